Context: an optimization exercise on an open-source flow, tuned for small area, a short achievable clock period and few clock cycles per item. The choices shown serve that exercise and are no tape-out recipe.
At most, simulation tests tie the RTL to the original design; equivalence was not proved.
Order is by start time. A run may have started before the one above it ended, and the first run may already hold edits.
Some runs may be left out. An edit can pass the tests and still lose a function that they never use.
Function not checked in runs 2 and 3: the RTL went through the layout flow alone.
Power and IR drop assume default switching activity.

===== design/flow/constraint.sdc =====
create_clock -name core_clock -period 25.0 [get_ports {clk}]
set_input_delay 5.0000 -clock core_clock [delete_from_list [all_inputs] [get_ports {clk}]]
set_output_delay 5.0000 -clock core_clock [all_outputs]
set_load 0.01 [all_outputs]

===== design/flow/run.sh =====
#!/bin/bash
# synth_recipe.tcl (not shown) runs the flow's synth.tcl, then flattens the netlist and writes it again
# the make line also repeats each setting of config.mk as NAME=value (left out here)
make -C /OpenROAD-flow-scripts/flow DESIGN_CONFIG=/design/flow/config.mk WORK_HOME=/design/flow/orfs CLKGATE_MAP_FILE= SYNTH_SCRIPT=/design/flow/synth_recipe.tcl finish

===== design/flow/config.mk =====
export PLATFORM = sky130hd
export DESIGN_NAME = ce_mac
export DESIGN_NICKNAME = ce_mac
export VERILOG_FILES = /design/flow/design.v
export SDC_FILE = /design/flow/constraint.sdc
export NUM_CORES = 4
export LEC_CHECK = 0
export CAP_MARGIN = 20
export CORE_MARGIN = 2
export CORE_UTILIZATION = 40
export SLEW_MARGIN = 20

===== design/flow/design.v =====
module ce_mac (
    input  wire        clk,
    input  wire        rst,         
    input  wire        in_valid,
    output wire        in_ready,
    input  wire [1:0]  in_op,
    input  wire [31:0] in_mant,     
    input  wire [5:0]  in_shift,    
    input  wire [31:0] in_x,        
    input  wire [4:0]  in_osh,      
    output reg         out_valid,
    output reg  [31:0] out_y,
    output reg         out_sat
);
    localparam [1:0] OP_CLR  = 2'd0;
    localparam [1:0] OP_LOAD = 2'd1;
    localparam [1:0] OP_MAC  = 2'd2;
    localparam [1:0] OP_WB   = 2'd3;
    localparam signed [95:0] ACC_MAX = (96'sd1 <<< 79) - 96'sd1;
    localparam signed [95:0] ACC_MIN = -(96'sd1 <<< 79);
    reg signed [79:0] acc;
    reg               satflag;
    wire fire = in_valid & in_ready;
    assign in_ready = 1'b1;
    wire signed [63:0] prod = $signed(in_mant) * $signed(in_x);
    wire signed [95:0] prod_w = prod;
    wire        shift_neg = in_shift[5];
    wire [5:0]  rshamt    = 6'd0 - in_shift;           
    wire [4:0]  lshamt    = in_shift[4:0];             
    wire signed [95:0] half_t   = (96'sd1 <<< rshamt) >>> 1;
    wire signed [95:0] prod_rnd = prod_w + half_t - (prod_w < 0 ? 96'sd1 : 96'sd0);
    wire signed [95:0] t_right  = prod_rnd >>> rshamt;
    wire signed [95:0] t_left   = prod_w <<< lshamt;
    wire signed [95:0] t_full   = shift_neg ? t_right : t_left;
    wire               t_hi   = t_full > ACC_MAX;
    wire               t_lo   = t_full < ACC_MIN;
    wire signed [79:0] term   = t_hi ? ACC_MAX[79:0] : t_lo ? ACC_MIN[79:0] : t_full[79:0];
    wire signed [95:0] sum_full = $signed(acc) + $signed(term);
    wire               s_hi     = sum_full > ACC_MAX;
    wire               s_lo     = sum_full < ACC_MIN;
    wire signed [79:0] sum_sat  = s_hi ? ACC_MAX[79:0] : s_lo ? ACC_MIN[79:0] : sum_full[79:0];
    wire signed [5:0]  osh_s   = {in_osh[4], in_osh};
    wire [5:0]         wbamt   = 6'sd30 - osh_s;
    wire signed [95:0] acc_w   = acc;
    wire signed [95:0] half_w  = (96'sd1 <<< wbamt) >>> 1;
    wire signed [95:0] acc_rnd = acc_w + half_w - (acc_w < 0 ? 96'sd1 : 96'sd0);
    wire signed [95:0] y_full  = acc_rnd >>> wbamt;
    wire               y_hi    = y_full > 96'sd2147483647;
    wire               y_lo    = y_full < -96'sd2147483648;
    wire [31:0]        y_sat   = y_hi ? 32'h7FFF_FFFF : y_lo ? 32'h8000_0000 : y_full[31:0];
    always @(posedge clk) begin
        if (rst) begin
            acc       <= 80'sd0;
            satflag   <= 1'b0;
            out_valid <= 1'b0;
            out_y     <= 32'd0;
            out_sat   <= 1'b0;
        end else begin
            out_valid <= fire && in_op == OP_WB;
            if (fire) begin
                case (in_op)
                    OP_CLR: begin
                        acc     <= 80'sd0;
                        satflag <= 1'b0;
                    end
                    OP_LOAD: begin
                        acc     <= {{18{in_x[31]}}, in_x, 30'd0};
                        satflag <= 1'b0;
                    end
                    OP_MAC: begin
                        acc     <= sum_sat;
                        satflag <= satflag | t_hi | t_lo | s_hi | s_lo;
                    end
                    OP_WB: begin
                        out_y   <= y_sat;
                        out_sat <= satflag | y_hi | y_lo;
                    end
                endcase
            end
        end
    end
endmodule

==> results of run 1 <==
==> routing by layer <==
metal | vias up | track usage (%)
li1 | 36193 | -
met4 | 8 | 17.1
met2 | 4049 | 54.0
met1 | 40699 | 45.9
met3 | 826 | 5.39
met5 | - | 0
==> metrics by stage <==
stage,utilization (%),hold WS [ns]
global route,42.9,0.495
detailed placement,42.6,0.452
global placement,42.5,0.454
finish,42.9,0.469
CTS,42.8,0.471
floorplan,-,0.460
==> flip-flops by register name, summed over array words and instances (netlist names) <==
| name | cells |
|---|---|
| acc | 80 |
| out_y | 32 |
| satflag | 1 |
| out_sat | 1 |
| out_valid | 1 |
==> cell usage in the layout, fill, tap and decap left out, types with 38 or more instances in the layout <==
cell type        count
xnor2_1            136
ha_1               549
mux4_2              50
xor2_1              99
o21ai_0            428
nand2b_1            48
o21ai_1             44
o22ai_1             68
a21oi_1            644
nor3_1             176
dfxtp_1            115
nor2_1             659
a22oi_1             51
and2_1             511
a211o_1             38
mux2_2              64
nand2_1           1272
o221ai_1            40
inv_1             1531
nand4_1            129
a221o_1             57
fa_1              1085
o211ai_1           104
o31ai_1             78
a31oi_1            119
mux2i_1            250
a211oi_1           177
clkdlybuf4s50_1     98
or3_1               51
nand3_1            284
o21bai_1            63
o21a_1              88
nor4_1              69
buf_4              348
a221oi_1            46
a21o_1             210
and3_1              78
==> logic make-up after synthesis <==
group / Yosys count
adders and majority gates: 1637
AOI/OAI and AO/OA: 2661
xor gates and xnor gates: 253
other: 1
DFF: 115
buffers and inverters: 2260
muxes: 364
and+or+nand+nor: 3448
==> final cells by class <==
cell class	count	area, µm²	share of cell area [%]
multi-input combinational	8372	70000	81.6
inverter	1542	5790	6.76
timing repair buffer	463	3770	4.40
tap	2656	3320	3.88
sequential	115	2300	2.69
clock buffer	17	425	0.496
clock inverter	15	123	0.143
antenna	6	15.0	0.0175
==> critical path: cells and delay by family <==
kind            cells  cell delay (ns)
mux                 2             0.49
fa+ha+maj          12             5.50
compound gates     25             7.94
buf+inv            11             2.37
simple gates       15             3.26
==> repair_timing <==
action                                 CTS  global route
gates resized for setup                  0            14
setup endpoints to repair                0            81
endpoints found under the hold margin    0             0
==> path summary, 6_finish.rpt <==
check,start,endpoint,slack (ns),cells after the start
max,in_mant[14],acc[75],0.83,65
min,out_y[31],out_y[31],0.47,2
max reg2reg,acc[79],out_y[28],16.43,21
min reg2reg,out_y[31],out_y[31],0.47,2
==> flow_metrics.py, run 1 <==
metrics = {
    "clock_tree": {
        "clock_latency_ns": 0.50,
        "post_cts_buffers": 0,
        "cts_root_buf": "clkbuf_16",
        "clock-sinks": 115,
        "cts-buffers-inserted": 17,
        "clockBufferDepth": 2,
        "htree_levels": 4,
        "cts_tree": "built",
        "clkSlewWorstSetupHoldPaths_ns": 0.07,
        "cts_hold_buffers": 0,
    },
    "layout": {
        "nFillCells": 20763,
        "nets": 12228,
        "area_growth_pct": 6.41,
        "stdcell_count": 13186,
        "design_area_um2": 85700,
        "drive_gt1_share_pct": 6.52,
    },
    "timing": {
        "clock_skew_ns": 0.0190,
        "slew_headroom_pct": 13.0,
        "setup_violations": 0,
        "rsz0062_at_grt": "no",
        "fin_crit_sh_pct": 96.7,
        "drv_slew": 0,
        "hold_viol": 0,
        "fin_ws_ns": 0.834,
        "fin_setup_tns_ns": 0,
        "fmax_ghz": 0.0414,
        "min_period_ns": 24.17,
        "worstMarginPinSlew_ns": 1.29,
    },
    "route": {
        "first_iter_violations": 9448,
        "post_drt_wl_per_cell_um": 27.1,
        "via_count": 81775,
        "viasPerCell": 6.20,
        "drt_pass1_iterations": 9,
        "m1WireLength_mm": 147,
        "ant_nets": 0,
        "drc": 0,
        "met3_length_mm": 29.8,
        "routed_wl_mm": 357,
        "top_layer": "met5",
        "wl_met2_mm": 158,
    },
    "floorplan": {
        "rows": 164,
        "core_um2": 200000,
        "die_h_um": 453,
        "die_area_um2": 205000,
        "io_pins": 115,
        "start_util_pct": 40.3,
        "die_w_um": 453,
    },
    "critical_path": {
        "cp_common_cell": "fa_1",
        "cp_max_fo": 21,
        "arrival_ns": 24.59,
        "start_kind": "primary input",
        "critPathSlowestCell": "clkdlybuf4s50_1",
        "cp.required_ns": 25.43,
        "setup.worst_path.class": "primary input to flop",
        "max_stage_delay_ns": 0.84,
        "endpoint_kind": "flop",
    },
    "placement": {
        "pre_cts_ws_ns": -0.175,
        "portBuffers": 113,
        "hpwl_mm": 295,
        "dp.cells": 13148,
        "globalplace.congestion": 1.11,
        "place_area_um2": 85100,
    },
    "job": {
        "cap_violations": 0,
    },
    "global_route": {
        "grt_max_degree": 71,
        "overflow": 0,
        "grt_pass1_vias": 81484,
        "grt_pass1_wl_mm": 533,
        "grt.total_usage_pct": 34.4,
        "antenna_found_initial": 10,
    },
    "yosys": {
        "ys_ff_latch": 115,
        "async_flop_share_pct": 0,
        "syn_inst": 10739,
        "synth_cell_types": 120,
        "synthTopCellsByCount": "inv_1 (1534), nand2_1 (1273), fa_1 (1085)",
        "synth_top_area_share_pct": 27.0,
        "ys.flop_type": "dfxtp_1",
        "ys_seq_area_share_pct": 2.86,
        "syn-mean-instance-area_um2": 7.50,
        "yosysTopAreaCell": "fa_1",
        "muxShareOfSynthArea_pct": 5.40,
        "synth_adder_area_share_pct": 35.5,
        "synth_edf_count": 0,
        "yosysMostFrequentCell": "inv_1",
        "synth-simple-area-share_pct": 20.3,
        "yosysWarnings": 1,
        "synth_area_um2": 80600,
        "synthTopCellsByArea": "fa_1 (27%), ha_1 (8.6%), inv_1 (7.1%)",
        "synth-compound-area-share_pct": 22.5,
        "synth_comb_area_leader": "adder cells",
        "yosys.area_share.xor_xnor_pct": 2.76,
    },
    "run_status": {
        "status": "finished clean",
    },
    "min_path": {
        "hold_path.class": "flop to flop",
    },
}
Testbench counts, summed over its fixed seeds: cycles 24,057, items 24,049.
Power of run 1 is not shown: default switching activity piles up to over one toggle a cycle in this logic, so the estimate is an artifact.
==> run 2, diff against run 1 <==
==> design/flow/design.v (replaced) <==
module ce_mac (
    input  wire        clk,
    input  wire        rst,         
    input  wire        in_valid,
    output wire        in_ready,
    input  wire [1:0]  in_op,
    input  wire [31:0] in_mant,     
    input  wire [5:0]  in_shift,    
    input  wire [31:0] in_x,        
    input  wire [4:0]  in_osh,      
    output reg         out_valid,
    output reg  [31:0] out_y,
    output reg         out_sat
);
    assign in_ready = 1'b1;
    reg        v0;
    reg [1:0]  op0;
    reg [31:0] mant0, x0;
    reg [5:0]  sh0;
    reg [4:0]  osh0;
    always @(posedge clk) begin
        v0    <= in_valid & ~rst;
        op0   <= in_op;
        mant0 <= in_mant;
        x0    <= in_x;
        sh0   <= in_shift;
        osh0  <= in_osh;
    end
    wire mac0  = op0 == 2'd2;
    wire load0 = op0 == 2'd1;
    wire wb0   = op0 == 2'd3;
    wire [31:0] a = (v0 & mac0) ? mant0 : {1'b0, v0 & load0, 30'd0};
    wire [32:0] ax = {a[31], a};
    wire [33:0] bx = {x0, 1'b0};
    wire [15:0] bone, btwo, bneg;
    wire [32:0] pp0, pp1, pp2, pp3, pp4, pp5, pp6, pp7,
                pp8, pp9, pp10, pp11, pp12, pp13, pp14, pp15;
    wire [32:0] pp [0:15];
    genvar gi;
    generate
        for (gi = 0; gi < 16; gi = gi + 1) begin : g_booth
            wire b0 = bx[2*gi], b1 = bx[2*gi+1], b2 = bx[2*gi+2];
            assign bone[gi] = b1 ^ b0;
            assign btwo[gi] = (b2 & ~b1 & ~b0) | (~b2 & b1 & b0);
            assign bneg[gi] = b2;
            assign pp[gi] = {33{bneg[gi]}} ^ (({33{bone[gi]}} & ax) | ({33{btwo[gi]}} & {ax[31:0], 1'b0}));
        end
    endgenerate
    assign pp0 = pp[0];   assign pp1 = pp[1];   assign pp2 = pp[2];   assign pp3 = pp[3];
    assign pp4 = pp[4];   assign pp5 = pp[5];   assign pp6 = pp[6];   assign pp7 = pp[7];
    assign pp8 = pp[8];   assign pp9 = pp[9];   assign pp10 = pp[10]; assign pp11 = pp[11];
    assign pp12 = pp[12]; assign pp13 = pp[13]; assign pp14 = pp[14]; assign pp15 = pp[15];
    wire hs0, hc0;
    wire hs1, hc1;
    wire fs0, fc0;
    wire hs2, hc2;
    wire fs1, fc1;
    wire hs3, hc3;
    wire fs2, fc2;
    wire fs3, fc3;
    wire hs4, hc4;
    wire fs4, fc4;
    wire fs5, fc5;
    wire hs5, hc5;
    wire fs6, fc6;
    wire fs7, fc7;
    wire fs8, fc8;
    wire hs6, hc6;
    wire fs9, fc9;
    wire fs10, fc10;
    wire fs11, fc11;
    wire hs7, hc7;
    wire fs12, fc12;
    wire fs13, fc13;
    wire fs14, fc14;
    wire fs15, fc15;
    wire fs16, fc16;
    wire fs17, fc17;
    wire fs18, fc18;
    wire hs8, hc8;
    wire fs19, fc19;
    wire fs20, fc20;
    wire fs21, fc21;
    wire fs22, fc22;
    wire fs23, fc23;
    wire hs9, hc9;
    wire fs24, fc24;
    wire fs25, fc25;
    wire fs26, fc26;
    wire hs10, hc10;
    wire fs27, fc27;
    wire hs11, hc11;
    wire hs12, hc12;
    wire hs13, hc13;
    wire fs28, fc28;
    wire hs14, hc14;
    wire fs29, fc29;
    wire hs15, hc15;
    wire fs30, fc30;
    wire fs31, fc31;
    wire hs16, hc16;
    wire fs32, fc32;
    wire fs33, fc33;
    wire hs17, hc17;
    wire fs34, fc34;
    wire fs35, fc35;
    wire fs36, fc36;
    wire hs18, hc18;
    wire fs37, fc37;
    wire fs38, fc38;
    wire fs39, fc39;
    wire hs19, hc19;
    wire fs40, fc40;
    wire fs41, fc41;
    wire fs42, fc42;
    wire fs43, fc43;
    wire fs44, fc44;
    wire fs45, fc45;
    wire fs46, fc46;
    wire fs47, fc47;
    wire fs48, fc48;
    wire fs49, fc49;
    wire fs50, fc50;
    wire fs51, fc51;
    wire fs52, fc52;
    wire fs53, fc53;
    wire fs54, fc54;
    wire fs55, fc55;
    wire fs56, fc56;
    wire fs57, fc57;
    wire fs58, fc58;
    wire fs59, fc59;
    wire fs60, fc60;
    wire fs61, fc61;
    wire fs62, fc62;
    wire fs63, fc63;
    wire fs64, fc64;
    wire fs65, fc65;
    wire fs66, fc66;
    wire fs67, fc67;
    wire fs68, fc68;
    wire fs69, fc69;
    wire fs70, fc70;
    wire fs71, fc71;
    wire fs72, fc72;
    wire fs73, fc73;
    wire fs74, fc74;
    wire fs75, fc75;
    wire fs76, fc76;
    wire fs77, fc77;
    wire fs78, fc78;
    wire fs79, fc79;
    wire fs80, fc80;
    wire fs81, fc81;
    wire fs82, fc82;
    wire fs83, fc83;
    wire fs84, fc84;
    wire fs85, fc85;
    wire fs86, fc86;
    wire fs87, fc87;
    wire fs88, fc88;
    wire fs89, fc89;
    wire fs90, fc90;
    wire fs91, fc91;
    wire fs92, fc92;
    wire fs93, fc93;
    wire fs94, fc94;
    wire fs95, fc95;
    wire fs96, fc96;
    wire fs97, fc97;
    wire fs98, fc98;
    wire fs99, fc99;
    wire fs100, fc100;
    wire fs101, fc101;
    wire fs102, fc102;
    wire fs103, fc103;
    wire fs104, fc104;
    wire fs105, fc105;
    wire fs106, fc106;
    wire fs107, fc107;
    wire fs108, fc108;
    wire fs109, fc109;
    wire fs110, fc110;
    wire hs20, hc20;
    wire fs111, fc111;
    wire fs112, fc112;
    wire fs113, fc113;
    wire fs114, fc114;
    wire fs115, fc115;
    wire hs21, hc21;
    wire fs116, fc116;
    wire fs117, fc117;
    wire fs118, fc118;
    wire hs22, hc22;
    wire fs119, fc119;
    wire hs23, hc23;
    wire hs24, hc24;
    wire hs25, hc25;
    wire fs120, fc120;
    wire hs26, hc26;
    wire fs121, fc121;
    wire hs27, hc27;
    wire fs122, fc122;
    wire fs123, fc123;
    wire hs28, hc28;
    wire fs124, fc124;
    wire fs125, fc125;
    wire hs29, hc29;
    wire fs126, fc126;
    wire fs127, fc127;
    wire fs128, fc128;
    wire fs129, fc129;
    wire fs130, fc130;
    wire fs131, fc131;
    wire fs132, fc132;
    wire fs133, fc133;
    wire fs134, fc134;
    wire fs135, fc135;
    wire fs136, fc136;
    wire fs137, fc137;
    wire fs138, fc138;
    wire fs139, fc139;
    wire fs140, fc140;
    wire fs141, fc141;
    wire fs142, fc142;
    wire fs143, fc143;
    wire fs144, fc144;
    wire fs145, fc145;
    wire fs146, fc146;
    wire fs147, fc147;
    wire fs148, fc148;
    wire fs149, fc149;
    wire fs150, fc150;
    wire fs151, fc151;
    wire fs152, fc152;
    wire fs153, fc153;
    wire fs154, fc154;
    wire fs155, fc155;
    wire fs156, fc156;
    wire fs157, fc157;
    wire fs158, fc158;
    wire fs159, fc159;
    wire fs160, fc160;
    wire fs161, fc161;
    wire fs162, fc162;
    wire fs163, fc163;
    wire fs164, fc164;
    wire fs165, fc165;
    wire fs166, fc166;
    wire fs167, fc167;
    wire fs168, fc168;
    wire fs169, fc169;
    wire fs170, fc170;
    wire fs171, fc171;
    wire fs172, fc172;
    wire fs173, fc173;
    wire fs174, fc174;
    wire fs175, fc175;
    wire fs176, fc176;
    wire fs177, fc177;
    wire fs178, fc178;
    wire fs179, fc179;
    wire fs180, fc180;
    wire fs181, fc181;
    wire fs182, fc182;
    wire fs183, fc183;
    wire fs184, fc184;
    wire fs185, fc185;
    wire fs186, fc186;
    wire fs187, fc187;
    wire fs188, fc188;
    wire fs189, fc189;
    wire fs190, fc190;
    wire fs191, fc191;
    wire fs192, fc192;
    wire fs193, fc193;
    wire fs194, fc194;
    wire fs195, fc195;
    wire fs196, fc196;
    wire fs197, fc197;
    wire fs198, fc198;
    wire fs199, fc199;
    wire fs200, fc200;
    wire fs201, fc201;
    wire fs202, fc202;
    wire fs203, fc203;
    wire fs204, fc204;
    wire fs205, fc205;
    wire fs206, fc206;
    wire fs207, fc207;
    wire fs208, fc208;
    wire fs209, fc209;
    wire fs210, fc210;
    wire fs211, fc211;
    wire fs212, fc212;
    wire fs213, fc213;
    wire fs214, fc214;
    wire fs215, fc215;
    wire fs216, fc216;
    wire fs217, fc217;
    wire fs218, fc218;
    wire fs219, fc219;
    wire fs220, fc220;
    wire fs221, fc221;
    wire fs222, fc222;
    wire fs223, fc223;
    wire fs224, fc224;
    wire fs225, fc225;
    wire fs226, fc226;
    wire hs30, hc30;
    wire fs227, fc227;
    wire fs228, fc228;
    wire fs229, fc229;
    wire hs31, hc31;
    wire fs230, fc230;
    wire hs32, hc32;
    wire hs33, hc33;
    wire hs34, hc34;
    wire fs231, fc231;
    wire hs35, hc35;
    wire fs232, fc232;
    wire hs36, hc36;
    wire fs233, fc233;
    wire fs234, fc234;
    wire fs235, fc235;
    wire fs236, fc236;
    wire fs237, fc237;
    wire fs238, fc238;
    wire fs239, fc239;
    wire fs240, fc240;
    wire fs241, fc241;
    wire fs242, fc242;
    wire fs243, fc243;
    wire fs244, fc244;
    wire fs245, fc245;
    wire fs246, fc246;
    wire fs247, fc247;
    wire fs248, fc248;
    wire fs249, fc249;
    wire fs250, fc250;
    wire fs251, fc251;
    wire fs252, fc252;
    wire fs253, fc253;
    wire fs254, fc254;
    wire fs255, fc255;
    wire fs256, fc256;
    wire fs257, fc257;
    wire fs258, fc258;
    wire fs259, fc259;
    wire fs260, fc260;
    wire fs261, fc261;
    wire fs262, fc262;
    wire fs263, fc263;
    wire fs264, fc264;
    wire fs265, fc265;
    wire fs266, fc266;
    wire fs267, fc267;
    wire fs268, fc268;
    wire fs269, fc269;
    wire fs270, fc270;
    wire fs271, fc271;
    wire fs272, fc272;
    wire fs273, fc273;
    wire fs274, fc274;
    wire fs275, fc275;
    wire fs276, fc276;
    wire fs277, fc277;
    wire fs278, fc278;
    wire fs279, fc279;
    wire fs280, fc280;
    wire fs281, fc281;
    wire fs282, fc282;
    wire fs283, fc283;
    wire fs284, fc284;
    wire fs285, fc285;
    wire fs286, fc286;
    wire fs287, fc287;
    wire fs288, fc288;
    wire fs289, fc289;
    wire fs290, fc290;
    wire fs291, fc291;
    wire fs292, fc292;
    wire fs293, fc293;
    wire fs294, fc294;
    wire fs295, fc295;
    wire fs296, fc296;
    wire fs297, fc297;
    wire fs298, fc298;
    wire fs299, fc299;
    wire fs300, fc300;
    wire fs301, fc301;
    wire fs302, fc302;
    wire fs303, fc303;
    wire fs304, fc304;
    wire fs305, fc305;
    wire fs306, fc306;
    wire fs307, fc307;
    wire fs308, fc308;
    wire fs309, fc309;
    wire fs310, fc310;
    wire fs311, fc311;
    wire fs312, fc312;
    wire fs313, fc313;
    wire fs314, fc314;
    wire fs315, fc315;
    wire fs316, fc316;
    wire fs317, fc317;
    wire fs318, fc318;
    wire fs319, fc319;
    wire fs320, fc320;
    wire fs321, fc321;
    wire fs322, fc322;
    wire fs323, fc323;
    wire hs37, hc37;
    wire fs324, fc324;
    wire hs38, hc38;
    wire hs39, hc39;
    wire hs40, hc40;
    wire fs325, fc325;
    wire fs326, fc326;
    wire fs327, fc327;
    wire fs328, fc328;
    wire fs329, fc329;
    wire fs330, fc330;
    wire fs331, fc331;
    wire fs332, fc332;
    wire fs333, fc333;
    wire fs334, fc334;
    wire fs335, fc335;
    wire fs336, fc336;
    wire fs337, fc337;
    wire fs338, fc338;
    wire fs339, fc339;
    wire fs340, fc340;
    wire fs341, fc341;
    wire fs342, fc342;
    wire fs343, fc343;
    wire fs344, fc344;
    wire fs345, fc345;
    wire fs346, fc346;
    wire fs347, fc347;
    wire fs348, fc348;
    wire fs349, fc349;
    wire fs350, fc350;
    wire fs351, fc351;
    wire fs352, fc352;
    wire fs353, fc353;
    wire fs354, fc354;
    wire fs355, fc355;
    wire fs356, fc356;
    wire fs357, fc357;
    wire fs358, fc358;
    wire fs359, fc359;
    wire fs360, fc360;
    wire fs361, fc361;
    wire fs362, fc362;
    wire fs363, fc363;
    wire fs364, fc364;
    wire fs365, fc365;
    wire fs366, fc366;
    wire fs367, fc367;
    wire fs368, fc368;
    wire fs369, fc369;
    wire fs370, fc370;
    wire fs371, fc371;
    wire fs372, fc372;
    wire fs373, fc373;
    wire fs374, fc374;
    wire fs375, fc375;
    wire fs376, fc376;
    wire fs377, fc377;
    wire hs41, hc41;
    wire hs42, hc42;
    wire hs43, hc43;
    wire fs378, fc378;
    wire fs379, fc379;
    wire fs380, fc380;
    wire fs381, fc381;
    wire fs382, fc382;
    wire fs383, fc383;
    wire fs384, fc384;
    wire fs385, fc385;
    wire fs386, fc386;
    wire fs387, fc387;
    wire fs388, fc388;
    wire fs389, fc389;
    wire fs390, fc390;
    wire fs391, fc391;
    wire fs392, fc392;
    wire fs393, fc393;
    wire fs394, fc394;
    wire fs395, fc395;
    wire fs396, fc396;
    wire fs397, fc397;
    wire fs398, fc398;
    wire fs399, fc399;
    wire fs400, fc400;
    wire fs401, fc401;
    wire fs402, fc402;
    wire fs403, fc403;
    wire fs404, fc404;
    wire fs405, fc405;
    wire fs406, fc406;
    wire fs407, fc407;
    wire fs408, fc408;
    wire fs409, fc409;
    wire fs410, fc410;
    wire fs411, fc411;
    wire fs412, fc412;
    wire fs413, fc413;
    wire fs414, fc414;
    wire fs415, fc415;
    wire fs416, fc416;
    wire fs417, fc417;
    wire fs418, fc418;
    wire fs419, fc419;
    wire fs420, fc420;
    wire fs421, fc421;
    wire fs422, fc422;
    wire fs423, fc423;
    wire fs424, fc424;
    wire fs425, fc425;
    wire fs426, fc426;
    wire fs427, fc427;
    wire fs428, fc428;
    wire fs429, fc429;
    wire fs430, fc430;
    wire fs431, fc431;
    wire fs432, fc432;
    wire fs433, fc433;
    wire fs434, fc434;
    wire hs44, hc44;
    assign hs0 = pp0[24] ^ pp1[22];
    assign hc0 = pp0[24] & pp1[22];
    assign hs1 = pp0[25] ^ pp1[23];
    assign hc1 = pp0[25] & pp1[23];
    assign fs0 = pp0[26] ^ pp1[24] ^ pp2[22];
    assign fc0 = (pp0[26] & pp1[24]) | (pp0[26] & pp2[22]) | (pp1[24] & pp2[22]);
    assign hs2 = pp3[20] ^ pp4[18];
    assign hc2 = pp3[20] & pp4[18];
    assign fs1 = pp0[27] ^ pp1[25] ^ pp2[23];
    assign fc1 = (pp0[27] & pp1[25]) | (pp0[27] & pp2[23]) | (pp1[25] & pp2[23]);
    assign hs3 = pp3[21] ^ pp4[19];
    assign hc3 = pp3[21] & pp4[19];
    assign fs2 = pp0[28] ^ pp1[26] ^ pp2[24];
    assign fc2 = (pp0[28] & pp1[26]) | (pp0[28] & pp2[24]) | (pp1[26] & pp2[24]);
    assign fs3 = pp3[22] ^ pp4[20] ^ pp5[18];
    assign fc3 = (pp3[22] & pp4[20]) | (pp3[22] & pp5[18]) | (pp4[20] & pp5[18]);
    assign hs4 = pp6[16] ^ pp7[14];
    assign hc4 = pp6[16] & pp7[14];
    assign fs4 = pp0[29] ^ pp1[27] ^ pp2[25];
    assign fc4 = (pp0[29] & pp1[27]) | (pp0[29] & pp2[25]) | (pp1[27] & pp2[25]);
    assign fs5 = pp3[23] ^ pp4[21] ^ pp5[19];
    assign fc5 = (pp3[23] & pp4[21]) | (pp3[23] & pp5[19]) | (pp4[21] & pp5[19]);
    assign hs5 = pp6[17] ^ pp7[15];
    assign hc5 = pp6[17] & pp7[15];
    assign fs6 = pp0[30] ^ pp1[28] ^ pp2[26];
    assign fc6 = (pp0[30] & pp1[28]) | (pp0[30] & pp2[26]) | (pp1[28] & pp2[26]);
    assign fs7 = pp3[24] ^ pp4[22] ^ pp5[20];
    assign fc7 = (pp3[24] & pp4[22]) | (pp3[24] & pp5[20]) | (pp4[22] & pp5[20]);
    assign fs8 = pp6[18] ^ pp7[16] ^ pp8[14];
    assign fc8 = (pp6[18] & pp7[16]) | (pp6[18] & pp8[14]) | (pp7[16] & pp8[14]);
    assign hs6 = pp9[12] ^ pp10[10];
    assign hc6 = pp9[12] & pp10[10];
    assign fs9 = pp0[31] ^ pp1[29] ^ pp2[27];
    assign fc9 = (pp0[31] & pp1[29]) | (pp0[31] & pp2[27]) | (pp1[29] & pp2[27]);
    assign fs10 = pp3[25] ^ pp4[23] ^ pp5[21];
    assign fc10 = (pp3[25] & pp4[23]) | (pp3[25] & pp5[21]) | (pp4[23] & pp5[21]);
    assign fs11 = pp6[19] ^ pp7[17] ^ pp8[15];
    assign fc11 = (pp6[19] & pp7[17]) | (pp6[19] & pp8[15]) | (pp7[17] & pp8[15]);
    assign hs7 = pp9[13] ^ pp10[11];
    assign hc7 = pp9[13] & pp10[11];
    assign fs12 = ~pp0[32] ^ pp1[30] ^ pp2[28];
    assign fc12 = (~pp0[32] & pp1[30]) | (~pp0[32] & pp2[28]) | (pp1[30] & pp2[28]);
    assign fs13 = pp3[26] ^ pp4[24] ^ pp5[22];
    assign fc13 = (pp3[26] & pp4[24]) | (pp3[26] & pp5[22]) | (pp4[24] & pp5[22]);
    assign fs14 = pp6[20] ^ pp7[18] ^ pp8[16];
    assign fc14 = (pp6[20] & pp7[18]) | (pp6[20] & pp8[16]) | (pp7[18] & pp8[16]);
    assign fs15 = pp9[14] ^ pp10[12] ^ pp11[10];
    assign fc15 = (pp9[14] & pp10[12]) | (pp9[14] & pp11[10]) | (pp10[12] & pp11[10]);
    assign fs16 = pp1[31] ^ pp2[29] ^ pp3[27];
    assign fc16 = (pp1[31] & pp2[29]) | (pp1[31] & pp3[27]) | (pp2[29] & pp3[27]);
    assign fs17 = pp4[25] ^ pp5[23] ^ pp6[21];
    assign fc17 = (pp4[25] & pp5[23]) | (pp4[25] & pp6[21]) | (pp5[23] & pp6[21]);
    assign fs18 = pp7[19] ^ pp8[17] ^ pp9[15];
    assign fc18 = (pp7[19] & pp8[17]) | (pp7[19] & pp9[15]) | (pp8[17] & pp9[15]);
    assign hs8 = pp10[13] ^ pp11[11];
    assign hc8 = pp10[13] & pp11[11];
    assign fs19 = ~pp1[32] ^ pp2[30] ^ pp3[28];
    assign fc19 = (~pp1[32] & pp2[30]) | (~pp1[32] & pp3[28]) | (pp2[30] & pp3[28]);
    assign fs20 = pp4[26] ^ pp5[24] ^ pp6[22];
    assign fc20 = (pp4[26] & pp5[24]) | (pp4[26] & pp6[22]) | (pp5[24] & pp6[22]);
    assign fs21 = pp7[20] ^ pp8[18] ^ pp9[16];
    assign fc21 = (pp7[20] & pp8[18]) | (pp7[20] & pp9[16]) | (pp8[18] & pp9[16]);
    assign fs22 = pp2[31] ^ pp3[29] ^ pp4[27];
    assign fc22 = (pp2[31] & pp3[29]) | (pp2[31] & pp4[27]) | (pp3[29] & pp4[27]);
    assign fs23 = pp5[25] ^ pp6[23] ^ pp7[21];
    assign fc23 = (pp5[25] & pp6[23]) | (pp5[25] & pp7[21]) | (pp6[23] & pp7[21]);
    assign hs9 = pp8[19] ^ pp9[17];
    assign hc9 = pp8[19] & pp9[17];
    assign fs24 = ~pp2[32] ^ pp3[30] ^ pp4[28];
    assign fc24 = (~pp2[32] & pp3[30]) | (~pp2[32] & pp4[28]) | (pp3[30] & pp4[28]);
    assign fs25 = pp5[26] ^ pp6[24] ^ pp7[22];
    assign fc25 = (pp5[26] & pp6[24]) | (pp5[26] & pp7[22]) | (pp6[24] & pp7[22]);
    assign fs26 = pp3[31] ^ pp4[29] ^ pp5[27];
    assign fc26 = (pp3[31] & pp4[29]) | (pp3[31] & pp5[27]) | (pp4[29] & pp5[27]);
    assign hs10 = pp6[25] ^ pp7[23];
    assign hc10 = pp6[25] & pp7[23];
    assign fs27 = ~pp3[32] ^ pp4[30] ^ pp5[28];
    assign fc27 = (~pp3[32] & pp4[30]) | (~pp3[32] & pp5[28]) | (pp4[30] & pp5[28]);
    assign hs11 = pp4[31] ^ pp5[29];
    assign hc11 = pp4[31] & pp5[29];
    assign hs12 = pp0[16] ^ pp1[14];
    assign hc12 = pp0[16] & pp1[14];
    assign hs13 = pp0[17] ^ pp1[15];
    assign hc13 = pp0[17] & pp1[15];
    assign fs28 = pp0[18] ^ pp1[16] ^ pp2[14];
    assign fc28 = (pp0[18] & pp1[16]) | (pp0[18] & pp2[14]) | (pp1[16] & pp2[14]);
    assign hs14 = pp3[12] ^ pp4[10];
    assign hc14 = pp3[12] & pp4[10];
    assign fs29 = pp0[19] ^ pp1[17] ^ pp2[15];
    assign fc29 = (pp0[19] & pp1[17]) | (pp0[19] & pp2[15]) | (pp1[17] & pp2[15]);
    assign hs15 = pp3[13] ^ pp4[11];
    assign hc15 = pp3[13] & pp4[11];
    assign fs30 = pp0[20] ^ pp1[18] ^ pp2[16];
    assign fc30 = (pp0[20] & pp1[18]) | (pp0[20] & pp2[16]) | (pp1[18] & pp2[16]);
    assign fs31 = pp3[14] ^ pp4[12] ^ pp5[10];
    assign fc31 = (pp3[14] & pp4[12]) | (pp3[14] & pp5[10]) | (pp4[12] & pp5[10]);
    assign hs16 = pp6[8] ^ pp7[6];
    assign hc16 = pp6[8] & pp7[6];
    assign fs32 = pp0[21] ^ pp1[19] ^ pp2[17];
    assign fc32 = (pp0[21] & pp1[19]) | (pp0[21] & pp2[17]) | (pp1[19] & pp2[17]);
    assign fs33 = pp3[15] ^ pp4[13] ^ pp5[11];
    assign fc33 = (pp3[15] & pp4[13]) | (pp3[15] & pp5[11]) | (pp4[13] & pp5[11]);
    assign hs17 = pp6[9] ^ pp7[7];
    assign hc17 = pp6[9] & pp7[7];
    assign fs34 = pp0[22] ^ pp1[20] ^ pp2[18];
    assign fc34 = (pp0[22] & pp1[20]) | (pp0[22] & pp2[18]) | (pp1[20] & pp2[18]);
    assign fs35 = pp3[16] ^ pp4[14] ^ pp5[12];
    assign fc35 = (pp3[16] & pp4[14]) | (pp3[16] & pp5[12]) | (pp4[14] & pp5[12]);
    assign fs36 = pp6[10] ^ pp7[8] ^ pp8[6];
    assign fc36 = (pp6[10] & pp7[8]) | (pp6[10] & pp8[6]) | (pp7[8] & pp8[6]);
    assign hs18 = pp9[4] ^ pp10[2];
    assign hc18 = pp9[4] & pp10[2];
    assign fs37 = pp0[23] ^ pp1[21] ^ pp2[19];
    assign fc37 = (pp0[23] & pp1[21]) | (pp0[23] & pp2[19]) | (pp1[21] & pp2[19]);
    assign fs38 = pp3[17] ^ pp4[15] ^ pp5[13];
    assign fc38 = (pp3[17] & pp4[15]) | (pp3[17] & pp5[13]) | (pp4[15] & pp5[13]);
    assign fs39 = pp6[11] ^ pp7[9] ^ pp8[7];
    assign fc39 = (pp6[11] & pp7[9]) | (pp6[11] & pp8[7]) | (pp7[9] & pp8[7]);
    assign hs19 = pp9[5] ^ pp10[3];
    assign hc19 = pp9[5] & pp10[3];
    assign fs40 = hs0 ^ pp2[20] ^ pp3[18];
    assign fc40 = (hs0 & pp2[20]) | (hs0 & pp3[18]) | (pp2[20] & pp3[18]);
    assign fs41 = pp4[16] ^ pp5[14] ^ pp6[12];
    assign fc41 = (pp4[16] & pp5[14]) | (pp4[16] & pp6[12]) | (pp5[14] & pp6[12]);
    assign fs42 = pp7[10] ^ pp8[8] ^ pp9[6];
    assign fc42 = (pp7[10] & pp8[8]) | (pp7[10] & pp9[6]) | (pp8[8] & pp9[6]);
    assign fs43 = pp10[4] ^ pp11[2] ^ pp12[0];
    assign fc43 = (pp10[4] & pp11[2]) | (pp10[4] & pp12[0]) | (pp11[2] & pp12[0]);
    assign fs44 = hc0 ^ hs1 ^ pp2[21];
    assign fc44 = (hc0 & hs1) | (hc0 & pp2[21]) | (hs1 & pp2[21]);
    assign fs45 = pp3[19] ^ pp4[17] ^ pp5[15];
    assign fc45 = (pp3[19] & pp4[17]) | (pp3[19] & pp5[15]) | (pp4[17] & pp5[15]);
    assign fs46 = pp6[13] ^ pp7[11] ^ pp8[9];
    assign fc46 = (pp6[13] & pp7[11]) | (pp6[13] & pp8[9]) | (pp7[11] & pp8[9]);
    assign fs47 = pp9[7] ^ pp10[5] ^ pp11[3];
    assign fc47 = (pp9[7] & pp10[5]) | (pp9[7] & pp11[3]) | (pp10[5] & pp11[3]);
    assign fs48 = hc1 ^ fs0 ^ hs2;
    assign fc48 = (hc1 & fs0) | (hc1 & hs2) | (fs0 & hs2);
    assign fs49 = pp5[16] ^ pp6[14] ^ pp7[12];
    assign fc49 = (pp5[16] & pp6[14]) | (pp5[16] & pp7[12]) | (pp6[14] & pp7[12]);
    assign fs50 = pp8[10] ^ pp9[8] ^ pp10[6];
    assign fc50 = (pp8[10] & pp9[8]) | (pp8[10] & pp10[6]) | (pp9[8] & pp10[6]);
    assign fs51 = pp11[4] ^ pp12[2] ^ pp13[0];
    assign fc51 = (pp11[4] & pp12[2]) | (pp11[4] & pp13[0]) | (pp12[2] & pp13[0]);
    assign fs52 = fc0 ^ hc2 ^ fs1;
    assign fc52 = (fc0 & hc2) | (fc0 & fs1) | (hc2 & fs1);
    assign fs53 = hs3 ^ pp5[17] ^ pp6[15];
    assign fc53 = (hs3 & pp5[17]) | (hs3 & pp6[15]) | (pp5[17] & pp6[15]);
    assign fs54 = pp7[13] ^ pp8[11] ^ pp9[9];
    assign fc54 = (pp7[13] & pp8[11]) | (pp7[13] & pp9[9]) | (pp8[11] & pp9[9]);
    assign fs55 = pp10[7] ^ pp11[5] ^ pp12[3];
    assign fc55 = (pp10[7] & pp11[5]) | (pp10[7] & pp12[3]) | (pp11[5] & pp12[3]);
    assign fs56 = fc1 ^ hc3 ^ fs2;
    assign fc56 = (fc1 & hc3) | (fc1 & fs2) | (hc3 & fs2);
    assign fs57 = fs3 ^ hs4 ^ pp8[12];
    assign fc57 = (fs3 & hs4) | (fs3 & pp8[12]) | (hs4 & pp8[12]);
    assign fs58 = pp9[10] ^ pp10[8] ^ pp11[6];
    assign fc58 = (pp9[10] & pp10[8]) | (pp9[10] & pp11[6]) | (pp10[8] & pp11[6]);
    assign fs59 = pp12[4] ^ pp13[2] ^ pp14[0];
    assign fc59 = (pp12[4] & pp13[2]) | (pp12[4] & pp14[0]) | (pp13[2] & pp14[0]);
    assign fs60 = fc2 ^ fc3 ^ hc4;
    assign fc60 = (fc2 & fc3) | (fc2 & hc4) | (fc3 & hc4);
    assign fs61 = fs4 ^ fs5 ^ hs5;
    assign fc61 = (fs4 & fs5) | (fs4 & hs5) | (fs5 & hs5);
    assign fs62 = pp8[13] ^ pp9[11] ^ pp10[9];
    assign fc62 = (pp8[13] & pp9[11]) | (pp8[13] & pp10[9]) | (pp9[11] & pp10[9]);
    assign fs63 = pp11[7] ^ pp12[5] ^ pp13[3];
    assign fc63 = (pp11[7] & pp12[5]) | (pp11[7] & pp13[3]) | (pp12[5] & pp13[3]);
    assign fs64 = fc4 ^ fc5 ^ hc5;
    assign fc64 = (fc4 & fc5) | (fc4 & hc5) | (fc5 & hc5);
    assign fs65 = fs6 ^ fs7 ^ fs8;
    assign fc65 = (fs6 & fs7) | (fs6 & fs8) | (fs7 & fs8);
    assign fs66 = hs6 ^ pp11[8] ^ pp12[6];
    assign fc66 = (hs6 & pp11[8]) | (hs6 & pp12[6]) | (pp11[8] & pp12[6]);
    assign fs67 = pp13[4] ^ pp14[2] ^ pp15[0];
    assign fc67 = (pp13[4] & pp14[2]) | (pp13[4] & pp15[0]) | (pp14[2] & pp15[0]);
    assign fs68 = fc6 ^ fc7 ^ fc8;
    assign fc68 = (fc6 & fc7) | (fc6 & fc8) | (fc7 & fc8);
    assign fs69 = hc6 ^ fs9 ^ fs10;
    assign fc69 = (hc6 & fs9) | (hc6 & fs10) | (fs9 & fs10);
    assign fs70 = fs11 ^ hs7 ^ pp11[9];
    assign fc70 = (fs11 & hs7) | (fs11 & pp11[9]) | (hs7 & pp11[9]);
    assign fs71 = pp12[7] ^ pp13[5] ^ pp14[3];
    assign fc71 = (pp12[7] & pp13[5]) | (pp12[7] & pp14[3]) | (pp13[5] & pp14[3]);
    assign fs72 = fc9 ^ fc10 ^ fc11;
    assign fc72 = (fc9 & fc10) | (fc9 & fc11) | (fc10 & fc11);
    assign fs73 = hc7 ^ fs12 ^ fs13;
    assign fc73 = (hc7 & fs12) | (hc7 & fs13) | (fs12 & fs13);
    assign fs74 = fs14 ^ fs15 ^ pp12[8];
    assign fc74 = (fs14 & fs15) | (fs14 & pp12[8]) | (fs15 & pp12[8]);
    assign fs75 = pp13[6] ^ pp14[4] ^ pp15[2];
    assign fc75 = (pp13[6] & pp14[4]) | (pp13[6] & pp15[2]) | (pp14[4] & pp15[2]);
    assign fs76 = fc12 ^ fc13 ^ fc14;
    assign fc76 = (fc12 & fc13) | (fc12 & fc14) | (fc13 & fc14);
    assign fs77 = fc15 ^ fs16 ^ fs17;
    assign fc77 = (fc15 & fs16) | (fc15 & fs17) | (fs16 & fs17);
    assign fs78 = fs18 ^ hs8 ^ pp12[9];
    assign fc78 = (fs18 & hs8) | (fs18 & pp12[9]) | (hs8 & pp12[9]);
    assign fs79 = pp13[7] ^ pp14[5] ^ pp15[3];
    assign fc79 = (pp13[7] & pp14[5]) | (pp13[7] & pp15[3]) | (pp14[5] & pp15[3]);
    assign fs80 = fc16 ^ fc17 ^ fc18;
    assign fc80 = (fc16 & fc17) | (fc16 & fc18) | (fc17 & fc18);
    assign fs81 = hc8 ^ fs19 ^ fs20;
    assign fc81 = (hc8 & fs19) | (hc8 & fs20) | (fs19 & fs20);
    assign fs82 = fs21 ^ pp10[14] ^ pp11[12];
    assign fc82 = (fs21 & pp10[14]) | (fs21 & pp11[12]) | (pp10[14] & pp11[12]);
    assign fs83 = pp12[10] ^ pp13[8] ^ pp14[6];
    assign fc83 = (pp12[10] & pp13[8]) | (pp12[10] & pp14[6]) | (pp13[8] & pp14[6]);
    assign fs84 = fc19 ^ fc20 ^ fc21;
    assign fc84 = (fc19 & fc20) | (fc19 & fc21) | (fc20 & fc21);
    assign fs85 = fs22 ^ fs23 ^ hs9;
    assign fc85 = (fs22 & fs23) | (fs22 & hs9) | (fs23 & hs9);
    assign fs86 = pp10[15] ^ pp11[13] ^ pp12[11];
    assign fc86 = (pp10[15] & pp11[13]) | (pp10[15] & pp12[11]) | (pp11[13] & pp12[11]);
    assign fs87 = pp13[9] ^ pp14[7] ^ pp15[5];
    assign fc87 = (pp13[9] & pp14[7]) | (pp13[9] & pp15[5]) | (pp14[7] & pp15[5]);
    assign fs88 = fc22 ^ fc23 ^ hc9;
    assign fc88 = (fc22 & fc23) | (fc22 & hc9) | (fc23 & hc9);
    assign fs89 = fs24 ^ fs25 ^ pp8[20];
    assign fc89 = (fs24 & fs25) | (fs24 & pp8[20]) | (fs25 & pp8[20]);
    assign fs90 = pp9[18] ^ pp10[16] ^ pp11[14];
    assign fc90 = (pp9[18] & pp10[16]) | (pp9[18] & pp11[14]) | (pp10[16] & pp11[14]);
    assign fs91 = pp12[12] ^ pp13[10] ^ pp14[8];
    assign fc91 = (pp12[12] & pp13[10]) | (pp12[12] & pp14[8]) | (pp13[10] & pp14[8]);
    assign fs92 = fc24 ^ fc25 ^ fs26;
    assign fc92 = (fc24 & fc25) | (fc24 & fs26) | (fc25 & fs26);
    assign fs93 = hs10 ^ pp8[21] ^ pp9[19];
    assign fc93 = (hs10 & pp8[21]) | (hs10 & pp9[19]) | (pp8[21] & pp9[19]);
    assign fs94 = pp10[17] ^ pp11[15] ^ pp12[13];
    assign fc94 = (pp10[17] & pp11[15]) | (pp10[17] & pp12[13]) | (pp11[15] & pp12[13]);
    assign fs95 = pp13[11] ^ pp14[9] ^ pp15[7];
    assign fc95 = (pp13[11] & pp14[9]) | (pp13[11] & pp15[7]) | (pp14[9] & pp15[7]);
    assign fs96 = fc26 ^ hc10 ^ fs27;
    assign fc96 = (fc26 & hc10) | (fc26 & fs27) | (hc10 & fs27);
    assign fs97 = pp6[26] ^ pp7[24] ^ pp8[22];
    assign fc97 = (pp6[26] & pp7[24]) | (pp6[26] & pp8[22]) | (pp7[24] & pp8[22]);
    assign fs98 = pp9[20] ^ pp10[18] ^ pp11[16];
    assign fc98 = (pp9[20] & pp10[18]) | (pp9[20] & pp11[16]) | (pp10[18] & pp11[16]);
    assign fs99 = pp12[14] ^ pp13[12] ^ pp14[10];
    assign fc99 = (pp12[14] & pp13[12]) | (pp12[14] & pp14[10]) | (pp13[12] & pp14[10]);
    assign fs100 = fc27 ^ hs11 ^ pp6[27];
    assign fc100 = (fc27 & hs11) | (fc27 & pp6[27]) | (hs11 & pp6[27]);
    assign fs101 = pp7[25] ^ pp8[23] ^ pp9[21];
    assign fc101 = (pp7[25] & pp8[23]) | (pp7[25] & pp9[21]) | (pp8[23] & pp9[21]);
    assign fs102 = pp10[19] ^ pp11[17] ^ pp12[15];
    assign fc102 = (pp10[19] & pp11[17]) | (pp10[19] & pp12[15]) | (pp11[17] & pp12[15]);
    assign fs103 = pp13[13] ^ pp14[11] ^ pp15[9];
    assign fc103 = (pp13[13] & pp14[11]) | (pp13[13] & pp15[9]) | (pp14[11] & pp15[9]);
    assign fs104 = hc11 ^ ~pp4[32] ^ pp5[30];
    assign fc104 = (hc11 & ~pp4[32]) | (hc11 & pp5[30]) | (~pp4[32] & pp5[30]);
    assign fs105 = pp6[28] ^ pp7[26] ^ pp8[24];
    assign fc105 = (pp6[28] & pp7[26]) | (pp6[28] & pp8[24]) | (pp7[26] & pp8[24]);
    assign fs106 = pp9[22] ^ pp10[20] ^ pp11[18];
    assign fc106 = (pp9[22] & pp10[20]) | (pp9[22] & pp11[18]) | (pp10[20] & pp11[18]);
    assign fs107 = pp12[16] ^ pp13[14] ^ pp14[12];
    assign fc107 = (pp12[16] & pp13[14]) | (pp12[16] & pp14[12]) | (pp13[14] & pp14[12]);
    assign fs108 = pp5[31] ^ pp6[29] ^ pp7[27];
    assign fc108 = (pp5[31] & pp6[29]) | (pp5[31] & pp7[27]) | (pp6[29] & pp7[27]);
    assign fs109 = pp8[25] ^ pp9[23] ^ pp10[21];
    assign fc109 = (pp8[25] & pp9[23]) | (pp8[25] & pp10[21]) | (pp9[23] & pp10[21]);
    assign fs110 = pp11[19] ^ pp12[17] ^ pp13[15];
    assign fc110 = (pp11[19] & pp12[17]) | (pp11[19] & pp13[15]) | (pp12[17] & pp13[15]);
    assign hs20 = pp14[13] ^ pp15[11];
    assign hc20 = pp14[13] & pp15[11];
    assign fs111 = ~pp5[32] ^ pp6[30] ^ pp7[28];
    assign fc111 = (~pp5[32] & pp6[30]) | (~pp5[32] & pp7[28]) | (pp6[30] & pp7[28]);
    assign fs112 = pp8[26] ^ pp9[24] ^ pp10[22];
    assign fc112 = (pp8[26] & pp9[24]) | (pp8[26] & pp10[22]) | (pp9[24] & pp10[22]);
    assign fs113 = pp11[20] ^ pp12[18] ^ pp13[16];
    assign fc113 = (pp11[20] & pp12[18]) | (pp11[20] & pp13[16]) | (pp12[18] & pp13[16]);
    assign fs114 = pp6[31] ^ pp7[29] ^ pp8[27];
    assign fc114 = (pp6[31] & pp7[29]) | (pp6[31] & pp8[27]) | (pp7[29] & pp8[27]);
    assign fs115 = pp9[25] ^ pp10[23] ^ pp11[21];
    assign fc115 = (pp9[25] & pp10[23]) | (pp9[25] & pp11[21]) | (pp10[23] & pp11[21]);
    assign hs21 = pp12[19] ^ pp13[17];
    assign hc21 = pp12[19] & pp13[17];
    assign fs116 = ~pp6[32] ^ pp7[30] ^ pp8[28];
    assign fc116 = (~pp6[32] & pp7[30]) | (~pp6[32] & pp8[28]) | (pp7[30] & pp8[28]);
    assign fs117 = pp9[26] ^ pp10[24] ^ pp11[22];
    assign fc117 = (pp9[26] & pp10[24]) | (pp9[26] & pp11[22]) | (pp10[24] & pp11[22]);
    assign fs118 = pp7[31] ^ pp8[29] ^ pp9[27];
    assign fc118 = (pp7[31] & pp8[29]) | (pp7[31] & pp9[27]) | (pp8[29] & pp9[27]);
    assign hs22 = pp10[25] ^ pp11[23];
    assign hc22 = pp10[25] & pp11[23];
    assign fs119 = ~pp7[32] ^ pp8[30] ^ pp9[28];
    assign fc119 = (~pp7[32] & pp8[30]) | (~pp7[32] & pp9[28]) | (pp8[30] & pp9[28]);
    assign hs23 = pp8[31] ^ pp9[29];
    assign hc23 = pp8[31] & pp9[29];
    assign hs24 = pp0[10] ^ pp1[8];
    assign hc24 = pp0[10] & pp1[8];
    assign hs25 = pp0[11] ^ pp1[9];
    assign hc25 = pp0[11] & pp1[9];
    assign fs120 = pp0[12] ^ pp1[10] ^ pp2[8];
    assign fc120 = (pp0[12] & pp1[10]) | (pp0[12] & pp2[8]) | (pp1[10] & pp2[8]);
    assign hs26 = pp3[6] ^ pp4[4];
    assign hc26 = pp3[6] & pp4[4];
    assign fs121 = pp0[13] ^ pp1[11] ^ pp2[9];
    assign fc121 = (pp0[13] & pp1[11]) | (pp0[13] & pp2[9]) | (pp1[11] & pp2[9]);
    assign hs27 = pp3[7] ^ pp4[5];
    assign hc27 = pp3[7] & pp4[5];
    assign fs122 = pp0[14] ^ pp1[12] ^ pp2[10];
    assign fc122 = (pp0[14] & pp1[12]) | (pp0[14] & pp2[10]) | (pp1[12] & pp2[10]);
    assign fs123 = pp3[8] ^ pp4[6] ^ pp5[4];
    assign fc123 = (pp3[8] & pp4[6]) | (pp3[8] & pp5[4]) | (pp4[6] & pp5[4]);
    assign hs28 = pp6[2] ^ pp7[0];
    assign hc28 = pp6[2] & pp7[0];
    assign fs124 = pp0[15] ^ pp1[13] ^ pp2[11];
    assign fc124 = (pp0[15] & pp1[13]) | (pp0[15] & pp2[11]) | (pp1[13] & pp2[11]);
    assign fs125 = pp3[9] ^ pp4[7] ^ pp5[5];
    assign fc125 = (pp3[9] & pp4[7]) | (pp3[9] & pp5[5]) | (pp4[7] & pp5[5]);
    assign hs29 = pp6[3] ^ pp7[1];
    assign hc29 = pp6[3] & pp7[1];
    assign fs126 = hs12 ^ pp2[12] ^ pp3[10];
    assign fc126 = (hs12 & pp2[12]) | (hs12 & pp3[10]) | (pp2[12] & pp3[10]);
    assign fs127 = pp4[8] ^ pp5[6] ^ pp6[4];
    assign fc127 = (pp4[8] & pp5[6]) | (pp4[8] & pp6[4]) | (pp5[6] & pp6[4]);
    assign fs128 = pp7[2] ^ pp8[0] ^ bneg[8];
    assign fc128 = (pp7[2] & pp8[0]) | (pp7[2] & bneg[8]) | (pp8[0] & bneg[8]);
    assign fs129 = hc12 ^ hs13 ^ pp2[13];
    assign fc129 = (hc12 & hs13) | (hc12 & pp2[13]) | (hs13 & pp2[13]);
    assign fs130 = pp3[11] ^ pp4[9] ^ pp5[7];
    assign fc130 = (pp3[11] & pp4[9]) | (pp3[11] & pp5[7]) | (pp4[9] & pp5[7]);
    assign fs131 = pp6[5] ^ pp7[3] ^ pp8[1];
    assign fc131 = (pp6[5] & pp7[3]) | (pp6[5] & pp8[1]) | (pp7[3] & pp8[1]);
    assign fs132 = hc13 ^ fs28 ^ hs14;
    assign fc132 = (hc13 & fs28) | (hc13 & hs14) | (fs28 & hs14);
    assign fs133 = pp5[8] ^ pp6[6] ^ pp7[4];
    assign fc133 = (pp5[8] & pp6[6]) | (pp5[8] & pp7[4]) | (pp6[6] & pp7[4]);
    assign fs134 = pp8[2] ^ pp9[0] ^ bneg[9];
    assign fc134 = (pp8[2] & pp9[0]) | (pp8[2] & bneg[9]) | (pp9[0] & bneg[9]);
    assign fs135 = fc28 ^ hc14 ^ fs29;
    assign fc135 = (fc28 & hc14) | (fc28 & fs29) | (hc14 & fs29);
    assign fs136 = hs15 ^ pp5[9] ^ pp6[7];
    assign fc136 = (hs15 & pp5[9]) | (hs15 & pp6[7]) | (pp5[9] & pp6[7]);
    assign fs137 = pp7[5] ^ pp8[3] ^ pp9[1];
    assign fc137 = (pp7[5] & pp8[3]) | (pp7[5] & pp9[1]) | (pp8[3] & pp9[1]);
    assign fs138 = fc29 ^ hc15 ^ fs30;
    assign fc138 = (fc29 & hc15) | (fc29 & fs30) | (hc15 & fs30);
    assign fs139 = fs31 ^ hs16 ^ pp8[4];
    assign fc139 = (fs31 & hs16) | (fs31 & pp8[4]) | (hs16 & pp8[4]);
    assign fs140 = pp9[2] ^ pp10[0] ^ bneg[10];
    assign fc140 = (pp9[2] & pp10[0]) | (pp9[2] & bneg[10]) | (pp10[0] & bneg[10]);
    assign fs141 = fc30 ^ fc31 ^ hc16;
    assign fc141 = (fc30 & fc31) | (fc30 & hc16) | (fc31 & hc16);
    assign fs142 = fs32 ^ fs33 ^ hs17;
    assign fc142 = (fs32 & fs33) | (fs32 & hs17) | (fs33 & hs17);
    assign fs143 = pp8[5] ^ pp9[3] ^ pp10[1];
    assign fc143 = (pp8[5] & pp9[3]) | (pp8[5] & pp10[1]) | (pp9[3] & pp10[1]);
    assign fs144 = fc32 ^ fc33 ^ hc17;
    assign fc144 = (fc32 & fc33) | (fc32 & hc17) | (fc33 & hc17);
    assign fs145 = fs34 ^ fs35 ^ fs36;
    assign fc145 = (fs34 & fs35) | (fs34 & fs36) | (fs35 & fs36);
    assign fs146 = hs18 ^ pp11[0] ^ bneg[11];
    assign fc146 = (hs18 & pp11[0]) | (hs18 & bneg[11]) | (pp11[0] & bneg[11]);
    assign fs147 = fc34 ^ fc35 ^ fc36;
    assign fc147 = (fc34 & fc35) | (fc34 & fc36) | (fc35 & fc36);
    assign fs148 = hc18 ^ fs37 ^ fs38;
    assign fc148 = (hc18 & fs37) | (hc18 & fs38) | (fs37 & fs38);
    assign fs149 = fs39 ^ hs19 ^ pp11[1];
    assign fc149 = (fs39 & hs19) | (fs39 & pp11[1]) | (hs19 & pp11[1]);
    assign fs150 = fc37 ^ fc38 ^ fc39;
    assign fc150 = (fc37 & fc38) | (fc37 & fc39) | (fc38 & fc39);
    assign fs151 = hc19 ^ fs40 ^ fs41;
    assign fc151 = (hc19 & fs40) | (hc19 & fs41) | (fs40 & fs41);
    assign fs152 = fs42 ^ fs43 ^ bneg[12];
    assign fc152 = (fs42 & fs43) | (fs42 & bneg[12]) | (fs43 & bneg[12]);
    assign fs153 = fc40 ^ fc41 ^ fc42;
    assign fc153 = (fc40 & fc41) | (fc40 & fc42) | (fc41 & fc42);
    assign fs154 = fc43 ^ fs44 ^ fs45;
    assign fc154 = (fc43 & fs44) | (fc43 & fs45) | (fs44 & fs45);
    assign fs155 = fs46 ^ fs47 ^ pp12[1];
    assign fc155 = (fs46 & fs47) | (fs46 & pp12[1]) | (fs47 & pp12[1]);
    assign fs156 = fc44 ^ fc45 ^ fc46;
    assign fc156 = (fc44 & fc45) | (fc44 & fc46) | (fc45 & fc46);
    assign fs157 = fc47 ^ fs48 ^ fs49;
    assign fc157 = (fc47 & fs48) | (fc47 & fs49) | (fs48 & fs49);
    assign fs158 = fs50 ^ fs51 ^ bneg[13];
    assign fc158 = (fs50 & fs51) | (fs50 & bneg[13]) | (fs51 & bneg[13]);
    assign fs159 = fc48 ^ fc49 ^ fc50;
    assign fc159 = (fc48 & fc49) | (fc48 & fc50) | (fc49 & fc50);
    assign fs160 = fc51 ^ fs52 ^ fs53;
    assign fc160 = (fc51 & fs52) | (fc51 & fs53) | (fs52 & fs53);
    assign fs161 = fs54 ^ fs55 ^ pp13[1];
    assign fc161 = (fs54 & fs55) | (fs54 & pp13[1]) | (fs55 & pp13[1]);
    assign fs162 = fc52 ^ fc53 ^ fc54;
    assign fc162 = (fc52 & fc53) | (fc52 & fc54) | (fc53 & fc54);
    assign fs163 = fc55 ^ fs56 ^ fs57;
    assign fc163 = (fc55 & fs56) | (fc55 & fs57) | (fs56 & fs57);
    assign fs164 = fs58 ^ fs59 ^ bneg[14];
    assign fc164 = (fs58 & fs59) | (fs58 & bneg[14]) | (fs59 & bneg[14]);
    assign fs165 = fc56 ^ fc57 ^ fc58;
    assign fc165 = (fc56 & fc57) | (fc56 & fc58) | (fc57 & fc58);
    assign fs166 = fc59 ^ fs60 ^ fs61;
    assign fc166 = (fc59 & fs60) | (fc59 & fs61) | (fs60 & fs61);
    assign fs167 = fs62 ^ fs63 ^ pp14[1];
    assign fc167 = (fs62 & fs63) | (fs62 & pp14[1]) | (fs63 & pp14[1]);
    assign fs168 = fc60 ^ fc61 ^ fc62;
    assign fc168 = (fc60 & fc61) | (fc60 & fc62) | (fc61 & fc62);
    assign fs169 = fc63 ^ fs64 ^ fs65;
    assign fc169 = (fc63 & fs64) | (fc63 & fs65) | (fs64 & fs65);
    assign fs170 = fs66 ^ fs67 ^ bneg[15];
    assign fc170 = (fs66 & fs67) | (fs66 & bneg[15]) | (fs67 & bneg[15]);
    assign fs171 = fc64 ^ fc65 ^ fc66;
    assign fc171 = (fc64 & fc65) | (fc64 & fc66) | (fc65 & fc66);
    assign fs172 = fc67 ^ fs68 ^ fs69;
    assign fc172 = (fc67 & fs68) | (fc67 & fs69) | (fs68 & fs69);
    assign fs173 = fs70 ^ fs71 ^ pp15[1];
    assign fc173 = (fs70 & fs71) | (fs70 & pp15[1]) | (fs71 & pp15[1]);
    assign fs174 = fc68 ^ fc69 ^ fc70;
    assign fc174 = (fc68 & fc69) | (fc68 & fc70) | (fc69 & fc70);
    assign fs175 = fc71 ^ fs72 ^ fs73;
    assign fc175 = (fc71 & fs72) | (fc71 & fs73) | (fs72 & fs73);
    assign fs176 = fs74 ^ fs75 ^ 1'b1;
    assign fc176 = (fs74 & fs75) | (fs74 & 1'b1) | (fs75 & 1'b1);
    assign fs177 = fc72 ^ fc73 ^ fc74;
    assign fc177 = (fc72 & fc73) | (fc72 & fc74) | (fc73 & fc74);
    assign fs178 = fc75 ^ fs76 ^ fs77;
    assign fc178 = (fc75 & fs76) | (fc75 & fs77) | (fs76 & fs77);
    assign fs179 = fs78 ^ fs79 ^ 1'b1;
    assign fc179 = (fs78 & fs79) | (fs78 & 1'b1) | (fs79 & 1'b1);
    assign fs180 = fc76 ^ fc77 ^ fc78;
    assign fc180 = (fc76 & fc77) | (fc76 & fc78) | (fc77 & fc78);
    assign fs181 = fc79 ^ fs80 ^ fs81;
    assign fc181 = (fc79 & fs80) | (fc79 & fs81) | (fs80 & fs81);
    assign fs182 = fs82 ^ fs83 ^ pp15[4];
    assign fc182 = (fs82 & fs83) | (fs82 & pp15[4]) | (fs83 & pp15[4]);
    assign fs183 = fc80 ^ fc81 ^ fc82;
    assign fc183 = (fc80 & fc81) | (fc80 & fc82) | (fc81 & fc82);
    assign fs184 = fc83 ^ fs84 ^ fs85;
    assign fc184 = (fc83 & fs84) | (fc83 & fs85) | (fs84 & fs85);
    assign fs185 = fs86 ^ fs87 ^ 1'b1;
    assign fc185 = (fs86 & fs87) | (fs86 & 1'b1) | (fs87 & 1'b1);
    assign fs186 = fc84 ^ fc85 ^ fc86;
    assign fc186 = (fc84 & fc85) | (fc84 & fc86) | (fc85 & fc86);
    assign fs187 = fc87 ^ fs88 ^ fs89;
    assign fc187 = (fc87 & fs88) | (fc87 & fs89) | (fs88 & fs89);
    assign fs188 = fs90 ^ fs91 ^ pp15[6];
    assign fc188 = (fs90 & fs91) | (fs90 & pp15[6]) | (fs91 & pp15[6]);
    assign fs189 = fc88 ^ fc89 ^ fc90;
    assign fc189 = (fc88 & fc89) | (fc88 & fc90) | (fc89 & fc90);
    assign fs190 = fc91 ^ fs92 ^ fs93;
    assign fc190 = (fc91 & fs92) | (fc91 & fs93) | (fs92 & fs93);
    assign fs191 = fs94 ^ fs95 ^ 1'b1;
    assign fc191 = (fs94 & fs95) | (fs94 & 1'b1) | (fs95 & 1'b1);
    assign fs192 = fc92 ^ fc93 ^ fc94;
    assign fc192 = (fc92 & fc93) | (fc92 & fc94) | (fc93 & fc94);
    assign fs193 = fc95 ^ fs96 ^ fs97;
    assign fc193 = (fc95 & fs96) | (fc95 & fs97) | (fs96 & fs97);
    assign fs194 = fs98 ^ fs99 ^ pp15[8];
    assign fc194 = (fs98 & fs99) | (fs98 & pp15[8]) | (fs99 & pp15[8]);
    assign fs195 = fc96 ^ fc97 ^ fc98;
    assign fc195 = (fc96 & fc97) | (fc96 & fc98) | (fc97 & fc98);
    assign fs196 = fc99 ^ fs100 ^ fs101;
    assign fc196 = (fc99 & fs100) | (fc99 & fs101) | (fs100 & fs101);
    assign fs197 = fs102 ^ fs103 ^ 1'b1;
    assign fc197 = (fs102 & fs103) | (fs102 & 1'b1) | (fs103 & 1'b1);
    assign fs198 = fc100 ^ fc101 ^ fc102;
    assign fc198 = (fc100 & fc101) | (fc100 & fc102) | (fc101 & fc102);
    assign fs199 = fc103 ^ fs104 ^ fs105;
    assign fc199 = (fc103 & fs104) | (fc103 & fs105) | (fs104 & fs105);
    assign fs200 = fs106 ^ fs107 ^ pp15[10];
    assign fc200 = (fs106 & fs107) | (fs106 & pp15[10]) | (fs107 & pp15[10]);
    assign fs201 = fc104 ^ fc105 ^ fc106;
    assign fc201 = (fc104 & fc105) | (fc104 & fc106) | (fc105 & fc106);
    assign fs202 = fc107 ^ fs108 ^ fs109;
    assign fc202 = (fc107 & fs108) | (fc107 & fs109) | (fs108 & fs109);
    assign fs203 = fs110 ^ hs20 ^ 1'b1;
    assign fc203 = (fs110 & hs20) | (fs110 & 1'b1) | (hs20 & 1'b1);
    assign fs204 = fc108 ^ fc109 ^ fc110;
    assign fc204 = (fc108 & fc109) | (fc108 & fc110) | (fc109 & fc110);
    assign fs205 = hc20 ^ fs111 ^ fs112;
    assign fc205 = (hc20 & fs111) | (hc20 & fs112) | (fs111 & fs112);
    assign fs206 = fs113 ^ pp14[14] ^ pp15[12];
    assign fc206 = (fs113 & pp14[14]) | (fs113 & pp15[12]) | (pp14[14] & pp15[12]);
    assign fs207 = fc111 ^ fc112 ^ fc113;
    assign fc207 = (fc111 & fc112) | (fc111 & fc113) | (fc112 & fc113);
    assign fs208 = fs114 ^ fs115 ^ hs21;
    assign fc208 = (fs114 & fs115) | (fs114 & hs21) | (fs115 & hs21);
    assign fs209 = pp14[15] ^ pp15[13] ^ 1'b1;
    assign fc209 = (pp14[15] & pp15[13]) | (pp14[15] & 1'b1) | (pp15[13] & 1'b1);
    assign fs210 = fc114 ^ fc115 ^ hc21;
    assign fc210 = (fc114 & fc115) | (fc114 & hc21) | (fc115 & hc21);
    assign fs211 = fs116 ^ fs117 ^ pp12[20];
    assign fc211 = (fs116 & fs117) | (fs116 & pp12[20]) | (fs117 & pp12[20]);
    assign fs212 = pp13[18] ^ pp14[16] ^ pp15[14];
    assign fc212 = (pp13[18] & pp14[16]) | (pp13[18] & pp15[14]) | (pp14[16] & pp15[14]);
    assign fs213 = fc116 ^ fc117 ^ fs118;
    assign fc213 = (fc116 & fc117) | (fc116 & fs118) | (fc117 & fs118);
    assign fs214 = hs22 ^ pp12[21] ^ pp13[19];
    assign fc214 = (hs22 & pp12[21]) | (hs22 & pp13[19]) | (pp12[21] & pp13[19]);
    assign fs215 = pp14[17] ^ pp15[15] ^ 1'b1;
    assign fc215 = (pp14[17] & pp15[15]) | (pp14[17] & 1'b1) | (pp15[15] & 1'b1);
    assign fs216 = fc118 ^ hc22 ^ fs119;
    assign fc216 = (fc118 & hc22) | (fc118 & fs119) | (hc22 & fs119);
    assign fs217 = pp10[26] ^ pp11[24] ^ pp12[22];
    assign fc217 = (pp10[26] & pp11[24]) | (pp10[26] & pp12[22]) | (pp11[24] & pp12[22]);
    assign fs218 = pp13[20] ^ pp14[18] ^ pp15[16];
    assign fc218 = (pp13[20] & pp14[18]) | (pp13[20] & pp15[16]) | (pp14[18] & pp15[16]);
    assign fs219 = fc119 ^ hs23 ^ pp10[27];
    assign fc219 = (fc119 & hs23) | (fc119 & pp10[27]) | (hs23 & pp10[27]);
    assign fs220 = pp11[25] ^ pp12[23] ^ pp13[21];
    assign fc220 = (pp11[25] & pp12[23]) | (pp11[25] & pp13[21]) | (pp12[23] & pp13[21]);
    assign fs221 = pp14[19] ^ pp15[17] ^ 1'b1;
    assign fc221 = (pp14[19] & pp15[17]) | (pp14[19] & 1'b1) | (pp15[17] & 1'b1);
    assign fs222 = hc23 ^ ~pp8[32] ^ pp9[30];
    assign fc222 = (hc23 & ~pp8[32]) | (hc23 & pp9[30]) | (~pp8[32] & pp9[30]);
    assign fs223 = pp10[28] ^ pp11[26] ^ pp12[24];
    assign fc223 = (pp10[28] & pp11[26]) | (pp10[28] & pp12[24]) | (pp11[26] & pp12[24]);
    assign fs224 = pp13[22] ^ pp14[20] ^ pp15[18];
    assign fc224 = (pp13[22] & pp14[20]) | (pp13[22] & pp15[18]) | (pp14[20] & pp15[18]);
    assign fs225 = pp9[31] ^ pp10[29] ^ pp11[27];
    assign fc225 = (pp9[31] & pp10[29]) | (pp9[31] & pp11[27]) | (pp10[29] & pp11[27]);
    assign fs226 = pp12[25] ^ pp13[23] ^ pp14[21];
    assign fc226 = (pp12[25] & pp13[23]) | (pp12[25] & pp14[21]) | (pp13[23] & pp14[21]);
    assign hs30 = pp15[19] ^ 1'b1;
    assign hc30 = pp15[19] & 1'b1;
    assign fs227 = ~pp9[32] ^ pp10[30] ^ pp11[28];
    assign fc227 = (~pp9[32] & pp10[30]) | (~pp9[32] & pp11[28]) | (pp10[30] & pp11[28]);
    assign fs228 = pp12[26] ^ pp13[24] ^ pp14[22];
    assign fc228 = (pp12[26] & pp13[24]) | (pp12[26] & pp14[22]) | (pp13[24] & pp14[22]);
    assign fs229 = pp10[31] ^ pp11[29] ^ pp12[27];
    assign fc229 = (pp10[31] & pp11[29]) | (pp10[31] & pp12[27]) | (pp11[29] & pp12[27]);
    assign hs31 = pp13[25] ^ pp14[23];
    assign hc31 = pp13[25] & pp14[23];
    assign fs230 = ~pp10[32] ^ pp11[30] ^ pp12[28];
    assign fc230 = (~pp10[32] & pp11[30]) | (~pp10[32] & pp12[28]) | (pp11[30] & pp12[28]);
    assign hs32 = pp11[31] ^ pp12[29];
    assign hc32 = pp11[31] & pp12[29];
    assign hs33 = pp0[6] ^ pp1[4];
    assign hc33 = pp0[6] & pp1[4];
    assign hs34 = pp0[7] ^ pp1[5];
    assign hc34 = pp0[7] & pp1[5];
    assign fs231 = pp0[8] ^ pp1[6] ^ pp2[4];
    assign fc231 = (pp0[8] & pp1[6]) | (pp0[8] & pp2[4]) | (pp1[6] & pp2[4]);
    assign hs35 = pp3[2] ^ pp4[0];
    assign hc35 = pp3[2] & pp4[0];
    assign fs232 = pp0[9] ^ pp1[7] ^ pp2[5];
    assign fc232 = (pp0[9] & pp1[7]) | (pp0[9] & pp2[5]) | (pp1[7] & pp2[5]);
    assign hs36 = pp3[3] ^ pp4[1];
    assign hc36 = pp3[3] & pp4[1];
    assign fs233 = hs24 ^ pp2[6] ^ pp3[4];
    assign fc233 = (hs24 & pp2[6]) | (hs24 & pp3[4]) | (pp2[6] & pp3[4]);
    assign fs234 = pp4[2] ^ pp5[0] ^ bneg[5];
    assign fc234 = (pp4[2] & pp5[0]) | (pp4[2] & bneg[5]) | (pp5[0] & bneg[5]);
    assign fs235 = hc24 ^ hs25 ^ pp2[7];
    assign fc235 = (hc24 & hs25) | (hc24 & pp2[7]) | (hs25 & pp2[7]);
    assign fs236 = pp3[5] ^ pp4[3] ^ pp5[1];
    assign fc236 = (pp3[5] & pp4[3]) | (pp3[5] & pp5[1]) | (pp4[3] & pp5[1]);
    assign fs237 = hc25 ^ fs120 ^ hs26;
    assign fc237 = (hc25 & fs120) | (hc25 & hs26) | (fs120 & hs26);
    assign fs238 = pp5[2] ^ pp6[0] ^ bneg[6];
    assign fc238 = (pp5[2] & pp6[0]) | (pp5[2] & bneg[6]) | (pp6[0] & bneg[6]);
    assign fs239 = fc120 ^ hc26 ^ fs121;
    assign fc239 = (fc120 & hc26) | (fc120 & fs121) | (hc26 & fs121);
    assign fs240 = hs27 ^ pp5[3] ^ pp6[1];
    assign fc240 = (hs27 & pp5[3]) | (hs27 & pp6[1]) | (pp5[3] & pp6[1]);
    assign fs241 = fc121 ^ hc27 ^ fs122;
    assign fc241 = (fc121 & hc27) | (fc121 & fs122) | (hc27 & fs122);
    assign fs242 = fs123 ^ hs28 ^ bneg[7];
    assign fc242 = (fs123 & hs28) | (fs123 & bneg[7]) | (hs28 & bneg[7]);
    assign fs243 = fc122 ^ fc123 ^ hc28;
    assign fc243 = (fc122 & fc123) | (fc122 & hc28) | (fc123 & hc28);
    assign fs244 = fs124 ^ fs125 ^ hs29;
    assign fc244 = (fs124 & fs125) | (fs124 & hs29) | (fs125 & hs29);
    assign fs245 = fc124 ^ fc125 ^ hc29;
    assign fc245 = (fc124 & fc125) | (fc124 & hc29) | (fc125 & hc29);
    assign fs246 = fs126 ^ fs127 ^ fs128;
    assign fc246 = (fs126 & fs127) | (fs126 & fs128) | (fs127 & fs128);
    assign fs247 = fc126 ^ fc127 ^ fc128;
    assign fc247 = (fc126 & fc127) | (fc126 & fc128) | (fc127 & fc128);
    assign fs248 = fs129 ^ fs130 ^ fs131;
    assign fc248 = (fs129 & fs130) | (fs129 & fs131) | (fs130 & fs131);
    assign fs249 = fc129 ^ fc130 ^ fc131;
    assign fc249 = (fc129 & fc130) | (fc129 & fc131) | (fc130 & fc131);
    assign fs250 = fs132 ^ fs133 ^ fs134;
    assign fc250 = (fs132 & fs133) | (fs132 & fs134) | (fs133 & fs134);
    assign fs251 = fc132 ^ fc133 ^ fc134;
    assign fc251 = (fc132 & fc133) | (fc132 & fc134) | (fc133 & fc134);
    assign fs252 = fs135 ^ fs136 ^ fs137;
    assign fc252 = (fs135 & fs136) | (fs135 & fs137) | (fs136 & fs137);
    assign fs253 = fc135 ^ fc136 ^ fc137;
    assign fc253 = (fc135 & fc136) | (fc135 & fc137) | (fc136 & fc137);
    assign fs254 = fs138 ^ fs139 ^ fs140;
    assign fc254 = (fs138 & fs139) | (fs138 & fs140) | (fs139 & fs140);
    assign fs255 = fc138 ^ fc139 ^ fc140;
    assign fc255 = (fc138 & fc139) | (fc138 & fc140) | (fc139 & fc140);
    assign fs256 = fs141 ^ fs142 ^ fs143;
    assign fc256 = (fs141 & fs142) | (fs141 & fs143) | (fs142 & fs143);
    assign fs257 = fc141 ^ fc142 ^ fc143;
    assign fc257 = (fc141 & fc142) | (fc141 & fc143) | (fc142 & fc143);
    assign fs258 = fs144 ^ fs145 ^ fs146;
    assign fc258 = (fs144 & fs145) | (fs144 & fs146) | (fs145 & fs146);
    assign fs259 = fc144 ^ fc145 ^ fc146;
    assign fc259 = (fc144 & fc145) | (fc144 & fc146) | (fc145 & fc146);
    assign fs260 = fs147 ^ fs148 ^ fs149;
    assign fc260 = (fs147 & fs148) | (fs147 & fs149) | (fs148 & fs149);
    assign fs261 = fc147 ^ fc148 ^ fc149;
    assign fc261 = (fc147 & fc148) | (fc147 & fc149) | (fc148 & fc149);
    assign fs262 = fs150 ^ fs151 ^ fs152;
    assign fc262 = (fs150 & fs151) | (fs150 & fs152) | (fs151 & fs152);
    assign fs263 = fc150 ^ fc151 ^ fc152;
    assign fc263 = (fc150 & fc151) | (fc150 & fc152) | (fc151 & fc152);
    assign fs264 = fs153 ^ fs154 ^ fs155;
    assign fc264 = (fs153 & fs154) | (fs153 & fs155) | (fs154 & fs155);
    assign fs265 = fc153 ^ fc154 ^ fc155;
    assign fc265 = (fc153 & fc154) | (fc153 & fc155) | (fc154 & fc155);
    assign fs266 = fs156 ^ fs157 ^ fs158;
    assign fc266 = (fs156 & fs157) | (fs156 & fs158) | (fs157 & fs158);
    assign fs267 = fc156 ^ fc157 ^ fc158;
    assign fc267 = (fc156 & fc157) | (fc156 & fc158) | (fc157 & fc158);
    assign fs268 = fs159 ^ fs160 ^ fs161;
    assign fc268 = (fs159 & fs160) | (fs159 & fs161) | (fs160 & fs161);
    assign fs269 = fc159 ^ fc160 ^ fc161;
    assign fc269 = (fc159 & fc160) | (fc159 & fc161) | (fc160 & fc161);
    assign fs270 = fs162 ^ fs163 ^ fs164;
    assign fc270 = (fs162 & fs163) | (fs162 & fs164) | (fs163 & fs164);
    assign fs271 = fc162 ^ fc163 ^ fc164;
    assign fc271 = (fc162 & fc163) | (fc162 & fc164) | (fc163 & fc164);
    assign fs272 = fs165 ^ fs166 ^ fs167;
    assign fc272 = (fs165 & fs166) | (fs165 & fs167) | (fs166 & fs167);
    assign fs273 = fc165 ^ fc166 ^ fc167;
    assign fc273 = (fc165 & fc166) | (fc165 & fc167) | (fc166 & fc167);
    assign fs274 = fs168 ^ fs169 ^ fs170;
    assign fc274 = (fs168 & fs169) | (fs168 & fs170) | (fs169 & fs170);
    assign fs275 = fc168 ^ fc169 ^ fc170;
    assign fc275 = (fc168 & fc169) | (fc168 & fc170) | (fc169 & fc170);
    assign fs276 = fs171 ^ fs172 ^ fs173;
    assign fc276 = (fs171 & fs172) | (fs171 & fs173) | (fs172 & fs173);
    assign fs277 = fc171 ^ fc172 ^ fc173;
    assign fc277 = (fc171 & fc172) | (fc171 & fc173) | (fc172 & fc173);
    assign fs278 = fs174 ^ fs175 ^ fs176;
    assign fc278 = (fs174 & fs175) | (fs174 & fs176) | (fs175 & fs176);
    assign fs279 = fc174 ^ fc175 ^ fc176;
    assign fc279 = (fc174 & fc175) | (fc174 & fc176) | (fc175 & fc176);
    assign fs280 = fs177 ^ fs178 ^ fs179;
    assign fc280 = (fs177 & fs178) | (fs177 & fs179) | (fs178 & fs179);
    assign fs281 = fc177 ^ fc178 ^ fc179;
    assign fc281 = (fc177 & fc178) | (fc177 & fc179) | (fc178 & fc179);
    assign fs282 = fs180 ^ fs181 ^ fs182;
    assign fc282 = (fs180 & fs181) | (fs180 & fs182) | (fs181 & fs182);
    assign fs283 = fc180 ^ fc181 ^ fc182;
    assign fc283 = (fc180 & fc181) | (fc180 & fc182) | (fc181 & fc182);
    assign fs284 = fs183 ^ fs184 ^ fs185;
    assign fc284 = (fs183 & fs184) | (fs183 & fs185) | (fs184 & fs185);
    assign fs285 = fc183 ^ fc184 ^ fc185;
    assign fc285 = (fc183 & fc184) | (fc183 & fc185) | (fc184 & fc185);
    assign fs286 = fs186 ^ fs187 ^ fs188;
    assign fc286 = (fs186 & fs187) | (fs186 & fs188) | (fs187 & fs188);
    assign fs287 = fc186 ^ fc187 ^ fc188;
    assign fc287 = (fc186 & fc187) | (fc186 & fc188) | (fc187 & fc188);
    assign fs288 = fs189 ^ fs190 ^ fs191;
    assign fc288 = (fs189 & fs190) | (fs189 & fs191) | (fs190 & fs191);
    assign fs289 = fc189 ^ fc190 ^ fc191;
    assign fc289 = (fc189 & fc190) | (fc189 & fc191) | (fc190 & fc191);
    assign fs290 = fs192 ^ fs193 ^ fs194;
    assign fc290 = (fs192 & fs193) | (fs192 & fs194) | (fs193 & fs194);
    assign fs291 = fc192 ^ fc193 ^ fc194;
    assign fc291 = (fc192 & fc193) | (fc192 & fc194) | (fc193 & fc194);
    assign fs292 = fs195 ^ fs196 ^ fs197;
    assign fc292 = (fs195 & fs196) | (fs195 & fs197) | (fs196 & fs197);
    assign fs293 = fc195 ^ fc196 ^ fc197;
    assign fc293 = (fc195 & fc196) | (fc195 & fc197) | (fc196 & fc197);
    assign fs294 = fs198 ^ fs199 ^ fs200;
    assign fc294 = (fs198 & fs199) | (fs198 & fs200) | (fs199 & fs200);
    assign fs295 = fc198 ^ fc199 ^ fc200;
    assign fc295 = (fc198 & fc199) | (fc198 & fc200) | (fc199 & fc200);
    assign fs296 = fs201 ^ fs202 ^ fs203;
    assign fc296 = (fs201 & fs202) | (fs201 & fs203) | (fs202 & fs203);
    assign fs297 = fc201 ^ fc202 ^ fc203;
    assign fc297 = (fc201 & fc202) | (fc201 & fc203) | (fc202 & fc203);
    assign fs298 = fs204 ^ fs205 ^ fs206;
    assign fc298 = (fs204 & fs205) | (fs204 & fs206) | (fs205 & fs206);
    assign fs299 = fc204 ^ fc205 ^ fc206;
    assign fc299 = (fc204 & fc205) | (fc204 & fc206) | (fc205 & fc206);
    assign fs300 = fs207 ^ fs208 ^ fs209;
    assign fc300 = (fs207 & fs208) | (fs207 & fs209) | (fs208 & fs209);
    assign fs301 = fc207 ^ fc208 ^ fc209;
    assign fc301 = (fc207 & fc208) | (fc207 & fc209) | (fc208 & fc209);
    assign fs302 = fs210 ^ fs211 ^ fs212;
    assign fc302 = (fs210 & fs211) | (fs210 & fs212) | (fs211 & fs212);
    assign fs303 = fc210 ^ fc211 ^ fc212;
    assign fc303 = (fc210 & fc211) | (fc210 & fc212) | (fc211 & fc212);
    assign fs304 = fs213 ^ fs214 ^ fs215;
    assign fc304 = (fs213 & fs214) | (fs213 & fs215) | (fs214 & fs215);
    assign fs305 = fc213 ^ fc214 ^ fc215;
    assign fc305 = (fc213 & fc214) | (fc213 & fc215) | (fc214 & fc215);
    assign fs306 = fs216 ^ fs217 ^ fs218;
    assign fc306 = (fs216 & fs217) | (fs216 & fs218) | (fs217 & fs218);
    assign fs307 = fc216 ^ fc217 ^ fc218;
    assign fc307 = (fc216 & fc217) | (fc216 & fc218) | (fc217 & fc218);
    assign fs308 = fs219 ^ fs220 ^ fs221;
    assign fc308 = (fs219 & fs220) | (fs219 & fs221) | (fs220 & fs221);
    assign fs309 = fc219 ^ fc220 ^ fc221;
    assign fc309 = (fc219 & fc220) | (fc219 & fc221) | (fc220 & fc221);
    assign fs310 = fs222 ^ fs223 ^ fs224;
    assign fc310 = (fs222 & fs223) | (fs222 & fs224) | (fs223 & fs224);
    assign fs311 = fc222 ^ fc223 ^ fc224;
    assign fc311 = (fc222 & fc223) | (fc222 & fc224) | (fc223 & fc224);
    assign fs312 = fs225 ^ fs226 ^ hs30;
    assign fc312 = (fs225 & fs226) | (fs225 & hs30) | (fs226 & hs30);
    assign fs313 = fc225 ^ fc226 ^ hc30;
    assign fc313 = (fc225 & fc226) | (fc225 & hc30) | (fc226 & hc30);
    assign fs314 = fs227 ^ fs228 ^ pp15[20];
    assign fc314 = (fs227 & fs228) | (fs227 & pp15[20]) | (fs228 & pp15[20]);
    assign fs315 = fc227 ^ fc228 ^ fs229;
    assign fc315 = (fc227 & fc228) | (fc227 & fs229) | (fc228 & fs229);
    assign fs316 = hs31 ^ pp15[21] ^ 1'b1;
    assign fc316 = (hs31 & pp15[21]) | (hs31 & 1'b1) | (pp15[21] & 1'b1);
    assign fs317 = fc229 ^ hc31 ^ fs230;
    assign fc317 = (fc229 & hc31) | (fc229 & fs230) | (hc31 & fs230);
    assign fs318 = pp13[26] ^ pp14[24] ^ pp15[22];
    assign fc318 = (pp13[26] & pp14[24]) | (pp13[26] & pp15[22]) | (pp14[24] & pp15[22]);
    assign fs319 = fc230 ^ hs32 ^ pp13[27];
    assign fc319 = (fc230 & hs32) | (fc230 & pp13[27]) | (hs32 & pp13[27]);
    assign fs320 = pp14[25] ^ pp15[23] ^ 1'b1;
    assign fc320 = (pp14[25] & pp15[23]) | (pp14[25] & 1'b1) | (pp15[23] & 1'b1);
    assign fs321 = hc32 ^ ~pp11[32] ^ pp12[30];
    assign fc321 = (hc32 & ~pp11[32]) | (hc32 & pp12[30]) | (~pp11[32] & pp12[30]);
    assign fs322 = pp13[28] ^ pp14[26] ^ pp15[24];
    assign fc322 = (pp13[28] & pp14[26]) | (pp13[28] & pp15[24]) | (pp14[26] & pp15[24]);
    assign fs323 = pp12[31] ^ pp13[29] ^ pp14[27];
    assign fc323 = (pp12[31] & pp13[29]) | (pp12[31] & pp14[27]) | (pp13[29] & pp14[27]);
    assign hs37 = pp15[25] ^ 1'b1;
    assign hc37 = pp15[25] & 1'b1;
    assign fs324 = ~pp12[32] ^ pp13[30] ^ pp14[28];
    assign fc324 = (~pp12[32] & pp13[30]) | (~pp12[32] & pp14[28]) | (pp13[30] & pp14[28]);
    assign hs38 = pp13[31] ^ pp14[29];
    assign hc38 = pp13[31] & pp14[29];
    assign hs39 = pp0[4] ^ pp1[2];
    assign hc39 = pp0[4] & pp1[2];
    assign hs40 = pp0[5] ^ pp1[3];
    assign hc40 = pp0[5] & pp1[3];
    assign fs325 = hs33 ^ pp2[2] ^ pp3[0];
    assign fc325 = (hs33 & pp2[2]) | (hs33 & pp3[0]) | (pp2[2] & pp3[0]);
    assign fs326 = hc33 ^ hs34 ^ pp2[3];
    assign fc326 = (hc33 & hs34) | (hc33 & pp2[3]) | (hs34 & pp2[3]);
    assign fs327 = hc34 ^ fs231 ^ hs35;
    assign fc327 = (hc34 & fs231) | (hc34 & hs35) | (fs231 & hs35);
    assign fs328 = fc231 ^ hc35 ^ fs232;
    assign fc328 = (fc231 & hc35) | (fc231 & fs232) | (hc35 & fs232);
    assign fs329 = fc232 ^ hc36 ^ fs233;
    assign fc329 = (fc232 & hc36) | (fc232 & fs233) | (hc36 & fs233);
    assign fs330 = fc233 ^ fc234 ^ fs235;
    assign fc330 = (fc233 & fc234) | (fc233 & fs235) | (fc234 & fs235);
    assign fs331 = fc235 ^ fc236 ^ fs237;
    assign fc331 = (fc235 & fc236) | (fc235 & fs237) | (fc236 & fs237);
    assign fs332 = fc237 ^ fc238 ^ fs239;
    assign fc332 = (fc237 & fc238) | (fc237 & fs239) | (fc238 & fs239);
    assign fs333 = fc239 ^ fc240 ^ fs241;
    assign fc333 = (fc239 & fc240) | (fc239 & fs241) | (fc240 & fs241);
    assign fs334 = fc241 ^ fc242 ^ fs243;
    assign fc334 = (fc241 & fc242) | (fc241 & fs243) | (fc242 & fs243);
    assign fs335 = fc243 ^ fc244 ^ fs245;
    assign fc335 = (fc243 & fc244) | (fc243 & fs245) | (fc244 & fs245);
    assign fs336 = fc245 ^ fc246 ^ fs247;
    assign fc336 = (fc245 & fc246) | (fc245 & fs247) | (fc246 & fs247);
    assign fs337 = fc247 ^ fc248 ^ fs249;
    assign fc337 = (fc247 & fc248) | (fc247 & fs249) | (fc248 & fs249);
    assign fs338 = fc249 ^ fc250 ^ fs251;
    assign fc338 = (fc249 & fc250) | (fc249 & fs251) | (fc250 & fs251);
    assign fs339 = fc251 ^ fc252 ^ fs253;
    assign fc339 = (fc251 & fc252) | (fc251 & fs253) | (fc252 & fs253);
    assign fs340 = fc253 ^ fc254 ^ fs255;
    assign fc340 = (fc253 & fc254) | (fc253 & fs255) | (fc254 & fs255);
    assign fs341 = fc255 ^ fc256 ^ fs257;
    assign fc341 = (fc255 & fc256) | (fc255 & fs257) | (fc256 & fs257);
    assign fs342 = fc257 ^ fc258 ^ fs259;
    assign fc342 = (fc257 & fc258) | (fc257 & fs259) | (fc258 & fs259);
    assign fs343 = fc259 ^ fc260 ^ fs261;
    assign fc343 = (fc259 & fc260) | (fc259 & fs261) | (fc260 & fs261);
    assign fs344 = fc261 ^ fc262 ^ fs263;
    assign fc344 = (fc261 & fc262) | (fc261 & fs263) | (fc262 & fs263);
    assign fs345 = fc263 ^ fc264 ^ fs265;
    assign fc345 = (fc263 & fc264) | (fc263 & fs265) | (fc264 & fs265);
    assign fs346 = fc265 ^ fc266 ^ fs267;
    assign fc346 = (fc265 & fc266) | (fc265 & fs267) | (fc266 & fs267);
    assign fs347 = fc267 ^ fc268 ^ fs269;
    assign fc347 = (fc267 & fc268) | (fc267 & fs269) | (fc268 & fs269);
    assign fs348 = fc269 ^ fc270 ^ fs271;
    assign fc348 = (fc269 & fc270) | (fc269 & fs271) | (fc270 & fs271);
    assign fs349 = fc271 ^ fc272 ^ fs273;
    assign fc349 = (fc271 & fc272) | (fc271 & fs273) | (fc272 & fs273);
    assign fs350 = fc273 ^ fc274 ^ fs275;
    assign fc350 = (fc273 & fc274) | (fc273 & fs275) | (fc274 & fs275);
    assign fs351 = fc275 ^ fc276 ^ fs277;
    assign fc351 = (fc275 & fc276) | (fc275 & fs277) | (fc276 & fs277);
    assign fs352 = fc277 ^ fc278 ^ fs279;
    assign fc352 = (fc277 & fc278) | (fc277 & fs279) | (fc278 & fs279);
    assign fs353 = fc279 ^ fc280 ^ fs281;
    assign fc353 = (fc279 & fc280) | (fc279 & fs281) | (fc280 & fs281);
    assign fs354 = fc281 ^ fc282 ^ fs283;
    assign fc354 = (fc281 & fc282) | (fc281 & fs283) | (fc282 & fs283);
    assign fs355 = fc283 ^ fc284 ^ fs285;
    assign fc355 = (fc283 & fc284) | (fc283 & fs285) | (fc284 & fs285);
    assign fs356 = fc285 ^ fc286 ^ fs287;
    assign fc356 = (fc285 & fc286) | (fc285 & fs287) | (fc286 & fs287);
    assign fs357 = fc287 ^ fc288 ^ fs289;
    assign fc357 = (fc287 & fc288) | (fc287 & fs289) | (fc288 & fs289);
    assign fs358 = fc289 ^ fc290 ^ fs291;
    assign fc358 = (fc289 & fc290) | (fc289 & fs291) | (fc290 & fs291);
    assign fs359 = fc291 ^ fc292 ^ fs293;
    assign fc359 = (fc291 & fc292) | (fc291 & fs293) | (fc292 & fs293);
    assign fs360 = fc293 ^ fc294 ^ fs295;
    assign fc360 = (fc293 & fc294) | (fc293 & fs295) | (fc294 & fs295);
    assign fs361 = fc295 ^ fc296 ^ fs297;
    assign fc361 = (fc295 & fc296) | (fc295 & fs297) | (fc296 & fs297);
    assign fs362 = fc297 ^ fc298 ^ fs299;
    assign fc362 = (fc297 & fc298) | (fc297 & fs299) | (fc298 & fs299);
    assign fs363 = fc299 ^ fc300 ^ fs301;
    assign fc363 = (fc299 & fc300) | (fc299 & fs301) | (fc300 & fs301);
    assign fs364 = fc301 ^ fc302 ^ fs303;
    assign fc364 = (fc301 & fc302) | (fc301 & fs303) | (fc302 & fs303);
    assign fs365 = fc303 ^ fc304 ^ fs305;
    assign fc365 = (fc303 & fc304) | (fc303 & fs305) | (fc304 & fs305);
    assign fs366 = fc305 ^ fc306 ^ fs307;
    assign fc366 = (fc305 & fc306) | (fc305 & fs307) | (fc306 & fs307);
    assign fs367 = fc307 ^ fc308 ^ fs309;
    assign fc367 = (fc307 & fc308) | (fc307 & fs309) | (fc308 & fs309);
    assign fs368 = fc309 ^ fc310 ^ fs311;
    assign fc368 = (fc309 & fc310) | (fc309 & fs311) | (fc310 & fs311);
    assign fs369 = fc311 ^ fc312 ^ fs313;
    assign fc369 = (fc311 & fc312) | (fc311 & fs313) | (fc312 & fs313);
    assign fs370 = fc313 ^ fc314 ^ fs315;
    assign fc370 = (fc313 & fc314) | (fc313 & fs315) | (fc314 & fs315);
    assign fs371 = fc315 ^ fc316 ^ fs317;
    assign fc371 = (fc315 & fc316) | (fc315 & fs317) | (fc316 & fs317);
    assign fs372 = fc317 ^ fc318 ^ fs319;
    assign fc372 = (fc317 & fc318) | (fc317 & fs319) | (fc318 & fs319);
    assign fs373 = fc319 ^ fc320 ^ fs321;
    assign fc373 = (fc319 & fc320) | (fc319 & fs321) | (fc320 & fs321);
    assign fs374 = fc321 ^ fc322 ^ fs323;
    assign fc374 = (fc321 & fc322) | (fc321 & fs323) | (fc322 & fs323);
    assign fs375 = fc323 ^ hc37 ^ fs324;
    assign fc375 = (fc323 & hc37) | (fc323 & fs324) | (hc37 & fs324);
    assign fs376 = fc324 ^ hs38 ^ pp15[27];
    assign fc376 = (fc324 & hs38) | (fc324 & pp15[27]) | (hs38 & pp15[27]);
    assign fs377 = hc38 ^ ~pp13[32] ^ pp14[30];
    assign fc377 = (hc38 & ~pp13[32]) | (hc38 & pp14[30]) | (~pp13[32] & pp14[30]);
    assign hs41 = pp14[31] ^ pp15[29];
    assign hc41 = pp14[31] & pp15[29];
    assign hs42 = pp0[2] ^ pp1[0];
    assign hc42 = pp0[2] & pp1[0];
    assign hs43 = pp0[3] ^ pp1[1];
    assign hc43 = pp0[3] & pp1[1];
    assign fs378 = hs39 ^ pp2[0] ^ bneg[2];
    assign fc378 = (hs39 & pp2[0]) | (hs39 & bneg[2]) | (pp2[0] & bneg[2]);
    assign fs379 = hc39 ^ hs40 ^ pp2[1];
    assign fc379 = (hc39 & hs40) | (hc39 & pp2[1]) | (hs40 & pp2[1]);
    assign fs380 = hc40 ^ fs325 ^ bneg[3];
    assign fc380 = (hc40 & fs325) | (hc40 & bneg[3]) | (fs325 & bneg[3]);
    assign fs381 = fc325 ^ fs326 ^ pp3[1];
    assign fc381 = (fc325 & fs326) | (fc325 & pp3[1]) | (fs326 & pp3[1]);
    assign fs382 = fc326 ^ fs327 ^ bneg[4];
    assign fc382 = (fc326 & fs327) | (fc326 & bneg[4]) | (fs327 & bneg[4]);
    assign fs383 = fc327 ^ fs328 ^ hs36;
    assign fc383 = (fc327 & fs328) | (fc327 & hs36) | (fs328 & hs36);
    assign fs384 = fc328 ^ fs329 ^ fs234;
    assign fc384 = (fc328 & fs329) | (fc328 & fs234) | (fs329 & fs234);
    assign fs385 = fc329 ^ fs330 ^ fs236;
    assign fc385 = (fc329 & fs330) | (fc329 & fs236) | (fs330 & fs236);
    assign fs386 = fc330 ^ fs331 ^ fs238;
    assign fc386 = (fc330 & fs331) | (fc330 & fs238) | (fs331 & fs238);
    assign fs387 = fc331 ^ fs332 ^ fs240;
    assign fc387 = (fc331 & fs332) | (fc331 & fs240) | (fs332 & fs240);
    assign fs388 = fc332 ^ fs333 ^ fs242;
    assign fc388 = (fc332 & fs333) | (fc332 & fs242) | (fs333 & fs242);
    assign fs389 = fc333 ^ fs334 ^ fs244;
    assign fc389 = (fc333 & fs334) | (fc333 & fs244) | (fs334 & fs244);
    assign fs390 = fc334 ^ fs335 ^ fs246;
    assign fc390 = (fc334 & fs335) | (fc334 & fs246) | (fs335 & fs246);
    assign fs391 = fc335 ^ fs336 ^ fs248;
    assign fc391 = (fc335 & fs336) | (fc335 & fs248) | (fs336 & fs248);
    assign fs392 = fc336 ^ fs337 ^ fs250;
    assign fc392 = (fc336 & fs337) | (fc336 & fs250) | (fs337 & fs250);
    assign fs393 = fc337 ^ fs338 ^ fs252;
    assign fc393 = (fc337 & fs338) | (fc337 & fs252) | (fs338 & fs252);
    assign fs394 = fc338 ^ fs339 ^ fs254;
    assign fc394 = (fc338 & fs339) | (fc338 & fs254) | (fs339 & fs254);
    assign fs395 = fc339 ^ fs340 ^ fs256;
    assign fc395 = (fc339 & fs340) | (fc339 & fs256) | (fs340 & fs256);
    assign fs396 = fc340 ^ fs341 ^ fs258;
    assign fc396 = (fc340 & fs341) | (fc340 & fs258) | (fs341 & fs258);
    assign fs397 = fc341 ^ fs342 ^ fs260;
    assign fc397 = (fc341 & fs342) | (fc341 & fs260) | (fs342 & fs260);
    assign fs398 = fc342 ^ fs343 ^ fs262;
    assign fc398 = (fc342 & fs343) | (fc342 & fs262) | (fs343 & fs262);
    assign fs399 = fc343 ^ fs344 ^ fs264;
    assign fc399 = (fc343 & fs344) | (fc343 & fs264) | (fs344 & fs264);
    assign fs400 = fc344 ^ fs345 ^ fs266;
    assign fc400 = (fc344 & fs345) | (fc344 & fs266) | (fs345 & fs266);
    assign fs401 = fc345 ^ fs346 ^ fs268;
    assign fc401 = (fc345 & fs346) | (fc345 & fs268) | (fs346 & fs268);
    assign fs402 = fc346 ^ fs347 ^ fs270;
    assign fc402 = (fc346 & fs347) | (fc346 & fs270) | (fs347 & fs270);
    assign fs403 = fc347 ^ fs348 ^ fs272;
    assign fc403 = (fc347 & fs348) | (fc347 & fs272) | (fs348 & fs272);
    assign fs404 = fc348 ^ fs349 ^ fs274;
    assign fc404 = (fc348 & fs349) | (fc348 & fs274) | (fs349 & fs274);
    assign fs405 = fc349 ^ fs350 ^ fs276;
    assign fc405 = (fc349 & fs350) | (fc349 & fs276) | (fs350 & fs276);
    assign fs406 = fc350 ^ fs351 ^ fs278;
    assign fc406 = (fc350 & fs351) | (fc350 & fs278) | (fs351 & fs278);
    assign fs407 = fc351 ^ fs352 ^ fs280;
    assign fc407 = (fc351 & fs352) | (fc351 & fs280) | (fs352 & fs280);
    assign fs408 = fc352 ^ fs353 ^ fs282;
    assign fc408 = (fc352 & fs353) | (fc352 & fs282) | (fs353 & fs282);
    assign fs409 = fc353 ^ fs354 ^ fs284;
    assign fc409 = (fc353 & fs354) | (fc353 & fs284) | (fs354 & fs284);
    assign fs410 = fc354 ^ fs355 ^ fs286;
    assign fc410 = (fc354 & fs355) | (fc354 & fs286) | (fs355 & fs286);
    assign fs411 = fc355 ^ fs356 ^ fs288;
    assign fc411 = (fc355 & fs356) | (fc355 & fs288) | (fs356 & fs288);
    assign fs412 = fc356 ^ fs357 ^ fs290;
    assign fc412 = (fc356 & fs357) | (fc356 & fs290) | (fs357 & fs290);
    assign fs413 = fc357 ^ fs358 ^ fs292;
    assign fc413 = (fc357 & fs358) | (fc357 & fs292) | (fs358 & fs292);
    assign fs414 = fc358 ^ fs359 ^ fs294;
    assign fc414 = (fc358 & fs359) | (fc358 & fs294) | (fs359 & fs294);
    assign fs415 = fc359 ^ fs360 ^ fs296;
    assign fc415 = (fc359 & fs360) | (fc359 & fs296) | (fs360 & fs296);
    assign fs416 = fc360 ^ fs361 ^ fs298;
    assign fc416 = (fc360 & fs361) | (fc360 & fs298) | (fs361 & fs298);
    assign fs417 = fc361 ^ fs362 ^ fs300;
    assign fc417 = (fc361 & fs362) | (fc361 & fs300) | (fs362 & fs300);
    assign fs418 = fc362 ^ fs363 ^ fs302;
    assign fc418 = (fc362 & fs363) | (fc362 & fs302) | (fs363 & fs302);
    assign fs419 = fc363 ^ fs364 ^ fs304;
    assign fc419 = (fc363 & fs364) | (fc363 & fs304) | (fs364 & fs304);
    assign fs420 = fc364 ^ fs365 ^ fs306;
    assign fc420 = (fc364 & fs365) | (fc364 & fs306) | (fs365 & fs306);
    assign fs421 = fc365 ^ fs366 ^ fs308;
    assign fc421 = (fc365 & fs366) | (fc365 & fs308) | (fs366 & fs308);
    assign fs422 = fc366 ^ fs367 ^ fs310;
    assign fc422 = (fc366 & fs367) | (fc366 & fs310) | (fs367 & fs310);
    assign fs423 = fc367 ^ fs368 ^ fs312;
    assign fc423 = (fc367 & fs368) | (fc367 & fs312) | (fs368 & fs312);
    assign fs424 = fc368 ^ fs369 ^ fs314;
    assign fc424 = (fc368 & fs369) | (fc368 & fs314) | (fs369 & fs314);
    assign fs425 = fc369 ^ fs370 ^ fs316;
    assign fc425 = (fc369 & fs370) | (fc369 & fs316) | (fs370 & fs316);
    assign fs426 = fc370 ^ fs371 ^ fs318;
    assign fc426 = (fc370 & fs371) | (fc370 & fs318) | (fs371 & fs318);
    assign fs427 = fc371 ^ fs372 ^ fs320;
    assign fc427 = (fc371 & fs372) | (fc371 & fs320) | (fs372 & fs320);
    assign fs428 = fc372 ^ fs373 ^ fs322;
    assign fc428 = (fc372 & fs373) | (fc372 & fs322) | (fs373 & fs322);
    assign fs429 = fc373 ^ fs374 ^ hs37;
    assign fc429 = (fc373 & fs374) | (fc373 & hs37) | (fs374 & hs37);
    assign fs430 = fc374 ^ fs375 ^ pp15[26];
    assign fc430 = (fc374 & fs375) | (fc374 & pp15[26]) | (fs375 & pp15[26]);
    assign fs431 = fc375 ^ fs376 ^ 1'b1;
    assign fc431 = (fc375 & fs376) | (fc375 & 1'b1) | (fs376 & 1'b1);
    assign fs432 = fc376 ^ fs377 ^ pp15[28];
    assign fc432 = (fc376 & fs377) | (fc376 & pp15[28]) | (fs377 & pp15[28]);
    assign fs433 = fc377 ^ hs41 ^ 1'b1;
    assign fc433 = (fc377 & hs41) | (fc377 & 1'b1) | (hs41 & 1'b1);
    assign fs434 = hc41 ^ ~pp14[32] ^ pp15[30];
    assign fc434 = (hc41 & ~pp14[32]) | (hc41 & pp15[30]) | (~pp14[32] & pp15[30]);
    assign hs44 = pp15[31] ^ 1'b1;
    assign hc44 = pp15[31] & 1'b1;
    wire [5:0] shsel = (mac0) ? sh0 : (wb0 ? {osh0[4], osh0} : 6'd0);
    reg        v1;
    reg [1:0]  op1;
    reg [63:0] cs0, cs1;
    reg [5:0]  sh1;
    always @(posedge clk) begin
        v1  <= v0 & ~rst;
        op1 <= op0;
        cs0 <= {1'b1, hc44, fc434, fc433, fc432, fc431, fc430, fc429, fc428, fc427, fc426, fc425, fc424, fc423, fc422, fc421, fc420, fc419, fc418, fc417, fc416, fc415, fc414, fc413, fc412, fc411, fc410, fc409, fc408, fc407, fc406, fc405, fc404, fc403, fc402, fc401, fc400, fc399, fc398, fc397, fc396, fc395, fc394, fc393, fc392, fc391, fc390, fc389, fc388, fc387, fc386, fc385, fc384, fc383, fc382, fc381, fc380, fc379, fc378, hc43, hc42, hs42, pp0[1], pp0[0]};
        cs1 <= {1'b0, ~pp15[32], hs44, fs434, fs433, fs432, fs431, fs430, fs429, fs428, fs427, fs426, fs425, fs424, fs423, fs422, fs421, fs420, fs419, fs418, fs417, fs416, fs415, fs414, fs413, fs412, fs411, fs410, fs409, fs408, fs407, fs406, fs405, fs404, fs403, fs402, fs401, fs400, fs399, fs398, fs397, fs396, fs395, fs394, fs393, fs392, fs391, fs390, fs389, fs388, fs387, fs386, fs385, fs384, fs383, fs382, fs381, fs380, fs379, fs378, hs43, bneg[1], 1'b0, bneg[0]};
        sh1 <= shsel;
    end
    wire [63:0] p  = cs0 + cs1;
    wire        pn = p[63];
    wire [5:0]  amt = {sh1[5], ~sh1[4:0]};
    wire [96:0] vin = {pn, p, 32'd0};
    wire [96:0] vsh = $signed(vin) >>> amt;
    wire [5:0] rneg = 6'd0 - sh1;     
    reg ovf_l;
    reg stk;
    integer j;
    always @(*) begin
        ovf_l = 1'b0;
        for (j = 48; j <= 62; j = j + 1)
            if (!sh1[5] && sh1[4:0] >= (79 - j))
                ovf_l = ovf_l | (p[j] ^ pn);
        stk = 1'b0;
        for (j = 0; j <= 30; j = j + 1)
            if (sh1[5] && rneg >= (j + 2))
                stk = stk | p[j];
    end
    wire        rinc = vsh[0] & (~pn | stk);
    wire [79:0] term = ovf_l ? {pn, {79{~pn}}} : vsh[80:1];
    reg        v2;
    reg [1:0]  op2;
    reg [79:0] t2;
    reg        inc2, tov2;
    reg [4:0]  osh2;
    always @(posedge clk) begin
        v2   <= v1 & ~rst;
        op2  <= op1;
        t2   <= term;
        inc2 <= rinc;
        tov2 <= ovf_l;
        osh2 <= sh1[4:0];
    end
    reg [79:0] acc;
    reg        sf;
    reg        zf;       
    wire rowst = v2 & ~op2[1];           
    wire macv  = v2 & ~(op2 == 2'd3);    
    wire wbv   = v2 & (op2 == 2'd3);
    wire [79:0] ab  = (zf | rowst) ? 80'd0 : acc;
    wire        sfb = (zf | rowst) ? 1'b0 : sf;
    wire [80:0] sum = {ab[79], ab} + {t2[79], t2} + {80'd0, inc2};
    wire        aov = sum[80] ^ sum[79];
    wire [79:0] anew = aov ? {sum[80], {79{~sum[80]}}} : sum[79:0];
    always @(posedge clk) begin
        acc <= anew;
        if (rst) begin
            zf <= 1'b1;
            sf <= 1'b0;
        end else begin
            if (macv) zf <= 1'b0;
            sf <= sfb | tov2 | aov;
        end
    end
    wire [4:0]  wamt = {osh2[4], ~osh2[3:0]};        
    wire [65:0] win  = ab[79:14];
    wire [65:0] wsh  = $signed(win) >>> wamt;
    wire [32:0] y0   = wsh[32:0];                    
    reg         wstk, wbad;
    always @(*) begin
        wstk = |ab[13:0];
        for (j = 14; j <= 44; j = j + 1)
            if (wamt >= (j - 13))
                wstk = wstk | ab[j];
        wbad = 1'b0;
        for (j = 47; j <= 78; j = j + 1)
            if (wamt <= (j - 47))
                wbad = wbad | (ab[j] ^ ab[79]);
    end
    wire        winc = y0[0] & (~ab[79] | wstk);
    wire [32:0] y1   = {ab[79], y0[32:1]} + {32'd0, winc};
    wire        yov  = wbad | (y1[32] ^ y1[31]);
    wire [31:0] ysat = yov ? {ab[79], {31{~ab[79]}}} : y1[31:0];
    always @(posedge clk) begin
        out_valid <= wbv & ~rst;
        out_y     <= ysat;
        out_sat   <= sfb | yov;
    end
endmodule
--- a/design/flow/config.mk
+++ b/design/flow/config.mk
@@ -5,7 +5,8 @@
 export SDC_FILE = /design/flow/constraint.sdc
 export NUM_CORES = 4
 export LEC_CHECK = 0
+export ABC_AREA = 1
 export CAP_MARGIN = 20
 export CORE_MARGIN = 2
-export CORE_UTILIZATION = 40
+export CORE_UTILIZATION = 50
 export SLEW_MARGIN = 20
==> flow_metrics.py, run 2 <==
metrics = {
    "run_status": {
        "status": "finished clean",
    },
    "timing": {
        "drv_slew": 0,
        "rsz0062_at_grt": "no",
        "hold_viol": 0,
        "min_period_ns": 6.88,
        "fin_setup_tns_ns": 0,
        "worstMarginPinSlew_ns": 1.21,
        "clock_skew_ns": 0.0367,
        "slew_headroom_pct": 19.2,
        "fin_ws_ns": 18.12,
        "fmax_ghz": 0.145,
        "fin_crit_sh_pct": 27.5,
        "setup_violations": 0,
    },
    "layout": {
        "mostFrequentLayoutCell": "nand2_1",
        "final_cell_mix": "nand2_1 (1754), inv_1 (1222), nand3_1 (1004)",
        "multiInputGateArea_um2": 39000,
        "area_growth_pct": 6.93,
        "design_area_um2": 57700,
        "seqCellArea_um2": 8380,
        "nets": 8654,
        "drive_gt1_share_pct": 4.59,
        "nFillCells": 11083,
    },
    "power_and_ir_drop": {
        "sequentialPowerShare_pct": 17.3,
        "ir_drop_v": 0.0000607,
        "pwr_density_cell_nw_per_um2": 117,
        "clkPwrFrac_pct": 12.3,
        "internal-power_mw": 2.93,
        "p_comb_share_pct": 70.4,
        "swShare_pct": 56.5,
        "switching_power_mw": 3.80,
        "leakagePower_nw": 29.2,
    },
    "floorplan": {
        "core_um2": 107000,
        "start_util_pct": 50.4,
        "die_area_um2": 111000,
        "rows": 120,
        "die_w_um": 333,
        "die_h_um": 333,
        "io_pins": 115,
    },
    "critical_path": {
        "cp.required_ns": 25.53,
        "path_cells": "inv_1, nor2_1, inv_1, nor2_2, buf_4, inv_1, o21ai_0, inv_1, o22ai_1, xor2_1, fa_1, inv_1, fa_1, inv_1, fa_1, inv_1, fa_1, fa_1, inv_1, fa_1",
        "critPathSlowestCell": "o21ai_0",
        "setup.worst_path.class": "flop to flop",
        "max_stage_delay_ns": 0.87,
        "ff2ff_setup_slack_ns": 18.12,
        "cp_num_buf_inv": 9,
        "cp_max_fo": 32,
        "cp_top_family": "adder cells",
        "endpoint_kind": "flop",
        "start_kind": "flop",
        "arrival_ns": 7.41,
        "cp_common_cell": "inv_1",
    },
    "yosys": {
        "ys.flop_type": "dfxtp_1",
        "async_flop_share_pct": 0,
        "yosysTopAreaCell": "dfxtp_1",
        "ys_seq_area_share_pct": 15.5,
        "synth_area_um2": 54000,
        "synthTopCellsByCount": "nand2_1 (1762), inv_1 (1229), nand3_1 (1004)",
        "syn-mean-instance-area_um2": 6.63,
        "synthTopCellsByArea": "dfxtp_1 (16%), fa_1 (15%), nand2_1 (12%)",
        "ys_ff_latch": 418,
        "synth_top_area_share_pct": 15.5,
        "synth_cell_types": 66,
        "yosysWarnings": 1,
        "syn_inst": 8139,
        "yosysMostFrequentCell": "nand2_1",
        "synth_edf_count": 0,
    },
    "placement": {
        "portBuffers": 113,
        "pre_cts_ws_ns": 18.22,
        "place_area_um2": 55800,
        "globalplace.congestion": 1.07,
        "hpwl_mm": 173,
    },
    "global_route": {
        "grt_max_degree": 71,
        "grt_pass1_wl_mm": 338,
        "grt_pass1_vias": 54520,
        "overflow": 0,
        "antenna_found_initial": 3,
        "grt.total_usage_pct": 40.0,
    },
    "clock_tree": {
        "cts_root_buf": "clkbuf_16",
        "cts_hold_buffers": 0,
        "ctsResizeCount": 0,
        "post_cts_buffers": 0,
        "htree_levels": 2,
        "cts_tree": "built",
        "cts-buffers-inserted": 52,
        "clkSlewWorstSetupHoldPaths_ns": 0.06,
        "clock_latency_ns": 0.68,
        "clock-sinks": 418,
        "clockBufferDepth": 3,
    },
    "min_path": {
        "hold_path.class": "flop to flop",
    },
    "route": {
        "first_iter_violations": 7167,
        "routed_wl_mm": 228,
        "drc": 0,
        "viasPerCell": 6.00,
        "ant_nets": 0,
        "post_drt_wl_per_cell_um": 24.2,
        "via_count": 56439,
        "drt_pass1_iterations": 7,
    },
    "job": {
        "cap_violations": 0,
    },
}
run 2: power groups by stage:
| stage | logic, mW | clock network, mW | registers, mW |
|---|---|---|---|
| finish | 4.74 | 0.828 | 1.17 |
| global route | 5.22 | 0.862 | 1.18 |
| CTS | 4.61 | 0.838 | 1.16 |
| detailed placement | 4.59 | 0 | 1.18 |
| global placement | 4.55 | 0 | 1.18 |
| floorplan | 3.07 | 0 | 1.08 |
run 2: cells by family after synthesis:
group                    Yosys count  share of synthesized area (%)
adder cells (fa/ha/maj)          623                           20.2
AO/OA/AOI/OAI                   1212                           13.2
XOR/XNOR                         633                           10.3
AND/OR/NAND/NOR                 3528                           28.4
buffers and inverters           1722                           12.4
multiplexers                       2                         0.0371
other                              1                        0.00695
flip-flops                       418                           15.5
run 2: area by class of cell:
class	count	share of cell area, %
antenna	1	0.00434
clock buffer	63	2.40
clock inverter	35	0.809
inverter	1252	8.14
multi-input combinational	5999	67.6
sequential	418	14.5
tap	1403	3.04
timing repair buffer	228	3.48
run 2: final timing paths:
kind	start	end	cells past startpoint
setup / recovery	op0[1]	cs1[31]	20
hold / removal	op1[0]	op2[0]	0
setup reg to reg	op0[1]	cs1[31]	20
hold reg to reg	op1[0]	op2[0]	0
run 2: metrics by stage:
| stage | cells | hold WS [ns] | total power, mW | util (%) |
|---|---|---|---|---|
| CTS | 9397 | 0.325 | 6.61 | 53.9 |
| global placement | 9299 | 0.311 | 5.73 | 52.2 |
| global route | 9398 | 0.329 | 7.26 | 53.9 |
| finish | 9399 | 0.326 | 6.73 | 53.9 |
| detailed placement | 9299 | 0.312 | 5.77 | 52.2 |
| floorplan | 8139 | 0.310 | 4.14 | - |
run 2: layer usage:
metal	wire [µm]	vias up	GRT usage, %
met5	51	-	0
met4	17400	2	25.0
met3	20600	818	6.58
met2	104000	3334	65.6
met1	85800	26370	49.1
li1	-	25915	-
## Run 3: large edit since run 2, in outline
design/flow/design.v: 1584 -> 1742 lines; modules unchanged: 0
  ce_mac: edited, 1584 -> 1111 lines, shown in part
  ce_fa: new, 4 lines
  ce_ha: new, 4 lines
  ce_add64: new, 249 lines
  ce_add80: new, 311 lines
  ce_inc33: new, 63 lines
==> module ce_mac, changes in run 3, first 48 of 1529 lines <==
@@ -14,12 +14,15 @@
 );
     assign in_ready = 1'b1;
     reg        v0;
+    reg        mv0, ld0;     
     reg [1:0]  op0;
     reg [31:0] mant0, x0;
     reg [5:0]  sh0;
     reg [4:0]  osh0;
     always @(posedge clk) begin
         v0    <= in_valid & ~rst;
+        mv0   <= in_valid & ~rst & (in_op == 2'd2);
+        ld0   <= in_valid & ~rst & (in_op == 2'd1);
         op0   <= in_op;
         mant0 <= in_mant;
         x0    <= in_x;
@@ -27,9 +30,8 @@
         osh0  <= in_osh;
     end
     wire mac0  = op0 == 2'd2;
-    wire load0 = op0 == 2'd1;
     wire wb0   = op0 == 2'd3;
-    wire [31:0] a = (v0 & mac0) ? mant0 : {1'b0, v0 & load0, 30'd0};
+    wire [31:0] a = mv0 ? mant0 : {1'b0, ld0, 30'd0};
     wire [32:0] ax = {a[31], a};
     wire [33:0] bx = {x0, 1'b0};
     wire [15:0] bone, btwo, bneg;
@@ -530,966 +532,486 @@
     wire fs433, fc433;
     wire fs434, fc434;
     wire hs44, hc44;
-    assign hs0 = pp0[24] ^ pp1[22];
-    assign hc0 = pp0[24] & pp1[22];
-    assign hs1 = pp0[25] ^ pp1[23];
-    assign hc1 = pp0[25] & pp1[23];
-    assign fs0 = pp0[26] ^ pp1[24] ^ pp2[22];
-    assign fc0 = (pp0[26] & pp1[24]) | (pp0[26] & pp2[22]) | (pp1[24] & pp2[22]);
-    assign hs2 = pp3[20] ^ pp4[18];
-    assign hc2 = pp3[20] & pp4[18];
-    assign fs1 = pp0[27] ^ pp1[25] ^ pp2[23];
-    assign fc1 = (pp0[27] & pp1[25]) | (pp0[27] & pp2[23]) | (pp1[25] & pp2[23]);
-    assign hs3 = pp3[21] ^ pp4[19];
-    assign hc3 = pp3[21] & pp4[19];
-    assign fs2 = pp0[28] ^ pp1[26] ^ pp2[24];
-    assign fc2 = (pp0[28] & pp1[26]) | (pp0[28] & pp2[24]) | (pp1[26] & pp2[24]);
-    assign fs3 = pp3[22] ^ pp4[20] ^ pp5[18];
-    assign fc3 = (pp3[22] & pp4[20]) | (pp3[22] & pp5[18]) | (pp4[20] & pp5[18]);
-    assign hs4 = pp6[16] ^ pp7[14];
==> module ce_fa as of run 3 <==
module ce_fa (input wire a, input wire b, input wire c, output wire s, output wire co);
    assign s  = a ^ b ^ c;
    assign co = (a & b) | (a & c) | (b & c);
endmodule
==> module ce_ha as of run 3 <==
module ce_ha (input wire a, input wire b, output wire s, output wire co);
    assign s  = a ^ b;
    assign co = a & b;
endmodule
==> module ce_add64 as of run 3 <==
module ce_add64 (input wire [63:0] a, input wire [63:0] b, input wire ci,
    output wire [63:0] s, output wire co, output wire c1);
    wire [63:0] p0 = a ^ b;
    wire [63:0] g0 = a & b;
    wire gc0 = g0[0] | (p0[0] & ci);
    wire gn0 = g0[1] | (p0[1] & gc0);
    wire pn0 = p0[1] & p0[0];
    wire gn1 = g0[3] | (p0[3] & g0[2]);
    wire pn1 = p0[3] & p0[2];
    wire gn2 = g0[5] | (p0[5] & g0[4]);
    wire pn2 = p0[5] & p0[4];
    wire gn3 = g0[7] | (p0[7] & g0[6]);
    wire pn3 = p0[7] & p0[6];
    wire gn4 = g0[9] | (p0[9] & g0[8]);
    wire pn4 = p0[9] & p0[8];
    wire gn5 = g0[11] | (p0[11] & g0[10]);
    wire pn5 = p0[11] & p0[10];
    wire gn6 = g0[13] | (p0[13] & g0[12]);
    wire pn6 = p0[13] & p0[12];
    wire gn7 = g0[15] | (p0[15] & g0[14]);
    wire pn7 = p0[15] & p0[14];
    wire gn8 = g0[17] | (p0[17] & g0[16]);
    wire pn8 = p0[17] & p0[16];
    wire gn9 = g0[19] | (p0[19] & g0[18]);
    wire pn9 = p0[19] & p0[18];
    wire gn10 = g0[21] | (p0[21] & g0[20]);
    wire pn10 = p0[21] & p0[20];
    wire gn11 = g0[23] | (p0[23] & g0[22]);
    wire pn11 = p0[23] & p0[22];
    wire gn12 = g0[25] | (p0[25] & g0[24]);
    wire pn12 = p0[25] & p0[24];
    wire gn13 = g0[27] | (p0[27] & g0[26]);
    wire pn13 = p0[27] & p0[26];
    wire gn14 = g0[29] | (p0[29] & g0[28]);
    wire pn14 = p0[29] & p0[28];
    wire gn15 = g0[31] | (p0[31] & g0[30]);
    wire pn15 = p0[31] & p0[30];
    wire gn16 = g0[33] | (p0[33] & g0[32]);
    wire pn16 = p0[33] & p0[32];
    wire gn17 = g0[35] | (p0[35] & g0[34]);
    wire pn17 = p0[35] & p0[34];
    wire gn18 = g0[37] | (p0[37] & g0[36]);
    wire pn18 = p0[37] & p0[36];
    wire gn19 = g0[39] | (p0[39] & g0[38]);
    wire pn19 = p0[39] & p0[38];
    wire gn20 = g0[41] | (p0[41] & g0[40]);
    wire pn20 = p0[41] & p0[40];
    wire gn21 = g0[43] | (p0[43] & g0[42]);
    wire pn21 = p0[43] & p0[42];
    wire gn22 = g0[45] | (p0[45] & g0[44]);
    wire pn22 = p0[45] & p0[44];
    wire gn23 = g0[47] | (p0[47] & g0[46]);
    wire pn23 = p0[47] & p0[46];
    wire gn24 = g0[49] | (p0[49] & g0[48]);
    wire pn24 = p0[49] & p0[48];
    wire gn25 = g0[51] | (p0[51] & g0[50]);
    wire pn25 = p0[51] & p0[50];
    wire gn26 = g0[53] | (p0[53] & g0[52]);
    wire pn26 = p0[53] & p0[52];
    wire gn27 = g0[55] | (p0[55] & g0[54]);
    wire pn27 = p0[55] & p0[54];
    wire gn28 = g0[57] | (p0[57] & g0[56]);
    wire pn28 = p0[57] & p0[56];
    wire gn29 = g0[59] | (p0[59] & g0[58]);
    wire pn29 = p0[59] & p0[58];
    wire gn30 = g0[61] | (p0[61] & g0[60]);
    wire pn30 = p0[61] & p0[60];
    wire gn31 = g0[63] | (p0[63] & g0[62]);
    wire pn31 = p0[63] & p0[62];
    wire gn32 = gn1 | (pn1 & gn0);
    wire pn32 = pn1 & pn0;
    wire gn33 = gn3 | (pn3 & gn2);
    wire pn33 = pn3 & pn2;
    wire gn34 = gn5 | (pn5 & gn4);
    wire pn34 = pn5 & pn4;
    wire gn35 = gn7 | (pn7 & gn6);
    wire pn35 = pn7 & pn6;
    wire gn36 = gn9 | (pn9 & gn8);
    wire pn36 = pn9 & pn8;
    wire gn37 = gn11 | (pn11 & gn10);
    wire pn37 = pn11 & pn10;
    wire gn38 = gn13 | (pn13 & gn12);
    wire pn38 = pn13 & pn12;
    wire gn39 = gn15 | (pn15 & gn14);
    wire pn39 = pn15 & pn14;
    wire gn40 = gn17 | (pn17 & gn16);
    wire pn40 = pn17 & pn16;
    wire gn41 = gn19 | (pn19 & gn18);
    wire pn41 = pn19 & pn18;
    wire gn42 = gn21 | (pn21 & gn20);
    wire pn42 = pn21 & pn20;
    wire gn43 = gn23 | (pn23 & gn22);
    wire pn43 = pn23 & pn22;
    wire gn44 = gn25 | (pn25 & gn24);
    wire pn44 = pn25 & pn24;
    wire gn45 = gn27 | (pn27 & gn26);
    wire pn45 = pn27 & pn26;
    wire gn46 = gn29 | (pn29 & gn28);
    wire pn46 = pn29 & pn28;
    wire gn47 = gn31 | (pn31 & gn30);
    wire pn47 = pn31 & pn30;
    wire gn48 = gn33 | (pn33 & gn32);
    wire pn48 = pn33 & pn32;
    wire gn49 = gn35 | (pn35 & gn34);
    wire pn49 = pn35 & pn34;
    wire gn50 = gn37 | (pn37 & gn36);
    wire pn50 = pn37 & pn36;
    wire gn51 = gn39 | (pn39 & gn38);
    wire pn51 = pn39 & pn38;
    wire gn52 = gn41 | (pn41 & gn40);
    wire pn52 = pn41 & pn40;
    wire gn53 = gn43 | (pn43 & gn42);
    wire pn53 = pn43 & pn42;
    wire gn54 = gn45 | (pn45 & gn44);
    wire pn54 = pn45 & pn44;
    wire gn55 = gn47 | (pn47 & gn46);
    wire pn55 = pn47 & pn46;
    wire gn56 = gn49 | (pn49 & gn48);
    wire pn56 = pn49 & pn48;
    wire gn57 = gn51 | (pn51 & gn50);
    wire pn57 = pn51 & pn50;
    wire gn58 = gn53 | (pn53 & gn52);
    wire pn58 = pn53 & pn52;
    wire gn59 = gn55 | (pn55 & gn54);
    wire pn59 = pn55 & pn54;
    wire gn60 = gn57 | (pn57 & gn56);
    wire pn60 = pn57 & pn56;
    wire gn61 = gn59 | (pn59 & gn58);
    wire pn61 = pn59 & pn58;
    wire gn62 = gn61 | (pn61 & gn60);
    wire pn62 = pn61 & pn60;
    wire gn63 = gn58 | (pn58 & gn60);
    wire pn63 = pn58 & pn60;
    wire gn64 = gn50 | (pn50 & gn56);
    wire pn64 = pn50 & pn56;
    wire gn65 = gn52 | (pn52 & gn60);
    wire pn65 = pn52 & pn60;
    wire gn66 = gn54 | (pn54 & gn63);
    wire pn66 = pn54 & pn63;
    wire gn67 = gn34 | (pn34 & gn48);
    wire pn67 = pn34 & pn48;
    wire gn68 = gn36 | (pn36 & gn56);
    wire pn68 = pn36 & pn56;
    wire gn69 = gn38 | (pn38 & gn64);
    wire pn69 = pn38 & pn64;
    wire gn70 = gn40 | (pn40 & gn60);
    wire pn70 = pn40 & pn60;
    wire gn71 = gn42 | (pn42 & gn65);
    wire pn71 = pn42 & pn65;
    wire gn72 = gn44 | (pn44 & gn63);
    wire pn72 = pn44 & pn63;
    wire gn73 = gn46 | (pn46 & gn66);
    wire pn73 = pn46 & pn66;
    wire gn74 = gn2 | (pn2 & gn32);
    wire pn74 = pn2 & pn32;
    wire gn75 = gn4 | (pn4 & gn48);
    wire pn75 = pn4 & pn48;
    wire gn76 = gn6 | (pn6 & gn67);
    wire pn76 = pn6 & pn67;
    wire gn77 = gn8 | (pn8 & gn56);
    wire pn77 = pn8 & pn56;
    wire gn78 = gn10 | (pn10 & gn68);
    wire pn78 = pn10 & pn68;
    wire gn79 = gn12 | (pn12 & gn64);
    wire pn79 = pn12 & pn64;
    wire gn80 = gn14 | (pn14 & gn69);
    wire pn80 = pn14 & pn69;
    wire gn81 = gn16 | (pn16 & gn60);
    wire pn81 = pn16 & pn60;
    wire gn82 = gn18 | (pn18 & gn70);
    wire pn82 = pn18 & pn70;
    wire gn83 = gn20 | (pn20 & gn65);
    wire pn83 = pn20 & pn65;
    wire gn84 = gn22 | (pn22 & gn71);
    wire pn84 = pn22 & pn71;
    wire gn85 = gn24 | (pn24 & gn63);
    wire pn85 = pn24 & pn63;
    wire gn86 = gn26 | (pn26 & gn72);
    wire pn86 = pn26 & pn72;
    wire gn87 = gn28 | (pn28 & gn66);
    wire pn87 = pn28 & pn66;
    wire gn88 = gn30 | (pn30 & gn73);
    wire pn88 = pn30 & pn73;
    wire gn89 = g0[2] | (p0[2] & gn0);
    wire pn89 = p0[2] & pn0;
    wire gn90 = g0[4] | (p0[4] & gn32);
    wire pn90 = p0[4] & pn32;
    wire gn91 = g0[6] | (p0[6] & gn74);
    wire pn91 = p0[6] & pn74;
    wire gn92 = g0[8] | (p0[8] & gn48);
    wire pn92 = p0[8] & pn48;
    wire gn93 = g0[10] | (p0[10] & gn75);
    wire pn93 = p0[10] & pn75;
    wire gn94 = g0[12] | (p0[12] & gn67);
    wire pn94 = p0[12] & pn67;
    wire gn95 = g0[14] | (p0[14] & gn76);
    wire pn95 = p0[14] & pn76;
    wire gn96 = g0[16] | (p0[16] & gn56);
    wire pn96 = p0[16] & pn56;
    wire gn97 = g0[18] | (p0[18] & gn77);
    wire pn97 = p0[18] & pn77;
    wire gn98 = g0[20] | (p0[20] & gn68);
    wire pn98 = p0[20] & pn68;
    wire gn99 = g0[22] | (p0[22] & gn78);
    wire pn99 = p0[22] & pn78;
    wire gn100 = g0[24] | (p0[24] & gn64);
    wire pn100 = p0[24] & pn64;
    wire gn101 = g0[26] | (p0[26] & gn79);
    wire pn101 = p0[26] & pn79;
    wire gn102 = g0[28] | (p0[28] & gn69);
    wire pn102 = p0[28] & pn69;
    wire gn103 = g0[30] | (p0[30] & gn80);
    wire pn103 = p0[30] & pn80;
    wire gn104 = g0[32] | (p0[32] & gn60);
    wire pn104 = p0[32] & pn60;
    wire gn105 = g0[34] | (p0[34] & gn81);
    wire pn105 = p0[34] & pn81;
    wire gn106 = g0[36] | (p0[36] & gn70);
    wire pn106 = p0[36] & pn70;
    wire gn107 = g0[38] | (p0[38] & gn82);
    wire pn107 = p0[38] & pn82;
    wire gn108 = g0[40] | (p0[40] & gn65);
    wire pn108 = p0[40] & pn65;
    wire gn109 = g0[42] | (p0[42] & gn83);
    wire pn109 = p0[42] & pn83;
    wire gn110 = g0[44] | (p0[44] & gn71);
    wire pn110 = p0[44] & pn71;
    wire gn111 = g0[46] | (p0[46] & gn84);
    wire pn111 = p0[46] & pn84;
    wire gn112 = g0[48] | (p0[48] & gn63);
    wire pn112 = p0[48] & pn63;
    wire gn113 = g0[50] | (p0[50] & gn85);
    wire pn113 = p0[50] & pn85;
    wire gn114 = g0[52] | (p0[52] & gn72);
    wire pn114 = p0[52] & pn72;
    wire gn115 = g0[54] | (p0[54] & gn86);
    wire pn115 = p0[54] & pn86;
    wire gn116 = g0[56] | (p0[56] & gn66);
    wire pn116 = p0[56] & pn66;
    wire gn117 = g0[58] | (p0[58] & gn87);
    wire pn117 = p0[58] & pn87;
    wire gn118 = g0[60] | (p0[60] & gn73);
    wire pn118 = p0[60] & pn73;
    wire gn119 = g0[62] | (p0[62] & gn88);
    wire pn119 = p0[62] & pn88;
    assign s = p0 ^ {gn119, gn88, gn118, gn73, gn117, gn87, gn116, gn66, gn115, gn86, gn114, gn72, gn113, gn85, gn112, gn63, gn111, gn84, gn110, gn71, gn109, gn83, gn108, gn65, gn107, gn82, gn106, gn70, gn105, gn81, gn104, gn60, gn103, gn80, gn102, gn69, gn101, gn79, gn100, gn64, gn99, gn78, gn98, gn68, gn97, gn77, gn96, gn56, gn95, gn76, gn94, gn67, gn93, gn75, gn92, gn48, gn91, gn74, gn90, gn32, gn89, gn0, gc0, ci};
    assign co = gn62;
    assign c1 = gn119;
endmodule
==> module ce_add80 as of run 3 <==
module ce_add80 (input wire [79:0] a, input wire [79:0] b, input wire ci,
    output wire [79:0] s, output wire co, output wire c1);
    wire [79:0] p0 = a ^ b;
    wire [79:0] g0 = a & b;
    wire gc0 = g0[0] | (p0[0] & ci);
    wire gn0 = g0[1] | (p0[1] & gc0);
    wire pn0 = p0[1] & p0[0];
    wire gn1 = g0[3] | (p0[3] & g0[2]);
    wire pn1 = p0[3] & p0[2];
    wire gn2 = g0[5] | (p0[5] & g0[4]);
    wire pn2 = p0[5] & p0[4];
    wire gn3 = g0[7] | (p0[7] & g0[6]);
    wire pn3 = p0[7] & p0[6];
    wire gn4 = g0[9] | (p0[9] & g0[8]);
    wire pn4 = p0[9] & p0[8];
    wire gn5 = g0[11] | (p0[11] & g0[10]);
    wire pn5 = p0[11] & p0[10];
    wire gn6 = g0[13] | (p0[13] & g0[12]);
    wire pn6 = p0[13] & p0[12];
    wire gn7 = g0[15] | (p0[15] & g0[14]);
    wire pn7 = p0[15] & p0[14];
    wire gn8 = g0[17] | (p0[17] & g0[16]);
    wire pn8 = p0[17] & p0[16];
    wire gn9 = g0[19] | (p0[19] & g0[18]);
    wire pn9 = p0[19] & p0[18];
    wire gn10 = g0[21] | (p0[21] & g0[20]);
    wire pn10 = p0[21] & p0[20];
    wire gn11 = g0[23] | (p0[23] & g0[22]);
    wire pn11 = p0[23] & p0[22];
    wire gn12 = g0[25] | (p0[25] & g0[24]);
    wire pn12 = p0[25] & p0[24];
    wire gn13 = g0[27] | (p0[27] & g0[26]);
    wire pn13 = p0[27] & p0[26];
    wire gn14 = g0[29] | (p0[29] & g0[28]);
    wire pn14 = p0[29] & p0[28];
    wire gn15 = g0[31] | (p0[31] & g0[30]);
    wire pn15 = p0[31] & p0[30];
    wire gn16 = g0[33] | (p0[33] & g0[32]);
    wire pn16 = p0[33] & p0[32];
    wire gn17 = g0[35] | (p0[35] & g0[34]);
    wire pn17 = p0[35] & p0[34];
    wire gn18 = g0[37] | (p0[37] & g0[36]);
    wire pn18 = p0[37] & p0[36];
    wire gn19 = g0[39] | (p0[39] & g0[38]);
    wire pn19 = p0[39] & p0[38];
    wire gn20 = g0[41] | (p0[41] & g0[40]);
    wire pn20 = p0[41] & p0[40];
    wire gn21 = g0[43] | (p0[43] & g0[42]);
    wire pn21 = p0[43] & p0[42];
    wire gn22 = g0[45] | (p0[45] & g0[44]);
    wire pn22 = p0[45] & p0[44];
    wire gn23 = g0[47] | (p0[47] & g0[46]);
    wire pn23 = p0[47] & p0[46];
    wire gn24 = g0[49] | (p0[49] & g0[48]);
    wire pn24 = p0[49] & p0[48];
    wire gn25 = g0[51] | (p0[51] & g0[50]);
    wire pn25 = p0[51] & p0[50];
    wire gn26 = g0[53] | (p0[53] & g0[52]);
    wire pn26 = p0[53] & p0[52];
    wire gn27 = g0[55] | (p0[55] & g0[54]);
    wire pn27 = p0[55] & p0[54];
    wire gn28 = g0[57] | (p0[57] & g0[56]);
    wire pn28 = p0[57] & p0[56];
    wire gn29 = g0[59] | (p0[59] & g0[58]);
    wire pn29 = p0[59] & p0[58];
    wire gn30 = g0[61] | (p0[61] & g0[60]);
    wire pn30 = p0[61] & p0[60];
    wire gn31 = g0[63] | (p0[63] & g0[62]);
    wire pn31 = p0[63] & p0[62];
    wire gn32 = g0[65] | (p0[65] & g0[64]);
    wire pn32 = p0[65] & p0[64];
    wire gn33 = g0[67] | (p0[67] & g0[66]);
    wire pn33 = p0[67] & p0[66];
    wire gn34 = g0[69] | (p0[69] & g0[68]);
    wire pn34 = p0[69] & p0[68];
    wire gn35 = g0[71] | (p0[71] & g0[70]);
    wire pn35 = p0[71] & p0[70];
    wire gn36 = g0[73] | (p0[73] & g0[72]);
    wire pn36 = p0[73] & p0[72];
    wire gn37 = g0[75] | (p0[75] & g0[74]);
    wire pn37 = p0[75] & p0[74];
    wire gn38 = g0[77] | (p0[77] & g0[76]);
    wire pn38 = p0[77] & p0[76];
    wire gn39 = g0[79] | (p0[79] & g0[78]);
    wire pn39 = p0[79] & p0[78];
    wire gn40 = gn1 | (pn1 & gn0);
    wire pn40 = pn1 & pn0;
    wire gn41 = gn3 | (pn3 & gn2);
    wire pn41 = pn3 & pn2;
    wire gn42 = gn5 | (pn5 & gn4);
    wire pn42 = pn5 & pn4;
    wire gn43 = gn7 | (pn7 & gn6);
    wire pn43 = pn7 & pn6;
    wire gn44 = gn9 | (pn9 & gn8);
    wire pn44 = pn9 & pn8;
    wire gn45 = gn11 | (pn11 & gn10);
    wire pn45 = pn11 & pn10;
    wire gn46 = gn13 | (pn13 & gn12);
    wire pn46 = pn13 & pn12;
    wire gn47 = gn15 | (pn15 & gn14);
    wire pn47 = pn15 & pn14;
    wire gn48 = gn17 | (pn17 & gn16);
    wire pn48 = pn17 & pn16;
    wire gn49 = gn19 | (pn19 & gn18);
    wire pn49 = pn19 & pn18;
    wire gn50 = gn21 | (pn21 & gn20);
    wire pn50 = pn21 & pn20;
    wire gn51 = gn23 | (pn23 & gn22);
    wire pn51 = pn23 & pn22;
    wire gn52 = gn25 | (pn25 & gn24);
    wire pn52 = pn25 & pn24;
    wire gn53 = gn27 | (pn27 & gn26);
    wire pn53 = pn27 & pn26;
    wire gn54 = gn29 | (pn29 & gn28);
    wire pn54 = pn29 & pn28;
    wire gn55 = gn31 | (pn31 & gn30);
    wire pn55 = pn31 & pn30;
    wire gn56 = gn33 | (pn33 & gn32);
    wire pn56 = pn33 & pn32;
    wire gn57 = gn35 | (pn35 & gn34);
    wire pn57 = pn35 & pn34;
    wire gn58 = gn37 | (pn37 & gn36);
    wire pn58 = pn37 & pn36;
    wire gn59 = gn39 | (pn39 & gn38);
    wire pn59 = pn39 & pn38;
    wire gn60 = gn41 | (pn41 & gn40);
    wire pn60 = pn41 & pn40;
    wire gn61 = gn43 | (pn43 & gn42);
    wire pn61 = pn43 & pn42;
    wire gn62 = gn45 | (pn45 & gn44);
    wire pn62 = pn45 & pn44;
    wire gn63 = gn47 | (pn47 & gn46);
    wire pn63 = pn47 & pn46;
    wire gn64 = gn49 | (pn49 & gn48);
    wire pn64 = pn49 & pn48;
    wire gn65 = gn51 | (pn51 & gn50);
    wire pn65 = pn51 & pn50;
    wire gn66 = gn53 | (pn53 & gn52);
    wire pn66 = pn53 & pn52;
    wire gn67 = gn55 | (pn55 & gn54);
    wire pn67 = pn55 & pn54;
    wire gn68 = gn57 | (pn57 & gn56);
    wire pn68 = pn57 & pn56;
    wire gn69 = gn59 | (pn59 & gn58);
    wire pn69 = pn59 & pn58;
    wire gn70 = gn61 | (pn61 & gn60);
    wire pn70 = pn61 & pn60;
    wire gn71 = gn63 | (pn63 & gn62);
    wire pn71 = pn63 & pn62;
    wire gn72 = gn65 | (pn65 & gn64);
    wire pn72 = pn65 & pn64;
    wire gn73 = gn67 | (pn67 & gn66);
    wire pn73 = pn67 & pn66;
    wire gn74 = gn69 | (pn69 & gn68);
    wire pn74 = pn69 & pn68;
    wire gn75 = gn71 | (pn71 & gn70);
    wire pn75 = pn71 & pn70;
    wire gn76 = gn73 | (pn73 & gn72);
    wire pn76 = pn73 & pn72;
    wire gn77 = gn76 | (pn76 & gn75);
    wire pn77 = pn76 & pn75;
    wire gn78 = gn72 | (pn72 & gn75);
    wire pn78 = pn72 & pn75;
    wire gn79 = gn74 | (pn74 & gn77);
    wire pn79 = pn74 & pn77;
    wire gn80 = gn62 | (pn62 & gn70);
    wire pn80 = pn62 & pn70;
    wire gn81 = gn64 | (pn64 & gn75);
    wire pn81 = pn64 & pn75;
    wire gn82 = gn66 | (pn66 & gn78);
    wire pn82 = pn66 & pn78;
    wire gn83 = gn68 | (pn68 & gn77);
    wire pn83 = pn68 & pn77;
    wire gn84 = gn42 | (pn42 & gn60);
    wire pn84 = pn42 & pn60;
    wire gn85 = gn44 | (pn44 & gn70);
    wire pn85 = pn44 & pn70;
    wire gn86 = gn46 | (pn46 & gn80);
    wire pn86 = pn46 & pn80;
    wire gn87 = gn48 | (pn48 & gn75);
    wire pn87 = pn48 & pn75;
    wire gn88 = gn50 | (pn50 & gn81);
    wire pn88 = pn50 & pn81;
    wire gn89 = gn52 | (pn52 & gn78);
    wire pn89 = pn52 & pn78;
    wire gn90 = gn54 | (pn54 & gn82);
    wire pn90 = pn54 & pn82;
    wire gn91 = gn56 | (pn56 & gn77);
    wire pn91 = pn56 & pn77;
    wire gn92 = gn58 | (pn58 & gn83);
    wire pn92 = pn58 & pn83;
    wire gn93 = gn2 | (pn2 & gn40);
    wire pn93 = pn2 & pn40;
    wire gn94 = gn4 | (pn4 & gn60);
    wire pn94 = pn4 & pn60;
    wire gn95 = gn6 | (pn6 & gn84);
    wire pn95 = pn6 & pn84;
    wire gn96 = gn8 | (pn8 & gn70);
    wire pn96 = pn8 & pn70;
    wire gn97 = gn10 | (pn10 & gn85);
    wire pn97 = pn10 & pn85;
    wire gn98 = gn12 | (pn12 & gn80);
    wire pn98 = pn12 & pn80;
    wire gn99 = gn14 | (pn14 & gn86);
    wire pn99 = pn14 & pn86;
    wire gn100 = gn16 | (pn16 & gn75);
    wire pn100 = pn16 & pn75;
    wire gn101 = gn18 | (pn18 & gn87);
    wire pn101 = pn18 & pn87;
    wire gn102 = gn20 | (pn20 & gn81);
    wire pn102 = pn20 & pn81;
    wire gn103 = gn22 | (pn22 & gn88);
    wire pn103 = pn22 & pn88;
    wire gn104 = gn24 | (pn24 & gn78);
    wire pn104 = pn24 & pn78;
    wire gn105 = gn26 | (pn26 & gn89);
    wire pn105 = pn26 & pn89;
    wire gn106 = gn28 | (pn28 & gn82);
    wire pn106 = pn28 & pn82;
    wire gn107 = gn30 | (pn30 & gn90);
    wire pn107 = pn30 & pn90;
    wire gn108 = gn32 | (pn32 & gn77);
    wire pn108 = pn32 & pn77;
    wire gn109 = gn34 | (pn34 & gn91);
    wire pn109 = pn34 & pn91;
    wire gn110 = gn36 | (pn36 & gn83);
    wire pn110 = pn36 & pn83;
    wire gn111 = gn38 | (pn38 & gn92);
    wire pn111 = pn38 & pn92;
    wire gn112 = g0[2] | (p0[2] & gn0);
    wire pn112 = p0[2] & pn0;
    wire gn113 = g0[4] | (p0[4] & gn40);
    wire pn113 = p0[4] & pn40;
    wire gn114 = g0[6] | (p0[6] & gn93);
    wire pn114 = p0[6] & pn93;
    wire gn115 = g0[8] | (p0[8] & gn60);
    wire pn115 = p0[8] & pn60;
    wire gn116 = g0[10] | (p0[10] & gn94);
    wire pn116 = p0[10] & pn94;
    wire gn117 = g0[12] | (p0[12] & gn84);
    wire pn117 = p0[12] & pn84;
    wire gn118 = g0[14] | (p0[14] & gn95);
    wire pn118 = p0[14] & pn95;
    wire gn119 = g0[16] | (p0[16] & gn70);
    wire pn119 = p0[16] & pn70;
    wire gn120 = g0[18] | (p0[18] & gn96);
    wire pn120 = p0[18] & pn96;
    wire gn121 = g0[20] | (p0[20] & gn85);
    wire pn121 = p0[20] & pn85;
    wire gn122 = g0[22] | (p0[22] & gn97);
    wire pn122 = p0[22] & pn97;
    wire gn123 = g0[24] | (p0[24] & gn80);
    wire pn123 = p0[24] & pn80;
    wire gn124 = g0[26] | (p0[26] & gn98);
    wire pn124 = p0[26] & pn98;
    wire gn125 = g0[28] | (p0[28] & gn86);
    wire pn125 = p0[28] & pn86;
    wire gn126 = g0[30] | (p0[30] & gn99);
    wire pn126 = p0[30] & pn99;
    wire gn127 = g0[32] | (p0[32] & gn75);
    wire pn127 = p0[32] & pn75;
    wire gn128 = g0[34] | (p0[34] & gn100);
    wire pn128 = p0[34] & pn100;
    wire gn129 = g0[36] | (p0[36] & gn87);
    wire pn129 = p0[36] & pn87;
    wire gn130 = g0[38] | (p0[38] & gn101);
    wire pn130 = p0[38] & pn101;
    wire gn131 = g0[40] | (p0[40] & gn81);
    wire pn131 = p0[40] & pn81;
    wire gn132 = g0[42] | (p0[42] & gn102);
    wire pn132 = p0[42] & pn102;
    wire gn133 = g0[44] | (p0[44] & gn88);
    wire pn133 = p0[44] & pn88;
    wire gn134 = g0[46] | (p0[46] & gn103);
    wire pn134 = p0[46] & pn103;
    wire gn135 = g0[48] | (p0[48] & gn78);
    wire pn135 = p0[48] & pn78;
    wire gn136 = g0[50] | (p0[50] & gn104);
    wire pn136 = p0[50] & pn104;
    wire gn137 = g0[52] | (p0[52] & gn89);
    wire pn137 = p0[52] & pn89;
    wire gn138 = g0[54] | (p0[54] & gn105);
    wire pn138 = p0[54] & pn105;
    wire gn139 = g0[56] | (p0[56] & gn82);
    wire pn139 = p0[56] & pn82;
    wire gn140 = g0[58] | (p0[58] & gn106);
    wire pn140 = p0[58] & pn106;
    wire gn141 = g0[60] | (p0[60] & gn90);
    wire pn141 = p0[60] & pn90;
    wire gn142 = g0[62] | (p0[62] & gn107);
    wire pn142 = p0[62] & pn107;
    wire gn143 = g0[64] | (p0[64] & gn77);
    wire pn143 = p0[64] & pn77;
    wire gn144 = g0[66] | (p0[66] & gn108);
    wire pn144 = p0[66] & pn108;
    wire gn145 = g0[68] | (p0[68] & gn91);
    wire pn145 = p0[68] & pn91;
    wire gn146 = g0[70] | (p0[70] & gn109);
    wire pn146 = p0[70] & pn109;
    wire gn147 = g0[72] | (p0[72] & gn83);
    wire pn147 = p0[72] & pn83;
    wire gn148 = g0[74] | (p0[74] & gn110);
    wire pn148 = p0[74] & pn110;
    wire gn149 = g0[76] | (p0[76] & gn92);
    wire pn149 = p0[76] & pn92;
    wire gn150 = g0[78] | (p0[78] & gn111);
    wire pn150 = p0[78] & pn111;
    assign s = p0 ^ {gn150, gn111, gn149, gn92, gn148, gn110, gn147, gn83, gn146, gn109, gn145, gn91, gn144, gn108, gn143, gn77, gn142, gn107, gn141, gn90, gn140, gn106, gn139, gn82, gn138, gn105, gn137, gn89, gn136, gn104, gn135, gn78, gn134, gn103, gn133, gn88, gn132, gn102, gn131, gn81, gn130, gn101, gn129, gn87, gn128, gn100, gn127, gn75, gn126, gn99, gn125, gn86, gn124, gn98, gn123, gn80, gn122, gn97, gn121, gn85, gn120, gn96, gn119, gn70, gn118, gn95, gn117, gn84, gn116, gn94, gn115, gn60, gn114, gn93, gn113, gn40, gn112, gn0, gc0, ci};
    assign co = gn79;
    assign c1 = gn150;
endmodule
==> module ce_inc33 as of run 3 <==
module ce_inc33 (input wire [32:0] a, input wire ci, output wire [32:0] s, output wire co);
    wire gc0 = a[0] & ci;
    wire gn0 = a[1] & gc0;
    wire pn1 = a[3] & a[2];
    wire pn2 = a[5] & a[4];
    wire pn3 = a[7] & a[6];
    wire pn4 = a[9] & a[8];
    wire pn5 = a[11] & a[10];
    wire pn6 = a[13] & a[12];
    wire pn7 = a[15] & a[14];
    wire pn8 = a[17] & a[16];
    wire pn9 = a[19] & a[18];
    wire pn10 = a[21] & a[20];
    wire pn11 = a[23] & a[22];
    wire pn12 = a[25] & a[24];
    wire pn13 = a[27] & a[26];
    wire pn14 = a[29] & a[28];
    wire pn15 = a[31] & a[30];
    wire gn16 = pn1 & gn0;
    wire pn17 = pn3 & pn2;
    wire pn18 = pn5 & pn4;
    wire pn19 = pn7 & pn6;
    wire pn20 = pn9 & pn8;
    wire pn21 = pn11 & pn10;
    wire pn22 = pn13 & pn12;
    wire pn23 = pn15 & pn14;
    wire gn24 = pn17 & gn16;
    wire pn25 = pn19 & pn18;
    wire pn26 = pn21 & pn20;
    wire pn27 = pn23 & pn22;
    wire gn28 = pn25 & gn24;
    wire pn29 = pn27 & pn26;
    wire gn30 = pn29 & gn28;
    wire gn31 = pn26 & gn28;
    wire gn32 = pn18 & gn24;
    wire gn33 = pn20 & gn28;
    wire gn34 = pn22 & gn31;
    wire gn35 = pn2 & gn16;
    wire gn36 = pn4 & gn24;
    wire gn37 = pn6 & gn32;
    wire gn38 = pn8 & gn28;
    wire gn39 = pn10 & gn33;
    wire gn40 = pn12 & gn31;
    wire gn41 = pn14 & gn34;
    wire gn42 = a[2] & gn0;
    wire gn43 = a[4] & gn16;
    wire gn44 = a[6] & gn35;
    wire gn45 = a[8] & gn24;
    wire gn46 = a[10] & gn36;
    wire gn47 = a[12] & gn32;
    wire gn48 = a[14] & gn37;
    wire gn49 = a[16] & gn28;
    wire gn50 = a[18] & gn38;
    wire gn51 = a[20] & gn33;
    wire gn52 = a[22] & gn39;
    wire gn53 = a[24] & gn31;
    wire gn54 = a[26] & gn40;
    wire gn55 = a[28] & gn34;
    wire gn56 = a[30] & gn41;
    wire gn57 = a[32] & gn30;
    assign s = a ^ {gn30, gn56, gn41, gn55, gn34, gn54, gn40, gn53, gn31, gn52, gn39, gn51, gn33, gn50, gn38, gn49, gn28, gn48, gn37, gn47, gn32, gn46, gn36, gn45, gn24, gn44, gn35, gn43, gn16, gn42, gn0, gc0, ci};
    assign co = gn57;
endmodule
removed: design/flow/run.sh
==> design/flow/flow/run.sh (new file) <==
#!/bin/bash
set -euo pipefail
MARGIN=$(cat flow/margin.txt)
bash standard.sh synth > log_synth.txt 2>&1
bash standard.sh SETUP_SLACK_MARGIN=$MARGIN MATCH_CELL_FOOTPRINT=0 \
  "BUFFER_PORTS_ARGS=-buffer_cell sky130_fd_sc_hd__buf_4" finish > log_layout.txt 2>&1
==> design/flow/flow/margin.txt (new file) <==
19.2
==> design/flow/standard.sh (new file) <==
#!/bin/bash
# synth_recipe.tcl (not shown) runs the flow's synth.tcl, then flattens the netlist and writes it again
# the make line also repeats each setting of config.mk as NAME=value (left out here)
make -C /OpenROAD-flow-scripts/flow DESIGN_CONFIG=/design/flow/config.mk WORK_HOME=/design/flow/orfs CLKGATE_MAP_FILE= SYNTH_SCRIPT=/design/flow/synth_recipe.tcl "${@:-finish}"
--- a/design/flow/config.mk
+++ b/design/flow/config.mk
@@ -10,3 +10,4 @@
 export CORE_MARGIN = 2
 export CORE_UTILIZATION = 50
 export SLEW_MARGIN = 20
+export SYNTH_HIERARCHICAL = 1
==> flow_metrics.py, run 3 <==
metrics = {
    "clock_tree": {
        "htree_levels": 2,
        "clock_latency_ns": 0.66,
        "cts-buffers-inserted": 54,
        "cts_tree": "built",
        "cts_root_buf": "clkbuf_16",
        "clock-sinks": 421,
        "clockBufferDepth": 3,
        "clkSlewWorstSetupHoldPaths_ns": 0.06,
        "cts_hold_buffers": 0,
    },
    "global_route": {
        "grt_pass1_vias": 41391,
        "overflow": 0,
        "grt_pass1_wl_mm": 247,
        "grt_max_degree": 80,
        "use_met2_pct": 55.0,
        "top_usage_layer": "met2",
        "grt.total_usage_pct": 34.0,
        "grtUsageMet3_pct": 6.73,
        "use_met1_pct": 42.5,
        "antenna_found_initial": 1,
    },
    "timing": {
        "fin_crit_sh_pct": 24.4,
        "rsz0062_at_grt": "yes",
        "fin_setup_tns_ns": 0,
        "setup_violations": 0,
        "slew_headroom_pct": 27.0,
        "clock_skew_ns": 0.0235,
        "min_period_ns": 6.09,
        "fmax_ghz": 0.164,
        "drv_slew": 0,
        "hold_viol": 0,
        "worstMarginPinSlew_ns": 1.09,
    },
    "floorplan": {
        "rows": 111,
        "die_w_um": 307,
        "core_um2": 91400,
        "die_h_um": 307,
        "start_util_pct": 50.3,
        "io_pins": 115,
        "die_area_um2": 94400,
    },
    "yosys": {
        "yosysWarnings": 7,
        "synth_area_um2": 46000,
        "syn-mean-instance-area_um2": 7.84,
        "syn_inst": 5864,
    },
    "layout": {
        "nFillCells": 8862,
        "final_cell_mix": "nand2_1 (1201), xor2_1 (575), nand3_1 (509), fa_1 (509), o22ai_1 (503)",
        "area_growth_pct": 7.59,
        "mostFrequentLayoutCell": "nand2_1",
        "antenna_cells": 0,
        "nets": 6481,
        "drive_gt1_share_pct": 9.61,
    },
    "critical_path": {
        "max_stage_delay_ns": 0.32,
        "setup.worst_path.class": "flop to output port",
        "critPathSlowestCell": "dfxtp_2",
        "cp_num_buf_inv": 1,
        "endpoint_kind": "output port",
        "cp_top_family": "flip-flops",
        "arrival_ns": 1.09,
        "cp.required_ns": 20.00,
        "cp_max_fo": 1,
        "start_kind": "flop",
        "path_cells": "buf_6",
    },
    "route": {
        "routed_wl_mm": 162,
        "first_iter_violations": 4290,
        "via_count": 41544,
        "ant_nets": 0,
        "post_drt_wl_per_cell_um": 23.4,
        "viasPerCell": 6.01,
        "drt_pass1_iterations": 7,
        "drc": 0,
    },
    "placement": {
        "globalplace.congestion": 0.978,
        "hpwl_mm": 115,
        "portBuffers": 113,
    },
    "power_and_ir_drop": {
        "sequentialPowerShare_pct": 20.3,
        "pwr_density_cell_nw_per_um2": 114,
        "p_total_mw": 5.66,
        "ir_drop_v": 0.0000586,
        "swShare_pct": 49.3,
        "clkPwrFrac_pct": 14.8,
        "leakagePower_nw": 23.2,
        "switching_power_mw": 2.79,
        "p_comb_share_pct": 64.8,
        "internal-power_mw": 2.87,
    },
    "min_path": {
        "hold_path.class": "flop to flop",
    },
    "job": {
        "cap_violations": 0,
    },
    "run_status": {
        "status": "finished clean",
    },
}
-- run 3: through the flow --
stage	cell area (µm²)	hold slack [ns]	cells	util, %	setup slack, ns
after floorplan	46100	0.310	5883	-	19.67
after global placement	47300	0.312	6812	51.8	18.73
after detailed placement	47300	0.314	6812	51.8	18.67
after CTS	49400	0.328	6909	54.1	18.87
after global routing	49500	0.330	6910	54.1	18.87
final	49500	0.327	6910	54.1	18.91
-- run 3: final timing paths --
check | depth (start not counted) | to | from | slack (ns)
setup reg to reg | 12 | cs1[37] | x0[9] | 19.27
hold / removal | 0 | op2[0] | op1[0] | 0.33
hold reg to reg | 0 | op2[0] | op1[0] | 0.33
setup / recovery | 1 | out_y[17] | out_y[17] | 18.91
-- run 3: what timing repair did --
item,in CTS,in global routing
setup buffers,0,1
cloned,1,0
endpoints found under the setup margin,67,155
gates resized for setup,60,20
pin swaps,1,1
endpoints found under the hold margin,0,0
-- run 3: layout make-up --
type                            count  area [µm²]  area share (%)
Multi-Input combinational cell   4610       34400            69.5
Sequential cell                   421        8500            17.2
Timing Repair Buffer              210        1720            3.47
Clock buffer                       69        1510            3.05
Tap cell                         1186        1480            3.00
Inverter                          387        1470            2.96
Clock inverter                     27         399           0.807
-- run 3: power groups by stage --
stage / Combinational (mW) / Sequential, mW / Clock (mW)
after CTS: 3.63 / 1.15 / 0.861
after detailed placement: 3.61 / 1.16 / 0
after global routing: 4.08 / 1.18 / 0.884
after floorplan: 2.44 / 1.10 / 0
final: 3.67 / 1.15 / 0.840
after global placement: 3.55 / 1.16 / 0
-- run 3: metal layers --
layer / up-vias / part of all wire, %
met5: - / 0
met4: 0 / 6.3
met3: 576 / 8.5
met2: 2154 / 46
met1: 19713 / 39
li1: 19101 / -
==> run 4, diff against run 3 <==
--- a/design/flow/design.v
+++ b/design/flow/design.v
@@ -14,15 +14,12 @@
 );
     assign in_ready = 1'b1;
     reg        v0;
-    reg        mv0, ld0;     
     reg [1:0]  op0;
     reg [31:0] mant0, x0;
     reg [5:0]  sh0;
     reg [4:0]  osh0;
     always @(posedge clk) begin
         v0    <= in_valid & ~rst;
-        mv0   <= in_valid & ~rst & (in_op == 2'd2);
-        ld0   <= in_valid & ~rst & (in_op == 2'd1);
         op0   <= in_op;
         mant0 <= in_mant;
         x0    <= in_x;
@@ -30,8 +27,9 @@
         osh0  <= in_osh;
     end
     wire mac0  = op0 == 2'd2;
+    wire load0 = op0 == 2'd1;
     wire wb0   = op0 == 2'd3;
-    wire [31:0] a = mv0 ? mant0 : {1'b0, ld0, 30'd0};
+    wire [31:0] a = (v0 & mac0) ? mant0 : {1'b0, v0 & load0, 30'd0};
     wire [32:0] ax = {a[31], a};
     wire [33:0] bx = {x0, 1'b0};
     wire [15:0] bone, btwo, bneg;
@@ -1050,7 +1048,6 @@
     reg [1:0]  op2;
     reg [79:0] t2;
     reg        inc2, tov2;
-    reg        kill2;     
     reg [4:0]  osh2;
     always @(posedge clk) begin
         v2   <= v1 & ~rst;
@@ -1059,15 +1056,15 @@
         inc2 <= rinc;
         tov2 <= ovf_l;
         osh2 <= sh1[4:0];
-        kill2 <= rst | (zf & ~macv) | (v1 & ~op1[1]);
     end
     reg [79:0] acc;
     reg        sf;
     reg        zf;       
+    wire rowst = v2 & ~op2[1];           
     wire macv  = v2 & ~(op2 == 2'd3);    
     wire wbv   = v2 & (op2 == 2'd3);
-    wire [79:0] ab  = kill2 ? 80'd0 : acc;
-    wire        sfb = kill2 ? 1'b0 : sf;
+    wire [79:0] ab  = (zf | rowst) ? 80'd0 : acc;
+    wire        sfb = (zf | rowst) ? 1'b0 : sf;
     wire [79:0] sum;
     wire        sc80, sc79;
     ce_add80 u_acc (.a(ab), .b(t2), .ci(inc2), .s(sum), .co(sc80), .c1(sc79));
==> design/flow/flow/run.sh (replaced) <==
#!/bin/bash
set -euo pipefail
MARGIN=$(cat flow/margin.txt)
bash standard.sh synth > log_synth.txt 2>&1
bash standard.sh SETUP_SLACK_MARGIN=$MARGIN finish > log_layout.txt 2>&1
==> design/flow/flow/margin.txt (replaced) <==
19
==> flow_metrics.py, run 4 <==
metrics = {
    "critical_path": {
        "path_cells": "buf_6",
        "arrival_ns": 1.06,
        "critPathSlowestCell": "dfxtp_2",
        "setup.worst_path.class": "flop to output port",
        "cp.required_ns": 20.00,
        "endpoint_kind": "output port",
        "cp_num_buf_inv": 1,
        "cp_max_fo": 1,
        "start_kind": "flop",
        "max_stage_delay_ns": 0.32,
        "cp_top_family": "flip-flops",
    },
    "global_route": {
        "antenna_found_initial": 2,
        "overflow": 0,
        "grt_max_degree": 80,
        "grt_pass1_wl_mm": 252,
        "grt.total_usage_pct": 34.9,
        "grt_pass1_vias": 42320,
    },
    "clock_tree": {
        "htree_levels": 2,
        "cts_root_buf": "clkbuf_16",
        "cts_tree": "built",
        "clock-sinks": 418,
        "cts_hold_buffers": 0,
        "clkSlewWorstSetupHoldPaths_ns": 0.06,
        "clockBufferDepth": 3,
        "cts-buffers-inserted": 53,
        "clock_latency_ns": 0.66,
    },
    "layout": {
        "stdcell_count": 6944,
        "final_core_util_pct": 54.0,
        "antenna_cells": 0,
        "area_growth_pct": 7.33,
        "drive_gt1_share_pct": 7.28,
        "nets": 6516,
        "mostFrequentLayoutCell": "nand2_1",
        "final_cell_mix": "nand2_1 (1251), xor2_1 (576), fa_1 (509)",
    },
    "route": {
        "post_drt_wl_per_cell_um": 23.9,
        "drt_pass1_iterations": 9,
        "drc": 0,
        "routed_wl_mm": 166,
        "first_iter_violations": 4632,
        "ant_nets": 0,
        "viasPerCell": 6.07,
        "via_count": 42127,
    },
    "yosys": {
        "synth_area_um2": 46100,
        "yosysWarnings": 7,
        "syn_inst": 5898,
        "syn-mean-instance-area_um2": 7.81,
    },
    "placement": {
        "hpwl_mm": 115,
        "globalplace.congestion": 0.944,
        "dp.cells": 6849,
        "portBuffers": 113,
        "pre_cts_ws_ns": 18.98,
    },
    "timing": {
        "slew_headroom_pct": 32.6,
        "hold_viol": 0,
        "rsz0062_at_grt": "yes",
        "fin_ws_ns": 18.94,
        "fin_setup_tns_ns": 0,
        "clock_skew_ns": 0.0350,
        "min_period_ns": 6.06,
        "worstMarginPinSlew_ns": 1.01,
        "fmax_ghz": 0.165,
        "setup_violations": 0,
        "drv_slew": 0,
        "fin_crit_sh_pct": 24.2,
    },
    "power_and_ir_drop": {
        "p_total_mw": 5.54,
        "leakagePower_nw": 23.2,
        "pwr_density_cell_nw_per_um2": 112,
        "ir_drop_v": 0.0000615,
    },
    "floorplan": {
        "die_h_um": 308,
        "rows": 111,
        "die_w_um": 308,
        "io_pins": 115,
        "start_util_pct": 50.3,
        "die_area_um2": 94600,
        "core_um2": 91500,
    },
    "run_status": {
        "status": "finished clean",
    },
    "min_path": {
        "hold_path.class": "flop to flop",
    },
    "job": {
        "cap_violations": 0,
    },
}
## run 4: report_power, final
group	internal (mW)	total, mW	switching, mW	leakage, nW
registers	0.979	1.13	0.156	3.52
clock network	0.482	0.800	0.318	0.873
logic	1.31	3.60	2.30	18.8
## run 4: stage by stage
stage	instance area (µm²)	hold WS, ns
after floorplan	46100	0.310
after global placement	47700	0.315
after detailed placement	47700	0.313
after CTS	49300	0.327
after global routing	49500	0.333
final	49500	0.327
## run 4: final timing paths
check / from / endpoint / slack (ns) / depth (start not counted)
setup / recovery: out_y[10] / out_y[10] / 18.94 / 1
hold / removal: op1[0] / op2[0] / 0.33 / 0
setup reg to reg: x0[9] / cs1[29] / 19.26 / 14
hold reg to reg: op1[0] / op2[0] / 0.33 / 0
## run 4: per-layer routing
metal	track usage, %	routed length (µm)	vias to the layer above	part of all wire, %
li1	-	-	19162	-
met1	42.9	64600	20009	39
met2	56.5	75400	2265	45
met3	7.89	15000	691	9.1
met4	19.7	10900	0	6.6
met5	0	0	-	0
## run 4: area by class of cell
cell class	count	area [µm²]
sequential	418	8410
fill	8929	42100
multi-input combinational	4639	34500
timing repair buffer	207	1740
clock buffer	66	1450
clock inverter	28	360
inverter	399	1510
timing repair inverter	1	5.00
tap	1186	1480
## run 4: timing repair
item                       4_1_cts  5_1_grt
gates resized for setup        143       30
setup endpoints to repair       65       97
hold endpoints to repair         0        0
setup buffers                    0        0
cloned                           0        1
pin swaps                        0        0
Testbench counts for the RTL of run 4, summed over its fixed seeds: cycles 24,081, items 24,049.
==> run 5, diff against run 4 <==
--- a/design/flow/design.v
+++ b/design/flow/design.v
@@ -14,35 +14,44 @@
 );
     assign in_ready = 1'b1;
     reg        v0;
+    reg        mv0, ld0;     
     reg [1:0]  op0;
-    reg [31:0] mant0, x0;
+    reg [31:0] mant0;
+    reg [15:0] bone, btwo, bneg;    
     reg [5:0]  sh0;
     reg [4:0]  osh0;
+    wire [33:0] bx = {in_x, 1'b0};
+    wire [15:0] e_one, e_two, e_neg;
+    genvar gi;
+    generate
+        for (gi = 0; gi < 16; gi = gi + 1) begin : g_benc
+            wire b0 = bx[2*gi], b1 = bx[2*gi+1], b2 = bx[2*gi+2];
+            assign e_one[gi] = b1 ^ b0;
+            assign e_two[gi] = (b2 & ~b1 & ~b0) | (~b2 & b1 & b0);
+            assign e_neg[gi] = b2;
+        end
+    endgenerate
     always @(posedge clk) begin
         v0    <= in_valid & ~rst;
+        mv0   <= in_valid & ~rst & (in_op == 2'd2);
+        ld0   <= in_valid & ~rst & (in_op == 2'd1);
         op0   <= in_op;
         mant0 <= in_mant;
-        x0    <= in_x;
+        bone  <= e_one;
+        btwo  <= e_two;
+        bneg  <= e_neg;
         sh0   <= in_shift;
         osh0  <= in_osh;
     end
     wire mac0  = op0 == 2'd2;
-    wire load0 = op0 == 2'd1;
     wire wb0   = op0 == 2'd3;
-    wire [31:0] a = (v0 & mac0) ? mant0 : {1'b0, v0 & load0, 30'd0};
+    wire [31:0] a = mv0 ? mant0 : {1'b0, ld0, 30'd0};
     wire [32:0] ax = {a[31], a};
-    wire [33:0] bx = {x0, 1'b0};
-    wire [15:0] bone, btwo, bneg;
     wire [32:0] pp0, pp1, pp2, pp3, pp4, pp5, pp6, pp7,
                 pp8, pp9, pp10, pp11, pp12, pp13, pp14, pp15;
     wire [32:0] pp [0:15];
-    genvar gi;
     generate
         for (gi = 0; gi < 16; gi = gi + 1) begin : g_booth
-            wire b0 = bx[2*gi], b1 = bx[2*gi+1], b2 = bx[2*gi+2];
-            assign bone[gi] = b1 ^ b0;
-            assign btwo[gi] = (b2 & ~b1 & ~b0) | (~b2 & b1 & b0);
-            assign bneg[gi] = b2;
             assign pp[gi] = {33{bneg[gi]}} ^ (({33{bone[gi]}} & ax) | ({33{btwo[gi]}} & {ax[31:0], 1'b0}));
         end
     endgenerate
@@ -1023,7 +1032,256 @@
         sh1 <= shsel;
     end
     wire [63:0] p;
-    ce_add64 u_cpa (.a(cs0), .b(cs1), .ci(1'b0), .s(p), .co(), .c1());
+    wire        cpa_co, cpa_c1;
+    wire [63:0] cpa_a = cs0;
+    wire [63:0] cpa_b = cs1;
+    wire cpa_ci = 1'b0;
+    wire [63:0] cpa_p0 = cpa_a ^ cpa_b;
+    wire [63:0] cpa_g0 = cpa_a & cpa_b;
+    wire cpa_gc0 = cpa_g0[0] | (cpa_p0[0] & cpa_ci);
+    wire cpa_gn0 = cpa_g0[1] | (cpa_p0[1] & cpa_gc0);
+    wire cpa_pn0 = cpa_p0[1] & cpa_p0[0];
+    wire cpa_gn1 = cpa_g0[3] | (cpa_p0[3] & cpa_g0[2]);
+    wire cpa_pn1 = cpa_p0[3] & cpa_p0[2];
+    wire cpa_gn2 = cpa_g0[5] | (cpa_p0[5] & cpa_g0[4]);
+    wire cpa_pn2 = cpa_p0[5] & cpa_p0[4];
+    wire cpa_gn3 = cpa_g0[7] | (cpa_p0[7] & cpa_g0[6]);
+    wire cpa_pn3 = cpa_p0[7] & cpa_p0[6];
+    wire cpa_gn4 = cpa_g0[9] | (cpa_p0[9] & cpa_g0[8]);
+    wire cpa_pn4 = cpa_p0[9] & cpa_p0[8];
+    wire cpa_gn5 = cpa_g0[11] | (cpa_p0[11] & cpa_g0[10]);
+    wire cpa_pn5 = cpa_p0[11] & cpa_p0[10];
+    wire cpa_gn6 = cpa_g0[13] | (cpa_p0[13] & cpa_g0[12]);
+    wire cpa_pn6 = cpa_p0[13] & cpa_p0[12];
+    wire cpa_gn7 = cpa_g0[15] | (cpa_p0[15] & cpa_g0[14]);
+    wire cpa_pn7 = cpa_p0[15] & cpa_p0[14];
+    wire cpa_gn8 = cpa_g0[17] | (cpa_p0[17] & cpa_g0[16]);
+    wire cpa_pn8 = cpa_p0[17] & cpa_p0[16];
+    wire cpa_gn9 = cpa_g0[19] | (cpa_p0[19] & cpa_g0[18]);
+    wire cpa_pn9 = cpa_p0[19] & cpa_p0[18];
+    wire cpa_gn10 = cpa_g0[21] | (cpa_p0[21] & cpa_g0[20]);
+    wire cpa_pn10 = cpa_p0[21] & cpa_p0[20];
+    wire cpa_gn11 = cpa_g0[23] | (cpa_p0[23] & cpa_g0[22]);
+    wire cpa_pn11 = cpa_p0[23] & cpa_p0[22];
+    wire cpa_gn12 = cpa_g0[25] | (cpa_p0[25] & cpa_g0[24]);
+    wire cpa_pn12 = cpa_p0[25] & cpa_p0[24];
+    wire cpa_gn13 = cpa_g0[27] | (cpa_p0[27] & cpa_g0[26]);
+    wire cpa_pn13 = cpa_p0[27] & cpa_p0[26];
+    wire cpa_gn14 = cpa_g0[29] | (cpa_p0[29] & cpa_g0[28]);
+    wire cpa_pn14 = cpa_p0[29] & cpa_p0[28];
+    wire cpa_gn15 = cpa_g0[31] | (cpa_p0[31] & cpa_g0[30]);
+    wire cpa_pn15 = cpa_p0[31] & cpa_p0[30];
+    wire cpa_gn16 = cpa_g0[33] | (cpa_p0[33] & cpa_g0[32]);
+    wire cpa_pn16 = cpa_p0[33] & cpa_p0[32];
+    wire cpa_gn17 = cpa_g0[35] | (cpa_p0[35] & cpa_g0[34]);
+    wire cpa_pn17 = cpa_p0[35] & cpa_p0[34];
+    wire cpa_gn18 = cpa_g0[37] | (cpa_p0[37] & cpa_g0[36]);
+    wire cpa_pn18 = cpa_p0[37] & cpa_p0[36];
+    wire cpa_gn19 = cpa_g0[39] | (cpa_p0[39] & cpa_g0[38]);
+    wire cpa_pn19 = cpa_p0[39] & cpa_p0[38];
+    wire cpa_gn20 = cpa_g0[41] | (cpa_p0[41] & cpa_g0[40]);
+    wire cpa_pn20 = cpa_p0[41] & cpa_p0[40];
+    wire cpa_gn21 = cpa_g0[43] | (cpa_p0[43] & cpa_g0[42]);
+    wire cpa_pn21 = cpa_p0[43] & cpa_p0[42];
+    wire cpa_gn22 = cpa_g0[45] | (cpa_p0[45] & cpa_g0[44]);
+    wire cpa_pn22 = cpa_p0[45] & cpa_p0[44];
+    wire cpa_gn23 = cpa_g0[47] | (cpa_p0[47] & cpa_g0[46]);
+    wire cpa_pn23 = cpa_p0[47] & cpa_p0[46];
+    wire cpa_gn24 = cpa_g0[49] | (cpa_p0[49] & cpa_g0[48]);
+    wire cpa_pn24 = cpa_p0[49] & cpa_p0[48];
+    wire cpa_gn25 = cpa_g0[51] | (cpa_p0[51] & cpa_g0[50]);
+    wire cpa_pn25 = cpa_p0[51] & cpa_p0[50];
+    wire cpa_gn26 = cpa_g0[53] | (cpa_p0[53] & cpa_g0[52]);
+    wire cpa_pn26 = cpa_p0[53] & cpa_p0[52];
+    wire cpa_gn27 = cpa_g0[55] | (cpa_p0[55] & cpa_g0[54]);
+    wire cpa_pn27 = cpa_p0[55] & cpa_p0[54];
+    wire cpa_gn28 = cpa_g0[57] | (cpa_p0[57] & cpa_g0[56]);
+    wire cpa_pn28 = cpa_p0[57] & cpa_p0[56];
+    wire cpa_gn29 = cpa_g0[59] | (cpa_p0[59] & cpa_g0[58]);
+    wire cpa_pn29 = cpa_p0[59] & cpa_p0[58];
+    wire cpa_gn30 = cpa_g0[61] | (cpa_p0[61] & cpa_g0[60]);
+    wire cpa_pn30 = cpa_p0[61] & cpa_p0[60];
+    wire cpa_gn31 = cpa_g0[63] | (cpa_p0[63] & cpa_g0[62]);
+    wire cpa_pn31 = cpa_p0[63] & cpa_p0[62];
+    wire cpa_gn32 = cpa_gn1 | (cpa_pn1 & cpa_gn0);
+    wire cpa_pn32 = cpa_pn1 & cpa_pn0;
+    wire cpa_gn33 = cpa_gn3 | (cpa_pn3 & cpa_gn2);
+    wire cpa_pn33 = cpa_pn3 & cpa_pn2;
+    wire cpa_gn34 = cpa_gn5 | (cpa_pn5 & cpa_gn4);
+    wire cpa_pn34 = cpa_pn5 & cpa_pn4;
+    wire cpa_gn35 = cpa_gn7 | (cpa_pn7 & cpa_gn6);
+    wire cpa_pn35 = cpa_pn7 & cpa_pn6;
+    wire cpa_gn36 = cpa_gn9 | (cpa_pn9 & cpa_gn8);
+    wire cpa_pn36 = cpa_pn9 & cpa_pn8;
+    wire cpa_gn37 = cpa_gn11 | (cpa_pn11 & cpa_gn10);
+    wire cpa_pn37 = cpa_pn11 & cpa_pn10;
+    wire cpa_gn38 = cpa_gn13 | (cpa_pn13 & cpa_gn12);
+    wire cpa_pn38 = cpa_pn13 & cpa_pn12;
+    wire cpa_gn39 = cpa_gn15 | (cpa_pn15 & cpa_gn14);
+    wire cpa_pn39 = cpa_pn15 & cpa_pn14;
+    wire cpa_gn40 = cpa_gn17 | (cpa_pn17 & cpa_gn16);
+    wire cpa_pn40 = cpa_pn17 & cpa_pn16;
+    wire cpa_gn41 = cpa_gn19 | (cpa_pn19 & cpa_gn18);
+    wire cpa_pn41 = cpa_pn19 & cpa_pn18;
+    wire cpa_gn42 = cpa_gn21 | (cpa_pn21 & cpa_gn20);
+    wire cpa_pn42 = cpa_pn21 & cpa_pn20;
+    wire cpa_gn43 = cpa_gn23 | (cpa_pn23 & cpa_gn22);
+    wire cpa_pn43 = cpa_pn23 & cpa_pn22;
+    wire cpa_gn44 = cpa_gn25 | (cpa_pn25 & cpa_gn24);
+    wire cpa_pn44 = cpa_pn25 & cpa_pn24;
+    wire cpa_gn45 = cpa_gn27 | (cpa_pn27 & cpa_gn26);
+    wire cpa_pn45 = cpa_pn27 & cpa_pn26;
+    wire cpa_gn46 = cpa_gn29 | (cpa_pn29 & cpa_gn28);
+    wire cpa_pn46 = cpa_pn29 & cpa_pn28;
+    wire cpa_gn47 = cpa_gn31 | (cpa_pn31 & cpa_gn30);
+    wire cpa_pn47 = cpa_pn31 & cpa_pn30;
+    wire cpa_gn48 = cpa_gn33 | (cpa_pn33 & cpa_gn32);
+    wire cpa_pn48 = cpa_pn33 & cpa_pn32;
+    wire cpa_gn49 = cpa_gn35 | (cpa_pn35 & cpa_gn34);
+    wire cpa_pn49 = cpa_pn35 & cpa_pn34;
+    wire cpa_gn50 = cpa_gn37 | (cpa_pn37 & cpa_gn36);
+    wire cpa_pn50 = cpa_pn37 & cpa_pn36;
+    wire cpa_gn51 = cpa_gn39 | (cpa_pn39 & cpa_gn38);
+    wire cpa_pn51 = cpa_pn39 & cpa_pn38;
+    wire cpa_gn52 = cpa_gn41 | (cpa_pn41 & cpa_gn40);
+    wire cpa_pn52 = cpa_pn41 & cpa_pn40;
+    wire cpa_gn53 = cpa_gn43 | (cpa_pn43 & cpa_gn42);
+    wire cpa_pn53 = cpa_pn43 & cpa_pn42;
+    wire cpa_gn54 = cpa_gn45 | (cpa_pn45 & cpa_gn44);
+    wire cpa_pn54 = cpa_pn45 & cpa_pn44;
+    wire cpa_gn55 = cpa_gn47 | (cpa_pn47 & cpa_gn46);
+    wire cpa_pn55 = cpa_pn47 & cpa_pn46;
+    wire cpa_gn56 = cpa_gn49 | (cpa_pn49 & cpa_gn48);
+    wire cpa_pn56 = cpa_pn49 & cpa_pn48;
+    wire cpa_gn57 = cpa_gn51 | (cpa_pn51 & cpa_gn50);
+    wire cpa_pn57 = cpa_pn51 & cpa_pn50;
+    wire cpa_gn58 = cpa_gn53 | (cpa_pn53 & cpa_gn52);
+    wire cpa_pn58 = cpa_pn53 & cpa_pn52;
+    wire cpa_gn59 = cpa_gn55 | (cpa_pn55 & cpa_gn54);
+    wire cpa_pn59 = cpa_pn55 & cpa_pn54;
+    wire cpa_gn60 = cpa_gn57 | (cpa_pn57 & cpa_gn56);
+    wire cpa_pn60 = cpa_pn57 & cpa_pn56;
+    wire cpa_gn61 = cpa_gn59 | (cpa_pn59 & cpa_gn58);
+    wire cpa_pn61 = cpa_pn59 & cpa_pn58;
+    wire cpa_gn62 = cpa_gn61 | (cpa_pn61 & cpa_gn60);
+    wire cpa_pn62 = cpa_pn61 & cpa_pn60;
+    wire cpa_gn63 = cpa_gn58 | (cpa_pn58 & cpa_gn60);
+    wire cpa_pn63 = cpa_pn58 & cpa_pn60;
+    wire cpa_gn64 = cpa_gn50 | (cpa_pn50 & cpa_gn56);
+    wire cpa_pn64 = cpa_pn50 & cpa_pn56;
+    wire cpa_gn65 = cpa_gn52 | (cpa_pn52 & cpa_gn60);
+    wire cpa_pn65 = cpa_pn52 & cpa_pn60;
+    wire cpa_gn66 = cpa_gn54 | (cpa_pn54 & cpa_gn63);
+    wire cpa_pn66 = cpa_pn54 & cpa_pn63;
+    wire cpa_gn67 = cpa_gn34 | (cpa_pn34 & cpa_gn48);
+    wire cpa_pn67 = cpa_pn34 & cpa_pn48;
+    wire cpa_gn68 = cpa_gn36 | (cpa_pn36 & cpa_gn56);
+    wire cpa_pn68 = cpa_pn36 & cpa_pn56;
+    wire cpa_gn69 = cpa_gn38 | (cpa_pn38 & cpa_gn64);
+    wire cpa_pn69 = cpa_pn38 & cpa_pn64;
+    wire cpa_gn70 = cpa_gn40 | (cpa_pn40 & cpa_gn60);
+    wire cpa_pn70 = cpa_pn40 & cpa_pn60;
+    wire cpa_gn71 = cpa_gn42 | (cpa_pn42 & cpa_gn65);
+    wire cpa_pn71 = cpa_pn42 & cpa_pn65;
+    wire cpa_gn72 = cpa_gn44 | (cpa_pn44 & cpa_gn63);
+    wire cpa_pn72 = cpa_pn44 & cpa_pn63;
+    wire cpa_gn73 = cpa_gn46 | (cpa_pn46 & cpa_gn66);
+    wire cpa_pn73 = cpa_pn46 & cpa_pn66;
+    wire cpa_gn74 = cpa_gn2 | (cpa_pn2 & cpa_gn32);
+    wire cpa_pn74 = cpa_pn2 & cpa_pn32;
+    wire cpa_gn75 = cpa_gn4 | (cpa_pn4 & cpa_gn48);
+    wire cpa_pn75 = cpa_pn4 & cpa_pn48;
+    wire cpa_gn76 = cpa_gn6 | (cpa_pn6 & cpa_gn67);
+    wire cpa_pn76 = cpa_pn6 & cpa_pn67;
+    wire cpa_gn77 = cpa_gn8 | (cpa_pn8 & cpa_gn56);
+    wire cpa_pn77 = cpa_pn8 & cpa_pn56;
+    wire cpa_gn78 = cpa_gn10 | (cpa_pn10 & cpa_gn68);
+    wire cpa_pn78 = cpa_pn10 & cpa_pn68;
+    wire cpa_gn79 = cpa_gn12 | (cpa_pn12 & cpa_gn64);
+    wire cpa_pn79 = cpa_pn12 & cpa_pn64;
+    wire cpa_gn80 = cpa_gn14 | (cpa_pn14 & cpa_gn69);
+    wire cpa_pn80 = cpa_pn14 & cpa_pn69;
+    wire cpa_gn81 = cpa_gn16 | (cpa_pn16 & cpa_gn60);
+    wire cpa_pn81 = cpa_pn16 & cpa_pn60;
+    wire cpa_gn82 = cpa_gn18 | (cpa_pn18 & cpa_gn70);
+    wire cpa_pn82 = cpa_pn18 & cpa_pn70;
+    wire cpa_gn83 = cpa_gn20 | (cpa_pn20 & cpa_gn65);
+    wire cpa_pn83 = cpa_pn20 & cpa_pn65;
+    wire cpa_gn84 = cpa_gn22 | (cpa_pn22 & cpa_gn71);
+    wire cpa_pn84 = cpa_pn22 & cpa_pn71;
+    wire cpa_gn85 = cpa_gn24 | (cpa_pn24 & cpa_gn63);
+    wire cpa_pn85 = cpa_pn24 & cpa_pn63;
+    wire cpa_gn86 = cpa_gn26 | (cpa_pn26 & cpa_gn72);
+    wire cpa_pn86 = cpa_pn26 & cpa_pn72;
+    wire cpa_gn87 = cpa_gn28 | (cpa_pn28 & cpa_gn66);
+    wire cpa_pn87 = cpa_pn28 & cpa_pn66;
+    wire cpa_gn88 = cpa_gn30 | (cpa_pn30 & cpa_gn73);
+    wire cpa_pn88 = cpa_pn30 & cpa_pn73;
+    wire cpa_gn89 = cpa_g0[2] | (cpa_p0[2] & cpa_gn0);
+    wire cpa_pn89 = cpa_p0[2] & cpa_pn0;
+    wire cpa_gn90 = cpa_g0[4] | (cpa_p0[4] & cpa_gn32);
+    wire cpa_pn90 = cpa_p0[4] & cpa_pn32;
+    wire cpa_gn91 = cpa_g0[6] | (cpa_p0[6] & cpa_gn74);
+    wire cpa_pn91 = cpa_p0[6] & cpa_pn74;
+    wire cpa_gn92 = cpa_g0[8] | (cpa_p0[8] & cpa_gn48);
+    wire cpa_pn92 = cpa_p0[8] & cpa_pn48;
+    wire cpa_gn93 = cpa_g0[10] | (cpa_p0[10] & cpa_gn75);
+    wire cpa_pn93 = cpa_p0[10] & cpa_pn75;
+    wire cpa_gn94 = cpa_g0[12] | (cpa_p0[12] & cpa_gn67);
+    wire cpa_pn94 = cpa_p0[12] & cpa_pn67;
+    wire cpa_gn95 = cpa_g0[14] | (cpa_p0[14] & cpa_gn76);
+    wire cpa_pn95 = cpa_p0[14] & cpa_pn76;
+    wire cpa_gn96 = cpa_g0[16] | (cpa_p0[16] & cpa_gn56);
+    wire cpa_pn96 = cpa_p0[16] & cpa_pn56;
+    wire cpa_gn97 = cpa_g0[18] | (cpa_p0[18] & cpa_gn77);
+    wire cpa_pn97 = cpa_p0[18] & cpa_pn77;
+    wire cpa_gn98 = cpa_g0[20] | (cpa_p0[20] & cpa_gn68);
+    wire cpa_pn98 = cpa_p0[20] & cpa_pn68;
+    wire cpa_gn99 = cpa_g0[22] | (cpa_p0[22] & cpa_gn78);
+    wire cpa_pn99 = cpa_p0[22] & cpa_pn78;
+    wire cpa_gn100 = cpa_g0[24] | (cpa_p0[24] & cpa_gn64);
+    wire cpa_pn100 = cpa_p0[24] & cpa_pn64;
+    wire cpa_gn101 = cpa_g0[26] | (cpa_p0[26] & cpa_gn79);
+    wire cpa_pn101 = cpa_p0[26] & cpa_pn79;
+    wire cpa_gn102 = cpa_g0[28] | (cpa_p0[28] & cpa_gn69);
+    wire cpa_pn102 = cpa_p0[28] & cpa_pn69;
+    wire cpa_gn103 = cpa_g0[30] | (cpa_p0[30] & cpa_gn80);
+    wire cpa_pn103 = cpa_p0[30] & cpa_pn80;
+    wire cpa_gn104 = cpa_g0[32] | (cpa_p0[32] & cpa_gn60);
+    wire cpa_pn104 = cpa_p0[32] & cpa_pn60;
+    wire cpa_gn105 = cpa_g0[34] | (cpa_p0[34] & cpa_gn81);
+    wire cpa_pn105 = cpa_p0[34] & cpa_pn81;
+    wire cpa_gn106 = cpa_g0[36] | (cpa_p0[36] & cpa_gn70);
+    wire cpa_pn106 = cpa_p0[36] & cpa_pn70;
+    wire cpa_gn107 = cpa_g0[38] | (cpa_p0[38] & cpa_gn82);
+    wire cpa_pn107 = cpa_p0[38] & cpa_pn82;
+    wire cpa_gn108 = cpa_g0[40] | (cpa_p0[40] & cpa_gn65);
+    wire cpa_pn108 = cpa_p0[40] & cpa_pn65;
+    wire cpa_gn109 = cpa_g0[42] | (cpa_p0[42] & cpa_gn83);
+    wire cpa_pn109 = cpa_p0[42] & cpa_pn83;
+    wire cpa_gn110 = cpa_g0[44] | (cpa_p0[44] & cpa_gn71);
+    wire cpa_pn110 = cpa_p0[44] & cpa_pn71;
+    wire cpa_gn111 = cpa_g0[46] | (cpa_p0[46] & cpa_gn84);
+    wire cpa_pn111 = cpa_p0[46] & cpa_pn84;
+    wire cpa_gn112 = cpa_g0[48] | (cpa_p0[48] & cpa_gn63);
+    wire cpa_pn112 = cpa_p0[48] & cpa_pn63;
+    wire cpa_gn113 = cpa_g0[50] | (cpa_p0[50] & cpa_gn85);
+    wire cpa_pn113 = cpa_p0[50] & cpa_pn85;
+    wire cpa_gn114 = cpa_g0[52] | (cpa_p0[52] & cpa_gn72);
+    wire cpa_pn114 = cpa_p0[52] & cpa_pn72;
+    wire cpa_gn115 = cpa_g0[54] | (cpa_p0[54] & cpa_gn86);
+    wire cpa_pn115 = cpa_p0[54] & cpa_pn86;
+    wire cpa_gn116 = cpa_g0[56] | (cpa_p0[56] & cpa_gn66);
+    wire cpa_pn116 = cpa_p0[56] & cpa_pn66;
+    wire cpa_gn117 = cpa_g0[58] | (cpa_p0[58] & cpa_gn87);
+    wire cpa_pn117 = cpa_p0[58] & cpa_pn87;
+    wire cpa_gn118 = cpa_g0[60] | (cpa_p0[60] & cpa_gn73);
+    wire cpa_pn118 = cpa_p0[60] & cpa_pn73;
+    wire cpa_gn119 = cpa_g0[62] | (cpa_p0[62] & cpa_gn88);
+    wire cpa_pn119 = cpa_p0[62] & cpa_pn88;
+    assign p = cpa_p0 ^ {cpa_gn119, cpa_gn88, cpa_gn118, cpa_gn73, cpa_gn117, cpa_gn87, cpa_gn116, cpa_gn66, cpa_gn115, cpa_gn86, cpa_gn114, cpa_gn72, cpa_gn113, cpa_gn85, cpa_gn112, cpa_gn63, cpa_gn111, cpa_gn84, cpa_gn110, cpa_gn71, cpa_gn109, cpa_gn83, cpa_gn108, cpa_gn65, cpa_gn107, cpa_gn82, cpa_gn106, cpa_gn70, cpa_gn105, cpa_gn81, cpa_gn104, cpa_gn60, cpa_gn103, cpa_gn80, cpa_gn102, cpa_gn69, cpa_gn101, cpa_gn79, cpa_gn100, cpa_gn64, cpa_gn99, cpa_gn78, cpa_gn98, cpa_gn68, cpa_gn97, cpa_gn77, cpa_gn96, cpa_gn56, cpa_gn95, cpa_gn76, cpa_gn94, cpa_gn67, cpa_gn93, cpa_gn75, cpa_gn92, cpa_gn48, cpa_gn91, cpa_gn74, cpa_gn90, cpa_gn32, cpa_gn89, cpa_gn0, cpa_gc0, cpa_ci};
+    assign cpa_co = cpa_gn62;
+    assign cpa_c1 = cpa_gn119;
     wire        pn = p[63];
     wire [5:0]  amt = {sh1[5], ~sh1[4:0]};
     wire [96:0] vin = {pn, p, 32'd0};
@@ -1048,6 +1306,7 @@
     reg [1:0]  op2;
     reg [79:0] t2;
     reg        inc2, tov2;
+    reg        kill2;     
     reg [4:0]  osh2;
     always @(posedge clk) begin
         v2   <= v1 & ~rst;
@@ -1056,18 +1315,328 @@
         inc2 <= rinc;
         tov2 <= ovf_l;
         osh2 <= sh1[4:0];
+        kill2 <= rst | (zf & ~macv) | (v1 & ~op1[1]);
     end
     reg [79:0] acc;
     reg        sf;
     reg        zf;       
-    wire rowst = v2 & ~op2[1];           
     wire macv  = v2 & ~(op2 == 2'd3);    
     wire wbv   = v2 & (op2 == 2'd3);
-    wire [79:0] ab  = (zf | rowst) ? 80'd0 : acc;
-    wire        sfb = (zf | rowst) ? 1'b0 : sf;
+    wire [79:0] ab  = kill2 ? 80'd0 : acc;
+    wire        sfb = kill2 ? 1'b0 : sf;
     wire [79:0] sum;
     wire        sc80, sc79;
-    ce_add80 u_acc (.a(ab), .b(t2), .ci(inc2), .s(sum), .co(sc80), .c1(sc79));
+    wire [79:0] acc_a = ab;
+    wire [79:0] acc_b = t2;
+    wire acc_ci = inc2;
+    wire [79:0] acc_p0 = acc_a ^ acc_b;
+    wire [79:0] acc_g0 = acc_a & acc_b;
+    wire acc_gc0 = acc_g0[0] | (acc_p0[0] & acc_ci);
+    wire acc_gn0 = acc_g0[1] | (acc_p0[1] & acc_gc0);
+    wire acc_pn0 = acc_p0[1] & acc_p0[0];
+    wire acc_gn1 = acc_g0[3] | (acc_p0[3] & acc_g0[2]);
+    wire acc_pn1 = acc_p0[3] & acc_p0[2];
+    wire acc_gn2 = acc_g0[5] | (acc_p0[5] & acc_g0[4]);
+    wire acc_pn2 = acc_p0[5] & acc_p0[4];
+    wire acc_gn3 = acc_g0[7] | (acc_p0[7] & acc_g0[6]);
+    wire acc_pn3 = acc_p0[7] & acc_p0[6];
+    wire acc_gn4 = acc_g0[9] | (acc_p0[9] & acc_g0[8]);
+    wire acc_pn4 = acc_p0[9] & acc_p0[8];
+    wire acc_gn5 = acc_g0[11] | (acc_p0[11] & acc_g0[10]);
+    wire acc_pn5 = acc_p0[11] & acc_p0[10];
+    wire acc_gn6 = acc_g0[13] | (acc_p0[13] & acc_g0[12]);
+    wire acc_pn6 = acc_p0[13] & acc_p0[12];
+    wire acc_gn7 = acc_g0[15] | (acc_p0[15] & acc_g0[14]);
+    wire acc_pn7 = acc_p0[15] & acc_p0[14];
+    wire acc_gn8 = acc_g0[17] | (acc_p0[17] & acc_g0[16]);
+    wire acc_pn8 = acc_p0[17] & acc_p0[16];
+    wire acc_gn9 = acc_g0[19] | (acc_p0[19] & acc_g0[18]);
+    wire acc_pn9 = acc_p0[19] & acc_p0[18];
+    wire acc_gn10 = acc_g0[21] | (acc_p0[21] & acc_g0[20]);
+    wire acc_pn10 = acc_p0[21] & acc_p0[20];
+    wire acc_gn11 = acc_g0[23] | (acc_p0[23] & acc_g0[22]);
+    wire acc_pn11 = acc_p0[23] & acc_p0[22];
+    wire acc_gn12 = acc_g0[25] | (acc_p0[25] & acc_g0[24]);
+    wire acc_pn12 = acc_p0[25] & acc_p0[24];
+    wire acc_gn13 = acc_g0[27] | (acc_p0[27] & acc_g0[26]);
+    wire acc_pn13 = acc_p0[27] & acc_p0[26];
+    wire acc_gn14 = acc_g0[29] | (acc_p0[29] & acc_g0[28]);
+    wire acc_pn14 = acc_p0[29] & acc_p0[28];
+    wire acc_gn15 = acc_g0[31] | (acc_p0[31] & acc_g0[30]);
+    wire acc_pn15 = acc_p0[31] & acc_p0[30];
+    wire acc_gn16 = acc_g0[33] | (acc_p0[33] & acc_g0[32]);
+    wire acc_pn16 = acc_p0[33] & acc_p0[32];
+    wire acc_gn17 = acc_g0[35] | (acc_p0[35] & acc_g0[34]);
+    wire acc_pn17 = acc_p0[35] & acc_p0[34];
+    wire acc_gn18 = acc_g0[37] | (acc_p0[37] & acc_g0[36]);
+    wire acc_pn18 = acc_p0[37] & acc_p0[36];
+    wire acc_gn19 = acc_g0[39] | (acc_p0[39] & acc_g0[38]);
+    wire acc_pn19 = acc_p0[39] & acc_p0[38];
+    wire acc_gn20 = acc_g0[41] | (acc_p0[41] & acc_g0[40]);
+    wire acc_pn20 = acc_p0[41] & acc_p0[40];
+    wire acc_gn21 = acc_g0[43] | (acc_p0[43] & acc_g0[42]);
+    wire acc_pn21 = acc_p0[43] & acc_p0[42];
+    wire acc_gn22 = acc_g0[45] | (acc_p0[45] & acc_g0[44]);
+    wire acc_pn22 = acc_p0[45] & acc_p0[44];
+    wire acc_gn23 = acc_g0[47] | (acc_p0[47] & acc_g0[46]);
+    wire acc_pn23 = acc_p0[47] & acc_p0[46];
+    wire acc_gn24 = acc_g0[49] | (acc_p0[49] & acc_g0[48]);
+    wire acc_pn24 = acc_p0[49] & acc_p0[48];
+    wire acc_gn25 = acc_g0[51] | (acc_p0[51] & acc_g0[50]);
+    wire acc_pn25 = acc_p0[51] & acc_p0[50];
+    wire acc_gn26 = acc_g0[53] | (acc_p0[53] & acc_g0[52]);
+    wire acc_pn26 = acc_p0[53] & acc_p0[52];
+    wire acc_gn27 = acc_g0[55] | (acc_p0[55] & acc_g0[54]);
+    wire acc_pn27 = acc_p0[55] & acc_p0[54];
+    wire acc_gn28 = acc_g0[57] | (acc_p0[57] & acc_g0[56]);
+    wire acc_pn28 = acc_p0[57] & acc_p0[56];
+    wire acc_gn29 = acc_g0[59] | (acc_p0[59] & acc_g0[58]);
+    wire acc_pn29 = acc_p0[59] & acc_p0[58];
+    wire acc_gn30 = acc_g0[61] | (acc_p0[61] & acc_g0[60]);
+    wire acc_pn30 = acc_p0[61] & acc_p0[60];
+    wire acc_gn31 = acc_g0[63] | (acc_p0[63] & acc_g0[62]);
+    wire acc_pn31 = acc_p0[63] & acc_p0[62];
+    wire acc_gn32 = acc_g0[65] | (acc_p0[65] & acc_g0[64]);
+    wire acc_pn32 = acc_p0[65] & acc_p0[64];
+    wire acc_gn33 = acc_g0[67] | (acc_p0[67] & acc_g0[66]);
+    wire acc_pn33 = acc_p0[67] & acc_p0[66];
+    wire acc_gn34 = acc_g0[69] | (acc_p0[69] & acc_g0[68]);
+    wire acc_pn34 = acc_p0[69] & acc_p0[68];
+    wire acc_gn35 = acc_g0[71] | (acc_p0[71] & acc_g0[70]);
+    wire acc_pn35 = acc_p0[71] & acc_p0[70];
+    wire acc_gn36 = acc_g0[73] | (acc_p0[73] & acc_g0[72]);
+    wire acc_pn36 = acc_p0[73] & acc_p0[72];
+    wire acc_gn37 = acc_g0[75] | (acc_p0[75] & acc_g0[74]);
+    wire acc_pn37 = acc_p0[75] & acc_p0[74];
+    wire acc_gn38 = acc_g0[77] | (acc_p0[77] & acc_g0[76]);
+    wire acc_pn38 = acc_p0[77] & acc_p0[76];
+    wire acc_gn39 = acc_g0[79] | (acc_p0[79] & acc_g0[78]);
+    wire acc_pn39 = acc_p0[79] & acc_p0[78];
+    wire acc_gn40 = acc_gn1 | (acc_pn1 & acc_gn0);
+    wire acc_pn40 = acc_pn1 & acc_pn0;
+    wire acc_gn41 = acc_gn3 | (acc_pn3 & acc_gn2);
+    wire acc_pn41 = acc_pn3 & acc_pn2;
+    wire acc_gn42 = acc_gn5 | (acc_pn5 & acc_gn4);
+    wire acc_pn42 = acc_pn5 & acc_pn4;
+    wire acc_gn43 = acc_gn7 | (acc_pn7 & acc_gn6);
+    wire acc_pn43 = acc_pn7 & acc_pn6;
+    wire acc_gn44 = acc_gn9 | (acc_pn9 & acc_gn8);
+    wire acc_pn44 = acc_pn9 & acc_pn8;
+    wire acc_gn45 = acc_gn11 | (acc_pn11 & acc_gn10);
+    wire acc_pn45 = acc_pn11 & acc_pn10;
+    wire acc_gn46 = acc_gn13 | (acc_pn13 & acc_gn12);
+    wire acc_pn46 = acc_pn13 & acc_pn12;
+    wire acc_gn47 = acc_gn15 | (acc_pn15 & acc_gn14);
+    wire acc_pn47 = acc_pn15 & acc_pn14;
+    wire acc_gn48 = acc_gn17 | (acc_pn17 & acc_gn16);
+    wire acc_pn48 = acc_pn17 & acc_pn16;
+    wire acc_gn49 = acc_gn19 | (acc_pn19 & acc_gn18);
+    wire acc_pn49 = acc_pn19 & acc_pn18;
+    wire acc_gn50 = acc_gn21 | (acc_pn21 & acc_gn20);
+    wire acc_pn50 = acc_pn21 & acc_pn20;
+    wire acc_gn51 = acc_gn23 | (acc_pn23 & acc_gn22);
+    wire acc_pn51 = acc_pn23 & acc_pn22;
+    wire acc_gn52 = acc_gn25 | (acc_pn25 & acc_gn24);
+    wire acc_pn52 = acc_pn25 & acc_pn24;
+    wire acc_gn53 = acc_gn27 | (acc_pn27 & acc_gn26);
+    wire acc_pn53 = acc_pn27 & acc_pn26;
+    wire acc_gn54 = acc_gn29 | (acc_pn29 & acc_gn28);
+    wire acc_pn54 = acc_pn29 & acc_pn28;
+    wire acc_gn55 = acc_gn31 | (acc_pn31 & acc_gn30);
+    wire acc_pn55 = acc_pn31 & acc_pn30;
+    wire acc_gn56 = acc_gn33 | (acc_pn33 & acc_gn32);
+    wire acc_pn56 = acc_pn33 & acc_pn32;
+    wire acc_gn57 = acc_gn35 | (acc_pn35 & acc_gn34);
+    wire acc_pn57 = acc_pn35 & acc_pn34;
+    wire acc_gn58 = acc_gn37 | (acc_pn37 & acc_gn36);
+    wire acc_pn58 = acc_pn37 & acc_pn36;
+    wire acc_gn59 = acc_gn39 | (acc_pn39 & acc_gn38);
+    wire acc_pn59 = acc_pn39 & acc_pn38;
+    wire acc_gn60 = acc_gn41 | (acc_pn41 & acc_gn40);
+    wire acc_pn60 = acc_pn41 & acc_pn40;
+    wire acc_gn61 = acc_gn43 | (acc_pn43 & acc_gn42);
+    wire acc_pn61 = acc_pn43 & acc_pn42;
+    wire acc_gn62 = acc_gn45 | (acc_pn45 & acc_gn44);
+    wire acc_pn62 = acc_pn45 & acc_pn44;
+    wire acc_gn63 = acc_gn47 | (acc_pn47 & acc_gn46);
+    wire acc_pn63 = acc_pn47 & acc_pn46;
+    wire acc_gn64 = acc_gn49 | (acc_pn49 & acc_gn48);
+    wire acc_pn64 = acc_pn49 & acc_pn48;
+    wire acc_gn65 = acc_gn51 | (acc_pn51 & acc_gn50);
+    wire acc_pn65 = acc_pn51 & acc_pn50;
+    wire acc_gn66 = acc_gn53 | (acc_pn53 & acc_gn52);
+    wire acc_pn66 = acc_pn53 & acc_pn52;
+    wire acc_gn67 = acc_gn55 | (acc_pn55 & acc_gn54);
+    wire acc_pn67 = acc_pn55 & acc_pn54;
+    wire acc_gn68 = acc_gn57 | (acc_pn57 & acc_gn56);
+    wire acc_pn68 = acc_pn57 & acc_pn56;
+    wire acc_gn69 = acc_gn59 | (acc_pn59 & acc_gn58);
+    wire acc_pn69 = acc_pn59 & acc_pn58;
+    wire acc_gn70 = acc_gn61 | (acc_pn61 & acc_gn60);
+    wire acc_pn70 = acc_pn61 & acc_pn60;
+    wire acc_gn71 = acc_gn63 | (acc_pn63 & acc_gn62);
+    wire acc_pn71 = acc_pn63 & acc_pn62;
+    wire acc_gn72 = acc_gn65 | (acc_pn65 & acc_gn64);
+    wire acc_pn72 = acc_pn65 & acc_pn64;
+    wire acc_gn73 = acc_gn67 | (acc_pn67 & acc_gn66);
+    wire acc_pn73 = acc_pn67 & acc_pn66;
+    wire acc_gn74 = acc_gn69 | (acc_pn69 & acc_gn68);
+    wire acc_pn74 = acc_pn69 & acc_pn68;
+    wire acc_gn75 = acc_gn71 | (acc_pn71 & acc_gn70);
+    wire acc_pn75 = acc_pn71 & acc_pn70;
+    wire acc_gn76 = acc_gn73 | (acc_pn73 & acc_gn72);
+    wire acc_pn76 = acc_pn73 & acc_pn72;
+    wire acc_gn77 = acc_gn76 | (acc_pn76 & acc_gn75);
+    wire acc_pn77 = acc_pn76 & acc_pn75;
+    wire acc_gn78 = acc_gn72 | (acc_pn72 & acc_gn75);
+    wire acc_pn78 = acc_pn72 & acc_pn75;
+    wire acc_gn79 = acc_gn74 | (acc_pn74 & acc_gn77);
+    wire acc_pn79 = acc_pn74 & acc_pn77;
+    wire acc_gn80 = acc_gn62 | (acc_pn62 & acc_gn70);
+    wire acc_pn80 = acc_pn62 & acc_pn70;
+    wire acc_gn81 = acc_gn64 | (acc_pn64 & acc_gn75);
+    wire acc_pn81 = acc_pn64 & acc_pn75;
+    wire acc_gn82 = acc_gn66 | (acc_pn66 & acc_gn78);
+    wire acc_pn82 = acc_pn66 & acc_pn78;
+    wire acc_gn83 = acc_gn68 | (acc_pn68 & acc_gn77);
+    wire acc_pn83 = acc_pn68 & acc_pn77;
+    wire acc_gn84 = acc_gn42 | (acc_pn42 & acc_gn60);
+    wire acc_pn84 = acc_pn42 & acc_pn60;
+    wire acc_gn85 = acc_gn44 | (acc_pn44 & acc_gn70);
+    wire acc_pn85 = acc_pn44 & acc_pn70;
+    wire acc_gn86 = acc_gn46 | (acc_pn46 & acc_gn80);
+    wire acc_pn86 = acc_pn46 & acc_pn80;
+    wire acc_gn87 = acc_gn48 | (acc_pn48 & acc_gn75);
+    wire acc_pn87 = acc_pn48 & acc_pn75;
+    wire acc_gn88 = acc_gn50 | (acc_pn50 & acc_gn81);
+    wire acc_pn88 = acc_pn50 & acc_pn81;
+    wire acc_gn89 = acc_gn52 | (acc_pn52 & acc_gn78);
+    wire acc_pn89 = acc_pn52 & acc_pn78;
+    wire acc_gn90 = acc_gn54 | (acc_pn54 & acc_gn82);
+    wire acc_pn90 = acc_pn54 & acc_pn82;
+    wire acc_gn91 = acc_gn56 | (acc_pn56 & acc_gn77);
+    wire acc_pn91 = acc_pn56 & acc_pn77;
+    wire acc_gn92 = acc_gn58 | (acc_pn58 & acc_gn83);
+    wire acc_pn92 = acc_pn58 & acc_pn83;
+    wire acc_gn93 = acc_gn2 | (acc_pn2 & acc_gn40);
+    wire acc_pn93 = acc_pn2 & acc_pn40;
+    wire acc_gn94 = acc_gn4 | (acc_pn4 & acc_gn60);
+    wire acc_pn94 = acc_pn4 & acc_pn60;
+    wire acc_gn95 = acc_gn6 | (acc_pn6 & acc_gn84);
+    wire acc_pn95 = acc_pn6 & acc_pn84;
+    wire acc_gn96 = acc_gn8 | (acc_pn8 & acc_gn70);
+    wire acc_pn96 = acc_pn8 & acc_pn70;
+    wire acc_gn97 = acc_gn10 | (acc_pn10 & acc_gn85);
+    wire acc_pn97 = acc_pn10 & acc_pn85;
+    wire acc_gn98 = acc_gn12 | (acc_pn12 & acc_gn80);
+    wire acc_pn98 = acc_pn12 & acc_pn80;
+    wire acc_gn99 = acc_gn14 | (acc_pn14 & acc_gn86);
+    wire acc_pn99 = acc_pn14 & acc_pn86;
+    wire acc_gn100 = acc_gn16 | (acc_pn16 & acc_gn75);
+    wire acc_pn100 = acc_pn16 & acc_pn75;
+    wire acc_gn101 = acc_gn18 | (acc_pn18 & acc_gn87);
+    wire acc_pn101 = acc_pn18 & acc_pn87;
+    wire acc_gn102 = acc_gn20 | (acc_pn20 & acc_gn81);
+    wire acc_pn102 = acc_pn20 & acc_pn81;
+    wire acc_gn103 = acc_gn22 | (acc_pn22 & acc_gn88);
+    wire acc_pn103 = acc_pn22 & acc_pn88;
+    wire acc_gn104 = acc_gn24 | (acc_pn24 & acc_gn78);
+    wire acc_pn104 = acc_pn24 & acc_pn78;
+    wire acc_gn105 = acc_gn26 | (acc_pn26 & acc_gn89);
+    wire acc_pn105 = acc_pn26 & acc_pn89;
+    wire acc_gn106 = acc_gn28 | (acc_pn28 & acc_gn82);
+    wire acc_pn106 = acc_pn28 & acc_pn82;
+    wire acc_gn107 = acc_gn30 | (acc_pn30 & acc_gn90);
+    wire acc_pn107 = acc_pn30 & acc_pn90;
+    wire acc_gn108 = acc_gn32 | (acc_pn32 & acc_gn77);
+    wire acc_pn108 = acc_pn32 & acc_pn77;
+    wire acc_gn109 = acc_gn34 | (acc_pn34 & acc_gn91);
+    wire acc_pn109 = acc_pn34 & acc_pn91;
+    wire acc_gn110 = acc_gn36 | (acc_pn36 & acc_gn83);
+    wire acc_pn110 = acc_pn36 & acc_pn83;
+    wire acc_gn111 = acc_gn38 | (acc_pn38 & acc_gn92);
+    wire acc_pn111 = acc_pn38 & acc_pn92;
+    wire acc_gn112 = acc_g0[2] | (acc_p0[2] & acc_gn0);
+    wire acc_pn112 = acc_p0[2] & acc_pn0;
+    wire acc_gn113 = acc_g0[4] | (acc_p0[4] & acc_gn40);
+    wire acc_pn113 = acc_p0[4] & acc_pn40;
+    wire acc_gn114 = acc_g0[6] | (acc_p0[6] & acc_gn93);
+    wire acc_pn114 = acc_p0[6] & acc_pn93;
+    wire acc_gn115 = acc_g0[8] | (acc_p0[8] & acc_gn60);
+    wire acc_pn115 = acc_p0[8] & acc_pn60;
+    wire acc_gn116 = acc_g0[10] | (acc_p0[10] & acc_gn94);
+    wire acc_pn116 = acc_p0[10] & acc_pn94;
+    wire acc_gn117 = acc_g0[12] | (acc_p0[12] & acc_gn84);
+    wire acc_pn117 = acc_p0[12] & acc_pn84;
+    wire acc_gn118 = acc_g0[14] | (acc_p0[14] & acc_gn95);
+    wire acc_pn118 = acc_p0[14] & acc_pn95;
+    wire acc_gn119 = acc_g0[16] | (acc_p0[16] & acc_gn70);
+    wire acc_pn119 = acc_p0[16] & acc_pn70;
+    wire acc_gn120 = acc_g0[18] | (acc_p0[18] & acc_gn96);
+    wire acc_pn120 = acc_p0[18] & acc_pn96;
+    wire acc_gn121 = acc_g0[20] | (acc_p0[20] & acc_gn85);
+    wire acc_pn121 = acc_p0[20] & acc_pn85;
+    wire acc_gn122 = acc_g0[22] | (acc_p0[22] & acc_gn97);
+    wire acc_pn122 = acc_p0[22] & acc_pn97;
+    wire acc_gn123 = acc_g0[24] | (acc_p0[24] & acc_gn80);
+    wire acc_pn123 = acc_p0[24] & acc_pn80;
+    wire acc_gn124 = acc_g0[26] | (acc_p0[26] & acc_gn98);
+    wire acc_pn124 = acc_p0[26] & acc_pn98;
+    wire acc_gn125 = acc_g0[28] | (acc_p0[28] & acc_gn86);
+    wire acc_pn125 = acc_p0[28] & acc_pn86;
+    wire acc_gn126 = acc_g0[30] | (acc_p0[30] & acc_gn99);
+    wire acc_pn126 = acc_p0[30] & acc_pn99;
+    wire acc_gn127 = acc_g0[32] | (acc_p0[32] & acc_gn75);
+    wire acc_pn127 = acc_p0[32] & acc_pn75;
+    wire acc_gn128 = acc_g0[34] | (acc_p0[34] & acc_gn100);
+    wire acc_pn128 = acc_p0[34] & acc_pn100;
+    wire acc_gn129 = acc_g0[36] | (acc_p0[36] & acc_gn87);
+    wire acc_pn129 = acc_p0[36] & acc_pn87;
+    wire acc_gn130 = acc_g0[38] | (acc_p0[38] & acc_gn101);
+    wire acc_pn130 = acc_p0[38] & acc_pn101;
+    wire acc_gn131 = acc_g0[40] | (acc_p0[40] & acc_gn81);
+    wire acc_pn131 = acc_p0[40] & acc_pn81;
+    wire acc_gn132 = acc_g0[42] | (acc_p0[42] & acc_gn102);
+    wire acc_pn132 = acc_p0[42] & acc_pn102;
+    wire acc_gn133 = acc_g0[44] | (acc_p0[44] & acc_gn88);
+    wire acc_pn133 = acc_p0[44] & acc_pn88;
+    wire acc_gn134 = acc_g0[46] | (acc_p0[46] & acc_gn103);
+    wire acc_pn134 = acc_p0[46] & acc_pn103;
+    wire acc_gn135 = acc_g0[48] | (acc_p0[48] & acc_gn78);
+    wire acc_pn135 = acc_p0[48] & acc_pn78;
+    wire acc_gn136 = acc_g0[50] | (acc_p0[50] & acc_gn104);
+    wire acc_pn136 = acc_p0[50] & acc_pn104;
+    wire acc_gn137 = acc_g0[52] | (acc_p0[52] & acc_gn89);
+    wire acc_pn137 = acc_p0[52] & acc_pn89;
+    wire acc_gn138 = acc_g0[54] | (acc_p0[54] & acc_gn105);
+    wire acc_pn138 = acc_p0[54] & acc_pn105;
+    wire acc_gn139 = acc_g0[56] | (acc_p0[56] & acc_gn82);
+    wire acc_pn139 = acc_p0[56] & acc_pn82;
+    wire acc_gn140 = acc_g0[58] | (acc_p0[58] & acc_gn106);
+    wire acc_pn140 = acc_p0[58] & acc_pn106;
+    wire acc_gn141 = acc_g0[60] | (acc_p0[60] & acc_gn90);
+    wire acc_pn141 = acc_p0[60] & acc_pn90;
+    wire acc_gn142 = acc_g0[62] | (acc_p0[62] & acc_gn107);
+    wire acc_pn142 = acc_p0[62] & acc_pn107;
+    wire acc_gn143 = acc_g0[64] | (acc_p0[64] & acc_gn77);
+    wire acc_pn143 = acc_p0[64] & acc_pn77;
+    wire acc_gn144 = acc_g0[66] | (acc_p0[66] & acc_gn108);
+    wire acc_pn144 = acc_p0[66] & acc_pn108;
+    wire acc_gn145 = acc_g0[68] | (acc_p0[68] & acc_gn91);
+    wire acc_pn145 = acc_p0[68] & acc_pn91;
+    wire acc_gn146 = acc_g0[70] | (acc_p0[70] & acc_gn109);
+    wire acc_pn146 = acc_p0[70] & acc_pn109;
+    wire acc_gn147 = acc_g0[72] | (acc_p0[72] & acc_gn83);
+    wire acc_pn147 = acc_p0[72] & acc_pn83;
+    wire acc_gn148 = acc_g0[74] | (acc_p0[74] & acc_gn110);
+    wire acc_pn148 = acc_p0[74] & acc_pn110;
+    wire acc_gn149 = acc_g0[76] | (acc_p0[76] & acc_gn92);
+    wire acc_pn149 = acc_p0[76] & acc_pn92;
+    wire acc_gn150 = acc_g0[78] | (acc_p0[78] & acc_gn111);
+    wire acc_pn150 = acc_p0[78] & acc_pn111;
+    assign sum = acc_p0 ^ {acc_gn150, acc_gn111, acc_gn149, acc_gn92, acc_gn148, acc_gn110, acc_gn147, acc_gn83, acc_gn146, acc_gn109, acc_gn145, acc_gn91, acc_gn144, acc_gn108, acc_gn143, acc_gn77, acc_gn142, acc_gn107, acc_gn141, acc_gn90, acc_gn140, acc_gn106, acc_gn139, acc_gn82, acc_gn138, acc_gn105, acc_gn137, acc_gn89, acc_gn136, acc_gn104, acc_gn135, acc_gn78, acc_gn134, acc_gn103, acc_gn133, acc_gn88, acc_gn132, acc_gn102, acc_gn131, acc_gn81, acc_gn130, acc_gn101, acc_gn129, acc_gn87, acc_gn128, acc_gn100, acc_gn127, acc_gn75, acc_gn126, acc_gn99, acc_gn125, acc_gn86, acc_gn124, acc_gn98, acc_gn123, acc_gn80, acc_gn122, acc_gn97, acc_gn121, acc_gn85, acc_gn120, acc_gn96, acc_gn119, acc_gn70, acc_gn118, acc_gn95, acc_gn117, acc_gn84, acc_gn116, acc_gn94, acc_gn115, acc_gn60, acc_gn114, acc_gn93, acc_gn113, acc_gn40, acc_gn112, acc_gn0, acc_gc0, acc_ci};
+    assign sc80 = acc_gn79;
+    assign sc79 = acc_gn150;
     wire        aov  = sc80 ^ sc79;
     wire [79:0] anew = aov ? {ab[79], {79{~ab[79]}}} : sum;
     always @(posedge clk) begin
@@ -1097,7 +1666,68 @@
     end
     wire        winc = y0[0] & (~ab[79] | wstk);
     wire [32:0] y1;
-    ce_inc33 u_inc (.a({ab[79], y0[32:1]}), .ci(winc), .s(y1), .co());
+    wire [32:0] wbi_a = {ab[79], y0[32:1]};
+    wire wbi_ci = winc;
+    wire wbi_gc0 = wbi_a[0] & wbi_ci;
+    wire wbi_gn0 = wbi_a[1] & wbi_gc0;
+    wire wbi_pn1 = wbi_a[3] & wbi_a[2];
+    wire wbi_pn2 = wbi_a[5] & wbi_a[4];
+    wire wbi_pn3 = wbi_a[7] & wbi_a[6];
+    wire wbi_pn4 = wbi_a[9] & wbi_a[8];
+    wire wbi_pn5 = wbi_a[11] & wbi_a[10];
+    wire wbi_pn6 = wbi_a[13] & wbi_a[12];
+    wire wbi_pn7 = wbi_a[15] & wbi_a[14];
+    wire wbi_pn8 = wbi_a[17] & wbi_a[16];
+    wire wbi_pn9 = wbi_a[19] & wbi_a[18];
+    wire wbi_pn10 = wbi_a[21] & wbi_a[20];
+    wire wbi_pn11 = wbi_a[23] & wbi_a[22];
+    wire wbi_pn12 = wbi_a[25] & wbi_a[24];
+    wire wbi_pn13 = wbi_a[27] & wbi_a[26];
+    wire wbi_pn14 = wbi_a[29] & wbi_a[28];
+    wire wbi_pn15 = wbi_a[31] & wbi_a[30];
+    wire wbi_gn16 = wbi_pn1 & wbi_gn0;
+    wire wbi_pn17 = wbi_pn3 & wbi_pn2;
+    wire wbi_pn18 = wbi_pn5 & wbi_pn4;
+    wire wbi_pn19 = wbi_pn7 & wbi_pn6;
+    wire wbi_pn20 = wbi_pn9 & wbi_pn8;
+    wire wbi_pn21 = wbi_pn11 & wbi_pn10;
+    wire wbi_pn22 = wbi_pn13 & wbi_pn12;
+    wire wbi_pn23 = wbi_pn15 & wbi_pn14;
+    wire wbi_gn24 = wbi_pn17 & wbi_gn16;
+    wire wbi_pn25 = wbi_pn19 & wbi_pn18;
+    wire wbi_pn26 = wbi_pn21 & wbi_pn20;
+    wire wbi_pn27 = wbi_pn23 & wbi_pn22;
+    wire wbi_gn28 = wbi_pn25 & wbi_gn24;
+    wire wbi_pn29 = wbi_pn27 & wbi_pn26;
+    wire wbi_gn30 = wbi_pn29 & wbi_gn28;
+    wire wbi_gn31 = wbi_pn26 & wbi_gn28;
+    wire wbi_gn32 = wbi_pn18 & wbi_gn24;
+    wire wbi_gn33 = wbi_pn20 & wbi_gn28;
+    wire wbi_gn34 = wbi_pn22 & wbi_gn31;
+    wire wbi_gn35 = wbi_pn2 & wbi_gn16;
+    wire wbi_gn36 = wbi_pn4 & wbi_gn24;
+    wire wbi_gn37 = wbi_pn6 & wbi_gn32;
+    wire wbi_gn38 = wbi_pn8 & wbi_gn28;
+    wire wbi_gn39 = wbi_pn10 & wbi_gn33;
+    wire wbi_gn40 = wbi_pn12 & wbi_gn31;
+    wire wbi_gn41 = wbi_pn14 & wbi_gn34;
+    wire wbi_gn42 = wbi_a[2] & wbi_gn0;
+    wire wbi_gn43 = wbi_a[4] & wbi_gn16;
+    wire wbi_gn44 = wbi_a[6] & wbi_gn35;
+    wire wbi_gn45 = wbi_a[8] & wbi_gn24;
+    wire wbi_gn46 = wbi_a[10] & wbi_gn36;
+    wire wbi_gn47 = wbi_a[12] & wbi_gn32;
+    wire wbi_gn48 = wbi_a[14] & wbi_gn37;
+    wire wbi_gn49 = wbi_a[16] & wbi_gn28;
+    wire wbi_gn50 = wbi_a[18] & wbi_gn38;
+    wire wbi_gn51 = wbi_a[20] & wbi_gn33;
+    wire wbi_gn52 = wbi_a[22] & wbi_gn39;
+    wire wbi_gn53 = wbi_a[24] & wbi_gn31;
+    wire wbi_gn54 = wbi_a[26] & wbi_gn40;
+    wire wbi_gn55 = wbi_a[28] & wbi_gn34;
+    wire wbi_gn56 = wbi_a[30] & wbi_gn41;
+    wire wbi_gn57 = wbi_a[32] & wbi_gn30;
+    assign y1 = wbi_a ^ {wbi_gn30, wbi_gn56, wbi_gn41, wbi_gn55, wbi_gn34, wbi_gn54, wbi_gn40, wbi_gn53, wbi_gn31, wbi_gn52, wbi_gn39, wbi_gn51, wbi_gn33, wbi_gn50, wbi_gn38, wbi_gn49, wbi_gn28, wbi_gn48, wbi_gn37, wbi_gn47, wbi_gn32, wbi_gn46, wbi_gn36, wbi_gn45, wbi_gn24, wbi_gn44, wbi_gn35, wbi_gn43, wbi_gn16, wbi_gn42, wbi_gn0, wbi_gc0, wbi_ci};
     wire        yov  = wbad | (y1[32] ^ y1[31]);
     wire [31:0] ysat = yov ? {ab[79], {31{~ab[79]}}} : y1[31:0];
     always @(posedge clk) begin
@@ -1114,626 +1744,3 @@
     assign s  = a ^ b;
     assign co = a & b;
 endmodule
-module ce_add64 (input wire [63:0] a, input wire [63:0] b, input wire ci,
-    output wire [63:0] s, output wire co, output wire c1);
-    wire [63:0] p0 = a ^ b;
-    wire [63:0] g0 = a & b;
-    wire gc0 = g0[0] | (p0[0] & ci);
-    wire gn0 = g0[1] | (p0[1] & gc0);
-    wire pn0 = p0[1] & p0[0];
-    wire gn1 = g0[3] | (p0[3] & g0[2]);
-    wire pn1 = p0[3] & p0[2];
-    wire gn2 = g0[5] | (p0[5] & g0[4]);
-    wire pn2 = p0[5] & p0[4];
-    wire gn3 = g0[7] | (p0[7] & g0[6]);
-    wire pn3 = p0[7] & p0[6];
-    wire gn4 = g0[9] | (p0[9] & g0[8]);
-    wire pn4 = p0[9] & p0[8];
-    wire gn5 = g0[11] | (p0[11] & g0[10]);
-    wire pn5 = p0[11] & p0[10];
-    wire gn6 = g0[13] | (p0[13] & g0[12]);
-    wire pn6 = p0[13] & p0[12];
-    wire gn7 = g0[15] | (p0[15] & g0[14]);
-    wire pn7 = p0[15] & p0[14];
-    wire gn8 = g0[17] | (p0[17] & g0[16]);
-    wire pn8 = p0[17] & p0[16];
-    wire gn9 = g0[19] | (p0[19] & g0[18]);
-    wire pn9 = p0[19] & p0[18];
-    wire gn10 = g0[21] | (p0[21] & g0[20]);
-    wire pn10 = p0[21] & p0[20];
-    wire gn11 = g0[23] | (p0[23] & g0[22]);
-    wire pn11 = p0[23] & p0[22];
-    wire gn12 = g0[25] | (p0[25] & g0[24]);
-    wire pn12 = p0[25] & p0[24];
-    wire gn13 = g0[27] | (p0[27] & g0[26]);
-    wire pn13 = p0[27] & p0[26];
-    wire gn14 = g0[29] | (p0[29] & g0[28]);
-    wire pn14 = p0[29] & p0[28];
-    wire gn15 = g0[31] | (p0[31] & g0[30]);
-    wire pn15 = p0[31] & p0[30];
-    wire gn16 = g0[33] | (p0[33] & g0[32]);
-    wire pn16 = p0[33] & p0[32];
-    wire gn17 = g0[35] | (p0[35] & g0[34]);
-    wire pn17 = p0[35] & p0[34];
-    wire gn18 = g0[37] | (p0[37] & g0[36]);
-    wire pn18 = p0[37] & p0[36];
-    wire gn19 = g0[39] | (p0[39] & g0[38]);
-    wire pn19 = p0[39] & p0[38];
-    wire gn20 = g0[41] | (p0[41] & g0[40]);
-    wire pn20 = p0[41] & p0[40];
-    wire gn21 = g0[43] | (p0[43] & g0[42]);
-    wire pn21 = p0[43] & p0[42];
-    wire gn22 = g0[45] | (p0[45] & g0[44]);
-    wire pn22 = p0[45] & p0[44];
-    wire gn23 = g0[47] | (p0[47] & g0[46]);
-    wire pn23 = p0[47] & p0[46];
-    wire gn24 = g0[49] | (p0[49] & g0[48]);
-    wire pn24 = p0[49] & p0[48];
-    wire gn25 = g0[51] | (p0[51] & g0[50]);
-    wire pn25 = p0[51] & p0[50];
-    wire gn26 = g0[53] | (p0[53] & g0[52]);
-    wire pn26 = p0[53] & p0[52];
-    wire gn27 = g0[55] | (p0[55] & g0[54]);
-    wire pn27 = p0[55] & p0[54];
-    wire gn28 = g0[57] | (p0[57] & g0[56]);
-    wire pn28 = p0[57] & p0[56];
-    wire gn29 = g0[59] | (p0[59] & g0[58]);
-    wire pn29 = p0[59] & p0[58];
-    wire gn30 = g0[61] | (p0[61] & g0[60]);
-    wire pn30 = p0[61] & p0[60];
-    wire gn31 = g0[63] | (p0[63] & g0[62]);
-    wire pn31 = p0[63] & p0[62];
-    wire gn32 = gn1 | (pn1 & gn0);
-    wire pn32 = pn1 & pn0;
-    wire gn33 = gn3 | (pn3 & gn2);
-    wire pn33 = pn3 & pn2;
-    wire gn34 = gn5 | (pn5 & gn4);
-    wire pn34 = pn5 & pn4;
-    wire gn35 = gn7 | (pn7 & gn6);
-    wire pn35 = pn7 & pn6;
-    wire gn36 = gn9 | (pn9 & gn8);
-    wire pn36 = pn9 & pn8;
-    wire gn37 = gn11 | (pn11 & gn10);
-    wire pn37 = pn11 & pn10;
-    wire gn38 = gn13 | (pn13 & gn12);
-    wire pn38 = pn13 & pn12;
-    wire gn39 = gn15 | (pn15 & gn14);
-    wire pn39 = pn15 & pn14;
-    wire gn40 = gn17 | (pn17 & gn16);
-    wire pn40 = pn17 & pn16;
-    wire gn41 = gn19 | (pn19 & gn18);
-    wire pn41 = pn19 & pn18;
-    wire gn42 = gn21 | (pn21 & gn20);
-    wire pn42 = pn21 & pn20;
-    wire gn43 = gn23 | (pn23 & gn22);
-    wire pn43 = pn23 & pn22;
-    wire gn44 = gn25 | (pn25 & gn24);
-    wire pn44 = pn25 & pn24;
-    wire gn45 = gn27 | (pn27 & gn26);
-    wire pn45 = pn27 & pn26;
-    wire gn46 = gn29 | (pn29 & gn28);
-    wire pn46 = pn29 & pn28;
-    wire gn47 = gn31 | (pn31 & gn30);
-    wire pn47 = pn31 & pn30;
-    wire gn48 = gn33 | (pn33 & gn32);
-    wire pn48 = pn33 & pn32;
-    wire gn49 = gn35 | (pn35 & gn34);
-    wire pn49 = pn35 & pn34;
-    wire gn50 = gn37 | (pn37 & gn36);
-    wire pn50 = pn37 & pn36;
-    wire gn51 = gn39 | (pn39 & gn38);
-    wire pn51 = pn39 & pn38;
-    wire gn52 = gn41 | (pn41 & gn40);
-    wire pn52 = pn41 & pn40;
-    wire gn53 = gn43 | (pn43 & gn42);
-    wire pn53 = pn43 & pn42;
-    wire gn54 = gn45 | (pn45 & gn44);
-    wire pn54 = pn45 & pn44;
-    wire gn55 = gn47 | (pn47 & gn46);
-    wire pn55 = pn47 & pn46;
-    wire gn56 = gn49 | (pn49 & gn48);
-    wire pn56 = pn49 & pn48;
-    wire gn57 = gn51 | (pn51 & gn50);
-    wire pn57 = pn51 & pn50;
-    wire gn58 = gn53 | (pn53 & gn52);
-    wire pn58 = pn53 & pn52;
-    wire gn59 = gn55 | (pn55 & gn54);
-    wire pn59 = pn55 & pn54;
-    wire gn60 = gn57 | (pn57 & gn56);
-    wire pn60 = pn57 & pn56;
-    wire gn61 = gn59 | (pn59 & gn58);
-    wire pn61 = pn59 & pn58;
-    wire gn62 = gn61 | (pn61 & gn60);
-    wire pn62 = pn61 & pn60;
-    wire gn63 = gn58 | (pn58 & gn60);
-    wire pn63 = pn58 & pn60;
-    wire gn64 = gn50 | (pn50 & gn56);
-    wire pn64 = pn50 & pn56;
-    wire gn65 = gn52 | (pn52 & gn60);
-    wire pn65 = pn52 & pn60;
-    wire gn66 = gn54 | (pn54 & gn63);
-    wire pn66 = pn54 & pn63;
-    wire gn67 = gn34 | (pn34 & gn48);
-    wire pn67 = pn34 & pn48;
-    wire gn68 = gn36 | (pn36 & gn56);
-    wire pn68 = pn36 & pn56;
-    wire gn69 = gn38 | (pn38 & gn64);
-    wire pn69 = pn38 & pn64;
-    wire gn70 = gn40 | (pn40 & gn60);
-    wire pn70 = pn40 & pn60;
-    wire gn71 = gn42 | (pn42 & gn65);
-    wire pn71 = pn42 & pn65;
-    wire gn72 = gn44 | (pn44 & gn63);
-    wire pn72 = pn44 & pn63;
-    wire gn73 = gn46 | (pn46 & gn66);
-    wire pn73 = pn46 & pn66;
-    wire gn74 = gn2 | (pn2 & gn32);
-    wire pn74 = pn2 & pn32;
-    wire gn75 = gn4 | (pn4 & gn48);
-    wire pn75 = pn4 & pn48;
-    wire gn76 = gn6 | (pn6 & gn67);
-    wire pn76 = pn6 & pn67;
-    wire gn77 = gn8 | (pn8 & gn56);
-    wire pn77 = pn8 & pn56;
-    wire gn78 = gn10 | (pn10 & gn68);
-    wire pn78 = pn10 & pn68;
-    wire gn79 = gn12 | (pn12 & gn64);
-    wire pn79 = pn12 & pn64;
-    wire gn80 = gn14 | (pn14 & gn69);
-    wire pn80 = pn14 & pn69;
-    wire gn81 = gn16 | (pn16 & gn60);
-    wire pn81 = pn16 & pn60;
-    wire gn82 = gn18 | (pn18 & gn70);
-    wire pn82 = pn18 & pn70;
-    wire gn83 = gn20 | (pn20 & gn65);
-    wire pn83 = pn20 & pn65;
-    wire gn84 = gn22 | (pn22 & gn71);
-    wire pn84 = pn22 & pn71;
-    wire gn85 = gn24 | (pn24 & gn63);
-    wire pn85 = pn24 & pn63;
-    wire gn86 = gn26 | (pn26 & gn72);
-    wire pn86 = pn26 & pn72;
-    wire gn87 = gn28 | (pn28 & gn66);
-    wire pn87 = pn28 & pn66;
-    wire gn88 = gn30 | (pn30 & gn73);
-    wire pn88 = pn30 & pn73;
-    wire gn89 = g0[2] | (p0[2] & gn0);
-    wire pn89 = p0[2] & pn0;
-    wire gn90 = g0[4] | (p0[4] & gn32);
-    wire pn90 = p0[4] & pn32;
-    wire gn91 = g0[6] | (p0[6] & gn74);
-    wire pn91 = p0[6] & pn74;
-    wire gn92 = g0[8] | (p0[8] & gn48);
-    wire pn92 = p0[8] & pn48;
-    wire gn93 = g0[10] | (p0[10] & gn75);
-    wire pn93 = p0[10] & pn75;
-    wire gn94 = g0[12] | (p0[12] & gn67);
-    wire pn94 = p0[12] & pn67;
-    wire gn95 = g0[14] | (p0[14] & gn76);
-    wire pn95 = p0[14] & pn76;
-    wire gn96 = g0[16] | (p0[16] & gn56);
-    wire pn96 = p0[16] & pn56;
-    wire gn97 = g0[18] | (p0[18] & gn77);
-    wire pn97 = p0[18] & pn77;
-    wire gn98 = g0[20] | (p0[20] & gn68);
-    wire pn98 = p0[20] & pn68;
-    wire gn99 = g0[22] | (p0[22] & gn78);
-    wire pn99 = p0[22] & pn78;
-    wire gn100 = g0[24] | (p0[24] & gn64);
-    wire pn100 = p0[24] & pn64;
-    wire gn101 = g0[26] | (p0[26] & gn79);
-    wire pn101 = p0[26] & pn79;
-    wire gn102 = g0[28] | (p0[28] & gn69);
-    wire pn102 = p0[28] & pn69;
-    wire gn103 = g0[30] | (p0[30] & gn80);
-    wire pn103 = p0[30] & pn80;
-    wire gn104 = g0[32] | (p0[32] & gn60);
-    wire pn104 = p0[32] & pn60;
-    wire gn105 = g0[34] | (p0[34] & gn81);
-    wire pn105 = p0[34] & pn81;
-    wire gn106 = g0[36] | (p0[36] & gn70);
-    wire pn106 = p0[36] & pn70;
-    wire gn107 = g0[38] | (p0[38] & gn82);
-    wire pn107 = p0[38] & pn82;
-    wire gn108 = g0[40] | (p0[40] & gn65);
-    wire pn108 = p0[40] & pn65;
-    wire gn109 = g0[42] | (p0[42] & gn83);
-    wire pn109 = p0[42] & pn83;
-    wire gn110 = g0[44] | (p0[44] & gn71);
-    wire pn110 = p0[44] & pn71;
-    wire gn111 = g0[46] | (p0[46] & gn84);
-    wire pn111 = p0[46] & pn84;
-    wire gn112 = g0[48] | (p0[48] & gn63);
-    wire pn112 = p0[48] & pn63;
-    wire gn113 = g0[50] | (p0[50] & gn85);
-    wire pn113 = p0[50] & pn85;
-    wire gn114 = g0[52] | (p0[52] & gn72);
-    wire pn114 = p0[52] & pn72;
-    wire gn115 = g0[54] | (p0[54] & gn86);
-    wire pn115 = p0[54] & pn86;
-    wire gn116 = g0[56] | (p0[56] & gn66);
-    wire pn116 = p0[56] & pn66;
-    wire gn117 = g0[58] | (p0[58] & gn87);
-    wire pn117 = p0[58] & pn87;
-    wire gn118 = g0[60] | (p0[60] & gn73);
-    wire pn118 = p0[60] & pn73;
-    wire gn119 = g0[62] | (p0[62] & gn88);
-    wire pn119 = p0[62] & pn88;
-    assign s = p0 ^ {gn119, gn88, gn118, gn73, gn117, gn87, gn116, gn66, gn115, gn86, gn114, gn72, gn113, gn85, gn112, gn63, gn111, gn84, gn110, gn71, gn109, gn83, gn108, gn65, gn107, gn82, gn106, gn70, gn105, gn81, gn104, gn60, gn103, gn80, gn102, gn69, gn101, gn79, gn100, gn64, gn99, gn78, gn98, gn68, gn97, gn77, gn96, gn56, gn95, gn76, gn94, gn67, gn93, gn75, gn92, gn48, gn91, gn74, gn90, gn32, gn89, gn0, gc0, ci};
-    assign co = gn62;
-    assign c1 = gn119;
-endmodule
-module ce_add80 (input wire [79:0] a, input wire [79:0] b, input wire ci,
-    output wire [79:0] s, output wire co, output wire c1);
-    wire [79:0] p0 = a ^ b;
-    wire [79:0] g0 = a & b;
-    wire gc0 = g0[0] | (p0[0] & ci);
-    wire gn0 = g0[1] | (p0[1] & gc0);
-    wire pn0 = p0[1] & p0[0];
-    wire gn1 = g0[3] | (p0[3] & g0[2]);
-    wire pn1 = p0[3] & p0[2];
-    wire gn2 = g0[5] | (p0[5] & g0[4]);
-    wire pn2 = p0[5] & p0[4];
-    wire gn3 = g0[7] | (p0[7] & g0[6]);
-    wire pn3 = p0[7] & p0[6];
-    wire gn4 = g0[9] | (p0[9] & g0[8]);
-    wire pn4 = p0[9] & p0[8];
-    wire gn5 = g0[11] | (p0[11] & g0[10]);
-    wire pn5 = p0[11] & p0[10];
-    wire gn6 = g0[13] | (p0[13] & g0[12]);
-    wire pn6 = p0[13] & p0[12];
-    wire gn7 = g0[15] | (p0[15] & g0[14]);
-    wire pn7 = p0[15] & p0[14];
-    wire gn8 = g0[17] | (p0[17] & g0[16]);
-    wire pn8 = p0[17] & p0[16];
-    wire gn9 = g0[19] | (p0[19] & g0[18]);
-    wire pn9 = p0[19] & p0[18];
-    wire gn10 = g0[21] | (p0[21] & g0[20]);
-    wire pn10 = p0[21] & p0[20];
-    wire gn11 = g0[23] | (p0[23] & g0[22]);
-    wire pn11 = p0[23] & p0[22];
-    wire gn12 = g0[25] | (p0[25] & g0[24]);
-    wire pn12 = p0[25] & p0[24];
-    wire gn13 = g0[27] | (p0[27] & g0[26]);
-    wire pn13 = p0[27] & p0[26];
-    wire gn14 = g0[29] | (p0[29] & g0[28]);
-    wire pn14 = p0[29] & p0[28];
-    wire gn15 = g0[31] | (p0[31] & g0[30]);
-    wire pn15 = p0[31] & p0[30];
-    wire gn16 = g0[33] | (p0[33] & g0[32]);
-    wire pn16 = p0[33] & p0[32];
-    wire gn17 = g0[35] | (p0[35] & g0[34]);
-    wire pn17 = p0[35] & p0[34];
-    wire gn18 = g0[37] | (p0[37] & g0[36]);
-    wire pn18 = p0[37] & p0[36];
-    wire gn19 = g0[39] | (p0[39] & g0[38]);
-    wire pn19 = p0[39] & p0[38];
-    wire gn20 = g0[41] | (p0[41] & g0[40]);
-    wire pn20 = p0[41] & p0[40];
-    wire gn21 = g0[43] | (p0[43] & g0[42]);
-    wire pn21 = p0[43] & p0[42];
-    wire gn22 = g0[45] | (p0[45] & g0[44]);
-    wire pn22 = p0[45] & p0[44];
-    wire gn23 = g0[47] | (p0[47] & g0[46]);
-    wire pn23 = p0[47] & p0[46];
-    wire gn24 = g0[49] | (p0[49] & g0[48]);
-    wire pn24 = p0[49] & p0[48];
-    wire gn25 = g0[51] | (p0[51] & g0[50]);
-    wire pn25 = p0[51] & p0[50];
-    wire gn26 = g0[53] | (p0[53] & g0[52]);
-    wire pn26 = p0[53] & p0[52];
-    wire gn27 = g0[55] | (p0[55] & g0[54]);
-    wire pn27 = p0[55] & p0[54];
-    wire gn28 = g0[57] | (p0[57] & g0[56]);
-    wire pn28 = p0[57] & p0[56];
-    wire gn29 = g0[59] | (p0[59] & g0[58]);
-    wire pn29 = p0[59] & p0[58];
-    wire gn30 = g0[61] | (p0[61] & g0[60]);
-    wire pn30 = p0[61] & p0[60];
-    wire gn31 = g0[63] | (p0[63] & g0[62]);
-    wire pn31 = p0[63] & p0[62];
-    wire gn32 = g0[65] | (p0[65] & g0[64]);
-    wire pn32 = p0[65] & p0[64];
-    wire gn33 = g0[67] | (p0[67] & g0[66]);
-    wire pn33 = p0[67] & p0[66];
-    wire gn34 = g0[69] | (p0[69] & g0[68]);
-    wire pn34 = p0[69] & p0[68];
-    wire gn35 = g0[71] | (p0[71] & g0[70]);
-    wire pn35 = p0[71] & p0[70];
-    wire gn36 = g0[73] | (p0[73] & g0[72]);
-    wire pn36 = p0[73] & p0[72];
-    wire gn37 = g0[75] | (p0[75] & g0[74]);
-    wire pn37 = p0[75] & p0[74];
-    wire gn38 = g0[77] | (p0[77] & g0[76]);
-    wire pn38 = p0[77] & p0[76];
-    wire gn39 = g0[79] | (p0[79] & g0[78]);
-    wire pn39 = p0[79] & p0[78];
-    wire gn40 = gn1 | (pn1 & gn0);
-    wire pn40 = pn1 & pn0;
-    wire gn41 = gn3 | (pn3 & gn2);
-    wire pn41 = pn3 & pn2;
-    wire gn42 = gn5 | (pn5 & gn4);
-    wire pn42 = pn5 & pn4;
-    wire gn43 = gn7 | (pn7 & gn6);
-    wire pn43 = pn7 & pn6;
-    wire gn44 = gn9 | (pn9 & gn8);
-    wire pn44 = pn9 & pn8;
-    wire gn45 = gn11 | (pn11 & gn10);
-    wire pn45 = pn11 & pn10;
-    wire gn46 = gn13 | (pn13 & gn12);
-    wire pn46 = pn13 & pn12;
-    wire gn47 = gn15 | (pn15 & gn14);
-    wire pn47 = pn15 & pn14;
-    wire gn48 = gn17 | (pn17 & gn16);
-    wire pn48 = pn17 & pn16;
-    wire gn49 = gn19 | (pn19 & gn18);
-    wire pn49 = pn19 & pn18;
-    wire gn50 = gn21 | (pn21 & gn20);
-    wire pn50 = pn21 & pn20;
-    wire gn51 = gn23 | (pn23 & gn22);
-    wire pn51 = pn23 & pn22;
-    wire gn52 = gn25 | (pn25 & gn24);
-    wire pn52 = pn25 & pn24;
-    wire gn53 = gn27 | (pn27 & gn26);
-    wire pn53 = pn27 & pn26;
-    wire gn54 = gn29 | (pn29 & gn28);
-    wire pn54 = pn29 & pn28;
-    wire gn55 = gn31 | (pn31 & gn30);
-    wire pn55 = pn31 & pn30;
-    wire gn56 = gn33 | (pn33 & gn32);
-    wire pn56 = pn33 & pn32;
-    wire gn57 = gn35 | (pn35 & gn34);
-    wire pn57 = pn35 & pn34;
-    wire gn58 = gn37 | (pn37 & gn36);
-    wire pn58 = pn37 & pn36;
-    wire gn59 = gn39 | (pn39 & gn38);
-    wire pn59 = pn39 & pn38;
-    wire gn60 = gn41 | (pn41 & gn40);
-    wire pn60 = pn41 & pn40;
-    wire gn61 = gn43 | (pn43 & gn42);
-    wire pn61 = pn43 & pn42;
-    wire gn62 = gn45 | (pn45 & gn44);
-    wire pn62 = pn45 & pn44;
-    wire gn63 = gn47 | (pn47 & gn46);
-    wire pn63 = pn47 & pn46;
-    wire gn64 = gn49 | (pn49 & gn48);
-    wire pn64 = pn49 & pn48;
-    wire gn65 = gn51 | (pn51 & gn50);
-    wire pn65 = pn51 & pn50;
-    wire gn66 = gn53 | (pn53 & gn52);
-    wire pn66 = pn53 & pn52;
-    wire gn67 = gn55 | (pn55 & gn54);
-    wire pn67 = pn55 & pn54;
-    wire gn68 = gn57 | (pn57 & gn56);
-    wire pn68 = pn57 & pn56;
-    wire gn69 = gn59 | (pn59 & gn58);
-    wire pn69 = pn59 & pn58;
-    wire gn70 = gn61 | (pn61 & gn60);
-    wire pn70 = pn61 & pn60;
-    wire gn71 = gn63 | (pn63 & gn62);
-    wire pn71 = pn63 & pn62;
-    wire gn72 = gn65 | (pn65 & gn64);
-    wire pn72 = pn65 & pn64;
-    wire gn73 = gn67 | (pn67 & gn66);
-    wire pn73 = pn67 & pn66;
-    wire gn74 = gn69 | (pn69 & gn68);
-    wire pn74 = pn69 & pn68;
-    wire gn75 = gn71 | (pn71 & gn70);
-    wire pn75 = pn71 & pn70;
-    wire gn76 = gn73 | (pn73 & gn72);
-    wire pn76 = pn73 & pn72;
-    wire gn77 = gn76 | (pn76 & gn75);
-    wire pn77 = pn76 & pn75;
-    wire gn78 = gn72 | (pn72 & gn75);
-    wire pn78 = pn72 & pn75;
-    wire gn79 = gn74 | (pn74 & gn77);
-    wire pn79 = pn74 & pn77;
-    wire gn80 = gn62 | (pn62 & gn70);
-    wire pn80 = pn62 & pn70;
-    wire gn81 = gn64 | (pn64 & gn75);
-    wire pn81 = pn64 & pn75;
-    wire gn82 = gn66 | (pn66 & gn78);
-    wire pn82 = pn66 & pn78;
-    wire gn83 = gn68 | (pn68 & gn77);
-    wire pn83 = pn68 & pn77;
-    wire gn84 = gn42 | (pn42 & gn60);
-    wire pn84 = pn42 & pn60;
-    wire gn85 = gn44 | (pn44 & gn70);
-    wire pn85 = pn44 & pn70;
-    wire gn86 = gn46 | (pn46 & gn80);
-    wire pn86 = pn46 & pn80;
-    wire gn87 = gn48 | (pn48 & gn75);
-    wire pn87 = pn48 & pn75;
-    wire gn88 = gn50 | (pn50 & gn81);
-    wire pn88 = pn50 & pn81;
-    wire gn89 = gn52 | (pn52 & gn78);
-    wire pn89 = pn52 & pn78;
-    wire gn90 = gn54 | (pn54 & gn82);
-    wire pn90 = pn54 & pn82;
-    wire gn91 = gn56 | (pn56 & gn77);
-    wire pn91 = pn56 & pn77;
-    wire gn92 = gn58 | (pn58 & gn83);
-    wire pn92 = pn58 & pn83;
-    wire gn93 = gn2 | (pn2 & gn40);
-    wire pn93 = pn2 & pn40;
-    wire gn94 = gn4 | (pn4 & gn60);
-    wire pn94 = pn4 & pn60;
-    wire gn95 = gn6 | (pn6 & gn84);
-    wire pn95 = pn6 & pn84;
-    wire gn96 = gn8 | (pn8 & gn70);
-    wire pn96 = pn8 & pn70;
-    wire gn97 = gn10 | (pn10 & gn85);
-    wire pn97 = pn10 & pn85;
-    wire gn98 = gn12 | (pn12 & gn80);
-    wire pn98 = pn12 & pn80;
-    wire gn99 = gn14 | (pn14 & gn86);
-    wire pn99 = pn14 & pn86;
-    wire gn100 = gn16 | (pn16 & gn75);
-    wire pn100 = pn16 & pn75;
-    wire gn101 = gn18 | (pn18 & gn87);
-    wire pn101 = pn18 & pn87;
-    wire gn102 = gn20 | (pn20 & gn81);
-    wire pn102 = pn20 & pn81;
-    wire gn103 = gn22 | (pn22 & gn88);
-    wire pn103 = pn22 & pn88;
-    wire gn104 = gn24 | (pn24 & gn78);
-    wire pn104 = pn24 & pn78;
-    wire gn105 = gn26 | (pn26 & gn89);
-    wire pn105 = pn26 & pn89;
-    wire gn106 = gn28 | (pn28 & gn82);
-    wire pn106 = pn28 & pn82;
-    wire gn107 = gn30 | (pn30 & gn90);
-    wire pn107 = pn30 & pn90;
-    wire gn108 = gn32 | (pn32 & gn77);
-    wire pn108 = pn32 & pn77;
-    wire gn109 = gn34 | (pn34 & gn91);
-    wire pn109 = pn34 & pn91;
-    wire gn110 = gn36 | (pn36 & gn83);
-    wire pn110 = pn36 & pn83;
-    wire gn111 = gn38 | (pn38 & gn92);
-    wire pn111 = pn38 & pn92;
-    wire gn112 = g0[2] | (p0[2] & gn0);
-    wire pn112 = p0[2] & pn0;
-    wire gn113 = g0[4] | (p0[4] & gn40);
-    wire pn113 = p0[4] & pn40;
-    wire gn114 = g0[6] | (p0[6] & gn93);
-    wire pn114 = p0[6] & pn93;
-    wire gn115 = g0[8] | (p0[8] & gn60);
-    wire pn115 = p0[8] & pn60;
-    wire gn116 = g0[10] | (p0[10] & gn94);
-    wire pn116 = p0[10] & pn94;
-    wire gn117 = g0[12] | (p0[12] & gn84);
-    wire pn117 = p0[12] & pn84;
-    wire gn118 = g0[14] | (p0[14] & gn95);
-    wire pn118 = p0[14] & pn95;
-    wire gn119 = g0[16] | (p0[16] & gn70);
-    wire pn119 = p0[16] & pn70;
-    wire gn120 = g0[18] | (p0[18] & gn96);
-    wire pn120 = p0[18] & pn96;
-    wire gn121 = g0[20] | (p0[20] & gn85);
-    wire pn121 = p0[20] & pn85;
-    wire gn122 = g0[22] | (p0[22] & gn97);
-    wire pn122 = p0[22] & pn97;
-    wire gn123 = g0[24] | (p0[24] & gn80);
-    wire pn123 = p0[24] & pn80;
-    wire gn124 = g0[26] | (p0[26] & gn98);
-    wire pn124 = p0[26] & pn98;
-    wire gn125 = g0[28] | (p0[28] & gn86);
-    wire pn125 = p0[28] & pn86;
-    wire gn126 = g0[30] | (p0[30] & gn99);
-    wire pn126 = p0[30] & pn99;
-    wire gn127 = g0[32] | (p0[32] & gn75);
-    wire pn127 = p0[32] & pn75;
-    wire gn128 = g0[34] | (p0[34] & gn100);
-    wire pn128 = p0[34] & pn100;
-    wire gn129 = g0[36] | (p0[36] & gn87);
-    wire pn129 = p0[36] & pn87;
-    wire gn130 = g0[38] | (p0[38] & gn101);
-    wire pn130 = p0[38] & pn101;
-    wire gn131 = g0[40] | (p0[40] & gn81);
-    wire pn131 = p0[40] & pn81;
-    wire gn132 = g0[42] | (p0[42] & gn102);
-    wire pn132 = p0[42] & pn102;
-    wire gn133 = g0[44] | (p0[44] & gn88);
-    wire pn133 = p0[44] & pn88;
-    wire gn134 = g0[46] | (p0[46] & gn103);
-    wire pn134 = p0[46] & pn103;
-    wire gn135 = g0[48] | (p0[48] & gn78);
-    wire pn135 = p0[48] & pn78;
-    wire gn136 = g0[50] | (p0[50] & gn104);
-    wire pn136 = p0[50] & pn104;
-    wire gn137 = g0[52] | (p0[52] & gn89);
-    wire pn137 = p0[52] & pn89;
-    wire gn138 = g0[54] | (p0[54] & gn105);
-    wire pn138 = p0[54] & pn105;
-    wire gn139 = g0[56] | (p0[56] & gn82);
-    wire pn139 = p0[56] & pn82;
-    wire gn140 = g0[58] | (p0[58] & gn106);
-    wire pn140 = p0[58] & pn106;
-    wire gn141 = g0[60] | (p0[60] & gn90);
-    wire pn141 = p0[60] & pn90;
-    wire gn142 = g0[62] | (p0[62] & gn107);
-    wire pn142 = p0[62] & pn107;
-    wire gn143 = g0[64] | (p0[64] & gn77);
-    wire pn143 = p0[64] & pn77;
-    wire gn144 = g0[66] | (p0[66] & gn108);
-    wire pn144 = p0[66] & pn108;
-    wire gn145 = g0[68] | (p0[68] & gn91);
-    wire pn145 = p0[68] & pn91;
-    wire gn146 = g0[70] | (p0[70] & gn109);
-    wire pn146 = p0[70] & pn109;
-    wire gn147 = g0[72] | (p0[72] & gn83);
-    wire pn147 = p0[72] & pn83;
-    wire gn148 = g0[74] | (p0[74] & gn110);
-    wire pn148 = p0[74] & pn110;
-    wire gn149 = g0[76] | (p0[76] & gn92);
-    wire pn149 = p0[76] & pn92;
-    wire gn150 = g0[78] | (p0[78] & gn111);
-    wire pn150 = p0[78] & pn111;
-    assign s = p0 ^ {gn150, gn111, gn149, gn92, gn148, gn110, gn147, gn83, gn146, gn109, gn145, gn91, gn144, gn108, gn143, gn77, gn142, gn107, gn141, gn90, gn140, gn106, gn139, gn82, gn138, gn105, gn137, gn89, gn136, gn104, gn135, gn78, gn134, gn103, gn133, gn88, gn132, gn102, gn131, gn81, gn130, gn101, gn129, gn87, gn128, gn100, gn127, gn75, gn126, gn99, gn125, gn86, gn124, gn98, gn123, gn80, gn122, gn97, gn121, gn85, gn120, gn96, gn119, gn70, gn118, gn95, gn117, gn84, gn116, gn94, gn115, gn60, gn114, gn93, gn113, gn40, gn112, gn0, gc0, ci};
-    assign co = gn79;
-    assign c1 = gn150;
-endmodule
-module ce_inc33 (input wire [32:0] a, input wire ci, output wire [32:0] s, output wire co);
-    wire gc0 = a[0] & ci;
-    wire gn0 = a[1] & gc0;
-    wire pn1 = a[3] & a[2];
-    wire pn2 = a[5] & a[4];
-    wire pn3 = a[7] & a[6];
-    wire pn4 = a[9] & a[8];
-    wire pn5 = a[11] & a[10];
-    wire pn6 = a[13] & a[12];
-    wire pn7 = a[15] & a[14];
-    wire pn8 = a[17] & a[16];
-    wire pn9 = a[19] & a[18];
-    wire pn10 = a[21] & a[20];
-    wire pn11 = a[23] & a[22];
-    wire pn12 = a[25] & a[24];
-    wire pn13 = a[27] & a[26];
-    wire pn14 = a[29] & a[28];
-    wire pn15 = a[31] & a[30];
-    wire gn16 = pn1 & gn0;
-    wire pn17 = pn3 & pn2;
-    wire pn18 = pn5 & pn4;
-    wire pn19 = pn7 & pn6;
-    wire pn20 = pn9 & pn8;
-    wire pn21 = pn11 & pn10;
-    wire pn22 = pn13 & pn12;
-    wire pn23 = pn15 & pn14;
-    wire gn24 = pn17 & gn16;
-    wire pn25 = pn19 & pn18;
-    wire pn26 = pn21 & pn20;
-    wire pn27 = pn23 & pn22;
-    wire gn28 = pn25 & gn24;
-    wire pn29 = pn27 & pn26;
-    wire gn30 = pn29 & gn28;
-    wire gn31 = pn26 & gn28;
-    wire gn32 = pn18 & gn24;
-    wire gn33 = pn20 & gn28;
-    wire gn34 = pn22 & gn31;
-    wire gn35 = pn2 & gn16;
-    wire gn36 = pn4 & gn24;
-    wire gn37 = pn6 & gn32;
-    wire gn38 = pn8 & gn28;
-    wire gn39 = pn10 & gn33;
-    wire gn40 = pn12 & gn31;
-    wire gn41 = pn14 & gn34;
-    wire gn42 = a[2] & gn0;
-    wire gn43 = a[4] & gn16;
-    wire gn44 = a[6] & gn35;
-    wire gn45 = a[8] & gn24;
-    wire gn46 = a[10] & gn36;
-    wire gn47 = a[12] & gn32;
-    wire gn48 = a[14] & gn37;
-    wire gn49 = a[16] & gn28;
-    wire gn50 = a[18] & gn38;
-    wire gn51 = a[20] & gn33;
-    wire gn52 = a[22] & gn39;
-    wire gn53 = a[24] & gn31;
-    wire gn54 = a[26] & gn40;
-    wire gn55 = a[28] & gn34;
-    wire gn56 = a[30] & gn41;
-    wire gn57 = a[32] & gn30;
-    assign s = a ^ {gn30, gn56, gn41, gn55, gn34, gn54, gn40, gn53, gn31, gn52, gn39, gn51, gn33, gn50, gn38, gn49, gn28, gn48, gn37, gn47, gn32, gn46, gn36, gn45, gn24, gn44, gn35, gn43, gn16, gn42, gn0, gc0, ci};
-    assign co = gn57;
-endmodule
==> design/flow/flow/run.sh (replaced) <==
#!/bin/bash
set -euo pipefail
MARGIN=$(cat flow/margin.txt)
bash standard.sh synth > log_synth.txt 2>&1
bash standard.sh SETUP_SLACK_MARGIN=$MARGIN MATCH_CELL_FOOTPRINT=0 \
  "BUFFER_PORTS_ARGS=-buffer_cell sky130_fd_sc_hd__buf_4" finish > log_layout.txt 2>&1
==> design/flow/flow/margin.txt (replaced) <==
19.2
==> flow_metrics.py, run 5 <==
metrics = {
    "run_status": {
        "status": "finished clean",
    },
    "global_route": {
        "antenna_found_initial": 1,
        "use_met1_pct": 42.7,
        "grt_pass1_wl_mm": 247,
        "top_usage_layer": "met2",
        "grt.total_usage_pct": 33.9,
        "grt_pass1_vias": 41604,
        "use_met2_pct": 55.6,
        "overflow": 0,
        "grtUsageMet3_pct": 6.33,
        "grt_max_degree": 85,
    },
    "route": {
        "routed_wl_mm": 161,
        "via_count": 41333,
        "post_drt_wl_per_cell_um": 23.8,
        "viasPerCell": 6.11,
        "first_iter_violations": 4281,
        "drt_pass1_iterations": 6,
        "ant_nets": 0,
        "drc": 0,
    },
    "critical_path": {
        "setup.worst_path.class": "flop to output port",
        "path_cells": "buf_6",
        "max_stage_delay_ns": 0.37,
        "cp_num_buf_inv": 1,
        "reg2reg_from": "osh2[1]",
        "endpoint_kind": "output port",
        "cp.required_ns": 20.00,
        "cp_max_fo": 1,
        "cp_top_family": "flip-flops",
        "critPathSlowestCell": "dfxtp_2",
        "crit_start": "out_sat",
        "start_kind": "flop",
        "arrival_ns": 1.12,
    },
    "timing": {
        "rsz0062_at_grt": "yes",
        "min_period_ns": 6.12,
        "fin_setup_tns_ns": 0,
        "fin_crit_sh_pct": 24.5,
        "hold_viol": 0,
        "worstMarginPinSlew_ns": 1.09,
        "clock_skew_ns": 0.0257,
        "setup_violations": 0,
        "slew_headroom_pct": 26.9,
        "drv_slew": 0,
        "fmax_ghz": 0.163,
    },
    "floorplan": {
        "core_um2": 90100,
        "die_area_um2": 93500,
        "die_h_um": 306,
        "die_w_um": 306,
        "io_pins": 115,
        "start_util_pct": 50.5,
        "rows": 110,
    },
    "clock_tree": {
        "clkSlewWorstSetupHoldPaths_ns": 0.06,
        "htree_levels": 2,
        "cts_tree": "built",
        "clock-sinks": 437,
        "cts_root_buf": "clkbuf_16",
        "clock_latency_ns": 0.66,
        "cts-buffers-inserted": 52,
        "clockBufferDepth": 3,
        "cts_hold_buffers": 0,
    },
    "yosys": {
        "ys_seq_area_share_pct": 19.2,
        "yosysTopAreaCell": "fa_1",
        "ys.flop_type": "dfxtp_1",
        "async_flop_share_pct": 0,
        "synth_cell_types": 59,
        "ys_ff_latch": 437,
        "syn-mean-instance-area_um2": 7.97,
        "synth_area_um2": 45500,
        "synthTopCellsByCount": "nand2_1 (1003), xor2_1 (558), fa_1 (507)",
        "yosysWarnings": 7,
        "synthTopCellsByArea": "fa_1 (22%), dfxtp_1 (19%), xor2_1 (11%)",
        "synth_top_area_share_pct": 22.3,
        "yosysMostFrequentCell": "nand2_1",
        "syn_inst": 5713,
        "synth_edf_count": 0,
    },
    "placement": {
        "globalplace.congestion": 0.976,
        "portBuffers": 113,
        "hpwl_mm": 113,
        "dp.cells": 6658,
    },
    "layout": {
        "area_growth_pct": 7.88,
        "final_cell_mix": "nand2_1 (991), xor2_1 (557), fa_1 (506)",
        "drive_gt1_share_pct": 8.81,
        "multiInputGateArea_um2": 33500,
        "antenna_cells": 0,
        "nFillCells": 8728,
        "mostFrequentLayoutCell": "nand2_1",
        "stdcell_count": 6770,
        "seqCellArea_um2": 8820,
        "nets": 6349,
    },
    "power_and_ir_drop": {
        "ir_drop_v": 0.0000724,
        "pwr_density_cell_nw_per_um2": 112,
        "leakagePower_nw": 22.4,
    },
    "min_path": {
        "min_from": "op1[0]",
        "hold_path.class": "flop to flop",
    },
    "job": {
        "cap_violations": 0,
    },
}
-- run 5: cell count changes in the layout (fill, tap and decap cells not counted), moves of 50 or more --
cell	previous run	this run
clkdlybuf4s50_1	79	0
o211ai_1	68	18
nand2_1	1251	991
o21ai_0	316	421
buf_4	91	190
nor2_1	258	201
a21oi_1	87	146
-- run 5: metrics by stage --
| step | setup slack (ns) | area, µm² | utilization (%) | hold slack, ns | power (mW) |
|---|---|---|---|---|---|
| after floorplan | 19.56 | 45600 | - | 0.310 | 3.47 |
| after global placement | 17.36 | 46800 | 52.0 | 0.311 | 4.62 |
| after detailed placement | 17.36 | 46800 | 52.0 | 0.313 | 4.66 |
| after CTS | 18.85 | 48900 | 54.2 | 0.329 | 5.48 |
| after global routing | 18.86 | 49100 | 54.5 | 0.349 | 6.00 |
| final | 18.88 | 49100 | 54.5 | 0.328 | 5.52 |
-- run 5: area by class of cell --
cell class | instances | area share (%)
repair buffers | 231 | 3.92
clock inverters | 35 | 0.790
well taps | 1176 | 3.00
flip-flops and latches | 437 | 18.0
clock buffers | 60 | 2.81
multi-input cells | 4408 | 68.2
inverters | 423 | 3.27
-- run 5: Yosys stat by module (local to each module, per instance) --
| module | flip-flops and latches | cell area, µm² | cells | copies in the design |
|---|---|---|---|---|
| ce_fa | 0 | 20.0 | 1 | 435 |
| ce_ha | 0 | 12.5 | 1 | 45 |
| ce_mac | 437 | 36200 | 5233 | 1 |
-- run 5: path summary, 6_finish.rpt --
kind                to  cells after the start  slack (ns)
max            out_sat                      1       18.88
min             op2[0]                      0        0.33
max reg2reg  out_y[30]                     27       19.45
min reg2reg     op2[0]                      0        0.33
-- run 5: timing repair --
action,4_1_cts,5_1_grt
setup endpoints to repair,232,236
gates cloned,0,3
gates resized for setup,79,39
setup buffers,6,8
pin swaps,2,4
-- run 5: layer usage --
metal | up-vias | part of all wire [%]
li1 | 18832 | -
met1 | 19719 | 39
met2 | 2251 | 46
met3 | 531 | 8.9
met4 | 0 | 5.5
met5 | - | 0
-- run 5: cells by family after synthesis --
family          synth area share, %
mux                           0.701
compound gates                 15.8
xor+xnor                       11.7
fa+ha+maj                      28.0
flops                          19.2
other cells                 0.00824
buf+inv                        7.66
simple gates                   16.9
-- run 5: power by group --
part           total, mW  internal [mW]  switching, mW
Combinational       3.53           1.33           2.20
Clock              0.783          0.445          0.338
Sequential          1.20           1.01          0.185
Total               5.52           2.79           2.73
Testbench counts for the RTL of run 5, summed over its fixed seeds: cycles 24,081, items 24,049.
==> run 6, diff against run 5 <==
--- a/design/flow/config.mk
+++ b/design/flow/config.mk
@@ -8,6 +8,6 @@
 export ABC_AREA = 1
 export CAP_MARGIN = 20
 export CORE_MARGIN = 2
-export CORE_UTILIZATION = 50
+export CORE_UTILIZATION = 65
 export SLEW_MARGIN = 20
 export SYNTH_HIERARCHICAL = 1
==> flow_metrics.py, run 6 <==
metrics = {
    "power_and_ir_drop": {
        "sequentialPowerShare_pct": 22.1,
        "clkPwrFrac_pct": 13.4,
        "switching_power_mw": 2.77,
        "p_total_mw": 5.55,
        "p_comb_share_pct": 64.5,
        "leakagePower_nw": 22.4,
        "pwr_density_cell_nw_per_um2": 114,
        "ir_drop_v": 0.0000645,
        "swShare_pct": 49.9,
        "internal-power_mw": 2.78,
    },
    "critical_path": {
        "max_stage_delay_ns": 0.32,
        "endpoint_kind": "output port",
        "cp_max_fo": 1,
        "ff2ff_setup_slack_ns": 19.36,
        "path_cells": "buf_6",
        "cp_top_family": "flip-flops",
        "setup.worst_path.class": "flop to output port",
        "reg2reg_from": "mv0",
        "critPathSlowestCell": "dfxtp_2",
        "start_kind": "flop",
        "cp.required_ns": 20.00,
        "arrival_ns": 1.07,
        "r2r_cells": 12,
        "r2r-end": "cpa_b[39]",
        "cp_num_buf_inv": 1,
    },
    "timing": {
        "fin_crit_sh_pct": 24.3,
        "fin_hold_ws_ns": 0.339,
        "rsz0062_at_grt": "yes",
        "drv_slew": 0,
        "min_period_ns": 6.07,
        "slew_headroom_pct": 28.8,
        "setup_violations": 0,
        "hold_viol": 0,
        "clock_skew_ns": 0.0217,
        "fmax_ghz": 0.165,
        "fin_setup_tns_ns": 0,
        "worstMarginPinSlew_ns": 1.06,
    },
    "yosys": {
        "synth_edf_count": 0,
        "yosysTopAreaCell": "fa_1",
        "synth_cell_types": 59,
        "ys.flop_type": "dfxtp_1",
        "synth_area_um2": 45500,
        "ys_ff_latch": 437,
        "synth_top_area_share_pct": 22.3,
        "yosysMostFrequentCell": "nand2_1",
        "async_flop_share_pct": 0,
        "ys_seq_area_share_pct": 19.2,
        "syn_inst": 5713,
        "synthTopCellsByCount": "nand2_1 (1003), xor2_1 (558), fa_1 (507)",
        "syn-mean-instance-area_um2": 7.97,
        "synthTopCellsByArea": "fa_1 (22%), dfxtp_1 (19%), xor2_1 (11%)",
        "yosysWarnings": 7,
    },
    "route": {
        "post_drt_wl_per_cell_um": 24.8,
        "via_count": 43013,
        "routed_wl_mm": 162,
        "drt_pass1_iterations": 8,
        "viasPerCell": 6.58,
        "first_iter_violations": 5934,
        "ant_nets": 0,
        "drc": 0,
    },
    "clock_tree": {
        "htree_levels": 2,
        "cts_tree": "built",
        "clkSlewWorstSetupHoldPaths_ns": 0.06,
        "cts_root_buf": "clkbuf_16",
        "clock_latency_ns": 0.64,
        "clock-sinks": 437,
        "clockBufferDepth": 3,
        "cts-buffers-inserted": 50,
        "cts_hold_buffers": 0,
    },
    "global_route": {
        "grt_max_degree": 81,
        "grt_pass1_vias": 41910,
        "antenna_found_initial": 4,
        "grt_pass1_wl_mm": 244,
        "overflow": 0,
        "grt.total_usage_pct": 44.4,
    },
    "layout": {
        "mostFrequentLayoutCell": "nand2_1",
        "final_cell_mix": "nand2_1 (991), xor2_1 (557), fa_1 (506)",
        "nets": 6350,
        "area_growth_pct": 7.16,
        "drive_gt1_share_pct": 8.80,
    },
    "floorplan": {
        "die_area_um2": 72200,
        "die_h_um": 269,
        "start_util_pct": 65.3,
        "io_pins": 115,
        "core_um2": 69700,
        "rows": 97,
        "die_w_um": 269,
    },
    "run_status": {
        "status": "finished clean",
    },
    "min_path": {
        "hold_path.class": "flop to flop",
        "hold_depth": 0,
        "whs_endpoint": "op2[0]",
        "min_from": "op1[0]",
    },
    "placement": {
        "portBuffers": 113,
        "hpwl_mm": 111,
        "globalplace.congestion": 1.02,
    },
    "job": {
        "cap_violations": 0,
    },
}
## run 6: cell counts after synthesis
No cell type changed its count.
## run 6: cell families (layout without fill, tap and decap cells)
| group | after synthesis | in the layout | synth area share (%) |
|---|---|---|---|
| mux | 30 | 30 | 0.701 |
| compound gates | 1238 | 1238 | 15.8 |
| other cells | 1 | 18 | 0.00824 |
| buf+inv | 887 | 749 | 7.66 |
| xor+xnor | 607 | 607 | 11.7 |
| simple gates | 1797 | 1800 | 16.9 |
| flops | 437 | 437 | 19.2 |
| fa+ha+maj | 716 | 716 | 28.0 |
## run 6: per-layer routing
metal	part of all wire, %	vias to the layer above	global-route usage, %
met3	13	907	14.8
li1	-	18806	-
met5	0.031	-	0.405
met2	44	3214	68.9
met4	8.1	4	29.0
met1	35	20082	52.6
## run 6: area by class of cell
class	count	area, µm²
Clock inverter	24	235
Tap cell	940	1180
Antenna cell	1	2.50
Clock buffer	68	1440
Fill cell	5909	20900
Multi-Input combinational cell	4408	33500
Inverter	423	1600
Timing Repair Buffer	234	1960
Sequential cell	437	8820
## run 6: power groups by stage
| stage | combinational [mW] | sequential (mW) | clock, mW |
|---|---|---|---|
| after floorplan | 2.33 | 1.14 | 0 |
| after global routing | 3.94 | 1.25 | 0.775 |
| after global placement | 3.37 | 1.20 | 0 |
| after detailed placement | 3.44 | 1.21 | 0 |
| after CTS | 3.48 | 1.20 | 0.750 |
| final | 3.58 | 1.23 | 0.745 |
## run 6: timing repair
action / 4_1_cts / 5_1_grt
setup endpoints to repair: 211 / 235
setup buffers: 9 / 4
gates resized for setup: 71 / 51
pin swaps: 1 / 4
cloned: 0 / 3
## run 6: worst max path at each step
stage | startpoint | endpoint | cells after the start
2_1_floorplan | in_x[20] | btwo[10] | 3
3_3_place_gp | cpa_a[3] | t2[68] | 29
3_5_place_dp | cpa_a[3] | t2[75] | 29
4_1_cts | out_y[31] | out_y[31] | 1
5_1_grt | out_y[5] | out_y[5] | 1
6_report | out_y[31] | out_y[31] | 1
## run 6: per-module statistics from Yosys (local to each module, per instance)
module,flops+latches,cells
ce_fa,0,1
ce_mac,437,5233
ce_ha,0,1
## run 6: per-stage QoR
step	cells	cell area [µm²]	util [%]	setup slack (ns)
6_report	6535	48800	70.0	18.93
5_1_grt	6535	48800	70.0	18.91
4_1_cts	6525	48500	69.7	18.91
3_5_place_dp	6424	46600	66.8	17.38
3_3_place_gp	6424	46600	66.8	17.50
2_1_floorplan	5729	45600	-	19.56
==> run 7, diff against run 6 <==
--- a/design/flow/config.mk
+++ b/design/flow/config.mk
@@ -8,6 +8,8 @@
 export ABC_AREA = 1
 export CAP_MARGIN = 20
 export CORE_MARGIN = 2
-export CORE_UTILIZATION = 65
+export CORE_UTILIZATION = 50
+export CTS_CLUSTER_DIAMETER = 120
+export CTS_CLUSTER_SIZE = 22
 export SLEW_MARGIN = 20
 export SYNTH_HIERARCHICAL = 1
==> flow_metrics.py, run 7 <==
metrics = {
    "run_status": {
        "status": "finished clean",
    },
    "critical_path": {
        "r2r_cells": 27,
        "cp.depth": 1,
        "setup.worst_path.class": "flop to output port",
        "r2r-end": "out_y[30]",
        "cp_num_buf_inv": 1,
        "reg2reg_from": "osh2[1]",
        "cp.required_ns": 20.00,
        "crit_end": "out_sat",
        "crit_start": "out_sat",
        "arrival_ns": 1.13,
        "start_kind": "flop",
        "endpoint_kind": "output port",
        "path_cells": "buf_6",
        "cp_max_fo": 1,
        "cp_top_family": "flip-flops",
        "critPathSlowestCell": "dfxtp_2",
        "ff2ff_setup_slack_ns": 19.47,
        "max_stage_delay_ns": 0.37,
    },
    "placement": {
        "portBuffers": 113,
        "dp.cells": 6658,
        "globalplace.congestion": 0.976,
        "place_area_um2": 46800,
        "hpwl_mm": 113,
    },
    "timing": {
        "hold_viol": 0,
        "fin_setup_tns_ns": 0,
        "drv_slew": 0,
        "slew_headroom_pct": 25.4,
        "clock_skew_ns": 0.0292,
        "fin_crit_sh_pct": 24.5,
        "worstMarginPinSlew_ns": 1.12,
        "fmax_ghz": 0.163,
        "rsz0062_at_grt": "yes",
        "setup_violations": 0,
        "min_period_ns": 6.13,
    },
    "global_route": {
        "use_met1_pct": 42.7,
        "grt_pass1_vias": 41415,
        "grt.total_usage_pct": 33.7,
        "grt_pass1_wl_mm": 246,
        "grtUsageMet3_pct": 6.24,
        "antenna_found_initial": 1,
        "grt_max_degree": 85,
        "overflow": 0,
        "top_usage_layer": "met2",
        "use_met2_pct": 55.7,
    },
    "route": {
        "ant_nets": 0,
        "drt_pass1_iterations": 7,
        "first_iter_violations": 4355,
        "drc": 0,
        "via_count": 41144,
        "routed_wl_mm": 161,
        "viasPerCell": 6.13,
        "post_drt_wl_per_cell_um": 23.9,
    },
    "clock_tree": {
        "clockBufferDepth": 3,
        "cts-buffers-inserted": 29,
        "cts_hold_buffers": 0,
        "htree_levels": 1,
        "clock_latency_ns": 0.66,
        "clock-sinks": 437,
        "cts_tree": "built",
        "cts_root_buf": "clkbuf_16",
        "clkSlewWorstSetupHoldPaths_ns": 0.09,
    },
    "floorplan": {
        "io_pins": 115,
        "die_h_um": 306,
        "rows": 110,
        "die_area_um2": 93500,
        "start_util_pct": 50.5,
        "core_um2": 90100,
        "die_w_um": 306,
    },
    "layout": {
        "mostFrequentLayoutCell": "nand2_1",
        "nFillCells": 8808,
        "stdcell_count": 6717,
        "area_growth_pct": 6.06,
        "final_cell_mix": "nand2_1 (991), xor2_1 (557), fa_1 (506)",
        "antenna_cells": 0,
        "nets": 6327,
        "design_area_um2": 48300,
        "drive_gt1_share_pct": 8.01,
    },
    "power_and_ir_drop": {
        "ir_drop_v": 0.0000660,
        "p_total_mw": 5.26,
        "pwr_density_cell_nw_per_um2": 109,
        "leakagePower_nw": 22.0,
    },
    "yosys": {
        "yosysMostFrequentCell": "nand2_1",
        "yosysTopAreaCell": "fa_1",
        "ys.flop_type": "dfxtp_1",
        "synth_top_area_share_pct": 22.3,
        "synthTopCellsByArea": "fa_1 (22%), dfxtp_1 (19%), xor2_1 (11%)",
        "yosysWarnings": 7,
        "synth_edf_count": 0,
        "synth_cell_types": 59,
        "ys_seq_area_share_pct": 19.2,
        "async_flop_share_pct": 0,
        "synth_area_um2": 45500,
        "synthTopCellsByCount": "nand2_1 (1003), xor2_1 (558), fa_1 (507)",
        "ys_ff_latch": 437,
        "syn-mean-instance-area_um2": 7.97,
        "syn_inst": 5713,
    },
    "job": {
        "cap_violations": 0,
    },
    "min_path": {
        "hold_path.class": "flop to flop",
    },
}
==> run 7: cell counts after synthesis <==
Identical to the previous run, type by type.
==> run 7: timing repair <==
| action | 4_1_cts | 5_1_grt |
|---|---|---|
| pin swaps | 2 | 4 |
| setup buffers | 7 | 8 |
| gates cloned | 0 | 3 |
| setup endpoints to repair | 235 | 236 |
| gates resized for setup | 79 | 40 |
==> run 7: stage by stage <==
step | worst slack, ns | hold WS (ns) | util [%]
after floorplan | 19.56 | 0.310 | -
after global placement | 17.36 | 0.311 | 52.0
after global routing | 18.84 | 0.353 | 53.5
final | 18.87 | 0.333 | 53.5
after detailed placement | 17.36 | 0.313 | 52.0
after CTS | 18.84 | 0.335 | 53.3
==> run 7: report_power, final <==
group,total [mW],leakage (nW),internal (mW),switching [mW]
Combinational,3.54,17.9,1.33,2.21
Sequential,1.20,3.68,1.01,0.185
Clock,0.519,0.450,0.235,0.284
Total,5.26,22.0,2.58,2.68
==> run 7: cell type report <==
class	count	area (µm²)	share of cell area, %
clock buffer	30	739	1.53
timing repair buffer	232	1930	4.00
inverter	423	1610	3.33
multi-input combinational	4408	33500	69.4
sequential	437	8820	18.3
clock inverter	11	186	0.386
tap	1176	1470	3.05
==> run 7: worst min-delay path by stage <==
stage	from	depth (start not counted)	to	slack, ns
6_report	op1[0]	0	op2[0]	0.33
5_1_grt	op1[0]	0	op2[0]	0.35
4_1_cts	op1[0]	0	op2[0]	0.33
3_5_place_dp	op1[0]	0	op2[0]	0.31
3_3_place_gp	op1[0]	0	op2[0]	0.31
2_1_floorplan	op1[0]	0	op2[0]	0.31
==> run 7: Yosys stat by module, one instance, submodules excluded <==
module | area (µm²) | flip-flops and latches
ce_fa | 20.0 | 0
ce_ha | 12.5 | 0
ce_mac | 36200 | 437
==> run 7: cell families (layout without fill, tap and decap cells) <==
kind of cell               count (synthesis)  after routing  synth area share [%]
adders and majority gates                716            716                  28.0
AOI/OAI and AO/OA                       1238           1238                  15.8
other                                      1             17               0.00824
buffers and inverters                    887            696                  7.66
DFF                                      437            437                  19.2
xor gates and xnor gates                 607            607                  11.7
and+or+nand+nor                         1797           1800                  16.9
muxes                                     30             30                 0.701
==> run 7: worst register-to-register path, delay by kind of cell (launching register included) <==
| family | cells | cell delay, ns |
|---|---|---|
| XOR/XNOR | 1 | 0.20 |
| buffers and inverters | 4 | 0.85 |
| flip-flops | 1 | 0.32 |
| AO/OA/AOI/OAI | 3 | 0.67 |
| adder cells (fa/ha/maj) | 3 | 0.52 |
| AND/OR/NAND/NOR | 16 | 2.87 |
==> run 7: metal layers <==
layer | up-vias | share of wire (%) | wire (µm)
li1 | 18752 | - | -
met1 | 19654 | 40 | 63900
met2 | 2216 | 46 | 74400
met3 | 522 | 8.6 | 13800
met4 | 0 | 5.3 | 8530
met5 | - | 0 | 0
==> run 8, diff against run 7 <==
--- a/design/flow/config.mk
+++ b/design/flow/config.mk
@@ -6,10 +6,10 @@
 export NUM_CORES = 4
 export LEC_CHECK = 0
 export ABC_AREA = 1
-export CAP_MARGIN = 20
+export CAP_MARGIN = 0
 export CORE_MARGIN = 2
-export CORE_UTILIZATION = 50
+export CORE_UTILIZATION = 65
 export CTS_CLUSTER_DIAMETER = 120
 export CTS_CLUSTER_SIZE = 22
-export SLEW_MARGIN = 20
+export SLEW_MARGIN = 0
 export SYNTH_HIERARCHICAL = 1
==> flow_metrics.py, run 8 <==
metrics = {
    "timing": {
        "drv_slew": 0,
        "clock_skew_ns": 0.0289,
        "slew_headroom_pct": 30.6,
        "fin_crit_sh_pct": 24.2,
        "fin_setup_tns_ns": 0,
        "rsz0062_at_grt": "yes",
        "fin_hold_ws_ns": 0.342,
        "min_period_ns": 6.05,
        "setup_violations": 0,
        "hold_viol": 0,
        "worstMarginPinSlew_ns": 1.04,
        "fmax_ghz": 0.165,
    },
    "floorplan": {
        "io_pins": 115,
        "core_um2": 69700,
        "die_w_um": 269,
        "start_util_pct": 65.3,
        "die_area_um2": 72200,
        "die_h_um": 269,
        "rows": 97,
    },
    "min_path": {
        "hold_path.class": "flop to flop",
    },
    "power_and_ir_drop": {
        "pwr_density_cell_nw_per_um2": 110,
        "clkPwrFrac_pct": 8.3,
        "swShare_pct": 51.5,
        "leakagePower_nw": 21.9,
        "switching_power_mw": 2.70,
        "ir_drop_v": 0.0000698,
        "internal-power_mw": 2.54,
        "p_total_mw": 5.24,
        "p_comb_share_pct": 68.4,
        "sequentialPowerShare_pct": 23.3,
    },
    "layout": {
        "design_area_um2": 47800,
        "mostFrequentLayoutCell": "nand2_1",
        "final_cell_mix": "nand2_1 (992), xor2_1 (557), fa_1 (506)",
        "nets": 6324,
        "drive_gt1_share_pct": 7.81,
        "final_core_util_pct": 68.6,
        "area_growth_pct": 4.96,
    },
    "yosys": {
        "synth_edf_count": 0,
        "synth_area_um2": 45500,
        "ys_seq_area_share_pct": 19.2,
        "ys_ff_latch": 437,
        "yosysTopAreaCell": "fa_1",
        "synth_top_area_share_pct": 22.3,
        "yosysMostFrequentCell": "nand2_1",
        "syn-mean-instance-area_um2": 7.97,
        "ys.flop_type": "dfxtp_1",
        "async_flop_share_pct": 0,
        "yosysWarnings": 7,
        "syn_inst": 5713,
        "synthTopCellsByCount": "nand2_1 (1003), xor2_1 (558), fa_1 (507)",
        "synth_cell_types": 59,
        "synthTopCellsByArea": "fa_1 (22%), dfxtp_1 (19%), xor2_1 (11%)",
    },
    "critical_path": {
        "critPathSlowestCell": "dfxtp_2",
        "cp_num_buf_inv": 1,
        "cp_top_family": "flip-flops",
        "cp.required_ns": 20.00,
        "max_stage_delay_ns": 0.33,
        "endpoint_kind": "output port",
        "arrival_ns": 1.05,
        "path_cells": "buf_6",
        "start_kind": "flop",
        "setup.worst_path.class": "flop to output port",
        "cp_max_fo": 1,
    },
    "placement": {
        "place_area_um2": 46600,
        "hpwl_mm": 111,
        "portBuffers": 113,
        "globalplace.congestion": 1.02,
    },
    "route": {
        "routed_wl_mm": 161,
        "wl_met2_mm": 70.8,
        "met3_length_mm": 20.1,
        "drc": 0,
        "first_iter_violations": 5741,
        "post_drt_wl_per_cell_um": 24.8,
        "m1WireLength_mm": 56.9,
        "top_layer": "met5",
        "ant_nets": 0,
        "via_count": 42816,
        "drt_pass1_iterations": 8,
        "viasPerCell": 6.61,
    },
    "global_route": {
        "antenna_found_initial": 6,
        "grt.total_usage_pct": 44.0,
        "grt_pass1_wl_mm": 243,
        "grt_pass1_vias": 41695,
        "grt_max_degree": 81,
        "overflow": 0,
    },
    "clock_tree": {
        "clkSlewWorstSetupHoldPaths_ns": 0.09,
        "clock-sinks": 437,
        "cts_root_buf": "clkbuf_16",
        "clockBufferDepth": 3,
        "cts_tree": "built",
        "clock_latency_ns": 0.62,
        "cts-buffers-inserted": 25,
        "htree_levels": 1,
    },
    "run_status": {
        "status": "finished clean",
    },
    "job": {
        "cap_violations": 0,
    },
}
## run 8: cell types whose count changed in the layout (fill, tap and decap cells not counted), sizes merged
cell and delta:
buf +3, bufinv -1, clkbuf -5, clkinvlp -2, diode +3, inv -3
nand2 -1
## run 8: final cells by class
class	instances	area (µm²)
Clock inverter	5	60.1
Clock buffer	26	629
Timing Repair Buffer	234	1970
Inverter	423	1600
Multi-Input combinational cell	4407	33500
Sequential cell	437	8820
Fill cell	6047	21900
Antenna cell	3	7.51
Tap cell	940	1180
## run 8: routing by layer
layer | vias up | track usage [%]
li1 | 18728 | -
met1 | 20048 | 52.5
met2 | 3139 | 68.3
met3 | 895 | 14.5
met4 | 6 | 28.3
met5 | - | 0.405
## run 8: cells by family after synthesis
kind of cell | synth area share (%)
and+or+nand+nor | 16.9
DFF | 19.2
xor gates and xnor gates | 11.7
buffers and inverters | 7.66
muxes | 0.701
adders and majority gates | 28.0
AOI/OAI and AO/OA | 15.8
other | 0.00824
## run 8: per-stage QoR
step	std cells	setup slack, ns
after floorplan	5729	19.56
after global placement	6424	17.50
after detailed placement	6424	17.38
after CTS	6464	18.94
after global routing	6473	18.93
final	6475	18.95
## run 8: worst paths after layout
path                  start  slack, ns        end  depth (start not counted)
setup reg to reg        mv0      19.38  cpa_b[39]                         12
hold reg to reg      op1[0]       0.34     op2[0]                          0
hold / removal       op1[0]       0.34     op2[0]                          0
setup / recovery  out_y[31]      18.95  out_y[31]                          1
## run 8: modules after synthesis, one instance, submodules excluded
module | copies in the design | cells
ce_fa | 435 | 1
ce_mac | 1 | 5233
ce_ha | 45 | 1
## run 8: repair_timing
action,in CTS,in global routing
setup endpoints to repair,211,237
cloned,0,2
setup buffers,9,6
hold buffers,0,0
gates resized for setup,71,47
pin swaps,1,4
## run 8: power by group through the flow
stage               registers [mW]  logic [mW]  clock network, mW
detailed placement            1.21        3.44                  0
global route                  1.24        3.95              0.460
finish                        1.22        3.58              0.433
global placement              1.20        3.37                  0
floorplan                     1.14        2.33                  0
CTS                           1.20        3.47              0.438
==> run 9, diff against run 8 <==
==> design/flow/flow/margin.txt (replaced) <==
19.0
==> flow_metrics.py, run 9 <==
metrics = {
    "global_route": {
        "grt_pass1_vias": 41674,
        "grt_pass1_wl_mm": 242,
        "antenna_found_initial": 5,
        "overflow": 0,
        "grt.total_usage_pct": 43.9,
        "grt_max_degree": 81,
    },
    "layout": {
        "area_growth_pct": 4.83,
        "drive_gt1_share_pct": 7.74,
        "final_cell_mix": "nand2_1 (991), xor2_1 (557), fa_1 (506)",
        "mostFrequentLayoutCell": "nand2_1",
        "nets": 6323,
        "design_area_um2": 47700,
    },
    "critical_path": {
        "start_kind": "flop",
        "endpoint_kind": "output port",
        "setup.worst_path.class": "flop to output port",
        "arrival_ns": 1.04,
        "critPathSlowestCell": "dfxtp_2",
        "cp_max_fo": 1,
        "cp.depth": 1,
        "cp_top_family": "flip-flops",
        "ff2ff_setup_slack_ns": 19.18,
        "cp_num_buf_inv": 1,
        "r2r_cells": 12,
        "path_cells": "buf_6",
        "max_stage_delay_ns": 0.33,
        "cp.required_ns": 20.00,
    },
    "yosys": {
        "ys_ff_latch": 437,
        "syn-mean-instance-area_um2": 7.97,
        "synth_cell_types": 59,
        "synthTopCellsByCount": "nand2_1 (1003), xor2_1 (558), fa_1 (507)",
        "async_flop_share_pct": 0,
        "synth_area_um2": 45500,
        "synthTopCellsByArea": "fa_1 (22%), dfxtp_1 (19%), xor2_1 (11%)",
        "ys.flop_type": "dfxtp_1",
        "yosysTopAreaCell": "fa_1",
        "synth_top_area_share_pct": 22.3,
        "yosysWarnings": 7,
        "ys_seq_area_share_pct": 19.2,
        "syn_inst": 5713,
        "synth_edf_count": 0,
        "yosysMostFrequentCell": "nand2_1",
    },
    "route": {
        "ant_nets": 0,
        "routed_wl_mm": 161,
        "post_drt_wl_per_cell_um": 24.8,
        "drc": 0,
        "viasPerCell": 6.63,
        "first_iter_violations": 5922,
        "drt_pass1_iterations": 9,
        "via_count": 42935,
    },
    "floorplan": {
        "die_w_um": 269,
        "die_h_um": 269,
        "io_pins": 115,
        "die_area_um2": 72200,
        "core_um2": 69700,
        "start_util_pct": 65.3,
        "rows": 97,
    },
    "clock_tree": {
        "clock_latency_ns": 0.61,
        "cts_tree": "built",
        "htree_levels": 1,
        "cts-buffers-inserted": 25,
        "clock-sinks": 437,
        "cts_root_buf": "clkbuf_16",
        "clockBufferDepth": 3,
        "clkSlewWorstSetupHoldPaths_ns": 0.08,
    },
    "timing": {
        "worstMarginPinSlew_ns": 1.09,
        "slew_headroom_pct": 27.1,
        "fmax_ghz": 0.165,
        "fin_hold_ws_ns": 0.343,
        "rsz0062_at_grt": "yes",
        "fin_setup_tns_ns": 0,
        "fin_crit_sh_pct": 24.2,
        "setup_violations": 0,
        "hold_viol": 0,
        "min_period_ns": 6.04,
        "drv_slew": 0,
        "clock_skew_ns": 0.0233,
    },
    "min_path": {
        "hold_depth": 0,
        "hold_path.class": "flop to flop",
    },
    "power_and_ir_drop": {
        "leakagePower_nw": 21.9,
        "ir_drop_v": 0.0000699,
        "pwr_density_cell_nw_per_um2": 110,
    },
    "placement": {
        "globalplace.congestion": 1.02,
        "portBuffers": 113,
        "place_area_um2": 46600,
        "hpwl_mm": 111,
    },
    "job": {
        "cap_violations": 0,
    },
    "run_status": {
        "status": "finished clean",
    },
}
==> run 9: worst paths after layout <==
| kind | start | endpoint |
|---|---|---|
| hold / removal | op1[0] | op2[0] |
| setup reg to reg | mv0 | cpa_b[39] |
| hold reg to reg | op1[0] | op2[0] |
| setup / recovery | out_y[31] | out_y[31] |
==> run 9: through the flow <==
stage	utilization [%]	total power, mW	std cells	setup WS, ns
detailed placement	66.8	4.65	6424	17.38
finish	68.5	5.22	6472	18.96
CTS	68.2	5.11	6462	18.94
global route	68.5	5.64	6472	18.93
global placement	66.8	4.57	6424	17.50
floorplan	-	3.47	5729	19.56
==> run 9: layout make-up <==
class	count	area [µm²]
Multi-Input combinational cell	4407	33500
Fill cell	6056	22000
Sequential cell	437	8820
Timing Repair Buffer	233	1930
Inverter	423	1600
Tap cell	940	1180
Clock buffer	26	629
Clock inverter	5	60.1
Antenna cell	1	2.50
==> run 9: cell families after synthesis <==
| group | after synthesis | synth area share [%] |
|---|---|---|
| other | 1 | 0.00824 |
| XOR/XNOR | 607 | 11.7 |
| flip-flops | 437 | 19.2 |
| adder cells (fa/ha/maj) | 716 | 28.0 |
| AND/OR/NAND/NOR | 1797 | 16.9 |
| AO/OA/AOI/OAI | 1238 | 15.8 |
| multiplexers | 30 | 0.701 |
| buffers and inverters | 887 | 7.66 |
==> run 9: modules after synthesis (local to each module, per instance) <==
| module | cells | copies in the design | flops+latches | area [µm²] |
|---|---|---|---|---|
| ce_fa | 1 | 435 | 0 | 20.0 |
| ce_ha | 1 | 45 | 0 | 12.5 |
| ce_mac | 5233 | 1 | 437 | 36200 |
==> run 9: metal layers <==
layer | wire length (µm) | track usage (%) | vias to the layer above
li1 | - | - | 18711
met1 | 57200 | 52.5 | 20106
met2 | 71300 | 68.6 | 3211
met3 | 19900 | 14.1 | 901
met4 | 12300 | 27.8 | 6
met5 | 67 | 0.405 | -
==> run 9: report_power, final <==
group | internal, mW | total (mW) | switching [mW]
Sequential | 1.01 | 1.22 | 0.212
Clock | 0.185 | 0.433 | 0.248
Combinational | 1.34 | 3.57 | 2.23
Total | 2.53 | 5.22 | 2.69
==> run 9: repair_timing <==
item	4_1_cts	5_1_grt
setup buffers	7	7
pin swaps	1	3
cloned	0	2
gates resized for setup	66	43
setup endpoints to repair	208	216
hold buffers	0	0
==> run 10, diff against run 9 <==
--- a/design/flow/config.mk
+++ b/design/flow/config.mk
@@ -8,7 +8,7 @@
 export ABC_AREA = 1
 export CAP_MARGIN = 0
 export CORE_MARGIN = 2
-export CORE_UTILIZATION = 65
+export CORE_UTILIZATION = 70
 export CTS_CLUSTER_DIAMETER = 120
 export CTS_CLUSTER_SIZE = 22
 export SLEW_MARGIN = 0
==> flow_metrics.py, run 10 <==
metrics = {
    "floorplan": {
        "die_h_um": 259,
        "io_pins": 115,
        "die_area_um2": 67100,
        "start_util_pct": 70.7,
        "die_w_um": 259,
        "core_um2": 64300,
        "rows": 93,
    },
    "timing": {
        "slew_headroom_pct": 27.7,
        "clock_skew_ns": 0.0196,
        "min_period_ns": 6.07,
        "fin_ws_ns": 18.93,
        "hold_viol": 0,
        "fin_setup_tns_ns": 0,
        "rsz0062_at_grt": "yes",
        "fin_hold_ws_ns": 0.346,
        "drv_slew": 0,
        "fmax_ghz": 0.165,
        "fin_crit_sh_pct": 24.3,
        "setup_violations": 0,
        "worstMarginPinSlew_ns": 1.08,
    },
    "critical_path": {
        "reg2reg_from": "kill2",
        "crit_start": "out_y[0]",
        "cp_num_buf_inv": 1,
        "max_stage_delay_ns": 0.36,
        "endpoint_kind": "output port",
        "start_kind": "flop",
        "ff2ff_setup_slack_ns": 19.19,
        "critPathSlowestCell": "dfxtp_2",
        "arrival_ns": 1.07,
        "cp_max_fo": 1,
        "cp_top_family": "flip-flops",
        "cp.depth": 1,
        "r2r-end": "out_y[7]",
        "r2r_cells": 27,
        "cp.required_ns": 20.00,
        "path_cells": "buf_6",
        "crit_end": "out_y[0]",
        "setup.worst_path.class": "flop to output port",
    },
    "yosys": {
        "synth_area_um2": 45500,
        "syn-mean-instance-area_um2": 7.97,
        "ys.flop_type": "dfxtp_1",
        "synth_cell_types": 59,
        "async_flop_share_pct": 0,
        "yosysMostFrequentCell": "nand2_1",
        "yosysWarnings": 7,
        "synthTopCellsByArea": "fa_1 (22%), dfxtp_1 (19%), xor2_1 (11%)",
        "synth_top_area_share_pct": 22.3,
        "ys_ff_latch": 437,
        "yosysTopAreaCell": "fa_1",
        "syn_inst": 5713,
        "ys_seq_area_share_pct": 19.2,
        "synth_edf_count": 0,
        "synthTopCellsByCount": "nand2_1 (1003), xor2_1 (558), fa_1 (507)",
    },
    "global_route": {
        "overflow": 0,
        "grt_max_degree": 90,
        "grt.total_usage_pct": 46.1,
        "antenna_found_initial": 4,
        "grt_pass1_vias": 42799,
        "grt_pass1_wl_mm": 240,
    },
    "clock_tree": {
        "cts_hold_buffers": 0,
        "clkSlewWorstSetupHoldPaths_ns": 0.09,
        "clock-sinks": 437,
        "htree_levels": 1,
        "clockBufferDepth": 3,
        "cts_root_buf": "clkbuf_16",
        "cts_tree": "built",
        "cts-buffers-inserted": 25,
        "clock_latency_ns": 0.61,
    },
    "placement": {
        "portBuffers": 113,
        "hpwl_mm": 109,
        "pre_cts_ws_ns": 17.49,
        "place_area_um2": 46500,
        "globalplace.congestion": 1.04,
    },
    "layout": {
        "mostFrequentLayoutCell": "nand2_1",
        "antenna_cells": 0,
        "drive_gt1_share_pct": 7.61,
        "final_cell_mix": "nand2_1 (996), xor2_1 (558), fa_1 (506)",
        "design_area_um2": 47600,
        "nets": 6322,
        "area_growth_pct": 4.51,
    },
    "route": {
        "first_iter_violations": 6535,
        "drc": 0,
        "via_count": 43242,
        "ant_nets": 0,
        "routed_wl_mm": 158,
        "viasPerCell": 6.77,
        "drt_pass1_iterations": 13,
        "post_drt_wl_per_cell_um": 24.7,
    },
    "run_status": {
        "status": "finished clean",
    },
    "power_and_ir_drop": {
        "leakagePower_nw": 21.9,
        "pwr_density_cell_nw_per_um2": 110,
        "ir_drop_v": 0.0000843,
    },
    "job": {
        "cap_violations": 0,
    },
    "min_path": {
        "hold_depth": 0,
        "hold_path.class": "flop to flop",
    },
}
-- run 10: cell counts after synthesis --
No cell type changed its count.
-- run 10: layer usage --
metal,GRT usage [%],vias up,part of all wire [%]
met5,0,-,0.020
met4,32.8,6,8.8
met3,15.2,1066,13
met2,71.6,3481,44
met1,53.8,19964,34
li1,-,18725,-
-- run 10: per-module statistics from Yosys, one instance, submodules excluded --
module / copies in the design / flip-flops and latches
ce_mac: 1 / 437
ce_ha: 45 / 0
ce_fa: 435 / 0
-- run 10: what timing repair did --
action	CTS	global route
gates resized for setup	75	33
endpoints found under the setup margin	245	189
gates cloned	0	1
setup buffers	7	5
pin swaps	1	2
-- run 10: layout make-up --
| cell class | instances | area, µm² |
|---|---|---|
| well taps | 855 | 1070 |
| inverters | 423 | 1620 |
| clock inverters | 4 | 52.6 |
| repair buffers | 233 | 1920 |
| fillers | 5108 | 16800 |
| multi-input cells | 4406 | 33500 |
| flip-flops and latches | 437 | 8820 |
| clock buffers | 26 | 629 |
-- run 10: worst min-delay path by stage --
stage	from	to	slack, ns
3_3_place_gp	op1[0]	op2[0]	0.31
5_1_grt	op1[0]	op2[0]	0.35
6_report	op1[0]	op2[0]	0.35
4_1_cts	op1[0]	op2[0]	0.35
3_5_place_dp	op1[0]	op2[0]	0.33
2_1_floorplan	op1[0]	op2[0]	0.31
-- run 10: through the flow --
step	total power, mW	instances	util, %
after global routing	5.64	6384	73.9
after detailed placement	4.64	6341	72.2
after CTS	5.11	6378	73.7
final	5.24	6384	73.9
after global placement	4.53	6341	72.2
after floorplan	3.47	5729	-
-- run 10: cell families (layout without fill, tap and decap cells) --
| group | count (synthesis) | after routing | synth area share [%] |
|---|---|---|---|
| adders and majority gates | 716 | 716 | 28.0 |
| and+or+nand+nor | 1797 | 1798 | 16.9 |
| other | 1 | 17 | 0.00824 |
| xor gates and xnor gates | 607 | 607 | 11.7 |
| buffers and inverters | 887 | 686 | 7.66 |
| muxes | 30 | 30 | 0.701 |
| AOI/OAI and AO/OA | 1238 | 1238 | 15.8 |
| DFF | 437 | 437 | 19.2 |
-- run 10: report_power, final --
part | switching (mW) | total, mW | internal [mW]
clock | 0.243 | 0.426 | 0.183
sequential | 0.200 | 1.21 | 1.01
combinational | 2.26 | 3.60 | 1.34
total | 2.70 | 5.24 | 2.53

-- separate check: timing with driven ports --
In the flow no input, the clock included, has a driving cell. The finished layouts below were timed again as built, in two steps.
Step 1 (the two cells are an assumption about what drives the block):
set clk [get_ports {clk}]
set_driving_cell -lib_cell sky130_fd_sc_hd__clkbuf_16 $clk
set_driving_cell -lib_cell sky130_fd_sc_hd__buf_2 [delete_from_list [all_inputs] $clk]
Step 2 also shifts input and output timing later by t, the mid clock arrival at the registers, as if the neighbouring blocks saw the same clock.
a / b / c = ideal / step 1 / step 2; a / b = the first two.
run	t (ns)	slack for setup (ns)	worst hold slack (ns)
run 1	0.548	0.834 / 0.865 / 0.317	0.469 / 0.469 / 0.469
run 2	0.732	18.119 / 18.119 / 18.119	0.326 / 0.326 / 0.326
run 3	0.714	18.909 / 18.840 / 19.266	0.327 / 0.327 / 0.327
run 4	0.714	18.940 / 18.868 / 19.008	0.327 / 0.327 / 0.327
run 5	0.721	18.876 / 18.806 / 19.349	0.328 / 0.328 / 0.328
run 6	0.703	18.926 / 18.853 / 19.331	0.339 / 0.339 / 0.339
run 7	0.722	18.868 / 18.796 / 19.362	0.333 / 0.333 / 0.333
run 8	0.673	18.952 / 18.885 / 19.312	0.342 / 0.342 / 0.342
run 9	0.671	18.956 / 18.888 / 19.183	0.343 / 0.343 / 0.343
run 10	0.661	18.932 / 18.867 / 19.192	0.346 / 0.346 / 0.346
After both steps every run listed still meets setup and hold. For run 1, which loses most, drivers alone change the setup slack by +0.031 ns; drivers and shift together by -0.517 ns.
